This is an optimization exercise on Yosys and OpenROAD, whose aim is small area, not a production implementation. At most, simulation tests tie the RTL to the original design; equivalence was not proved. Runs are listed by start time; runs that overlapped did not see each other's results, and the first one shown may already differ from the original design. Not every run is shown, and edits may drop behaviour that the tests do not exercise. The RTL of runs 11, 13, 14, 19, 22, 24 to 27 and 30 was laid out without a check of its function. Power is estimated from default activity; no workload was simulated.

==> flow/design.v <==
module ce_alu (
    input  wire        clk,
    input  wire        rst,         
    input  wire        in_valid,
    output wire        in_ready,
    input  wire [7:0]  op,
    input  wire [1:0]  sz,          
    input  wire [31:0] a,           
    input  wire [31:0] b,           
    input  wire [31:0] c,           
    input  wire [4:0]  flags_in,    
    output reg         out_valid,
    output wire [31:0] result,
    output reg  [4:0]  flags_out,
    output reg         wr_d,
    output reg  [1:0]  exc          
);
    localparam FC = 0, FV = 1, FZ = 2, FN = 3, FT = 4;
    localparam [4:0] S_IDLE  = 5'd0,  S_ARITH = 5'd1,  S_LOADA = 5'd2,
                     S_LOOP  = 5'd3,  S_SHIFT = 5'd4,  S_ROTB  = 5'd5,
                     S_FFSZ  = 5'd6,  S_FFSC  = 5'd7,  S_BSW   = 5'd8,
                     S_CRC   = 5'd9,  S_MULT  = 5'd10, S_CORR1 = 5'd11,
                     S_CORR2 = 5'd12, S_DIVZ  = 5'd13, S_DSTEP = 5'd14,
                     S_DROT  = 5'd15, S_FLAGS = 5'd16;
    reg [4:0]  state;
    reg [31:0] R;           
    reg [31:0] W;           
    reg [4:0]  cnt;
    reg        seen;        
    assign result = R;
    wire s8  = (sz == 2'd0);
    wire s16 = (sz == 2'd1);
    wire s32 = sz[1];
    wire l1  = sz[1] | sz[0];              
    wire l2  = sz[1];                      
    wire [4:0] modmask = {sz[1], sz[1] | sz[0], 3'b111};
    wire [3:0] lo = op[3:0];
    wire g1 = (op[7:4] == 4'h1);
    wire g2 = (op[7:4] == 4'h2);
    wire g3 = (op[7:4] == 4'h3);
    wire is_add   = g1 & (lo == 4'h0 || lo == 4'h1);
    wire is_addc  = g1 & (lo == 4'h1);
    wire is_subc  = g1 & (lo == 4'h3);
    wire is_sub   = g1 & (lo == 4'h2 || lo == 4'h3 || lo == 4'hC);
    wire is_cmp   = g1 & (lo == 4'hC);
    wire is_neg   = g1 & (lo == 4'hB);
    wire is_mul   = g1 & (lo == 4'h4);
    wire is_mulh  = g1 & (lo == 4'h5 || lo == 4'h6);
    wire is_mulhs = g1 & (lo == 4'h6);
    wire is_div   = g1 & (lo >= 4'h7 && lo <= 4'hA);
    wire div_quo  = g1 & (lo == 4'h7 || lo == 4'h8);
    wire div_sgn  = g1 & (lo == 4'h8 || lo == 4'hA);
    wire is_divs  = g1 & (lo == 4'h8);
    wire is_logic = g2 & (lo <= 4'h3);
    wire is_not   = g2 & (lo == 4'h4);
    wire is_tst   = g2 & (lo == 4'h5);
    wire is_shl   = g2 & (lo == 4'h6);
    wire is_sar   = g2 & (lo == 4'h8);
    wire is_rol   = g2 & (lo == 4'h9);
    wire is_ror   = g2 & (lo == 4'hA);
    wire is_shift = g2 & (lo >= 4'h6 && lo <= 4'hA);
    wire sh_left  = is_shl | is_rol;
    wire is_btst  = g3 & (lo == 4'h0);
    wire is_bsf   = g3 & (lo >= 4'h1 && lo <= 4'h3);
    wire is_ffs   = g3 & (lo == 4'h5);
    wire is_bsw   = g3 & (lo == 4'h6);
    wire is_crc   = g3 & (lo == 4'h7 || lo == 4'h8);
    wire is_crcc  = g3 & (lo == 4'h7);
    wire legal = ~(sz == 2'd3) &
                 ((g1 & (lo <= 4'hC)) | (g2 & (lo <= 4'hA)) |
                  (g3 & (lo <= 4'h3 || (lo >= 4'h5 && lo <= 4'h8))));
    function automatic msb_at(input [31:0] x, input [1:0] s);
        msb_at = s[1] ? x[31] : s[0] ? x[15] : x[7];
    endfunction
    wire a_neg = msb_at(a, sz);
    wire b_neg = msb_at(b, sz);
    wire neg_q = div_sgn & (a_neg ^ b_neg);
    wire neg_r = div_sgn & a_neg;
    wire neg_loop = div_quo ? neg_q : neg_r;
    wire [4:0] kk    = (is_bsf ? a[4:0] : b[4:0]) &
                       ((is_rol | is_ror | is_btst | is_bsf) ? modmask : 5'h1F);
    wire       eqk   = (cnt == kk);
    wire       lastn = (cnt == modmask);
    wire       lt_n  = s32 | (s16 & ~cnt[4]) | (s8 & ~cnt[4] & ~cnt[3]);
    wire       zR    = (R == 32'd0);
    wire       nR    = msb_at(R, sz);
    wire       r_top = msb_at(R, sz);
    wire       w_top = msb_at(W, sz);
    reg  [1:0] xhi, xlo;         
    reg        d;
    reg        ysa, ysb, ysc;    
    reg        yinv, ycin, yfill, ynomask;
    reg  [1:0] rsel;             
    reg        rnomask;
    reg        rins_en, rins;    
    reg        top_en, top_v;    
    reg        crc_en;
    reg  [1:0] wsel;             
    reg        wq;
    wire [31:0] Rsh = {R[30:0], d};
    wire [31:0] X;
    assign X[31:16] = (xhi == 2'd1) ? R[31:16] : (xhi == 2'd2) ? Rsh[31:16] : 16'd0;
    assign X[15:0]  = (xlo == 2'd1) ? R[15:0]  : (xlo == 2'd2) ? Rsh[15:0]  : 16'd0;
    wire [31:0] ysrc  = ({32{ysa}} & a) | ({32{ysb}} & b) | ({32{ysc}} & c);
    wire [31:0] ylane = {{16{l2 | ynomask}}, {8{l1 | ynomask}}, 8'hFF};
    wire [31:0] Y     = (ylane & (ysrc ^ {32{yinv}})) | (~ylane & {32{yinv | yfill}});
    wire [32:0] sum = {1'b0, X} + {1'b0, Y} + {32'd0, ycin};
    wire        c32 = sum[32];
    wire [32:0] S   = {c32 ^ yinv, sum[31:0]};
    wire [31:0] rlane = {{16{l2 | rnomask}}, {8{l1 | rnomask}}, 8'hFF};
    reg  [31:0] Bv;
    wire crc_fb = R[0] ^ W[31];
    wire [31:0] poly = is_crcc ? 32'h82F6_3B78 : 32'hEDB8_8320;
    always @* begin
        Bv = S[32:1];
        if (rins_en) begin
            if (s8)  Bv[7]  = rins;
            if (s16) Bv[15] = rins;
            if (s32) Bv[31] = rins;
        end
        if (top_en) Bv[31] = top_v;
        if (crc_en) Bv = Bv ^ (poly & {32{crc_fb}});
    end
    wire nb = R[31] | c32;       
    reg [4:0] nstate;
    reg       cnt_clr;
    reg [4:0] F_n;
    reg       last;              
    reg       exc_set1;
    reg       seen_n;
    wire lg_r = R[0], lg_w = W[31];
    reg  loop_f;
    always @* begin
        if (is_logic) begin
            case (lo[1:0])
                2'd0: loop_f = lg_r & lg_w;
                2'd1: loop_f = lg_r | lg_w;
                2'd2: loop_f = lg_r ^ lg_w;
                default: loop_f = lg_r & ~lg_w;
            endcase
        end else begin
            loop_f = ((div_quo ? lg_w : lg_r) ^ (neg_loop & seen)) & lt_n;
        end
    end
    wire bmod = (lo[1:0] == 2'd1) ? 1'b1 : (lo[1:0] == 2'd2) ? 1'b0 :
                (lo[1:0] == 2'd3) ? ~R[0] : R[0];
    wire x_s = msb_at(X, sz);
    wire y_s = msb_at(Y, sz);
    wire r_s = msb_at(S[31:0], sz);
    wire c_n = s8 ? S[8] : s16 ? S[16] : S[32];
    wire v_n = ~(x_s ^ y_s) & (x_s ^ r_s);
    wire zn_upd = (exc == 2'd0) & ~(is_btst | is_bsf | is_ffs | is_crc);
    always @* begin
        nstate  = state;
        cnt_clr = 1'b0;
        F_n     = flags_out;
        last    = 1'b0;
        exc_set1 = 1'b0;
        seen_n  = seen;
        xhi = 2'd1; xlo = 2'd1; d = 1'b0;
        ysa = 1'b0; ysb = 1'b0; ysc = 1'b0;
        yinv = 1'b0; ycin = 1'b0; yfill = 1'b0; ynomask = 1'b0;
        rsel = 2'd1; rnomask = 1'b0;
        rins_en = 1'b0; rins = 1'b0; top_en = 1'b0; top_v = 1'b0; crc_en = 1'b0;
        wsel = 2'd2; wq = 1'b0;
        case (state)
            S_IDLE: begin
                cnt_clr = 1'b1;
                seen_n  = 1'b0;
                F_n     = flags_in;
                if (legal & (is_add | is_sub | is_neg | is_mul | is_mulh | is_logic |
                    is_not | is_tst | is_shift)) begin
                    F_n[FC] = 1'b0;
                    F_n[FV] = 1'b0;
                end
                xhi = 2'd0; xlo = 2'd0;
                if (!legal) begin
                    nstate = S_FLAGS;
                end else if (is_add | is_sub) begin
                    ysa = 1'b1; nstate = S_ARITH;
                end else if (is_neg) begin
                    rsel = 2'd0; nstate = S_ARITH;
                end else if (is_logic | is_crc) begin
                    ysb = 1'b1; wsel = 2'd0; nstate = S_LOADA;
                end else if (is_not) begin
                    ysa = 1'b1; yinv = 1'b1; nstate = S_FLAGS;
                end else if (is_tst) begin
                    ysa = 1'b1; nstate = S_FLAGS;
                end else if (is_shift) begin
                    ysa = 1'b1; nstate = S_SHIFT;
                end else if (is_btst) begin
                    ysa = 1'b1; nstate = S_ROTB;
                end else if (is_bsf) begin
                    ysc = 1'b1; nstate = S_ROTB;
                end else if (is_ffs) begin
                    ysa = 1'b1; nstate = S_FFSZ;
                end else if (is_bsw) begin
                    ysa = 1'b1; nstate = s8 ? S_FLAGS : S_BSW;
                end else if (is_mul | is_mulh) begin
                    ysb = 1'b1; wsel = 2'd0; rsel = 2'd0; nstate = S_MULT;
                end else begin  
                    ysb = 1'b1; nstate = S_DIVZ;
                end
            end
            S_ARITH: begin
                if (is_neg) ysa = 1'b1; else ysb = 1'b1;
                yinv = ~is_add;
                ycin = is_neg | (is_sub & ~is_subc) | (is_subc & ~flags_in[FC]) |
                       (is_addc & flags_in[FC]);
                F_n[FC] = c_n;
                F_n[FV] = v_n;
                nstate = S_FLAGS;
            end
            S_LOADA: begin
                xhi = 2'd0; xlo = 2'd0;
                ysa = 1'b1; ynomask = is_crc; rnomask = is_crc;
                cnt_clr = 1'b1;
                nstate = is_crc ? S_CRC : S_LOOP;
            end
            S_LOOP: begin
                rsel = 2'd2; top_en = 1'b1; top_v = loop_f;
                seen_n = seen | (div_quo ? lg_w : lg_r);
                if (cnt == 5'd31) nstate = S_FLAGS;
            end
            S_CRC: begin
                rsel = 2'd2; crc_en = 1'b1;
                if (lastn) nstate = S_FLAGS;
            end
            S_SHIFT: begin
                if (eqk) begin
                    nstate = S_FLAGS;
                end else if (sh_left) begin
                    xhi = 2'd2; xlo = 2'd2; d = is_rol & r_top;
                    F_n[FC] = r_top;
                end else begin
                    rsel = 2'd2; rins_en = 1'b1;
                    rins = is_sar ? r_top : is_ror ? R[0] : 1'b0;
                    F_n[FC] = R[0];
                end
            end
            S_ROTB: begin
                rsel = 2'd2; rins_en = 1'b1;
                rins = eqk ? bmod : R[0];
                if (eqk) F_n[FT] = R[0];
                if (lastn) nstate = S_FLAGS;
            end
            S_FFSZ: begin
                F_n[FZ] = zR;
                xhi = 2'd0; xlo = 2'd0; ysa = 1'b1; wsel = 2'd0; rsel = 2'd0;
                nstate = S_FFSC;
            end
            S_FFSC: begin
                if (W[0] | (R[5:0] == {s32, s16, s8, 3'b000}))
                    nstate = S_FLAGS;
                else
                    ycin = 1'b1;
            end
            S_BSW: begin
                if (s32 && cnt >= 5'd8 && cnt < 5'd24) begin
                    xhi = 2'd2; xlo = 2'd2; d = R[31];
                end else begin
                    xhi = 2'd1; xlo = 2'd2; d = R[15];
                end
                if ((s16 && cnt == 5'd7) || cnt == 5'd31) nstate = S_FLAGS;
            end
            S_MULT: begin
                if (is_mul) begin
                    xhi = 2'd2; xlo = 2'd2; d = 1'b0;
                    ysa = w_top; wsel = 2'd1;
                end else begin
                    ysa = W[0]; rsel = 2'd2;
                end
                if (lastn) nstate = is_mulhs ? S_CORR1 : S_FLAGS;
            end
            S_CORR1: begin
                ysb = a_neg; yinv = 1'b1; ycin = 1'b1;
                nstate = S_CORR2;
            end
            S_CORR2: begin
                ysa = b_neg; yinv = 1'b1; ycin = 1'b1;
                nstate = S_FLAGS;
            end
            S_DIVZ: begin
                if (zR) begin
                    exc_set1 = 1'b1;
                    nstate = S_FLAGS;
                end else begin
                    xhi = 2'd0; xlo = 2'd0;
                    ysa = 1'b1; yinv = div_sgn & a_neg; ycin = div_sgn & a_neg;
                    wsel = 2'd0; rsel = 2'd0;
                    cnt_clr = 1'b1;
                    nstate = S_DSTEP;
                end
            end
            S_DSTEP: begin
                xhi = 2'd2; xlo = 2'd2; d = w_top;
                ysb = 1'b1; yinv = ~(div_sgn & b_neg); ycin = ~(div_sgn & b_neg);
                yfill = 1'b1;
                rsel = nb ? 2'd1 : 2'd3;
                wsel = 2'd1; wq = nb;
                if (lastn) nstate = S_DROT;
            end
            S_DROT: begin
                F_n[FC] = 1'b0;
                F_n[FV] = is_divs & ~neg_q & w_top;
                cnt_clr = 1'b1;
                seen_n = 1'b0;
                nstate = S_LOOP;
            end
            S_FLAGS: begin
                rnomask = is_crc;
                if (zn_upd) begin
                    F_n[FZ] = zR;
                    F_n[FN] = nR;
                end
                last = 1'b1;
            end
            default: nstate = S_IDLE;
        endcase
    end
    assign in_ready = ~in_valid | last;
    wire [31:0] A = S[31:0] & rlane;
    reg  [31:0] R_n;
    always @* begin
        case (rsel)
            2'd0: R_n = 32'd0;
            2'd1: R_n = A;
            2'd2: R_n = Bv;
            default: R_n = X;
        endcase
    end
    reg [31:0] W_n;
    always @* begin
        case (wsel)
            2'd0: W_n = S[31:0];
            2'd1: W_n = {W[30:0], wq};
            default: W_n = {W[0], W[31:1]};
        endcase
    end
    always @(posedge clk) begin
        R    <= R_n;
        W    <= W_n;
        seen <= seen_n;
        cnt  <= cnt_clr ? 5'd0 : cnt + 5'd1;
        out_valid <= 1'b0;
        if (rst) begin
            state <= S_IDLE;
        end else if (state == S_IDLE) begin
            if (in_valid) begin
                state     <= nstate;
                flags_out <= F_n;
                exc       <= legal ? 2'd0 : 2'd2;
                wr_d      <= legal & ~(is_cmp | is_tst | is_btst);
            end
        end else if (last) begin
            flags_out <= F_n;
            if (in_valid) begin
                out_valid <= 1'b1;
                state     <= S_IDLE;
            end
        end else begin
            state     <= nstate;
            flags_out <= F_n;
            if (exc_set1) begin
                exc  <= 2'd1;
                wr_d <= 1'b0;
            end
        end
    end
endmodule
==> flow/run.sh <==
#!/bin/bash
# synth_recipe.tcl (not shown) runs the flow's synth.tcl, then flattens the netlist and writes it again
# the make line also repeats each setting of config.mk as NAME=value (left out here)
make -C /OpenROAD-flow-scripts/flow DESIGN_CONFIG=/design/flow/config.mk WORK_HOME=/design/flow/orfs CLKGATE_MAP_FILE= SYNTH_SCRIPT=/design/flow/synth_recipe.tcl finish
==> flow/config.mk <==
export PLATFORM = sky130hd
export DESIGN_NAME = ce_alu
export DESIGN_NICKNAME = ce_alu
export VERILOG_FILES = /design/flow/design.v
export SDC_FILE = /design/flow/constraint.sdc
export NUM_CORES = 4
export LEC_CHECK = 0
export CAP_MARGIN = 20
export CORE_MARGIN = 2
export CORE_UTILIZATION = 35
export SLEW_MARGIN = 20
==> flow/constraint.sdc <==
create_clock -name core_clock -period 10.0 [get_ports {clk}]
set_input_delay 2.0000 -clock core_clock [delete_from_list [all_inputs] [get_ports {clk}]]
set_output_delay 2.0000 -clock core_clock [all_outputs]
set_load 0.01 [all_outputs]
==> parameters.txt, run 1 <==
Parameter                              Value

Status
  Status    finished clean

Die
  Site Rows    57
  Initial core utilization    35.9%
  Chip width    roughly 160 um
  DIE AREA    ~26000 um2
  I/O pin cnt    between 150 and 200
  Die Span Y    approximately 160 um
  Area of the placeable core    about 24000 um2

Routing
  Iteration-0 DRC count of the detailed router    1337
  Via total after detailed routing    about 10000
  Mean routed wirelength per cell    between 20 and 25 um
  Detailed-route wire length    approximately 37 mm
  Remaining DRCs    0
  Number of search-and-repair iterations in the first detailed-routing pass    6
  Vias per std cell    just over 6
  Antenna violation net count after detailed routing    0

Yosys
  Mean post-synth cell area    between 7 and 8 um2
  Post-synth top area cell    sky130_fd_sc_hd__dfxtp_1
  Cell types occupying the most area after synthesis    sky130_fd_sc_hd__dfxtp_1 17%, sky130_fd_sc_hd__a21oi_1 6.4%, sky130_fd_sc_hd__a22o_1 6.0%
  Synth top cells by count    111 x sky130_fd_sc_hd__a21oi_1, 104 x sky130_fd_sc_hd__nor2_1, 93 x sky130_fd_sc_hd__nand2_1
  Net count of the mapped netlist    1316
  Multiplexer area fraction after synthesis    roughly 2%
  Async set-or-reset flop fraction in the synthesized netlist    0%
  Share of Yosys cell area claimed by the top area cell type    about 17%
  Summed instance area of the synthesized netlist    8740 um2
  Gate count of the mapped netlist    around 1200
  Dominant register cell in the synthesized netlist    sky130_fd_sc_hd__dfxtp_1
  Fraction of synthesized cell area in xor and xnor cells    8.31%
  Number of enable flip-flop cells after synthesis    9
  Fraction of the mapped netlist area in compound gates    about 38%
  Ys Warns    1
  Adder-cell share of the synthesized area    under 10%
  Dominant combinational cell family by area after synthesis    compound AO/OA/AOI/OAI gates
  Sequential fraction of the synthesis area    about a fifth
  Most common cell in the netlist    sky130_fd_sc_hd__a21oi_1
  Number of distinct standard cells referenced by the synthesized netlist    90
  Count of state elements after synthesis    84
  Share of synthesized cell area in and, or, nand and nor gates    a little over a fifth

CTS
  Clock tree from TritonCTS    built
  Sink count of the clock tree    84
  Setup fix buffers added after clock tree synthesis    0
  Post-cts sizing count    0
  Clock root buffer master    sky130_fd_sc_hd__clkbuf_16
  Clock latency at the later pin of the worst-skew pair    0.36 ns
  Quantity of hold-fixing buffers added after cts    0
  Clock slew at the register clock pins of the worst setup and hold paths    approximately 0.07 ns
  Number of clock buffers inserted by TritonCTS    9
  Max Root-Sink Buffers    2
  H-tree depth    3

Critical path
  Critical setup path kind    primary input to flip-flop
  CP startpoint kind    primary input
  Required arrival time at the worst endpoint    a little over 10 ns
  Data arrival time of the worst path    slightly above 9 ns
  Worst setup EP type    flip-flop
  Critical path peak fanout    28

Timing
  Setup repair after global routing missed its margin    false
  Final worst clock skew    between 0.008 and 0.009 ns
  Worst slew slack as a fraction of its limit    roughly a quarter
  Number of setup violations in the final report    0
  Final Max Slew Viols    0
  Final Hold Fails    0
  Final worst-path setup slack    roughly 1 ns
  Final critical delay including setup and external delays    between 9 and 10 ns
  Transition time of the tightest slew-check pin    1.11 ns
  Fmax    about 0.11 GHz
  Total negative slack    0 ns
  Final Cycle Share    90.0%

Layout
  Area of the multi-input gates    6600 um2
  Nets    approximately 1500
  Diode count    0
  Layout-stage area growth over the synthesis result    26.4%
  Filler cells    around 2600
  Share of cells above drive strength 1    under 10%
  Sequential standard cell area    roughly 1800 um2

Power
  Sw power    about 600 uW
  Leakage power figure    0.00434 uW
  P_int    between 900 and 1000 uW
  Portion of total power attributed to sequential cells    between 30% and 40%
  Fraction of power consumed by the clock network    between 20% and 30%
  Total power divided by cell area    138 nW/um2
  Worst supply voltage drop on vdd    ~84 uV
  Relative contribution of combinational cells to total power    a little over 40%
  Fraction of power spent switching nets    between 40% and 50%

Place
  Hpwl dp    between 20 and 30 mm
  Weighted congestion at the end of routability-driven global placement    slightly below 1
  Number of input and output port buffers inserted    ~160
  Post-place setup slack    about 0.78 ns

Global route
  Global-route wire length before repair    55.3 mm
  Overall overflow remaining after global route    0
  Antenna violations before repair    0
  Maximum number of pins on one net before global-route repair    35
  Combined global-route utilization of all metal layers    a little over a quarter
  Number of global-route vias before repair    between 9000 and 10000

Worst hold path
  Worst hold-check path type    flip-flop to flip-flop

Run
  Max cap viols    0
[cell type report]
type / count / area share, %
inverter: 30 / 1.02
sequential: 84 / 16.0
clock buffer: 9 / 2.04
tap: 324 / 3.67
multi-input combinational: 978 / 59.7
timing repair buffer: 194 / 16.7
clock inverter: 7 / 0.849
[worst paths after layout]
path / startpoint / to / slack, ns / depth (start not counted)
max: op[1] / R[31] / 1.0 / 22
min: W[5] / W[4] / 0.47 / 2
max reg2reg: R[0] / R[31] / 2.32 / 24
min reg2reg: W[5] / W[4] / 0.47 / 2
[stage by stage]
stage / power [uW] / std cells / area, um2 / hold slack [ns] / utilization [%]
after floorplan: 872 / 1161 / 8740 / 0.439 / -
after global placement: 1140 / 1610 / 10700 / 0.454 / 44.0
after detailed placement: 1140 / 1610 / 10700 / 0.459 / 44.0
after CTS: 1510 / 1626 / 11100 / 0.475 / 45.3
after global routing: 1600 / 1626 / 11100 / 0.502 / 45.3
final: 1520 / 1626 / 11100 / 0.471 / 45.3
[cells in the final DEF, fill, tap and decap left out, types with 32 or more instances in the layout]
cell type	instances
sky130_fd_sc_hd__xor2_1	36
sky130_fd_sc_hd__nand3_1	32
sky130_fd_sc_hd__buf_4	39
sky130_fd_sc_hd__nor2_1	104
sky130_fd_sc_hd__dfxtp_1	75
sky130_fd_sc_hd__nand2_1	93
sky130_fd_sc_hd__o21ai_0	52
sky130_fd_sc_hd__a21oi_1	111
sky130_fd_sc_hd__xnor2_1	47
sky130_fd_sc_hd__clkdlybuf4s50_1	155
sky130_fd_sc_hd__a22o_1	60
sky130_fd_sc_hd__ha_1	39
sky130_fd_sc_hd__a22oi_1	35
[kinds of logic (layout without fill, tap and decap cells)]
logic type | count (synthesis) | in the layout
xor gates and xnor gates | 83 | 83
muxes | 17 | 17
AOI/OAI and AO/OA | 468 | 468
adders and majority gates | 41 | 41
and+or+nand+nor | 369 | 369
DFF | 84 | 84
buffers and inverters | 99 | 240
[power groups by stage]
stage          registers [uW]  logic, uW  clock network (uW)
4_1_cts                   519        619                 374
5_1_grt                   533        682                 384
3_5_place_dp              526        616                   0
3_3_place_gp              527        616                   0
6_report                  522        632                 369
2_1_floorplan             500        372                   0
[layer usage]
layer | GRT usage, % | vias to the layer above | part of all wire, %
met2 | 38.5 | 563 | 41
met5 | 0 | - | 0
met1 | 40.7 | 4718 | 46
met4 | 7.32 | 0 | 2.0
li1 | - | 4707 | -
met3 | 6.46 | 52 | 11
[critical path, stage by stage]
cell,delay [ns]
sky130_fd_sc_hd__clkdlybuf4s50_1,0.50
sky130_fd_sc_hd__inv_1,0.24
sky130_fd_sc_hd__ha_1,0.51
sky130_fd_sc_hd__nor2b_1,0.15
sky130_fd_sc_hd__a21o_1,0.20
sky130_fd_sc_hd__a221oi_1,0.54
sky130_fd_sc_hd__o21ai_2,0.31
sky130_fd_sc_hd__o311ai_4,0.62
sky130_fd_sc_hd__buf_4,0.43
sky130_fd_sc_hd__nand2_1,0.37
sky130_fd_sc_hd__o22a_1,0.33
sky130_fd_sc_hd__ha_1,0.34
sky130_fd_sc_hd__and3_1,0.24
sky130_fd_sc_hd__a221o_1,0.36
sky130_fd_sc_hd__a2111o_1,0.42
sky130_fd_sc_hd__o21ai_1,0.24
sky130_fd_sc_hd__a21oi_1,0.11
sky130_fd_sc_hd__buf_4,0.17
sky130_fd_sc_hd__or3_1,0.57
sky130_fd_sc_hd__nand2b_4,0.22
sky130_fd_sc_hd__o221ai_1,0.13
sky130_fd_sc_hd__or2_1,0.24
[flip-flops by register name, indices dropped and copies added (netlist names)]
| register | count |
|---|---|
| state | 5 |
| W | 32 |
| seen | 1 |
| R | 32 |
| out_valid | 1 |
| flags_out | 5 |
| cnt | 5 |
| exc | 2 |
| wr_d | 1 |
==> inputs of run 2 (changes only) <==
--- a/flow/design.v
+++ b/flow/design.v
@@ -21,7 +21,7 @@
                      S_FFSZ  = 5'd6,  S_FFSC  = 5'd7,  S_BSW   = 5'd8,
                      S_CRC   = 5'd9,  S_MULT  = 5'd10, S_CORR1 = 5'd11,
                      S_CORR2 = 5'd12, S_DIVZ  = 5'd13, S_DSTEP = 5'd14,
-                     S_DROT  = 5'd15, S_FLAGS = 5'd16;
+                     S_DCORR = 5'd15, S_FLAGS = 5'd16;
     reg [4:0]  state;
     reg [31:0] R;           
     reg [31:0] W;           
@@ -89,9 +89,8 @@
     reg  [1:0] xhi, xlo;         
     reg        d;
     reg        ysa, ysb, ysc;    
-    reg        yinv, ycin, yfill, ynomask;
+    reg        yinv, ycin, yfv, ynomask;
     reg  [1:0] rsel;             
-    reg        rnomask;
     reg        rins_en, rins;    
     reg        top_en, top_v;    
     reg        crc_en;
@@ -103,11 +102,33 @@
     assign X[15:0]  = (xlo == 2'd1) ? R[15:0]  : (xlo == 2'd2) ? Rsh[15:0]  : 16'd0;
     wire [31:0] ysrc  = ({32{ysa}} & a) | ({32{ysb}} & b) | ({32{ysc}} & c);
     wire [31:0] ylane = {{16{l2 | ynomask}}, {8{l1 | ynomask}}, 8'hFF};
-    wire [31:0] Y     = (ylane & (ysrc ^ {32{yinv}})) | (~ylane & {32{yinv | yfill}});
-    wire [32:0] sum = {1'b0, X} + {1'b0, Y} + {32'd0, ycin};
+    wire [31:0] Y     = (ylane & (ysrc ^ {32{yinv}})) | (~ylane & {32{yfv}});
+    reg  [32:0] sum;
+    reg  [31:0] pg_p, pg_g, pp, gg;
+    integer bi, bj;
+    always @* begin
+        pg_p = X ^ Y;
+        pg_g = X & Y;
+        pp = pg_p;
+        gg = pg_g;
+        gg[0] = gg[0] | (pp[0] & ycin);
+        for (bi = 1; bi <= 5; bi = bi + 1)
+            for (bj = (1 << bi) - 1; bj < 32; bj = bj + (1 << bi)) begin
+                gg[bj] = gg[bj] | (pp[bj] & gg[bj - (1 << (bi - 1))]);
+                pp[bj] = pp[bj] & pp[bj - (1 << (bi - 1))];
+            end
+        for (bi = 5; bi > 0; bi = bi - 1)
+            for (bj = (1 << bi) + (1 << (bi - 1)) - 1; bj < 32; bj = bj + (1 << bi)) begin
+                gg[bj] = gg[bj] | (pp[bj] & gg[bj - (1 << (bi - 1))]);
+                pp[bj] = pp[bj] & pp[bj - (1 << (bi - 1))];
+            end
+        sum[0] = pg_p[0] ^ ycin;
+        for (bi = 1; bi < 32; bi = bi + 1)
+            sum[bi] = pg_p[bi] ^ gg[bi - 1];
+        sum[32] = gg[31];
+    end
     wire        c32 = sum[32];
     wire [32:0] S   = {c32 ^ yinv, sum[31:0]};
-    wire [31:0] rlane = {{16{l2 | rnomask}}, {8{l1 | rnomask}}, 8'hFF};
     reg  [31:0] Bv;
     wire crc_fb = R[0] ^ W[31];
     wire [31:0] poly = is_crcc ? 32'h82F6_3B78 : 32'hEDB8_8320;
@@ -121,7 +142,9 @@
         if (top_en) Bv[31] = top_v;
         if (crc_en) Bv = Bv ^ (poly & {32{crc_fb}});
     end
-    wire nb = R[31] | c32;       
+    wire dv_sub  = ~seen;
+    wire bneg_s  = div_sgn & b_neg;
+    wire rs_new  = R[31] ^ dv_sub ^ c32;    
     reg [4:0] nstate;
     reg       cnt_clr;
     reg [4:0] F_n;
@@ -159,8 +182,8 @@
         seen_n  = seen;
         xhi = 2'd1; xlo = 2'd1; d = 1'b0;
         ysa = 1'b0; ysb = 1'b0; ysc = 1'b0;
-        yinv = 1'b0; ycin = 1'b0; yfill = 1'b0; ynomask = 1'b0;
-        rsel = 2'd1; rnomask = 1'b0;
+        yinv = 1'b0; ycin = 1'b0; yfv = 1'b0; ynomask = 1'b0;
+        rsel = 2'd1;
         rins_en = 1'b0; rins = 1'b0; top_en = 1'b0; top_v = 1'b0; crc_en = 1'b0;
         wsel = 2'd2; wq = 1'b0;
         case (state)
@@ -183,7 +206,7 @@
                 end else if (is_logic | is_crc) begin
                     ysb = 1'b1; wsel = 2'd0; nstate = S_LOADA;
                 end else if (is_not) begin
-                    ysa = 1'b1; yinv = 1'b1; nstate = S_FLAGS;
+                    ysa = 1'b1; yinv = 1'b1; yfv = 1'b0; nstate = S_FLAGS;
                 end else if (is_tst) begin
                     ysa = 1'b1; nstate = S_FLAGS;
                 end else if (is_shift) begin
@@ -204,16 +227,17 @@
             end
             S_ARITH: begin
                 if (is_neg) ysa = 1'b1; else ysb = 1'b1;
-                yinv = ~is_add;
+                yinv = ~is_add; yfv = ~is_add;
                 ycin = is_neg | (is_sub & ~is_subc) | (is_subc & ~flags_in[FC]) |
                        (is_addc & flags_in[FC]);
                 F_n[FC] = c_n;
                 F_n[FV] = v_n;
-                nstate = S_FLAGS;
+                cnt_clr = 1'b1;
+                nstate = S_LOOP;           
             end
             S_LOADA: begin
                 xhi = 2'd0; xlo = 2'd0;
-                ysa = 1'b1; ynomask = is_crc; rnomask = is_crc;
+                ysa = 1'b1; ynomask = is_crc;
                 cnt_clr = 1'b1;
                 nstate = is_crc ? S_CRC : S_LOOP;
             end
@@ -228,7 +252,8 @@
             end
             S_SHIFT: begin
                 if (eqk) begin
-                    nstate = S_FLAGS;
+                    cnt_clr = 1'b1;
+                    nstate = S_LOOP;       
                 end else if (sh_left) begin
                     xhi = 2'd2; xlo = 2'd2; d = is_rol & r_top;
                     F_n[FC] = r_top;
@@ -270,15 +295,19 @@
                 end else begin
                     ysa = W[0]; rsel = 2'd2;
                 end
-                if (lastn) nstate = is_mulhs ? S_CORR1 : S_FLAGS;
+                if (lastn) begin
+                    cnt_clr = 1'b1;
+                    nstate = is_mulhs ? S_CORR1 : is_mul ? S_LOOP : S_FLAGS;
+                end
             end
             S_CORR1: begin
-                ysb = a_neg; yinv = 1'b1; ycin = 1'b1;
+                ysb = a_neg; yinv = 1'b1; ycin = 1'b1; yfv = 1'b1;
                 nstate = S_CORR2;
             end
             S_CORR2: begin
-                ysa = b_neg; yinv = 1'b1; ycin = 1'b1;
-                nstate = S_FLAGS;
+                ysa = b_neg; yinv = 1'b1; ycin = 1'b1; yfv = 1'b1;
+                cnt_clr = 1'b1;
+                nstate = S_LOOP;
             end
             S_DIVZ: begin
                 if (zR) begin
@@ -289,18 +318,20 @@
                     ysa = 1'b1; yinv = div_sgn & a_neg; ycin = div_sgn & a_neg;
                     wsel = 2'd0; rsel = 2'd0;
                     cnt_clr = 1'b1;
+                    seen_n = 1'b0;
                     nstate = S_DSTEP;
                 end
             end
             S_DSTEP: begin
                 xhi = 2'd2; xlo = 2'd2; d = w_top;
-                ysb = 1'b1; yinv = ~(div_sgn & b_neg); ycin = ~(div_sgn & b_neg);
-                yfill = 1'b1;
-                rsel = nb ? 2'd1 : 2'd3;
-                wsel = 2'd1; wq = nb;
-                if (lastn) nstate = S_DROT;
+                ysb = 1'b1; yinv = dv_sub ^ bneg_s; ycin = dv_sub ^ bneg_s;
+                yfv = dv_sub;
+                seen_n = rs_new;
+                wsel = 2'd1; wq = ~rs_new;
+                if (lastn) nstate = S_DCORR;
             end
-            S_DROT: begin
+            S_DCORR: begin
+                ysb = seen; yinv = seen & bneg_s; ycin = seen & bneg_s; yfv = 1'b0;
                 F_n[FC] = 1'b0;
                 F_n[FV] = is_divs & ~neg_q & w_top;
                 cnt_clr = 1'b1;
@@ -308,7 +339,6 @@
                 nstate = S_LOOP;
             end
             S_FLAGS: begin
-                rnomask = is_crc;
                 if (zn_upd) begin
                     F_n[FZ] = zR;
                     F_n[FN] = nR;
@@ -319,14 +349,13 @@
         endcase
     end
     assign in_ready = ~in_valid | last;
-    wire [31:0] A = S[31:0] & rlane;
+    wire [31:0] A = S[31:0];
     reg  [31:0] R_n;
     always @* begin
         case (rsel)
             2'd0: R_n = 32'd0;
             2'd1: R_n = A;
-            2'd2: R_n = Bv;
-            default: R_n = X;
+            default: R_n = Bv;
         endcase
     end
     reg [31:0] W_n;
==> parameters.txt, run 2 <==
Parameter                              Value

CTS
  Post-cts sizing count    0 (unchanged)
  Quantity of hold-fixing buffers added after cts    0 (unchanged)
  Setup fix buffers added after clock tree synthesis    0 (unchanged)
  Max Root-Sink Buffers    2 (unchanged)
  Clock root buffer master    sky130_fd_sc_hd__clkbuf_16
  Sink count of the clock tree    84 (unchanged)
  Clock latency at the later pin of the worst-skew pair    0.36 ns (about the same)
  Clock tree from TritonCTS    built
  H-tree depth    3 (unchanged)
  Clock slew at the register clock pins of the worst setup and hold paths    0.07 ns (about the same)
  Number of clock buffers inserted by TritonCTS    9 (unchanged)

Yosys
  Cell types occupying the most area after synthesis    sky130_fd_sc_hd__dfxtp_1 18%, sky130_fd_sc_hd__ha_1 6.0%, sky130_fd_sc_hd__xnor2_1 5.1%
  Gate count of the mapped netlist    1073 (-7.6%)
  Ys Warns    1 (unchanged)
  Most common cell in the netlist    sky130_fd_sc_hd__nand2_1
  Async set-or-reset flop fraction in the synthesized netlist    0% (unchanged)
  Share of Yosys cell area claimed by the top area cell type    18.0% (+0.80 points)
  Summed instance area of the synthesized netlist    8350 um2 (-4.5%)
  Count of state elements after synthesis    84 (unchanged)
  Dominant register cell in the synthesized netlist    sky130_fd_sc_hd__dfxtp_1
  Number of distinct standard cells referenced by the synthesized netlist    89 (-1.1%)
  Mean post-synth cell area    7.78 um2 (+3.4%)
  Synth top cells by count    104 x sky130_fd_sc_hd__nand2_1, 75 x sky130_fd_sc_hd__a21oi_1, 75 x sky130_fd_sc_hd__dfxtp_1
  Post-synth top area cell    sky130_fd_sc_hd__dfxtp_1
  Number of enable flip-flop cells after synthesis    9 (unchanged)
  Net count of the mapped netlist    1244 (-5.5%)
  Sequential fraction of the synthesis area    21.2% (+0.95 points)

Die
  DIE AREA    25100 um2 (-4.4%)
  Initial core utilization    35.6% (-0.27 points)
  Die Span Y    158 um (-2.2%)
  Area of the placeable core    23500 um2 (-3.8%)
  Site Rows    56 (-1.8%)
  Chip width    158 um (-2.2%)
  I/O pin cnt    156 (unchanged)

Critical path
  Worst setup EP type    flip-flop
  FF-to-FF End    flags_out[1]
  Reg2Reg Launch Point    state[0]
  Critical path peak fanout    33 (+18%)
  R2r worst-path depth    29 (+21%)
  Required arrival time at the worst endpoint    10.09 ns (-0.16 ns)
  Data arrival time of the worst path    9.11 ns (-0.15 ns)
  Timing startpoint of the critical path    op[0]
  CP max stage delay    0.58 ns (-0.04 ns)
  CP max-delay cell    sky130_fd_sc_hd__ha_1
  CP startpoint kind    primary input
  Capture point of the worst path    flags_out[1]
  CP dominant cell by count    sky130_fd_sc_hd__a21oi_1
  Reg2reg setup slack    3.07 ns (+0.75 ns)
  Critical setup path kind    primary input to flip-flop

Power
  Leakage power figure    0.00401 uW (-7.5%)
  Total power divided by cell area    148 nW/um2 (+7.2%)
  Worst supply voltage drop on vdd    93.1 uV (+11%)

Timing
  Worst hold-check slack    0.473 ns (+0.00129 ns)
  Final Max Slew Viols    0 (unchanged)
  Final worst-path setup slack    0.986 ns (-0.0117 ns)
  Final worst clock skew    0.0120 ns (+0.00316 ns)
  Fmax    0.111 GHz (-0.13%)
  Worst slew slack as a fraction of its limit    30.4% (+4.6 points)
  Total negative slack    0 ns (unchanged)
  Transition time of the tightest slew-check pin    1.04 ns (-0.0670 ns)
  Number of setup violations in the final report    0 (unchanged)
  Final Hold Fails    0 (unchanged)
  Final Cycle Share    90.1% (+0.12 points)
  Final critical delay including setup and external delays    9.01 ns (+0.0117 ns)
  Setup repair after global routing missed its margin    false

Routing
  Detailed-route wire length    31.1 mm (-15%)
  Remaining DRCs    0 (unchanged)
  Mean routed wirelength per cell    20.5 um (-9.1%)
  Antenna violation net count after detailed routing    0 (unchanged)
  Number of search-and-repair iterations in the first detailed-routing pass    8 (+2)
  Via total after detailed routing    8827 (-12%)
  Vias per std cell    5.82 (-5.8%)
  Iteration-0 DRC count of the detailed router    911 (-32%)

Status
  Status    finished clean

Place
  Weighted congestion at the end of routability-driven global placement    0.979 (+0.14%)
  Hpwl dp    24.7 mm (-15%)
  Number of input and output port buffers inserted    155 (unchanged)
  Post-DP Area    10200 um2 (-4.8%)
  Post-place setup slack    0.637 ns (-0.146 ns)

Layout
  Layout-stage area growth over the synthesis result    26.1%
  Regs by FF count    R: 32 flops, W: 32 flops
  Nets    1364 (-6.1%)
  Post-route cell area    10500 um2 (-4.7%)
  End-of-flow core utilization    44.9% (-0.42 points)
  Sequential standard cell area    1770 um2 (unchanged)
  Top library cells by usage in the layout, fill and taps aside    155 x sky130_fd_sc_hd__clkdlybuf4s50_1, 104 x sky130_fd_sc_hd__nand2_1, 75 x sky130_fd_sc_hd__dfxtp_1, 75 x sky130_fd_sc_hd__a21oi_1, 65 x sky130_fd_sc_hd__nor2_1
  Filler cells    2388 (-7.0%)
  Most common cell after layout, fill and taps aside    sky130_fd_sc_hd__clkdlybuf4s50_1
  Area of the multi-input gates    6140 um2 (-6.9%)
  Diode count    0 (unchanged)
  Share of cells above drive strength 1    6.51% (-0.40 points)

Run
  Max cap viols    0 (unchanged)

Global route
  Combined global-route utilization of all metal layers    24.7% (-2.5 points)
  Number of global-route vias before repair    8246 (-10%)
  Global-route wire length before repair    47.6 mm (-14%)
  Antenna violations before repair    1 (+1)
  Maximum number of pins on one net before global-route repair    36 (+2.9%)
  Overall overflow remaining after global route    0 (unchanged)

Worst hold path
  Worst hold-check path type    flip-flop to flip-flop
## run 2: changes by cell type in the layout (fill, tap and decap cells not counted), moves of 9 or more
cell and change:
sky130_fd_sc_hd__o31ai_1 -9, sky130_fd_sc_hd__o22ai_1 +21, sky130_fd_sc_hd__nor2_1 -39, sky130_fd_sc_hd__fa_1 +15
sky130_fd_sc_hd__a22o_1 -23, sky130_fd_sc_hd__nand2_1 +11, sky130_fd_sc_hd__o22a_1 -17, sky130_fd_sc_hd__nand2b_1 +12
sky130_fd_sc_hd__buf_4 -15, sky130_fd_sc_hd__a21oi_1 -36, sky130_fd_sc_hd__a21o_1 -10, sky130_fd_sc_hd__inv_1 +16
## run 2: area by class of cell
type	instances	share of cell area [%]
multi-input combinational	872	58.3
sequential	84	16.8
timing repair buffer	179	16.4
tap	319	3.79
clock buffer	9	2.14
inverter	47	1.67
clock inverter	7	0.879
## run 2: per-layer routing
layer | GRT usage (%) | vias to the layer above | share of wire [%]
met2 | 35.5 | 459 | 41
li1 | - | 4201 | -
met3 | 4.90 | 56 | 9.5
met1 | 36.8 | 4109 | 47
met4 | 7.59 | 2 | 2.4
met5 | 0 | - | 0.042
## run 2: worst min path at each step
stage	start	endpoint	slack, ns	cells past startpoint
floorplan	W[1]	W[0]	0.44	2
global placement	W[1]	W[0]	0.46	2
detailed placement	W[5]	W[4]	0.46	2
CTS	W[5]	W[4]	0.48	2
global route	W[5]	W[4]	0.51	2
finish	W[5]	W[4]	0.47	2
## run 2: worst max-delay path: cells and delay by family
kind / cells / cell delay, ns
muxes: 1 / 0.13
adders and majority gates: 4 / 1.20
AOI/OAI and AO/OA: 16 / 3.18
buffers and inverters: 5 / 1.34
and+or+nand+nor: 5 / 0.64
xor gates and xnor gates: 2 / 0.58
## run 2: cells by family after synthesis
kind of cell | count (synthesis) | synth area share, %
xor gates and xnor gates | 89 | 9.33
adders and majority gates | 57 | 10.1
buffers and inverters | 117 | 5.75
and+or+nand+nor | 339 | 20.5
muxes | 17 | 2.13
AOI/OAI and AO/OA | 370 | 31.0
DFF | 84 | 21.2
## run 2: power by group
group | switching (uW) | internal [uW]
registers | 121 | 446
clock network | 166 | 201
logic | 326 | 297
total | 613 | 944
## run 2: through the flow
step,total power [uW],cells
after floorplan,892,1073
final,1560,1517
after global placement,1180,1501
after global routing,1640,1517
after CTS,1550,1517
after detailed placement,1180,1501
==> inputs of run 3 (changes only) <==
==> flow/flow/run.sh (new file) <==
#!/bin/bash
# Layout flow: the standard ORFS layout (standard.sh's make targets and
# settings), with two changes that only affect cell area:
#  1. synthesis maps the logic with an area-oriented ABC script
#     (flow/abc_area.script) instead of ORFS's delay-oriented one; everything
#     else in synthesis (front end, flop mapping, flattening, renaming) is
#     ORFS's and the standard flow's synthesis unchanged, so the registers keep the
#     standard synthesis's names and cell types;
#  2. the port buffers that placement inserts on every input and output are
#     sky130_fd_sc_hd__buf_1 instead of the resizer's default pick.
# Each tool's output goes to a log file of its own in this folder.
set -euo pipefail
W=$(pwd)
ABC_SCRIPT=${ABC_SCRIPT_FILE:-$W/flow/abc_area.script}
PORT_BUF=${PORT_BUF_CELL:-sky130_fd_sc_hd__buf_1}

# ORFS's synth.tcl with only the ABC script replaced
sed "s#^source \$::env(SCRIPTS_DIR)/synth_preamble.tcl\$#source \$::env(SCRIPTS_DIR)/synth_preamble.tcl\nset abc_args [lreplace \$abc_args 1 1 $ABC_SCRIPT]#" \
    "$FLOW_HOME/scripts/synth.tcl" > "$W/synth_area_core.tcl"
grep -q "lreplace" "$W/synth_area_core.tcl"
# The standard flow's synthesis wrapper, sourcing the copy above
sed "s#\$::env(SCRIPTS_DIR)/synth.tcl#$W/synth_area_core.tcl#" synth_recipe.tcl > "$W/synth_area.tcl"
grep -q "synth_area_core" "$W/synth_area.tcl"
# The standard flow's config plus the port buffer choice
cp config.mk "$W/config_area.mk"
echo "export BUFFER_PORTS_ARGS = -buffer_cell $PORT_BUF" >> "$W/config_area.mk"
# standard.sh with that synthesis script and config
sed -e "s#SYNTH_SCRIPT=[^ ]*#SYNTH_SCRIPT=$W/synth_area.tcl#" \
    -e "s#DESIGN_CONFIG=[^ ]*#DESIGN_CONFIG=$W/config_area.mk#" standard.sh > "$W/standard_area.sh"
grep -q "config_area.mk" "$W/standard_area.sh"

bash "$W/standard_area.sh" synth > "$W/synth.log" 2>&1
bash "$W/standard_area.sh" > "$W/layout.log" 2>&1
test -f out/final.def
==> flow/flow/abc_area.script (new file) <==
strash
&get -n
&fraig -x
&put
scorr
dc2
dretime
strash
&get -n
&dch -f
&nf
&put
topo
stime -c
upsize -c
dnsize -c
==> flow/standard.sh (new file) <==
#!/bin/bash
# synth_recipe.tcl (not shown) runs the flow's synth.tcl, then flattens the netlist and writes it again
# the make line also repeats each setting of config.mk as NAME=value (left out here)
make -C /OpenROAD-flow-scripts/flow DESIGN_CONFIG=/design/flow/config.mk WORK_HOME=/design/flow/orfs CLKGATE_MAP_FILE= SYNTH_SCRIPT=/design/flow/synth_recipe.tcl "${@:-finish}"
removed: flow/run.sh
==> parameters.txt, run 3 <==
Parameter                              Value

CTS
  Clock latency at the later pin of the worst-skew pair    0.36 ns (about the same)
  H-tree depth    3 (unchanged)
  Setup fix buffers added after clock tree synthesis    0 (unchanged)
  Clock slew at the register clock pins of the worst setup and hold paths    0.07 ns (about the same)
  Clock tree from TritonCTS    built
  Max Root-Sink Buffers    2 (unchanged)
  Sink count of the clock tree    84 (unchanged)
  Clock root buffer master    sky130_fd_sc_hd__clkbuf_16
  Post-cts sizing count    0 (unchanged)
  Quantity of hold-fixing buffers added after cts    0 (unchanged)
  Number of clock buffers inserted by TritonCTS    9 (unchanged)

Layout
  Final Instance Count excl. Fillers    1416 (-6.7%)
  Layout-stage area growth over the synthesis result    20.0%
  Most common cell after layout, fill and taps aside    sky130_fd_sc_hd__buf_1
  Nets    1307 (-4.2%)
  Diode count    0 (unchanged)
  Regs by FF count    R: 32 flops, W: 32 flops
  Share of cells above drive strength 1    6.66% (+0.15 points)
  End-of-flow core utilization    42.6% (-2.3 points)
  Filler cells    2225 (-6.8%)
  Top library cells by usage in the layout, fill and taps aside    155 x sky130_fd_sc_hd__buf_1, 93 x sky130_fd_sc_hd__nor2_1, 87 x sky130_fd_sc_hd__nand2_1

Yosys
  Dominant register cell in the synthesized netlist    sky130_fd_sc_hd__dfxtp_1
  Number of distinct standard cells referenced by the synthesized netlist    74 (-17%)
  Share of Yosys cell area claimed by the top area cell type    20.2% (+2.2 points)
  Count of state elements after synthesis    84 (unchanged)
  Net count of the mapped netlist    1106 (-11%)
  Async set-or-reset flop fraction in the synthesized netlist    0% (unchanged)
  Summed instance area of the synthesized netlist    7440 um2 (-11%)
  Mean post-synth cell area    7.96 um2 (+2.2%)
  Cell types occupying the most area after synthesis    sky130_fd_sc_hd__dfxtp_1 20%, sky130_fd_sc_hd__xnor2_1 7.8%, sky130_fd_sc_hd__ha_1 6.7%
  Synth top cells by count    93 x sky130_fd_sc_hd__nor2_1, 87 x sky130_fd_sc_hd__nand2_1, 79 x sky130_fd_sc_hd__a21oi_1
  Number of enable flip-flop cells after synthesis    9 (unchanged)
  Gate count of the mapped netlist    935 (-13%)
  Most common cell in the netlist    sky130_fd_sc_hd__nor2_1
  Post-synth top area cell    sky130_fd_sc_hd__dfxtp_1
  Sequential fraction of the synthesis area    23.8% (+2.6 points)
  Ys Warns    1 (unchanged)

Die
  Initial core utilization    35.5% (-0.078 points)
  Area of the placeable core    21000 um2 (-11%)
  Die Span Y    150 um (-5.5%)
  Chip width    150 um (-5.5%)
  DIE AREA    22400 um2 (-11%)
  I/O pin cnt    156 (unchanged)
  Site Rows    53 (-5.4%)

Critical path
  Required arrival time at the worst endpoint    10.10 ns (about the same)
  CP max stage delay    0.57 ns (about the same)
  Critical setup path kind    primary input to flip-flop
  CP startpoint kind    primary input
  Worst setup EP type    flip-flop
  Reg2Reg Launch Point    state[0]
  Data arrival time of the worst path    9.43 ns (+0.32 ns)
  CP max-delay cell    sky130_fd_sc_hd__or4_4
  Critical path peak fanout    8 (-76%)
  Reg2reg setup slack    1.69 ns (-1.38 ns)
  CP dominant cell by count    sky130_fd_sc_hd__o21ai_1
  R2r worst-path depth    36 (+24%)
  FF-to-FF End    flags_out[1]

Routing
  Antenna violation net count after detailed routing    0 (unchanged)
  Mean routed wirelength per cell    19.9 um (-3.0%)
  Via total after detailed routing    8121 (-8.0%)
  Number of search-and-repair iterations in the first detailed-routing pass    5 (-3)
  Detailed-route wire length    28.1 mm (-9.4%)
  Vias per std cell    5.74 (-1.4%)
  Remaining DRCs    0 (unchanged)
  Iteration-0 DRC count of the detailed router    652 (-28%)

Power
  Final Power    1310 uW (-16%)
  Leakage power figure    0.00329 uW (-18%)
  Total power divided by cell area    147 nW/um2 (-0.37%)
  Worst supply voltage drop on vdd    85.6 uV (-8.0%)

Worst hold path
  Number of stages on the worst hold path    1 (-1)
  Worst hold-check path type    flip-flop to flip-flop
  Hold Path Origin    cnt[0]
  Endpoint, Worst Hold    cnt[0]

Timing
  Fmax    0.107 GHz (-3.4%)
  Final Max Slew Viols    0 (unchanged)
  Total negative slack    0 ns (unchanged)
  Worst slew slack as a fraction of its limit    30.1% (-0.31 points)
  Transition time of the tightest slew-check pin    1.05 ns (+0.00242 ns)
  Final Hold Fails    0 (unchanged)
  Final critical delay including setup and external delays    9.33 ns (+0.316 ns)
  Final worst clock skew    0.0125 ns (+0.000545 ns)
  Final Cycle Share    93.3% (+3.2 points)
  Setup repair after global routing missed its margin    false
  Number of setup violations in the final report    0 (unchanged)

Place
  Weighted congestion at the end of routability-driven global placement    0.956 (-2.4%)
  Number of input and output port buffers inserted    155 (unchanged)
  Hpwl dp    21.9 mm (-11%)
  Total instance count after detailed placement    1400 (-6.7%)

Status
  Status    finished clean

Global route
  Antenna violations before repair    0 (-1)
  Number of global-route vias before repair    7795 (-5.5%)
  Combined global-route utilization of all metal layers    25.0% (+0.32 points)
  Maximum number of pins on one net before global-route repair    34 (-5.6%)
  Global-route wire length before repair    43.2 mm (-9.1%)
  Overall overflow remaining after global route    0 (unchanged)

Run
  Max cap viols    0 (unchanged)
[run 3: routing by layer]
| layer | wire, um | global-route usage (%) | part of all wire (%) |
|---|---|---|---|
| met1 | 11900 | 32.1 | 42 |
| met2 | 13400 | 42.2 | 48 |
| met3 | 1810 | 3.45 | 6.4 |
| met4 | 958 | 10.3 | 3.4 |
| met5 | 0 | 0 | 0 |
[run 3: how the worst max path moves through the flow]
stage	startpoint	end	slack (ns)	cells past startpoint
3_5_place_dp	op[0]	flags_out[1]	0.20	38
6_report	op[0]	flags_out[1]	0.67	39
3_3_place_gp	op[0]	flags_out[1]	0.37	39
5_1_grt	op[0]	flags_out[1]	0.04	39
4_1_cts	op[0]	flags_out[1]	0.56	38
2_1_floorplan	op[7]	flags_out[1]	1.12	38
[run 3: power by group]
| part | switching (uW) | internal, uW | total (uW) | leakage [uW] |
|---|---|---|---|---|
| sequential | 83.9 | 411 | 495 | 0.000703 |
| combinational | 280 | 199 | 479 | 0.00245 |
| clock | 165 | 175 | 341 | 0.000141 |
| total | 529 | 786 | 1310 | 0.00329 |
[run 3: critical path, delay by kind of cell]
family	cells	cell delay, ns
AOI/OAI and AO/OA	20	3.44
xor gates and xnor gates	2	0.37
adders and majority gates	4	1.21
buffers and inverters	3	0.52
muxes	1	0.18
and+or+nand+nor	9	1.72
[run 3: final cells by class]
class                           count  area [um2]  share of cell area, %
Tap cell                          275         344                   3.85
Timing Repair Buffer              191         852                   9.54
Sequential cell                    84        1770                   19.8
Multi-Input combinational cell    789        5410                   60.6
Clock buffer                        9         225                   2.52
Clock inverter                      7        70.1                  0.784
Inverter                           61         255                   2.86
[run 3: metrics by stage]
| step | instance area [um2] | worst slack, ns | hold slack (ns) |
|---|---|---|---|
| 6_report | 8930 | 0.670 | 0.479 |
| 5_1_grt | 8930 | 0.0383 | 0.499 |
| 4_1_cts | 8920 | 0.555 | 0.481 |
| 3_5_place_dp | 8630 | 0.203 | 0.465 |
| 3_3_place_gp | 8630 | 0.371 | 0.455 |
| 2_1_floorplan | 7440 | 1.12 | 0.433 |
[run 3: logic make-up (layout without fill, tap and decap cells)]
kind of cell / count (synthesis) / in the layout / share of synthesized area (%)
AOI/OAI and AO/OA: 344 / 344 / 31.0
xor gates and xnor gates: 81 / 81 / 9.64
adders and majority gates: 57 / 57 / 11.3
buffers and inverters: 62 / 268 / 3.53
DFF: 84 / 84 / 23.8
muxes: 6 / 6 / 0.824
and+or+nand+nor: 301 / 301 / 19.9
==> inputs of run 4 (changes only) <==
--- a/flow/design.v
+++ b/flow/design.v
@@ -16,12 +16,13 @@
     output reg  [1:0]  exc          
 );
     localparam FC = 0, FV = 1, FZ = 2, FN = 3, FT = 4;
-    localparam [4:0] S_IDLE  = 5'd0,  S_ARITH = 5'd1,  S_LOADA = 5'd2,
+    localparam [4:0] S_IDLE  = 5'd0,  S_ARITH = 5'd1,  S_UNUS2 = 5'd2,
                      S_LOOP  = 5'd3,  S_SHIFT = 5'd4,  S_ROTB  = 5'd5,
                      S_FFSZ  = 5'd6,  S_FFSC  = 5'd7,  S_BSW   = 5'd8,
                      S_CRC   = 5'd9,  S_MULT  = 5'd10, S_CORR1 = 5'd11,
                      S_CORR2 = 5'd12, S_DIVZ  = 5'd13, S_DSTEP = 5'd14,
-                     S_DCORR = 5'd15, S_FLAGS = 5'd16;
+                     S_DCORR = 5'd15, S_FLAGS = 5'd16, S_WLDR = 5'd17,
+                     S_WLDN  = 5'd18, S_RDQ   = 5'd19;
     reg [4:0]  state;
     reg [31:0] R;           
     reg [31:0] W;           
@@ -94,8 +95,7 @@
     reg        rins_en, rins;    
     reg        top_en, top_v;    
     reg        crc_en;
-    reg  [1:0] wsel;             
-    reg        wq;
+    reg        wq;               
     wire [31:0] Rsh = {R[30:0], d};
     wire [31:0] X;
     assign X[31:16] = (xhi == 2'd1) ? R[31:16] : (xhi == 2'd2) ? Rsh[31:16] : 16'd0;
@@ -162,7 +162,7 @@
                 default: loop_f = lg_r & ~lg_w;
             endcase
         end else begin
-            loop_f = ((div_quo ? lg_w : lg_r) ^ (neg_loop & seen)) & lt_n;
+            loop_f = (lg_r ^ (neg_loop & seen)) & lt_n;
         end
     end
     wire bmod = (lo[1:0] == 2'd1) ? 1'b1 : (lo[1:0] == 2'd2) ? 1'b0 :
@@ -185,7 +185,7 @@
         yinv = 1'b0; ycin = 1'b0; yfv = 1'b0; ynomask = 1'b0;
         rsel = 2'd1;
         rins_en = 1'b0; rins = 1'b0; top_en = 1'b0; top_v = 1'b0; crc_en = 1'b0;
-        wsel = 2'd2; wq = 1'b0;
+        wq = R[0];
         case (state)
             S_IDLE: begin
                 cnt_clr = 1'b1;
@@ -203,8 +203,8 @@
                     ysa = 1'b1; nstate = S_ARITH;
                 end else if (is_neg) begin
                     rsel = 2'd0; nstate = S_ARITH;
-                end else if (is_logic | is_crc) begin
-                    ysb = 1'b1; wsel = 2'd0; nstate = S_LOADA;
+                end else if (is_logic | is_crc | is_mulh) begin
+                    ysb = 1'b1; nstate = S_WLDR;
                 end else if (is_not) begin
                     ysa = 1'b1; yinv = 1'b1; yfv = 1'b0; nstate = S_FLAGS;
                 end else if (is_tst) begin
@@ -219,8 +219,8 @@
                     ysa = 1'b1; nstate = S_FFSZ;
                 end else if (is_bsw) begin
                     ysa = 1'b1; nstate = s8 ? S_FLAGS : S_BSW;
-                end else if (is_mul | is_mulh) begin
-                    ysb = 1'b1; wsel = 2'd0; rsel = 2'd0; nstate = S_MULT;
+                end else if (is_mul) begin
+                    ysb = 1'b1; nstate = S_WLDN;
                 end else begin  
                     ysb = 1'b1; nstate = S_DIVZ;
                 end
@@ -235,15 +235,35 @@
                 cnt_clr = 1'b1;
                 nstate = S_LOOP;           
             end
-            S_LOADA: begin
-                xhi = 2'd0; xlo = 2'd0;
-                ysa = 1'b1; ynomask = is_crc;
-                cnt_clr = 1'b1;
-                nstate = is_crc ? S_CRC : S_LOOP;
+            S_WLDR: begin
+                wq = R[0];
+                if (cnt == 5'd31) begin
+                    cnt_clr = 1'b1;
+                    if (is_mulh) begin
+                        rsel = 2'd0; nstate = S_MULT;
+                    end else if (is_ffs) begin
+                        rsel = 2'd0; nstate = S_FFSC;
+                    end else begin
+                        xhi = 2'd0; xlo = 2'd0;
+                        ysa = 1'b1; ynomask = is_crc;
+                        nstate = is_crc ? S_CRC : S_LOOP;
+                    end
+                end else begin
+                    rsel = 2'd2;
+                end
+            end
+            S_WLDN: begin
+                wq = R[31];
+                xhi = 2'd2; xlo = 2'd2; d = R[31];
+                if (cnt == 5'd31) begin
+                    cnt_clr = 1'b1;
+                    rsel = 2'd0; seen_n = 1'b0;
+                    nstate = is_mul ? S_MULT : S_DSTEP;
+                end
             end
             S_LOOP: begin
                 rsel = 2'd2; top_en = 1'b1; top_v = loop_f;
-                seen_n = seen | (div_quo ? lg_w : lg_r);
+                seen_n = seen | lg_r;
                 if (cnt == 5'd31) nstate = S_FLAGS;
             end
             S_CRC: begin
@@ -271,11 +291,11 @@
             end
             S_FFSZ: begin
                 F_n[FZ] = zR;
-                xhi = 2'd0; xlo = 2'd0; ysa = 1'b1; wsel = 2'd0; rsel = 2'd0;
-                nstate = S_FFSC;
+                cnt_clr = 1'b1;
+                nstate = S_WLDR;
             end
             S_FFSC: begin
-                if (W[0] | (R[5:0] == {s32, s16, s8, 3'b000}))
+                if (W[31] | (R[5:0] == {s32, s16, s8, 3'b000}))
                     nstate = S_FLAGS;
                 else
                     ycin = 1'b1;
@@ -291,9 +311,9 @@
             S_MULT: begin
                 if (is_mul) begin
                     xhi = 2'd2; xlo = 2'd2; d = 1'b0;
-                    ysa = w_top; wsel = 2'd1;
+                    ysa = w_top;
                 end else begin
-                    ysa = W[0]; rsel = 2'd2;
+                    ysa = W[31]; rsel = 2'd2;
                 end
                 if (lastn) begin
                     cnt_clr = 1'b1;
@@ -316,10 +336,8 @@
                 end else begin
                     xhi = 2'd0; xlo = 2'd0;
                     ysa = 1'b1; yinv = div_sgn & a_neg; ycin = div_sgn & a_neg;
-                    wsel = 2'd0; rsel = 2'd0;
                     cnt_clr = 1'b1;
-                    seen_n = 1'b0;
-                    nstate = S_DSTEP;
+                    nstate = S_WLDN;
                 end
             end
             S_DSTEP: begin
@@ -327,17 +345,32 @@
                 ysb = 1'b1; yinv = dv_sub ^ bneg_s; ycin = dv_sub ^ bneg_s;
                 yfv = dv_sub;
                 seen_n = rs_new;
-                wsel = 2'd1; wq = ~rs_new;
-                if (lastn) nstate = S_DCORR;
+                wq = ~rs_new;
+                if (lastn) begin
+                    cnt_clr = 1'b1;
+                    nstate = div_quo ? S_RDQ : S_DCORR;
+                end
             end
             S_DCORR: begin
                 ysb = seen; yinv = seen & bneg_s; ycin = seen & bneg_s; yfv = 1'b0;
                 F_n[FC] = 1'b0;
-                F_n[FV] = is_divs & ~neg_q & w_top;
+                F_n[FV] = 1'b0;
                 cnt_clr = 1'b1;
                 seen_n = 1'b0;
                 nstate = S_LOOP;
             end
+            S_RDQ: begin
+                xhi = 2'd2; xlo = 2'd2; d = w_top;
+                if (cnt == 5'd0) begin
+                    F_n[FC] = 1'b0;
+                    F_n[FV] = is_divs & ~neg_q & w_top;
+                end
+                seen_n = 1'b0;
+                if (lastn) begin
+                    cnt_clr = 1'b1;
+                    nstate = S_LOOP;
+                end
+            end
             S_FLAGS: begin
                 if (zn_upd) begin
                     F_n[FZ] = zR;
@@ -358,17 +391,9 @@
             default: R_n = Bv;
         endcase
     end
-    reg [31:0] W_n;
-    always @* begin
-        case (wsel)
-            2'd0: W_n = S[31:0];
-            2'd1: W_n = {W[30:0], wq};
-            default: W_n = {W[0], W[31:1]};
-        endcase
-    end
     always @(posedge clk) begin
         R    <= R_n;
-        W    <= W_n;
+        W    <= {W[30:0], wq};
         seen <= seen_n;
         cnt  <= cnt_clr ? 5'd0 : cnt + 5'd1;
         out_valid <= 1'b0;
--- a/flow/config.mk
+++ b/flow/config.mk
@@ -8,4 +8,5 @@
 export CAP_MARGIN = 20
 export CORE_MARGIN = 2
 export CORE_UTILIZATION = 35
+export GPL_TIMING_DRIVEN = 0
 export SLEW_MARGIN = 20
==> parameters.txt, run 4 <==
Parameter                              Value

Critical path
  CP startpoint kind    primary input
  Reg2Reg Launch Point    R[31]
  CP dominant cell by count    sky130_fd_sc_hd__o21ai_2
  FF-to-FF End    flags_out[1]
  CP max-delay cell    sky130_fd_sc_hd__nor3_2
  Data arrival time of the worst path    9.58 ns (+0.15 ns)
  Reg2reg setup slack    1.70 ns (about the same)
  Critical setup path kind    primary input to flip-flop
  CP top delay family    compound AO/OA/AOI/OAI gates
  Worst setup EP type    flip-flop
  Critical path peak fanout    11 (+3)
  Required arrival time at the worst endpoint    10.05 ns (-0.05 ns)
  Buffers and inverters on the worst path    3 (unchanged)
  R2r worst-path depth    38 (+5.6%)
  CP max stage delay    0.52 ns (-0.05 ns)

Yosys
  Fraction of the mapped netlist area in compound gates    27.7% (-3.4 points)
  Ys Warns    1 (unchanged)
  Net count of the mapped netlist    1065 (-3.7%)
  Number of enable flip-flop cells after synthesis    9 (unchanged)
  Share of Yosys cell area claimed by the top area cell type    20.8% (+0.66 points)
  Most common cell in the netlist    sky130_fd_sc_hd__nand2_1
  Adder-cell share of the synthesized area    11.7% (+0.37 points)
  Cell types occupying the most area after synthesis    sky130_fd_sc_hd__dfxtp_1 21%, sky130_fd_sc_hd__ha_1 6.9%, sky130_fd_sc_hd__xor2_1 6.4%
  Count of state elements after synthesis    84 (unchanged)
  Synth top cells by count    98 x sky130_fd_sc_hd__nand2_1, 95 x sky130_fd_sc_hd__nor2_1, 75 x sky130_fd_sc_hd__dfxtp_1
  Share of synthesized cell area in and, or, nand and nor gates    22.1% (+2.2 points)
  Multiplexer area fraction after synthesis    1.13% (+0.30 points)
  Dominant register cell in the synthesized netlist    sky130_fd_sc_hd__dfxtp_1
  Gate count of the mapped netlist    894 (-4.4%)
  Dominant combinational cell family by area after synthesis    compound AO/OA/AOI/OAI gates
  Async set-or-reset flop fraction in the synthesized netlist    0% (unchanged)
  Fraction of synthesized cell area in xor and xnor cells    9.97% (+0.33 points)
  Summed instance area of the synthesized netlist    7210 um2 (-3.1%)
  Sequential fraction of the synthesis area    24.6% (+0.77 points)
  Post-synth top area cell    sky130_fd_sc_hd__dfxtp_1
  Number of distinct standard cells referenced by the synthesized netlist    81 (+9.5%)
  Mean post-synth cell area    8.06 um2 (+1.3%)

Timing
  Final worst clock skew    0.0121 ns (-0.000377 ns)
  Final Hold Fails    0 (unchanged)
  Final Cycle Share    95.3% (+2.0 points)
  Worst slew slack as a fraction of its limit    33.5% (+3.4 points)
  Fmax    0.105 GHz (-2.1%)
  Transition time of the tightest slew-check pin    0.993 ns (-0.0529 ns)
  Final Max Slew Viols    0 (unchanged)
  Setup repair after global routing missed its margin    false
  Total negative slack    0 ns (unchanged)
  Final critical delay including setup and external delays    9.53 ns (+0.203 ns)
  Number of setup violations in the final report    0 (unchanged)

Layout
  Final Instance Count excl. Fillers    1352 (-4.5%)
  Share of cells above drive strength 1    8.69% (+2.0 points)
  Diode count    0 (unchanged)
  Most common cell after layout, fill and taps aside    sky130_fd_sc_hd__buf_1
  End-of-flow core utilization    43.1% (+0.49 points)
  Regs by FF count    R: 32 flops, W: 32 flops
  Filler cells    2094 (-5.9%)
  Nets    1248 (-4.5%)
  Layout-stage area growth over the synthesis result    21.1%
  Top library cells by usage in the layout, fill and taps aside    152 x sky130_fd_sc_hd__buf_1, 98 x sky130_fd_sc_hd__nand2_1, 92 x sky130_fd_sc_hd__nor2_1

Routing
  Mean routed wirelength per cell    19.3 um (-2.8%)
  Via total after detailed routing    7596 (-6.5%)
  Number of search-and-repair iterations in the first detailed-routing pass    7 (+2)
  Antenna violation net count after detailed routing    0 (unchanged)
  Remaining DRCs    0 (unchanged)
  Iteration-0 DRC count of the detailed router    570 (-13%)
  Vias per std cell    5.62 (-2.0%)
  Detailed-route wire length    26.1 mm (-7.2%)

CTS
  Clock root buffer master    sky130_fd_sc_hd__clkbuf_16
  Clock tree from TritonCTS    built
  H-tree depth    3 (unchanged)
  Clock latency at the later pin of the worst-skew pair    0.35 ns (about the same)
  Quantity of hold-fixing buffers added after cts    0 (unchanged)
  Number of clock buffers inserted by TritonCTS    9 (unchanged)
  Sink count of the clock tree    84 (unchanged)
  Clock slew at the register clock pins of the worst setup and hold paths    0.06 ns (about the same)
  Max Root-Sink Buffers    2 (unchanged)

Status
  Status    finished clean

Power
  Fraction of power consumed by the clock network    26.5% (+0.6 points)
  Fraction of power spent switching nets    38.2% (-2.1 points)
  Portion of total power attributed to sequential cells    37.6% (about the same)
  Total power divided by cell area    149 nW/um2 (+0.92%)
  Sw power    495 uW (-6.5%)
  Leakage power figure    0.00336 uW (+2.0%)
  P_int    801 uW (+2.0%)
  Relative contribution of combinational cells to total power    35.9% (-0.6 points)
  Worst supply voltage drop on vdd    86.2 uV (+0.70%)

Die
  Die Span Y    147 um (-1.5%)
  Area of the placeable core    20200 um2 (-3.4%)
  I/O pin cnt    156 (unchanged)
  DIE AREA    21800 um2 (-3.1%)
  Initial core utilization    35.6% (+0.11 points)
  Chip width    147 um (-1.5%)
  Site Rows    52 (-1.9%)

Place
  Number of input and output port buffers inserted    155 (unchanged)
  Total instance count after detailed placement    1328 (-5.1%)
  Hpwl dp    20.4 mm (-7.1%)
  Weighted congestion at the end of routability-driven global placement    0.943 (-1.3%)

Global route
  Overall overflow remaining after global route    0 (unchanged)
  Number of global-route vias before repair    6966 (-11%)
  Combined global-route utilization of all metal layers    23.6% (-1.5 points)
  Antenna violations before repair    0 (unchanged)
  Maximum number of pins on one net before global-route repair    22 (-35%)
  Global-route wire length before repair    39.9 mm (-7.7%)

Run
  Max cap viols    0 (unchanged)

Worst hold path
  Hold Path Origin    W[20]
  Worst hold-check path type    flip-flop to flip-flop
  Number of stages on the worst hold path    0 (-1)
  Endpoint, Worst Hold    W[21]
## run 4: cell types whose count changed after synthesis, moves of 5 or more
| cell | previous run | this run |
|---|---|---|
| sky130_fd_sc_hd__a22oi_1 | 48 | 20 |
| sky130_fd_sc_hd__nor2_2 | 1 | 6 |
| sky130_fd_sc_hd__xnor2_1 | 66 | 29 |
| sky130_fd_sc_hd__nand2_1 | 87 | 98 |
| sky130_fd_sc_hd__or2_0 | 6 | 13 |
| sky130_fd_sc_hd__a21oi_1 | 79 | 67 |
| sky130_fd_sc_hd__inv_2 | 0 | 6 |
| sky130_fd_sc_hd__o21ai_0 | 63 | 38 |
| sky130_fd_sc_hd__xor2_1 | 14 | 53 |
| sky130_fd_sc_hd__clkinv_1 | 60 | 44 |
## run 4: cells by family after synthesis
group,Yosys count
and+or+nand+nor,324
AOI/OAI and AO/OA,285
DFF,84
xor gates and xnor gates,82
adders and majority gates,57
buffers and inverters,54
muxes,8
## run 4: worst max-delay path by stage
stage | from | end | slack (ns) | cells after the start
after floorplan | op[1] | flags_out[1] | 0.94 | 39
after global placement | op[1] | flags_out[1] | -0.94 | 40
after detailed placement | sz[1] | flags_out[1] | -0.84 | 38
after CTS | op[0] | flags_out[1] | 0.01 | 42
after global routing | sz[0] | flags_out[1] | 0.009 | 39
final | sz[0] | flags_out[1] | 0.47 | 39
## run 4: timing repair
action,CTS,global route
endpoints found under the setup margin,1,1
setup buffers,3,4
cloned,1,0
resized for setup,5,14
pin swaps,2,5
## run 4: metrics by stage
stage               setup WS, ns  instance area [um2]  hold slack, ns  total power [uW]
CTS                       0.0143                 8640           0.325              1300
floorplan                  0.944                 7210           0.310               778
detailed placement        -0.835                 8280           0.312               946
global route             0.00922                 8720           0.330              1370
global placement          -0.936                 8130           0.311               938
finish                     0.467                 8720           0.322              1300
## run 4: metal layers
| metal | GRT usage (%) | wire length (um) | vias up |
|---|---|---|---|
| met5 | 0 | 0 | - |
| met4 | 8.99 | 1040 | 0 |
| met1 | 31.4 | 11500 | 3564 |
| met2 | 38.2 | 11900 | 318 |
| li1 | - | - | 3651 |
| met3 | 4.10 | 1650 | 63 |
## run 4: layout make-up
class	instances	area (um2)	area share, %
Multi-Input combinational cell	757	5330	61.1
Timing Repair Buffer	171	771	8.83
Sequential cell	84	1770	20.3
Clock inverter	7	78.8	0.903
Tap cell	270	338	3.87
Clock buffer	9	225	2.58
Buffer	1	7.51	0.0860
Inverter	53	199	2.28
## run 4: power by group through the flow
stage | clock (uW) | sequential (uW) | combinational, uW
2_1_floorplan | 0 | 490 | 288
3_3_place_gp | 0 | 493 | 445
3_5_place_dp | 0 | 492 | 455
4_1_cts | 351 | 485 | 460
5_1_grt | 365 | 497 | 510
6_report | 344 | 487 | 465
==> inputs of run 5 (changes only) <==
==> flow/flow/abc_area.script (replaced) <==
strash
&get -n
&fraig -x
&put
scorr
dc2
dretime
strash
&get -n
&dch -f
&nf -p -R 50
&put
topo
stime -c
upsize -c
dnsize -c
--- a/flow/config.mk
+++ b/flow/config.mk
@@ -8,5 +8,6 @@
 export CAP_MARGIN = 20
 export CORE_MARGIN = 2
 export CORE_UTILIZATION = 35
+export CTS_BUF_LIST = sky130_fd_sc_hd__clkbuf_8
 export GPL_TIMING_DRIVEN = 0
 export SLEW_MARGIN = 20
==> parameters.txt, run 5 <==
Parameter                              Value

Place
  Hpwl dp    19.6 mm (-3.5%)
  Number of input and output port buffers inserted    155 (unchanged)
  Weighted congestion at the end of routability-driven global placement    0.980 (+3.9%)

CTS
  Number of clock buffers inserted by TritonCTS    9 (unchanged)
  Sink count of the clock tree    84 (unchanged)
  H-tree depth    3 (unchanged)
  Max Root-Sink Buffers    2 (unchanged)
  Clock tree from TritonCTS    built
  Clock latency at the later pin of the worst-skew pair    0.38 ns (+0.03 ns)
  Clock root buffer master    sky130_fd_sc_hd__clkbuf_8
  Clock slew at the register clock pins of the worst setup and hold paths    0.09 ns (+0.03 ns)

Critical path
  R2r worst-path depth    46 (+21%)
  Required arrival time at the worst endpoint    10.09 ns (+0.04 ns)
  CP max stage delay    0.43 ns (-0.09 ns)
  Data arrival time of the worst path    9.71 ns (+0.13 ns)
  CP top delay family    compound AO/OA/AOI/OAI gates
  Critical path peak fanout    4 (-7)
  Critical setup path kind    primary input to flip-flop
  Worst setup EP type    flip-flop
  CP max-delay cell    sky130_fd_sc_hd__or4_4
  Reg2Reg Launch Point    state[3]
  Reg2reg setup slack    1.25 ns (-0.45 ns)
  CP startpoint kind    primary input
  Buffers and inverters on the worst path    5 (+2)
  FF-to-FF End    flags_out[1]

Global route
  Combined global-route utilization of all metal layers    23.3% (-0.29 points)
  Number of global-route vias before repair    7293 (+4.7%)
  Overall overflow remaining after global route    0 (unchanged)
  Global-route wire length before repair    39.5 mm (-1.1%)
  Maximum number of pins on one net before global-route repair    19 (-14%)
  Antenna violations before repair    0 (unchanged)

Timing
  Final Hold Fails    0 (unchanged)
  Number of setup violations in the final report    0 (unchanged)
  Setup repair after global routing missed its margin    true
  Worst slew slack as a fraction of its limit    26.5% (-7.0 points)
  Final critical delay including setup and external delays    9.62 ns (+0.0875 ns)
  Worst hold-check slack    0.323 ns (+0.00197 ns)
  Fmax    0.104 GHz (-0.91%)
  Final Max Slew Viols    0 (unchanged)
  Transition time of the tightest slew-check pin    1.10 ns (+0.105 ns)
  Final worst clock skew    0.0133 ns (+0.00118 ns)
  Total negative slack    0 ns (unchanged)
  Final Cycle Share    96.2% (+0.88 points)

Routing
  Detailed-route wire length    25.1 mm (-3.7%)
  Iteration-0 DRC count of the detailed router    639 (+12%)
  Remaining DRCs    0 (unchanged)
  Number of search-and-repair iterations in the first detailed-routing pass    5 (-2)
  Via total after detailed routing    7725 (+1.7%)
  Vias per std cell    5.61 (about the same)
  Antenna violation net count after detailed routing    0 (unchanged)
  Mean routed wirelength per cell    18.3 um (-5.4%)

Worst hold path
  Hold Path Origin    W[8]
  Endpoint, Worst Hold    W[9]
  Number of stages on the worst hold path    0 (unchanged)
  Worst hold-check path type    flip-flop to flip-flop

Yosys
  Dominant combinational cell family by area after synthesis    compound AO/OA/AOI/OAI gates
  Fraction of the mapped netlist area in compound gates    27.2% (-0.51 points)
  Synth top cells by count    101 x sky130_fd_sc_hd__nand2_1, 87 x sky130_fd_sc_hd__nor2_1, 75 x sky130_fd_sc_hd__dfxtp_1
  Async set-or-reset flop fraction in the synthesized netlist    0% (unchanged)
  Most common cell in the netlist    sky130_fd_sc_hd__nand2_1
  Fraction of synthesized cell area in xor and xnor cells    10.2% (+0.19 points)
  Number of enable flip-flop cells after synthesis    9 (unchanged)
  Cell types occupying the most area after synthesis    sky130_fd_sc_hd__dfxtp_1 21%, sky130_fd_sc_hd__ha_1 7.2%, sky130_fd_sc_hd__xor2_1 6.5%
  Ys Warns    1 (unchanged)
  Summed instance area of the synthesized netlist    6990 um2 (-3.1%)
  Share of Yosys cell area claimed by the top area cell type    21.5% (+0.66 points)
  Dominant register cell in the synthesized netlist    sky130_fd_sc_hd__dfxtp_1
  Net count of the mapped netlist    1042 (-2.2%)
  Gate count of the mapped netlist    871 (-2.6%)
  Sequential fraction of the synthesis area    25.4% (+0.77 points)
  Multiplexer area fraction after synthesis    1.45% (+0.32 points)
  Number of distinct standard cells referenced by the synthesized netlist    65 (-20%)
  Share of synthesized cell area in and, or, nand and nor gates    21.1% (-0.97 points)
  Mean post-synth cell area    8.02 um2 (-0.50%)
  Count of state elements after synthesis    84 (unchanged)
  Adder-cell share of the synthesized area    12.0% (+0.37 points)
  Post-synth top area cell    sky130_fd_sc_hd__dfxtp_1

Power
  Leakage power figure    0.00352 uW (+4.7%)
  Total power divided by cell area    130 nW/um2 (-13%)
  Worst supply voltage drop on vdd    73.4 uV (-15%)

Layout
  Regs by FF count    R: 32 flops, W: 32 flops
  Layout-stage area growth over the synthesis result    30.6%
  Nets    1278 (+2.4%)
  Share of cells above drive strength 1    15.3% (+6.6 points)
  End-of-flow core utilization    46.7% (+3.6 points)
  Most common cell after layout, fill and taps aside    sky130_fd_sc_hd__buf_1
  Diode count    0 (unchanged)
  Top library cells by usage in the layout, fill and taps aside    147 x sky130_fd_sc_hd__buf_1, 96 x sky130_fd_sc_hd__nand2_1, 78 x sky130_fd_sc_hd__nor2_1

Die
  Chip width    145 um (-1.5%)
  I/O pin cnt    156 (unchanged)
  Area of the placeable core    19500 um2 (-3.5%)
  Initial core utilization    35.8% (+0.16 points)
  DIE AREA    21100 um2 (-3.0%)
  Die Span Y    145 um (-1.5%)
  Site Rows    51 (-1.9%)

Run
  Max cap viols    0 (unchanged)

Status
  Status    finished clean
-- run 5: layer usage --
| layer | track usage (%) | wire length, um | vias to the layer above |
|---|---|---|---|
| met5 | 0 | 0 | - |
| li1 | - | - | 3694 |
| met2 | 38.9 | 11800 | 345 |
| met1 | 30.9 | 10900 | 3630 |
| met3 | 3.33 | 1640 | 56 |
| met4 | 7.55 | 787 | 0 |
-- run 5: area by class of cell --
cell class,count,area [um2]
Fill cell,2025,10400
Inverter,48,205
Clock buffer,9,124
Multi-Input combinational cell,738,5420
Tap cell,265,332
Sequential cell,84,1770
Buffer,1,7.51
Timing Repair Buffer,225,1220
Clock inverter,6,40.0
-- run 5: through the flow --
stage	instances	worst slack, ns	cell area, um2	power [uW]
3_3_place_gp	1291	-3.10	8030	926
3_5_place_dp	1306	-2.46	8260	937
5_1_grt	1376	-0.0915	9120	1270
2_1_floorplan	871	-0.260	7120	775
6_report	1376	0.379	9120	1190
4_1_cts	1364	-0.000161	9000	1180
-- run 5: power by group --
group | total [uW] | leakage (uW) | switching (uW) | internal, uW
logic | 481 | 0.00273 | 273 | 208
registers | 485 | 0.000702 | 73.4 | 412
clock network | 219 | 0.0000838 | 130 | 89.0
total | 1190 | 0.00352 | 477 | 709
-- run 5: timing repair --
item / in CTS / in global routing
hold buffers: 0 / 0
pin swaps: 47 / 36
gates resized for setup: 66 / 9
endpoints found under the hold margin: 0 / 0
setup buffers: 44 / 12
setup endpoints to repair: 16 / 5
-- run 5: worst max path at each step --
stage	from	to	slack [ns]	depth (start not counted)
final	op[7]	flags_out[1]	0.38	53
after global routing	op[1]	flags_out[1]	-0.09	54
after CTS	op[1]	flags_out[1]	-0.0002	53
after detailed placement	op[0]	flags_out[1]	-2.46	52
after global placement	op[0]	flags_out[1]	-3.10	51
after floorplan	op[6]	flags_out[1]	-0.26	51
-- run 5: cell families after synthesis --
kind of cell,Yosys count
fa+ha+maj,57
mux,10
flops,84
compound gates,276
buf+inv,49
xor+xnor,81
simple gates,314
==> inputs of run 6 (changes only) <==
==> flow/flow/abc_area.script (replaced) <==
strash
ifraig
scorr
dc2
strash
dch -f
amap
topo
stime -c
upsize -c
dnsize -c
==> parameters.txt, run 6 <==
Parameter                              Value

Global route
  Maximum number of pins on one net before global-route repair    33 (+14)
  Overall overflow remaining after global route    0 (unchanged)
  Global-route wire length before repair    43.1 mm (+9.1%)
  Combined global-route utilization of all metal layers    25.9% (+2.6 points)
  Antenna violations before repair    0 (unchanged)
  Number of global-route vias before repair    7706 (+5.7%)

Routing
  Detailed-route wire length    28.0 mm (+12%)
  Antenna violation net count after detailed routing    0 (unchanged)
  Via total after detailed routing    8283 (+7.2%)
  Remaining DRCs    0 (unchanged)
  Mean routed wirelength per cell    19.0 um (+4.0%)
  Number of search-and-repair iterations in the first detailed-routing pass    5 (unchanged)
  Iteration-0 DRC count of the detailed router    889 (+39%)
  Vias per std cell    5.61 (-0.11%)

Timing
  Final Cycle Share    97.2% (+1.0 points)
  Number of setup violations in the final report    0 (unchanged)
  Final critical delay including setup and external delays    9.72 ns (+0.101 ns)
  Total negative slack    0 ns (unchanged)
  Final Hold Fails    0 (unchanged)
  Worst slew slack as a fraction of its limit    28.7% (+2.2 points)
  Transition time of the tightest slew-check pin    1.06 ns (-0.0373 ns)
  Setup repair after global routing missed its margin    true
  Fmax    0.103 GHz (-1.0%)
  Final worst clock skew    0.0234 ns (+0.0101 ns)
  Final worst-path setup slack    0.278 ns (-0.101 ns)
  Final Max Slew Viols    0 (unchanged)

Die
  DIE AREA    21200 um2 (+0.52%)
  Die Span Y    146 um (+0.26%)
  Area of the placeable core    19600 um2 (+0.33%)
  I/O pin cnt    156 (unchanged)
  Site Rows    51 (unchanged)
  Initial core utilization    35.9% (+0.075 points)
  Chip width    146 um (+0.26%)

Power
  Worst supply voltage drop on vdd    62.0 uV (-16%)
  Fraction of power consumed by the clock network    20.3% (+1.8 points)
  Final Power    1260 uW (+6.5%)
  Relative contribution of combinational cells to total power    42.9% (+2.3 points)
  Sw power    531 uW (+11%)
  P_int    732 uW (+3.2%)
  Portion of total power attributed to sequential cells    36.8% (-4.1 points)
  Fraction of power spent switching nets    42.1% (+1.9 points)
  Leakage power figure    0.00345 uW (-1.9%)
  Total power divided by cell area    135 nW/um2 (+4.2%)

Status
  Status    finished clean

Critical path
  Timing startpoint of the critical path    op[0]
  CP max-delay cell    sky130_fd_sc_hd__a222oi_1
  FF-to-FF End    flags_out[1]
  CP max stage delay    0.46 ns (+0.03 ns)
  Required arrival time at the worst endpoint    10.09 ns (about the same)
  Worst setup EP type    flip-flop
  Critical path peak fanout    6 (+2)
  CP dominant cell by count    sky130_fd_sc_hd__inv_2
  Reg2Reg Launch Point    R[15]
  Capture point of the worst path    flags_out[1]
  Data arrival time of the worst path    9.81 ns (+0.10 ns)
  CP startpoint kind    primary input
  Reg2reg setup slack    1.16 ns (-0.09 ns)
  Critical setup path kind    primary input to flip-flop
  R2r worst-path depth    54 (+17%)

Yosys
  Ys Warns    1 (unchanged)
  Number of distinct standard cells referenced by the synthesized netlist    56 (-14%)
  Dominant register cell in the synthesized netlist    sky130_fd_sc_hd__dfxtp_1
  Mean post-synth cell area    7.25 um2 (-9.6%)
  Synth top cells by count    163 x sky130_fd_sc_hd__nor2_1, 111 x sky130_fd_sc_hd__clkinv_1, 76 x sky130_fd_sc_hd__a21oi_1
  Async set-or-reset flop fraction in the synthesized netlist    0% (unchanged)
  Gate count of the mapped netlist    969 (+11%)
  Net count of the mapped netlist    1140 (+9.4%)
  Summed instance area of the synthesized netlist    7020 um2 (+0.54%)
  Post-synth top area cell    sky130_fd_sc_hd__dfxtp_1
  Cell types occupying the most area after synthesis    sky130_fd_sc_hd__dfxtp_1 21%, sky130_fd_sc_hd__nor2_1 8.7%, sky130_fd_sc_hd__ha_1 7.1%
  Most common cell in the netlist    sky130_fd_sc_hd__nor2_1
  Count of state elements after synthesis    84 (unchanged)
  Sequential fraction of the synthesis area    25.2% (-0.14 points)
  Number of enable flip-flop cells after synthesis    9 (unchanged)
  Share of Yosys cell area claimed by the top area cell type    21.4% (-0.11 points)

CTS
  Clock root buffer master    sky130_fd_sc_hd__clkbuf_8
  Number of clock buffers inserted by TritonCTS    9 (unchanged)
  Max Root-Sink Buffers    2 (unchanged)
  Clock slew at the register clock pins of the worst setup and hold paths    0.08 ns (about the same)
  Quantity of hold-fixing buffers added after cts    0 (unchanged)
  Clock latency at the later pin of the worst-skew pair    0.39 ns (about the same)
  Sink count of the clock tree    84 (unchanged)
  Clock tree from TritonCTS    built
  H-tree depth    3 (unchanged)

Place
  Total instance count after detailed placement    1401 (+7.3%)
  Number of input and output port buffers inserted    155 (unchanged)
  Hpwl dp    21.6 mm (+10%)
  Post-DP Area    8220 um2 (-0.50%)
  Weighted congestion at the end of routability-driven global placement    0.928 (-5.3%)
  Post-place setup slack    -1.76 ns (+0.698 ns)

Layout
  Layout-stage area growth over the synthesis result    32.8%
  Filler cells    2036 (+0.54%)
  Top library cells by usage in the layout, fill and taps aside    150 x sky130_fd_sc_hd__buf_1, 144 x sky130_fd_sc_hd__nor2_1, 101 x sky130_fd_sc_hd__clkinv_1
  Post-route cell area    9330 um2 (+2.2%)
  Most common cell after layout, fill and taps aside    sky130_fd_sc_hd__buf_1
  Nets    1378 (+7.8%)
  Diode count    0 (unchanged)
  Share of cells above drive strength 1    19.4% (+4.1 points)
  Final Instance Count excl. Fillers    1477 (+7.3%)
  Regs by FF count    R: 32 flops, W: 32 flops

Worst hold path
  Worst hold-check path type    flip-flop to flip-flop

Run
  Max cap viols    0 (unchanged)
## run 6: cell types whose count changed in the layout (fill, tap and decap cells not counted), sizes merged, moves of 19 or more
cell,change
nor2,+79
clkinv,+62
xor2,-52
a22o,-46
inv,+39
o22ai,+39
a222oi,+32
xnor2,-29
nand2,-27
a31oi,+19
## run 6: cell families (layout without fill, tap and decap cells)
logic type | after synthesis | after routing | synth area share [%]
AND/OR/NAND/NOR | 344 | 344 | 21.5
AO/OA/AOI/OAI | 332 | 333 | 33.1
buffers and inverters | 152 | 394 | 8.18
flip-flops | 84 | 84 | 25.2
adder cells (fa/ha/maj) | 57 | 57 | 12.0
## run 6: layer usage
metal | vias up | track usage [%] | share of wire [%]
met1 | 3808 | 34.3 | 42
met5 | - | 0 | 0
met2 | 385 | 43.7 | 48
li1 | 4045 | - | -
met4 | 0 | 7.70 | 2.6
met3 | 45 | 3.79 | 8.0
## run 6: stage by stage
| stage | hold WS, ns | utilization [%] |
|---|---|---|
| final | 0.328 | 47.6 |
| after global routing | 0.337 | 47.6 |
| after CTS | 0.332 | 45.9 |
| after detailed placement | 0.312 | 42.0 |
| after global placement | 0.310 | 41.1 |
| after floorplan | 0.310 | - |
## run 6: repair_timing
item / 4_1_cts / 5_1_grt
hold endpoints to repair: 0 / 0
gates resized for setup: 80 / 37
endpoints found under the setup margin: 12 / 7
setup buffers: 34 / 26
pin swaps: 33 / 52
gates cloned: 1 / 0
## run 6: worst max-delay path, delay by kind of cell
| kind | cells | cell delay (ns) |
|---|---|---|
| adders and majority gates | 4 | 1.04 |
| AOI/OAI and AO/OA | 23 | 3.86 |
| buffers and inverters | 16 | 1.15 |
| and+or+nand+nor | 15 | 1.72 |
## run 6: final cells by class
type | instances | area (um2) | area share (%)
multi-input cells | 734 | 5240 | 56.2
flip-flops and latches | 84 | 1770 | 19.0
repair buffers | 226 | 1170 | 12.6
inverters | 151 | 606 | 6.49
well taps | 265 | 332 | 3.56
clock buffers | 9 | 124 | 1.33
clock inverters | 7 | 75.1 | 0.805
plain buffers | 1 | 7.51 | 0.0805
## run 6: power groups by stage
stage | logic, uW | clock network [uW] | registers [uW]
after CTS | 524 | 261 | 465
after global placement | 489 | 0 | 471
after detailed placement | 499 | 0 | 471
after floorplan | 326 | 0 | 474
final | 542 | 256 | 465
after global routing | 604 | 273 | 472
## run 6: how the worst min path moves through the flow
stage               start    end  slack, ns  cells past startpoint
floorplan            W[9]  W[10]       0.31                      0
global placement     W[6]   W[7]       0.31                      0
detailed placement   W[9]  W[10]       0.31                      0
CTS                 W[23]  W[24]       0.33                      0
global route         W[5]   W[6]       0.34                      0
finish              W[23]  W[24]       0.33                      0
==> inputs of run 7 (changes only) <==
==> flow/flow/abc_area.script (replaced) <==
strash
&get -n
&fraig -x
&put
scorr
dc2
dretime
strash
dch -f
dc2
dch -f
&get -n
&dch -f
&nf
&put
topo
stime -c
upsize -c
dnsize -c
==> parameters.txt, run 7 <==
Parameter                              Value

Die
  Area of the placeable core    19500 um2 (-0.33%)
  Chip width    145 um (-0.27%)
  Site Rows    51 (unchanged)
  DIE AREA    21100 um2 (-0.53%)
  I/O pin cnt    156 (unchanged)
  Die Span Y    145 um (-0.27%)
  Initial core utilization    35.8% (-0.081 points)

Layout
  Diode count    0 (unchanged)
  End-of-flow core utilization    44.0% (-3.6 points)
  Share of cells above drive strength 1    9.60% (-9.8 points)
  Most common cell after layout, fill and taps aside    sky130_fd_sc_hd__buf_1
  Layout-stage area growth over the synthesis result    22.9%
  Top library cells by usage in the layout, fill and taps aside    149 x sky130_fd_sc_hd__buf_1, 105 x sky130_fd_sc_hd__nand2_1, 99 x sky130_fd_sc_hd__nor2_1
  Final Instance Count excl. Fillers    1328 (-10%)
  Regs by FF count    R: 32 flops, W: 32 flops
  Nets    1229 (-11%)

Yosys
  Summed instance area of the synthesized netlist    6990 um2 (-0.55%)
  Dominant register cell in the synthesized netlist    sky130_fd_sc_hd__dfxtp_1
  Synth top cells by count    106 x sky130_fd_sc_hd__nand2_1, 104 x sky130_fd_sc_hd__nor2_1, 75 x sky130_fd_sc_hd__dfxtp_1
  Share of Yosys cell area claimed by the top area cell type    21.5% (+0.12 points)
  Adder-cell share of the synthesized area    12.0% (+0.066 points)
  Sequential fraction of the synthesis area    25.4% (+0.14 points)
  Share of synthesized cell area in and, or, nand and nor gates    23.2% (+1.7 points)
  Most common cell in the netlist    sky130_fd_sc_hd__nand2_1
  Count of state elements after synthesis    84 (unchanged)
  Number of enable flip-flop cells after synthesis    9 (unchanged)
  Dominant combinational cell family by area after synthesis    compound AO/OA/AOI/OAI gates
  Post-synth top area cell    sky130_fd_sc_hd__dfxtp_1
  Fraction of synthesized cell area in xor and xnor cells    10.5% (+11 points)
  Fraction of the mapped netlist area in compound gates    24.8% (-8.4 points)
  Ys Warns    1 (unchanged)
  Number of distinct standard cells referenced by the synthesized netlist    69 (+23%)
  Multiplexer area fraction after synthesis    1.16% (+1.2 points)
  Mean post-synth cell area    8.07 um2 (+11%)
  Cell types occupying the most area after synthesis    sky130_fd_sc_hd__dfxtp_1 21%, sky130_fd_sc_hd__ha_1 7.2%, sky130_fd_sc_hd__xnor2_1 6.9%
  Async set-or-reset flop fraction in the synthesized netlist    0% (unchanged)
  Gate count of the mapped netlist    866 (-11%)
  Net count of the mapped netlist    1037 (-9.0%)

Power
  P_int    754 uW (+3.1%)
  Fraction of power spent switching nets    38.5% (-3.5 points)
  Total power divided by cell area    143 nW/um2 (+5.5%)
  Relative contribution of combinational cells to total power    37.5% (-5.4 points)
  Leakage power figure    0.00315 uW (-8.8%)
  Sw power    472 uW (-11%)
  Worst supply voltage drop on vdd    72.7 uV (+17%)
  Portion of total power attributed to sequential cells    39.8% (+3.0 points)
  Fraction of power consumed by the clock network    22.7% (+2.4 points)
  Final Power    1230 uW (-2.9%)

CTS
  Quantity of hold-fixing buffers added after cts    0 (unchanged)
  Clock slew at the register clock pins of the worst setup and hold paths    0.10 ns (+0.02 ns)
  Clock latency at the later pin of the worst-skew pair    0.39 ns (about the same)
  H-tree depth    3 (unchanged)
  Max Root-Sink Buffers    2 (unchanged)
  Sink count of the clock tree    84 (unchanged)
  Clock tree from TritonCTS    built
  Clock root buffer master    sky130_fd_sc_hd__clkbuf_8
  Number of clock buffers inserted by TritonCTS    9 (unchanged)

Status
  Status    finished clean

Critical path
  Data arrival time of the worst path    9.74 ns (-0.07 ns)
  CP max-delay cell    sky130_fd_sc_hd__fa_1
  Reg2reg setup slack    1.31 ns (+0.15 ns)
  Critical path peak fanout    9 (+3)
  Critical setup path kind    primary input to flip-flop
  FF-to-FF End    flags_out[1]
  R2r worst-path depth    40 (-26%)
  Worst setup EP type    flip-flop
  Required arrival time at the worst endpoint    10.18 ns (+0.09 ns)
  CP dominant cell by count    sky130_fd_sc_hd__o21ai_2
  Timing startpoint of the critical path    op[1]
  Reg2Reg Launch Point    R[24]
  CP max stage delay    0.44 ns (-0.02 ns)
  CP startpoint kind    primary input

Timing
  Final Cycle Share    95.6% (-1.6 points)
  Final critical delay including setup and external delays    9.56 ns (-0.162 ns)
  Setup repair after global routing missed its margin    false
  Transition time of the tightest slew-check pin    1.20 ns (+0.135 ns)
  Final worst clock skew    0.0188 ns (-0.00467 ns)
  Fmax    0.105 GHz (+1.7%)
  Worst slew slack as a fraction of its limit    19.5% (-9.2 points)
  Number of setup violations in the final report    0 (unchanged)
  Final Hold Fails    0 (unchanged)
  Total negative slack    0 ns (unchanged)
  Final Max Slew Viols    0 (unchanged)

Worst hold path
  Number of stages on the worst hold path    0 (unchanged)
  Hold Path Origin    W[14]
  Endpoint, Worst Hold    W[15]
  Worst hold-check path type    flip-flop to flip-flop

Routing
  Remaining DRCs    0 (unchanged)
  Mean routed wirelength per cell    19.4 um (+2.3%)
  Via total after detailed routing    7563 (-8.7%)
  Detailed-route wire length    25.8 mm (-8.0%)
  Number of search-and-repair iterations in the first detailed-routing pass    8 (+3)
  Vias per std cell    5.70 (+1.6%)
  Iteration-0 DRC count of the detailed router    605 (-32%)
  Antenna violation net count after detailed routing    0 (unchanged)

Place
  Total instance count after detailed placement    1290 (-7.9%)
  Hpwl dp    19.9 mm (-7.8%)
  Weighted congestion at the end of routability-driven global placement    0.968 (+4.3%)
  Number of input and output port buffers inserted    155 (unchanged)

Global route
  Global-route wire length before repair    39.9 mm (-7.3%)
  Number of global-route vias before repair    7207 (-6.5%)
  Overall overflow remaining after global route    0 (unchanged)
  Antenna violations before repair    0 (unchanged)
  Combined global-route utilization of all metal layers    24.1% (-1.8 points)
  Maximum number of pins on one net before global-route repair    33 (unchanged)

Run
  Max cap viols    0 (unchanged)
-- run 7: cell count changes in the layout (fill, tap and decap cells not counted), sizes merged, moves of 16 or more --
| cell | change |
|---|---|
| a31oi | -22 |
| xor2 | +29 |
| and2 | +16 |
| a22o | +17 |
| nor2 | -61 |
| o21ai | -26 |
| inv | -40 |
| a21oi | -30 |
| nand2 | +32 |
| buf | -50 |
| clkinv | -57 |
| xnor2 | +55 |
| o22ai | -35 |
-- run 7: critical path, delay by kind of cell --
family                     cells  cell delay (ns)
and+or+nand+nor                7             1.21
buffers and inverters          5             0.65
muxes                          1             0.20
adders and majority gates      4             1.36
xor gates and xnor gates       2             0.51
AOI/OAI and AO/OA             25             3.80
-- run 7: worst max path at each step --
stage                        end  slack (ns)  cells after the start
global placement    flags_out[1]       -1.89                     42
finish              flags_out[1]        0.44                     44
floorplan           flags_out[1]        0.58                     43
global route        flags_out[1]        0.06                     44
CTS                 flags_out[1]        0.03                     41
detailed placement  flags_out[1]       -1.88                     42
-- run 7: repair_timing --
item                       CTS  global route
setup endpoints to repair   11             1
cloned                       1             0
setup buffers                6            15
pin swaps                    4             9
gates resized for setup     17            38
-- run 7: final cells by class --
type / count / area (um2)
well taps: 265 / 332
repair buffers: 180 / 827
multi-input cells: 730 / 5220
clock buffers: 10 / 138
fillers: 2066 / 10900
inverters: 52 / 203
plain buffers: 1 / 7.51
flip-flops and latches: 84 / 1770
clock inverters: 6 / 86.3
-- run 7: power by group through the flow --
stage | registers, uW | logic, uW | clock network, uW
detailed placement | 491 | 439 | 0
CTS | 485 | 448 | 285
floorplan | 489 | 280 | 0
finish | 488 | 460 | 278
global route | 496 | 510 | 296
global placement | 492 | 433 | 0
-- run 7: kinds of logic after synthesis --
logic type | after synthesis
and+or+nand+nor | 344
AOI/OAI and AO/OA | 236
buffers and inverters | 53
xor gates and xnor gates | 84
DFF | 84
muxes | 8
adders and majority gates | 57
-- run 7: metal layers --
layer,part of all wire [%],global-route usage (%),wire length [um],vias to the layer above
met5,0,0,0,-
met4,3.3,9.31,842,0
met1,43,31.2,11000,3563
met3,6.9,3.93,1770,49
li1,-,-,-,3603
met2,47,40.1,12100,348
-- run 7: through the flow --
stage / cell area, um2 / setup WS, ns / hold slack (ns)
2_1_floorplan: 6990 / 0.580 / 0.310
3_3_place_gp: 7900 / -1.89 / 0.310
3_5_place_dp: 8010 / -1.88 / 0.312
4_1_cts: 8350 / 0.0313 / 0.332
5_1_grt: 8590 / 0.0565 / 0.336
6_report: 8590 / 0.440 / 0.331
==> inputs of run 8 (changes only) <==
==> flow/flow/abc_area.script (replaced) <==
strash
&get -n
&fraig -x
&put
scorr
dc2
dretime
strash
&get -n
&dch -f
&nf -D 6000 -F 6 -A 4
&put
topo
stime -c
upsize -c
dnsize -c
==> parameters.txt, run 8 <==
Parameter                              Value

Status
  Status    finished clean

Yosys
  Number of distinct standard cells referenced by the synthesized netlist    87 (+26%)
  Async set-or-reset flop fraction in the synthesized netlist    0% (unchanged)
  Dominant register cell in the synthesized netlist    sky130_fd_sc_hd__dfxtp_1
  Ys Warns    1 (unchanged)
  Cell types occupying the most area after synthesis    sky130_fd_sc_hd__dfxtp_1 21%, sky130_fd_sc_hd__ha_1 7.0%, sky130_fd_sc_hd__xor2_1 6.5%
  Synth top cells by count    98 x sky130_fd_sc_hd__nand2_1, 80 x sky130_fd_sc_hd__nor2_1, 75 x sky130_fd_sc_hd__dfxtp_1
  Sequential fraction of the synthesis area    24.7% (-0.65 points)
  Share of Yosys cell area claimed by the top area cell type    20.9% (-0.55 points)
  Count of state elements after synthesis    84 (unchanged)
  Most common cell in the netlist    sky130_fd_sc_hd__nand2_1
  Net count of the mapped netlist    1050 (+1.3%)
  Gate count of the mapped netlist    879 (+1.5%)
  Mean post-synth cell area    8.15 um2 (+1.1%)
  Summed instance area of the synthesized netlist    7170 um2 (+2.6%)
  Number of enable flip-flop cells after synthesis    9 (unchanged)
  Post-synth top area cell    sky130_fd_sc_hd__dfxtp_1

Worst hold path
  Worst hold-check path type    flip-flop to flip-flop

Die
  Site Rows    52 (+2.0%)
  Area of the placeable core    20200 um2 (+3.3%)
  DIE AREA    21600 um2 (+2.5%)
  Initial core utilization    35.5% (-0.24 points)
  I/O pin cnt    156 (unchanged)
  Die Span Y    147 um (+1.3%)
  Chip width    147 um (+1.3%)

CTS
  Clock slew at the register clock pins of the worst setup and hold paths    0.08 ns (-0.02 ns)
  H-tree depth    3 (unchanged)
  Clock root buffer master    sky130_fd_sc_hd__clkbuf_8
  Sink count of the clock tree    84 (unchanged)
  Clock latency at the later pin of the worst-skew pair    0.39 ns (about the same)
  Quantity of hold-fixing buffers added after cts    0 (unchanged)
  Number of clock buffers inserted by TritonCTS    9 (unchanged)
  Max Root-Sink Buffers    2 (unchanged)
  Clock tree from TritonCTS    built

Routing
  Vias per std cell    5.66 (-0.70%)
  Remaining DRCs    0 (unchanged)
  Number of search-and-repair iterations in the first detailed-routing pass    8 (unchanged)
  Detailed-route wire length    25.2 mm (-2.3%)
  Via total after detailed routing    7578 (+0.20%)
  Mean routed wirelength per cell    18.8 um (-3.2%)
  Antenna violation net count after detailed routing    0 (unchanged)
  Iteration-0 DRC count of the detailed router    647 (+6.9%)

Global route
  Maximum number of pins on one net before global-route repair    33 (unchanged)
  Global-route wire length before repair    38.6 mm (-3.3%)
  Number of global-route vias before repair    7070 (-1.9%)
  Combined global-route utilization of all metal layers    22.6% (-1.5 points)
  Antenna violations before repair    0 (unchanged)
  Overall overflow remaining after global route    0 (unchanged)

Critical path
  Reg2reg setup slack    1.54 ns (+0.23 ns)
  Critical setup path kind    primary input to flip-flop
  CP max stage delay    0.53 ns (+0.09 ns)
  Required arrival time at the worst endpoint    10.11 ns (-0.07 ns)
  CP max-delay cell    sky130_fd_sc_hd__fa_1
  Critical path peak fanout    15 (+6)
  Data arrival time of the worst path    9.47 ns (-0.27 ns)
  Worst setup EP type    flip-flop
  CP startpoint kind    primary input

Power
  Worst supply voltage drop on vdd    56.4 uV (-22%)
  Total power divided by cell area    126 nW/um2 (-11%)
  Leakage power figure    0.00329 uW (+4.5%)

Layout
  Most common cell after layout, fill and taps aside    sky130_fd_sc_hd__buf_1
  Nets    1236 (+0.57%)
  Diode count    0 (unchanged)
  Top library cells by usage in the layout, fill and taps aside    152 x sky130_fd_sc_hd__buf_1, 97 x sky130_fd_sc_hd__nand2_1, 78 x sky130_fd_sc_hd__nor2_1
  Post-route cell area    8600 um2 (+0.12%)
  Layout-stage area growth over the synthesis result    19.9%
  Regs by FF count    R: 32 flops, W: 32 flops
  Filler cells    2148 (+4.0%)
  End-of-flow core utilization    42.6% (-1.4 points)
  Share of cells above drive strength 1    9.25% (-0.34 points)

Timing
  Final Cycle Share    93.6% (-2.0 points)
  Final critical delay including setup and external delays    9.36 ns (-0.196 ns)
  Final Hold Fails    0 (unchanged)
  Transition time of the tightest slew-check pin    0.956 ns (-0.240 ns)
  Number of setup violations in the final report    0 (unchanged)
  Final worst clock skew    0.0173 ns (-0.00152 ns)
  Worst slew slack as a fraction of its limit    36.2% (+17 points)
  Fmax    0.107 GHz (+2.1%)
  Final Max Slew Viols    0 (unchanged)

Run
  Max cap viols    0 (unchanged)

Place
  Number of input and output port buffers inserted    155 (unchanged)
  Weighted congestion at the end of routability-driven global placement    0.969 (+0.13%)
  Post-DP Area    8240 um2 (+2.9%)
  Hpwl dp    19.6 mm (-1.5%)
==> run 8: cell count changes after synthesis, moves of 5 or more <==
cell,previous run,this run
sky130_fd_sc_hd__a21oi_1,48,65
sky130_fd_sc_hd__a222oi_1,34,3
sky130_fd_sc_hd__a22o_1,18,47
sky130_fd_sc_hd__a22oi_1,0,18
sky130_fd_sc_hd__inv_2,0,6
sky130_fd_sc_hd__nand2_1,106,98
sky130_fd_sc_hd__nor2_1,104,80
sky130_fd_sc_hd__nor3_1,21,16
sky130_fd_sc_hd__o21ai_0,28,34
sky130_fd_sc_hd__or2_0,12,5
sky130_fd_sc_hd__xnor2_1,55,29
sky130_fd_sc_hd__xor2_1,29,53
==> run 8: final timing paths <==
check / from / end / cells past startpoint
min reg2reg: W[22] / W[23] / 0
max: op[1] / flags_out[1] / 41
max reg2reg: R[31] / flags_out[1] / 39
min: W[22] / W[23] / 0
==> run 8: kinds of logic (layout without fill, tap and decap cells) <==
logic type / count (synthesis) / in the layout / share of synthesized area (%)
DFF: 84 / 84 / 24.7
xor gates and xnor gates: 82 / 82 / 10.0
and+or+nand+nor: 306 / 306 / 21.2
AOI/OAI and AO/OA: 283 / 284 / 28.1
adders and majority gates: 57 / 57 / 11.7
buffers and inverters: 59 / 249 / 3.14
muxes: 8 / 8 / 1.13
==> run 8: layout make-up <==
| type | count | area (um2) | area share [%] |
|---|---|---|---|
| inverters | 58 | 218 | 2.53 |
| multi-input cells | 737 | 5280 | 61.5 |
| well taps | 270 | 338 | 3.93 |
| flip-flops and latches | 84 | 1770 | 20.6 |
| clock inverters | 6 | 47.5 | 0.553 |
| repair buffers | 174 | 793 | 9.23 |
| clock buffers | 10 | 138 | 1.60 |
| plain buffers | 1 | 7.51 | 0.0873 |
==> run 8: what timing repair did <==
item	in CTS	in global routing
endpoints found under the setup margin	1	4
pin swaps	1	7
gates cloned	0	1
setup buffers	2	10
gates resized for setup	2	20
==> run 8: power by group <==
group / switching [uW] / leakage (uW) / internal, uW
Clock: 130 / 0.0000933 / 99.0
Sequential: 64.7 / 0.000702 / 401
Combinational: 229 / 0.00249 / 163
Total: 424 / 0.00329 / 663
==> run 8: per-layer routing <==
layer	global-route usage (%)	up-vias	wire length, um
met5	0	-	0
met4	6.39	0	701
met3	4.50	44	1880
met2	36.2	301	11500
met1	30.9	3593	11100
li1	-	3640	-
==> run 8: through the flow <==
step           total power [uW]  hold slack [ns]  setup TNS [ns]  setup slack (ns)  cells
6_report                   1090            0.329               0             0.636   1340
5_1_grt                    1150            0.339         -0.0160           -0.0160   1340
4_1_cts                    1090            0.332               0            0.0495   1329
3_5_place_dp                854            0.312          -0.821            -0.643   1311
3_3_place_gp                845            0.310           -2.02            -0.859   1304
2_1_floorplan               709            0.310               0              1.06    879
==> run 8: worst max-delay path: cells and delay by family <==
family                   cells  cell delay [ns]
adder cells (fa/ha/maj)      3             1.21
AND/OR/NAND/NOR              9             1.71
multiplexers                 2             0.39
XOR/XNOR                     2             0.35
AO/OA/AOI/OAI               21             3.19
buffers and inverters        4             0.62
==> inputs of run 9 (changes only) <==
==> flow/flow/abc_area.script (replaced) <==
strash
&get -n
&fraig -x
&put
scorr
dc2
dretime
strash
&get -n
&dch -f
&nf
&put
topo
stime -c
upsize -c
dnsize -c
==> parameters.txt, run 9 <==
Parameter                              Value

Place
  Hpwl dp    20.4 mm (+3.8%)
  Number of input and output port buffers inserted    155 (unchanged)
  Post-place setup slack    -0.835 ns (-0.193 ns)
  Weighted congestion at the end of routability-driven global placement    0.943 (-2.7%)
  Post-DP Area    8280 um2 (+0.49%)

Critical path
  R2r worst-path depth    38 (-2.6%)
  Buffers and inverters on the worst path    4 (unchanged)
  CP top delay family    compound AO/OA/AOI/OAI gates
  CP max-delay cell    sky130_fd_sc_hd__nor2b_1
  CP dominant cell by count    sky130_fd_sc_hd__o21ai_2
  CP max stage delay    0.70 ns (+0.17 ns)
  Critical setup path kind    primary input to flip-flop
  Required arrival time at the worst endpoint    10.07 ns (-0.04 ns)
  CP startpoint kind    primary input
  Worst setup EP type    flip-flop
  Number of cells on the critical path    40 (-2.4%)
  Critical path peak fanout    18 (+3)
  Data arrival time of the worst path    9.68 ns (+0.21 ns)

Worst hold path
  Number of stages on the worst hold path    0 (unchanged)
  Worst hold-check path type    flip-flop to flip-flop

Global route
  Antenna violations before repair    0 (unchanged)
  Overall overflow remaining after global route    0 (unchanged)
  Number of global-route vias before repair    6986 (-1.2%)
  Maximum number of pins on one net before global-route repair    22 (-33%)
  Combined global-route utilization of all metal layers    23.5% (+0.92 points)
  Global-route wire length before repair    39.9 mm (+3.3%)

CTS
  Clock root buffer master    sky130_fd_sc_hd__clkbuf_8
  Clock latency at the later pin of the worst-skew pair    0.38 ns (about the same)
  Sink count of the clock tree    84 (unchanged)
  Max Root-Sink Buffers    2 (unchanged)
  H-tree depth    3 (unchanged)
  Quantity of hold-fixing buffers added after cts    0 (unchanged)
  Clock tree from TritonCTS    built
  Clock slew at the register clock pins of the worst setup and hold paths    0.08 ns (about the same)
  Number of clock buffers inserted by TritonCTS    9 (unchanged)

Power
  Leakage power figure    0.00332 uW (+0.88%)
  Total power divided by cell area    140 nW/um2 (+11%)
  Worst supply voltage drop on vdd    70.7 uV (+25%)
  Final Power    1210 uW (+11%)

Die
  Die Span Y    147 um (+0.26%)
  I/O pin cnt    156 (unchanged)
  DIE AREA    21800 um2 (+0.52%)
  Chip width    147 um (+0.26%)
  Site Rows    52 (unchanged)
  Area of the placeable core    20200 um2 (+0.32%)
  Initial core utilization    35.6% (+0.077 points)

Yosys
  Dominant register cell in the synthesized netlist    sky130_fd_sc_hd__dfxtp_1
  Post-synth top area cell    sky130_fd_sc_hd__dfxtp_1
  Async set-or-reset flop fraction in the synthesized netlist    0% (unchanged)
  Net count of the mapped netlist    1065 (+1.4%)
  Gate count of the mapped netlist    894 (+1.7%)
  Ys Warns    1 (unchanged)
  Count of state elements after synthesis    84 (unchanged)
  Number of distinct standard cells referenced by the synthesized netlist    81 (-6.9%)
  Cell types occupying the most area after synthesis    sky130_fd_sc_hd__dfxtp_1 21%, sky130_fd_sc_hd__ha_1 6.9%, sky130_fd_sc_hd__xor2_1 6.4%
  Share of Yosys cell area claimed by the top area cell type    20.8% (-0.11 points)
  Number of enable flip-flop cells after synthesis    9 (unchanged)
  Synth top cells by count    98 x sky130_fd_sc_hd__nand2_1, 95 x sky130_fd_sc_hd__nor2_1, 75 x sky130_fd_sc_hd__dfxtp_1
  Most common cell in the netlist    sky130_fd_sc_hd__nand2_1
  Summed instance area of the synthesized netlist    7210 um2 (+0.54%)
  Mean post-synth cell area    8.06 um2 (-1.1%)
  Sequential fraction of the synthesis area    24.6% (-0.13 points)

Routing
  Number of search-and-repair iterations in the first detailed-routing pass    7 (-1)
  Antenna violation net count after detailed routing    0 (unchanged)
  Via total after detailed routing    7535 (-0.57%)
  Mean routed wirelength per cell    19.2 um (+2.2%)
  Iteration-0 DRC count of the detailed router    485 (-25%)
  Remaining DRCs    0 (unchanged)
  Vias per std cell    5.57 (-1.5%)
  Detailed-route wire length    26.0 mm (+3.2%)

Timing
  Final worst-path setup slack    0.394 ns (-0.241 ns)
  Number of setup violations in the final report    0 (unchanged)
  Transition time of the tightest slew-check pin    0.984 ns (+0.0272 ns)
  Total negative slack    0 ns (unchanged)
  Final worst clock skew    0.0224 ns (+0.00514 ns)
  Final Max Slew Viols    0 (unchanged)
  Final critical delay including setup and external delays    9.61 ns (+0.241 ns)
  Fmax    0.104 GHz (-2.5%)
  Worst slew slack as a fraction of its limit    34.2% (-2.1 points)
  Final Cycle Share    96.1% (+2.4 points)
  Final Hold Fails    0 (unchanged)

Layout
  Share of cells above drive strength 1    8.59% (-0.67 points)
  Nets    1249 (+1.1%)
  Filler cells    2103 (-2.1%)
  Diode count    0 (unchanged)
  Post-route cell area    8620 um2 (+0.31%)
  Regs by FF count    R: 32 flops, W: 32 flops
  End-of-flow core utilization    42.6% (about the same)
  Layout-stage area growth over the synthesis result    19.7%
  Most common cell after layout, fill and taps aside    sky130_fd_sc_hd__buf_1
  Top library cells by usage in the layout, fill and taps aside    152 x sky130_fd_sc_hd__buf_1, 98 x sky130_fd_sc_hd__nand2_1, 92 x sky130_fd_sc_hd__nor2_1

Run
  Max cap viols    0 (unchanged)

Status
  Status    finished clean
run 9: cell types whose count changed in the layout (fill, tap and decap cells not counted), moves of 3 or more:
cell                       delta
sky130_fd_sc_hd__nand3_1      -5
sky130_fd_sc_hd__clkinv_1     -6
sky130_fd_sc_hd__nor2_2       +3
sky130_fd_sc_hd__nor2b_1      +3
sky130_fd_sc_hd__nor2_1      +14
sky130_fd_sc_hd__o21ai_0      +3
sky130_fd_sc_hd__buf_4        -4
sky130_fd_sc_hd__buf_8        +3
sky130_fd_sc_hd__or2_0        +8
sky130_fd_sc_hd__a21oi_1      +3
sky130_fd_sc_hd__a21o_1       +3
run 9: area by class of cell:
class / count / area, um2 / share of cell area, %
multi-input cells: 757 / 5330 / 61.8
flip-flops and latches: 84 / 1770 / 20.5
repair buffers: 172 / 778 / 9.02
well taps: 270 / 338 / 3.92
inverters: 53 / 199 / 2.31
clock buffers: 9 / 124 / 1.44
clock inverters: 7 / 78.8 / 0.914
plain buffers: 1 / 7.51 / 0.0871
run 9: worst reg2reg max path, delay by kind of cell, from the launching register on:
kind	cells	cell delay [ns]
compound gates	23	3.49
fa+ha+maj	3	1.04
xor+xnor	2	0.43
mux	1	0.11
simple gates	7	2.28
buf+inv	2	0.25
flops	1	0.43
run 9: worst paths after layout:
check / start / slack (ns) / endpoint
min reg2reg: W[20] / 0.32 / W[21]
min: W[20] / 0.32 / W[21]
max reg2reg: R[31] / 1.66 / flags_out[1]
max: sz[0] / 0.39 / flags_out[1]
run 9: report_power, final:
group / switching (uW) / internal (uW)
sequential: 73.7 / 412
clock: 135 / 119
combinational: 275 / 193
total: 483 / 724
run 9: cells by family (layout without fill, tap and decap cells):
kind of cell | count (synthesis) | count (layout) | synth area share (%)
multiplexers | 8 | 8 | 1.13
buffers and inverters | 54 | 242 | 2.86
adder cells (fa/ha/maj) | 57 | 57 | 11.7
AND/OR/NAND/NOR | 324 | 324 | 22.1
flip-flops | 84 | 84 | 24.6
XOR/XNOR | 82 | 82 | 9.97
AO/OA/AOI/OAI | 285 | 286 | 27.7
run 9: layer usage:
layer / global-route usage, % / share of wire (%) / vias to the layer above / wire (um)
met4: 9.28 / 3.5 / 0 / 911
met3: 3.92 / 6.0 / 55 / 1560
met2: 38.3 / 46 / 274 / 12000
li1: - / - / 3658 / -
met5: 0 / 0 / - / 0
met1: 31.1 / 44 / 3548 / 11500
run 9: metrics by stage:
step	cells	hold slack [ns]
finish	1353	0.323
global route	1353	0.334
CTS	1348	0.328
detailed placement	1328	0.312
global placement	1319	0.311
floorplan	894	0.310
run 9: repair_timing:
action                                  4_1_cts  5_1_grt
pin swaps                                     2        5
setup buffers                                 3        5
gates cloned                                  1        0
gates resized for setup                       5       12
endpoints found under the setup margin        1        1
==> inputs of run 10 (changes only) <==
--- a/flow/flow/run.sh
+++ b/flow/flow/run.sh
@@ -7,7 +7,9 @@
 #     ORFS's and the standard flow's synthesis unchanged, so the registers keep the
 #     standard synthesis's names and cell types;
 #  2. the port buffers that placement inserts on every input and output are
-#     sky130_fd_sc_hd__buf_1 instead of the resizer's default pick.
+#     sky130_fd_sc_hd__buf_1 instead of the resizer's default pick;
+#  3. clock tree synthesis builds the tree from sky130_fd_sc_hd__clkbuf_8
+#     and adds no dummy loads.
 # Each tool's output goes to a log file of its own in this folder.
 set -euo pipefail
 W=$(pwd)
@@ -24,6 +26,7 @@
 # The standard flow's config plus the port buffer choice
 cp config.mk "$W/config_area.mk"
 echo "export BUFFER_PORTS_ARGS = -buffer_cell $PORT_BUF" >> "$W/config_area.mk"
+echo "export CTS_ARGS = -sink_clustering_enable -repair_clock_nets -buf_list ${CTS_BUF:-sky130_fd_sc_hd__clkbuf_8} -dont_use_dummy_load" >> "$W/config_area.mk"
 # standard.sh with that synthesis script and config
 sed -e "s#SYNTH_SCRIPT=[^ ]*#SYNTH_SCRIPT=$W/synth_area.tcl#" \
     -e "s#DESIGN_CONFIG=[^ ]*#DESIGN_CONFIG=$W/config_area.mk#" standard.sh > "$W/standard_area.sh"
==> flow/config.mk (replaced) <==
export PLATFORM = sky130hd
export DESIGN_NAME = ce_alu
export DESIGN_NICKNAME = ce_alu
export VERILOG_FILES = /design/flow/design.v
export SDC_FILE = /design/flow/constraint.sdc
export NUM_CORES = 4
export LEC_CHECK = 0
export CAP_MARGIN = 5
export CORE_MARGIN = 2
export CORE_UTILIZATION = 35
export GPL_TIMING_DRIVEN = 0
export SLEW_MARGIN = 5
==> parameters.txt, run 10 <==
Parameter                              Value

Status
  Status    finished clean

Layout
  Diode count    0 (unchanged)
  Top library cells by usage in the layout, fill and taps aside    152 x sky130_fd_sc_hd__buf_1, 98 x sky130_fd_sc_hd__nand2_1, 92 x sky130_fd_sc_hd__nor2_1
  Filler cells    2118 (+0.71%)
  Regs by FF count    R: 32 flops, W: 32 flops
  Final Instance Count excl. Fillers    1348 (-0.37%)
  Layout-stage area growth over the synthesis result    18.3%
  End-of-flow core utilization    42.1% (-0.49 points)
  Area of the multi-input gates    5330 um2 (about the same)
  Most common cell after layout, fill and taps aside    sky130_fd_sc_hd__buf_1
  Sequential standard cell area    1770 um2 (unchanged)
  Nets    1251 (+0.16%)
  Share of cells above drive strength 1    8.26% (-0.33 points)

CTS
  Clock tree from TritonCTS    built
  H-tree depth    3 (unchanged)
  Clock latency at the later pin of the worst-skew pair    0.37 ns (about the same)
  Max Root-Sink Buffers    2 (unchanged)
  Quantity of hold-fixing buffers added after cts    0 (unchanged)
  Sink count of the clock tree    84 (unchanged)
  Clock root buffer master    sky130_fd_sc_hd__clkbuf_8
  Clock slew at the register clock pins of the worst setup and hold paths    0.07 ns (about the same)
  Number of clock buffers inserted by TritonCTS    9 (unchanged)

Yosys
  Share of synthesized cell area in and, or, nand and nor gates    22.1% (unchanged)
  Summed instance area of the synthesized netlist    7210 um2 (unchanged)
  Most common cell in the netlist    sky130_fd_sc_hd__nand2_1
  Dominant combinational cell family by area after synthesis    compound AO/OA/AOI/OAI gates
  Number of distinct standard cells referenced by the synthesized netlist    81 (unchanged)
  Cell types occupying the most area after synthesis    sky130_fd_sc_hd__dfxtp_1 21%, sky130_fd_sc_hd__ha_1 6.9%, sky130_fd_sc_hd__xor2_1 6.4%
  Sequential fraction of the synthesis area    24.6% (unchanged)
  Adder-cell share of the synthesized area    11.7% (unchanged)
  Multiplexer area fraction after synthesis    1.13% (unchanged)
  Share of Yosys cell area claimed by the top area cell type    20.8% (unchanged)
  Mean post-synth cell area    8.06 um2 (unchanged)
  Count of state elements after synthesis    84 (unchanged)
  Fraction of synthesized cell area in xor and xnor cells    9.97% (unchanged)
  Synth top cells by count    98 x sky130_fd_sc_hd__nand2_1, 95 x sky130_fd_sc_hd__nor2_1, 75 x sky130_fd_sc_hd__dfxtp_1
  Net count of the mapped netlist    1065 (unchanged)
  Number of enable flip-flop cells after synthesis    9 (unchanged)
  Fraction of the mapped netlist area in compound gates    27.7% (unchanged)
  Ys Warns    1 (unchanged)
  Async set-or-reset flop fraction in the synthesized netlist    0% (unchanged)
  Post-synth top area cell    sky130_fd_sc_hd__dfxtp_1
  Gate count of the mapped netlist    894 (unchanged)
  Dominant register cell in the synthesized netlist    sky130_fd_sc_hd__dfxtp_1

Critical path
  FF-to-FF End    flags_out[1]
  CP max-delay cell    sky130_fd_sc_hd__nor2b_1
  Data arrival time of the worst path    9.65 ns (-0.03 ns)
  Reg2Reg Launch Point    R[31]
  Reg2reg setup slack    1.66 ns (about the same)
  R2r worst-path depth    37 (-2.6%)
  Critical path peak fanout    17 (-1)
  CP top delay family    compound AO/OA/AOI/OAI gates
  Critical setup path kind    primary input to flip-flop
  CP max stage delay    0.70 ns (about the same)
  Worst setup EP type    flip-flop
  Timing startpoint of the critical path    sz[0]
  CP startpoint kind    primary input
  Buffers and inverters on the worst path    3 (-1)
  CP dominant cell by count    sky130_fd_sc_hd__o21ai_2
  Capture point of the worst path    flags_out[1]
  Required arrival time at the worst endpoint    10.06 ns (about the same)
  Number of cells on the critical path    39 (-2.5%)

Die
  Site Rows    52 (unchanged)
  DIE AREA    21800 um2 (unchanged)
  Die Span Y    147 um (unchanged)
  Initial core utilization    35.6% (unchanged)
  I/O pin cnt    156 (unchanged)
  Chip width    147 um (unchanged)
  Area of the placeable core    20200 um2 (unchanged)

Global route
  Combined global-route utilization of all metal layers    24.0% (+0.56 points)
  Overall overflow remaining after global route    0 (unchanged)
  Number of global-route vias before repair    7092 (+1.5%)
  Maximum number of pins on one net before global-route repair    26 (+18%)
  Antenna violations before repair    0 (unchanged)
  Global-route wire length before repair    40.5 mm (+1.6%)

Timing
  Transition time of the tightest slew-check pin    1.32 ns (+0.338 ns)
  Worst slew slack as a fraction of its limit    11.6% (-23 points)
  Final worst-path setup slack    0.405 ns (+0.0105 ns)
  Setup repair after global routing missed its margin    false
  Final critical delay including setup and external delays    9.59 ns (-0.0105 ns)
  Final worst clock skew    0.0259 ns (+0.00348 ns)
  Fmax    0.104 GHz (+0.11%)
  Number of setup violations in the final report    0 (unchanged)
  Final Cycle Share    95.9% (-0.11 points)
  Final Hold Fails    0 (unchanged)
  Worst hold-check slack    0.310 ns (-0.0133 ns)
  Total negative slack    0 ns (unchanged)
  Final Max Slew Viols    0 (unchanged)

Place
  Weighted congestion at the end of routability-driven global placement    0.943 (unchanged)
  Post-place setup slack    -0.828 ns (+0.00784 ns)
  Total instance count after detailed placement    1325 (-0.23%)
  Number of input and output port buffers inserted    155 (unchanged)
  Hpwl dp    20.2 mm (-0.55%)

Run
  Max cap viols    0 (unchanged)

Routing
  Via total after detailed routing    7575 (+0.53%)
  Number of search-and-repair iterations in the first detailed-routing pass    5 (-2)
  Vias per std cell    5.62 (+0.90%)
  Mean routed wirelength per cell    19.6 um (+1.8%)
  Iteration-0 DRC count of the detailed router    538 (+11%)
  Antenna violation net count after detailed routing    0 (unchanged)
  Detailed-route wire length    26.4 mm (+1.5%)
  Remaining DRCs    0 (unchanged)

Power
  Worst supply voltage drop on vdd    64.6 uV (-8.6%)
  Leakage power figure    0.00326 uW (-1.6%)
  Total power divided by cell area    134 nW/um2 (-4.3%)

Worst hold path
  Worst hold-check path type    flip-flop to flip-flop
  Number of stages on the worst hold path    0 (unchanged)
## run 10: changes by cell type in the layout (fill, tap and decap cells not counted), sizes merged
| cell | before | now |
|---|---|---|
| o21ai | 49 | 50 |
| buf | 171 | 172 |
| bufinv | 1 | 0 |
| inv | 14 | 9 |
| clkinv | 45 | 44 |
## run 10: metrics by stage
stage / total power [uW] / area, um2
after global routing: 1220 / 8520
after floorplan: 778 / 7210
after detailed placement: 945 / 8220
after global placement: 938 / 8130
after CTS: 1140 / 8420
final: 1140 / 8520
## run 10: routing by layer
layer / vias to the layer above / routed length (um) / share of wire [%] / track usage (%)
li1: 3652 / - / - / -
met1: 3549 / 11500 / 44 / 31.2
met2: 322 / 12200 / 46 / 39.4
met3: 52 / 1770 / 6.7 / 4.44
met4: 0 / 966 / 3.7 / 10.1
met5: - / 0 / 0 / 0
## run 10: layout make-up
class	instances	share of cell area (%)
Tap cell	270	3.96
Sequential cell	84	20.8
Multi-Input combinational cell	758	62.5
Clock buffer	9	1.45
Buffer	1	0.0881
Inverter	53	2.33
Timing Repair Buffer	173	8.85
## run 10: how the worst min path moves through the flow
stage	from	endpoint
global route	W[21]	W[22]
global placement	W[16]	W[17]
detailed placement	W[0]	W[1]
finish	W[21]	W[22]
floorplan	W[9]	W[10]
CTS	W[21]	W[22]
## run 10: kinds of logic after synthesis
kind of cell,count (synthesis)
flip-flops,84
multiplexers,8
AND/OR/NAND/NOR,324
XOR/XNOR,82
buffers and inverters,54
adder cells (fa/ha/maj),57
AO/OA/AOI/OAI,285
## run 10: timing repair
action | in CTS | in global routing
setup buffers | 4 | 8
pin swaps | 5 | 6
resized for setup | 6 | 11
endpoints found under the setup margin | 1 | 1
gates cloned | 2 | 0
## run 10: report_power, final
| group | total (uW) | internal, uW | switching, uW |
|---|---|---|---|
| Clock | 187 | 80.4 | 107 |
| Sequential | 487 | 413 | 74.2 |
| Combinational | 467 | 193 | 274 |
==> inputs of run 11 (changes only) <==
--- a/flow/design.v
+++ b/flow/design.v
@@ -103,30 +103,7 @@
     wire [31:0] ysrc  = ({32{ysa}} & a) | ({32{ysb}} & b) | ({32{ysc}} & c);
     wire [31:0] ylane = {{16{l2 | ynomask}}, {8{l1 | ynomask}}, 8'hFF};
     wire [31:0] Y     = (ylane & (ysrc ^ {32{yinv}})) | (~ylane & {32{yfv}});
-    reg  [32:0] sum;
-    reg  [31:0] pg_p, pg_g, pp, gg;
-    integer bi, bj;
-    always @* begin
-        pg_p = X ^ Y;
-        pg_g = X & Y;
-        pp = pg_p;
-        gg = pg_g;
-        gg[0] = gg[0] | (pp[0] & ycin);
-        for (bi = 1; bi <= 5; bi = bi + 1)
-            for (bj = (1 << bi) - 1; bj < 32; bj = bj + (1 << bi)) begin
-                gg[bj] = gg[bj] | (pp[bj] & gg[bj - (1 << (bi - 1))]);
-                pp[bj] = pp[bj] & pp[bj - (1 << (bi - 1))];
-            end
-        for (bi = 5; bi > 0; bi = bi - 1)
-            for (bj = (1 << bi) + (1 << (bi - 1)) - 1; bj < 32; bj = bj + (1 << bi)) begin
-                gg[bj] = gg[bj] | (pp[bj] & gg[bj - (1 << (bi - 1))]);
-                pp[bj] = pp[bj] & pp[bj - (1 << (bi - 1))];
-            end
-        sum[0] = pg_p[0] ^ ycin;
-        for (bi = 1; bi < 32; bi = bi + 1)
-            sum[bi] = pg_p[bi] ^ gg[bi - 1];
-        sum[32] = gg[31];
-    end
+    wire [32:0] sum = {1'b0, X} + {1'b0, Y} + {32'd0, ycin};
     wire        c32 = sum[32];
     wire [32:0] S   = {c32 ^ yinv, sum[31:0]};
     reg  [31:0] Bv;
==> parameters.txt, run 11 <==
Parameter                              Value

Status
  Status    finished clean

CTS
  Clock latency at the later pin of the worst-skew pair    0.38 ns (about the same)
  Clock tree from TritonCTS    built
  Max Root-Sink Buffers    2 (unchanged)
  H-tree depth    3 (unchanged)
  Number of clock buffers inserted by TritonCTS    9 (unchanged)
  Clock slew at the register clock pins of the worst setup and hold paths    0.08 ns (about the same)
  Clock root buffer master    sky130_fd_sc_hd__clkbuf_8
  Sink count of the clock tree    84 (unchanged)

Power
  Portion of total power attributed to sequential cells    38.8% (-3.8 points)
  Sw power    593 uW (+30%)
  Leakage power figure    0.00322 uW (-1.2%)
  Worst supply voltage drop on vdd    88.9 uV (+38%)
  P_int    793 uW (+16%)
  Total power divided by cell area    161 nW/um2 (+20%)
  Fraction of power spent switching nets    42.8% (+2.9 points)
  Fraction of power consumed by the clock network    13.9% (-2.5 points)
  Relative contribution of combinational cells to total power    47.2% (+6.3 points)

Timing
  Final Hold Fails    0 (unchanged)
  Final critical delay including setup and external delays    9.59 ns (-0.00487 ns)
  Number of setup violations in the final report    0 (unchanged)
  Worst slew slack as a fraction of its limit    11.8% (+0.17 points)
  Final worst-path setup slack    0.410 ns (+0.00487 ns)
  Worst hold-check slack    0.314 ns (+0.00423 ns)
  Final Cycle Share    95.9% (about the same)
  Fmax    0.104 GHz (about the same)
  Transition time of the tightest slew-check pin    1.31 ns (-0.0115 ns)
  Final Max Slew Viols    0 (unchanged)
  Total negative slack    0 ns (unchanged)
  Final worst clock skew    0.0232 ns (-0.00271 ns)

Die
  DIE AREA    21100 um2 (-3.0%)
  Site Rows    51 (-1.9%)
  Chip width    145 um (-1.5%)
  Initial core utilization    35.8% (+0.14 points)
  I/O pin cnt    156 (unchanged)
  Area of the placeable core    19500 um2 (-3.5%)
  Die Span Y    145 um (-1.5%)

Layout
  Nets    1240 (-0.88%)
  Diode count    0 (unchanged)
  Regs by FF count    R: 32 flops, W: 32 flops
  Filler cells    2060 (-2.7%)
  Layout-stage area growth over the synthesis result    23.2%
  Top library cells by usage in the layout, fill and taps aside    151 x sky130_fd_sc_hd__buf_1, 89 x sky130_fd_sc_hd__a21oi_1, 81 x sky130_fd_sc_hd__nand2_1
  Sequential standard cell area    1770 um2 (unchanged)
  Area of the multi-input gates    5320 um2 (-0.14%)
  Post-route cell area    8600 um2 (+0.88%)
  Share of cells above drive strength 1    11.4% (+3.1 points)
  Most common cell after layout, fill and taps aside    sky130_fd_sc_hd__buf_1

Routing
  Remaining DRCs    0 (unchanged)
  Number of search-and-repair iterations in the first detailed-routing pass    5 (unchanged)
  Met3 WL post-DR    1.85 mm (+4.7%)
  DR top layer    met4
  Vias per std cell    5.71 (+1.6%)
  Iteration-0 DRC count of the detailed router    738 (+37%)
  Via total after detailed routing    7684 (+1.4%)
  Met2 Wirelength    11.3 mm (-7.0%)
  Met1 Routed Length    11.5 mm (+0.32%)
  Mean routed wirelength per cell    19.0 um (-3.1%)
  Detailed-route wire length    25.5 mm (-3.2%)
  Antenna violation net count after detailed routing    0 (unchanged)

Critical path
  Data arrival time of the worst path    9.70 ns (+0.05 ns)
  Worst setup EP type    flip-flop
  Buffers and inverters on the worst path    2 (-1)
  CP dominant cell by count    sky130_fd_sc_hd__a21oi_2
  CP startpoint kind    primary input
  CP max-delay cell    sky130_fd_sc_hd__or4_4
  CP top delay family    compound AO/OA/AOI/OAI gates
  Critical setup path kind    primary input to flip-flop
  R2r worst-path depth    41 (+11%)
  Required arrival time at the worst endpoint    10.11 ns (+0.05 ns)
  CP max stage delay    0.47 ns (-0.23 ns)
  Critical path peak fanout    8 (-9)
  Number of cells on the critical path    45 (+15%)

Global route
  Antenna violations before repair    0 (unchanged)
  Overall overflow remaining after global route    0 (unchanged)
  Number of global-route vias before repair    7036 (-0.79%)
  Maximum number of pins on one net before global-route repair    29 (+12%)
  Combined global-route utilization of all metal layers    23.4% (-0.65 points)
  Global-route wire length before repair    39.0 mm (-3.7%)

Yosys
  Number of enable flip-flop cells after synthesis    9 (unchanged)
  Most common cell in the netlist    sky130_fd_sc_hd__a21oi_1
  Share of Yosys cell area claimed by the top area cell type    21.5% (+0.67 points)
  Count of state elements after synthesis    84 (unchanged)
  Ys Warns    1 (unchanged)
  Async set-or-reset flop fraction in the synthesized netlist    0% (unchanged)
  Synth top cells by count    97 x sky130_fd_sc_hd__a21oi_1, 87 x sky130_fd_sc_hd__nand2_1, 77 x sky130_fd_sc_hd__nor2_1
  Post-synth top area cell    sky130_fd_sc_hd__dfxtp_1
  Summed instance area of the synthesized netlist    6980 um2 (-3.1%)
  Gate count of the mapped netlist    880 (-1.6%)
  Mean post-synth cell area    7.93 um2 (-1.6%)
  Cell types occupying the most area after synthesis    sky130_fd_sc_hd__dfxtp_1 22%, sky130_fd_sc_hd__xnor2_1 8.9%, sky130_fd_sc_hd__a22o_1 8.5%
  Dominant register cell in the synthesized netlist    sky130_fd_sc_hd__dfxtp_1
  Sequential fraction of the synthesis area    25.4% (+0.79 points)
  Number of distinct standard cells referenced by the synthesized netlist    63 (-22%)
  Net count of the mapped netlist    1037 (-2.6%)

Run
  Max cap viols    0 (unchanged)

Worst hold path
  Number of stages on the worst hold path    0 (unchanged)
  Worst hold-check path type    flip-flop to flip-flop

Place
  Hpwl dp    20.1 mm (-0.82%)
  Post-place setup slack    -1.65 ns (-0.827 ns)
  Post-DP Area    8120 um2 (-1.2%)
  Number of input and output port buffers inserted    155 (unchanged)
  Weighted congestion at the end of routability-driven global placement    0.972 (+3.1%)
[run 11: cell count changes in the layout (fill, tap and decap cells not counted), sizes merged, moves of 15 or more]
| cell | delta |
|---|---|
| nor2 | -24 |
| o21bai | +19 |
| a22oi | -17 |
| a22o | +21 |
| o22ai | -28 |
| xnor2 | +42 |
| xor2 | -24 |
| fa | -15 |
| buf | +19 |
| a21oi | +41 |
[run 11: power by group through the flow]
stage,Clock [uW],Sequential [uW],Combinational [uW]
3_5_place_dp,0,544,624
5_1_grt,211,554,722
2_1_floorplan,0,537,415
6_report,193,538,654
3_3_place_gp,0,543,612
4_1_cts,201,537,639
[run 11: stage by stage]
stage               total power [uW]  util [%]  std cells
floorplan                        952         -        880
global placement                1160      40.6       1300
detailed placement              1170      41.6       1314
CTS                             1380      42.8       1329
global route                    1490      44.0       1346
finish                          1390      44.0       1346
[run 11: final timing paths]
| kind | start | endpoint | slack (ns) |
|---|---|---|---|
| min reg2reg | W[26] | W[27] | 0.31 |
| min | W[26] | W[27] | 0.31 |
| max | op[1] | flags_out[0] | 0.41 |
| max reg2reg | state[4] | flags_out[0] | 1.66 |
[run 11: repair_timing]
action | 4_1_cts | 5_1_grt
setup buffers | 6 | 17
pin swaps | 5 | 25
resized for setup | 21 | 36
hold buffers | 0 | 0
setup endpoints to repair | 11 | 9
[run 11: final cells by class]
cell class | instances | area share [%]
clock buffer | 9 | 1.44
inverter | 32 | 1.40
sequential | 84 | 20.6
multi-input combinational | 763 | 61.9
tap | 265 | 3.86
timing repair buffer | 192 | 10.7
buffer | 1 | 0.0873
[run 11: logic make-up (layout without fill, tap and decap cells)]
logic type	after synthesis	after routing	share of synthesized area, %
AO/OA/AOI/OAI	313	313	30.3
XOR/XNOR	100	100	12.5
flip-flops	84	84	25.4
AND/OR/NAND/NOR	298	298	20.7
multiplexers	9	9	1.33
adder cells (fa/ha/maj)	43	43	7.92
buffers and inverters	33	234	1.83
[run 11: per-layer routing]
metal,track usage [%],up-vias
met1,32.1,3555
met2,37.1,365
met3,3.84,64
met4,8.14,0
li1,-,3700
met5,0,-
[run 11: worst register-to-register path, delay by kind of cell, from the launching register on]
| family | cells | cell delay, ns |
|---|---|---|
| AOI/OAI and AO/OA | 26 | 4.04 |
| xor gates and xnor gates | 2 | 0.39 |
| adders and majority gates | 2 | 0.77 |
| DFF | 1 | 0.45 |
| and+or+nand+nor | 11 | 2.42 |
==> inputs of run 12 (changes only) <==
--- a/flow/design.v
+++ b/flow/design.v
@@ -103,7 +103,30 @@
     wire [31:0] ysrc  = ({32{ysa}} & a) | ({32{ysb}} & b) | ({32{ysc}} & c);
     wire [31:0] ylane = {{16{l2 | ynomask}}, {8{l1 | ynomask}}, 8'hFF};
     wire [31:0] Y     = (ylane & (ysrc ^ {32{yinv}})) | (~ylane & {32{yfv}});
-    wire [32:0] sum = {1'b0, X} + {1'b0, Y} + {32'd0, ycin};
+    reg  [32:0] sum;
+    reg  [31:0] pg_p, pg_g, pp, gg;
+    integer bi, bj;
+    always @* begin
+        pg_p = X ^ Y;
+        pg_g = X & Y;
+        pp = pg_p;
+        gg = pg_g;
+        gg[0] = gg[0] | (pp[0] & ycin);
+        for (bi = 1; bi <= 5; bi = bi + 1)
+            for (bj = (1 << bi) - 1; bj < 32; bj = bj + (1 << bi)) begin
+                gg[bj] = gg[bj] | (pp[bj] & gg[bj - (1 << (bi - 1))]);
+                pp[bj] = pp[bj] & pp[bj - (1 << (bi - 1))];
+            end
+        for (bi = 5; bi > 0; bi = bi - 1)
+            for (bj = (1 << bi) + (1 << (bi - 1)) - 1; bj < 32; bj = bj + (1 << bi)) begin
+                gg[bj] = gg[bj] | (pp[bj] & gg[bj - (1 << (bi - 1))]);
+                pp[bj] = pp[bj] & pp[bj - (1 << (bi - 1))];
+            end
+        sum[0] = pg_p[0] ^ ycin;
+        for (bi = 1; bi < 32; bi = bi + 1)
+            sum[bi] = pg_p[bi] ^ gg[bi - 1];
+        sum[32] = gg[31];
+    end
     wire        c32 = sum[32];
     wire [32:0] S   = {c32 ^ yinv, sum[31:0]};
     reg  [31:0] Bv;
==> flow/flow/abc_area.script (replaced) <==
strash
&get -n
&fraig -x
&put
scorr
dc2
dretime
strash
dch -f
dc2
dch -f
&get -n
&dch -f
&nf
&put
topo
stime -c
upsize -c
dnsize -c
==> parameters.txt, run 12 <==
Parameter                              Value

Yosys
  Dominant register cell in the synthesized netlist    sky130_fd_sc_hd__dfxtp_1
  Fraction of synthesized cell area in xor and xnor cells    10.5% (-2.0 points)
  Most common cell in the netlist    sky130_fd_sc_hd__nand2_1
  Fraction of the mapped netlist area in compound gates    24.8% (-5.6 points)
  Gate count of the mapped netlist    866 (-1.6%)
  Summed instance area of the synthesized netlist    6990 um2 (about the same)
  Dominant combinational cell family by area after synthesis    compound AO/OA/AOI/OAI gates
  Share of Yosys cell area claimed by the top area cell type    21.5% (about the same)
  Post-synth top area cell    sky130_fd_sc_hd__dfxtp_1
  Ys Warns    1 (unchanged)
  Number of distinct standard cells referenced by the synthesized netlist    69 (+9.5%)
  Net count of the mapped netlist    1037 (unchanged)
  Adder-cell share of the synthesized area    12.0% (+4.1 points)
  Sequential fraction of the synthesis area    25.4% (about the same)
  Synth top cells by count    106 x sky130_fd_sc_hd__nand2_1, 104 x sky130_fd_sc_hd__nor2_1, 75 x sky130_fd_sc_hd__dfxtp_1
  Share of synthesized cell area in and, or, nand and nor gates    23.2% (+2.5 points)
  Multiplexer area fraction after synthesis    1.16% (-0.16 points)
  Number of enable flip-flop cells after synthesis    9 (unchanged)
  Async set-or-reset flop fraction in the synthesized netlist    0% (unchanged)
  Cell types occupying the most area after synthesis    sky130_fd_sc_hd__dfxtp_1 21%, sky130_fd_sc_hd__ha_1 7.2%, sky130_fd_sc_hd__xnor2_1 6.9%
  Mean post-synth cell area    8.07 um2 (+1.7%)
  Count of state elements after synthesis    84 (unchanged)

Die
  Site Rows    51 (unchanged)
  Area of the placeable core    19500 um2 (unchanged)
  DIE AREA    21100 um2 (about the same)
  I/O pin cnt    156 (unchanged)
  Initial core utilization    35.8% (about the same)
  Die Span Y    145 um (about the same)
  Chip width    145 um (about the same)

Critical path
  Reg2reg setup slack    1.31 ns (-0.35 ns)
  Worst setup EP type    flip-flop
  CP top delay family    compound AO/OA/AOI/OAI gates
  CP max stage delay    0.44 ns (-0.03 ns)
  Critical path peak fanout    21 (+13)
  R2r worst-path depth    40 (-2.4%)
  Reg2Reg Launch Point    R[24]
  CP startpoint kind    primary input
  Required arrival time at the worst endpoint    10.08 ns (-0.03 ns)
  Buffers and inverters on the worst path    4 (+2)
  CP dominant cell by count    sky130_fd_sc_hd__o21ai_2
  CP max-delay cell    sky130_fd_sc_hd__fa_1
  Data arrival time of the worst path    9.64 ns (-0.06 ns)
  Critical setup path kind    primary input to flip-flop
  FF-to-FF End    flags_out[1]

Timing
  Final Cycle Share    95.6% (-0.27 points)
  Final critical delay including setup and external delays    9.56 ns (-0.0267 ns)
  Number of setup violations in the final report    0 (unchanged)
  Setup repair after global routing missed its margin    false
  Final Max Slew Viols    0 (unchanged)
  Final Hold Fails    0 (unchanged)
  Fmax    0.105 GHz (+0.28%)
  Final worst clock skew    0.0191 ns (-0.00410 ns)
  Worst slew slack as a fraction of its limit    20.7% (+9.0 points)
  Transition time of the tightest slew-check pin    1.18 ns (-0.133 ns)

Place
  Post-DP Area    8020 um2 (-1.3%)
  Hpwl dp    20.0 mm (-0.40%)
  Weighted congestion at the end of routability-driven global placement    0.968 (-0.43%)
  Total instance count after detailed placement    1291 (-1.8%)
  Number of input and output port buffers inserted    155 (unchanged)

CTS
  Clock slew at the register clock pins of the worst setup and hold paths    0.08 ns (about the same)
  Max Root-Sink Buffers    2 (unchanged)
  Clock tree from TritonCTS    built
  Clock root buffer master    sky130_fd_sc_hd__clkbuf_8
  Sink count of the clock tree    84 (unchanged)
  Quantity of hold-fixing buffers added after cts    0 (unchanged)
  H-tree depth    3 (unchanged)
  Number of clock buffers inserted by TritonCTS    9 (unchanged)
  Clock latency at the later pin of the worst-skew pair    0.37 ns (about the same)

Power
  Worst supply voltage drop on vdd    69.3 uV (-22%)
  Portion of total power attributed to sequential cells    42.7% (+3.9 points)
  Fraction of power spent switching nets    39.5% (-3.3 points)
  Final Power    1140 uW (-18%)
  P_int    687 uW (-13%)
  Relative contribution of combinational cells to total power    40.4% (-6.8 points)
  Total power divided by cell area    134 nW/um2 (-17%)
  Leakage power figure    0.00308 uW (-4.5%)
  Sw power    449 uW (-24%)
  Fraction of power consumed by the clock network    16.9% (+3.0 points)

Routing
  Met2 Wirelength    12.0 mm (+6.3%)
  Vias per std cell    5.65 (-1.0%)
  Remaining DRCs    0 (unchanged)
  Met1 Routed Length    10.8 mm (-6.7%)
  DR top layer    met4
  Via total after detailed routing    7451 (-3.0%)
  Detailed-route wire length    25.5 mm (-0.22%)
  Mean routed wirelength per cell    19.3 um (+1.8%)
  Antenna violation net count after detailed routing    0 (unchanged)
  Number of search-and-repair iterations in the first detailed-routing pass    5 (unchanged)
  Met3 WL post-DR    1.73 mm (-6.4%)
  Iteration-0 DRC count of the detailed router    549 (-26%)

Global route
  Antenna violations before repair    0 (unchanged)
  Number of global-route vias before repair    7148 (+1.6%)
  Combined global-route utilization of all metal layers    23.7% (+0.31 points)
  Maximum number of pins on one net before global-route repair    25 (-14%)
  Global-route wire length before repair    39.4 mm (+0.95%)
  Overall overflow remaining after global route    0 (unchanged)

Layout
  Most common cell after layout, fill and taps aside    sky130_fd_sc_hd__buf_1
  Final Instance Count excl. Fillers    1319 (-2.0%)
  Layout-stage area growth over the synthesis result    21.2%
  Top library cells by usage in the layout, fill and taps aside    150 x sky130_fd_sc_hd__buf_1, 105 x sky130_fd_sc_hd__nand2_1, 101 x sky130_fd_sc_hd__nor2_1
  Share of cells above drive strength 1    8.63% (-2.7 points)
  Post-route cell area    8470 um2 (-1.5%)
  Diode count    0 (unchanged)
  Regs by FF count    R: 32 flops, W: 32 flops
  Filler cells    2073 (+0.63%)
  Nets    1227 (-1.0%)

Run
  Max cap viols    0 (unchanged)

Worst hold path
  Hold Path Origin    W[2]
  Worst hold-check path type    flip-flop to flip-flop
  Number of stages on the worst hold path    0 (unchanged)
  Endpoint, Worst Hold    W[3]

Status
  Status    finished clean
run 12: cell types whose count changed after synthesis, sizes merged, moves of 21 or more:
cell	previous run	this run
a21oi	112	50
o21ai	56	35
nor2	77	106
a222oi	2	34
a22o	68	18
o22ai	7	37
run 12: cell type report:
| class | count | area (um2) | area share, % |
|---|---|---|---|
| multi-input combinational | 730 | 5210 | 61.5 |
| sequential | 84 | 1770 | 20.9 |
| timing repair buffer | 178 | 818 | 9.66 |
| tap | 265 | 332 | 3.92 |
| inverter | 52 | 206 | 2.44 |
| clock buffer | 9 | 124 | 1.46 |
| buffer | 1 | 7.51 | 0.0887 |
run 12: cell families after synthesis:
family / after synthesis
XOR/XNOR: 84
buffers and inverters: 53
multiplexers: 8
flip-flops: 84
adder cells (fa/ha/maj): 57
AND/OR/NAND/NOR: 344
AO/OA/AOI/OAI: 236
run 12: timing repair:
action	CTS	global route
pin swaps	4	7
endpoints found under the setup margin	11	3
setup buffers	7	12
gates resized for setup	16	37
gates cloned	1	0
run 12: worst max-delay path by stage:
| stage | endpoint | cells after the start | start | slack (ns) |
|---|---|---|---|---|
| after floorplan | flags_out[1] | 43 | op[0] | 0.58 |
| after global placement | flags_out[1] | 42 | sz[1] | -1.89 |
| after detailed placement | flags_out[1] | 42 | sz[1] | -1.85 |
| after CTS | flags_out[1] | 41 | op[2] | 0.006 |
| after global routing | flags_out[1] | 44 | op[1] | 0.02 |
| final | flags_out[1] | 43 | sz[0] | 0.44 |
run 12: per-stage QoR:
| step | utilization (%) | worst slack, ns | TNS [ns] | hold WS, ns |
|---|---|---|---|---|
| detailed placement | 41.0 | -1.85 | -9.41 | 0.312 |
| floorplan | - | 0.580 | 0 | 0.310 |
| finish | 43.4 | 0.437 | 0 | 0.326 |
| global route | 43.4 | 0.0240 | 0 | 0.333 |
| CTS | 42.4 | 0.00645 | 0 | 0.328 |
| global placement | 40.5 | -1.89 | -10.63 | 0.310 |
run 12: power groups by stage:
stage               combinational (uW)  sequential (uW)  clock, uW
floorplan                          280              489          0
global placement                   433              492          0
detailed placement                 440              492          0
CTS                                448              485        199
global route                       508              496        207
finish                             459              485        193
run 12: layer usage:
layer	global-route usage, %	vias up
li1	-	3603
met1	30.4	3461
met2	40.2	335
met3	3.68	52
met4	8.77	0
met5	0	-
run 12: worst reg2reg max path: cells and delay by family, from the launching register on:
family,cells,cell delay (ns)
AOI/OAI and AO/OA,26,4.18
xor gates and xnor gates,2,0.43
adders and majority gates,3,1.05
buffers and inverters,1,0.07
DFF,1,0.35
muxes,1,0.10
and+or+nand+nor,7,2.23
==> inputs of run 13 (changes only) <==
--- a/flow/design.v
+++ b/flow/design.v
@@ -22,7 +22,7 @@
                      S_CRC   = 5'd9,  S_MULT  = 5'd10, S_CORR1 = 5'd11,
                      S_CORR2 = 5'd12, S_DIVZ  = 5'd13, S_DSTEP = 5'd14,
                      S_DCORR = 5'd15, S_FLAGS = 5'd16, S_WLDR = 5'd17,
-                     S_WLDN  = 5'd18, S_RDQ   = 5'd19;
+                     S_WLDN  = 5'd18, S_RDQ   = 5'd19, S_ARITH2 = 5'd20;
     reg [4:0]  state;
     reg [31:0] R;           
     reg [31:0] W;           
@@ -100,9 +100,13 @@
     wire [31:0] X;
     assign X[31:16] = (xhi == 2'd1) ? R[31:16] : (xhi == 2'd2) ? Rsh[31:16] : 16'd0;
     assign X[15:0]  = (xlo == 2'd1) ? R[15:0]  : (xlo == 2'd2) ? Rsh[15:0]  : 16'd0;
-    wire [31:0] ysrc  = ({32{ysa}} & a) | ({32{ysb}} & b) | ({32{ysc}} & c);
-    wire [31:0] ylane = {{16{l2 | ynomask}}, {8{l1 | ynomask}}, 8'hFF};
-    wire [31:0] Y     = (ylane & (ysrc ^ {32{yinv}})) | (~ylane & {32{yfv}});
+    wire        la1 = l1 | ynomask, la2 = l2 | ynomask;
+    wire [31:0] lsa = {{16{ysa & la2}}, {8{ysa & la1}}, {8{ysa}}};
+    wire [31:0] lsb = {{16{ysb & la2}}, {8{ysb & la1}}, {8{ysb}}};
+    wire [31:0] lsc = {{16{ysc & la2}}, {8{ysc & la1}}, {8{ysc}}};
+    wire [31:0] ysrc  = (lsa & a) | (lsb & b) | (lsc & c);
+    wire [31:0] Yr    = ysrc ^ {32{yinv}};
+    wire [31:0] Y     = {Yr[31:17], la2 ? Yr[16] : yfv, Yr[15:9], la1 ? Yr[8] : yfv, Yr[7:0]};
     reg  [32:0] sum;
     reg  [31:0] pg_p, pg_g, pp, gg;
     integer bi, bj;
@@ -144,7 +148,7 @@
     end
     wire dv_sub  = ~seen;
     wire bneg_s  = div_sgn & b_neg;
-    wire rs_new  = R[31] ^ dv_sub ^ c32;    
+    wire rs_new  = s8 ? S[8] : s16 ? S[16] : (R[31] ^ dv_sub ^ c32);
     reg [4:0] nstate;
     reg       cnt_clr;
     reg [4:0] F_n;
@@ -206,7 +210,7 @@
                 end else if (is_logic | is_crc | is_mulh) begin
                     ysb = 1'b1; nstate = S_WLDR;
                 end else if (is_not) begin
-                    ysa = 1'b1; yinv = 1'b1; yfv = 1'b0; nstate = S_FLAGS;
+                    ysa = 1'b1; yinv = 1'b1; nstate = S_ARITH2;
                 end else if (is_tst) begin
                     ysa = 1'b1; nstate = S_FLAGS;
                 end else if (is_shift) begin
@@ -235,6 +239,10 @@
                 cnt_clr = 1'b1;
                 nstate = S_LOOP;           
             end
+            S_ARITH2: begin
+                cnt_clr = 1'b1;
+                nstate = S_LOOP;
+            end
             S_WLDR: begin
                 wq = R[0];
                 if (cnt == 5'd31) begin
==> flow/flow/abc_area.script (replaced) <==
strash
&get -n
&fraig -x
&put
scorr
dc2
dretime
strash
&get -n
&dch -f
&nf
&put
topo
stime -c
upsize -c
dnsize -c
==> parameters.txt, run 13 <==
Parameter                              Value

Status
  Status    finished clean

CTS
  Clock slew at the register clock pins of the worst setup and hold paths    0.10 ns (+0.02 ns)
  Clock tree from TritonCTS    built
  Sink count of the clock tree    84 (unchanged)
  H-tree depth    3 (unchanged)
  Number of clock buffers inserted by TritonCTS    9 (unchanged)
  Max Root-Sink Buffers    2 (unchanged)
  Clock latency at the later pin of the worst-skew pair    0.39 ns (+0.02 ns)
  Clock root buffer master    sky130_fd_sc_hd__clkbuf_8
  Quantity of hold-fixing buffers added after cts    0 (unchanged)

Timing
  Setup repair after global routing missed its margin    false
  Fmax    0.106 GHz (+1.8%)
  Worst slew slack as a fraction of its limit    14.1% (-6.7 points)
  Final Hold Fails    0 (unchanged)
  Number of setup violations in the final report    0 (unchanged)
  Final Max Slew Viols    0 (unchanged)
  Final worst clock skew    0.0278 ns (+0.00873 ns)
  Final critical delay including setup and external delays    9.40 ns (-0.164 ns)
  Total negative slack    0 ns (unchanged)
  Transition time of the tightest slew-check pin    1.28 ns (+0.101 ns)
  Final Cycle Share    94.0% (-1.6 points)

Critical path
  Timing startpoint of the critical path    op[1]
  Reg2reg setup slack    2.02 ns (+0.71 ns)
  Required arrival time at the worst endpoint    10.14 ns (+0.06 ns)
  Data arrival time of the worst path    9.53 ns (-0.11 ns)
  CP max-delay cell    sky130_fd_sc_hd__a221o_1
  Worst setup EP type    flip-flop
  Capture point of the worst path    flags_out[1]
  R2r worst-path depth    37 (-7.5%)
  FF-to-FF End    flags_out[1]
  CP startpoint kind    primary input
  Critical setup path kind    primary input to flip-flop
  CP max stage delay    0.42 ns (-0.02 ns)
  Reg2Reg Launch Point    R[21]
  Critical path peak fanout    17 (-19%)

Place
  Number of input and output port buffers inserted    155 (unchanged)
  Hpwl dp    19.9 mm (-0.46%)
  Post-DP Area    8080 um2 (+0.83%)
  Weighted congestion at the end of routability-driven global placement    1.00 (+3.6%)
  Total instance count after detailed placement    1286 (-0.39%)

Layout
  Diode count    0 (unchanged)
  Post-route cell area    8280 um2 (-2.2%)
  Share of cells above drive strength 1    6.89% (-1.7 points)
  Final Instance Count excl. Fillers    1301 (-1.4%)
  Nets    1204 (-1.9%)
  Regs by FF count    R: 32 flops, W: 32 flops
  Layout-stage area growth over the synthesis result    16.4%
  Most common cell after layout, fill and taps aside    sky130_fd_sc_hd__buf_1
  Top library cells by usage in the layout, fill and taps aside    152 x sky130_fd_sc_hd__buf_1, 84 x sky130_fd_sc_hd__nor2_1, 78 x sky130_fd_sc_hd__nand2_1
  Filler cells    2131 (+2.8%)
  End-of-flow core utilization    41.2% (-2.2 points)

Global route
  Global-route wire length before repair    39.2 mm (-0.45%)
  Maximum number of pins on one net before global-route repair    28 (+12%)
  Overall overflow remaining after global route    0 (unchanged)
  Number of global-route vias before repair    7099 (-0.69%)
  Antenna violations before repair    0 (unchanged)
  Combined global-route utilization of all metal layers    23.3% (-0.39 points)

Die
  Site Rows    52 (+2.0%)
  Chip width    147 um (+0.92%)
  Initial core utilization    35.4% (-0.37 points)
  Die Span Y    147 um (+0.92%)
  I/O pin cnt    156 (unchanged)
  DIE AREA    21500 um2 (+1.8%)
  Area of the placeable core    20100 um2 (+3.0%)

Yosys
  Mean post-synth cell area    8.30 um2 (+2.8%)
  Summed instance area of the synthesized netlist    7120 um2 (+1.9%)
  Share of Yosys cell area claimed by the top area cell type    21.1% (-0.40 points)
  Net count of the mapped netlist    1029 (-0.77%)
  Sequential fraction of the synthesis area    24.9% (-0.47 points)
  Most common cell in the netlist    sky130_fd_sc_hd__nor2_1
  Post-synth top area cell    sky130_fd_sc_hd__dfxtp_1
  Ys Warns    1 (unchanged)
  Number of distinct standard cells referenced by the synthesized netlist    83 (+20%)
  Gate count of the mapped netlist    858 (-0.92%)
  Async set-or-reset flop fraction in the synthesized netlist    0% (unchanged)
  Count of state elements after synthesis    84 (unchanged)
  Cell types occupying the most area after synthesis    sky130_fd_sc_hd__dfxtp_1 21%, sky130_fd_sc_hd__xnor2_1 7.9%, sky130_fd_sc_hd__a22o_1 7.1%
  Number of enable flip-flop cells after synthesis    9 (unchanged)
  Synth top cells by count    84 x sky130_fd_sc_hd__nor2_1, 78 x sky130_fd_sc_hd__nand2_1, 75 x sky130_fd_sc_hd__a21oi_1, 75 x sky130_fd_sc_hd__dfxtp_1, 64 x sky130_fd_sc_hd__xnor2_1
  Dominant register cell in the synthesized netlist    sky130_fd_sc_hd__dfxtp_1

Power
  Sw power    347 uW (-23%)
  Total power divided by cell area    113 nW/um2 (-16%)
  Fraction of power consumed by the clock network    21.3% (+4.4 points)
  Relative contribution of combinational cells to total power    32.6% (-7.8 points)
  P_int    586 uW (-15%)
  Worst supply voltage drop on vdd    56.2 uV (-19%)
  Portion of total power attributed to sequential cells    46.2% (+3.5 points)
  Fraction of power spent switching nets    37.2% (-2.4 points)
  Leakage power figure    0.00308 uW (about the same)

Routing
  Vias per std cell    5.60 (-0.88%)
  Iteration-0 DRC count of the detailed router    619 (+13%)
  Number of search-and-repair iterations in the first detailed-routing pass    5 (unchanged)
  Via total after detailed routing    7285 (-2.2%)
  Detailed-route wire length    25.2 mm (-1.2%)
  Antenna violation net count after detailed routing    0 (unchanged)
  Mean routed wirelength per cell    19.4 um (+0.14%)
  Remaining DRCs    0 (unchanged)

Worst hold path
  Worst hold-check path type    flip-flop to flip-flop

Run
  Max cap viols    0 (unchanged)
==> run 13: kinds of logic (layout without fill, tap and decap cells) <==
kind of cell / count (synthesis) / after routing / share of synthesized area (%)
flops: 84 / 84 / 24.9
mux: 7 / 7 / 1.00
xor+xnor: 83 / 83 / 10.2
fa+ha+maj: 57 / 57 / 11.8
buf+inv: 48 / 221 / 2.95
compound gates: 274 / 274 / 27.1
simple gates: 305 / 305 / 22.0
==> run 13: power by group through the flow <==
stage	logic [uW]	registers [uW]	clock network, uW
floorplan	183	432	0
global placement	294	438	0
detailed placement	299	438	0
CTS	301	430	203
global route	332	436	216
finish	304	431	198
==> run 13: what timing repair did <==
| item | CTS | global route |
|---|---|---|
| setup endpoints to repair | 1 | 1 |
| resized for setup | 2 | 4 |
| pin swaps | 0 | 2 |
| setup buffers | 0 | 6 |
==> run 13: layout make-up <==
cell class / instances / area, um2 / area share, %
buffer: 1 / 7.51 / 0.0906
clock buffer: 9 / 124 / 1.50
inverter: 47 / 203 / 2.45
multi-input combinational: 726 / 5150 / 62.2
sequential: 84 / 1770 / 21.4
tap: 270 / 338 / 4.08
timing repair buffer: 164 / 687 / 8.29
==> run 13: stage by stage <==
| step | hold WS [ns] | setup WS, ns | power, uW |
|---|---|---|---|
| floorplan | 0.310 | 1.52 | 615 |
| global placement | 0.311 | -0.385 | 732 |
| detailed placement | 0.314 | -0.486 | 737 |
| CTS | 0.309 | 0.261 | 934 |
| global route | 0.311 | 0.0590 | 985 |
| finish | 0.314 | 0.601 | 933 |
==> run 13: critical path: cells and delay by family <==
family | cells | cell delay, ns
xor+xnor | 2 | 0.37
fa+ha+maj | 4 | 1.34
buf+inv | 4 | 0.56
simple gates | 12 | 1.94
compound gates | 18 | 3.31
==> run 13: layer usage <==
metal	global-route usage, %	up-vias	routed length (um)
li1	-	3525	-
met1	30.8	3390	11000
met2	38.6	316	11700
met3	3.88	54	1670
met4	7.86	0	804
met5	0	-	0
==> run 13: how the worst min path moves through the flow <==
stage | depth (start not counted) | slack, ns | endpoint | startpoint
after floorplan | 0 | 0.31 | W[10] | W[9]
after CTS | 0 | 0.31 | W[6] | W[5]
after detailed placement | 0 | 0.31 | W[29] | W[28]
after global routing | 0 | 0.31 | W[6] | W[5]
after global placement | 0 | 0.31 | W[10] | W[9]
final | 0 | 0.31 | W[6] | W[5]
==> inputs of run 14 (changes only) <==
==> flow/flow/abc_area.script (replaced) <==
strash
&get -n
&fraig -x
&put
scorr
dc2
dretime
strash
dch -f
dc2
dch -f
&get -n
&dch -f
&nf
&put
topo
stime -c
upsize -c
dnsize -c
==> parameters.txt, run 14 <==
Parameter                              Value

Status
  Status    finished clean

Timing
  Setup repair after global routing missed its margin    false
  Final Max Slew Viols    0 (unchanged)
  Final critical delay including setup and external delays    9.56 ns (+0.160 ns)
  Total negative slack    0 ns (unchanged)
  Worst hold-check slack    0.322 ns (+0.00839 ns)
  Final worst clock skew    0.0336 ns (+0.00582 ns)
  Worst slew slack as a fraction of its limit    36.1% (+22 points)
  Final Cycle Share    95.6% (+1.6 points)
  Fmax    0.105 GHz (-1.7%)
  Final Hold Fails    0 (unchanged)
  Transition time of the tightest slew-check pin    0.948 ns (-0.329 ns)
  Number of setup violations in the final report    0 (unchanged)

Layout
  Regs by FF count    R: 32 flops, W: 32 flops
  Area of the multi-input gates    5110 um2 (-0.87%)
  Diode count    0 (unchanged)
  Share of cells above drive strength 1    6.56% (-0.33 points)
  End-of-flow core utilization    42.3% (+1.1 points)
  Sequential standard cell area    1770 um2 (unchanged)
  Nets    1195 (-0.75%)
  Filler cells    2063 (-3.2%)
  Layout-stage area growth over the synthesis result    18.2%
  Most common cell after layout, fill and taps aside    sky130_fd_sc_hd__buf_1
  Top library cells by usage in the layout, fill and taps aside    152 x sky130_fd_sc_hd__buf_1, 77 x sky130_fd_sc_hd__nand2_1, 75 x sky130_fd_sc_hd__dfxtp_1

Routing
  Via total after detailed routing    7467 (+2.5%)
  Iteration-0 DRC count of the detailed router    718 (+16%)
  Mean routed wirelength per cell    19.9 um (+2.8%)
  Detailed-route wire length    25.6 mm (+1.7%)
  Remaining DRCs    0 (unchanged)
  Antenna violation net count after detailed routing    0 (unchanged)
  Number of search-and-repair iterations in the first detailed-routing pass    6 (+1)
  Vias per std cell    5.80 (+3.6%)

Yosys
  Ys Warns    1 (unchanged)
  Multiplexer area fraction after synthesis    1.31% (+0.31 points)
  Synth top cells by count    77 x sky130_fd_sc_hd__nand2_1, 76 x sky130_fd_sc_hd__nor2_1, 75 x sky130_fd_sc_hd__dfxtp_1
  Number of distinct standard cells referenced by the synthesized netlist    71 (-14%)
  Post-synth top area cell    sky130_fd_sc_hd__dfxtp_1
  Summed instance area of the synthesized netlist    6980 um2 (-1.9%)
  Cell types occupying the most area after synthesis    sky130_fd_sc_hd__dfxtp_1 21%, sky130_fd_sc_hd__xnor2_1 7.9%, sky130_fd_sc_hd__ha_1 7.2%
  Most common cell in the netlist    sky130_fd_sc_hd__nand2_1
  Adder-cell share of the synthesized area    12.0% (+0.23 points)
  Number of enable flip-flop cells after synthesis    9 (unchanged)
  Gate count of the mapped netlist    846 (-1.4%)
  Share of Yosys cell area claimed by the top area cell type    21.5% (+0.40 points)
  Async set-or-reset flop fraction in the synthesized netlist    0% (unchanged)
  Mean post-synth cell area    8.26 um2 (-0.49%)
  Net count of the mapped netlist    1017 (-1.2%)
  Count of state elements after synthesis    84 (unchanged)
  Fraction of synthesized cell area in xor and xnor cells    10.4% (+0.20 points)
  Share of synthesized cell area in and, or, nand and nor gates    20.6% (-1.4 points)
  Dominant combinational cell family by area after synthesis    compound AO/OA/AOI/OAI gates
  Sequential fraction of the synthesis area    25.4% (+0.48 points)
  Dominant register cell in the synthesized netlist    sky130_fd_sc_hd__dfxtp_1
  Fraction of the mapped netlist area in compound gates    27.6% (+0.41 points)

Power
  Worst supply voltage drop on vdd    74.2 uV (+32%)
  Total power divided by cell area    115 nW/um2 (+1.9%)
  Final Power    947 uW (+1.5%)
  Leakage power figure    0.00310 uW (+0.85%)

Critical path
  Number of cells on the critical path    39 (-2.5%)
  Data arrival time of the worst path    9.75 ns (+0.22 ns)
  Reg2Reg Launch Point    state[2]
  Reg2reg setup slack    1.78 ns (-0.24 ns)
  Capture point of the worst path    flags_out[1]
  Critical path peak fanout    10 (-7)
  Timing startpoint of the critical path    op[0]
  Buffers and inverters on the worst path    4 (unchanged)
  CP max-delay cell    sky130_fd_sc_hd__or3_1
  CP max stage delay    0.51 ns (+0.09 ns)
  Required arrival time at the worst endpoint    10.19 ns (+0.05 ns)
  FF-to-FF End    flags_out[1]
  R2r worst-path depth    36 (-2.7%)
  CP top delay family    compound AO/OA/AOI/OAI gates
  Worst setup EP type    flip-flop
  Critical setup path kind    primary input to flip-flop
  CP startpoint kind    primary input

Worst hold path
  Hold Path Origin    W[9]
  Worst hold-check path type    flip-flop to flip-flop

Global route
  Met3 Usage GRT    3.90% (+0.024 points)
  Met1 Track Usage GR    31.6% (+0.80 points)
  Global-route wire length before repair    39.0 mm (-0.55%)
  Combined global-route utilization of all metal layers    23.6% (+0.25 points)
  Antenna violations before repair    0 (unchanged)
  Number of global-route vias before repair    6997 (-1.4%)
  Met2 Track Usage GR    37.9% (-0.72 points)
  Maximum number of pins on one net before global-route repair    26 (-7.1%)
  Most used routing layer    met2
  Overall overflow remaining after global route    0 (unchanged)

CTS
  H-tree depth    3 (unchanged)
  Number of clock buffers inserted by TritonCTS    9 (unchanged)
  Clock tree from TritonCTS    built
  Sink count of the clock tree    84 (unchanged)
  Clock root buffer master    sky130_fd_sc_hd__clkbuf_8
  Clock latency at the later pin of the worst-skew pair    0.39 ns (about the same)
  Clock slew at the register clock pins of the worst setup and hold paths    0.10 ns (about the same)
  Max Root-Sink Buffers    2 (unchanged)

Place
  Number of input and output port buffers inserted    155 (unchanged)
  Weighted congestion at the end of routability-driven global placement    0.997 (-0.59%)
  Hpwl dp    20.1 mm (+0.81%)

Die
  I/O pin cnt    156 (unchanged)
  Chip width    145 um (-0.92%)
  Site Rows    51 (-1.9%)
  Initial core utilization    35.8% (+0.36 points)
  Area of the placeable core    19500 um2 (-2.9%)
  DIE AREA    21100 um2 (-1.8%)
  Die Span Y    145 um (-0.92%)

Run
  Max cap viols    0 (unchanged)
-- run 14: layout make-up --
cell class	instances	area share (%)
Buffer	1	0.0910
Inverter	49	2.26
Clock buffer	9	1.50
Multi-Input combinational cell	712	61.9
Tap cell	265	4.02
Sequential cell	84	21.5
Timing Repair Buffer	167	8.78
-- run 14: timing repair --
item,in CTS,in global routing
resized for setup,5,13
setup buffers,5,3
setup endpoints to repair,6,2
hold buffers,0,0
hold endpoints to repair,0,0
pin swaps,3,3
-- run 14: worst min-delay path by stage --
| stage | endpoint | slack [ns] | depth (start not counted) |
|---|---|---|---|
| after floorplan | W[10] | 0.31 | 0 |
| after global placement | W[6] | 0.31 | 0 |
| after detailed placement | W[29] | 0.31 | 0 |
| after CTS | W[31] | 0.33 | 0 |
| after global routing | W[13] | 0.33 | 0 |
| final | W[10] | 0.32 | 0 |
-- run 14: layer usage --
metal  vias to the layer above  part of all wire (%)
met5                         -                     0
met4                         0                   3.3
met3                        66                   7.6
met2                       399                    45
met1                      3493                    44
li1                       3509                     -
-- run 14: power by group --
| part | leakage, uW | internal [uW] | switching [uW] |
|---|---|---|---|
| combinational | 0.00234 | 122 | 193 |
| sequential | 0.000697 | 390 | 43.5 |
| clock | 0.0000647 | 80.6 | 118 |
| total | 0.00310 | 592 | 355 |
-- run 14: cells by family after synthesis --
family                   count (synthesis)
AND/OR/NAND/NOR                        288
AO/OA/AOI/OAI                          275
flip-flops                              84
XOR/XNOR                                83
adder cells (fa/ha/maj)                 57
buffers and inverters                   50
multiplexers                             9
-- run 14: stage by stage --
| step | cells | area (um2) | setup WS, ns |
|---|---|---|---|
| floorplan | 846 | 6980 | 1.29 |
| global placement | 1266 | 7900 | -1.12 |
| detailed placement | 1270 | 7970 | -1.13 |
| CTS | 1284 | 8150 | 0.0236 |
| global route | 1287 | 8250 | 0.0380 |
| finish | 1287 | 8250 | 0.441 |
==> inputs of run 15 (changes only) <==
--- a/flow/design.v
+++ b/flow/design.v
@@ -104,7 +104,10 @@
     wire [31:0] lsa = {{16{ysa & la2}}, {8{ysa & la1}}, {8{ysa}}};
     wire [31:0] lsb = {{16{ysb & la2}}, {8{ysb & la1}}, {8{ysb}}};
     wire [31:0] lsc = {{16{ysc & la2}}, {8{ysc & la1}}, {8{ysc}}};
-    wire [31:0] ysrc  = (lsa & a) | (lsb & b) | (lsc & c);
+    wire        crc_fb = R[0] ^ W[31];
+    wire [31:0] poly   = is_crcc ? 32'h82F6_3B78 : 32'hEDB8_8320;
+    wire [31:0] pterm  = {poly[30:0], 1'b0} & {32{crc_en & crc_fb}};
+    wire [31:0] ysrc  = (lsa & a) | (lsb & b) | (lsc & c) | pterm;
     wire [31:0] Yr    = ysrc ^ {32{yinv}};
     wire [31:0] Y     = {Yr[31:17], la2 ? Yr[16] : yfv, Yr[15:9], la1 ? Yr[8] : yfv, Yr[7:0]};
     reg  [32:0] sum;
@@ -112,7 +115,7 @@
     integer bi, bj;
     always @* begin
         pg_p = X ^ Y;
-        pg_g = X & Y;
+        pg_g = X & Y & {32{~crc_en}};
         pp = pg_p;
         gg = pg_g;
         gg[0] = gg[0] | (pp[0] & ycin);
@@ -134,8 +137,6 @@
     wire        c32 = sum[32];
     wire [32:0] S   = {c32 ^ yinv, sum[31:0]};
     reg  [31:0] Bv;
-    wire crc_fb = R[0] ^ W[31];
-    wire [31:0] poly = is_crcc ? 32'h82F6_3B78 : 32'hEDB8_8320;
     always @* begin
         Bv = S[32:1];
         if (rins_en) begin
@@ -144,7 +145,6 @@
             if (s32) Bv[31] = rins;
         end
         if (top_en) Bv[31] = top_v;
-        if (crc_en) Bv = Bv ^ (poly & {32{crc_fb}});
     end
     wire dv_sub  = ~seen;
     wire bneg_s  = div_sgn & b_neg;
@@ -275,7 +275,8 @@
                 if (cnt == 5'd31) nstate = S_FLAGS;
             end
             S_CRC: begin
-                rsel = 2'd2; crc_en = 1'b1;
+                rsel = 2'd2; crc_en = 1'b1; top_en = 1'b1; top_v = crc_fb;
+                ynomask = 1'b1;
                 if (lastn) nstate = S_FLAGS;
             end
             S_SHIFT: begin
==> flow/flow/abc_area.script (replaced) <==
strash
&get -n
&fraig -x
&put
scorr
dc2
dretime
strash
&get -n
&dch -f
&nf
&put
topo
stime -c
upsize -c
dnsize -c
==> parameters.txt, run 15 <==
Parameter                              Value

Die
  Area of the placeable core    19300 um2 (-0.98%)
  I/O pin cnt    156 (unchanged)
  Die Span Y    144 um (-0.84%)
  Site Rows    51 (unchanged)
  Chip width    144 um (-0.84%)
  DIE AREA    20700 um2 (-1.7%)
  Initial core utilization    35.5% (-0.27 points)

Critical path
  CP max-delay cell    sky130_fd_sc_hd__a222oi_1
  CP max stage delay    0.43 ns (-0.08 ns)
  Required arrival time at the worst endpoint    10.12 ns (-0.07 ns)
  Critical setup path kind    primary input to flip-flop
  CP dominant cell by count    sky130_fd_sc_hd__a21boi_1
  Critical path peak fanout    6 (-4)
  CP startpoint kind    primary input
  Worst setup EP type    flip-flop
  Data arrival time of the worst path    9.54 ns (-0.21 ns)

Yosys
  Multiplexer area fraction after synthesis    1.48% (+0.17 points)
  Ys Warns    1 (unchanged)
  Number of distinct standard cells referenced by the synthesized netlist    65 (-8.5%)
  Share of Yosys cell area claimed by the top area cell type    21.9% (+0.38 points)
  Mean post-synth cell area    8.00 um2 (-3.1%)
  Net count of the mapped netlist    1031 (+1.4%)
  Fraction of synthesized cell area in xor and xnor cells    7.53% (-2.9 points)
  Count of state elements after synthesis    84 (unchanged)
  Number of enable flip-flop cells after synthesis    9 (unchanged)
  Synth top cells by count    96 x sky130_fd_sc_hd__nor2_1, 86 x sky130_fd_sc_hd__nand2_1, 77 x sky130_fd_sc_hd__a21oi_1
  Post-synth top area cell    sky130_fd_sc_hd__dfxtp_1
  Adder-cell share of the synthesized area    10.8% (-1.3 points)
  Gate count of the mapped netlist    858 (+1.4%)
  Cell types occupying the most area after synthesis    sky130_fd_sc_hd__dfxtp_1 22%, sky130_fd_sc_hd__ha_1 11%, sky130_fd_sc_hd__a22o_1 7.8%
  Share of synthesized cell area in and, or, nand and nor gates    22.2% (+1.6 points)
  Summed instance area of the synthesized netlist    6860 um2 (-1.7%)
  Fraction of the mapped netlist area in compound gates    30.3% (+2.8 points)
  Most common cell in the netlist    sky130_fd_sc_hd__nor2_1
  Dominant combinational cell family by area after synthesis    compound AO/OA/AOI/OAI gates
  Dominant register cell in the synthesized netlist    sky130_fd_sc_hd__dfxtp_1
  Sequential fraction of the synthesis area    25.8% (+0.44 points)
  Async set-or-reset flop fraction in the synthesized netlist    0% (unchanged)

Timing
  Fmax    0.106 GHz (+1.5%)
  Number of setup violations in the final report    0 (unchanged)
  Final Cycle Share    94.2% (-1.4 points)
  Worst hold-check slack    0.319 ns (-0.00302 ns)
  Final Hold Fails    0 (unchanged)
  Final critical delay including setup and external delays    9.42 ns (-0.137 ns)
  Final worst clock skew    0.0217 ns (-0.0119 ns)
  Final worst-path setup slack    0.578 ns (+0.137 ns)
  Transition time of the tightest slew-check pin    1.30 ns (+0.348 ns)
  Final Max Slew Viols    0 (unchanged)
  Worst slew slack as a fraction of its limit    13.4% (-23 points)

Routing
  Number of search-and-repair iterations in the first detailed-routing pass    6 (unchanged)
  Antenna violation net count after detailed routing    0 (unchanged)
  Remaining DRCs    0 (unchanged)
  Mean routed wirelength per cell    20.3 um (+1.9%)
  Via total after detailed routing    7701 (+3.1%)
  Detailed-route wire length    26.4 mm (+3.2%)
  Vias per std cell    5.91 (+1.9%)
  Iteration-0 DRC count of the detailed router    698 (-2.8%)

Place
  Post-DP Area    7820 um2 (-1.9%)
  Number of input and output port buffers inserted    155 (unchanged)
  Weighted congestion at the end of routability-driven global placement    1.02 (+2.5%)
  Post-place setup slack    -1.24 ns (-0.104 ns)
  Hpwl dp    20.4 mm (+1.6%)

Power
  Portion of total power attributed to sequential cells    46.6% (+0.8 points)
  Fraction of power spent switching nets    37.1% (-0.32 points)
  Total power divided by cell area    112 nW/um2 (-2.1%)
  Fraction of power consumed by the clock network    21.3% (+0.3 points)
  Relative contribution of combinational cells to total power    32.1% (-1.2 points)
  Worst supply voltage drop on vdd    55.7 uV (-25%)
  Sw power    344 uW (-2.9%)
  Final Power    927 uW (-2.1%)
  P_int    583 uW (-1.6%)
  Leakage power figure    0.00327 uW (+5.3%)

Run
  Max cap viols    0 (unchanged)

CTS
  Number of clock buffers inserted by TritonCTS    9 (unchanged)
  Clock root buffer master    sky130_fd_sc_hd__clkbuf_8
  Clock latency at the later pin of the worst-skew pair    0.37 ns (-0.02 ns)
  Quantity of hold-fixing buffers added after cts    0 (unchanged)
  Sink count of the clock tree    84 (unchanged)
  Clock slew at the register clock pins of the worst setup and hold paths    0.09 ns (about the same)
  Max Root-Sink Buffers    2 (unchanged)
  Clock tree from TritonCTS    built
  H-tree depth    3 (unchanged)

Layout
  Post-route cell area    8260 um2 (about the same)
  End-of-flow core utilization    42.7% (+0.43 points)
  Most common cell after layout, fill and taps aside    sky130_fd_sc_hd__buf_1
  Layout-stage area growth over the synthesis result    20.3%
  Top library cells by usage in the layout, fill and taps aside    149 x sky130_fd_sc_hd__buf_1, 95 x sky130_fd_sc_hd__nor2_1, 85 x sky130_fd_sc_hd__nand2_1
  Nets    1213 (+1.5%)
  Diode count    0 (unchanged)
  Share of cells above drive strength 1    7.51% (+0.96 points)
  Regs by FF count    R: 32 flops, W: 32 flops

Global route
  Global-route wire length before repair    39.8 mm (+1.9%)
  Maximum number of pins on one net before global-route repair    31 (+19%)
  Number of global-route vias before repair    7062 (+0.93%)
  Antenna violations before repair    0 (unchanged)
  Overall overflow remaining after global route    0 (unchanged)
  Combined global-route utilization of all metal layers    25.2% (+1.6 points)

Worst hold path
  Worst hold-check path type    flip-flop to flip-flop

Status
  Status    finished clean
==> run 15: repair_timing <==
item,CTS,global route
pin swaps,1,10
setup buffers,0,13
gates resized for setup,15,41
setup endpoints to repair,5,3
==> run 15: cell type report <==
class | count | area, um2
plain buffers | 1 | 7.51
clock buffers | 9 | 124
fillers | 1998 | 11100
inverters | 32 | 126
multi-input cells | 741 | 5170
flip-flops and latches | 84 | 1770
well taps | 265 | 332
repair buffers | 171 | 721
==> run 15: power groups by stage <==
stage	Sequential, uW	Clock (uW)	Combinational (uW)
5_1_grt	438	217	325
3_3_place_gp	438	0	277
6_report	432	197	298
3_5_place_dp	439	0	279
2_1_floorplan	434	0	165
4_1_cts	431	205	285
==> run 15: worst paths after layout <==
kind         cells past startpoint      endpoint  slack, ns      from
max                             43  flags_out[1]       0.58     op[0]
min                              0         W[18]       0.32     W[17]
max reg2reg                     39  flags_out[1]       1.59  state[2]
min reg2reg                      0         W[18]       0.32     W[17]
==> run 15: stage by stage <==
step                setup TNS [ns]  cells
floorplan                        0    858
global placement            -11.48   1278
detailed placement           -3.99   1280
CTS                              0   1289
global route               -0.0572   1303
finish                           0   1303
==> run 15: logic make-up after synthesis <==
family / after synthesis
buffers and inverters: 33
adder cells (fa/ha/maj): 59
flip-flops: 84
multiplexers: 10
AND/OR/NAND/NOR: 319
AO/OA/AOI/OAI: 294
XOR/XNOR: 59
==> run 15: layer usage <==
metal,routed length (um),track usage [%],vias to the layer above
li1,-,-,3651
met1,12100,35.4,3644
met2,11800,38.9,354
met3,1930,4.70,52
met4,639,8.05,0
met5,0,0,-
==> run 15: worst max-delay path, delay by kind of cell <==
| family | cells | cell delay [ns] |
|---|---|---|
| AOI/OAI and AO/OA | 23 | 3.76 |
| muxes | 1 | 0.23 |
| buffers and inverters | 4 | 0.60 |
| adders and majority gates | 5 | 1.14 |
| and+or+nand+nor | 8 | 1.53 |
| xor gates and xnor gates | 2 | 0.28 |
==> inputs of run 16 (changes only) <==
==> flow/flow/abc_area.script (replaced) <==
strash
&get -n
&fraig -x
&put
scorr
dc2
dretime
strash
dch -f
dc2
dch -f
&get -n
&dch -f
&nf
&put
topo
stime -c
upsize -c
dnsize -c
==> parameters.txt, run 16 <==
Parameter                              Value

Status
  Status    finished clean

Timing
  Final Cycle Share    95.7% (+1.5 points)
  Final Hold Fails    0 (unchanged)
  Final worst clock skew    0.0173 ns (-0.00437 ns)
  Worst slew slack as a fraction of its limit    21.4% (+8.0 points)
  Transition time of the tightest slew-check pin    1.18 ns (-0.119 ns)
  Final critical delay including setup and external delays    9.57 ns (+0.149 ns)
  Fmax    0.104 GHz (-1.6%)
  Number of setup violations in the final report    0 (unchanged)
  Final Max Slew Viols    0 (unchanged)

Worst hold path
  Worst hold-check path type    flip-flop to flip-flop
  Number of stages on the worst hold path    0 (unchanged)

Die
  Site Rows    50 (-2.0%)
  Chip width    143 um (-0.84%)
  DIE AREA    20400 um2 (-1.7%)
  Die Span Y    143 um (-0.84%)
  Initial core utilization    35.8% (+0.32 points)
  I/O pin cnt    156 (unchanged)
  Area of the placeable core    18800 um2 (-2.6%)

Yosys
  Cell types occupying the most area after synthesis    sky130_fd_sc_hd__dfxtp_1 22%, sky130_fd_sc_hd__ha_1 11%, sky130_fd_sc_hd__a22o_1 7.5%
  Count of state elements after synthesis    84 (unchanged)
  Number of distinct standard cells referenced by the synthesized netlist    67 (+3.1%)
  Net count of the mapped netlist    1009 (-2.1%)
  Sequential fraction of the synthesis area    26.3% (+0.45 points)
  Async set-or-reset flop fraction in the synthesized netlist    0% (unchanged)
  Number of enable flip-flop cells after synthesis    9 (unchanged)
  Most common cell in the netlist    sky130_fd_sc_hd__nor2_1
  Gate count of the mapped netlist    836 (-2.6%)
  Mean post-synth cell area    8.07 um2 (+0.85%)
  Summed instance area of the synthesized netlist    6750 um2 (-1.7%)
  Post-synth top area cell    sky130_fd_sc_hd__dfxtp_1
  Ys Warns    1 (unchanged)
  Dominant register cell in the synthesized netlist    sky130_fd_sc_hd__dfxtp_1
  Share of Yosys cell area claimed by the top area cell type    22.3% (+0.39 points)
  Synth top cells by count    98 x sky130_fd_sc_hd__nor2_1, 97 x sky130_fd_sc_hd__nand2_1, 75 x sky130_fd_sc_hd__dfxtp_1

Place
  Weighted congestion at the end of routability-driven global placement    0.999 (-2.1%)
  Number of input and output port buffers inserted    155 (unchanged)
  Hpwl dp    19.6 mm (-4.0%)

Layout
  Share of cells above drive strength 1    8.25% (+0.74 points)
  Most common cell after layout, fill and taps aside    sky130_fd_sc_hd__buf_1
  Diode count    0 (unchanged)
  Layout-stage area growth over the synthesis result    19.9%
  Top library cells by usage in the layout, fill and taps aside    150 x sky130_fd_sc_hd__buf_1, 96 x sky130_fd_sc_hd__nand2_1, 94 x sky130_fd_sc_hd__nor2_1
  End-of-flow core utilization    42.9% (+0.24 points)
  Nets    1193 (-1.6%)
  Regs by FF count    R: 32 flops, W: 32 flops

CTS
  Clock latency at the later pin of the worst-skew pair    0.38 ns (about the same)
  Clock root buffer master    sky130_fd_sc_hd__clkbuf_8
  Clock slew at the register clock pins of the worst setup and hold paths    0.08 ns (about the same)
  Max Root-Sink Buffers    2 (unchanged)
  Number of clock buffers inserted by TritonCTS    9 (unchanged)
  Clock tree from TritonCTS    built
  H-tree depth    3 (unchanged)
  Sink count of the clock tree    84 (unchanged)

Routing
  Iteration-0 DRC count of the detailed router    709 (+1.6%)
  Via total after detailed routing    7538 (-2.1%)
  Number of search-and-repair iterations in the first detailed-routing pass    5 (-1)
  Detailed-route wire length    25.4 mm (-3.9%)
  Remaining DRCs    0 (unchanged)
  Mean routed wirelength per cell    19.9 um (-2.1%)
  Antenna violation net count after detailed routing    0 (unchanged)
  Vias per std cell    5.90 (-0.20%)

Global route
  Met2 Track Usage GR    37.7% (-1.2 points)
  Maximum number of pins on one net before global-route repair    32 (+3.2%)
  Met1 Track Usage GR    33.8% (-1.6 points)
  Overall overflow remaining after global route    0 (unchanged)
  Combined global-route utilization of all metal layers    24.3% (-0.86 points)
  Met3 Usage GRT    5.03% (+0.33 points)
  Antenna violations before repair    0 (unchanged)
  Most used routing layer    met2
  Global-route wire length before repair    38.3 mm (-3.8%)
  Number of global-route vias before repair    6869 (-2.7%)

Critical path
  CP max stage delay    0.37 ns (-0.06 ns)
  Required arrival time at the worst endpoint    10.09 ns (-0.03 ns)
  CP max-delay cell    sky130_fd_sc_hd__a222oi_1
  Critical setup path kind    primary input to flip-flop
  R2r worst-path depth    45 (+15%)
  Data arrival time of the worst path    9.66 ns (+0.12 ns)
  Critical path peak fanout    27 (+21)
  CP startpoint kind    primary input
  Worst setup EP type    flip-flop

Power
  Final Power    1000 uW (+7.9%)
  Sw power    380 uW (+10%)
  Relative contribution of combinational cells to total power    35.0% (+2.9 points)
  Fraction of power consumed by the clock network    19.6% (-1.7 points)
  Worst supply voltage drop on vdd    104 uV (+87%)
  Total power divided by cell area    124 nW/um2 (+10%)
  Leakage power figure    0.00326 uW (-0.37%)
  P_int    620 uW (+6.4%)
  Fraction of power spent switching nets    38.0% (+0.87 points)
  Portion of total power attributed to sequential cells    45.5% (-1.1 points)

Run
  Max cap viols    0 (unchanged)
run 16: cell count changes after synthesis, moves of 9 or more:
cell                       previous run  this run
sky130_fd_sc_hd__a21oi_1             77        56
sky130_fd_sc_hd__and2_0              12         1
sky130_fd_sc_hd__clkinv_1            31        13
sky130_fd_sc_hd__nand2_1             86        97
sky130_fd_sc_hd__nand3_1             24        33
sky130_fd_sc_hd__o21ai_0             41        24
sky130_fd_sc_hd__o21ai_1              2        15
sky130_fd_sc_hd__or2_0               14         3
run 16: final timing paths:
path                       end   from  slack (ns)
hold / removal           W[19]  W[18]        0.32
hold reg to reg          W[19]  W[18]        0.32
setup / recovery  flags_out[1]  sz[1]        0.43
setup reg to reg  flags_out[1]   R[0]        1.46
run 16: repair_timing:
item | in CTS | in global routing
endpoints found under the hold margin | 0 | 0
resized for setup | 14 | 29
endpoints found under the setup margin | 14 | 1
setup buffers | 5 | 11
pin swaps | 3 | 6
hold buffers | 0 | 0
run 16: critical path: cells and delay by family:
kind | cells | cell delay, ns
buf+inv | 4 | 0.85
xor+xnor | 2 | 0.48
compound gates | 28 | 4.33
simple gates | 6 | 0.87
fa+ha+maj | 5 | 1.08
run 16: cell families after synthesis:
family / share of synthesized area [%]
adders and majority gates: 10.9
AOI/OAI and AO/OA: 29.1
and+or+nand+nor: 23.6
DFF: 26.3
xor gates and xnor gates: 7.66
muxes: 1.19
buffers and inverters: 1.22
run 16: per-stage QoR:
step	TNS (ns)	hold WS, ns	std cells	area [um2]	worst slack, ns
2_1_floorplan	0	0.310	836	6750	0.994
3_3_place_gp	-14.22	0.310	1251	7650	-2.03
3_5_place_dp	-13.52	0.312	1253	7680	-1.97
4_1_cts	0	0.322	1267	7910	0.0228
5_1_grt	-0.00968	0.325	1278	8090	-0.00968
6_report	0	0.320	1278	8090	0.429
run 16: metal layers:
metal / share of wire, % / up-vias
met5: 0 / -
met4: 2.6 / 0
met3: 7.5 / 50
met2: 45 / 338
met1: 45 / 3590
li1: - / 3560
run 16: cell type report:
class / instances / area, um2
Sequential cell: 84 / 1770
Clock buffer: 9 / 124
Timing Repair Buffer: 173 / 727
Tap cell: 260 / 325
Inverter: 20 / 77.6
Multi-Input combinational cell: 731 / 5050
Fill cell: 1980 / 10700
Buffer: 1 / 7.51
run 16: power by group through the flow:
stage	Sequential [uW]	Clock, uW	Combinational (uW)
floorplan	457	0	202
global placement	461	0	330
detailed placement	461	0	330
CTS	454	201	339
global route	462	211	384
finish	455	196	350
==> inputs of run 17 (changes only) <==
--- a/flow/config.mk
+++ b/flow/config.mk
@@ -7,6 +7,6 @@
 export LEC_CHECK = 0
 export CAP_MARGIN = 5
 export CORE_MARGIN = 2
-export CORE_UTILIZATION = 35
+export CORE_UTILIZATION = 55
 export GPL_TIMING_DRIVEN = 0
 export SLEW_MARGIN = 5
==> parameters.txt, run 17 <==
Parameter                              Value

Yosys
  Number of enable flip-flop cells after synthesis    9 (unchanged)
  Most common cell in the netlist    sky130_fd_sc_hd__nor2_1
  Gate count of the mapped netlist    836 (unchanged)
  Count of state elements after synthesis    84 (unchanged)
  Summed instance area of the synthesized netlist    6750 um2 (unchanged)
  Sequential fraction of the synthesis area    26.3% (unchanged)
  Mean post-synth cell area    8.07 um2 (unchanged)
  Ys Warns    1 (unchanged)
  Post-synth top area cell    sky130_fd_sc_hd__dfxtp_1
  Synth top cells by count    98 x sky130_fd_sc_hd__nor2_1, 97 x sky130_fd_sc_hd__nand2_1, 75 x sky130_fd_sc_hd__dfxtp_1
  Async set-or-reset flop fraction in the synthesized netlist    0% (unchanged)
  Share of Yosys cell area claimed by the top area cell type    22.3% (unchanged)
  Cell types occupying the most area after synthesis    sky130_fd_sc_hd__dfxtp_1 22%, sky130_fd_sc_hd__ha_1 11%, sky130_fd_sc_hd__a22o_1 7.5%
  Dominant register cell in the synthesized netlist    sky130_fd_sc_hd__dfxtp_1
  Number of distinct standard cells referenced by the synthesized netlist    67 (unchanged)
  Net count of the mapped netlist    1009 (unchanged)

Timing
  Worst slew slack as a fraction of its limit    17.6% (-3.7 points)
  Number of setup violations in the final report    0 (unchanged)
  Transition time of the tightest slew-check pin    1.23 ns (+0.0558 ns)
  Worst hold-check slack    0.311 ns (-0.00968 ns)
  Fmax    0.102 GHz (-2.5%)
  Final Cycle Share    98.1% (+2.4 points)
  Final Hold Fails    0 (unchanged)
  Final critical delay including setup and external delays    9.81 ns (+0.243 ns)
  Final Max Slew Viols    0 (unchanged)
  Total negative slack    0 ns (unchanged)
  Final worst clock skew    0.0354 ns (+0.0181 ns)

Die
  Chip width    115 um (-20%)
  Die Span Y    115 um (-20%)
  Site Rows    40 (-20%)
  Initial core utilization    56.2% (+20 points)
  Area of the placeable core    12000 um2 (-36%)
  I/O pin cnt    156 (unchanged)
  DIE AREA    13200 um2 (-35%)

Routing
  Detailed-route wire length    25.2 mm (-0.60%)
  Number of search-and-repair iterations in the first detailed-routing pass    6 (+1)
  Antenna violation net count after detailed routing    0 (unchanged)
  Remaining DRCs    0 (unchanged)
  Mean routed wirelength per cell    21.7 um (+9.4%)
  Vias per std cell    6.74 (+14%)
  Via total after detailed routing    7825 (+3.8%)
  Iteration-0 DRC count of the detailed router    1198 (+69%)

Power
  Relative contribution of combinational cells to total power    35.2% (+0.2 points)
  Sw power    387 uW (+1.8%)
  Portion of total power attributed to sequential cells    45.3% (-0.2 points)
  Fraction of power consumed by the clock network    19.4% (-0.2 points)
  Total power divided by cell area    128 nW/um2 (+3.2%)
  Leakage power figure    0.00324 uW (-0.65%)
  P_int    622 uW (+0.24%)
  Fraction of power spent switching nets    38.4% (+0.37 points)
  Worst supply voltage drop on vdd    125 uV (+20%)

Place
  Total instance count after detailed placement    1139 (-9.1%)
  Weighted congestion at the end of routability-driven global placement    1.02 (+2.0%)
  Hpwl dp    18.9 mm (-3.6%)
  Post-DP Area    7540 um2 (-1.9%)
  Number of input and output port buffers inserted    155 (unchanged)

Global route
  Overall overflow remaining after global route    0 (unchanged)
  Combined global-route utilization of all metal layers    36.7% (+12 points)
  Antenna violations before repair    0 (unchanged)
  Maximum number of pins on one net before global-route repair    32 (unchanged)
  Global-route wire length before repair    37.4 mm (-2.1%)
  Number of global-route vias before repair    6991 (+1.8%)

CTS
  Clock slew at the register clock pins of the worst setup and hold paths    0.10 ns (+0.02 ns)
  H-tree depth    3 (unchanged)
  Number of clock buffers inserted by TritonCTS    9 (unchanged)
  Clock tree from TritonCTS    built
  Clock latency at the later pin of the worst-skew pair    0.39 ns (about the same)
  Sink count of the clock tree    84 (unchanged)
  Quantity of hold-fixing buffers added after cts    0 (unchanged)
  Max Root-Sink Buffers    2 (unchanged)
  Clock root buffer master    sky130_fd_sc_hd__clkbuf_8

Layout
  Layout-stage area growth over the synthesis result    17.1%
  Filler cells    1086 (-45%)
  Diode count    0 (unchanged)
  Regs by FF count    R: 32 flops, W: 32 flops
  End-of-flow core utilization    65.8% (+23 points)
  Nets    1189 (-0.34%)
  Top library cells by usage in the layout, fill and taps aside    149 x sky130_fd_sc_hd__buf_1, 96 x sky130_fd_sc_hd__nand2_1, 96 x sky130_fd_sc_hd__nor2_1
  Final Instance Count excl. Fillers    1161 (-9.2%)
  Share of cells above drive strength 1    7.40% (-0.86 points)
  Post-route cell area    7900 um2 (-2.3%)
  Most common cell after layout, fill and taps aside    sky130_fd_sc_hd__buf_1

Worst hold path
  Number of stages on the worst hold path    0 (unchanged)
  Worst hold-check path type    flip-flop to flip-flop

Status
  Status    finished clean

Critical path
  Critical path peak fanout    9 (-67%)
  Data arrival time of the worst path    9.91 ns (+0.25 ns)
  CP max stage delay    0.54 ns (+0.17 ns)
  Required arrival time at the worst endpoint    10.10 ns (about the same)
  CP dominant cell by count    sky130_fd_sc_hd__o21ai_2
  Worst setup EP type    flip-flop
  R2r worst-path depth    43 (-4.4%)
  CP startpoint kind    primary input
  CP max-delay cell    sky130_fd_sc_hd__or4_4
  Critical setup path kind    primary input to flip-flop

Run
  Max cap viols    0 (unchanged)
## run 17: final cells by class
type                    count  area, um2  share of cell area [%]
multi-input cells         731       5030                    63.6
well taps                 147        184                    2.33
clock buffers               9        124                    1.57
inverters                  20       77.6                   0.982
flip-flops and latches     84       1770                    22.4
plain buffers               1       7.51                  0.0950
repair buffers            169        709                    8.98
## run 17: logic make-up after synthesis
| group | Yosys count | share of synthesized area (%) |
|---|---|---|
| mux | 8 | 1.19 |
| buf+inv | 21 | 1.22 |
| simple gates | 337 | 23.6 |
| xor+xnor | 59 | 7.66 |
| fa+ha+maj | 59 | 10.9 |
| flops | 84 | 26.3 |
| compound gates | 268 | 29.1 |
## run 17: path summary, 6_finish.rpt
path,startpoint,to,slack [ns]
worst min-delay path,W[12],W[13],0.31
worst max-delay path,op[1],flags_out[1],0.19
worst min register to register,W[12],W[13],0.31
worst max register to register,R[0],flags_out[1],1.22
## run 17: metrics by stage
| stage | total power [uW] | setup slack, ns |
|---|---|---|
| 6_report | 1010 | 0.186 |
| 5_1_grt | 1050 | -0.138 |
| 4_1_cts | 986 | 0.0165 |
| 3_5_place_dp | 790 | -1.61 |
| 3_3_place_gp | 776 | -2.12 |
| 2_1_floorplan | 659 | 0.994 |
## run 17: power by group through the flow
| stage | logic [uW] | registers, uW | clock network, uW |
|---|---|---|---|
| 6_report | 356 | 457 | 196 |
| 4_1_cts | 335 | 455 | 195 |
| 2_1_floorplan | 202 | 457 | 0 |
| 3_5_place_dp | 329 | 462 | 0 |
| 5_1_grt | 382 | 462 | 209 |
| 3_3_place_gp | 318 | 458 | 0 |
## run 17: critical path, delay by kind of cell
kind,cells,cell delay (ns)
simple gates,8,1.57
buf+inv,3,0.36
compound gates,28,4.33
xor+xnor,2,0.50
fa+ha+maj,5,1.14
## run 17: layer usage
metal	GRT usage (%)	vias to the layer above	share of wire, %
met3	5.90	66	9.8
li1	-	3565	-
met4	12.4	0	2.8
met2	58.7	515	46
met1	50.7	3679	42
met5	0	-	0
## run 17: what timing repair did
action,CTS,global route
resized for setup,11,26
pin swaps,2,8
endpoints found under the setup margin,11,1
setup buffers,2,11
==> inputs of run 18 (changes only) <==
==> flow/config.mk (replaced) <==
export PLATFORM = sky130hd
export DESIGN_NAME = ce_alu
export DESIGN_NICKNAME = ce_alu
export VERILOG_FILES = /design/flow/design.v
export SDC_FILE = /design/flow/constraint.sdc
export NUM_CORES = 4
export LEC_CHECK = 0
export CAP_MARGIN = 0
export CORE_MARGIN = 2
export CORE_UTILIZATION = 35
export GPL_TIMING_DRIVEN = 0
export SLEW_MARGIN = 0
==> parameters.txt, run 18 <==
Parameter                              Value

Status
  Status    finished clean

CTS
  Clock latency at the later pin of the worst-skew pair    0.38 ns (about the same)
  Max Root-Sink Buffers    2 (unchanged)
  Clock slew at the register clock pins of the worst setup and hold paths    0.08 ns (-0.02 ns)
  Clock root buffer master    sky130_fd_sc_hd__clkbuf_8
  Number of clock buffers inserted by TritonCTS    9 (unchanged)
  Clock tree from TritonCTS    built
  Sink count of the clock tree    84 (unchanged)
  Quantity of hold-fixing buffers added after cts    0 (unchanged)
  H-tree depth    3 (unchanged)

Power
  Total power divided by cell area    124 nW/um2 (-3.1%)
  Sw power    380 uW (-1.8%)
  Final Power    1000 uW (-0.84%)
  Fraction of power consumed by the clock network    19.6% (+0.2 points)
  Fraction of power spent switching nets    38.0% (-0.37 points)
  Worst supply voltage drop on vdd    104 uV (-17%)
  Relative contribution of combinational cells to total power    35.0% (-0.2 points)
  Leakage power figure    0.00326 uW (+0.65%)
  P_int    620 uW (-0.24%)
  Portion of total power attributed to sequential cells    45.5% (+0.2 points)

Yosys
  Sequential fraction of the synthesis area    26.3% (unchanged)
  Cell types occupying the most area after synthesis    sky130_fd_sc_hd__dfxtp_1 22%, sky130_fd_sc_hd__ha_1 11%, sky130_fd_sc_hd__a22o_1 7.5%
  Dominant register cell in the synthesized netlist    sky130_fd_sc_hd__dfxtp_1
  Summed instance area of the synthesized netlist    6750 um2 (unchanged)
  Synth top cells by count    98 x sky130_fd_sc_hd__nor2_1, 97 x sky130_fd_sc_hd__nand2_1, 75 x sky130_fd_sc_hd__dfxtp_1
  Number of enable flip-flop cells after synthesis    9 (unchanged)
  Count of state elements after synthesis    84 (unchanged)
  Number of distinct standard cells referenced by the synthesized netlist    67 (unchanged)
  Async set-or-reset flop fraction in the synthesized netlist    0% (unchanged)
  Ys Warns    1 (unchanged)
  Gate count of the mapped netlist    836 (unchanged)
  Post-synth top area cell    sky130_fd_sc_hd__dfxtp_1
  Mean post-synth cell area    8.07 um2 (unchanged)
  Most common cell in the netlist    sky130_fd_sc_hd__nor2_1
  Share of Yosys cell area claimed by the top area cell type    22.3% (unchanged)
  Net count of the mapped netlist    1009 (unchanged)

Layout
  Most common cell after layout, fill and taps aside    sky130_fd_sc_hd__buf_1
  Top library cells by usage in the layout, fill and taps aside    150 x sky130_fd_sc_hd__buf_1, 96 x sky130_fd_sc_hd__nand2_1, 94 x sky130_fd_sc_hd__nor2_1
  Final Instance Count excl. Fillers    1278 (+10%)
  Regs by FF count    R: 32 flops, W: 32 flops
  Diode count    0 (unchanged)
  Layout-stage area growth over the synthesis result    19.9%
  Nets    1193 (+0.34%)
  Share of cells above drive strength 1    8.25% (+0.86 points)
  End-of-flow core utilization    42.9% (-23 points)
  Filler cells    1980 (+82%)

Place
  Post-place setup slack    -1.97 ns (-0.363 ns)
  Total instance count after detailed placement    1253 (+10%)
  Number of input and output port buffers inserted    155 (unchanged)
  Weighted congestion at the end of routability-driven global placement    0.999 (-1.9%)
  Hpwl dp    19.6 mm (+3.7%)

Critical path
  CP max stage delay    0.37 ns (-0.17 ns)
  FF-to-FF End    flags_out[1]
  Reg2Reg Launch Point    R[0]
  Data arrival time of the worst path    9.66 ns (-0.25 ns)
  Required arrival time at the worst endpoint    10.09 ns (about the same)
  CP startpoint kind    primary input
  Critical setup path kind    primary input to flip-flop
  R2r worst-path depth    45 (+4.7%)
  Reg2reg setup slack    1.46 ns (+0.24 ns)
  CP max-delay cell    sky130_fd_sc_hd__a222oi_1
  Worst setup EP type    flip-flop
  Critical path peak fanout    27 (+18)

Timing
  Final worst-path setup slack    0.429 ns (+0.243 ns)
  Final Max Slew Viols    0 (unchanged)
  Fmax    0.104 GHz (+2.5%)
  Final Hold Fails    0 (unchanged)
  Number of setup violations in the final report    0 (unchanged)
  Final Cycle Share    95.7% (-2.4 points)
  Final critical delay including setup and external delays    9.57 ns (-0.243 ns)
  Final worst clock skew    0.0173 ns (-0.0181 ns)
  Worst slew slack as a fraction of its limit    21.4% (+3.7 points)
  Transition time of the tightest slew-check pin    1.18 ns (-0.0558 ns)

Global route
  Combined global-route utilization of all metal layers    24.3% (-12 points)
  Number of global-route vias before repair    6869 (-1.7%)
  Maximum number of pins on one net before global-route repair    32 (unchanged)
  Antenna violations before repair    0 (unchanged)
  Global-route wire length before repair    38.3 mm (+2.2%)
  Overall overflow remaining after global route    0 (unchanged)

Die
  Chip width    143 um (+24%)
  Die Span Y    143 um (+24%)
  Site Rows    50 (+25%)
  DIE AREA    20400 um2 (+55%)
  Area of the placeable core    18800 um2 (+57%)
  I/O pin cnt    156 (unchanged)
  Initial core utilization    35.8% (-20 points)

Worst hold path
  Number of stages on the worst hold path    0 (unchanged)
  Endpoint, Worst Hold    W[19]
  Hold Path Origin    W[18]
  Worst hold-check path type    flip-flop to flip-flop

Routing
  Number of search-and-repair iterations in the first detailed-routing pass    5 (-1)
  Mean routed wirelength per cell    19.9 um (-8.6%)
  Via total after detailed routing    7538 (-3.7%)
  Remaining DRCs    0 (unchanged)
  Iteration-0 DRC count of the detailed router    709 (-41%)
  Detailed-route wire length    25.4 mm (+0.61%)
  Vias per std cell    5.90 (-12%)
  Antenna violation net count after detailed routing    0 (unchanged)

Run
  Max cap viols    0 (unchanged)
==> run 18: worst max path at each step <==
stage,end,cells after the start,slack (ns),startpoint
3_5_place_dp,flags_out[1],47,-1.97,op[1]
5_1_grt,flags_out[1],46,-0.01,op[7]
2_1_floorplan,flags_out[1],46,0.99,op[7]
3_3_place_gp,flags_out[1],47,-2.03,op[1]
4_1_cts,flags_out[1],46,0.02,op[1]
6_report,flags_out[1],45,0.43,sz[1]
==> run 18: critical path, delay by kind of cell <==
| family | cells | cell delay, ns |
|---|---|---|
| buf+inv | 4 | 0.85 |
| simple gates | 6 | 0.87 |
| fa+ha+maj | 5 | 1.08 |
| xor+xnor | 2 | 0.48 |
| compound gates | 28 | 4.33 |
==> run 18: area by class of cell <==
class	count	area (um2)	share of cell area (%)
clock buffer	9	124	1.53
multi-input combinational	731	5050	62.5
buffer	1	7.51	0.0929
inverter	20	77.6	0.959
tap	260	325	4.02
timing repair buffer	173	727	8.99
sequential	84	1770	21.9
==> run 18: timing repair <==
action	in CTS	in global routing
endpoints found under the setup margin	14	1
pin swaps	3	6
setup buffers	5	11
resized for setup	14	29
==> run 18: through the flow <==
stage          hold WS [ns]  setup TNS, ns  area (um2)
6_report              0.320              0        8090
3_3_place_gp          0.310         -14.22        7650
3_5_place_dp          0.312         -13.52        7680
5_1_grt               0.325       -0.00968        8090
4_1_cts               0.322              0        7910
2_1_floorplan         0.310              0        6750
==> run 18: power by group through the flow <==
stage	Clock (uW)	Combinational (uW)	Sequential, uW
floorplan	0	202	457
global placement	0	330	461
detailed placement	0	330	461
CTS	201	339	454
global route	211	384	462
finish	196	350	455
==> run 18: kinds of logic after synthesis <==
group | after synthesis | synth area share [%]
buffers and inverters | 21 | 1.22
AO/OA/AOI/OAI | 268 | 29.1
multiplexers | 8 | 1.19
XOR/XNOR | 59 | 7.66
adder cells (fa/ha/maj) | 59 | 10.9
flip-flops | 84 | 26.3
AND/OR/NAND/NOR | 337 | 23.6
==> run 18: per-layer routing <==
layer	vias up	wire, um	track usage (%)	part of all wire, %
li1	3560	-	-	-
met1	3590	11400	33.8	45
met2	338	11400	37.7	45
met3	50	1900	5.03	7.5
met4	0	669	7.71	2.6
met5	-	0	0	0
==> inputs of run 19 (changes only) <==
--- a/flow/design.v
+++ b/flow/design.v
@@ -16,13 +16,16 @@
     output reg  [1:0]  exc          
 );
     localparam FC = 0, FV = 1, FZ = 2, FN = 3, FT = 4;
-    localparam [4:0] S_IDLE  = 5'd0,  S_ARITH = 5'd1,  S_UNUS2 = 5'd2,
+    localparam [4:0] S_IDLE  = 5'd0,  S_ADD   = 5'd1,  S_LDB   = 5'd2,
                      S_LOOP  = 5'd3,  S_SHIFT = 5'd4,  S_ROTB  = 5'd5,
                      S_FFSZ  = 5'd6,  S_FFSC  = 5'd7,  S_BSW   = 5'd8,
-                     S_CRC   = 5'd9,  S_MULT  = 5'd10, S_CORR1 = 5'd11,
+                     S_CRC   = 5'd9,  S_MULL  = 5'd10, S_CORR1 = 5'd11,
                      S_CORR2 = 5'd12, S_DIVZ  = 5'd13, S_DSTEP = 5'd14,
-                     S_DCORR = 5'd15, S_FLAGS = 5'd16, S_WLDR = 5'd17,
-                     S_WLDN  = 5'd18, S_RDQ   = 5'd19, S_ARITH2 = 5'd20;
+                     S_DCORR = 5'd15, S_FLAGS = 5'd16, S_WLDRL = 5'd17,
+                     S_WLDN  = 5'd18, S_RDQ   = 5'd19, S_ARITH2 = 5'd20,
+                     S_SUB   = 5'd21, S_NEG   = 5'd22, S_MULH  = 5'd23,
+                     S_LDC   = 5'd24, S_WLDRC = 5'd25, S_WLDR0 = 5'd26,
+                     S_ADDC  = 5'd27, S_SUBC  = 5'd28;
     reg [4:0]  state;
     reg [31:0] R;           
     reg [31:0] W;           
@@ -166,7 +169,7 @@
                 default: loop_f = lg_r & ~lg_w;
             endcase
         end else begin
-            loop_f = (lg_r ^ (neg_loop & seen)) & lt_n;
+            loop_f = (lg_r ^ is_not ^ (neg_loop & seen)) & lt_n;
         end
     end
     wire bmod = (lo[1:0] == 2'd1) ? 1'b1 : (lo[1:0] == 2'd2) ? 1'b0 :
@@ -200,40 +203,45 @@
                     F_n[FC] = 1'b0;
                     F_n[FV] = 1'b0;
                 end
-                xhi = 2'd0; xlo = 2'd0;
-                if (!legal) begin
+                xhi = 2'd0; xlo = 2'd0; ysa = 1'b1;
+                if (!legal | is_tst)
                     nstate = S_FLAGS;
-                end else if (is_add | is_sub) begin
-                    ysa = 1'b1; nstate = S_ARITH;
-                end else if (is_neg) begin
-                    rsel = 2'd0; nstate = S_ARITH;
-                end else if (is_logic | is_crc | is_mulh) begin
-                    ysb = 1'b1; nstate = S_WLDR;
-                end else if (is_not) begin
-                    ysa = 1'b1; yinv = 1'b1; nstate = S_ARITH2;
-                end else if (is_tst) begin
-                    ysa = 1'b1; nstate = S_FLAGS;
-                end else if (is_shift) begin
-                    ysa = 1'b1; nstate = S_SHIFT;
-                end else if (is_btst) begin
-                    ysa = 1'b1; nstate = S_ROTB;
-                end else if (is_bsf) begin
-                    ysc = 1'b1; nstate = S_ROTB;
-                end else if (is_ffs) begin
-                    ysa = 1'b1; nstate = S_FFSZ;
-                end else if (is_bsw) begin
-                    ysa = 1'b1; nstate = s8 ? S_FLAGS : S_BSW;
-                end else if (is_mul) begin
-                    ysb = 1'b1; nstate = S_WLDN;
-                end else begin  
-                    ysb = 1'b1; nstate = S_DIVZ;
-                end
+                else if (is_add | is_sub | is_neg)
+                    nstate = is_neg ? S_NEG : is_addc ? S_ADDC : is_add ? S_ADD :
+                             is_subc ? S_SUBC : S_SUB;
+                else if (is_not)
+                    nstate = S_ARITH2;
+                else if (is_shift | is_btst)
+                    nstate = is_shift ? S_SHIFT : S_ROTB;
+                else if (is_ffs)
+                    nstate = S_FFSZ;
+                else if (is_bsw)
+                    nstate = s8 ? S_FLAGS : S_BSW;
+                else
+                    nstate = is_bsf ? S_LDC : S_LDB;  
+            end
+            S_LDB: begin
+                xhi = 2'd0; xlo = 2'd0; ysb = 1'b1;
+                cnt_clr = 1'b1;
+                nstate = is_logic ? S_WLDRL : is_crc ? S_WLDRC :
+                         is_mulh ? S_WLDR0 : is_mul ? S_WLDN : S_DIVZ;
+            end
+            S_LDC: begin
+                xhi = 2'd0; xlo = 2'd0; ysc = 1'b1;
+                cnt_clr = 1'b1;
+                nstate = S_ROTB;
             end
-            S_ARITH: begin
-                if (is_neg) ysa = 1'b1; else ysb = 1'b1;
-                yinv = ~is_add; yfv = ~is_add;
-                ycin = is_neg | (is_sub & ~is_subc) | (is_subc & ~flags_in[FC]) |
-                       (is_addc & flags_in[FC]);
+            S_ADD, S_ADDC, S_SUB, S_SUBC, S_NEG: begin
+                if (state == S_NEG) begin
+                    xhi = 2'd0; xlo = 2'd0; ysa = 1'b1;
+                end else begin
+                    ysb = 1'b1;
+                end
+                yinv = (state == S_SUB) | (state == S_SUBC) | (state == S_NEG);
+                yfv  = yinv;
+                ycin = (state == S_SUB) | (state == S_NEG) |
+                       ((state == S_SUBC) & ~flags_in[FC]) |
+                       ((state == S_ADDC) & flags_in[FC]);
                 F_n[FC] = c_n;
                 F_n[FV] = v_n;
                 cnt_clr = 1'b1;
@@ -243,18 +251,16 @@
                 cnt_clr = 1'b1;
                 nstate = S_LOOP;
             end
-            S_WLDR: begin
+            S_WLDRL, S_WLDRC, S_WLDR0: begin
                 wq = R[0];
                 if (cnt == 5'd31) begin
                     cnt_clr = 1'b1;
-                    if (is_mulh) begin
-                        rsel = 2'd0; nstate = S_MULT;
-                    end else if (is_ffs) begin
-                        rsel = 2'd0; nstate = S_FFSC;
+                    if (state == S_WLDR0) begin
+                        rsel = 2'd0; nstate = is_ffs ? S_FFSC : S_MULH;
                     end else begin
                         xhi = 2'd0; xlo = 2'd0;
-                        ysa = 1'b1; ynomask = is_crc;
-                        nstate = is_crc ? S_CRC : S_LOOP;
+                        ysa = 1'b1; ynomask = (state == S_WLDRC);
+                        nstate = (state == S_WLDRC) ? S_CRC : S_LOOP;
                     end
                 end else begin
                     rsel = 2'd2;
@@ -266,7 +272,7 @@
                 if (cnt == 5'd31) begin
                     cnt_clr = 1'b1;
                     rsel = 2'd0; seen_n = 1'b0;
-                    nstate = is_mul ? S_MULT : S_DSTEP;
+                    nstate = is_mul ? S_MULL : S_DSTEP;
                 end
             end
             S_LOOP: begin
@@ -301,7 +307,7 @@
             S_FFSZ: begin
                 F_n[FZ] = zR;
                 cnt_clr = 1'b1;
-                nstate = S_WLDR;
+                nstate = S_WLDR0;
             end
             S_FFSC: begin
                 if (W[31] | (R[5:0] == {s32, s16, s8, 3'b000}))
@@ -317,16 +323,19 @@
                 end
                 if ((s16 && cnt == 5'd7) || cnt == 5'd31) nstate = S_FLAGS;
             end
-            S_MULT: begin
-                if (is_mul) begin
-                    xhi = 2'd2; xlo = 2'd2; d = 1'b0;
-                    ysa = w_top;
-                end else begin
-                    ysa = W[31]; rsel = 2'd2;
+            S_MULL: begin
+                xhi = 2'd2; xlo = 2'd2; d = 1'b0;
+                ysa = w_top;
+                if (lastn) begin
+                    cnt_clr = 1'b1;
+                    nstate = S_LOOP;
                 end
+            end
+            S_MULH: begin
+                ysa = W[31]; rsel = 2'd2;
                 if (lastn) begin
                     cnt_clr = 1'b1;
-                    nstate = is_mulhs ? S_CORR1 : is_mul ? S_LOOP : S_FLAGS;
+                    nstate = is_mulhs ? S_CORR1 : S_FLAGS;
                 end
             end
             S_CORR1: begin
--- a/flow/config.mk
+++ b/flow/config.mk
@@ -5,8 +5,8 @@
 export SDC_FILE = /design/flow/constraint.sdc
 export NUM_CORES = 4
 export LEC_CHECK = 0
-export CAP_MARGIN = 0
+export CAP_MARGIN = 5
 export CORE_MARGIN = 2
 export CORE_UTILIZATION = 35
 export GPL_TIMING_DRIVEN = 0
-export SLEW_MARGIN = 0
+export SLEW_MARGIN = 5
==> parameters.txt, run 19 <==
Parameter                              Value

Status
  Status    finished clean

Global route
  Maximum number of pins on one net before global-route repair    35 (+9.4%)
  Global-route wire length before repair    38.7 mm (+1.2%)
  Antenna violations before repair    0 (unchanged)
  Met1 Track Usage GR    34.7% (+0.85 points)
  Most used routing layer    met2
  Combined global-route utilization of all metal layers    24.4% (+0.098 points)
  Met2 Track Usage GR    36.0% (-1.7 points)
  Overall overflow remaining after global route    0 (unchanged)
  Met3 Usage GRT    6.65% (+1.6 points)
  Number of global-route vias before repair    6682 (-2.7%)

Critical path
  CP max-delay cell    sky130_fd_sc_hd__nor3_4
  Data arrival time of the worst path    9.55 ns (-0.11 ns)
  Worst setup EP type    flip-flop
  CP startpoint kind    primary input
  Number of cells on the critical path    48 (+6.7%)
  Critical setup path kind    primary input to flip-flop
  CP top delay family    compound AO/OA/AOI/OAI gates
  Critical path peak fanout    8 (-70%)
  Required arrival time at the worst endpoint    10.09 ns (about the same)
  R2r worst-path depth    42 (-6.7%)
  CP max stage delay    0.34 ns (-0.03 ns)
  Buffers and inverters on the worst path    5 (+1)

Yosys
  Count of state elements after synthesis    84 (unchanged)
  Number of enable flip-flop cells after synthesis    9 (unchanged)
  Ys Warns    1 (unchanged)
  Most common cell in the netlist    sky130_fd_sc_hd__nand2_1
  Post-synth top area cell    sky130_fd_sc_hd__dfxtp_1
  Share of Yosys cell area claimed by the top area cell type    21.7% (-0.58 points)
  Async set-or-reset flop fraction in the synthesized netlist    0% (unchanged)
  Net count of the mapped netlist    1015 (+0.59%)
  Gate count of the mapped netlist    842 (+0.72%)
  Sequential fraction of the synthesis area    25.6% (-0.68 points)
  Number of distinct standard cells referenced by the synthesized netlist    67 (unchanged)
  Synth top cells by count    87 x sky130_fd_sc_hd__nand2_1, 75 x sky130_fd_sc_hd__dfxtp_1, 74 x sky130_fd_sc_hd__a21oi_1
  Cell types occupying the most area after synthesis    sky130_fd_sc_hd__dfxtp_1 22%, sky130_fd_sc_hd__ha_1 11%, sky130_fd_sc_hd__a22o_1 7.2%
  Dominant register cell in the synthesized netlist    sky130_fd_sc_hd__dfxtp_1
  Summed instance area of the synthesized netlist    6930 um2 (+2.7%)
  Mean post-synth cell area    8.22 um2 (+1.9%)

Place
  Total instance count after detailed placement    1264 (+0.88%)
  Post-DP Area    7870 um2 (+2.5%)
  Number of input and output port buffers inserted    155 (unchanged)
  Hpwl dp    20.3 mm (+3.6%)
  Weighted congestion at the end of routability-driven global placement    1.09 (+9.1%)
  Post-place setup slack    -1.25 ns (+0.723 ns)

Layout
  Layout-stage area growth over the synthesis result    18.1%
  Diode count    0 (unchanged)
  Nets    1197 (+0.34%)
  Most common cell after layout, fill and taps aside    sky130_fd_sc_hd__buf_1
  Final Instance Count excl. Fillers    1287 (+0.70%)
  Post-route cell area    8180 um2 (+1.2%)
  Share of cells above drive strength 1    6.75% (-1.5 points)
  End-of-flow core utilization    42.0% (-0.91 points)
  Top library cells by usage in the layout, fill and taps aside    152 x sky130_fd_sc_hd__buf_1, 84 x sky130_fd_sc_hd__nand2_1, 75 x sky130_fd_sc_hd__dfxtp_1
  Regs by FF count    R: 32 flops, W: 32 flops

Routing
  Remaining DRCs    0 (unchanged)
  Antenna violation net count after detailed routing    0 (unchanged)
  Iteration-0 DRC count of the detailed router    881 (+24%)
  Mean routed wirelength per cell    20.6 um (+3.5%)
  Number of search-and-repair iterations in the first detailed-routing pass    6 (+1)
  Detailed-route wire length    26.5 mm (+4.2%)
  Via total after detailed routing    7681 (+1.9%)
  Vias per std cell    5.97 (+1.2%)

CTS
  Clock latency at the later pin of the worst-skew pair    0.39 ns (about the same)
  Clock slew at the register clock pins of the worst setup and hold paths    0.10 ns (+0.02 ns)
  Clock root buffer master    sky130_fd_sc_hd__clkbuf_8
  Sink count of the clock tree    84 (unchanged)
  Max Root-Sink Buffers    2 (unchanged)
  Clock tree from TritonCTS    built
  H-tree depth    3 (unchanged)
  Quantity of hold-fixing buffers added after cts    0 (unchanged)
  Number of clock buffers inserted by TritonCTS    9 (unchanged)

Worst hold path
  Number of stages on the worst hold path    0 (unchanged)
  Worst hold-check path type    flip-flop to flip-flop

Timing
  Final Cycle Share    94.5% (-1.2 points)
  Final worst clock skew    0.0298 ns (+0.0125 ns)
  Transition time of the tightest slew-check pin    1.34 ns (+0.160 ns)
  Fmax    0.106 GHz (+1.2%)
  Final worst-path setup slack    0.545 ns (+0.116 ns)
  Number of setup violations in the final report    0 (unchanged)
  Final critical delay including setup and external delays    9.45 ns (-0.116 ns)
  Final Max Slew Viols    0 (unchanged)
  Worst slew slack as a fraction of its limit    10.6% (-11 points)
  Final Hold Fails    0 (unchanged)

Power
  Worst supply voltage drop on vdd    102 uV (-1.8%)
  Total power divided by cell area    156 nW/um2 (+26%)
  Leakage power figure    0.00323 uW (-0.71%)

Die
  Area of the placeable core    19500 um2 (+3.4%)
  DIE AREA    20900 um2 (+2.6%)
  Site Rows    51 (+2.0%)
  Chip width    145 um (+1.3%)
  Die Span Y    145 um (+1.3%)
  Initial core utilization    35.6% (-0.24 points)
  I/O pin cnt    156 (unchanged)

Run
  Max cap viols    0 (unchanged)
-- run 19: changes by cell type in the layout (fill, tap and decap cells not counted), moves of 8 or more --
cell | before | now
sky130_fd_sc_hd__nor2_1 | 94 | 69
sky130_fd_sc_hd__a21oi_1 | 55 | 72
sky130_fd_sc_hd__and2_0 | 1 | 13
sky130_fd_sc_hd__clkinv_1 | 13 | 25
sky130_fd_sc_hd__nand2_1 | 96 | 84
sky130_fd_sc_hd__o21ai_1 | 14 | 6
-- run 19: logic make-up after synthesis --
| group | share of synthesized area [%] |
|---|---|
| buffers and inverters | 1.46 |
| adder cells (fa/ha/maj) | 10.7 |
| AND/OR/NAND/NOR | 22.2 |
| flip-flops | 25.6 |
| multiplexers | 1.45 |
| XOR/XNOR | 7.84 |
| AO/OA/AOI/OAI | 30.8 |
-- run 19: timing repair --
item | 4_1_cts | 5_1_grt
setup endpoints to repair | 4 | 3
resized for setup | 8 | 17
hold endpoints to repair | 0 | 0
setup buffers | 3 | 10
pin swaps | 1 | 7
gates cloned | 0 | 1
-- run 19: worst register-to-register path, delay by kind of cell, from the launching register on --
kind	cells	cell delay (ns)
compound gates	29	4.30
simple gates	4	1.13
flops	1	1.08
fa+ha+maj	4	0.89
buf+inv	3	0.84
xor+xnor	2	0.48
-- run 19: routing by layer --
metal | vias to the layer above | part of all wire, %
li1 | 3626 | -
met1 | 3581 | 44
met2 | 399 | 43
met3 | 75 | 9.7
met4 | 0 | 3.2
met5 | - | 0
-- run 19: final timing paths --
path,slack [ns],endpoint,startpoint
worst max-delay path,0.55,flags_out[1],op[1]
worst min-delay path,0.29,W[19],W[18]
worst max register to register,0.99,flags_out[1],state[4]
worst min register to register,0.29,W[19],W[18]
-- run 19: per-stage QoR --
stage	TNS (ns)	hold WS, ns	power [uW]
final	0	0.295	1270
after global routing	-0.0363	0.304	1350
after CTS	0	0.299	1270
after detailed placement	-4.32	0.312	1060
after global placement	-9.26	0.311	1060
after floorplan	0	0.310	872
-- run 19: final cells by class --
cell class,count,area [um2]
tap,265,332
clock buffer,9,124
timing repair buffer,170,724
inverter,25,93.8
multi-input combinational,733,5130
fill,2072,11300
buffer,1,7.51
sequential,84,1770
-- run 19: power by group --
| group | total (uW) | internal (uW) | switching [uW] |
|---|---|---|---|
| logic | 508 | 224 | 284 |
| clock network | 201 | 80.8 | 120 |
| registers | 563 | 459 | 105 |
==> inputs of run 20 (changes only) <==
--- a/flow/design.v
+++ b/flow/design.v
@@ -16,16 +16,14 @@
     output reg  [1:0]  exc          
 );
     localparam FC = 0, FV = 1, FZ = 2, FN = 3, FT = 4;
-    localparam [4:0] S_IDLE  = 5'd0,  S_ADD   = 5'd1,  S_LDB   = 5'd2,
+    localparam [4:0] S_IDLE  = 5'd0,  S_ARITH = 5'd1,  
                      S_LOOP  = 5'd3,  S_SHIFT = 5'd4,  S_ROTB  = 5'd5,
                      S_FFSZ  = 5'd6,  S_FFSC  = 5'd7,  S_BSW   = 5'd8,
-                     S_CRC   = 5'd9,  S_MULL  = 5'd10, S_CORR1 = 5'd11,
+                     S_CRC   = 5'd9,  S_MULT  = 5'd10, S_CORR1 = 5'd11,
                      S_CORR2 = 5'd12, S_DIVZ  = 5'd13, S_DSTEP = 5'd14,
-                     S_DCORR = 5'd15, S_FLAGS = 5'd16, S_WLDRL = 5'd17,
+                     S_DCORR = 5'd15, S_FLAGS = 5'd16, S_WLDR = 5'd17,
                      S_WLDN  = 5'd18, S_RDQ   = 5'd19, S_ARITH2 = 5'd20,
-                     S_SUB   = 5'd21, S_NEG   = 5'd22, S_MULH  = 5'd23,
-                     S_LDC   = 5'd24, S_WLDRC = 5'd25, S_WLDR0 = 5'd26,
-                     S_ADDC  = 5'd27, S_SUBC  = 5'd28;
+                     S_LDB   = 5'd2;
     reg [4:0]  state;
     reg [31:0] R;           
     reg [31:0] W;           
@@ -207,8 +205,7 @@
                 if (!legal | is_tst)
                     nstate = S_FLAGS;
                 else if (is_add | is_sub | is_neg)
-                    nstate = is_neg ? S_NEG : is_addc ? S_ADDC : is_add ? S_ADD :
-                             is_subc ? S_SUBC : S_SUB;
+                    nstate = S_ARITH;
                 else if (is_not)
                     nstate = S_ARITH2;
                 else if (is_shift | is_btst)
@@ -218,30 +215,24 @@
                 else if (is_bsw)
                     nstate = s8 ? S_FLAGS : S_BSW;
                 else
-                    nstate = is_bsf ? S_LDC : S_LDB;  
+                    nstate = S_LDB;      
             end
             S_LDB: begin
-                xhi = 2'd0; xlo = 2'd0; ysb = 1'b1;
+                xhi = 2'd0; xlo = 2'd0;
+                ysb = ~is_bsf; ysc = is_bsf;
                 cnt_clr = 1'b1;
-                nstate = is_logic ? S_WLDRL : is_crc ? S_WLDRC :
-                         is_mulh ? S_WLDR0 : is_mul ? S_WLDN : S_DIVZ;
+                nstate = is_bsf ? S_ROTB : (is_logic | is_crc | is_mulh) ? S_WLDR :
+                         is_mul ? S_WLDN : S_DIVZ;
             end
-            S_LDC: begin
-                xhi = 2'd0; xlo = 2'd0; ysc = 1'b1;
-                cnt_clr = 1'b1;
-                nstate = S_ROTB;
-            end
-            S_ADD, S_ADDC, S_SUB, S_SUBC, S_NEG: begin
-                if (state == S_NEG) begin
+            S_ARITH: begin
+                if (is_neg) begin
                     xhi = 2'd0; xlo = 2'd0; ysa = 1'b1;
                 end else begin
                     ysb = 1'b1;
                 end
-                yinv = (state == S_SUB) | (state == S_SUBC) | (state == S_NEG);
-                yfv  = yinv;
-                ycin = (state == S_SUB) | (state == S_NEG) |
-                       ((state == S_SUBC) & ~flags_in[FC]) |
-                       ((state == S_ADDC) & flags_in[FC]);
+                yinv = ~is_add; yfv = ~is_add;
+                ycin = is_neg | (is_sub & ~is_subc) | (is_subc & ~flags_in[FC]) |
+                       (is_addc & flags_in[FC]);
                 F_n[FC] = c_n;
                 F_n[FV] = v_n;
                 cnt_clr = 1'b1;
@@ -251,16 +242,18 @@
                 cnt_clr = 1'b1;
                 nstate = S_LOOP;
             end
-            S_WLDRL, S_WLDRC, S_WLDR0: begin
+            S_WLDR: begin
                 wq = R[0];
                 if (cnt == 5'd31) begin
                     cnt_clr = 1'b1;
-                    if (state == S_WLDR0) begin
-                        rsel = 2'd0; nstate = is_ffs ? S_FFSC : S_MULH;
+                    if (is_mulh) begin
+                        rsel = 2'd0; nstate = S_MULT;
+                    end else if (is_ffs) begin
+                        rsel = 2'd0; nstate = S_FFSC;
                     end else begin
                         xhi = 2'd0; xlo = 2'd0;
-                        ysa = 1'b1; ynomask = (state == S_WLDRC);
-                        nstate = (state == S_WLDRC) ? S_CRC : S_LOOP;
+                        ysa = 1'b1; ynomask = is_crc;
+                        nstate = is_crc ? S_CRC : S_LOOP;
                     end
                 end else begin
                     rsel = 2'd2;
@@ -272,7 +265,7 @@
                 if (cnt == 5'd31) begin
                     cnt_clr = 1'b1;
                     rsel = 2'd0; seen_n = 1'b0;
-                    nstate = is_mul ? S_MULL : S_DSTEP;
+                    nstate = is_mul ? S_MULT : S_DSTEP;
                 end
             end
             S_LOOP: begin
@@ -307,7 +300,7 @@
             S_FFSZ: begin
                 F_n[FZ] = zR;
                 cnt_clr = 1'b1;
-                nstate = S_WLDR0;
+                nstate = S_WLDR;
             end
             S_FFSC: begin
                 if (W[31] | (R[5:0] == {s32, s16, s8, 3'b000}))
@@ -323,19 +316,16 @@
                 end
                 if ((s16 && cnt == 5'd7) || cnt == 5'd31) nstate = S_FLAGS;
             end
-            S_MULL: begin
-                xhi = 2'd2; xlo = 2'd2; d = 1'b0;
-                ysa = w_top;
-                if (lastn) begin
-                    cnt_clr = 1'b1;
-                    nstate = S_LOOP;
+            S_MULT: begin
+                if (is_mul) begin
+                    xhi = 2'd2; xlo = 2'd2; d = 1'b0;
+                    ysa = w_top;
+                end else begin
+                    ysa = W[31]; rsel = 2'd2;
                 end
-            end
-            S_MULH: begin
-                ysa = W[31]; rsel = 2'd2;
                 if (lastn) begin
                     cnt_clr = 1'b1;
-                    nstate = is_mulhs ? S_CORR1 : S_FLAGS;
+                    nstate = is_mulhs ? S_CORR1 : is_mul ? S_LOOP : S_FLAGS;
                 end
             end
             S_CORR1: begin
==> flow/flow/abc_area.script (replaced) <==
strash
&get -n
&fraig -x
&put
scorr
dc2
dretime
strash
&get -n
&dch -f
&nf
&put
topo
stime -c
upsize -c
dnsize -c
==> parameters.txt, run 20 <==
Parameter                              Value

Global route
  Overall overflow remaining after global route    0 (unchanged)
  Combined global-route utilization of all metal layers    24.6% (+0.13 points)
  Maximum number of pins on one net before global-route repair    34 (-2.9%)
  Number of global-route vias before repair    6732 (+0.75%)
  Global-route wire length before repair    38.5 mm (-0.59%)
  Antenna violations before repair    0 (unchanged)

Layout
  End-of-flow core utilization    41.6% (-0.40 points)
  Top library cells by usage in the layout, fill and taps aside    154 x sky130_fd_sc_hd__buf_1, 89 x sky130_fd_sc_hd__nand2_1, 82 x sky130_fd_sc_hd__nor2_1
  Sequential standard cell area    1770 um2 (unchanged)
  Post-route cell area    7870 um2 (-3.9%)
  Nets    1176 (-1.8%)
  Regs by FF count    R: 32 flops, W: 32 flops
  Layout-stage area growth over the synthesis result    15.9%
  Final Instance Count excl. Fillers    1261 (-2.0%)
  Most common cell after layout, fill and taps aside    sky130_fd_sc_hd__buf_1
  Filler cells    2029 (-2.1%)
  Diode count    0 (unchanged)
  Area of the multi-input gates    4950 um2 (-3.5%)
  Share of cells above drive strength 1    4.10% (-2.7 points)

Yosys
  Dominant register cell in the synthesized netlist    sky130_fd_sc_hd__dfxtp_1
  Number of enable flip-flop cells after synthesis    9 (unchanged)
  Count of state elements after synthesis    84 (unchanged)
  Synth top cells by count    92 x sky130_fd_sc_hd__nand2_1, 83 x sky130_fd_sc_hd__nor2_1, 75 x sky130_fd_sc_hd__dfxtp_1
  Cell types occupying the most area after synthesis    sky130_fd_sc_hd__dfxtp_1 22%, sky130_fd_sc_hd__ha_1 11%, sky130_fd_sc_hd__a22o_1 7.6%
  Async set-or-reset flop fraction in the synthesized netlist    0% (unchanged)
  Share of Yosys cell area claimed by the top area cell type    22.1% (+0.44 points)
  Most common cell in the netlist    sky130_fd_sc_hd__nand2_1
  Mean post-synth cell area    8.12 um2 (-1.3%)
  Gate count of the mapped netlist    836 (-0.71%)
  Ys Warns    1 (unchanged)
  Number of distinct standard cells referenced by the synthesized netlist    74 (+10%)
  Sequential fraction of the synthesis area    26.1% (+0.52 points)
  Summed instance area of the synthesized netlist    6790 um2 (-2.0%)
  Net count of the mapped netlist    1009 (-0.59%)
  Post-synth top area cell    sky130_fd_sc_hd__dfxtp_1

Die
  Area of the placeable core    18900 um2 (-2.9%)
  Initial core utilization    35.9% (+0.34 points)
  Chip width    143 um (-0.97%)
  DIE AREA    20500 um2 (-1.9%)
  I/O pin cnt    156 (unchanged)
  Site Rows    50 (-2.0%)
  Die Span Y    143 um (-0.97%)

Run
  Max cap viols    0 (unchanged)

Worst hold path
  Worst hold-check path type    flip-flop to flip-flop

Status
  Status    finished clean

Place
  Total instance count after detailed placement    1252 (-0.95%)
  Hpwl dp    19.6 mm (-3.3%)
  Number of input and output port buffers inserted    155 (unchanged)
  Post-DP Area    7710 um2 (-2.1%)
  Weighted congestion at the end of routability-driven global placement    1.04 (-4.9%)

Timing
  Number of setup violations in the final report    0 (unchanged)
  Final Cycle Share    97.5% (+2.9 points)
  Transition time of the tightest slew-check pin    1.28 ns (-0.0599 ns)
  Final Max Slew Viols    0 (unchanged)
  Final critical delay including setup and external delays    9.75 ns (+0.295 ns)
  Fmax    0.103 GHz (-3.0%)
  Worst slew slack as a fraction of its limit    14.9% (+4.3 points)
  Final worst clock skew    0.0228 ns (-0.00700 ns)
  Total negative slack    0 ns (unchanged)
  Final Hold Fails    0 (unchanged)

CTS
  Clock tree from TritonCTS    built
  Clock slew at the register clock pins of the worst setup and hold paths    0.08 ns (-0.02 ns)
  Setup fix buffers added after clock tree synthesis    0 (-3)
  Number of clock buffers inserted by TritonCTS    9 (unchanged)
  Clock latency at the later pin of the worst-skew pair    0.38 ns (about the same)
  Sink count of the clock tree    84 (unchanged)
  Quantity of hold-fixing buffers added after cts    0 (unchanged)
  Clock root buffer master    sky130_fd_sc_hd__clkbuf_8
  H-tree depth    3 (unchanged)
  Max Root-Sink Buffers    2 (unchanged)

Critical path
  Required arrival time at the worst endpoint    10.09 ns (about the same)
  CP top delay family    compound AO/OA/AOI/OAI gates
  Worst setup EP type    flip-flop
  CP dominant cell by count    sky130_fd_sc_hd__ha_1
  Buffers and inverters on the worst path    3 (-2)
  CP max stage delay    0.48 ns (+0.14 ns)
  Critical path peak fanout    17 (+9)
  Critical setup path kind    primary input to flip-flop
  Data arrival time of the worst path    9.84 ns (+0.29 ns)
  CP startpoint kind    primary input
  CP max-delay cell    sky130_fd_sc_hd__nor3_4

Routing
  Vias per std cell    5.95 (-0.30%)
  Mean routed wirelength per cell    20.3 um (-1.2%)
  Number of search-and-repair iterations in the first detailed-routing pass    6 (unchanged)
  Antenna violation net count after detailed routing    0 (unchanged)
  Iteration-0 DRC count of the detailed router    678 (-23%)
  Via total after detailed routing    7503 (-2.3%)
  Detailed-route wire length    25.6 mm (-3.2%)
  Remaining DRCs    0 (unchanged)

Power
  Worst supply voltage drop on vdd    97.4 uV (-4.7%)
  Leakage power figure    0.00315 uW (-2.6%)
  Total power divided by cell area    148 nW/um2 (-4.7%)
==> run 20: metal layers <==
metal	share of wire [%]	up-vias	GRT usage, %
met4	4.4	0	10.7
li1	-	3566	-
met1	46	3490	34.8
met2	41	372	35.8
met5	0	-	0
met3	8.0	75	5.10
==> run 20: cells by family (layout without fill, tap and decap cells) <==
group | count (synthesis) | count (layout) | synth area share [%]
simple gates | 317 | 317 | 22.4
mux | 8 | 8 | 1.20
fa+ha+maj | 59 | 59 | 10.9
flops | 84 | 84 | 26.1
xor+xnor | 62 | 62 | 8.00
buf+inv | 27 | 192 | 1.55
compound gates | 279 | 279 | 29.9
==> run 20: worst paths after layout <==
path	end	slack (ns)	depth (start not counted)	from
setup / recovery	flags_out[1]	0.25	41	op[1]
hold reg to reg	W[4]	0.32	0	W[3]
setup reg to reg	flags_out[1]	1.55	37	R[21]
hold / removal	W[4]	0.32	0	W[3]
==> run 20: final cells by class <==
| cell class | count | area share [%] |
|---|---|---|
| Buffer | 1 | 0.0955 |
| Sequential cell | 84 | 22.5 |
| Clock buffer | 9 | 1.57 |
| Tap cell | 260 | 4.14 |
| Timing Repair Buffer | 156 | 7.51 |
| Inverter | 26 | 1.24 |
| Multi-Input combinational cell | 725 | 62.9 |
==> run 20: worst reg2reg max path: cells and delay by family (launching register included) <==
kind / cells / cell delay (ns)
AO/OA/AOI/OAI: 18 / 3.47
AND/OR/NAND/NOR: 12 / 2.89
adder cells (fa/ha/maj): 4 / 0.89
XOR/XNOR: 2 / 0.50
flip-flops: 1 / 0.35
buffers and inverters: 1 / 0.06
==> run 20: stage by stage <==
step	hold WS, ns	total power, uW	worst slack (ns)
global placement	0.311	963	-0.884
global route	0.321	1240	-0.00388
CTS	0.309	1170	0.103
finish	0.317	1170	0.250
floorplan	0.310	796	1.59
detailed placement	0.312	963	-0.807
==> run 20: timing repair <==
item,in CTS,in global routing
endpoints found under the setup margin,1,1
resized for setup,3,6
hold endpoints to repair,0,0
==> run 20: report_power, final <==
part | internal (uW) | switching [uW]
logic | 187 | 252
registers | 437 | 89.2
clock network | 80.8 | 118
==> inputs of run 21 (changes only) <==
==> flow/flow/abc_area.script (replaced) <==
strash
&get -n
&fraig -x
&put
scorr
dc2
dretime
strash
dch -f
dc2
dch -f
&get -n
&dch -f
&nf
&put
topo
stime -c
upsize -c
dnsize -c
==> parameters.txt, run 21 <==
Parameter                              Value

Critical path
  CP dominant cell by count    sky130_fd_sc_hd__ha_1
  Worst setup EP type    flip-flop
  Critical path peak fanout    31 (+14)
  CP max stage delay    0.45 ns (-0.03 ns)
  Critical setup path kind    primary input to flip-flop
  R2r worst-path depth    35 (-5.4%)
  Data arrival time of the worst path    9.30 ns (-0.54 ns)
  CP max-delay cell    sky130_fd_sc_hd__or2_4
  Reg2reg setup slack    2.24 ns (+0.69 ns)
  CP startpoint kind    primary input
  Required arrival time at the worst endpoint    10.17 ns (+0.08 ns)

Die
  Die Span Y    143 um (about the same)
  I/O pin cnt    156 (unchanged)
  Chip width    143 um (about the same)
  Initial core utilization    36.0% (+0.093 points)
  DIE AREA    20500 um2 (about the same)
  Area of the placeable core    18800 um2 (-0.33%)
  Site Rows    50 (unchanged)

Routing
  Remaining DRCs    0 (unchanged)
  Detailed-route wire length    25.3 mm (-1.3%)
  DR top layer    met4
  Met3 WL post-DR    2.06 mm (+0.19%)
  Met1 Routed Length    11.2 mm (-4.8%)
  Mean routed wirelength per cell    20.1 um (-0.95%)
  Met2 Wirelength    11.1 mm (+4.7%)
  Via total after detailed routing    7460 (-0.57%)
  Iteration-0 DRC count of the detailed router    912 (+35%)
  Antenna violation net count after detailed routing    0 (unchanged)
  Number of search-and-repair iterations in the first detailed-routing pass    6 (unchanged)
  Vias per std cell    5.93 (-0.26%)

Place
  Post-place setup slack    -0.493 ns (+0.314 ns)
  Number of input and output port buffers inserted    155 (unchanged)
  Weighted congestion at the end of routability-driven global placement    0.982 (-5.3%)
  Hpwl dp    19.6 mm (about the same)
  Post-DP Area    7730 um2 (+0.32%)

CTS
  H-tree depth    3 (unchanged)
  Clock slew at the register clock pins of the worst setup and hold paths    0.08 ns (about the same)
  Clock tree from TritonCTS    built
  Quantity of hold-fixing buffers added after cts    0 (unchanged)
  Sink count of the clock tree    84 (unchanged)
  Clock root buffer master    sky130_fd_sc_hd__clkbuf_8
  Clock latency at the later pin of the worst-skew pair    0.37 ns (about the same)
  Number of clock buffers inserted by TritonCTS    9 (unchanged)
  Max Root-Sink Buffers    2 (unchanged)

Timing
  Fmax    0.110 GHz (+6.9%)
  Final worst-path setup slack    0.877 ns (+0.627 ns)
  Setup repair after global routing missed its margin    false
  Final Max Slew Viols    0 (unchanged)
  Final Cycle Share    91.2% (-6.3 points)
  Number of setup violations in the final report    0 (unchanged)
  Final worst clock skew    0.0214 ns (-0.00136 ns)
  Total negative slack    0 ns (unchanged)
  Worst slew slack as a fraction of its limit    15.2% (+0.29 points)
  Final Hold Fails    0 (unchanged)
  Final critical delay including setup and external delays    9.12 ns (-0.627 ns)
  Transition time of the tightest slew-check pin    1.26 ns (-0.0129 ns)
  Worst hold-check slack    0.311 ns (-0.00605 ns)

Yosys
  Post-synth top area cell    sky130_fd_sc_hd__dfxtp_1
  Number of enable flip-flop cells after synthesis    9 (unchanged)
  Mean post-synth cell area    8.23 um2 (+1.4%)
  Ys Warns    1 (unchanged)
  Async set-or-reset flop fraction in the synthesized netlist    0% (unchanged)
  Share of Yosys cell area claimed by the top area cell type    22.1% (about the same)
  Most common cell in the netlist    sky130_fd_sc_hd__nand2_1
  Gate count of the mapped netlist    824 (-1.4%)
  Count of state elements after synthesis    84 (unchanged)
  Sequential fraction of the synthesis area    26.1% (about the same)
  Cell types occupying the most area after synthesis    sky130_fd_sc_hd__dfxtp_1 22%, sky130_fd_sc_hd__ha_1 11%, sky130_fd_sc_hd__a22o_1 7.7%
  Dominant register cell in the synthesized netlist    sky130_fd_sc_hd__dfxtp_1
  Number of distinct standard cells referenced by the synthesized netlist    65 (-12%)
  Synth top cells by count    80 x sky130_fd_sc_hd__nand2_1, 78 x sky130_fd_sc_hd__a21oi_1, 75 x sky130_fd_sc_hd__dfxtp_1
  Net count of the mapped netlist    997 (-1.2%)
  Summed instance area of the synthesized netlist    6780 um2 (about the same)

Global route
  Combined global-route utilization of all metal layers    24.2% (-0.40 points)
  Global-route wire length before repair    38.1 mm (-0.97%)
  Antenna violations before repair    0 (unchanged)
  Overall overflow remaining after global route    0 (unchanged)
  Number of global-route vias before repair    6731 (-0.015%)
  Maximum number of pins on one net before global-route repair    33 (-2.9%)

Layout
  Sequential standard cell area    1770 um2 (unchanged)
  Top library cells by usage in the layout, fill and taps aside    154 x sky130_fd_sc_hd__buf_1, 80 x sky130_fd_sc_hd__nand2_1, 78 x sky130_fd_sc_hd__a21oi_1
  Most common cell after layout, fill and taps aside    sky130_fd_sc_hd__buf_1
  Diode count    0 (unchanged)
  Layout-stage area growth over the synthesis result    16.6%
  End-of-flow core utilization    42.0% (+0.36 points)
  Post-route cell area    7910 um2 (+0.52%)
  Area of the multi-input gates    4940 um2 (-0.23%)
  Nets    1172 (-0.34%)
  Regs by FF count    R: 32 flops, W: 32 flops
  Filler cells    1998 (-1.5%)
  Share of cells above drive strength 1    4.51% (+0.42 points)

Worst hold path
  Worst hold-check path type    flip-flop to flip-flop
  Number of stages on the worst hold path    0 (unchanged)

Power
  Worst supply voltage drop on vdd    75.1 uV (-23%)
  Total power divided by cell area    152 nW/um2 (+2.7%)
  Leakage power figure    0.00316 uW (+0.23%)

Status
  Status    finished clean

Run
  Max cap viols    0 (unchanged)
run 21: cell count changes in the layout (fill, tap and decap cells not counted), sizes merged, moves of 8 or more:
cell   previous run  this run
buf             156       164
nand2            94        80
nor2             84        75
xor2             12         3
run 21: metrics by stage:
| stage | instances | power (uW) |
|---|---|---|
| after floorplan | 824 | 828 |
| after global placement | 1239 | 1000 |
| after detailed placement | 1242 | 1010 |
| after CTS | 1252 | 1200 |
| after global routing | 1257 | 1280 |
| final | 1257 | 1200 |
run 21: worst paths after layout:
kind | start | to
worst max-delay path | op[1] | flags_out[1]
worst max register to register | R[21] | flags_out[1]
worst min-delay path | W[20] | W[21]
worst min register to register | W[20] | W[21]
run 21: area by class of cell:
class                   count  share of cell area [%]
multi-input cells         715                    62.4
well taps                 260                    4.11
flip-flops and latches     84                    22.4
clock buffers               9                    1.57
repair buffers            164                    8.23
inverters                  24                    1.14
plain buffers               1                  0.0950
run 21: where the power goes:
part           internal [uW]  switching [uW]
clock network           80.6             113
registers                444            98.9
logic                    202             263
run 21: critical path: cells and delay by family:
kind | cells | cell delay [ns]
buf+inv | 4 | 0.67
fa+ha+maj | 6 | 1.46
simple gates | 7 | 1.03
compound gates | 21 | 3.68
xor+xnor | 2 | 0.43
run 21: kinds of logic (layout without fill, tap and decap cells):
logic type	count (synthesis)	count (layout)	synth area share, %
compound gates	291	291	31.0
xor+xnor	60	60	7.75
fa+ha+maj	59	59	10.9
buf+inv	25	198	1.44
flops	84	84	26.1
mux	9	9	1.37
simple gates	296	296	21.5
run 21: per-layer routing:
metal  up-vias  track usage, %
met5         -               0
met4         0            8.77
met3        60            3.96
met2       375            37.2
met1      3497            34.0
li1       3528               -
run 21: what timing repair did:
item	CTS	global route
resized for setup	0	3
setup buffers	1	5
endpoints found under the setup margin	1	1
pin swaps	1	0
==> inputs of run 22 (changes only) <==
--- a/flow/design.v
+++ b/flow/design.v
@@ -23,7 +23,7 @@
                      S_CORR2 = 5'd12, S_DIVZ  = 5'd13, S_DSTEP = 5'd14,
                      S_DCORR = 5'd15, S_FLAGS = 5'd16, S_WLDR = 5'd17,
                      S_WLDN  = 5'd18, S_RDQ   = 5'd19, S_ARITH2 = 5'd20,
-                     S_LDB   = 5'd2;
+                     S_LDB   = 5'd2,  S_MULHF = 5'd21;
     reg [4:0]  state;
     reg [31:0] R;           
     reg [31:0] W;           
@@ -92,22 +92,32 @@
     reg        d;
     reg        ysa, ysb, ysc;    
     reg        yinv, ycin, yfv, ynomask;
-    reg  [1:0] rsel;             
     reg        rins_en, rins;    
-    reg        top_en, top_v;    
+    reg        top_v;            
     reg        crc_en;
     reg        wq;               
     wire [31:0] Rsh = {R[30:0], d};
     wire [31:0] X;
-    assign X[31:16] = (xhi == 2'd1) ? R[31:16] : (xhi == 2'd2) ? Rsh[31:16] : 16'd0;
-    assign X[15:0]  = (xlo == 2'd1) ? R[15:0]  : (xlo == 2'd2) ? Rsh[15:0]  : 16'd0;
+    reg  [31:0] Rsr;
+    always @* begin
+        Rsr = {top_v, R[31:1]};
+        if (rins_en) begin
+            if (s8)  Rsr[7]  = rins;
+            if (s16) Rsr[15] = rins;
+            if (s32) Rsr[31] = rins;
+        end
+    end
+    assign X[31:16] = (xhi == 2'd1) ? R[31:16] : (xhi == 2'd2) ? Rsh[31:16] :
+                      (xhi == 2'd3) ? Rsr[31:16] : 16'd0;
+    assign X[15:0]  = (xlo == 2'd1) ? R[15:0]  : (xlo == 2'd2) ? Rsh[15:0]  :
+                      (xlo == 2'd3) ? Rsr[15:0] : 16'd0;
     wire        la1 = l1 | ynomask, la2 = l2 | ynomask;
     wire [31:0] lsa = {{16{ysa & la2}}, {8{ysa & la1}}, {8{ysa}}};
     wire [31:0] lsb = {{16{ysb & la2}}, {8{ysb & la1}}, {8{ysb}}};
     wire [31:0] lsc = {{16{ysc & la2}}, {8{ysc & la1}}, {8{ysc}}};
     wire        crc_fb = R[0] ^ W[31];
     wire [31:0] poly   = is_crcc ? 32'h82F6_3B78 : 32'hEDB8_8320;
-    wire [31:0] pterm  = {poly[30:0], 1'b0} & {32{crc_en & crc_fb}};
+    wire [31:0] pterm  = poly & {32{crc_en & crc_fb}};
     wire [31:0] ysrc  = (lsa & a) | (lsb & b) | (lsc & c) | pterm;
     wire [31:0] Yr    = ysrc ^ {32{yinv}};
     wire [31:0] Y     = {Yr[31:17], la2 ? Yr[16] : yfv, Yr[15:9], la1 ? Yr[8] : yfv, Yr[7:0]};
@@ -137,16 +147,6 @@
     end
     wire        c32 = sum[32];
     wire [32:0] S   = {c32 ^ yinv, sum[31:0]};
-    reg  [31:0] Bv;
-    always @* begin
-        Bv = S[32:1];
-        if (rins_en) begin
-            if (s8)  Bv[7]  = rins;
-            if (s16) Bv[15] = rins;
-            if (s32) Bv[31] = rins;
-        end
-        if (top_en) Bv[31] = top_v;
-    end
     wire dv_sub  = ~seen;
     wire bneg_s  = div_sgn & b_neg;
     wire rs_new  = s8 ? S[8] : s16 ? S[16] : (R[31] ^ dv_sub ^ c32);
@@ -188,8 +188,7 @@
         xhi = 2'd1; xlo = 2'd1; d = 1'b0;
         ysa = 1'b0; ysb = 1'b0; ysc = 1'b0;
         yinv = 1'b0; ycin = 1'b0; yfv = 1'b0; ynomask = 1'b0;
-        rsel = 2'd1;
-        rins_en = 1'b0; rins = 1'b0; top_en = 1'b0; top_v = 1'b0; crc_en = 1'b0;
+        rins_en = 1'b0; rins = 1'b0; top_v = 1'b0; crc_en = 1'b0;
         wq = R[0];
         case (state)
             S_IDLE: begin
@@ -247,16 +246,16 @@
                 if (cnt == 5'd31) begin
                     cnt_clr = 1'b1;
                     if (is_mulh) begin
-                        rsel = 2'd0; nstate = S_MULT;
+                        xhi = 2'd0; xlo = 2'd0; seen_n = 1'b0; nstate = S_MULT;
                     end else if (is_ffs) begin
-                        rsel = 2'd0; nstate = S_FFSC;
+                        xhi = 2'd0; xlo = 2'd0; nstate = S_FFSC;
                     end else begin
                         xhi = 2'd0; xlo = 2'd0;
                         ysa = 1'b1; ynomask = is_crc;
                         nstate = is_crc ? S_CRC : S_LOOP;
                     end
                 end else begin
-                    rsel = 2'd2;
+                    xhi = 2'd3; xlo = 2'd3;
                 end
             end
             S_WLDN: begin
@@ -264,17 +263,17 @@
                 xhi = 2'd2; xlo = 2'd2; d = R[31];
                 if (cnt == 5'd31) begin
                     cnt_clr = 1'b1;
-                    rsel = 2'd0; seen_n = 1'b0;
+                    xhi = 2'd0; xlo = 2'd0; seen_n = 1'b0;
                     nstate = is_mul ? S_MULT : S_DSTEP;
                 end
             end
             S_LOOP: begin
-                rsel = 2'd2; top_en = 1'b1; top_v = loop_f;
+                xhi = 2'd3; xlo = 2'd3; top_v = loop_f;
                 seen_n = seen | lg_r;
                 if (cnt == 5'd31) nstate = S_FLAGS;
             end
             S_CRC: begin
-                rsel = 2'd2; crc_en = 1'b1; top_en = 1'b1; top_v = crc_fb;
+                xhi = 2'd3; xlo = 2'd3; crc_en = 1'b1;
                 ynomask = 1'b1;
                 if (lastn) nstate = S_FLAGS;
             end
@@ -286,13 +285,13 @@
                     xhi = 2'd2; xlo = 2'd2; d = is_rol & r_top;
                     F_n[FC] = r_top;
                 end else begin
-                    rsel = 2'd2; rins_en = 1'b1;
+                    xhi = 2'd3; xlo = 2'd3; rins_en = 1'b1;
                     rins = is_sar ? r_top : is_ror ? R[0] : 1'b0;
                     F_n[FC] = R[0];
                 end
             end
             S_ROTB: begin
-                rsel = 2'd2; rins_en = 1'b1;
+                xhi = 2'd3; xlo = 2'd3; rins_en = 1'b1;
                 rins = eqk ? bmod : R[0];
                 if (eqk) F_n[FT] = R[0];
                 if (lastn) nstate = S_FLAGS;
@@ -321,13 +320,18 @@
                     xhi = 2'd2; xlo = 2'd2; d = 1'b0;
                     ysa = w_top;
                 end else begin
-                    ysa = W[31]; rsel = 2'd2;
+                    xhi = 2'd3; xlo = 2'd3; top_v = seen;
+                    ysa = W[31]; seen_n = c32;
                 end
                 if (lastn) begin
                     cnt_clr = 1'b1;
-                    nstate = is_mulhs ? S_CORR1 : is_mul ? S_LOOP : S_FLAGS;
+                    nstate = is_mul ? S_LOOP : S_MULHF;
                 end
             end
+            S_MULHF: begin
+                xhi = 2'd3; xlo = 2'd3; top_v = seen;
+                nstate = is_mulhs ? S_CORR1 : S_FLAGS;
+            end
             S_CORR1: begin
                 ysb = a_neg; yinv = 1'b1; ycin = 1'b1; yfv = 1'b1;
                 nstate = S_CORR2;
@@ -390,15 +394,7 @@
         endcase
     end
     assign in_ready = ~in_valid | last;
-    wire [31:0] A = S[31:0];
-    reg  [31:0] R_n;
-    always @* begin
-        case (rsel)
-            2'd0: R_n = 32'd0;
-            2'd1: R_n = A;
-            default: R_n = Bv;
-        endcase
-    end
+    wire [31:0] R_n = S[31:0];
     always @(posedge clk) begin
         R    <= R_n;
         W    <= {W[30:0], wq};
==> flow/flow/abc_area.script (replaced) <==
strash
&get -n
&fraig -x
&put
scorr
dc2
dretime
strash
&get -n
&dch -f
&nf
&put
topo
stime -c
upsize -c
dnsize -c
==> parameters.txt, run 22 <==
Parameter                              Value

Yosys
  Count of state elements after synthesis    84 (unchanged)
  Mean post-synth cell area    7.79 um2 (-5.4%)
  Cell types occupying the most area after synthesis    sky130_fd_sc_hd__dfxtp_1 22%, sky130_fd_sc_hd__ha_1 11%, sky130_fd_sc_hd__nand2_1 7.1%
  Net count of the mapped netlist    1054 (+5.7%)
  Multiplexer area fraction after synthesis    1.04% (-0.33 points)
  Number of enable flip-flop cells after synthesis    9 (unchanged)
  Share of Yosys cell area claimed by the top area cell type    21.9% (-0.25 points)
  Sequential fraction of the synthesis area    25.8% (-0.29 points)
  Share of synthesized cell area in and, or, nand and nor gates    27.9% (+6.5 points)
  Gate count of the mapped netlist    881 (+6.9%)
  Post-synth top area cell    sky130_fd_sc_hd__dfxtp_1
  Synth top cells by count    130 x sky130_fd_sc_hd__nand2_1, 81 x sky130_fd_sc_hd__nor2_1, 75 x sky130_fd_sc_hd__dfxtp_1
  Fraction of the mapped netlist area in compound gates    25.2% (-5.7 points)
  Fraction of synthesized cell area in xor and xnor cells    7.66% (-0.086 points)
  Dominant register cell in the synthesized netlist    sky130_fd_sc_hd__dfxtp_1
  Most common cell in the netlist    sky130_fd_sc_hd__nand2_1
  Ys Warns    1 (unchanged)
  Adder-cell share of the synthesized area    10.8% (-0.12 points)
  Number of distinct standard cells referenced by the synthesized netlist    73 (+12%)
  Dominant combinational cell family by area after synthesis    simple AND/OR/NAND/NOR gates
  Summed instance area of the synthesized netlist    6860 um2 (+1.1%)
  Async set-or-reset flop fraction in the synthesized netlist    0% (unchanged)

Global route
  Maximum number of pins on one net before global-route repair    35 (+6.1%)
  Global-route wire length before repair    38.8 mm (+2.0%)
  Overall overflow remaining after global route    0 (unchanged)
  Antenna violations before repair    0 (unchanged)
  Combined global-route utilization of all metal layers    24.6% (+0.49 points)
  Number of global-route vias before repair    6697 (-0.51%)

Critical path
  Critical setup path kind    primary input to flip-flop
  Data arrival time of the worst path    9.44 ns (+0.14 ns)
  CP max stage delay    0.68 ns (+0.23 ns)
  CP max-delay cell    sky130_fd_sc_hd__a222oi_1
  CP startpoint kind    primary input
  Critical path peak fanout    34 (+9.7%)
  Required arrival time at the worst endpoint    10.10 ns (-0.07 ns)
  Worst setup EP type    flip-flop
  CP dominant cell by count    sky130_fd_sc_hd__ha_1

Timing
  Setup repair after global routing missed its margin    false
  Final critical delay including setup and external delays    9.35 ns (+0.225 ns)
  Final Max Slew Viols    0 (unchanged)
  Number of setup violations in the final report    0 (unchanged)
  Final worst-path setup slack    0.653 ns (-0.225 ns)
  Worst hold-check slack    0.330 ns (+0.0189 ns)
  Final Hold Fails    0 (unchanged)
  Total negative slack    0 ns (unchanged)
  Final worst clock skew    0.0103 ns (-0.0111 ns)
  Worst slew slack as a fraction of its limit    19.8% (+4.6 points)
  Fmax    0.107 GHz (-2.4%)
  Transition time of the tightest slew-check pin    1.19 ns (-0.0716 ns)
  Final Cycle Share    93.5% (+2.2 points)

Power
  Fraction of power consumed by the clock network    17.0% (+0.9 points)
  Sw power    470 uW (-1.1%)
  Portion of total power attributed to sequential cells    49.4% (+4.3 points)
  Fraction of power spent switching nets    40.2% (+0.68 points)
  Relative contribution of combinational cells to total power    33.6% (-5.1 points)
  P_int    699 uW (-3.9%)
  Leakage power figure    0.00318 uW (+0.84%)
  Total power divided by cell area    147 nW/um2 (-3.5%)
  Worst supply voltage drop on vdd    97.7 uV (+30%)

Place
  Total instance count after detailed placement    1302 (+4.8%)
  Number of input and output port buffers inserted    155 (unchanged)
  Weighted congestion at the end of routability-driven global placement    0.997 (+1.5%)
  Hpwl dp    20.4 mm (+4.1%)
  Post-place setup slack    -0.445 ns (+0.0484 ns)

Worst hold path
  Worst hold-check path type    flip-flop to flip-flop

Routing
  Mean routed wirelength per cell    19.7 um (-1.9%)
  Iteration-0 DRC count of the detailed router    840 (-7.9%)
  Antenna violation net count after detailed routing    0 (unchanged)
  Via total after detailed routing    7591 (+1.8%)
  Vias per std cell    5.79 (-2.5%)
  Number of search-and-repair iterations in the first detailed-routing pass    5 (-1)
  Detailed-route wire length    25.9 mm (+2.4%)
  Remaining DRCs    0 (unchanged)

Die
  Initial core utilization    35.5% (-0.54 points)
  Area of the placeable core    19300 um2 (+2.7%)
  DIE AREA    20700 um2 (+1.1%)
  Chip width    144 um (+0.54%)
  I/O pin cnt    156 (unchanged)
  Site Rows    51 (+2.0%)
  Die Span Y    144 um (+0.54%)

CTS
  Clock root buffer master    sky130_fd_sc_hd__clkbuf_8
  Clock latency at the later pin of the worst-skew pair    0.37 ns (about the same)
  Sink count of the clock tree    84 (unchanged)
  Number of clock buffers inserted by TritonCTS    9 (unchanged)
  H-tree depth    3 (unchanged)
  Max Root-Sink Buffers    2 (unchanged)
  Clock tree from TritonCTS    built
  Clock slew at the register clock pins of the worst setup and hold paths    0.08 ns (about the same)

Layout
  Share of cells above drive strength 1    3.92% (-0.60 points)
  Regs by FF count    R: 32 flops, W: 32 flops
  Final Instance Count excl. Fillers    1312 (+4.4%)
  Filler cells    2088 (+4.5%)
  Nets    1222 (+4.3%)
  Most common cell after layout, fill and taps aside    sky130_fd_sc_hd__buf_1
  Diode count    0 (unchanged)
  Sequential standard cell area    1770 um2 (unchanged)
  Top library cells by usage in the layout, fill and taps aside    154 x sky130_fd_sc_hd__buf_1, 130 x sky130_fd_sc_hd__nand2_1, 81 x sky130_fd_sc_hd__nor2_1
  Area of the multi-input gates    5030 um2 (+1.9%)
  Layout-stage area growth over the synthesis result    16.1%

Run
  Max cap viols    0 (unchanged)

Status
  Status    finished clean
[run 22: changes by cell type after synthesis, sizes merged, moves of 8 or more]
cell    before  now
a22o        60    0
nand2       80  131
nand3       27   49
a22oi        2   21
a221o       23    6
xnor2       57   40
xor2         3   20
a21oi       84   75
a222oi      11   19
o21ai       42   50
[run 22: what timing repair did]
| item | CTS | global route |
|---|---|---|
| pin swaps | 0 | 1 |
| hold buffers | 0 | 0 |
| setup endpoints to repair | 1 | 3 |
| resized for setup | 1 | 8 |
| setup buffers | 0 | 1 |
[run 22: cells by family after synthesis]
logic type / after synthesis
XOR/XNOR: 60
adder cells (fa/ha/maj): 59
AO/OA/AOI/OAI: 253
multiplexers: 7
AND/OR/NAND/NOR: 391
buffers and inverters: 27
flip-flops: 84
[run 22: final cells by class]
cell class                 instances  share of cell area (%)
inverter                          26                    1.23
multi-input combinational        770                    63.2
sequential                        84                    22.2
timing repair buffer             157                    7.56
tap                              265                    4.16
buffer                             1                  0.0943
clock buffer                       9                    1.56
[run 22: per-layer routing]
metal	wire length, um	track usage, %	vias up
li1	-	-	3668
met1	12000	36.2	3562
met2	11200	36.3	314
met3	1870	3.71	47
met4	793	9.13	0
met5	0	0	-
[run 22: path summary, 6_finish.rpt]
path	startpoint	end	slack (ns)	cells after the start
hold reg to reg	W[5]	W[6]	0.33	0
hold / removal	W[5]	W[6]	0.33	0
setup / recovery	sz[1]	flags_out[1]	0.65	33
setup reg to reg	state[4]	flags_out[1]	1.89	34
[run 22: stage by stage]
stage / utilization [%] / total power (uW) / cell area (um2)
after floorplan: - / 793 / 6860
after global placement: 40.2 / 967 / 7770
after detailed placement: 40.3 / 969 / 7790
after CTS: 40.9 / 1170 / 7920
after global routing: 41.2 / 1250 / 7970
final: 41.2 / 1170 / 7970
[run 22: worst max-delay path: cells and delay by family]
kind	cells	cell delay (ns)
AND/OR/NAND/NOR	7	1.61
buffers and inverters	1	0.66
AO/OA/AOI/OAI	18	3.53
adder cells (fa/ha/maj)	5	1.24
XOR/XNOR	2	0.36
[run 22: power groups by stage]
| stage | Sequential [uW] | Combinational (uW) | Clock, uW |
|---|---|---|---|
| 3_3_place_gp | 582 | 386 | 0 |
| 5_1_grt | 591 | 440 | 217 |
| 2_1_floorplan | 558 | 234 | 0 |
| 4_1_cts | 575 | 392 | 207 |
| 3_5_place_dp | 580 | 389 | 0 |
| 6_report | 577 | 393 | 199 |
==> inputs of run 23 (changes only) <==
==> flow/design.v: back to that of run 20 <==
--- a/flow/flow/run.sh
+++ b/flow/flow/run.sh
@@ -26,7 +26,7 @@
 # The standard flow's config plus the port buffer choice
 cp config.mk "$W/config_area.mk"
 echo "export BUFFER_PORTS_ARGS = -buffer_cell $PORT_BUF" >> "$W/config_area.mk"
-echo "export CTS_ARGS = -sink_clustering_enable -repair_clock_nets -buf_list ${CTS_BUF:-sky130_fd_sc_hd__clkbuf_8} -dont_use_dummy_load" >> "$W/config_area.mk"
+echo "export CTS_ARGS = -sink_clustering_enable -repair_clock_nets -buf_list {sky130_fd_sc_hd__clkbuf_4 sky130_fd_sc_hd__clkbuf_8} -dont_use_dummy_load" >> "$W/config_area.mk"
 # standard.sh with that synthesis script and config
 sed -e "s#SYNTH_SCRIPT=[^ ]*#SYNTH_SCRIPT=$W/synth_area.tcl#" \
     -e "s#DESIGN_CONFIG=[^ ]*#DESIGN_CONFIG=$W/config_area.mk#" standard.sh > "$W/standard_area.sh"
==> parameters.txt, run 23 <==
Parameter                              Value

Status
  Status    finished clean

Die
  Area of the placeable core    18900 um2 (-2.3%)
  Site Rows    50 (-2.0%)
  Chip width    143 um (-0.51%)
  DIE AREA    20500 um2 (-1.0%)
  Initial core utilization    35.9% (+0.45 points)
  Die Span Y    143 um (-0.51%)
  I/O pin cnt    156 (unchanged)

Yosys
  Summed instance area of the synthesized netlist    6790 um2 (-1.0%)
  Most common cell in the netlist    sky130_fd_sc_hd__nand2_1
  Post-synth top area cell    sky130_fd_sc_hd__dfxtp_1
  Sequential fraction of the synthesis area    26.1% (+0.27 points)
  Number of enable flip-flop cells after synthesis    9 (unchanged)
  Dominant register cell in the synthesized netlist    sky130_fd_sc_hd__dfxtp_1
  Count of state elements after synthesis    84 (unchanged)
  Async set-or-reset flop fraction in the synthesized netlist    0% (unchanged)
  Synth top cells by count    92 x sky130_fd_sc_hd__nand2_1, 83 x sky130_fd_sc_hd__nor2_1, 75 x sky130_fd_sc_hd__dfxtp_1
  Ys Warns    1 (unchanged)
  Net count of the mapped netlist    1009 (-4.3%)
  Share of Yosys cell area claimed by the top area cell type    22.1% (+0.23 points)
  Gate count of the mapped netlist    836 (-5.1%)
  Mean post-synth cell area    8.12 um2 (+4.3%)
  Cell types occupying the most area after synthesis    sky130_fd_sc_hd__dfxtp_1 22%, sky130_fd_sc_hd__ha_1 11%, sky130_fd_sc_hd__a22o_1 7.6%
  Number of distinct standard cells referenced by the synthesized netlist    74 (+1.4%)

CTS
  H-tree depth    3 (unchanged)
  Number of clock buffers inserted by TritonCTS    9 (unchanged)
  Setup fix buffers added after clock tree synthesis    0 (unchanged)
  Clock slew at the register clock pins of the worst setup and hold paths    0.08 ns (about the same)
  Max Root-Sink Buffers    2 (unchanged)
  Clock root buffer master    sky130_fd_sc_hd__clkbuf_8
  Quantity of hold-fixing buffers added after cts    0 (unchanged)
  Post-cts sizing count    3 (+2)
  Clock latency at the later pin of the worst-skew pair    0.38 ns (about the same)
  Clock tree from TritonCTS    built
  Sink count of the clock tree    84 (unchanged)

Timing
  Final Max Slew Viols    0 (unchanged)
  Worst hold-check slack    0.317 ns (-0.0129 ns)
  Final worst-path setup slack    0.250 ns (-0.402 ns)
  Transition time of the tightest slew-check pin    1.28 ns (+0.0844 ns)
  Final worst clock skew    0.0228 ns (+0.0125 ns)
  Worst slew slack as a fraction of its limit    14.9% (-4.9 points)
  Final Hold Fails    0 (unchanged)
  Final Cycle Share    97.5% (+4.0 points)
  Final critical delay including setup and external delays    9.75 ns (+0.402 ns)
  Number of setup violations in the final report    0 (unchanged)
  Fmax    0.103 GHz (-4.1%)

Layout
  Most common cell after layout, fill and taps aside    sky130_fd_sc_hd__buf_1
  Diode count    0 (unchanged)
  Regs by FF count    R: 32 flops, W: 32 flops
  Nets    1176 (-3.8%)
  Filler cells    2029 (-2.8%)
  Top library cells by usage in the layout, fill and taps aside    154 x sky130_fd_sc_hd__buf_1, 89 x sky130_fd_sc_hd__nand2_1, 82 x sky130_fd_sc_hd__nor2_1
  Layout-stage area growth over the synthesis result    15.9%
  Final Instance Count excl. Fillers    1261 (-3.9%)
  Share of cells above drive strength 1    4.10% (+0.18 points)

Worst hold path
  Worst hold-check path type    flip-flop to flip-flop

Run
  Max cap viols    0 (unchanged)

Critical path
  CP dominant cell by count    sky130_fd_sc_hd__ha_1
  CP startpoint kind    primary input
  Required arrival time at the worst endpoint    10.09 ns (about the same)
  Critical path peak fanout    17 (-50%)
  CP top delay family    compound AO/OA/AOI/OAI gates
  CP max-delay cell    sky130_fd_sc_hd__nor3_4
  Worst setup EP type    flip-flop
  Critical setup path kind    primary input to flip-flop
  CP max stage delay    0.48 ns (-0.20 ns)
  Data arrival time of the worst path    9.84 ns (+0.40 ns)
  Buffers and inverters on the worst path    3 (+2)

Power
  Final Power    1170 uW (-0.35%)
  Worst supply voltage drop on vdd    97.4 uV (-0.31%)
  Leakage power figure    0.00315 uW (-1.1%)
  Total power divided by cell area    148 nW/um2 (+0.92%)

Global route
  Combined global-route utilization of all metal layers    24.6% (-0.092 points)
  Global-route wire length before repair    38.5 mm (-0.96%)
  Antenna violations before repair    0 (unchanged)
  Overall overflow remaining after global route    0 (unchanged)
  Maximum number of pins on one net before global-route repair    34 (-2.9%)
  Number of global-route vias before repair    6732 (+0.52%)

Place
  Total instance count after detailed placement    1252 (-3.8%)
  Weighted congestion at the end of routability-driven global placement    1.04 (+4.0%)
  Number of input and output port buffers inserted    155 (unchanged)
  Post-place setup slack    -0.807 ns (-0.363 ns)
  Hpwl dp    19.6 mm (-3.9%)

Routing
  Vias per std cell    5.95 (+2.8%)
  Detailed-route wire length    25.6 mm (-1.1%)
  Iteration-0 DRC count of the detailed router    678 (-19%)
  Number of search-and-repair iterations in the first detailed-routing pass    6 (+1)
  Via total after detailed routing    7503 (-1.2%)
  Remaining DRCs    0 (unchanged)
  Mean routed wirelength per cell    20.3 um (+2.9%)
  Antenna violation net count after detailed routing    0 (unchanged)
==> run 23: cell types whose count changed after synthesis, sizes merged, moves of 5 or more <==
cell | previous run | this run
xnor2 | 40 | 50
o21ai | 50 | 36
nor2b | 16 | 8
a221o | 6 | 18
a222oi | 19 | 13
nand3 | 49 | 33
a22oi | 21 | 6
xor2 | 20 | 12
nand2 | 131 | 94
nor3 | 27 | 32
and2 | 10 | 5
a22o | 0 | 59
==> run 23: cell families (layout without fill, tap and decap cells) <==
group / Yosys count / count (layout) / share of synthesized area, %
flops: 84 / 84 / 26.1
buf+inv: 27 / 192 / 1.55
simple gates: 317 / 317 / 22.4
fa+ha+maj: 59 / 59 / 10.9
mux: 8 / 8 / 1.20
compound gates: 279 / 279 / 29.9
xor+xnor: 62 / 62 / 8.00
==> run 23: path summary, 6_finish.rpt <==
path                             from      endpoint  slack (ns)  depth (start not counted)
worst max-delay path            op[1]  flags_out[1]        0.25                         41
worst min-delay path             W[3]          W[4]        0.32                          0
worst max register to register  R[21]  flags_out[1]        1.55                         37
worst min register to register   W[3]          W[4]        0.32                          0
==> run 23: report_power, final <==
part	leakage, uW	switching, uW	internal [uW]
sequential	0.000713	89.2	437
clock	0.0000647	118	80.8
combinational	0.00237	252	187
==> run 23: through the flow <==
stage	area, um2	TNS (ns)	util (%)
floorplan	6790	0	-
global placement	7690	-1.43	40.7
detailed placement	7710	-1.09	40.8
CTS	7850	0	41.5
global route	7870	-0.00388	41.6
finish	7870	0	41.6
==> run 23: metal layers <==
metal  track usage, %  routed length, um  up-vias
met1             34.8              11800     3490
met3             5.10               2060       75
met5                0                  0        -
met2             35.8              10600      372
met4             10.7               1140        0
li1                 -                  -     3566
==> run 23: cell type report <==
class                      instances  area (um2)  area share (%)
clock buffer                       9         124            1.57
inverter                          26        97.6            1.24
buffer                             1        7.51          0.0955
sequential                        84        1770            22.5
tap                              260         325            4.14
timing repair buffer             156         591            7.51
multi-input combinational        725        4950            62.9
==> run 23: worst reg2reg max path: cells and delay by family, from the launching register on <==
family | cells | cell delay (ns)
AND/OR/NAND/NOR | 12 | 2.89
flip-flops | 1 | 0.35
adder cells (fa/ha/maj) | 4 | 0.89
AO/OA/AOI/OAI | 18 | 3.47
buffers and inverters | 1 | 0.06
XOR/XNOR | 2 | 0.50
==> inputs of run 24 (changes only) <==
--- a/flow/design.v
+++ b/flow/design.v
@@ -18,11 +18,11 @@
     localparam FC = 0, FV = 1, FZ = 2, FN = 3, FT = 4;
     localparam [4:0] S_IDLE  = 5'd0,  S_ARITH = 5'd1,  
                      S_LOOP  = 5'd3,  S_SHIFT = 5'd4,  S_ROTB  = 5'd5,
-                     S_FFSZ  = 5'd6,  S_FFSC  = 5'd7,  S_BSW   = 5'd8,
+                     S_FFSC  = 5'd7,  S_BSW   = 5'd8,
                      S_CRC   = 5'd9,  S_MULT  = 5'd10, S_CORR1 = 5'd11,
                      S_CORR2 = 5'd12, S_DIVZ  = 5'd13, S_DSTEP = 5'd14,
                      S_DCORR = 5'd15, S_FLAGS = 5'd16, S_WLDR = 5'd17,
-                     S_WLDN  = 5'd18, S_RDQ   = 5'd19, S_ARITH2 = 5'd20,
+                     S_WLDN  = 5'd18, S_RDQ   = 5'd19,
                      S_LDB   = 5'd2;
     reg [4:0]  state;
     reg [31:0] R;           
@@ -207,11 +207,11 @@
                 else if (is_add | is_sub | is_neg)
                     nstate = S_ARITH;
                 else if (is_not)
-                    nstate = S_ARITH2;
+                    nstate = S_LOOP;     
                 else if (is_shift | is_btst)
                     nstate = is_shift ? S_SHIFT : S_ROTB;
                 else if (is_ffs)
-                    nstate = S_FFSZ;
+                    nstate = S_WLDR;
                 else if (is_bsw)
                     nstate = s8 ? S_FLAGS : S_BSW;
                 else
@@ -238,10 +238,6 @@
                 cnt_clr = 1'b1;
                 nstate = S_LOOP;           
             end
-            S_ARITH2: begin
-                cnt_clr = 1'b1;
-                nstate = S_LOOP;
-            end
             S_WLDR: begin
                 wq = R[0];
                 if (cnt == 5'd31) begin
@@ -297,13 +293,9 @@
                 if (eqk) F_n[FT] = R[0];
                 if (lastn) nstate = S_FLAGS;
             end
-            S_FFSZ: begin
-                F_n[FZ] = zR;
-                cnt_clr = 1'b1;
-                nstate = S_WLDR;
-            end
             S_FFSC: begin
-                if (W[31] | (R[5:0] == {s32, s16, s8, 3'b000}))
+                F_n[FZ] = (R[5:0] == {s32, s16, s8, 3'b000});
+                if (W[31] | F_n[FZ])
                     nstate = S_FLAGS;
                 else
                     ycin = 1'b1;
--- a/flow/flow/run.sh
+++ b/flow/flow/run.sh
@@ -26,7 +26,7 @@
 # The standard flow's config plus the port buffer choice
 cp config.mk "$W/config_area.mk"
 echo "export BUFFER_PORTS_ARGS = -buffer_cell $PORT_BUF" >> "$W/config_area.mk"
-echo "export CTS_ARGS = -sink_clustering_enable -repair_clock_nets -buf_list {sky130_fd_sc_hd__clkbuf_4 sky130_fd_sc_hd__clkbuf_8} -dont_use_dummy_load" >> "$W/config_area.mk"
+echo "export CTS_ARGS = -sink_clustering_enable -repair_clock_nets -buf_list ${CTS_BUF:-sky130_fd_sc_hd__clkbuf_8} -dont_use_dummy_load" >> "$W/config_area.mk"
 # standard.sh with that synthesis script and config
 sed -e "s#SYNTH_SCRIPT=[^ ]*#SYNTH_SCRIPT=$W/synth_area.tcl#" \
     -e "s#DESIGN_CONFIG=[^ ]*#DESIGN_CONFIG=$W/config_area.mk#" standard.sh > "$W/standard_area.sh"
--- a/flow/config.mk
+++ b/flow/config.mk
@@ -5,8 +5,8 @@
 export SDC_FILE = /design/flow/constraint.sdc
 export NUM_CORES = 4
 export LEC_CHECK = 0
-export CAP_MARGIN = 5
+export CAP_MARGIN = 20
 export CORE_MARGIN = 2
 export CORE_UTILIZATION = 35
 export GPL_TIMING_DRIVEN = 0
-export SLEW_MARGIN = 5
+export SLEW_MARGIN = 20
==> parameters.txt, run 24 <==
Parameter                              Value

Yosys
  Synth top cells by count    83 x sky130_fd_sc_hd__nand2_1, 75 x sky130_fd_sc_hd__a21oi_1, 75 x sky130_fd_sc_hd__dfxtp_1
  Gate count of the mapped netlist    821 (-1.8%)
  Async set-or-reset flop fraction in the synthesized netlist    0% (unchanged)
  Summed instance area of the synthesized netlist    6750 um2 (-0.57%)
  Number of distinct standard cells referenced by the synthesized netlist    72 (-2.7%)
  Number of enable flip-flop cells after synthesis    9 (unchanged)
  Ys Warns    1 (unchanged)
  Mean post-synth cell area    8.22 um2 (+1.2%)
  Post-synth top area cell    sky130_fd_sc_hd__dfxtp_1
  Net count of the mapped netlist    994 (-1.5%)
  Dominant register cell in the synthesized netlist    sky130_fd_sc_hd__dfxtp_1
  Sequential fraction of the synthesis area    26.3% (+0.15 points)
  Share of Yosys cell area claimed by the top area cell type    22.2% (+0.13 points)
  Cell types occupying the most area after synthesis    sky130_fd_sc_hd__dfxtp_1 22%, sky130_fd_sc_hd__ha_1 11%, sky130_fd_sc_hd__a22o_1 7.8%
  Most common cell in the netlist    sky130_fd_sc_hd__nand2_1
  Count of state elements after synthesis    84 (unchanged)

Die
  Initial core utilization    35.8% (-0.087 points)
  Area of the placeable core    18800 um2 (-0.33%)
  I/O pin cnt    156 (unchanged)
  Chip width    143 um (-0.28%)
  Site Rows    50 (unchanged)
  DIE AREA    20400 um2 (-0.56%)
  Die Span Y    143 um (-0.28%)

Critical path
  CP dominant cell by count    sky130_fd_sc_hd__a21boi_1
  FF-to-FF End    flags_out[1]
  CP max-delay cell    sky130_fd_sc_hd__nor3_4
  Data arrival time of the worst path    9.61 ns (-0.23 ns)
  Required arrival time at the worst endpoint    10.09 ns (about the same)
  R2r worst-path depth    41 (+11%)
  CP startpoint kind    primary input
  Worst setup EP type    flip-flop
  CP top delay family    compound AO/OA/AOI/OAI gates
  Reg2reg setup slack    1.49 ns (-0.06 ns)
  Critical setup path kind    primary input to flip-flop
  Buffers and inverters on the worst path    4 (+1)
  CP max stage delay    0.37 ns (-0.11 ns)
  Critical path peak fanout    8 (-9)
  Reg2Reg Launch Point    R[21]

Worst hold path
  Endpoint, Worst Hold    W[24]
  Hold Path Origin    W[23]
  Number of stages on the worst hold path    0 (unchanged)
  Worst hold-check path type    flip-flop to flip-flop

Routing
  Number of search-and-repair iterations in the first detailed-routing pass    7 (+1)
  Vias per std cell    6.02 (+1.2%)
  Iteration-0 DRC count of the detailed router    976 (+44%)
  Antenna violation net count after detailed routing    0 (unchanged)
  Mean routed wirelength per cell    20.4 um (+0.57%)
  Detailed-route wire length    25.8 mm (+0.89%)
  Remaining DRCs    0 (unchanged)
  Via total after detailed routing    7619 (+1.5%)

Global route
  Combined global-route utilization of all metal layers    24.6% (+0.085 points)
  Number of global-route vias before repair    6869 (+2.0%)
  Global-route wire length before repair    38.7 mm (+0.61%)
  Met1 Track Usage GR    35.2% (+0.42 points)
  Maximum number of pins on one net before global-route repair    35 (+2.9%)
  Antenna violations before repair    0 (unchanged)
  Most used routing layer    met2
  Met3 Usage GRT    5.20% (+0.10 points)
  Overall overflow remaining after global route    0 (unchanged)
  Met2 Track Usage GR    36.2% (+0.32 points)

Timing
  Total negative slack    0 ns (unchanged)
  Final Hold Fails    0 (unchanged)
  Number of setup violations in the final report    0 (unchanged)
  Final worst clock skew    0.0198 ns (-0.00300 ns)
  Fmax    0.105 GHz (+2.4%)
  Final Cycle Share    95.2% (-2.3 points)
  Final critical delay including setup and external delays    9.52 ns (-0.233 ns)
  Transition time of the tightest slew-check pin    1.07 ns (-0.202 ns)
  Worst slew slack as a fraction of its limit    28.0% (+13 points)
  Final Max Slew Viols    0 (unchanged)

Run
  Max cap viols    0 (unchanged)

CTS
  Clock root buffer master    sky130_fd_sc_hd__clkbuf_8
  Clock slew at the register clock pins of the worst setup and hold paths    0.09 ns (about the same)
  H-tree depth    3 (unchanged)
  Max Root-Sink Buffers    2 (unchanged)
  Clock tree from TritonCTS    built
  Clock latency at the later pin of the worst-skew pair    0.37 ns (about the same)
  Number of clock buffers inserted by TritonCTS    9 (unchanged)
  Sink count of the clock tree    84 (unchanged)

Layout
  End-of-flow core utilization    42.9% (+1.2 points)
  Diode count    0 (unchanged)
  Most common cell after layout, fill and taps aside    sky130_fd_sc_hd__buf_1
  Share of cells above drive strength 1    6.77% (+2.7 points)
  Regs by FF count    R: 32 flops, W: 32 flops
  Final Instance Count excl. Fillers    1265 (+0.32%)
  Nets    1180 (+0.34%)
  Filler cells    1983 (-2.3%)
  Layout-stage area growth over the synthesis result    19.6%
  Top library cells by usage in the layout, fill and taps aside    152 x sky130_fd_sc_hd__buf_1, 82 x sky130_fd_sc_hd__nand2_1, 75 x sky130_fd_sc_hd__dfxtp_1, 75 x sky130_fd_sc_hd__a21oi_1, 70 x sky130_fd_sc_hd__nor2_1

Place
  Number of input and output port buffers inserted    155 (unchanged)
  Hpwl dp    20.0 mm (+1.7%)
  Weighted congestion at the end of routability-driven global placement    1.04 (+0.51%)
  Total instance count after detailed placement    1242 (-0.80%)

Power
  Leakage power figure    0.00317 uW (+0.68%)
  Total power divided by cell area    134 nW/um2 (-9.3%)
  Worst supply voltage drop on vdd    63.9 uV (-34%)

Status
  Status    finished clean
## run 24: cell count changes after synthesis, sizes merged, moves of 5 or more
cell and delta:
a21boi +5, a22oi -5, and2 +8, nand2 -10
nand3 -8, nor2 -11, nor3 -6, o21ai +9
or2 +7, xor2 -5
## run 24: cells by family (layout without fill, tap and decap cells)
family | Yosys count | count (layout) | share of synthesized area, %
and+or+nand+nor | 296 | 297 | 21.4
adders and majority gates | 59 | 59 | 10.9
DFF | 84 | 84 | 26.3
buffers and inverters | 24 | 207 | 1.39
muxes | 9 | 9 | 1.35
xor gates and xnor gates | 57 | 57 | 7.40
AOI/OAI and AO/OA | 292 | 292 | 31.3
## run 24: where the power goes
| part | internal (uW) | switching [uW] |
|---|---|---|
| Sequential | 423 | 78.4 |
| Combinational | 168 | 221 |
| Clock | 80.6 | 113 |
| Total | 672 | 412 |
## run 24: how the worst max path moves through the flow
stage | startpoint | end | slack (ns) | cells past startpoint
2_1_floorplan | op[1] | flags_out[1] | 1.13 | 43
3_3_place_gp | op[0] | flags_out[1] | -1.42 | 45
3_5_place_dp | op[1] | flags_out[1] | -1.37 | 46
4_1_cts | op[1] | flags_out[1] | 0.05 | 45
5_1_grt | op[2] | flags_out[1] | -0.009 | 43
6_report | op[1] | flags_out[1] | 0.48 | 46
## run 24: through the flow
| step | area, um2 | setup WS, ns | hold slack [ns] | power (uW) |
|---|---|---|---|---|
| 2_1_floorplan | 6750 | 1.13 | 0.310 | 732 |
| 3_3_place_gp | 7660 | -1.42 | 0.310 | 878 |
| 3_5_place_dp | 7720 | -1.37 | 0.312 | 880 |
| 4_1_cts | 7930 | 0.0491 | 0.311 | 1080 |
| 5_1_grt | 8070 | -0.00858 | 0.311 | 1150 |
| 6_report | 8070 | 0.483 | 0.307 | 1080 |
## run 24: worst register-to-register path, delay by kind of cell, from the launching register on
family                     cells  cell delay, ns
xor gates and xnor gates       2            0.34
buffers and inverters          1            0.07
AOI/OAI and AO/OA             26            4.16
and+or+nand+nor                8            2.58
DFF                            1            0.34
adders and majority gates      4            0.76
## run 24: final cells by class
cell class / instances / area (um2) / share of cell area [%]
plain buffers: 1 / 7.51 / 0.0930
clock buffers: 9 / 124 / 1.53
inverters: 23 / 86.3 / 1.07
multi-input cells: 714 / 5000 / 62.0
flip-flops and latches: 84 / 1770 / 22.0
well taps: 260 / 325 / 4.03
repair buffers: 174 / 752 / 9.32
## run 24: timing repair
item                                    4_1_cts  5_1_grt
setup buffers                                 4        9
gates resized for setup                       9       19
endpoints found under the setup margin        6        1
pin swaps                                     1        4
hold buffers                                  0        0
gates cloned                                  0        1
## run 24: routing by layer
layer  up-vias  share of wire [%]
met3        64                9.7
met4         0                3.6
met5         -                  0
met1      3567                 44
li1       3560                  -
met2       428                 42
==> inputs of run 25 (changes only) <==
==> flow/flow/abc_area.script (replaced) <==
strash
&get -n
&fraig -x
&put
scorr
dc2
dretime
strash
dch -f
dc2
dch -f
&get -n
&dch -f
&nf
&put
topo
stime -c
upsize -c
dnsize -c
==> parameters.txt, run 25 <==
Parameter                              Value

Die
  DIE AREA    20300 um2 (-0.34%)
  Die Span Y    143 um (-0.17%)
  Site Rows    50 (unchanged)
  Area of the placeable core    18800 um2 (-0.33%)
  Initial core utilization    35.8% (about the same)
  Chip width    143 um (-0.17%)
  I/O pin cnt    156 (unchanged)

Yosys
  Dominant register cell in the synthesized netlist    sky130_fd_sc_hd__dfxtp_1
  Most common cell in the netlist    sky130_fd_sc_hd__nand2_1
  Ys Warns    1 (unchanged)
  Share of Yosys cell area claimed by the top area cell type    22.3% (+0.079 points)
  Sequential fraction of the synthesis area    26.3% (+0.093 points)
  Number of distinct standard cells referenced by the synthesized netlist    62 (-14%)
  Mean post-synth cell area    8.13 um2 (-1.1%)
  Synth top cells by count    98 x sky130_fd_sc_hd__nand2_1, 75 x sky130_fd_sc_hd__dfxtp_1, 73 x sky130_fd_sc_hd__nor2_1
  Cell types occupying the most area after synthesis    sky130_fd_sc_hd__dfxtp_1 22%, sky130_fd_sc_hd__ha_1 11%, sky130_fd_sc_hd__a22o_1 8.3%
  Net count of the mapped netlist    1000 (+0.60%)
  Count of state elements after synthesis    84 (unchanged)
  Number of enable flip-flop cells after synthesis    9 (unchanged)
  Summed instance area of the synthesized netlist    6730 um2 (-0.35%)
  Async set-or-reset flop fraction in the synthesized netlist    0% (unchanged)
  Post-synth top area cell    sky130_fd_sc_hd__dfxtp_1
  Gate count of the mapped netlist    827 (+0.73%)

Global route
  Maximum number of pins on one net before global-route repair    36 (+2.9%)
  Overall overflow remaining after global route    0 (unchanged)
  Combined global-route utilization of all metal layers    24.4% (-0.23 points)
  Global-route wire length before repair    38.1 mm (-1.6%)
  Number of global-route vias before repair    6754 (-1.7%)
  Antenna violations before repair    0 (unchanged)

Run
  Max cap viols    0 (unchanged)

Power
  Leakage power figure    0.00320 uW (+0.86%)
  Worst supply voltage drop on vdd    57.4 uV (-10%)
  Total power divided by cell area    136 nW/um2 (+1.1%)
  Final Power    1090 uW (+0.83%)

Layout
  Post-route cell area    8050 um2 (-0.29%)
  Diode count    0 (unchanged)
  Filler cells    2004 (+1.1%)
  Regs by FF count    R: 32 flops, W: 32 flops
  Most common cell after layout, fill and taps aside    sky130_fd_sc_hd__buf_1
  Area of the multi-input gates    5040 um2 (+0.73%)
  Layout-stage area growth over the synthesis result    19.6% (about the same)
  Share of cells above drive strength 1    6.75% (-0.013 points)
  Sequential standard cell area    1770 um2 (unchanged)
  Top library cells by usage in the layout, fill and taps aside    150 x sky130_fd_sc_hd__buf_1, 96 x sky130_fd_sc_hd__nand2_1, 75 x sky130_fd_sc_hd__dfxtp_1
  Nets    1182 (+0.17%)
  End-of-flow core utilization    42.9% (about the same)

Worst hold path
  Hold Path Origin    W[16]
  Number of stages on the worst hold path    0 (unchanged)
  Endpoint, Worst Hold    W[17]
  Worst hold-check path type    flip-flop to flip-flop

Timing
  Final Cycle Share    94.6% (-0.54 points)
  Number of setup violations in the final report    0 (unchanged)
  Final Max Slew Viols    0 (unchanged)
  Setup repair after global routing missed its margin    false
  Final critical delay including setup and external delays    9.46 ns (-0.0543 ns)
  Transition time of the tightest slew-check pin    1.11 ns (+0.0391 ns)
  Worst slew slack as a fraction of its limit    25.2% (-2.8 points)
  Final worst clock skew    0.0263 ns (+0.00645 ns)
  Final Hold Fails    0 (unchanged)
  Fmax    0.106 GHz (+0.57%)

Place
  Post-DP Area    7690 um2 (-0.37%)
  Number of input and output port buffers inserted    155 (unchanged)
  Hpwl dp    19.7 mm (-1.2%)
  Weighted congestion at the end of routability-driven global placement    1.01 (-3.2%)

Critical path
  Critical setup path kind    primary input to flip-flop
  CP max stage delay    0.40 ns (+0.03 ns)
  FF-to-FF End    flags_out[1]
  Buffers and inverters on the worst path    4 (unchanged)
  Reg2reg setup slack    1.90 ns (+0.41 ns)
  CP startpoint kind    primary input
  Data arrival time of the worst path    9.56 ns (-0.05 ns)
  CP max-delay cell    sky130_fd_sc_hd__a221o_1
  CP top delay family    compound AO/OA/AOI/OAI gates
  Reg2Reg Launch Point    R[0]
  Worst setup EP type    flip-flop
  Critical path peak fanout    8 (unchanged)
  R2r worst-path depth    41 (unchanged)
  CP dominant cell by count    sky130_fd_sc_hd__a21boi_1
  Required arrival time at the worst endpoint    10.09 ns (about the same)

CTS
  Number of clock buffers inserted by TritonCTS    9 (unchanged)
  Clock slew at the register clock pins of the worst setup and hold paths    0.08 ns (about the same)
  H-tree depth    3 (unchanged)
  Sink count of the clock tree    84 (unchanged)
  Clock tree from TritonCTS    built
  Clock root buffer master    sky130_fd_sc_hd__clkbuf_8
  Clock latency at the later pin of the worst-skew pair    0.39 ns (+0.02 ns)
  Max Root-Sink Buffers    2 (unchanged)

Routing
  Antenna violation net count after detailed routing    0 (unchanged)
  Detailed-route wire length    25.3 mm (-1.9%)
  Number of search-and-repair iterations in the first detailed-routing pass    8 (+1)
  Via total after detailed routing    7433 (-2.4%)
  Remaining DRCs    0 (unchanged)
  Iteration-0 DRC count of the detailed router    804 (-18%)
  Vias per std cell    5.99 (-0.55%)
  Mean routed wirelength per cell    20.4 um (about the same)

Status
  Status    finished clean
==> run 25: how the worst max path moves through the flow <==
stage,from,endpoint,slack [ns],cells past startpoint
final,op[1],flags_out[1],0.54,47
after CTS,op[1],flags_out[1],0.001,45
after global routing,op[1],flags_out[1],0.03,47
after detailed placement,op[1],flags_out[1],-1.45,45
after floorplan,op[7],flags_out[1],0.79,43
after global placement,op[0],flags_out[1],-1.68,46
==> run 25: power breakdown <==
part           leakage (uW)  total (uW)  switching (uW)  internal [uW]
clock             0.0000647         198             118           80.7
sequential         0.000713         500            76.7            423
combinational       0.00242         395             222            173
==> run 25: kinds of logic after synthesis <==
logic type	count (synthesis)	synth area share (%)
AOI/OAI and AO/OA	280	29.9
DFF	84	26.3
muxes	9	1.34
buffers and inverters	20	1.17
adders and majority gates	59	11.0
xor gates and xnor gates	58	7.55
and+or+nand+nor	317	22.7
==> run 25: layer usage <==
layer / GRT usage (%) / wire (um) / up-vias
li1: - / - / 3558
met1: 34.0 / 11600 / 3511
met2: 37.3 / 11100 / 317
met3: 5.10 / 1890 / 47
met4: 8.44 / 706 / 0
met5: 0 / 0 / -
==> run 25: final cells by class <==
cell class                      count  share of cell area, %
Tap cell                          234                   3.64
Timing Repair Buffer              171                   9.19
Inverter                           19                  0.886
Sequential cell                    84                   22.0
Buffer                              1                 0.0933
Multi-Input combinational cell    723                   62.6
Clock buffer                        9                   1.54
==> run 25: stage by stage <==
stage / worst slack, ns / setup TNS [ns] / std cells / hold slack (ns)
after detailed placement: -1.45 / -8.07 / 1220 / 0.312
after global routing: 0.0269 / 0 / 1241 / 0.311
after floorplan: 0.787 / 0 / 827 / 0.310
after CTS: 0.00137 / 0 / 1232 / 0.313
final: 0.537 / 0 / 1241 / 0.314
after global placement: -1.68 / -11.24 / 1216 / 0.310
==> run 25: what timing repair did <==
item,CTS,global route
setup endpoints to repair,11,5
resized for setup,12,22
setup buffers,3,9
hold buffers,0,0
pin swaps,1,7
==> inputs of run 26 (changes only) <==
==> flow/flow/abc_area.script (replaced) <==
strash
&get -n
&fraig -x
&put
scorr
dc2
dretime
strash
&get -n
&dch -f
&nf
&put
topo
stime -c
upsize -c
dnsize -c
--- a/flow/config.mk
+++ b/flow/config.mk
@@ -5,8 +5,8 @@
 export SDC_FILE = /design/flow/constraint.sdc
 export NUM_CORES = 4
 export LEC_CHECK = 0
-export CAP_MARGIN = 20
+export CAP_MARGIN = 5
 export CORE_MARGIN = 2
 export CORE_UTILIZATION = 35
 export GPL_TIMING_DRIVEN = 0
-export SLEW_MARGIN = 20
+export SLEW_MARGIN = 5
==> parameters.txt, run 26 <==
Parameter                              Value

Status
  Status    finished clean

Critical path
  Critical path peak fanout    7 (-1)
  R2r worst-path depth    41 (unchanged)
  Worst setup EP type    flip-flop
  CP max stage delay    0.38 ns (-0.02 ns)
  Critical setup path kind    primary input to flip-flop
  CP max-delay cell    sky130_fd_sc_hd__nor3_4
  CP startpoint kind    primary input
  Data arrival time of the worst path    9.64 ns (+0.08 ns)
  Required arrival time at the worst endpoint    10.08 ns (about the same)

Die
  Site Rows    50 (unchanged)
  DIE AREA    20400 um2 (+0.34%)
  Die Span Y    143 um (+0.17%)
  Area of the placeable core    18800 um2 (+0.33%)
  I/O pin cnt    156 (unchanged)
  Chip width    143 um (+0.17%)
  Initial core utilization    35.8% (about the same)

Yosys
  Ys Warns    1 (unchanged)
  Cell types occupying the most area after synthesis    sky130_fd_sc_hd__dfxtp_1 22%, sky130_fd_sc_hd__ha_1 11%, sky130_fd_sc_hd__a22o_1 7.8%
  Share of synthesized cell area in and, or, nand and nor gates    21.4% (-1.3 points)
  Mean post-synth cell area    8.22 um2 (+1.1%)
  Dominant combinational cell family by area after synthesis    compound AO/OA/AOI/OAI gates
  Fraction of the mapped netlist area in compound gates    31.3% (+1.4 points)
  Gate count of the mapped netlist    821 (-0.73%)
  Post-synth top area cell    sky130_fd_sc_hd__dfxtp_1
  Adder-cell share of the synthesized area    10.9% (-0.039 points)
  Number of enable flip-flop cells after synthesis    9 (unchanged)
  Number of distinct standard cells referenced by the synthesized netlist    72 (+16%)
  Net count of the mapped netlist    994 (-0.60%)
  Sequential fraction of the synthesis area    26.3% (-0.093 points)
  Synth top cells by count    83 x sky130_fd_sc_hd__nand2_1, 75 x sky130_fd_sc_hd__a21oi_1, 75 x sky130_fd_sc_hd__dfxtp_1
  Multiplexer area fraction after synthesis    1.35% (+0.014 points)
  Summed instance area of the synthesized netlist    6750 um2 (+0.35%)
  Share of Yosys cell area claimed by the top area cell type    22.2% (-0.079 points)
  Dominant register cell in the synthesized netlist    sky130_fd_sc_hd__dfxtp_1
  Async set-or-reset flop fraction in the synthesized netlist    0% (unchanged)
  Count of state elements after synthesis    84 (unchanged)
  Most common cell in the netlist    sky130_fd_sc_hd__nand2_1
  Fraction of synthesized cell area in xor and xnor cells    7.40% (-0.16 points)

Place
  Number of input and output port buffers inserted    155 (unchanged)
  Hpwl dp    19.8 mm (+0.39%)
  Total instance count after detailed placement    1239 (+1.6%)
  Post-DP Area    7700 um2 (+0.11%)
  Weighted congestion at the end of routability-driven global placement    1.04 (+3.3%)

Layout
  Final Instance Count excl. Fillers    1263 (+1.8%)
  Regs by FF count    R: 32 flops, W: 32 flops
  Share of cells above drive strength 1    6.68% (-0.073 points)
  Layout-stage area growth over the synthesis result    19.3%
  Post-route cell area    8050 um2 (about the same)
  Most common cell after layout, fill and taps aside    sky130_fd_sc_hd__buf_1
  Nets    1178 (-0.34%)
  Top library cells by usage in the layout, fill and taps aside    151 x sky130_fd_sc_hd__buf_1, 82 x sky130_fd_sc_hd__nand2_1, 75 x sky130_fd_sc_hd__dfxtp_1, 75 x sky130_fd_sc_hd__a21oi_1, 70 x sky130_fd_sc_hd__nor2_1
  Diode count    0 (unchanged)

Routing
  DR top layer    met4
  Vias per std cell    5.95 (-0.66%)
  Remaining DRCs    0 (unchanged)
  Met3 WL post-DR    2.38 mm (+26%)
  Mean routed wirelength per cell    20.5 um (+0.23%)
  Met1 Routed Length    11.7 mm (+0.66%)
  Number of search-and-repair iterations in the first detailed-routing pass    6 (-2)
  Via total after detailed routing    7515 (+1.1%)
  Antenna violation net count after detailed routing    0 (unchanged)
  Iteration-0 DRC count of the detailed router    952 (+18%)
  Detailed-route wire length    25.8 mm (+2.0%)
  Met2 Wirelength    10.9 mm (-1.4%)

Timing
  Final critical delay including setup and external delays    9.56 ns (+0.0960 ns)
  Final Max Slew Viols    0 (unchanged)
  Worst hold-check slack    0.316 ns (+0.00180 ns)
  Final worst clock skew    0.0218 ns (-0.00445 ns)
  Worst slew slack as a fraction of its limit    15.2% (-10 points)
  Setup repair after global routing missed its margin    false
  Transition time of the tightest slew-check pin    1.26 ns (+0.145 ns)
  Number of setup violations in the final report    0 (unchanged)
  Total negative slack    0 ns (unchanged)
  Fmax    0.105 GHz (-1.0%)
  Final Hold Fails    0 (unchanged)
  Final Cycle Share    95.6% (+0.96 points)

Global route
  Maximum number of pins on one net before global-route repair    35 (-2.8%)
  Overall overflow remaining after global route    0 (unchanged)
  Global-route wire length before repair    38.6 mm (+1.2%)
  Combined global-route utilization of all metal layers    24.6% (+0.17 points)
  Number of global-route vias before repair    6815 (+0.90%)
  Antenna violations before repair    0 (unchanged)

Worst hold path
  Worst hold-check path type    flip-flop to flip-flop
  Number of stages on the worst hold path    0 (unchanged)

Power
  Worst supply voltage drop on vdd    71.5 uV (+25%)
  Leakage power figure    0.00316 uW (-1.2%)
  Total power divided by cell area    135 nW/um2 (-0.51%)

CTS
  Max Root-Sink Buffers    2 (unchanged)
  Number of clock buffers inserted by TritonCTS    9 (unchanged)
  Clock root buffer master    sky130_fd_sc_hd__clkbuf_8
  Sink count of the clock tree    84 (unchanged)
  Clock slew at the register clock pins of the worst setup and hold paths    0.09 ns (about the same)
  Clock tree from TritonCTS    built
  Quantity of hold-fixing buffers added after cts    0 (unchanged)
  H-tree depth    3 (unchanged)
  Clock latency at the later pin of the worst-skew pair    0.38 ns (about the same)

Run
  Max cap viols    0 (unchanged)
[run 26: cell count changes in the layout (fill, tap and decap cells not counted), moves of 3 or more]
cell / delta
sky130_fd_sc_hd__a21boi_1: -3
sky130_fd_sc_hd__a21oi_1: +8
sky130_fd_sc_hd__a21oi_2: -5
sky130_fd_sc_hd__a221o_1: +7
sky130_fd_sc_hd__a22o_1: -4
sky130_fd_sc_hd__a22oi_1: -4
sky130_fd_sc_hd__nand2_1: -14
sky130_fd_sc_hd__nand3_1: -6
sky130_fd_sc_hd__nor2b_1: +3
[run 26: layout make-up]
type	instances	area, um2
plain buffers	1	7.51
inverters	23	86.3
fillers	1985	10800
clock buffers	9	124
flip-flops and latches	84	1770
multi-input cells	714	5000
repair buffers	172	734
well taps	260	325
[run 26: through the flow]
step,power [uW],setup slack [ns],utilization [%]
floorplan,732,1.13,-
global placement,878,-1.42,40.7
detailed placement,880,-1.48,40.9
CTS,1080,0.00144,42.1
global route,1150,0.0329,42.8
finish,1090,0.441,42.8
[run 26: power by group]
group	switching (uW)	internal, uW
Sequential	78.9	423
Combinational	221	168
Clock	118	80.7
Total	418	671
[run 26: critical path, delay by kind of cell]
kind            cells  cell delay, ns
compound gates     27            4.15
xor+xnor            2            0.37
fa+ha+maj           5            0.98
buf+inv             4            0.61
mux                 1            0.22
simple gates        7            1.31
[run 26: path summary, 6_finish.rpt]
path              start      endpoint  slack [ns]
setup / recovery  op[0]  flags_out[1]        0.44
hold / removal    W[21]         W[22]        0.32
setup reg to reg  R[21]  flags_out[1]        1.35
hold reg to reg   W[21]         W[22]        0.32
[run 26: timing repair]
item | CTS | global route
setup buffers | 6 | 8
resized for setup | 10 | 23
pin swaps | 2 | 6
setup endpoints to repair | 6 | 1
cloned | 0 | 1
[run 26: logic make-up (layout without fill, tap and decap cells)]
family | count (synthesis) | in the layout
DFF | 84 | 84
AOI/OAI and AO/OA | 292 | 292
xor gates and xnor gates | 57 | 57
and+or+nand+nor | 296 | 297
muxes | 9 | 9
buffers and inverters | 24 | 205
adders and majority gates | 59 | 59
[run 26: per-layer routing]
layer / track usage (%) / vias up
met1: 35.2 / 3523
met4: 7.76 / 0
met5: 0 / -
met3: 5.16 / 63
met2: 36.8 / 379
li1: - / 3550
==> inputs of run 27 (changes only) <==
--- a/flow/config.mk
+++ b/flow/config.mk
@@ -5,8 +5,8 @@
 export SDC_FILE = /design/flow/constraint.sdc
 export NUM_CORES = 4
 export LEC_CHECK = 0
-export CAP_MARGIN = 5
+export CAP_MARGIN = 10
 export CORE_MARGIN = 2
 export CORE_UTILIZATION = 35
 export GPL_TIMING_DRIVEN = 0
-export SLEW_MARGIN = 5
+export SLEW_MARGIN = 10
==> parameters.txt, run 27 <==
Parameter                              Value

Critical path
  Critical setup path kind    primary input to flip-flop
  CP dominant cell by count    sky130_fd_sc_hd__a21boi_1
  CP max-delay cell    sky130_fd_sc_hd__a221o_1
  CP startpoint kind    primary input
  Reg2reg setup slack    1.41 ns (+0.06 ns)
  Required arrival time at the worst endpoint    10.10 ns (+0.02 ns)
  Critical path peak fanout    8 (+1)
  Data arrival time of the worst path    9.66 ns (+0.02 ns)
  Worst setup EP type    flip-flop
  CP max stage delay    0.37 ns (about the same)

Routing
  Met2 Wirelength    11.1 mm (+1.6%)
  DR top layer    met4
  Number of search-and-repair iterations in the first detailed-routing pass    6 (unchanged)
  Met1 Routed Length    11.3 mm (-3.4%)
  Via total after detailed routing    7538 (+0.31%)
  Detailed-route wire length    25.6 mm (-0.94%)
  Vias per std cell    5.98 (+0.54%)
  Mean routed wirelength per cell    20.3 um (-0.70%)
  Antenna violation net count after detailed routing    0 (unchanged)
  Remaining DRCs    0 (unchanged)
  Met3 WL post-DR    2.54 mm (+6.5%)
  Iteration-0 DRC count of the detailed router    890 (-6.5%)

Yosys
  Share of Yosys cell area claimed by the top area cell type    22.2% (unchanged)
  Ys Warns    1 (unchanged)
  Number of distinct standard cells referenced by the synthesized netlist    72 (unchanged)
  Dominant register cell in the synthesized netlist    sky130_fd_sc_hd__dfxtp_1
  Sequential fraction of the synthesis area    26.3% (unchanged)
  Mean post-synth cell area    8.22 um2 (unchanged)
  Async set-or-reset flop fraction in the synthesized netlist    0% (unchanged)
  Most common cell in the netlist    sky130_fd_sc_hd__nand2_1
  Summed instance area of the synthesized netlist    6750 um2 (unchanged)
  Cell types occupying the most area after synthesis    sky130_fd_sc_hd__dfxtp_1 22%, sky130_fd_sc_hd__ha_1 11%, sky130_fd_sc_hd__a22o_1 7.8%
  Number of enable flip-flop cells after synthesis    9 (unchanged)
  Post-synth top area cell    sky130_fd_sc_hd__dfxtp_1
  Gate count of the mapped netlist    821 (unchanged)
  Synth top cells by count    83 x sky130_fd_sc_hd__nand2_1, 75 x sky130_fd_sc_hd__a21oi_1, 75 x sky130_fd_sc_hd__dfxtp_1
  Net count of the mapped netlist    994 (unchanged)
  Count of state elements after synthesis    84 (unchanged)

Die
  Initial core utilization    35.8% (unchanged)
  DIE AREA    20400 um2 (unchanged)
  Chip width    143 um (unchanged)
  Die Span Y    143 um (unchanged)
  I/O pin cnt    156 (unchanged)
  Area of the placeable core    18800 um2 (unchanged)
  Site Rows    50 (unchanged)

Layout
  Filler cells    1987 (+0.10%)
  Post-route cell area    8050 um2 (-0.11%)
  Diode count    0 (unchanged)
  End-of-flow core utilization    42.7% (-0.046 points)
  Regs by FF count    R: 32 flops, W: 32 flops
  Layout-stage area growth over the synthesis result    19.2%
  Top library cells by usage in the layout, fill and taps aside    151 x sky130_fd_sc_hd__buf_1, 82 x sky130_fd_sc_hd__nand2_1, 75 x sky130_fd_sc_hd__dfxtp_1, 75 x sky130_fd_sc_hd__a21oi_1, 70 x sky130_fd_sc_hd__nor2_1
  Most common cell after layout, fill and taps aside    sky130_fd_sc_hd__buf_1
  Share of cells above drive strength 1    6.40% (-0.28 points)
  Nets    1175 (-0.25%)

Timing
  Final critical delay including setup and external delays    9.56 ns (+0.00576 ns)
  Final worst clock skew    0.0208 ns (-0.00104 ns)
  Final Cycle Share    95.6% (about the same)
  Fmax    0.105 GHz (about the same)
  Transition time of the tightest slew-check pin    1.23 ns (-0.0241 ns)
  Total negative slack    0 ns (unchanged)
  Worst hold-check slack    0.315 ns (-0.00139 ns)
  Number of setup violations in the final report    0 (unchanged)
  Final Max Slew Viols    0 (unchanged)
  Final Hold Fails    0 (unchanged)
  Worst slew slack as a fraction of its limit    17.5% (+2.3 points)

Place
  Weighted congestion at the end of routability-driven global placement    1.04 (unchanged)
  Hpwl dp    19.8 mm (-0.12%)
  Number of input and output port buffers inserted    155 (unchanged)
  Post-DP Area    7700 um2 (unchanged)

Global route
  Overall overflow remaining after global route    0 (unchanged)
  Maximum number of pins on one net before global-route repair    35 (unchanged)
  Global-route wire length before repair    38.4 mm (-0.52%)
  Combined global-route utilization of all metal layers    24.5% (-0.080 points)
  Antenna violations before repair    0 (unchanged)
  Number of global-route vias before repair    6731 (-1.2%)

CTS
  H-tree depth    3 (unchanged)
  Max Root-Sink Buffers    2 (unchanged)
  Clock tree from TritonCTS    built
  Sink count of the clock tree    84 (unchanged)
  Clock root buffer master    sky130_fd_sc_hd__clkbuf_8
  Number of clock buffers inserted by TritonCTS    9 (unchanged)
  Clock slew at the register clock pins of the worst setup and hold paths    0.09 ns (about the same)
  Quantity of hold-fixing buffers added after cts    0 (unchanged)
  Clock latency at the later pin of the worst-skew pair    0.38 ns (about the same)

Status
  Status    finished clean

Power
  Worst supply voltage drop on vdd    57.7 uV (-19%)
  Total power divided by cell area    135 nW/um2 (-0.13%)
  Leakage power figure    0.00315 uW (-0.30%)
  Final Power    1090 uW (-0.24%)

Worst hold path
  Worst hold-check path type    flip-flop to flip-flop

Run
  Max cap viols    0 (unchanged)
## run 27: cell counts after synthesis
Identical to the previous run, type by type.
## run 27: final cells by class
class / instances / area, um2 / area share [%]
timing repair buffer: 169 / 718 / 8.93
clock buffer: 9 / 124 / 1.54
multi-input combinational: 714 / 5010 / 62.3
tap: 260 / 325 / 4.04
buffer: 1 / 7.51 / 0.0933
inverter: 23 / 86.3 / 1.07
sequential: 84 / 1770 / 22.0
## run 27: final timing paths
kind / start / end / depth (start not counted)
worst min register to register: W[21] / W[22] / 0
worst min-delay path: W[21] / W[22] / 0
worst max register to register: R[21] / flags_out[1] / 41
worst max-delay path: op[1] / flags_out[1] / 46
## run 27: cell families after synthesis
group | Yosys count | share of synthesized area [%]
simple gates | 296 | 21.4
buf+inv | 24 | 1.39
flops | 84 | 26.3
mux | 9 | 1.35
xor+xnor | 57 | 7.40
compound gates | 292 | 31.3
fa+ha+maj | 59 | 10.9
## run 27: what timing repair did
action                     in CTS  in global routing
resized for setup               9                 24
setup buffers                   4                  7
pin swaps                       1                  4
gates cloned                    0                  1
setup endpoints to repair       6                  1
hold endpoints to repair        0                  0
## run 27: worst max-delay path: cells and delay by family
family,cells,cell delay [ns]
AND/OR/NAND/NOR,7,1.33
AO/OA/AOI/OAI,27,4.14
buffers and inverters,4,0.58
multiplexers,1,0.25
adder cells (fa/ha/maj),5,1.00
XOR/XNOR,2,0.35
## run 27: power by group
part | internal, uW | leakage, uW | switching [uW]
combinational | 168 | 0.00237 | 220
clock | 80.7 | 0.0000647 | 117
sequential | 423 | 0.000713 | 77.5
## run 27: stage by stage
stage / cells / setup slack (ns)
4_1_cts: 1252 / 0.0142
6_report: 1260 / 0.436
3_5_place_dp: 1239 / -1.44
5_1_grt: 1260 / -0.0257
3_3_place_gp: 1236 / -1.42
2_1_floorplan: 821 / 1.13
## run 27: layer usage
metal | global-route usage (%) | vias to the layer above
met5 | 0 | -
met4 | 7.09 | 0
met3 | 5.97 | 45
met2 | 37.0 | 383
met1 | 34.6 | 3558
li1 | - | 3552
==> inputs of run 28 (changes only) <==
--- a/flow/design.v
+++ b/flow/design.v
@@ -23,7 +23,7 @@
                      S_CORR2 = 5'd12, S_DIVZ  = 5'd13, S_DSTEP = 5'd14,
                      S_DCORR = 5'd15, S_FLAGS = 5'd16, S_WLDR = 5'd17,
                      S_WLDN  = 5'd18, S_RDQ   = 5'd19,
-                     S_LDB   = 5'd2;
+                     S_LDB   = 5'd2,  S_SUB   = 5'd6,  S_NEG   = 5'd20;
     reg [4:0]  state;
     reg [31:0] R;           
     reg [31:0] W;           
@@ -205,7 +205,7 @@
                 if (!legal | is_tst)
                     nstate = S_FLAGS;
                 else if (is_add | is_sub | is_neg)
-                    nstate = S_ARITH;
+                    nstate = is_add ? S_ARITH : is_sub ? S_SUB : S_NEG;
                 else if (is_not)
                     nstate = S_LOOP;     
                 else if (is_shift | is_btst)
@@ -224,15 +224,16 @@
                 nstate = is_bsf ? S_ROTB : (is_logic | is_crc | is_mulh) ? S_WLDR :
                          is_mul ? S_WLDN : S_DIVZ;
             end
-            S_ARITH: begin
-                if (is_neg) begin
+            S_ARITH, S_SUB, S_NEG: begin
+                if (state == S_NEG) begin
                     xhi = 2'd0; xlo = 2'd0; ysa = 1'b1;
                 end else begin
                     ysb = 1'b1;
                 end
-                yinv = ~is_add; yfv = ~is_add;
-                ycin = is_neg | (is_sub & ~is_subc) | (is_subc & ~flags_in[FC]) |
-                       (is_addc & flags_in[FC]);
+                yinv = (state != S_ARITH); yfv = yinv;
+                ycin = (state == S_NEG) ? 1'b1 :
+                       (state == S_SUB) ? ~(op[0] & flags_in[FC]) :
+                                          (op[0] & flags_in[FC]);
                 F_n[FC] = c_n;
                 F_n[FV] = v_n;
                 cnt_clr = 1'b1;
==> flow/flow/abc_area.script (replaced) <==
strash
&get -n
&fraig -x
&put
scorr
dc2
dretime
strash
dch -f
dc2
dch -f
&get -n
&dch -f
&nf
&put
topo
stime -c
upsize -c
dnsize -c
--- a/flow/config.mk
+++ b/flow/config.mk
@@ -5,8 +5,8 @@
 export SDC_FILE = /design/flow/constraint.sdc
 export NUM_CORES = 4
 export LEC_CHECK = 0
-export CAP_MARGIN = 10
+export CAP_MARGIN = 5
 export CORE_MARGIN = 2
 export CORE_UTILIZATION = 35
 export GPL_TIMING_DRIVEN = 0
-export SLEW_MARGIN = 10
+export SLEW_MARGIN = 5
==> parameters.txt, run 28 <==
Parameter                              Value

Status
  Status    finished clean

Die
  DIE AREA    20500 um2 (+0.29%)
  Chip width    143 um (+0.15%)
  I/O pin cnt    156 (unchanged)
  Area of the placeable core    18800 um2 (unchanged)
  Initial core utilization    35.9% (+0.11 points)
  Site Rows    50 (unchanged)
  Die Span Y    143 um (+0.15%)

Yosys
  Fraction of the mapped netlist area in compound gates    30.0% (-1.3 points)
  Net count of the mapped netlist    1002 (+0.80%)
  Number of distinct standard cells referenced by the synthesized netlist    74 (+2.8%)
  Gate count of the mapped netlist    829 (+0.97%)
  Mean post-synth cell area    8.17 um2 (-0.67%)
  Sequential fraction of the synthesis area    26.2% (-0.078 points)
  Fraction of synthesized cell area in xor and xnor cells    7.50% (+0.11 points)
  Post-synth top area cell    sky130_fd_sc_hd__dfxtp_1
  Synth top cells by count    104 x sky130_fd_sc_hd__nand2_1, 75 x sky130_fd_sc_hd__dfxtp_1, 75 x sky130_fd_sc_hd__nor2_1
  Summed instance area of the synthesized netlist    6770 um2 (+0.30%)
  Dominant register cell in the synthesized netlist    sky130_fd_sc_hd__dfxtp_1
  Cell types occupying the most area after synthesis    sky130_fd_sc_hd__dfxtp_1 22%, sky130_fd_sc_hd__ha_1 11%, sky130_fd_sc_hd__a22o_1 7.5%
  Share of synthesized cell area in and, or, nand and nor gates    22.6% (+1.2 points)
  Multiplexer area fraction after synthesis    1.50% (+0.14 points)
  Ys Warns    1 (unchanged)
  Dominant combinational cell family by area after synthesis    compound AO/OA/AOI/OAI gates
  Most common cell in the netlist    sky130_fd_sc_hd__nand2_1
  Adder-cell share of the synthesized area    10.9% (-0.032 points)
  Count of state elements after synthesis    84 (unchanged)
  Number of enable flip-flop cells after synthesis    9 (unchanged)
  Async set-or-reset flop fraction in the synthesized netlist    0% (unchanged)
  Share of Yosys cell area claimed by the top area cell type    22.2% (-0.066 points)

CTS
  Clock root buffer master    sky130_fd_sc_hd__clkbuf_8
  H-tree depth    3 (unchanged)
  Max Root-Sink Buffers    2 (unchanged)
  Sink count of the clock tree    84 (unchanged)
  Clock slew at the register clock pins of the worst setup and hold paths    0.10 ns (about the same)
  Number of clock buffers inserted by TritonCTS    9 (unchanged)
  Quantity of hold-fixing buffers added after cts    0 (unchanged)
  Clock latency at the later pin of the worst-skew pair    0.38 ns (about the same)
  Clock tree from TritonCTS    built

Timing
  Worst hold-check slack    0.317 ns (+0.00283 ns)
  Final Cycle Share    93.3% (-2.4 points)
  Transition time of the tightest slew-check pin    1.26 ns (+0.0298 ns)
  Final Max Slew Viols    0 (unchanged)
  Fmax    0.107 GHz (+2.6%)
  Total negative slack    0 ns (unchanged)
  Final critical delay including setup and external delays    9.33 ns (-0.238 ns)
  Final Hold Fails    0 (unchanged)
  Setup repair after global routing missed its margin    false
  Number of setup violations in the final report    0 (unchanged)
  Final worst clock skew    0.0315 ns (+0.0108 ns)
  Worst slew slack as a fraction of its limit    14.9% (-2.6 points)

Global route
  Combined global-route utilization of all metal layers    24.0% (-0.47 points)
  Maximum number of pins on one net before global-route repair    31 (-11%)
  Global-route wire length before repair    37.8 mm (-1.5%)
  Overall overflow remaining after global route    0 (unchanged)
  Number of global-route vias before repair    6672 (-0.88%)
  Antenna violations before repair    0 (unchanged)

Critical path
  Worst setup EP type    flip-flop
  Timing startpoint of the critical path    op[0]
  Reg2reg setup slack    2.19 ns (+0.78 ns)
  Required arrival time at the worst endpoint    10.06 ns (-0.04 ns)
  Critical path peak fanout    8 (unchanged)
  Capture point of the worst path    flags_out[1]
  Number of cells on the critical path    45 (-2.2%)
  Data arrival time of the worst path    9.39 ns (-0.27 ns)
  CP max stage delay    0.47 ns (+0.10 ns)
  CP top delay family    compound AO/OA/AOI/OAI gates
  R2r worst-path depth    38 (-7.3%)
  FF-to-FF End    flags_out[1]
  CP max-delay cell    sky130_fd_sc_hd__or4_4
  Buffers and inverters on the worst path    4 (unchanged)
  CP dominant cell by count    sky130_fd_sc_hd__ha_1
  Critical setup path kind    primary input to flip-flop
  CP startpoint kind    primary input
  Reg2Reg Launch Point    R[0]

Run
  Max cap viols    0 (unchanged)

Layout
  Filler cells    2005 (+0.91%)
  Share of cells above drive strength 1    4.70% (-1.7 points)
  Most common cell after layout, fill and taps aside    sky130_fd_sc_hd__buf_1
  End-of-flow core utilization    42.1% (-0.61 points)
  Nets    1176 (+0.085%)
  Regs by FF count    R: 32 flops, W: 32 flops
  Sequential standard cell area    1770 um2 (unchanged)
  Diode count    0 (unchanged)
  Top library cells by usage in the layout, fill and taps aside    152 x sky130_fd_sc_hd__buf_1, 103 x sky130_fd_sc_hd__nand2_1, 75 x sky130_fd_sc_hd__dfxtp_1
  Final Instance Count excl. Fillers    1261 (+0.079%)
  Layout-stage area growth over the synthesis result    17.2%
  Area of the multi-input gates    4950 um2 (-1.3%)

Routing
  Via total after detailed routing    7396 (-1.9%)
  Iteration-0 DRC count of the detailed router    592 (-33%)
  Remaining DRCs    0 (unchanged)
  Detailed-route wire length    25.1 mm (-2.1%)
  Mean routed wirelength per cell    19.9 um (-2.2%)
  Vias per std cell    5.87 (-2.0%)
  Number of search-and-repair iterations in the first detailed-routing pass    5 (-1)
  Antenna violation net count after detailed routing    0 (unchanged)

Worst hold path
  Worst hold-check path type    flip-flop to flip-flop

Power
  Worst supply voltage drop on vdd    93.4 uV (+62%)
  Leakage power figure    0.00319 uW (+1.4%)
  Total power divided by cell area    143 nW/um2 (+5.8%)

Place
  Total instance count after detailed placement    1247 (+0.65%)
  Hpwl dp    19.5 mm (-1.2%)
  Number of input and output port buffers inserted    155 (unchanged)
  Weighted congestion at the end of routability-driven global placement    1.01 (-3.3%)
[run 28: what timing repair did]
action                                 4_1_cts  5_1_grt
setup endpoints to repair                    1        2
gates resized for setup                      2       10
setup buffers                                3        2
endpoints found under the hold margin        0        0
pin swaps                                    0        2
[run 28: final cells by class]
cell class,instances,area share [%]
buffer,1,0.0947
clock buffer,9,1.56
inverter,22,1.04
multi-input combinational,722,62.4
sequential,84,22.3
tap,260,4.10
timing repair buffer,163,8.49
[run 28: report_power, final]
part	internal (uW)	leakage (uW)	switching (uW)
logic	182	0.00242	239
clock network	80.8	0.0000647	118
registers	431	0.000713	82.5
[run 28: worst register-to-register path: cells and delay by family (launching register included)]
kind | cells | cell delay [ns]
AO/OA/AOI/OAI | 21 | 3.42
XOR/XNOR | 2 | 0.45
adder cells (fa/ha/maj) | 4 | 0.88
flip-flops | 1 | 0.48
multiplexers | 1 | 0.21
AND/OR/NAND/NOR | 10 | 2.06
[run 28: worst min path at each step]
stage	from	end	slack, ns	cells past startpoint
2_1_floorplan	W[9]	W[10]	0.31	0
3_3_place_gp	W[3]	W[4]	0.31	0
6_report	W[2]	W[3]	0.32	0
5_1_grt	W[2]	W[3]	0.32	0
3_5_place_dp	W[28]	W[29]	0.31	0
4_1_cts	W[2]	W[3]	0.32	0
[run 28: kinds of logic (layout without fill, tap and decap cells)]
| group | count (synthesis) | after routing |
|---|---|---|
| mux | 10 | 10 |
| compound gates | 280 | 280 |
| simple gates | 315 | 315 |
| xor+xnor | 58 | 58 |
| buf+inv | 23 | 195 |
| flops | 84 | 84 |
| fa+ha+maj | 59 | 59 |
[run 28: per-layer routing]
| layer | track usage (%) | vias to the layer above | wire [um] |
|---|---|---|---|
| li1 | - | 3529 | - |
| met1 | 35.1 | 3497 | 11900 |
| met2 | 35.5 | 329 | 10800 |
| met3 | 5.16 | 41 | 1870 |
| met4 | 6.46 | 0 | 496 |
| met5 | 0 | - | 0 |
[run 28: per-stage QoR]
stage / instance area, um2 / total power, uW / setup slack, ns
CTS: 7890 / 1130 / 0.118
global route: 7930 / 1200 / 0.0534
finish: 7930 / 1130 / 0.674
global placement: 7680 / 927 / -0.929
detailed placement: 7720 / 931 / -0.830
floorplan: 6770 / 773 / 1.53
==> inputs of run 29 (changes only) <==
==> flow/flow/abc_area.script (replaced) <==
strash
&get -n
&fraig -x
&put
scorr
dc2
dretime
strash
&get -n
&dch -f
&nf
&put
topo
stime -c
upsize -c
dnsize -c
==> parameters.txt, run 29 <==
Parameter                              Value

Critical path
  Critical path peak fanout    15 (+7)
  Critical setup path kind    primary input to flip-flop
  Timing startpoint of the critical path    op[1]
  CP max-delay cell    sky130_fd_sc_hd__xor2_1
  CP startpoint kind    primary input
  Worst setup EP type    flip-flop
  Data arrival time of the worst path    9.52 ns (+0.13 ns)
  CP max stage delay    0.36 ns (-0.11 ns)
  Reg2Reg Launch Point    R[21]
  Required arrival time at the worst endpoint    10.09 ns (+0.03 ns)

Die
  Chip width    143 um (-0.26%)
  Initial core utilization    35.9% (-0.067 points)
  Site Rows    50 (unchanged)
  DIE AREA    20400 um2 (-0.51%)
  Area of the placeable core    18800 um2 (-0.33%)
  I/O pin cnt    156 (unchanged)
  Die Span Y    143 um (-0.26%)

Routing
  Iteration-0 DRC count of the detailed router    802 (+35%)
  Via total after detailed routing    7474 (+1.1%)
  Vias per std cell    6.10 (+4.0%)
  Number of search-and-repair iterations in the first detailed-routing pass    7 (+2)
  Antenna violation net count after detailed routing    0 (unchanged)
  Detailed-route wire length    25.3 mm (+1.1%)
  Mean routed wirelength per cell    20.7 um (+4.1%)
  Remaining DRCs    0 (unchanged)

Yosys
  Mean post-synth cell area    8.16 um2 (about the same)
  Dominant register cell in the synthesized netlist    sky130_fd_sc_hd__dfxtp_1
  Post-synth top area cell    sky130_fd_sc_hd__dfxtp_1
  Cell types occupying the most area after synthesis    sky130_fd_sc_hd__dfxtp_1 22%, sky130_fd_sc_hd__ha_1 11%, sky130_fd_sc_hd__a22o_1 7.5%
  Most common cell in the netlist    sky130_fd_sc_hd__nand2_1
  Number of enable flip-flop cells after synthesis    9 (unchanged)
  Number of distinct standard cells referenced by the synthesized netlist    68 (-8.1%)
  Net count of the mapped netlist    998 (-0.40%)
  Sequential fraction of the synthesis area    26.3% (+0.14 points)
  Async set-or-reset flop fraction in the synthesized netlist    0% (unchanged)
  Summed instance area of the synthesized netlist    6730 um2 (-0.52%)
  Ys Warns    1 (unchanged)
  Count of state elements after synthesis    84 (unchanged)
  Share of Yosys cell area claimed by the top area cell type    22.3% (+0.12 points)
  Synth top cells by count    92 x sky130_fd_sc_hd__nand2_1, 79 x sky130_fd_sc_hd__nor2_1, 75 x sky130_fd_sc_hd__dfxtp_1
  Gate count of the mapped netlist    825 (-0.48%)

Power
  Portion of total power attributed to sequential cells    45.3% (about the same)
  Fraction of power consumed by the clock network    17.1% (-0.4 points)
  Relative contribution of combinational cells to total power    37.5% (+0.4 points)
  Sw power    446 uW (+1.6%)
  Worst supply voltage drop on vdd    89.7 uV (-3.9%)
  Fraction of power spent switching nets    39.0% (+0.19 points)
  Leakage power figure    0.00315 uW (-1.4%)
  P_int    699 uW (+0.75%)
  Total power divided by cell area    147 nW/um2 (+2.8%)

Layout
  Nets    1165 (-0.94%)
  Most common cell after layout, fill and taps aside    sky130_fd_sc_hd__buf_1
  Top library cells by usage in the layout, fill and taps aside    152 x sky130_fd_sc_hd__buf_1, 92 x sky130_fd_sc_hd__nand2_1, 79 x sky130_fd_sc_hd__nor2_1
  Regs by FF count    R: 32 flops, W: 32 flops
  Share of cells above drive strength 1    3.94% (-0.76 points)
  Area of the multi-input gates    4910 um2 (-0.71%)
  Filler cells    2000 (-0.25%)
  Layout-stage area growth over the synthesis result    15.8%
  Sequential standard cell area    1770 um2 (unchanged)

CTS
  Clock tree from TritonCTS    built
  Max Root-Sink Buffers    2 (unchanged)
  Clock slew at the register clock pins of the worst setup and hold paths    0.08 ns (-0.02 ns)
  Clock latency at the later pin of the worst-skew pair    0.39 ns (about the same)
  Number of clock buffers inserted by TritonCTS    9 (unchanged)
  Sink count of the clock tree    84 (unchanged)
  H-tree depth    3 (unchanged)
  Clock root buffer master    sky130_fd_sc_hd__clkbuf_8

Timing
  Number of setup violations in the final report    0 (unchanged)
  Final worst clock skew    0.0333 ns (+0.00174 ns)
  Transition time of the tightest slew-check pin    1.26 ns (-0.0000394 ns)
  Setup repair after global routing missed its margin    false
  Fmax    0.106 GHz (-1.1%)
  Final worst-path setup slack    0.567 ns (-0.107 ns)
  Final Max Slew Viols    0 (unchanged)
  Final critical delay including setup and external delays    9.43 ns (+0.107 ns)
  Final Cycle Share    94.3% (+1.1 points)
  Worst slew slack as a fraction of its limit    15.5% (+0.61 points)
  Final Hold Fails    0 (unchanged)
  Worst hold-check slack    0.307 ns (-0.00986 ns)
  Total negative slack    0 ns (unchanged)

Worst hold path
  Hold Path Origin    W[30]
  Worst hold-check path type    flip-flop to flip-flop

Global route
  Maximum number of pins on one net before global-route repair    31 (unchanged)
  Global-route wire length before repair    38.1 mm (+0.77%)
  Overall overflow remaining after global route    0 (unchanged)
  Antenna violations before repair    0 (unchanged)
  Number of global-route vias before repair    6583 (-1.3%)
  Combined global-route utilization of all metal layers    24.3% (+0.22 points)

Status
  Status    finished clean

Place
  Number of input and output port buffers inserted    155 (unchanged)
  Hpwl dp    19.6 mm (+0.57%)
  Post-place setup slack    -0.627 ns (+0.203 ns)
  Weighted congestion at the end of routability-driven global placement    0.969 (-3.9%)

Run
  Max cap viols    0 (unchanged)
-- run 29: cell count changes after synthesis, moves of 6 or more --
cell	delta
sky130_fd_sc_hd__nand3_1	+16
sky130_fd_sc_hd__a222oi_1	+13
sky130_fd_sc_hd__nand2_1	-12
sky130_fd_sc_hd__a21oi_1	-11
sky130_fd_sc_hd__a22oi_1	-10
sky130_fd_sc_hd__nor4_1	+6
sky130_fd_sc_hd__or2_0	-6
-- run 29: power by group through the flow --
| stage | Clock (uW) | Combinational (uW) | Sequential [uW] |
|---|---|---|---|
| after detailed placement | 0 | 421 | 525 |
| final | 196 | 430 | 519 |
| after floorplan | 0 | 265 | 519 |
| after global routing | 215 | 473 | 531 |
| after global placement | 0 | 420 | 523 |
| after CTS | 202 | 425 | 518 |
-- run 29: cells by family (layout without fill, tap and decap cells) --
logic type	after synthesis	in the layout	synth area share [%]
AO/OA/AOI/OAI	268	268	29.2
XOR/XNOR	57	57	7.41
adder cells (fa/ha/maj)	59	59	11.0
buffers and inverters	26	191	1.51
flip-flops	84	84	26.3
multiplexers	6	6	0.892
other	0	1	0
AND/OR/NAND/NOR	325	325	23.7
-- run 29: cell type report --
cell class	instances	area share, %
inverter	25	1.20
antenna	1	0.0321
multi-input combinational	715	63.0
timing repair buffer	156	7.61
sequential	84	22.7
clock buffer	9	1.59
tap	234	3.76
buffer	1	0.0963
-- run 29: worst paths after layout --
kind / cells after the start / slack (ns) / end
worst max register to register: 35 / 1.53 / flags_out[1]
worst min-delay path: 0 / 0.31 / W[31]
worst min register to register: 0 / 0.31 / W[31]
worst max-delay path: 39 / 0.57 / flags_out[1]
-- run 29: metrics by stage --
step                utilization, %  instances  total power (uW)  area (um2)
global placement              40.5       1214               944        7610
global route                  41.5       1224              1220        7790
finish                        41.5       1225              1140        7800
floorplan                        -        825               784        6730
detailed placement            40.5       1214               946        7610
CTS                           41.2       1223              1140        7740
-- run 29: what timing repair did --
item                       4_1_cts  5_1_grt
setup buffers                    0        1
resized for setup                2        9
setup endpoints to repair        1        1
hold buffers                     0        0
pin swaps                        0        1
-- run 29: critical path: cells and delay by family --
kind | cells | cell delay (ns)
compound gates | 19 | 3.29
xor+xnor | 2 | 0.54
mux | 2 | 0.59
fa+ha+maj | 4 | 0.93
buf+inv | 5 | 0.58
simple gates | 7 | 1.59
-- run 29: metal layers --
layer	track usage, %	routed length, um	part of all wire [%]
met1	35.4	11900	47
met2	36.3	11000	43
met3	4.73	1980	7.8
met4	6.57	476	1.9
met5	0	0	0
==> inputs of run 30 (changes only) <==
--- a/flow/design.v
+++ b/flow/design.v
@@ -172,11 +172,11 @@
     end
     wire bmod = (lo[1:0] == 2'd1) ? 1'b1 : (lo[1:0] == 2'd2) ? 1'b0 :
                 (lo[1:0] == 2'd3) ? ~R[0] : R[0];
-    wire x_s = msb_at(X, sz);
-    wire y_s = msb_at(Y, sz);
-    wire r_s = msb_at(S[31:0], sz);
-    wire c_n = s8 ? S[8] : s16 ? S[16] : S[32];
-    wire v_n = ~(x_s ^ y_s) & (x_s ^ r_s);
+    wire ab_x   = a_neg ^ b_neg;
+    wire c_add  = (a_neg & b_neg) | (ab_x & ~nR);
+    wire c_sub  = (~a_neg & b_neg) | (~ab_x & nR);
+    wire v_add  = ~ab_x & (a_neg ^ nR);
+    wire v_sub  = ab_x & (a_neg ^ nR);
     wire zn_upd = (exc == 2'd0) & ~(is_btst | is_bsf | is_ffs | is_crc);
     always @* begin
         nstate  = state;
@@ -234,8 +234,6 @@
                 ycin = (state == S_NEG) ? 1'b1 :
                        (state == S_SUB) ? ~(op[0] & flags_in[FC]) :
                                           (op[0] & flags_in[FC]);
-                F_n[FC] = c_n;
-                F_n[FV] = v_n;
                 cnt_clr = 1'b1;
                 nstate = S_LOOP;           
             end
@@ -373,6 +371,13 @@
                 end
             end
             S_FLAGS: begin
+                if (legal & is_add) begin
+                    F_n[FC] = c_add; F_n[FV] = v_add;
+                end else if (legal & is_sub) begin
+                    F_n[FC] = c_sub; F_n[FV] = v_sub;
+                end else if (legal & is_neg) begin
+                    F_n[FC] = ~zR;   F_n[FV] = a_neg & nR;
+                end
                 if (zn_upd) begin
                     F_n[FZ] = zR;
                     F_n[FN] = nR;
==> parameters.txt, run 30 <==
Parameter                              Value

Status
  Status    finished clean

Routing
  Detailed-route wire length    26.1 mm (+3.1%)
  Vias per std cell    5.95 (-2.4%)
  Antenna violation net count after detailed routing    0 (unchanged)
  Remaining DRCs    0 (unchanged)
  Via total after detailed routing    7568 (+1.3%)
  Iteration-0 DRC count of the detailed router    630 (-21%)
  Number of search-and-repair iterations in the first detailed-routing pass    8 (+1)
  Mean routed wirelength per cell    20.6 um (-0.62%)

Layout
  End-of-flow core utilization    41.9% (+0.33 points)
  Most common cell after layout, fill and taps aside    sky130_fd_sc_hd__buf_1
  Top library cells by usage in the layout, fill and taps aside    155 x sky130_fd_sc_hd__buf_1, 114 x sky130_fd_sc_hd__nand2_1, 75 x sky130_fd_sc_hd__dfxtp_1, 75 x sky130_fd_sc_hd__nor2_1, 65 x sky130_fd_sc_hd__a21oi_1
  Layout-stage area growth over the synthesis result    16.6%
  Regs by FF count    R: 32 flops, W: 32 flops
  Post-route cell area    7910 um2 (+1.5%)
  Filler cells    2082 (+4.1%)
  Nets    1189 (+2.1%)
  Diode count    0 (-1)
  Share of cells above drive strength 1    4.25% (+0.31 points)

Global route
  Met2 Track Usage GR    41.1% (+4.8 points)
  Maximum number of pins on one net before global-route repair    31 (unchanged)
  Met1 Track Usage GR    33.6% (-1.8 points)
  Number of global-route vias before repair    7230 (+9.8%)
  Met3 Usage GRT    5.90% (+1.2 points)
  Most used routing layer    met2
  Overall overflow remaining after global route    0 (unchanged)
  Combined global-route utilization of all metal layers    25.6% (+1.4 points)
  Antenna violations before repair    0 (unchanged)
  Global-route wire length before repair    40.1 mm (+5.4%)

Yosys
  Fraction of synthesized cell area in xor and xnor cells    7.61% (+0.20 points)
  Synth top cells by count    114 x sky130_fd_sc_hd__nand2_1, 75 x sky130_fd_sc_hd__dfxtp_1, 75 x sky130_fd_sc_hd__nor2_1
  Summed instance area of the synthesized netlist    6790 um2 (+0.80%)
  Number of distinct standard cells referenced by the synthesized netlist    68 (unchanged)
  Adder-cell share of the synthesized area    11.4% (+0.47 points)
  Ys Warns    1 (unchanged)
  Number of enable flip-flop cells after synthesis    9 (unchanged)
  Share of synthesized cell area in and, or, nand and nor gates    23.2% (-0.50 points)
  Most common cell in the netlist    sky130_fd_sc_hd__nand2_1
  Multiplexer area fraction after synthesis    1.03% (+0.14 points)
  Dominant combinational cell family by area after synthesis    compound AO/OA/AOI/OAI gates
  Dominant register cell in the synthesized netlist    sky130_fd_sc_hd__dfxtp_1
  Async set-or-reset flop fraction in the synthesized netlist    0% (unchanged)
  Gate count of the mapped netlist    840 (+1.8%)
  Fraction of the mapped netlist area in compound gates    28.9% (-0.25 points)
  Mean post-synth cell area    8.08 um2 (-1.0%)
  Share of Yosys cell area claimed by the top area cell type    22.1% (-0.18 points)
  Count of state elements after synthesis    84 (unchanged)
  Cell types occupying the most area after synthesis    sky130_fd_sc_hd__dfxtp_1 22%, sky130_fd_sc_hd__ha_1 11%, sky130_fd_sc_hd__a22o_1 7.7%
  Post-synth top area cell    sky130_fd_sc_hd__dfxtp_1
  Sequential fraction of the synthesis area    26.1% (-0.21 points)
  Net count of the mapped netlist    1016 (+1.8%)

CTS
  Clock slew at the register clock pins of the worst setup and hold paths    0.10 ns (+0.02 ns)
  Clock tree from TritonCTS    built
  Sink count of the clock tree    84 (unchanged)
  Max Root-Sink Buffers    2 (unchanged)
  Quantity of hold-fixing buffers added after cts    0 (unchanged)
  Clock root buffer master    sky130_fd_sc_hd__clkbuf_8
  Clock latency at the later pin of the worst-skew pair    0.40 ns (about the same)
  H-tree depth    3 (unchanged)
  Number of clock buffers inserted by TritonCTS    9 (unchanged)

Timing
  Final critical delay including setup and external delays    9.44 ns (+0.0106 ns)
  Final Max Slew Viols    0 (unchanged)
  Final worst clock skew    0.0302 ns (-0.00303 ns)
  Final worst-path setup slack    0.556 ns (-0.0106 ns)
  Number of setup violations in the final report    0 (unchanged)
  Worst slew slack as a fraction of its limit    16.6% (+1.0 points)
  Transition time of the tightest slew-check pin    1.25 ns (-0.0128 ns)
  Total negative slack    0 ns (unchanged)
  Fmax    0.106 GHz (-0.11%)
  Worst hold-check slack    0.314 ns (+0.00661 ns)
  Final Cycle Share    94.4% (+0.11 points)
  Setup repair after global routing missed its margin    false
  Final Hold Fails    0 (unchanged)

Die
  Initial core utilization    35.9% (+0.047 points)
  Area of the placeable core    18900 um2 (+0.67%)
  Site Rows    50 (unchanged)
  I/O pin cnt    156 (unchanged)
  Chip width    143 um (+0.39%)
  DIE AREA    20500 um2 (+0.78%)
  Die Span Y    143 um (+0.39%)

Place
  Weighted congestion at the end of routability-driven global placement    1.00 (+3.2%)
  Hpwl dp    20.3 mm (+3.1%)
  Post-place setup slack    -0.348 ns (+0.279 ns)
  Number of input and output port buffers inserted    155 (unchanged)
  Post-DP Area    7750 um2 (+1.8%)

Critical path
  Data arrival time of the worst path    9.71 ns (+0.19 ns)
  CP dominant cell by count    sky130_fd_sc_hd__ha_1
  CP max stage delay    0.98 ns (+0.62 ns)
  Reg2reg setup slack    2.43 ns (+0.90 ns)
  Timing startpoint of the critical path    sz[1]
  Capture point of the worst path    R[31]
  Buffers and inverters on the worst path    3 (-2)
  Critical setup path kind    primary input to flip-flop
  CP max-delay cell    sky130_fd_sc_hd__a222oi_1
  Number of cells on the critical path    35 (-10%)
  CP top delay family    compound AO/OA/AOI/OAI gates
  Worst setup EP type    flip-flop
  Reg2Reg Launch Point    R[21]
  Critical path peak fanout    20 (+5)
  Required arrival time at the worst endpoint    10.27 ns (+0.18 ns)
  FF-to-FF End    R[31]
  R2r worst-path depth    32 (-8.6%)
  CP startpoint kind    primary input

Run
  Max cap viols    0 (unchanged)

Power
  Total power divided by cell area    147 nW/um2 (about the same)
  Leakage power figure    0.00327 uW (+3.9%)
  Worst supply voltage drop on vdd    59.3 uV (-34%)

Worst hold path
  Worst hold-check path type    flip-flop to flip-flop
-- run 30: worst min path at each step --
stage	endpoint	from	depth (start not counted)
floorplan	W[10]	W[9]	0
global placement	W[11]	W[10]	0
detailed placement	W[1]	W[0]	0
CTS	W[17]	W[16]	0
global route	W[6]	W[5]	0
finish	W[6]	W[5]	0
-- run 30: stage by stage --
step                power (uW)  std cells
global placement           952       1255
detailed placement         955       1259
finish                    1160       1271
global route              1230       1271
floorplan                  788        840
CTS                       1160       1268
-- run 30: layout make-up --
| type | instances | area (um2) | area share (%) |
|---|---|---|---|
| Timing Repair Buffer | 162 | 653 | 8.26 |
| Buffer | 1 | 7.51 | 0.0949 |
| Sequential cell | 84 | 1770 | 22.4 |
| Tap cell | 260 | 325 | 4.11 |
| Multi-Input combinational cell | 727 | 4920 | 62.2 |
| Clock buffer | 9 | 124 | 1.57 |
| Inverter | 28 | 105 | 1.33 |
-- run 30: metal layers --
metal	wire length (um)	part of all wire, %
met1	11300	43
met2	11900	46
met3	2260	8.7
met4	667	2.6
met5	0	0
-- run 30: logic make-up (layout without fill, tap and decap cells) --
group | after synthesis | in the layout
AND/OR/NAND/NOR | 330 | 330
flip-flops | 84 | 84
XOR/XNOR | 59 | 59
adder cells (fa/ha/maj) | 62 | 62
AO/OA/AOI/OAI | 269 | 269
buffers and inverters | 29 | 200
multiplexers | 7 | 7
-- run 30: where the power goes --
part           total, uW  internal, uW  switching, uW
registers            522           434           87.3
logic                434           188            246
clock network        206          80.8            126
-- run 30: what timing repair did --
item | 4_1_cts | 5_1_grt
endpoints found under the hold margin | 0 | 0
setup buffers | 0 | 3
setup endpoints to repair | 0 | 14
gates resized for setup | 0 | 2
==> inputs of run 31 (changes only) <==
--- a/flow/design.v
+++ b/flow/design.v
@@ -172,11 +172,11 @@
     end
     wire bmod = (lo[1:0] == 2'd1) ? 1'b1 : (lo[1:0] == 2'd2) ? 1'b0 :
                 (lo[1:0] == 2'd3) ? ~R[0] : R[0];
-    wire ab_x   = a_neg ^ b_neg;
-    wire c_add  = (a_neg & b_neg) | (ab_x & ~nR);
-    wire c_sub  = (~a_neg & b_neg) | (~ab_x & nR);
-    wire v_add  = ~ab_x & (a_neg ^ nR);
-    wire v_sub  = ab_x & (a_neg ^ nR);
+    wire x_s = msb_at(X, sz);
+    wire y_s = msb_at(Y, sz);
+    wire r_s = msb_at(S[31:0], sz);
+    wire c_n = s8 ? S[8] : s16 ? S[16] : S[32];
+    wire v_n = ~(x_s ^ y_s) & (x_s ^ r_s);
     wire zn_upd = (exc == 2'd0) & ~(is_btst | is_bsf | is_ffs | is_crc);
     always @* begin
         nstate  = state;
@@ -234,6 +234,8 @@
                 ycin = (state == S_NEG) ? 1'b1 :
                        (state == S_SUB) ? ~(op[0] & flags_in[FC]) :
                                           (op[0] & flags_in[FC]);
+                F_n[FC] = c_n;
+                F_n[FV] = v_n;
                 cnt_clr = 1'b1;
                 nstate = S_LOOP;           
             end
@@ -371,13 +373,6 @@
                 end
             end
             S_FLAGS: begin
-                if (legal & is_add) begin
-                    F_n[FC] = c_add; F_n[FV] = v_add;
-                end else if (legal & is_sub) begin
-                    F_n[FC] = c_sub; F_n[FV] = v_sub;
-                end else if (legal & is_neg) begin
-                    F_n[FC] = ~zR;   F_n[FV] = a_neg & nR;
-                end
                 if (zn_upd) begin
                     F_n[FZ] = zR;
                     F_n[FN] = nR;
==> flow/flow/abc_area.script (replaced) <==
strash
&get -n
&fraig -x
&put
scorr
dc2
dretime
strash
&get -n
&dch -f
&nf -R 10
&put
topo
stime -c
upsize -c
dnsize -c
==> parameters.txt, run 31 <==
Parameter                              Value

Worst hold path
  Number of stages on the worst hold path    0 (unchanged)
  Endpoint, Worst Hold    W[20]
  Hold Path Origin    W[19]
  Worst hold-check path type    flip-flop to flip-flop

Routing
  Detailed-route wire length    25.4 mm (-2.7%)
  Via total after detailed routing    7432 (-1.8%)
  Remaining DRCs    0 (unchanged)
  Number of search-and-repair iterations in the first detailed-routing pass    9 (+1)
  Vias per std cell    6.09 (+2.2%)
  Mean routed wirelength per cell    20.8 um (+1.3%)
  Antenna violation net count after detailed routing    0 (unchanged)
  Iteration-0 DRC count of the detailed router    804 (+28%)

Run
  Max cap viols    0 (unchanged)

Layout
  Most common cell after layout, fill and taps aside    sky130_fd_sc_hd__buf_1
  End-of-flow core utilization    42.3% (+0.47 points)
  Layout-stage area growth over the synthesis result    19.0%
  Nets    1162 (-2.3%)
  Share of cells above drive strength 1    6.69% (+2.4 points)
  Post-route cell area    7890 um2 (-0.22%)
  Top library cells by usage in the layout, fill and taps aside    152 x sky130_fd_sc_hd__buf_1, 80 x sky130_fd_sc_hd__nand2_1, 75 x sky130_fd_sc_hd__dfxtp_1
  Final Instance Count excl. Fillers    1221 (-3.9%)
  Regs by FF count    R: 32 flops, W: 32 flops
  Diode count    0 (unchanged)

Yosys
  Fraction of the mapped netlist area in compound gates    30.2% (+1.2 points)
  Fraction of synthesized cell area in xor and xnor cells    7.66% (+0.045 points)
  Adder-cell share of the synthesized area    11.1% (-0.30 points)
  Async set-or-reset flop fraction in the synthesized netlist    0% (unchanged)
  Count of state elements after synthesis    84 (unchanged)
  Post-synth top area cell    sky130_fd_sc_hd__dfxtp_1
  Share of Yosys cell area claimed by the top area cell type    22.6% (+0.51 points)
  Sequential fraction of the synthesis area    26.7% (+0.61 points)
  Net count of the mapped netlist    974 (-4.1%)
  Dominant register cell in the synthesized netlist    sky130_fd_sc_hd__dfxtp_1
  Gate count of the mapped netlist    801 (-4.6%)
  Number of enable flip-flop cells after synthesis    9 (unchanged)
  Ys Warns    1 (unchanged)
  Synth top cells by count    81 x sky130_fd_sc_hd__nand2_1, 75 x sky130_fd_sc_hd__dfxtp_1, 73 x sky130_fd_sc_hd__nor2_1
  Most common cell in the netlist    sky130_fd_sc_hd__nand2_1
  Dominant combinational cell family by area after synthesis    compound AO/OA/AOI/OAI gates
  Share of synthesized cell area in and, or, nand and nor gates    22.3% (-0.89 points)
  Mean post-synth cell area    8.28 um2 (+2.5%)
  Cell types occupying the most area after synthesis    sky130_fd_sc_hd__dfxtp_1 23%, sky130_fd_sc_hd__ha_1 11%, sky130_fd_sc_hd__a22o_1 7.8%
  Number of distinct standard cells referenced by the synthesized netlist    59 (-13%)
  Multiplexer area fraction after synthesis    0.754% (-0.28 points)
  Summed instance area of the synthesized netlist    6630 um2 (-2.3%)

Die
  Site Rows    50 (unchanged)
  I/O pin cnt    156 (unchanged)
  Die Span Y    142 um (-1.1%)
  Chip width    142 um (-1.1%)
  Area of the placeable core    18600 um2 (-1.3%)
  DIE AREA    20100 um2 (-2.2%)
  Initial core utilization    35.6% (-0.34 points)

Critical path
  CP max-delay cell    sky130_fd_sc_hd__o21ai_1
  Required arrival time at the worst endpoint    10.10 ns (-0.17 ns)
  FF-to-FF End    flags_out[1]
  Reg2reg setup slack    1.60 ns (-0.83 ns)
  Worst setup EP type    flip-flop
  Reg2Reg Launch Point    R[21]
  CP startpoint kind    primary input
  Critical setup path kind    primary input to flip-flop
  CP max stage delay    0.38 ns (-0.60 ns)
  R2r worst-path depth    35 (+9.4%)
  CP dominant cell by count    sky130_fd_sc_hd__ha_1
  Critical path peak fanout    17 (-15%)
  Data arrival time of the worst path    9.68 ns (-0.03 ns)

Timing
  Final Max Slew Viols    0 (unchanged)
  Setup repair after global routing missed its margin    false
  Transition time of the tightest slew-check pin    1.31 ns (+0.0600 ns)
  Number of setup violations in the final report    0 (unchanged)
  Final Cycle Share    95.8% (+1.4 points)
  Final worst clock skew    0.0242 ns (-0.00607 ns)
  Fmax    0.104 GHz (-1.4%)
  Total negative slack    0 ns (unchanged)
  Final critical delay including setup and external delays    9.58 ns (+0.137 ns)
  Final Hold Fails    0 (unchanged)
  Worst slew slack as a fraction of its limit    12.4% (-4.2 points)

CTS
  Sink count of the clock tree    84 (unchanged)
  Clock tree from TritonCTS    built
  Clock latency at the later pin of the worst-skew pair    0.39 ns (about the same)
  Clock slew at the register clock pins of the worst setup and hold paths    0.10 ns (about the same)
  Number of clock buffers inserted by TritonCTS    9 (unchanged)
  H-tree depth    3 (unchanged)
  Max Root-Sink Buffers    2 (unchanged)
  Clock root buffer master    sky130_fd_sc_hd__clkbuf_8
  Quantity of hold-fixing buffers added after cts    0 (unchanged)

Global route
  Combined global-route utilization of all metal layers    24.5% (-1.1 points)
  Overall overflow remaining after global route    0 (unchanged)
  Number of global-route vias before repair    6541 (-9.5%)
  Global-route wire length before repair    37.7 mm (-6.1%)
  Maximum number of pins on one net before global-route repair    35 (+13%)
  Antenna violations before repair    0 (unchanged)

Power
  Total power divided by cell area    147 nW/um2 (+0.20%)
  Worst supply voltage drop on vdd    71.3 uV (+20%)
  Leakage power figure    0.00325 uW (-0.82%)

Place
  Total instance count after detailed placement    1192 (-5.3%)
  Weighted congestion at the end of routability-driven global placement    1.03 (+3.2%)
  Number of input and output port buffers inserted    155 (unchanged)
  Post-DP Area    7540 um2 (-2.7%)
  Hpwl dp    19.4 mm (-4.1%)

Status
  Status    finished clean
## run 31: cell count changes in the layout (fill, tap and decap cells not counted), sizes merged, moves of 7 or more
| cell | previous run | this run |
|---|---|---|
| nor2b | 8 | 15 |
| a221o | 3 | 11 |
| nand2 | 115 | 84 |
| xor2 | 6 | 22 |
| o22ai | 7 | 14 |
| a31oi | 9 | 16 |
| buf | 163 | 175 |
| clkinv | 25 | 18 |
| xnor2 | 53 | 36 |
| a211oi | 9 | 2 |
## run 31: per-stage QoR
stage / setup WS, ns / hold slack, ns / total power, uW
3_3_place_gp: -1.94 / 0.310 / 949
3_5_place_dp: -1.72 / 0.314 / 952
2_1_floorplan: 1.07 / 0.310 / 786
5_1_grt: 0.0185 / 0.326 / 1240
6_report: 0.419 / 0.325 / 1160
4_1_cts: 0.0112 / 0.327 / 1160
## run 31: cell type report
| cell class | instances | area [um2] |
|---|---|---|
| flip-flops and latches | 84 | 1770 |
| repair buffers | 176 | 757 |
| clock buffers | 9 | 124 |
| plain buffers | 1 | 7.51 |
| well taps | 234 | 293 |
| fillers | 1982 | 10700 |
| inverters | 20 | 75.1 |
| multi-input cells | 697 | 4870 |
## run 31: worst max-delay path by stage
stage / from / cells past startpoint / endpoint
CTS: op[1] / 39 / flags_out[1]
global route: op[0] / 37 / flags_out[1]
detailed placement: op[0] / 40 / flags_out[1]
floorplan: op[1] / 38 / flags_out[1]
finish: op[0] / 37 / flags_out[1]
global placement: op[0] / 39 / flags_out[1]
## run 31: per-layer routing
| layer | share of wire [%] | wire length (um) | track usage [%] | vias to the layer above |
|---|---|---|---|---|
| li1 | - | - | - | 3510 |
| met1 | 46 | 11600 | 34.8 | 3553 |
| met2 | 45 | 11400 | 37.8 | 325 |
| met3 | 7.2 | 1840 | 4.42 | 44 |
| met4 | 2.4 | 602 | 7.74 | 0 |
| met5 | 0 | 0 | 0 | - |
## run 31: cell families (layout without fill, tap and decap cells)
logic type / Yosys count / after routing
AOI/OAI and AO/OA: 271 / 271
DFF: 84 / 84
and+or+nand+nor: 303 / 304
muxes: 5 / 5
adders and majority gates: 59 / 59
buffers and inverters: 21 / 206
xor gates and xnor gates: 58 / 58
## run 31: timing repair
| action | 4_1_cts | 5_1_grt |
|---|---|---|
| resized for setup | 10 | 10 |
| setup endpoints to repair | 13 | 3 |
| pin swaps | 1 | 9 |
| cloned | 0 | 1 |
| setup buffers | 4 | 15 |
## run 31: power breakdown
| part | switching [uW] | internal (uW) |
|---|---|---|
| registers | 84.4 | 433 |
| clock network | 120 | 80.7 |
| logic | 252 | 191 |
## run 31: worst max-delay path: cells and delay by family
kind	cells	cell delay (ns)
AO/OA/AOI/OAI	21	4.12
buffers and inverters	2	0.41
XOR/XNOR	2	0.44
adder cells (fa/ha/maj)	6	1.50
AND/OR/NAND/NOR	6	1.21
==> inputs of run 32 (changes only) <==
==> flow/flow/abc_area.script (replaced) <==
strash
&get -n
&fraig -x
&put
scorr
dc2
dretime
strash
&get -n
&dch -f
&nf -D 6000 -F 6 -A 4
&put
topo
stime -c
upsize -c
dnsize -c
==> parameters.txt, run 32 <==
Parameter                              Value

Yosys
  Number of enable flip-flop cells after synthesis    9 (unchanged)
  Ys Warns    1 (unchanged)
  Gate count of the mapped netlist    817 (+2.0%)
  Fraction of the mapped netlist area in compound gates    30.2% (about the same)
  Synth top cells by count    92 x sky130_fd_sc_hd__nand2_1, 75 x sky130_fd_sc_hd__dfxtp_1, 72 x sky130_fd_sc_hd__nor2_1
  Summed instance area of the synthesized netlist    6680 um2 (+0.68%)
  Async set-or-reset flop fraction in the synthesized netlist    0% (unchanged)
  Mean post-synth cell area    8.17 um2 (-1.3%)
  Number of distinct standard cells referenced by the synthesized netlist    68 (+15%)
  Multiplexer area fraction after synthesis    0.749% (-0.0051 points)
  Fraction of synthesized cell area in xor and xnor cells    7.61% (-0.052 points)
  Dominant register cell in the synthesized netlist    sky130_fd_sc_hd__dfxtp_1
  Sequential fraction of the synthesis area    26.5% (-0.18 points)
  Post-synth top area cell    sky130_fd_sc_hd__dfxtp_1
  Share of Yosys cell area claimed by the top area cell type    22.5% (-0.15 points)
  Share of synthesized cell area in and, or, nand and nor gates    22.4% (+0.037 points)
  Net count of the mapped netlist    990 (+1.6%)
  Dominant combinational cell family by area after synthesis    compound AO/OA/AOI/OAI gates
  Adder-cell share of the synthesized area    11.1% (-0.075 points)
  Cell types occupying the most area after synthesis    sky130_fd_sc_hd__dfxtp_1 22%, sky130_fd_sc_hd__ha_1 11%, sky130_fd_sc_hd__a22o_1 7.6%
  Most common cell in the netlist    sky130_fd_sc_hd__nand2_1
  Count of state elements after synthesis    84 (unchanged)

Power
  Fraction of power spent switching nets    39.1% (-0.29 points)
  Total power divided by cell area    148 nW/um2 (+0.73%)
  Sw power    450 uW (-1.7%)
  Portion of total power attributed to sequential cells    45.3% (+0.7 points)
  Leakage power figure    0.00320 uW (-1.5%)
  Worst supply voltage drop on vdd    63.9 uV (-10%)
  Fraction of power consumed by the clock network    17.0% (-0.3 points)
  P_int    701 uW (-0.46%)
  Relative contribution of combinational cells to total power    37.7% (-0.4 points)

Timing
  Fmax    0.105 GHz (+0.54%)
  Final critical delay including setup and external delays    9.53 ns (-0.0511 ns)
  Final Cycle Share    95.3% (-0.51 points)
  Worst slew slack as a fraction of its limit    17.3% (+4.9 points)
  Transition time of the tightest slew-check pin    1.24 ns (-0.0757 ns)
  Final worst clock skew    0.0248 ns (+0.000590 ns)
  Final Hold Fails    0 (unchanged)
  Setup repair after global routing missed its margin    false
  Final Max Slew Viols    0 (unchanged)
  Number of setup violations in the final report    0 (unchanged)
  Worst hold-check slack    0.315 ns (-0.00982 ns)

Routing
  Met1 Routed Length    11.1 mm (-4.9%)
  Number of search-and-repair iterations in the first detailed-routing pass    8 (-1)
  Via total after detailed routing    7432 (unchanged)
  Met3 WL post-DR    2.23 mm (+21%)
  Mean routed wirelength per cell    20.2 um (-3.1%)
  Vias per std cell    6.10 (+0.25%)
  Met2 Wirelength    10.6 mm (-7.1%)
  Detailed-route wire length    24.6 mm (-3.3%)
  DR top layer    met5
  Remaining DRCs    0 (unchanged)
  Antenna violation net count after detailed routing    0 (unchanged)
  Iteration-0 DRC count of the detailed router    853 (+6.1%)

Global route
  Global-route wire length before repair    37.1 mm (-1.4%)
  Overall overflow remaining after global route    0 (unchanged)
  Number of global-route vias before repair    6568 (+0.41%)
  Maximum number of pins on one net before global-route repair    36 (+2.9%)
  Combined global-route utilization of all metal layers    23.8% (-0.76 points)
  Antenna violations before repair    1 (+1)

Layout
  Regs by FF count    R: 32 flops, W: 32 flops
  Share of cells above drive strength 1    4.27% (-2.4 points)
  Layout-stage area growth over the synthesis result    16.2%
  Filler cells    1956 (-1.3%)
  End-of-flow core utilization    41.5% (-0.84 points)
  Diode count    0 (unchanged)
  Top library cells by usage in the layout, fill and taps aside    153 x sky130_fd_sc_hd__buf_1, 92 x sky130_fd_sc_hd__nand2_1, 75 x sky130_fd_sc_hd__dfxtp_1
  Nets    1159 (-0.26%)
  Most common cell after layout, fill and taps aside    sky130_fd_sc_hd__buf_1

CTS
  Clock root buffer master    sky130_fd_sc_hd__clkbuf_8
  H-tree depth    3 (unchanged)
  Number of clock buffers inserted by TritonCTS    9 (unchanged)
  Max Root-Sink Buffers    2 (unchanged)
  Clock tree from TritonCTS    built
  Clock latency at the later pin of the worst-skew pair    0.39 ns (about the same)
  Clock slew at the register clock pins of the worst setup and hold paths    0.08 ns (-0.02 ns)
  Setup fix buffers added after clock tree synthesis    0 (-4)
  Sink count of the clock tree    84 (unchanged)

Critical path
  Worst setup EP type    flip-flop
  CP startpoint kind    primary input
  Required arrival time at the worst endpoint    10.19 ns (+0.09 ns)
  Data arrival time of the worst path    9.72 ns (+0.04 ns)
  Buffers and inverters on the worst path    2 (unchanged)
  CP top delay family    compound AO/OA/AOI/OAI gates
  CP dominant cell by count    sky130_fd_sc_hd__ha_1
  Critical setup path kind    primary input to flip-flop
  CP max-delay cell    sky130_fd_sc_hd__clkdlybuf4s15_1
  Critical path peak fanout    35 (+18)
  CP max stage delay    0.74 ns (+0.36 ns)

Place
  Number of input and output port buffers inserted    155 (unchanged)
  Hpwl dp    19.2 mm (-1.2%)
  Weighted congestion at the end of routability-driven global placement    1.03 (-0.45%)

Die
  Die Span Y    142 um (+0.33%)
  I/O pin cnt    156 (unchanged)
  Area of the placeable core    18700 um2 (+0.34%)
  Site Rows    50 (unchanged)
  DIE AREA    20200 um2 (+0.66%)
  Chip width    142 um (+0.33%)
  Initial core utilization    35.7% (+0.12 points)

Status
  Status    finished clean

Worst hold path
  Worst hold-check path type    flip-flop to flip-flop

Run
  Max cap viols    0 (unchanged)
run 32: cell type report:
class / instances / area (um2) / share of cell area [%]
Clock buffer: 9 / 124 / 1.60
Multi-Input combinational cell: 707 / 4860 / 62.6
Buffer: 1 / 7.51 / 0.0967
Timing Repair Buffer: 158 / 616 / 7.93
Inverter: 25 / 93.8 / 1.21
Sequential cell: 84 / 1770 / 22.8
Tap cell: 234 / 293 / 3.77
run 32: timing repair:
item	4_1_cts	5_1_grt
hold buffers	0	0
gates resized for setup	2	8
setup endpoints to repair	1	1
run 32: final timing paths:
path,slack [ns],depth (start not counted),to,start
setup / recovery,0.47,37,flags_out[1],sz[1]
hold / removal,0.32,0,W[21],W[20]
setup reg to reg,1.94,35,flags_out[1],R[21]
hold reg to reg,0.32,0,W[21],W[20]
run 32: cell families (layout without fill, tap and decap cells):
| group | count (synthesis) | count (layout) |
|---|---|---|
| AOI/OAI and AO/OA | 277 | 277 |
| and+or+nand+nor | 308 | 308 |
| muxes | 5 | 5 |
| xor gates and xnor gates | 58 | 58 |
| adders and majority gates | 59 | 59 |
| DFF | 84 | 84 |
| buffers and inverters | 26 | 193 |
run 32: power groups by stage:
stage | Combinational, uW | Clock (uW) | Sequential, uW
2_1_floorplan | 267 | 0 | 519
3_3_place_gp | 419 | 0 | 526
3_5_place_dp | 425 | 0 | 525
4_1_cts | 429 | 201 | 519
5_1_grt | 476 | 213 | 533
6_report | 434 | 195 | 522
run 32: metrics by stage:
stage | instance area, um2 | setup WS [ns] | setup TNS, ns | total power [uW] | cells
after floorplan | 6680 | 1.82 | 0 | 786 | 817
after detailed placement | 7580 | -0.505 | -0.505 | 950 | 1209
after CTS | 7720 | 0.120 | 0 | 1150 | 1218
final | 7760 | 0.470 | 0 | 1150 | 1218
after global placement | 7550 | -0.686 | -0.931 | 945 | 1206
after global routing | 7760 | 0.0134 | 0 | 1220 | 1218
run 32: layer usage:
metal	vias up	track usage (%)
li1	3523	-
met1	3485	33.1
met2	366	35.1
met3	56	5.89
met4	2	9.26
met5	-	0

==> separate check: timing with driven ports <==
How much do the figures lean on ideal ports? The routed layouts below were timed once more, with nothing changed but the port constraints.
Step 1 sets driving cells, clkbuf_16 on the clock port and buf_2 on the other inputs (assumed; they add their load-dependent delay and slew).
Step 2, shift: input delay + t, output delay - t, t = (earliest + latest rising clock arrival at the registers) / 2. This alone moves slack from input paths to output paths.
Three values: ideal ports, drivers, drivers and shift; two values: the first two.
run | shift t [ns] | slack for setup (ns) | hold WS [ns]
run 1 | 0.401 | 0.998 / 1.021 / 0.620 | 0.471 / 0.471 / 0.471
run 2 | 0.397 | 0.986 / 1.011 / 0.614 | 0.473 / 0.473 / 0.473
run 3 | 0.398 | 0.670 / 0.695 / 0.297 | 0.479 / 0.479 / 0.479
run 4 | 0.390 | 0.467 / 0.487 / 0.098 | 0.322 / 0.322 / 0.322
run 5 | 0.410 | 0.379 / 0.351 / -0.059 | 0.323 / 0.323 / 0.323
run 6 | 0.418 | 0.278 / 0.297 / -0.121 | 0.328 / 0.328 / 0.328
run 7 | 0.422 | 0.440 / 0.463 / 0.041 | 0.331 / 0.331 / 0.331
run 8 | 0.414 | 0.636 / 0.652 / 0.238 | 0.329 / 0.329 / 0.329
run 9 | 0.409 | 0.394 / 0.411 / 0.001 | 0.323 / 0.323 / 0.323
run 10 | 0.400 | 0.405 / 0.422 / 0.022 | 0.310 / 0.310 / 0.310
run 11 | 0.405 | 0.410 / 0.423 / 0.017 | 0.314 / 0.314 / 0.314
run 12 | 0.402 | 0.437 / 0.455 / 0.053 | 0.326 / 0.326 / 0.326
run 13 | 0.414 | 0.601 / 0.609 / 0.195 | 0.314 / 0.314 / 0.314
run 14 | 0.410 | 0.441 / 0.455 / 0.045 | 0.322 / 0.322 / 0.322
run 15 | 0.400 | 0.578 / 0.595 / 0.194 | 0.319 / 0.319 / 0.319
run 16 | 0.411 | 0.429 / 0.446 / 0.035 | 0.320 / 0.320 / 0.320
run 17 | 0.411 | 0.186 / 0.199 / -0.212 | 0.311 / 0.311 / 0.311
run 18 | 0.411 | 0.429 / 0.446 / 0.035 | 0.320 / 0.320 / 0.320
run 19 | 0.418 | 0.545 / 0.567 / 0.149 | 0.295 / 0.295 / 0.295
run 20 | 0.410 | 0.250 / 0.270 / -0.140 | 0.317 / 0.317 / 0.317
run 21 | 0.398 | 0.877 / 0.889 / 0.490 | 0.311 / 0.311 / 0.311
run 22 | 0.406 | 0.653 / 0.666 / 0.260 | 0.330 / 0.330 / 0.330
run 23 | 0.410 | 0.250 / 0.270 / -0.140 | 0.317 / 0.317 / 0.317
run 24 | 0.404 | 0.483 / 0.500 / 0.096 | 0.307 / 0.307 / 0.307
run 25 | 0.413 | 0.537 / 0.553 / 0.140 | 0.314 / 0.314 / 0.314
run 26 | 0.405 | 0.441 / 0.457 / 0.052 | 0.316 / 0.316 / 0.316
run 27 | 0.407 | 0.436 / 0.451 / 0.043 | 0.315 / 0.315 / 0.315
run 28 | 0.406 | 0.674 / 0.688 / 0.282 | 0.317 / 0.317 / 0.317
run 29 | 0.413 | 0.567 / 0.582 / 0.169 | 0.307 / 0.307 / 0.307
run 30 | 0.420 | 0.556 / 0.560 / 0.140 | 0.314 / 0.314 / 0.314
run 31 | 0.424 | 0.419 / 0.439 / 0.015 | 0.325 / 0.325 / 0.325
run 32 | 0.417 | 0.470 / 0.488 / 0.070 | 0.315 / 0.315 / 0.315
Met with ideal ports but missed after step 2: setup timing in 5 of these runs. For run 5, which loses most, drivers alone change the setup slack by -0.028 ns; drivers and shift together by -0.438 ns.
